Background: an optimization exercise with open tools, aiming at small area and a short achievable clock period. Do not read the settings as production practice.
Where RTL was checked, it was by simulation tests only, not by an equivalence proof against the original.
The runs stand in the order in which they began. Some may have run side by side, so a run need not build on the results above it, and the first need not be the original design.
Not every run is shown, and edits may drop behaviour that the tests do not exercise.
No functional check of the RTL was part of runs 2 and 3.

===== flow/config.mk =====
export PLATFORM = sky130hd
export DESIGN_NAME = flt_rank_det
export DESIGN_NICKNAME = flt_rank_det
export VERILOG_FILES = /design/flow/design.v
export SDC_FILE = /design/flow/constraint.sdc
export NUM_CORES = 8
export LEC_CHECK = 0
export CAP_MARGIN = 20
export CORE_MARGIN = 2
export CORE_UTILIZATION = 40
export SLEW_MARGIN = 20

===== flow/design.v =====
module flt_rank_det (
    input  wire        clk,
    input  wire        rst,
    input  wire        sync,
    input  wire        cfg_rank_en,
    input  wire [4:0]  cfg_win,
    input  wire [4:0]  cfg_k,
    input  wire        cfg_suppress,
    input  wire [15:0] cfg_settle_base,
    input  wire [4:0]  cfg_pk_log2,
    input  wire [4:0]  cfg_rms_log2,
    input  wire [3:0]  cfg_atk,
    input  wire [3:0]  cfg_dcy,
    input  wire        in_valid,
    input  wire [15:0] in_data,
    output reg         out_valid,
    output reg  [15:0] out_data,
    output reg         out_settling,
    output reg         env_valid,
    output reg  [15:0] env,
    output reg         env_ok,
    output reg         pk_valid,
    output reg  [15:0] pk,
    output reg         pk_ok,
    output reg         rms_valid,
    output reg  [15:0] rms,
    output reg         rms_ok
);
    localparam WMAX = 15;
    wire restart = rst | sync;
    wire [4:0] win_sat = (cfg_win < 5'd3) ? 5'd3 : (cfg_win > 5'd15) ? 5'd15 : cfg_win;
    wire [3:0] win_odd = win_sat[0] ? win_sat[3:0] : win_sat[3:0] - 4'd1;
    wire [4:0] k_sat   = (cfg_k < 5'd1) ? 5'd1 :
                         (cfg_k > {1'b0, win_odd}) ? {1'b0, win_odd} : cfg_k;
    wire [4:0] pk_n_sat  = (cfg_pk_log2 < 5'd4) ? 5'd4 :
                           (cfg_pk_log2 > 5'd16) ? 5'd16 : cfg_pk_log2;
    wire [4:0] rms_n_sat = (cfg_rms_log2 < 5'd4) ? 5'd4 :
                           (cfg_rms_log2 > 5'd16) ? 5'd16 : cfg_rms_log2;
    wire [16:0] settle_new = {1'b0, cfg_settle_base} +
                             (cfg_rank_en ? {13'd0, win_odd} - 17'd1 : 17'd0);
    reg        rank_en_q;
    reg [3:0]  win_q;
    reg [3:0]  k_q;
    reg        suppress_q;
    reg [16:0] settle_q;
    reg [4:0]  pk_n_q;
    reg [4:0]  rms_n_q;
    reg [3:0]  atk_q;
    reg [3:0]  dcy_q;
    always @(posedge clk) begin
        if (restart) begin
            rank_en_q  <= cfg_rank_en;
            win_q      <= win_odd;
            k_q        <= k_sat[3:0];
            suppress_q <= cfg_suppress;
            settle_q   <= settle_new;
            pk_n_q     <= pk_n_sat;
            rms_n_q    <= rms_n_sat;
            atk_q      <= cfg_atk;
            dcy_q      <= cfg_dcy;
        end
    end
    reg signed [15:0] w [0:WMAX-1];
    reg               s1_v;
    integer i, j;
    always @(posedge clk) begin
        if (restart) begin
            for (i = 0; i < WMAX; i = i + 1)
                w[i] <= 16'sd0;
            s1_v <= 1'b0;
        end else begin
            s1_v <= in_valid;
            if (in_valid) begin
                w[0] <= in_data;
                for (i = 1; i < WMAX; i = i + 1)
                    w[i] <= w[i-1];
            end
        end
    end
    reg [3:0]  rank_cnt [0:WMAX-1];
    reg [15:0] rank_sel;
    always @* begin
        rank_sel = 16'd0;
        for (i = 0; i < WMAX; i = i + 1) begin
            rank_cnt[i] = 4'd0;
            for (j = 0; j < WMAX; j = j + 1) begin
                if (j != i && j < win_q &&
                    ((w[j] < w[i]) || (w[j] == w[i] && j < i)))
                    rank_cnt[i] = rank_cnt[i] + 4'd1;
            end
            if (i < win_q && rank_cnt[i] == k_q - 4'd1)
                rank_sel = rank_sel | w[i];
        end
    end
    wire [15:0] y = rank_en_q ? rank_sel : w[0];
    reg [31:0] idx;           
    wire       settling = (idx < {15'd0, settle_q});
    reg        d_v;
    reg [15:0] d_y;
    reg [15:0] d_pos;         
    reg        d_settling;
    always @(posedge clk) begin
        if (restart) begin
            idx          <= 32'd0;
            out_valid    <= 1'b0;
            out_data     <= 16'd0;
            out_settling <= 1'b0;
            d_v          <= 1'b0;
            d_y          <= 16'd0;
            d_pos        <= 16'd0;
            d_settling   <= 1'b0;
        end else begin
            d_v <= s1_v;
            out_valid <= s1_v && !(suppress_q && settling);
            if (s1_v) begin
                idx          <= idx + 32'd1;
                out_data     <= y;
                out_settling <= settling;
                d_y          <= y;
                d_pos        <= idx[15:0];
                d_settling   <= settling;
            end
        end
    end
    wire [15:0] y_neg = -d_y;
    wire [14:0] mag   = (d_y == 16'h8000) ? 15'h7fff :
                        d_y[15] ? y_neg[14:0] : d_y[14:0];
    reg  [30:0] env_e;
    wire [30:0] mag_x   = {mag, 16'd0};
    wire        rising  = mag_x > env_e;
    wire signed [31:0] env_d = $signed({1'b0, mag_x}) - $signed({1'b0, env_e});
    wire [3:0]  env_sh  = rising ? atk_q : dcy_q;
    wire signed [31:0] env_step = env_d >>> env_sh;
    wire [31:0] env_new = {1'b0, env_e} + env_step;
    wire [31:0] env_rnd = env_new + 32'h0000_8000;
    wire [15:0] pk_mask  = (17'h1_0000 >> (5'd16 - pk_n_q)) - 17'd1;
    wire [15:0] rms_mask = (17'h1_0000 >> (5'd16 - rms_n_q)) - 17'd1;
    wire        pk_first  = (d_pos & pk_mask) == 16'd0;
    wire        pk_last   = (d_pos & pk_mask) == pk_mask;
    wire        rms_first = (d_pos & rms_mask) == 16'd0;
    wire        rms_last  = (d_pos & rms_mask) == rms_mask;
    reg  [14:0] pk_acc;
    reg         pk_blk_ok;
    wire [14:0] pk_cur = (pk_first || mag > pk_acc) ? mag : pk_acc;
    wire        pk_cur_ok = pk_first ? !d_settling : pk_blk_ok;
    reg  [45:0] sum_acc;
    reg         rms_blk_ok;
    wire [29:0] sq      = mag * mag;
    wire [45:0] sum_cur = (rms_first ? 46'd0 : sum_acc) + {16'd0, sq};
    wire        rms_cur_ok = rms_first ? !d_settling : rms_blk_ok;
    wire [47:0] sum_x4  = {sum_cur, 2'b00} >> rms_n_q;
    reg  [31:0] sq_op;
    reg  [15:0] sq_root;
    reg  [17:0] sq_rem;
    reg  [4:0]  sq_cnt;
    reg         sq_ok;
    wire [17:0] sq_rem_t = {sq_rem[15:0], sq_op[31:30]};
    wire [17:0] sq_trial = {sq_root, 2'b01};
    wire        sq_take  = sq_rem_t >= sq_trial;
    wire [15:0] sq_root_n = {sq_root[14:0], sq_take};
    wire [16:0] rms_rnd  = {1'b0, sq_root_n} + 17'd1;
    always @(posedge clk) begin
        if (restart) begin
            env_e      <= 31'd0;
            env_valid  <= 1'b0;
            env        <= 16'd0;
            env_ok     <= 1'b0;
            pk_acc     <= 15'd0;
            pk_blk_ok  <= 1'b0;
            pk_valid   <= 1'b0;
            pk         <= 16'd0;
            pk_ok      <= 1'b0;
            sum_acc    <= 46'd0;
            rms_blk_ok <= 1'b0;
            rms_valid  <= 1'b0;
            rms        <= 16'd0;
            rms_ok     <= 1'b0;
            sq_op      <= 32'd0;
            sq_root    <= 16'd0;
            sq_rem     <= 18'd0;
            sq_cnt     <= 5'd0;
            sq_ok      <= 1'b0;
        end else begin
            env_valid <= d_v;
            pk_valid  <= d_v && pk_last;
            rms_valid <= (sq_cnt == 5'd1);
            if (sq_cnt == 5'd1) begin
                rms    <= rms_rnd[16:1];
                rms_ok <= sq_ok;
            end
            if (d_v) begin
                env_e  <= env_new[30:0];
                env    <= env_rnd[31:16];
                env_ok <= !d_settling;
                pk_acc    <= pk_cur;
                pk_blk_ok <= pk_cur_ok;
                if (pk_last) begin
                    pk    <= {1'b0, pk_cur};
                    pk_ok <= pk_cur_ok;
                end
                sum_acc    <= sum_cur;
                rms_blk_ok <= rms_cur_ok;
            end
            if (d_v && rms_last) begin
                sq_op   <= sum_x4[31:0];
                sq_root <= 16'd0;
                sq_rem  <= 18'd0;
                sq_cnt  <= 5'd16;
                sq_ok   <= rms_cur_ok;
            end else if (sq_cnt != 5'd0) begin
                sq_op   <= {sq_op[29:0], 2'b00};
                sq_root <= sq_root_n;
                sq_rem  <= sq_take ? sq_rem_t - sq_trial : sq_rem_t;
                sq_cnt  <= sq_cnt - 5'd1;
            end
        end
    end
endmodule

===== flow/constraint.sdc =====
create_clock -name core_clock -period 15.0 [get_ports {clk}]
set_input_delay 3.0000 -clock core_clock [delete_from_list [all_inputs] [get_ports {clk}]]
set_output_delay 3.0000 -clock core_clock [all_outputs]
set_load 0.01 [all_outputs]

===== flow/run.sh =====
#!/bin/bash
# synth_recipe.tcl (not shown) runs the flow's synth.tcl, then flattens the netlist and writes it again
# the make line also repeats each setting of config.mk as NAME=value (left out here)
make -C /OpenROAD-flow-scripts/flow DESIGN_CONFIG=/design/flow/config.mk WORK_HOME=/design/flow/orfs CLKGATE_MAP_FILE= SYNTH_SCRIPT=/design/flow/synth_recipe.tcl finish

==> impl_metrics.tcl, run 1 <==
set metrics [dict create \
    post-route-drc-count 0 \
    synth_common_cells "2,095 x ha_1, 1,114 x nor2_1, 1,001 x nand2_1" \
    antenna_found_initial 109 \
    synth_cells 12100 \
    cts_tree "built" \
    grt_pass1_wl_mm 829 \
    hpwl_mm 479 \
    crit_path_frequent_cell "ha_1" \
    synth_edf_count 44 \
    grt_use_total 0.483 \
    grt_pass1_vias 98900 \
    setup_violations 0 \
    startpoint_type "register" \
    drt-total-wl_mm 623 \
    worstMarginPinSlew_ps 1340 \
    critical_path_class "reg -> reg" \
    synthArstFlopShare 0 \
    worst_r2r_path_depth 58 \
    avgSynthCellArea_um2 8.08 \
    slowest_delay_ps 940 \
    hold_viol_final 0 \
    synth-seq-cells 569 \
    vias_per_cell 6.80 \
    fin_skew_ps 48.1 \
    die_w_um 498 \
    nets 14900 \
    grt_max_degree 116 \
    syn_to_final_growth_pct 12.2 \
    vias 108000 \
    run_status "timing/DRC/antenna clean" \
    rows 181 \
    syn_area_mm2 0.0977 \
    min_path_type "reg -> reg" \
    ant_nets 0 \
    rrSetupSlack_ps 910 \
    cp_slowest_cell "mux2i_4" \
    synth_area_leaders "ha_1 27%, dfxtp_1 11%, mux2i_1 4.9%" \
    clock_latency_ps 800 \
    fillers 24100 \
    arrival_ps 14820 \
    hold_end "rms[15]" \
    cts_htree_levels 3 \
    die-area_mm2 0.248 \
    postCtsSetupRepairBufs 0 \
    r2r-start "w[0][1]" \
    netlist.area_leader.share 0.268 \
    synth.most_common_cell "ha_1" \
    maxCapViolCount 0 \
    initial_core_util 0.402 \
    whs_path_depth 2 \
    drt_iter0_markers 14700 \
    grt_setup_unrepaired "false" \
    fp.dieH_um 498 \
    synth-main-ff-cell "dfxtp_1" \
    finalSetupTns_ps 0 \
    first_pass_iters 9 \
    worstHoldStart "rms[15]" \
    synth_seq_area_share 0.121 \
    worstPathMaxFanout 16 \
    ctsResizeCount 0 \
    cp_data_required_time_ps 15730 \
    end_kind "register" \
    hold_slack_ps 461 \
    pin_count 138 \
    synth_area_leader_cell "ha_1" \
    relSlewSlack 0.104 \
    place_congestion 1.12 \
    clock_tree.buffer_depth 3 \
    timing.rr.end "out_data[14]" \
    min_period_ps 14090 \
    path_clk_slew_ps 60 \
    grt.overflow.total 0 \
    root_buffer "clkbuf_16" \
    yosysWarnings 3 \
    cts-hold-fix-buffers 0 \
    fmax_ghz 0.0710 \
    period_share 0.939 \
    cts.sinks 569 \
    drive_gt1_frac 0.0855 \
    slew_viol_final 0 \
    wl_per_cell_um 39.2 \
    port_buffers 136 \
    cts_buffers 83 \
    synth.distinct_cells 134 \
    core_region_area_mm2 0.243 \
]
==> stage by stage <==
step	instances	util	cell area, um2	setup WS (ps)
3_5_place_dp	15700	0.438	106000	1640
3_3_place_gp	15700	0.437	106000	1980
6_report	15900	0.451	110000	911
2_1_floorplan	12100	-	97700	3720
4_1_cts	15800	0.450	109000	1600
5_1_grt	15800	0.450	109000	370
==> metal layers <==
metal / routed length (um) / share of wire / vias up / GRT usage
met5: 318 / 0.00051 / - / 0
met4: 68000 / 0.11 / 38 / 0.439
met3: 79400 / 0.13 / 2375 / 0.187
met2: 242000 / 0.39 / 7757 / 0.671
met1: 233000 / 0.37 / 52300 / 0.568
li1: - / - / 45700 / -
==> critical path: cells and delay by family, from the launching register on <==
family,cells,cell delay [ps]
buffers and inverters,2,510
and+or+nand+nor,17,2350
DFF,1,720
xor gates and xnor gates,2,510
AOI/OAI and AO/OA,21,4440
muxes,3,1520
adders and majority gates,13,3990
==> cell usage in the layout, fill, tap and decap left out, types with 166 or more instances in the layout <==
cell	instances
buf_4	563
nand4_1	317
xnor2_1	425
nand2_1	998
nor2_1	1111
nor3_1	190
dfxtp_1	512
o21ai_0	485
fa_1	166
a211oi_1	180
a21oi_1	724
nand3_1	303
mux2i_1	472
a21o_1	272
ha_1	2095
inv_1	828
xor2_1	204
==> final cells by class <==
cell class	count	area, um2	share of cell area
Tap cell	3202	4010	0.0365
Antenna cell	103	258	0.00235
Clock buffer	101	2260	0.0206
Timing Repair Buffer	707	5730	0.0522
Sequential cell	569	11900	0.108
Multi-Input combinational cell	10300	81600	0.744
Inverter	853	3210	0.0293
Clock inverter	54	743	0.00678
==> state kept, by name (all words and copies together) (netlist names), 17 cells and up <==
register and count:
w 240, settle_q 17, idx 32, env_e 31, sq_op 32, sum_acc 46
==> kinds of logic after synthesis <==
group	share of synthesized area
multiplexers	0.0603
flip-flops	0.121
AND/OR/NAND/NOR	0.198
buffers and inverters	0.0472
adder cells (fa/ha/maj)	0.302
XOR/XNOR	0.0748
AO/OA/AOI/OAI	0.196
other	0.0000384
==> worst max-delay path by stage <==
stage / start / endpoint
finish: w[0][1] / out_data[14]
floorplan: w[4][7] / out_data[3]
CTS: w[0][1] / out_data[14]
detailed placement: w[0][1] / out_data[14]
global route: w[2][1] / out_data[14]
global placement: w[0][1] / out_data[14]
Power of run 1 is not shown: the default activity estimate is doubtful for this run.
==> run 2, diff against run 1 <==
==> flow/design.v (replaced) <==
module flt_rank_det (
    input  wire        clk,
    input  wire        rst,
    input  wire        sync,
    input  wire        cfg_rank_en,
    input  wire [4:0]  cfg_win,
    input  wire [4:0]  cfg_k,
    input  wire        cfg_suppress,
    input  wire [15:0] cfg_settle_base,
    input  wire [4:0]  cfg_pk_log2,
    input  wire [4:0]  cfg_rms_log2,
    input  wire [3:0]  cfg_atk,
    input  wire [3:0]  cfg_dcy,
    input  wire        in_valid,
    input  wire [15:0] in_data,
    output reg         out_valid,
    output reg  [15:0] out_data,
    output reg         out_settling,
    output reg         env_valid,
    output wire [15:0] env,
    output reg         env_ok,
    output reg         pk_valid,
    output wire [15:0] pk,
    output wire        pk_ok,
    output reg         rms_valid,
    output wire [15:0] rms,
    output wire        rms_ok
);
    integer i;
    wire restart = rst | sync;
    reg        c_rank_en;
    reg [4:0]  c_win;
    reg [4:0]  c_k;
    reg        c_sup;
    reg [4:0]  c_pk;
    reg [4:0]  c_rms;
    reg [3:0]  c_atk;
    reg [3:0]  c_dcy;
    always @(posedge clk) begin
        if (restart) begin
            c_rank_en <= cfg_rank_en;
            c_win     <= cfg_win;
            c_k       <= cfg_k;
            c_sup     <= cfg_suppress;
            c_pk      <= cfg_pk_log2;
            c_rms     <= cfg_rms_log2;
            c_atk     <= cfg_atk;
            c_dcy     <= cfg_dcy;
        end
    end
    wire [3:0] win = c_win[4] ? 4'd15 :
                     (c_win < 5'd3) ? 4'd3 :
                     c_win[0] ? c_win[3:0] : c_win[3:0] - 4'd1;
    wire [3:0] km1 = (c_k == 5'd0) ? 4'd0 :
                     (c_k > {1'b0, win}) ? win - 4'd1 : c_k[3:0] - 4'd1;
    wire [4:0] pk_n  = (c_pk < 5'd4) ? 5'd4 : (c_pk > 5'd16) ? 5'd16 : c_pk;
    wire [4:0] rms_n = (c_rms < 5'd4) ? 5'd4 : (c_rms > 5'd16) ? 5'd16 : c_rms;
    reg [14:0] inw;
    reg [13:0] stay;
    always @* begin
        for (i = 0; i < 15; i = i + 1)
            inw[i] = (i < win);
        for (i = 0; i < 14; i = i + 1)
            stay[i] = (i < win - 4'd1);
    end
    reg [15:0] xa;
    reg        va;
    reg        r1;
    always @(posedge clk) begin
        xa <= in_data;
        va <= in_valid;
        r1 <= restart;
    end
    wire bv_en = va & ~r1;
    reg signed [15:0] w [0:14];
    reg [14:0]        vld;
    reg [3:0]         dr [0:14];
    reg               bv;
    reg signed [15:0] lv;
    always @* begin
        lv = 16'sd0;
        for (i = 2; i < 15; i = i + 2)
            if (win == i + 1 && vld[i])
                lv = w[i];
    end
    wire signed [15:0] xs = xa;
    wire               zx = (xs <= 16'sd0);
    reg [13:0] cb;    
    reg [13:0] db;    
    reg [3:0]  npop;
    always @* begin
        npop = 4'd0;
        for (i = 0; i < 14; i = i + 1) begin
            cb[i] = vld[i] ? (xs <= w[i]) : zx;
            db[i] = (lv < w[i]);
            if (stay[i] && !cb[i])
                npop = npop + 4'd1;
        end
    end
    always @(posedge clk) begin
        bv <= bv_en;
        if (r1) begin
            vld <= 15'd0;
        end else if (bv_en) begin
            vld <= {vld[13:0], 1'b1};
        end
        if (bv_en) begin
            w[0]  <= xs;
            dr[0] <= npop - km1;
            for (i = 1; i < 15; i = i + 1) begin
                w[i]  <= w[i-1];
                dr[i] <= dr[i-1] + {3'd0, cb[i-1]} - {3'd0, db[i-1]};
            end
        end
    end
    reg [15:0] y;
    reg        sel;
    always @* begin
        y = 16'd0;
        for (i = 0; i < 15; i = i + 1) begin
            if (i == 0)
                sel = !c_rank_en || (vld[0] && dr[0] == 4'd0);
            else
                sel = c_rank_en && inw[i] && vld[i] && dr[i] == 4'd0;
            if (sel)
                y = y | w[i];
        end
    end
    wire [14:0] ymag = y[15] ? (~y[14:0] + {14'd0, (y[14:0] != 15'd0)}) : y[14:0];
    reg [15:0] scnt;          
    reg [3:0]  wcnt;          
    reg [15:0] pos;           
    reg [14:0] mag;
    reg        cv;
    reg        c_pklast;
    reg        c_rmslast;
    wire settling_now = (scnt != 16'd0) || (wcnt != 4'd0);
    wire [15:0] pk_mask  = (17'h1_0000 >> (5'd16 - pk_n)) - 17'd1;
    wire [15:0] rms_mask = (17'h1_0000 >> (5'd16 - rms_n)) - 17'd1;
    always @(posedge clk) begin
        cv        <= bv & ~r1;
        out_valid <= bv & ~r1 & ~restart & ~(c_sup & settling_now);
        if (bv) begin
            out_data     <= y;
            mag          <= ymag;
            out_settling <= settling_now;
            c_pklast     <= &(pos | ~pk_mask);
            c_rmslast    <= &(pos | ~rms_mask);
        end
        if (restart)
            scnt <= cfg_settle_base;
        else if (bv && !r1 && wcnt == 4'd0 && scnt != 16'd0)
            scnt <= scnt - 16'd1;
        if (r1) begin
            wcnt <= c_rank_en ? win - 4'd1 : 4'd0;
            pos  <= 16'd0;
        end else if (bv) begin
            if (wcnt != 4'd0)
                wcnt <= wcnt - 4'd1;
            pos <= pos + 16'd1;
        end
    end
    reg  [30:0] e_b;
    wire [30:0] xb      = {mag, 1'b1, 15'd0};
    wire        rising  = {mag, 1'b1} > e_b[30:15];
    wire signed [31:0] env_d = $signed({1'b0, xb}) - $signed({1'b0, e_b});
    wire [3:0]  env_sh  = rising ? c_atk : c_dcy;
    wire signed [31:0] env_step = env_d >>> env_sh;
    wire [30:0] e_next  = e_b + env_step[30:0];
    assign env = {1'b0, e_b[30:16]};
    reg  [14:0] pk_acc;
    reg         pk_bok;
    reg         pk_first;
    assign pk    = {1'b0, pk_acc};
    assign pk_ok = pk_bok;
    reg  [45:0] sum_acc;
    reg         rms_bok;
    reg         rms_first;
    reg         sq_ld;
    wire [29:0] sq = mag * mag;
    always @(posedge clk) begin
        env_valid <= cv & ~r1 & ~restart;
        pk_valid  <= cv & c_pklast & ~r1 & ~restart;
        sq_ld     <= cv & c_rmslast & ~r1;
        if (r1) begin
            e_b       <= 31'h0000_8000;
            pk_first  <= 1'b1;
            rms_first <= 1'b1;
        end else if (cv) begin
            e_b    <= e_next;
            env_ok <= !out_settling;
            pk_first  <= c_pklast;
            rms_first <= c_rmslast;
            if (pk_first || mag > pk_acc)
                pk_acc <= mag;
            if (pk_first)
                pk_bok <= !out_settling;
            if (rms_first) begin
                sum_acc <= {16'd0, sq};
                rms_bok <= !out_settling;
            end else begin
                sum_acc <= sum_acc + {16'd0, sq};
            end
        end
    end
    reg  [43:0] sq_a;
    reg  [4:0]  sq_jm1;       
    always @* begin
        if (rms_n == 5'd4) begin
            sq_a   = {sum_acc[33:2], 12'd0};
            sq_jm1 = 5'd15;
        end else if (rms_n[0]) begin
            sq_a   = {1'b0, sum_acc[45:3]};
            sq_jm1 = 5'd23 - rms_n[4:1];           
        end else begin
            sq_a   = sum_acc[45:2];
            sq_jm1 = 5'd23 - rms_n[4:1];           
        end
    end
    reg  [43:0] sq_op;
    reg  [15:0] sq_root;
    reg  [15:0] sq_rem;
    reg  [4:0]  sq_cnt;
    reg         sq_ok;
    wire [17:0] sq_rem_t = {sq_rem, sq_op[43:42]};
    wire [17:0] sq_trial = {sq_root, 2'b01};
    wire        sq_take  = sq_rem_t >= sq_trial;
    wire [17:0] sq_diff  = sq_rem_t - sq_trial;
    wire        sq_take0 = sq_a[43] | sq_a[42];
    assign rms    = sq_root;
    assign rms_ok = sq_ok;
    always @(posedge clk) begin
        rms_valid <= (sq_cnt == 5'd1) & ~r1 & ~restart;
        if (r1) begin
            sq_cnt <= 5'd0;
        end else if (sq_ld) begin
            sq_op   <= {sq_a[41:0], 2'b00};
            sq_root <= {15'd0, sq_take0};
            sq_rem  <= {14'd0, sq_a[43:42] - {1'b0, sq_take0}};
            sq_cnt  <= sq_jm1;
            sq_ok   <= rms_bok;
        end else if (sq_cnt != 5'd0) begin
            sq_op   <= {sq_op[41:0], 2'b00};
            sq_rem  <= sq_take ? sq_diff[15:0] : sq_rem_t[15:0];
            sq_cnt  <= sq_cnt - 5'd1;
            if (sq_cnt == 5'd1)
                sq_root <= sq_root + {15'd0, sq_take};
            else
                sq_root <= {sq_root[14:0], sq_take};
        end
    end
endmodule
==> run 2 against run 1 <==
Net effect:
- first-iteration DRC count down 73%
- worst setup slack better by 1100 ps
- non-clock buffer count down 503
- sequential share of layout area up 20 points
- synthesized cell count down 57%
- die area down 47%
- clock-buffer cell count down 6
- worst hold slack worse by 42 ps
- register-to-register slack better by 1100 ps
- critical path type unchanged
- critical endpoint is now dr[0][3]
- highest routed layer unchanged
==> impl_metrics.tcl, run 2 <==
set metrics [dict create \
    run_status "timing/DRC/antenna clean" \
    relSlewSlack 0.260 \
    clock_tree.buffer_depth 3 \
    synth_comb_area_leader "adder cells" \
    regMostFlops "w" \
    hold_viol_final 0 \
    reg_top3 "w (240), dr (60), sum_acc (46)" \
    synth.distinct_cells 103 \
    synth-simple-area-share 0.125 \
    ant_nets 0 \
    period_share 0.865 \
    cts.sinks 617 \
    end_kind "register" \
    min_path_type "reg -> reg" \
    synth-main-ff-cell "edfxtp_1" \
    maxCapViolCount 0 \
    synth.most_common_cell "ha_1" \
    cts-hold-fix-buffers 0 \
    path_clk_slew_ps 60 \
    die-area_mm2 0.131 \
    crit_path_frequent_cell "ha_1" \
    nets 6286 \
    grt_pass1_vias 39800 \
    synthArstFlopShare 0 \
    fillers 12100 \
    synth_area_leader_cell "edfxtp_1" \
    critical_path_class "reg -> reg" \
    vias_per_cell 5.74 \
    syn_to_final_growth_pct 11.5 \
    core_region_area_mm2 0.127 \
    drive_gt1_frac 0.0595 \
    startpoint_type "register" \
    worstPathMaxFanout 16 \
    ctsResizeCount 0 \
    slew_viol_final 0 \
    syn_area_mm2 0.0513 \
    final_cell_mix "735 x ha_1, 651 x inv_1, 523 x edfxtp_1" \
    synth_edf_count 523 \
    arrival_ps 13400 \
    port_buffers 135 \
    setup.worst_path.start "xa[2]" \
    slowest_delay_ps 890 \
    r2r-start "xa[2]" \
    worstMarginPinSlew_ps 1100 \
    cts_htree_levels 3 \
    place_congestion 0.974 \
    synth_compound_area_frac 0.156 \
    grt_max_degree 102 \
    drt_iter0_markers 3935 \
    antenna_found_initial 4 \
    rows 131 \
    wl_per_cell_um 23.3 \
    fmax_ghz 0.0771 \
    synth_seq_area_share 0.343 \
    synthMuxAreaShare 0.0292 \
    largest_reg_flops 240 \
    synth_cells 5220 \
    setup_violations 0 \
    vias 40500 \
    first_pass_iters 8 \
    grt_use_total 0.248 \
    cp_slowest_cell "dfxtp_1" \
    antenna_cells 0 \
    pin_count 138 \
    synth_area_leaders "edfxtp_1 31%, ha_1 18%, fa_1 6.0%" \
    fp.dieH_um 362 \
    fin_skew_ps 47.3 \
    postCtsSetupRepairBufs 0 \
    die_w_um 362 \
    avgSynthCellArea_um2 9.82 \
    final_common_cell "ha_1" \
    cp_data_required_time_ps 15430 \
    netlist.area_leader.share 0.306 \
    grt.overflow.total 0 \
    grt_setup_unrepaired "false" \
    yosysWarnings 3 \
    root_buffer "clkbuf_16" \
    post-route-drc-count 0 \
    synth_common_cells "735 x ha_1, 654 x inv_1, 523 x edfxtp_1" \
    clock_latency_ps 700 \
    initial_core_util 0.403 \
    synth_adder_area_share 0.239 \
    finalSetupTns_ps 0 \
    min_period_ps 12970 \
    cts_tree "built" \
    drt-total-wl_mm 164 \
    worstHoldStart "rms_bok" \
    synth-seq-cells 617 \
    grt_pass1_wl_mm 247 \
    synth_xor_area_frac 0.0450 \
    hpwl_mm 124 \
    cts_buffers 78 \
]
## run 2: cell count changes after synthesis, moves of 374 or more
cell      before  now
ha_1        2095  735
nor2_1      1114  320
nand2_1     1001  315
dfxtp_1      525   94
a21oi_1      727  280
edfxtp_1      44  523
mux2i_1      479  105
## run 2: metrics by stage
step / hold WS (ps) / cell area (um2) / setup WS (ps) / utilization / instances
finish: 419 / 57200 / 2030 / 0.449 / 7055
global route: 426 / 57200 / 1220 / 0.449 / 7055
CTS: 419 / 57200 / 2090 / 0.449 / 7055
detailed placement: 405 / 54600 / 2100 / 0.429 / 6914
global placement: 404 / 54600 / 2270 / 0.429 / 6914
floorplan: 400 / 51300 / 3290 / - / 5221
## run 2: area by class of cell
| type | instances | area (um2) | share of cell area |
|---|---|---|---|
| multi-input cells | 3777 | 30600 | 0.536 |
| well taps | 1662 | 2080 | 0.0364 |
| clock inverters | 46 | 474 | 0.00829 |
| repair buffers | 204 | 1870 | 0.0327 |
| flip-flops and latches | 617 | 17600 | 0.308 |
| clock buffers | 95 | 2090 | 0.0365 |
| inverters | 654 | 2450 | 0.0429 |
## run 2: critical path, delay by kind of cell (launching register included)
| kind | cells | cell delay [ps] |
|---|---|---|
| AOI/OAI and AO/OA | 13 | 2830 |
| xor gates and xnor gates | 7 | 1550 |
| adders and majority gates | 14 | 4340 |
| buffers and inverters | 5 | 330 |
| DFF | 1 | 890 |
| muxes | 8 | 1960 |
| and+or+nand+nor | 8 | 780 |
## run 2: path summary, 6_finish.rpt
check	end	slack, ps	depth (start not counted)
setup / recovery	dr[0][3]	2030	55
setup reg to reg	dr[0][3]	2030	55
hold reg to reg	sq_ok	420	0
hold / removal	sq_ok	420	0
## run 2: logic make-up (layout without fill, tap and decap cells)
kind of cell    after synthesis  after routing
simple gates               1303           1303
compound gates             1196           1196
fa+ha+maj                   889            889
buf+inv                     827            999
flops                       617            617
xor+xnor                    244            244
mux                         143            143
other cells                   1              2
## run 2: metal layers
metal  part of all wire  vias up  track usage
li1                   -    19100            -
met1               0.42    19600        0.317
met2               0.46     1466        0.410
met3              0.064      385       0.0364
met4              0.056        4        0.121
met5            0.00017        -            0
Power of run 2 is not shown: the default activity estimate is doubtful for this run.
==> run 3, diff against run 2 <==
--- a/flow/design.v
+++ b/flow/design.v
@@ -85,15 +85,29 @@
     end
     wire signed [15:0] xs = xa;
-    wire               zx = (xs <= 16'sd0);
+    wire               zx = xa[15] | (xa == 16'd0);
+    function le16;
+        input [15:0] a;
+        input [15:0] b;
+        reg   [15:0] au, bu;
+        reg          c;
+        integer      k;
+        begin
+            au = ~a; au[15] = a[15];
+            bu = b;  bu[15] = ~b[15];
+            c  = 1'b1;
+            for (k = 0; k < 16; k = k + 1)
+                c = (au[k] & bu[k]) | (au[k] & c) | (bu[k] & c);
+            le16 = c;
+        end
+    endfunction
     reg [13:0] cb;    
     reg [13:0] db;    
     reg [3:0]  npop;
     always @* begin
-        npop = 4'd0;
+        npop = 4'd0 - km1;
         for (i = 0; i < 14; i = i + 1) begin
-            cb[i] = vld[i] ? (xs <= w[i]) : zx;
-            db[i] = (lv < w[i]);
-            if (stay[i] && !cb[i])
-                npop = npop + 4'd1;
+            cb[i] = vld[i] ? le16(xa, w[i]) : zx;
+            db[i] = !le16(w[i], lv);
+            npop = npop + {3'd0, stay[i] & !cb[i]};
         end
     end
@@ -107,5 +121,5 @@
         if (bv_en) begin
             w[0]  <= xs;
-            dr[0] <= npop - km1;
+            dr[0] <= npop;
             for (i = 1; i < 15; i = i + 1) begin
                 w[i]  <= w[i-1];
@@ -174,31 +188,54 @@
     assign pk    = {1'b0, pk_acc};
     assign pk_ok = pk_bok;
+    reg [29:0] sq_c;
+    integer    j;
+    always @* begin
+        sq_c = 30'd0;
+        for (i = 0; i < 15; i = i + 1) begin
+            sq_c = sq_c + ({29'd0, mag[i]} << (2 * i));
+            for (j = i + 1; j < 15; j = j + 1)
+                sq_c = sq_c + ({29'd0, mag[i] & mag[j]} << (i + j + 1));
+        end
+    end
+    reg  [29:0] sq;
+    reg         s_v;
+    reg         s_last;
+    reg         s_ok;
     reg  [45:0] sum_acc;
     reg         rms_bok;
     reg         rms_first;
     reg         sq_ld;
-    wire [29:0] sq = mag * mag;
     always @(posedge clk) begin
         env_valid <= cv & ~r1 & ~restart;
         pk_valid  <= cv & c_pklast & ~r1 & ~restart;
-        sq_ld     <= cv & c_rmslast & ~r1;
+        s_v       <= cv & ~r1;
+        sq_ld     <= s_v & s_last & ~r1;
+        if (cv) begin
+            sq     <= sq_c;
+            s_last <= c_rmslast;
+            s_ok   <= !out_settling;
+        end
         if (r1) begin
             e_b       <= 31'h0000_8000;
             pk_first  <= 1'b1;
             rms_first <= 1'b1;
-        end else if (cv) begin
-            e_b    <= e_next;
-            env_ok <= !out_settling;
-            pk_first  <= c_pklast;
-            rms_first <= c_rmslast;
-            if (pk_first || mag > pk_acc)
-                pk_acc <= mag;
-            if (pk_first)
-                pk_bok <= !out_settling;
-            if (rms_first) begin
-                sum_acc <= {16'd0, sq};
-                rms_bok <= !out_settling;
-            end else begin
-                sum_acc <= sum_acc + {16'd0, sq};
+        end else begin
+            if (cv) begin
+                e_b    <= e_next;
+                env_ok <= !out_settling;
+                pk_first  <= c_pklast;
+                if (pk_first || mag > pk_acc)
+                    pk_acc <= mag;
+                if (pk_first)
+                    pk_bok <= !out_settling;
+            end
+            if (s_v) begin
+                rms_first <= s_last;
+                if (rms_first) begin
+                    sum_acc <= {16'd0, sq};
+                    rms_bok <= s_ok;
+                end else begin
+                    sum_acc <= sum_acc + {16'd0, sq};
+                end
             end
         end
@@ -225,6 +262,6 @@
     wire [17:0] sq_rem_t = {sq_rem, sq_op[43:42]};
     wire [17:0] sq_trial = {sq_root, 2'b01};
-    wire        sq_take  = sq_rem_t >= sq_trial;
-    wire [17:0] sq_diff  = sq_rem_t - sq_trial;
+    wire [18:0] sq_diff  = {1'b0, sq_rem_t} - {1'b0, sq_trial};
+    wire        sq_take  = !sq_diff[18];
     wire        sq_take0 = sq_a[43] | sq_a[42];
     assign rms    = sq_root;
==> flow/flow/run.sh (new file) <==
#!/bin/bash
# Standard synthesis, then the standard ORFS steps with timing repair
# aimed at a tighter setup target (the clock period and SDC are unchanged).
set -euo pipefail
bash standard.sh synth > synth.log 2>&1
bash standard.sh SETUP_SLACK_MARGIN=10.5 TNS_END_PERCENT=100 finish > layout.log 2>&1
==> flow/standard.sh (new file) <==
#!/bin/bash
# synth_recipe.tcl (not shown) runs the flow's synth.tcl, then flattens the netlist and writes it again
# the make line also repeats each setting of config.mk as NAME=value (left out here)
make -C /OpenROAD-flow-scripts/flow DESIGN_CONFIG=/design/flow/config.mk WORK_HOME=/design/flow/orfs CLKGATE_MAP_FILE= SYNTH_SCRIPT=/design/flow/synth_recipe.tcl "${@:-finish}"
removed: flow/run.sh
==> run 3 against run 2 <==
Net effect:
- synthesized cell count fell by 14%
- utilization up 7.2 points
- via count shrank 4.9%
- routed wire length fell by 8.9%
- first-iteration DRC count up 6.9%
- worst hold slack got worse by 3.3 ps
==> impl_metrics.tcl, run 3 <==
set metrics [dict create \
    crit_family "adder cells" \
    initial_core_util 0.402 \
    reg_top3 "w (240), dr (60), sum_acc (46)" \
    syn_to_final_growth_pct 29.5 \
    arrival_ps 8290 \
    place_congestion 0.907 \
    antenna_found_initial 5 \
    vias_per_cell 5.94 \
    yosysWarnings 3 \
    synth.most_common_cell "edfxtp_1" \
    fin_skew_ps 32.9 \
    hold_viol_final 0 \
    crit_buf_inv 4 \
    setup.worst_path.start "xa[0]" \
    drive_gt1_frac 0.258 \
    drt_iter0_markers 4206 \
    synth_xor_area_frac 0.0384 \
    fmax_ghz 0.127 \
    root_buffer "clkbuf_16" \
    cp_data_required_time_ps 15430 \
    die_w_um 337 \
    largest_reg_flops 240 \
    grt_pass1_vias 37100 \
    place_inst 5935 \
    synth_edf_count 554 \
    r2r-start "xa[0]" \
    wl_per_cell_um 23.0 \
    drt-total-wl_mm 149 \
    crit_path_frequent_cell "maj3_2" \
    worstHoldStart "s_ok" \
    path_clk_slew_ps 70 \
    grt.overflow.total 0 \
    finalSetupTns_ps 0 \
    grt_max_degree 167 \
    relSlewSlack 0.273 \
    fillers 9698 \
    synth-main-ff-cell "edfxtp_1" \
    ant_nets 0 \
    min_period_ps 7860 \
    die-area_mm2 0.114 \
    cts.sinks 649 \
    synth_compound_area_frac 0.187 \
    critical_path_class "reg -> reg" \
    synth.distinct_cells 85 \
    synth_comb_area_leader "compound AO/OA/AOI/OAI gates" \
    synth_area_leader_cell "edfxtp_1" \
    hold_slack_ps 416 \
    worstPathMaxFanout 8 \
    startpoint_type "register" \
    min_path_type "reg -> reg" \
    end_kind "register" \
    synth_common_cells "554 x edfxtp_1, 365 x nand2_1, 359 x nor2_1" \
    synth-seq-cells 649 \
    netlist.area_leader.share 0.374 \
    vias 38500 \
    syn_area_mm2 0.0445 \
    synthArstFlopShare 0 \
    final_cell_mix "554 x edfxtp_1, 341 x nand2_1, 330 x nor2_1" \
    synth_cells 4471 \
    nets 5362 \
    synthMuxAreaShare 0.0302 \
    grt_pass1_wl_mm 223 \
    slowest_delay_ps 560 \
    fin_cells 6488 \
    pin_count 138 \
    period_share 0.524 \
    post-route-drc-count 0 \
    utilization 0.521 \
    grt_setup_unrepaired "true" \
    port_buffers 135 \
    synth_seq_area_share 0.417 \
    regMostFlops "w" \
    cts_buffers 80 \
    setup_violations 0 \
    clock_latency_ps 690 \
    cp_slowest_cell "fa_2" \
    hpwl_mm 97.4 \
    core_region_area_mm2 0.111 \
    worstMarginPinSlew_ps 1080 \
    fp.dieH_um 337 \
    grt_use_total 0.254 \
    synth_area_leaders "edfxtp_1 37%, ha_1 7.6%, dfxtp_1 4.3%" \
    cts_tree "built" \
    avgSynthCellArea_um2 9.95 \
    synth_adder_area_share 0.150 \
    synth-simple-area-share 0.126 \
    cts_htree_levels 3 \
    maxCapViolCount 0 \
    slew_viol_final 0 \
    rows 122 \
    run_status "timing/DRC/antenna clean" \
    final_common_cell "edfxtp_1" \
    first_pass_iters 9 \
    clock_tree.buffer_depth 3 \
]
## run 3: cell count changes after synthesis, sizes merged, moves of 47 or more
cell    before  now
ha         735  270
inv        654  357
maj3         1  144
o21a       105   13
nand3      139   75
nand4      102   39
fa         153   92
o21ai      250  191
a21oi      280  226
nand2      315  365
clkbuf     135  182
## run 3: timing repair
action / in CTS / in global routing
cloned: 14 / 1
setup buffers: 294 / 96
setup endpoints to repair: 237 / 155
gates resized for setup: 559 / 248
endpoints found under the hold margin: 0 / 0
pin swaps: 257 / 249
hold buffers: 0 / 0
## run 3: metrics by stage
| step | setup slack (ps) | cell area, um2 |
|---|---|---|
| floorplan | 7480 | 45800 |
| global placement | 7130 | 48400 |
| detailed placement | 7120 | 48400 |
| CTS | 7170 | 55700 |
| global route | 6910 | 57600 |
| finish | 7140 | 57600 |
## run 3: layer usage
metal,vias to the layer above,part of all wire,GRT usage
met1,18700,0.40,0.331
met3,423,0.097,0.0571
met5,-,0.00015,0
met4,4,0.045,0.0960
li1,17600,-,-
met2,1812,0.46,0.413
## run 3: final cells by class
cell class              count  area (um2)  area share
clock buffers             112        2200      0.0382
well taps                1488        1860      0.0323
repair buffers            595        5490      0.0952
inverters                 362        1400      0.0243
clock inverters            35         408     0.00708
multi-input cells        3246       27700       0.481
diodes                      1        2.50   0.0000434
flip-flops and latches    649       18600       0.322
## run 3: path summary, 6_finish.rpt
| kind | to | slack [ps] | cells after the start |
|---|---|---|---|
| max reg2reg | dr[0][1] | 7140 | 26 |
| min reg2reg | rms_bok | 420 | 0 |
| min | rms_bok | 420 | 0 |
| max | dr[0][1] | 7140 | 26 |
## run 3: cells by family after synthesis
group                      after synthesis
and+or+nand+nor                       1201
AOI/OAI and AO/OA                     1199
DFF                                    649
buffers and inverters                  587
adders and majority gates              506
xor gates and xnor gates               195
muxes                                  133
other                                    1
## run 3: worst register-to-register path: stages (launching register included)
cell and delay, ps:
dfxtp_4 400, buf_6 120, nand2b_4 40, maj3_2 300, maj3_2 320, maj3_2 310, maj3_2 300, maj3_2 310
maj3_2 300, maj3_2 310, o221ai_2 160, a2bb2oi_2 90, maj3_2 300, maj3_2 300, maj3_2 320, maj3_2 300
maj3_2 320, a211o_1 280, fa_1 530, inv_2 40, fa_1 520, fa_2 450, fa_2 560, ha_4 140
inv_2 40, fa_2 520, inv_2 30
Power of run 3 is not shown: the default activity estimate is doubtful for this run.
==> run 4, diff against run 3 <==
--- a/flow/design.v
+++ b/flow/design.v
@@ -103,36 +103,51 @@
     reg [13:0] cb;    
     reg [13:0] db;    
-    reg [3:0]  npop;
-    always @* begin
-        npop = 4'd0 - km1;
+    always @* begin
         for (i = 0; i < 14; i = i + 1) begin
             cb[i] = vld[i] ? le16(xa, w[i]) : zx;
-            db[i] = !le16(w[i], lv);
-            npop = npop + {3'd0, stay[i] & !cb[i]};
-        end
-    end
-    always @(posedge clk) begin
-        bv <= bv_en;
+            db[i] = vld[i] & !le16(w[i], lv);
+        end
+    end
+    reg  [13:0] cbq;
+    reg  [3:0]  npop;
+    always @* begin
+        npop = 4'd0 - km1;
+        for (i = 0; i < 14; i = i + 1)
+            npop = npop + {3'd0, cbq[i]};
+    end
+    wire [3:0] dr0 = bv ? npop : dr[0];
+    always @(posedge clk) begin
+        bv  <= bv_en;
+        cbq <= stay & ~cb;
         if (r1) begin
             vld <= 15'd0;
+            for (i = 0; i < 15; i = i + 1)
+                dr[i] <= i[3:0] - km1;
         end else if (bv_en) begin
             vld <= {vld[13:0], 1'b1};
+            dr[1] <= dr0 + {3'd0, cb[0]} - {3'd0, db[0]};
+            for (i = 2; i < 15; i = i + 1)
+                dr[i] <= dr[i-1] + {3'd0, cb[i-1]} - {3'd0, db[i-1]};
+        end else if (bv) begin
+            dr[0] <= npop;
         end
         if (bv_en) begin
-            w[0]  <= xs;
-            dr[0] <= npop;
-            for (i = 1; i < 15; i = i + 1) begin
-                w[i]  <= w[i-1];
-                dr[i] <= dr[i-1] + {3'd0, cb[i-1]} - {3'd0, db[i-1]};
-            end
+            w[0] <= xs;
+            for (i = 1; i < 15; i = i + 1)
+                w[i] <= w[i-1];
         end
     end
     reg [15:0] y;
+    reg        hit_old;
     reg        sel;
     always @* begin
-        y = 16'd0;
+        hit_old = 1'b0;
+        for (i = 1; i < 15; i = i + 1)
+            if (inw[i] && dr[i] == 4'd0)
+                hit_old = 1'b1;
+        y = c_rank_en ? 16'd0 : w[0];
         for (i = 0; i < 15; i = i + 1) begin
             if (i == 0)
-                sel = !c_rank_en || (vld[0] && dr[0] == 4'd0);
+                sel = c_rank_en && !hit_old;
             else
                 sel = c_rank_en && inw[i] && vld[i] && dr[i] == 4'd0;
@@ -155,11 +170,9 @@
         cv        <= bv & ~r1;
         out_valid <= bv & ~r1 & ~restart & ~(c_sup & settling_now);
-        if (bv) begin
-            out_data     <= y;
-            mag          <= ymag;
-            out_settling <= settling_now;
-            c_pklast     <= &(pos | ~pk_mask);
-            c_rmslast    <= &(pos | ~rms_mask);
-        end
+        out_data     <= y;
+        mag          <= ymag;
+        out_settling <= settling_now;
+        c_pklast     <= &(pos | ~pk_mask);
+        c_rmslast    <= &(pos | ~rms_mask);
         if (restart)
             scnt <= cfg_settle_base;
@@ -188,55 +201,38 @@
     assign pk    = {1'b0, pk_acc};
     assign pk_ok = pk_bok;
-    reg [29:0] sq_c;
-    integer    j;
-    always @* begin
-        sq_c = 30'd0;
-        for (i = 0; i < 15; i = i + 1) begin
-            sq_c = sq_c + ({29'd0, mag[i]} << (2 * i));
-            for (j = i + 1; j < 15; j = j + 1)
-                sq_c = sq_c + ({29'd0, mag[i] & mag[j]} << (i + j + 1));
-        end
-    end
-    reg  [29:0] sq;
-    reg         s_v;
-    reg         s_last;
-    reg         s_ok;
     reg  [45:0] sum_acc;
     reg         rms_bok;
     reg         rms_first;
     reg         sq_ld;
+    reg  [45:0] sum_nx;
+    integer     j;
+    always @* begin
+        sum_nx = rms_first ? 46'd0 : sum_acc;
+        for (i = 0; i < 15; i = i + 1) begin
+            sum_nx = sum_nx + ({45'd0, mag[i]} << (2 * i));
+            for (j = i + 1; j < 15; j = j + 1)
+                sum_nx = sum_nx + ({45'd0, mag[i] & mag[j]} << (i + j + 1));
+        end
+    end
     always @(posedge clk) begin
         env_valid <= cv & ~r1 & ~restart;
         pk_valid  <= cv & c_pklast & ~r1 & ~restart;
-        s_v       <= cv & ~r1;
-        sq_ld     <= s_v & s_last & ~r1;
-        if (cv) begin
-            sq     <= sq_c;
-            s_last <= c_rmslast;
-            s_ok   <= !out_settling;
-        end
+        sq_ld     <= cv & c_rmslast & ~r1;
         if (r1) begin
             e_b       <= 31'h0000_8000;
             pk_first  <= 1'b1;
             rms_first <= 1'b1;
-        end else begin
-            if (cv) begin
-                e_b    <= e_next;
-                env_ok <= !out_settling;
-                pk_first  <= c_pklast;
-                if (pk_first || mag > pk_acc)
-                    pk_acc <= mag;
-                if (pk_first)
-                    pk_bok <= !out_settling;
-            end
-            if (s_v) begin
-                rms_first <= s_last;
-                if (rms_first) begin
-                    sum_acc <= {16'd0, sq};
-                    rms_bok <= s_ok;
-                end else begin
-                    sum_acc <= sum_acc + {16'd0, sq};
-                end
-            end
+        end else if (cv) begin
+            e_b       <= e_next;
+            env_ok    <= !out_settling;
+            pk_first  <= c_pklast;
+            rms_first <= c_rmslast;
+            if (pk_first || mag > pk_acc)
+                pk_acc <= mag;
+            if (pk_first)
+                pk_bok <= !out_settling;
+            sum_acc <= sum_nx;
+            if (rms_first)
+                rms_bok <= !out_settling;
         end
     end
@@ -272,13 +268,16 @@
             sq_cnt <= 5'd0;
         end else if (sq_ld) begin
+            sq_cnt  <= sq_jm1;
+            sq_ok   <= rms_bok;
+        end else if (sq_cnt != 5'd0) begin
+            sq_cnt  <= sq_cnt - 5'd1;
+        end
+        if (sq_ld) begin
             sq_op   <= {sq_a[41:0], 2'b00};
             sq_root <= {15'd0, sq_take0};
             sq_rem  <= {14'd0, sq_a[43:42] - {1'b0, sq_take0}};
-            sq_cnt  <= sq_jm1;
-            sq_ok   <= rms_bok;
-        end else if (sq_cnt != 5'd0) begin
+        end else begin
             sq_op   <= {sq_op[41:0], 2'b00};
             sq_rem  <= sq_take ? sq_diff[15:0] : sq_rem_t[15:0];
-            sq_cnt  <= sq_cnt - 5'd1;
             if (sq_cnt == 5'd1)
                 sq_root <= sq_root + {15'd0, sq_take};
==> flow/run.sh (new file) <==
#!/bin/bash
# synth_recipe.tcl (not shown) runs the flow's synth.tcl, then flattens the netlist and writes it again
# the make line also repeats each setting of config.mk as NAME=value (left out here)
make -C /OpenROAD-flow-scripts/flow DESIGN_CONFIG=/design/flow/config.mk WORK_HOME=/design/flow/orfs CLKGATE_MAP_FILE= SYNTH_SCRIPT=/design/flow/synth_recipe.tcl finish
--- a/flow/config.mk
+++ b/flow/config.mk
@@ -6,4 +6,5 @@
 export NUM_CORES = 8
 export LEC_CHECK = 0
+export ABC_AREA = 1
 export CAP_MARGIN = 20
 export CORE_MARGIN = 2
removed: flow/flow/run.sh
removed: flow/standard.sh
==> run 4 against run 3 <==
Net effect:
- via count increased by 1.0%
- worst setup slack worse by 140 ps
- synthesized area down 1.4%
- first-iteration DRC count fell by 0.36%
- clock skew is 5.2 ps higher
- flip-flop and latch count decreased by 18
- synthesized cell count increased by 22%
- global-route usage fell by 0.081 points
- sequential share of layout area is 2.0 points higher
- fmax shrank 1.7%
- register-to-register slack lost 140 ps
==> impl_metrics.tcl, run 4 <==
set metrics [dict create \
    whs_path_depth 0 \
    arrival_ps 8540 \
    end_kind "register" \
    final_common_cell "nand2_1" \
    synth_area_leader_cell "edfxtp_1" \
    run_status "timing/DRC/antenna clean" \
    grt_pass1_vias 37200 \
    rows 121 \
    regMostFlops "w" \
    hpwl_mm 107 \
    fin_skew_ps 38.0 \
    worst_slack_ps 7000 \
    maxCapViolCount 0 \
    syn_area_mm2 0.0439 \
    grt_setup_unrepaired "false" \
    worstMarginPinSlew_ps 1100 \
    clock_tree.buffer_depth 3 \
    grt_use_total 0.254 \
    fmax_ghz 0.125 \
    pin_count 138 \
    synth-main-ff-cell "edfxtp_1" \
    slew_viol_final 0 \
    cts-hold-fix-buffers 0 \
    initial_core_util 0.403 \
    grt_pass1_wl_mm 221 \
    grt_max_degree 71 \
    cp_slowest_cell "dfxtp_1" \
    vias_per_cell 5.58 \
    first_pass_iters 8 \
    synth_common_cells "1,152 x nand2_1, 988 x inv_1, 415 x edfxtp_1" \
    antenna_found_initial 3 \
    drt_iter0_markers 4191 \
    postLayoutCellArea_mm2 0.0491 \
    root_buffer "clkbuf_16" \
    min_path_type "reg -> reg" \
    setup_violations 0 \
    relSlewSlack 0.265 \
    clock_latency_ps 670 \
    timing.rr.end "e_b[30]" \
    synth_edf_count 415 \
    nets 5940 \
    hold_end "sq_ok" \
    synth_cells 5451 \
    worstPathMaxFanout 39 \
    core_region_area_mm2 0.109 \
    dp_slack_ps 7070 \
    yosysWarnings 3 \
    crit_path_frequent_cell "nand2_1" \
    ant_nets 0 \
    vias 38900 \
    drt-total-wl_mm 145 \
    post-route-drc-count 0 \
    finalSetupTns_ps 0 \
    cts.sinks 631 \
    wl_per_cell_um 20.8 \
    slowest_delay_ps 870 \
    postCtsSetupRepairBufs 0 \
    synth.distinct_cells 73 \
    utilization 0.451 \
    r2r-start "mag[8]" \
    die_w_um 335 \
    synth_area_leaders "edfxtp_1 28%, dfxtp_1 9.9%, nand2_1 9.9%" \
    place_congestion 0.955 \
    startpoint_type "register" \
    port_buffers 135 \
    die-area_mm2 0.112 \
    dpl_cell_area_mm2 0.0464 \
    synth.most_common_cell "nand2_1" \
    final_cell_mix "1,151 x nand2_1, 986 x inv_1, 415 x edfxtp_1" \
    hold_viol_final 0 \
    crit_family "compound AO/OA/AOI/OAI gates" \
    path_clk_slew_ps 60 \
    netlist.area_leader.share 0.284 \
    critical_path_class "reg -> reg" \
    syn_to_final_growth_pct 11.9 \
    ctsResizeCount 0 \
    cp_data_required_time_ps 15540 \
    synthArstFlopShare 0 \
    cts_buffers 78 \
    fp.dieH_um 335 \
    largest_reg_flops 240 \
    synth_seq_area_share 0.383 \
    cts_tree "built" \
    grt.overflow.total 0 \
    avgSynthCellArea_um2 8.05 \
    reg_top3 "w (240), dr (60), sum_acc (46)" \
    crit_buf_inv 5 \
    synth-seq-cells 631 \
    worstHoldStart "rms_bok" \
    rrSetupSlack_ps 7000 \
    min_period_ps 8000 \
    period_share 0.533 \
    drive_gt1_frac 0.0554 \
    worst_r2r_path_depth 46 \
    cts_htree_levels 3 \
]
-- run 4: changes by cell type after synthesis, sizes merged, moves of 94 or more --
cell    previous run  this run
maj3             144         0
nand3             75       179
inv              357      1023
a22oi             94         0
o21ai            191       320
dfxtp             95       216
mux2i            123         4
nand2            365      1163
o22ai             37       328
edfxtp           554       415
-- run 4: how the worst max path moves through the flow --
stage          startpoint        to  slack [ps]  cells after the start
2_1_floorplan          va  dr[0][0]        2400                      4
3_3_place_gp       mag[8]   e_b[30]        7210                     46
3_5_place_dp       mag[8]   e_b[30]        7070                     46
4_1_cts            mag[8]   e_b[30]        7040                     46
5_1_grt            mag[8]   e_b[30]        6130                     46
6_report           mag[8]   e_b[30]        7000                     46
-- run 4: logic make-up after synthesis --
logic type	count (synthesis)	share of synthesized area
AOI/OAI and AO/OA	1226	0.174
xor gates and xnor gates	172	0.0345
adders and majority gates	375	0.127
buffers and inverters	1236	0.109
DFF	631	0.383
muxes	4	0.000913
other	1	0.0000855
and+or+nand+nor	1806	0.172
-- run 4: layout make-up --
class | count | area (um2)
multi-input combinational | 3585 | 22300
inverter | 1029 | 3870
clock inverter | 28 | 329
clock buffer | 114 | 2340
tap | 1414 | 1770
fill | 10700 | 59800
timing repair buffer | 174 | 1660
sequential | 631 | 16800
antenna | 1 | 2.50
-- run 4: per-layer routing --
layer | vias to the layer above | GRT usage | share of wire
li1 | 18500 | - | -
met1 | 18500 | 0.335 | 0.42
met2 | 1653 | 0.417 | 0.47
met3 | 326 | 0.0421 | 0.079
met4 | 0 | 0.0944 | 0.039
met5 | - | 0 | 0
-- run 4: stage by stage --
stage          hold WS (ps)  cells
2_1_floorplan           400   5452
3_3_place_gp            403   6833
3_5_place_dp            405   6833
4_1_cts                 417   6975
5_1_grt                 432   6975
6_report                415   6976
-- run 4: worst reg2reg max path: cells and delay by family (launching register included) --
kind                     cells  cell delay [ps]
AO/OA/AOI/OAI               15             2510
AND/OR/NAND/NOR             23             2360
adder cells (fa/ha/maj)      3             1090
buffers and inverters        5             1070
flip-flops                   1              870
Power of run 4 is not shown: the default activity estimate is doubtful for this run.
==> run 5, diff against run 4 <==
--- a/flow/design.v
+++ b/flow/design.v
@@ -29,10 +29,19 @@
     integer i;
     wire restart = rst | sync;
+    wire [3:0] win_i = cfg_win[4] ? 4'd15 :
+                       (cfg_win < 5'd3) ? 4'd3 :
+                       cfg_win[0] ? cfg_win[3:0] : cfg_win[3:0] - 4'd1;
+    wire [3:0] km1_i = (cfg_k == 5'd0) ? 4'd0 :
+                       (cfg_k > {1'b0, win_i}) ? win_i - 4'd1 : cfg_k[3:0] - 4'd1;
+    wire [4:0] pk_i  = (cfg_pk_log2 < 5'd4) ? 5'd4 :
+                       (cfg_pk_log2 > 5'd16) ? 5'd16 : cfg_pk_log2;
+    wire [4:0] rms_i = (cfg_rms_log2 < 5'd4) ? 5'd4 :
+                       (cfg_rms_log2 > 5'd16) ? 5'd16 : cfg_rms_log2;
     reg        c_rank_en;
-    reg [4:0]  c_win;
-    reg [4:0]  c_k;
+    reg [3:0]  win;           
+    reg [3:0]  km1;           
     reg        c_sup;
-    reg [4:0]  c_pk;
-    reg [4:0]  c_rms;
+    reg [4:0]  pk_n;          
+    reg [4:0]  rms_n;         
     reg [3:0]  c_atk;
     reg [3:0]  c_dcy;
@@ -40,27 +49,17 @@
         if (restart) begin
             c_rank_en <= cfg_rank_en;
-            c_win     <= cfg_win;
-            c_k       <= cfg_k;
+            win       <= win_i;
+            km1       <= km1_i;
             c_sup     <= cfg_suppress;
-            c_pk      <= cfg_pk_log2;
-            c_rms     <= cfg_rms_log2;
+            pk_n      <= pk_i;
+            rms_n     <= rms_i;
             c_atk     <= cfg_atk;
             c_dcy     <= cfg_dcy;
         end
     end
-    wire [3:0] win = c_win[4] ? 4'd15 :
-                     (c_win < 5'd3) ? 4'd3 :
-                     c_win[0] ? c_win[3:0] : c_win[3:0] - 4'd1;
-    wire [3:0] km1 = (c_k == 5'd0) ? 4'd0 :
-                     (c_k > {1'b0, win}) ? win - 4'd1 : c_k[3:0] - 4'd1;
-    wire [4:0] pk_n  = (c_pk < 5'd4) ? 5'd4 : (c_pk > 5'd16) ? 5'd16 : c_pk;
-    wire [4:0] rms_n = (c_rms < 5'd4) ? 5'd4 : (c_rms > 5'd16) ? 5'd16 : c_rms;
     reg [14:0] inw;
-    reg [13:0] stay;
     always @* begin
         for (i = 0; i < 15; i = i + 1)
             inw[i] = (i < win);
-        for (i = 0; i < 14; i = i + 1)
-            stay[i] = (i < win - 4'd1);
     end
     reg [15:0] xa;
@@ -73,17 +72,9 @@
     end
     wire bv_en = va & ~r1;
-    reg signed [15:0] w [0:14];
-    reg [14:0]        vld;
-    reg [3:0]         dr [0:14];
-    reg               bv;
-    reg signed [15:0] lv;
-    always @* begin
-        lv = 16'sd0;
-        for (i = 2; i < 15; i = i + 2)
-            if (win == i + 1 && vld[i])
-                lv = w[i];
-    end
-    wire signed [15:0] xs = xa;
-    wire               zx = xa[15] | (xa == 16'd0);
+    reg [15:0] w [0:14];
+    reg [14:0] vld;
+    reg [3:0]  dr [1:14];     
+    reg [3:0]  dr_x;          
+    reg        bv;
     function le16;
         input [15:0] a;
@@ -101,4 +92,12 @@
         end
     endfunction
+    reg [15:0] lv;
+    always @* begin
+        lv = 16'd0;
+        for (i = 2; i < 15; i = i + 2)
+            if (win == i + 1 && vld[i])
+                lv = w[i];
+    end
+    wire zx = xa[15] | (xa == 16'd0);    
     reg [13:0] cb;    
     reg [13:0] db;    
@@ -109,29 +108,33 @@
         end
     end
-    reg  [13:0] cbq;
-    reg  [3:0]  npop;
+    reg [3:0] dr_x0;
+    always @* begin
+        dr_x0 = 4'd0;
+        for (i = 0; i < 15; i = i + 1)
+            if (i < win)
+                dr_x0 = dr_x0 ^ (i[3:0] - km1);
+    end
+    reg [3:0] dr0;
     always @* begin
-        npop = 4'd0 - km1;
-        for (i = 0; i < 14; i = i + 1)
-            npop = npop + {3'd0, cbq[i]};
+        dr0 = dr_x;
+        for (i = 1; i < 15; i = i + 1)
+            if (inw[i])
+                dr0 = dr0 ^ dr[i];
     end
-    wire [3:0] dr0 = bv ? npop : dr[0];
     always @(posedge clk) begin
-        bv  <= bv_en;
-        cbq <= stay & ~cb;
+        bv <= bv_en;
         if (r1) begin
-            vld <= 15'd0;
-            for (i = 0; i < 15; i = i + 1)
+            vld  <= 15'd0;
+            dr_x <= dr_x0;
+            for (i = 1; i < 15; i = i + 1)
                 dr[i] <= i[3:0] - km1;
         end else if (bv_en) begin
-            vld <= {vld[13:0], 1'b1};
+            vld   <= {vld[13:0], 1'b1};
             dr[1] <= dr0 + {3'd0, cb[0]} - {3'd0, db[0]};
             for (i = 2; i < 15; i = i + 1)
                 dr[i] <= dr[i-1] + {3'd0, cb[i-1]} - {3'd0, db[i-1]};
-        end else if (bv) begin
-            dr[0] <= npop;
         end
         if (bv_en) begin
-            w[0] <= xs;
+            w[0] <= xa;
             for (i = 1; i < 15; i = i + 1)
                 w[i] <= w[i-1];
@@ -140,5 +143,4 @@
     reg [15:0] y;
     reg        hit_old;
-    reg        sel;
     always @* begin
         hit_old = 1'b0;
@@ -146,13 +148,8 @@
             if (inw[i] && dr[i] == 4'd0)
                 hit_old = 1'b1;
-        y = c_rank_en ? 16'd0 : w[0];
-        for (i = 0; i < 15; i = i + 1) begin
-            if (i == 0)
-                sel = c_rank_en && !hit_old;
-            else
-                sel = c_rank_en && inw[i] && vld[i] && dr[i] == 4'd0;
-            if (sel)
+        y = (!c_rank_en || !hit_old) ? w[0] : 16'd0;
+        for (i = 1; i < 15; i = i + 1)
+            if (c_rank_en && inw[i] && vld[i] && dr[i] == 4'd0)
                 y = y | w[i];
-        end
     end
     wire [14:0] ymag = y[15] ? (~y[14:0] + {14'd0, (y[14:0] != 15'd0)}) : y[14:0];
@@ -161,10 +158,16 @@
     reg [15:0] pos;           
     reg [14:0] mag;
+    reg [14:0] mag_n;         
     reg        cv;
     reg        c_pklast;
     reg        c_rmslast;
     wire settling_now = (scnt != 16'd0) || (wcnt != 4'd0);
-    wire [15:0] pk_mask  = (17'h1_0000 >> (5'd16 - pk_n)) - 17'd1;
-    wire [15:0] rms_mask = (17'h1_0000 >> (5'd16 - rms_n)) - 17'd1;
+    reg [15:0] pk_mask, rms_mask;
+    always @* begin
+        for (i = 0; i < 16; i = i + 1) begin
+            pk_mask[i]  = (i < pk_n);
+            rms_mask[i] = (i < rms_n);
+        end
+    end
     always @(posedge clk) begin
         cv        <= bv & ~r1;
@@ -172,4 +175,5 @@
         out_data     <= y;
         mag          <= ymag;
+        mag_n        <= ~ymag;
         out_settling <= settling_now;
         c_pklast     <= &(pos | ~pk_mask);
@@ -201,18 +205,618 @@
     assign pk    = {1'b0, pk_acc};
     assign pk_ok = pk_bok;
-    reg  [45:0] sum_acc;
+    reg  [45:0] acc_s, acc_c;
     reg         rms_bok;
     reg         rms_first;
     reg         sq_ld;
-    reg  [45:0] sum_nx;
-    integer     j;
-    always @* begin
-        sum_nx = rms_first ? 46'd0 : sum_acc;
-        for (i = 0; i < 15; i = i + 1) begin
-            sum_nx = sum_nx + ({45'd0, mag[i]} << (2 * i));
-            for (j = i + 1; j < 15; j = j + 1)
-                sum_nx = sum_nx + ({45'd0, mag[i] & mag[j]} << (i + j + 1));
-        end
-    end
+    wire [45:0] acc_sm = rms_first ? 46'd0 : acc_s;
+    wire [45:0] acc_cm = rms_first ? 46'd0 : acc_c;
+    wire [45:0] tr_s, tr_c;
+    wire [14:0] msq = ~mag_n;
+    wire ts1;
+    wire tc2;
+    assign ts1 = (msq[0] & msq[13]) ^ (msq[1] & msq[12]);
+    assign tc2 = (msq[0] & msq[13]) & (msq[1] & msq[12]);
+    wire ts3;
+    wire tc4;
+    assign ts3 = (msq[0] & msq[14]) ^ (msq[1] & msq[13]);
+    assign tc4 = (msq[0] & msq[14]) & (msq[1] & msq[13]);
+    wire ts5;
+    wire tc6;
+    assign ts5 = (msq[1] & msq[14]) ^ (msq[2] & msq[13]) ^ (msq[3] & msq[12]);
+    assign tc6 = ((msq[1] & msq[14]) & (msq[2] & msq[13])) | ((msq[1] & msq[14]) & (msq[3] & msq[12])) | ((msq[2] & msq[13]) & (msq[3] & msq[12]));
+    wire ts7;
+    wire tc8;
+    assign ts7 = (msq[0] & msq[7]) ^ (msq[1] & msq[6]);
+    assign tc8 = (msq[0] & msq[7]) & (msq[1] & msq[6]);
+    wire ts9;
+    wire tc10;
+    assign ts9 = (msq[0] & msq[8]) ^ (msq[1] & msq[7]);
+    assign tc10 = (msq[0] & msq[8]) & (msq[1] & msq[7]);
+    wire ts11;
+    wire tc12;
+    assign ts11 = (msq[0] & msq[9]) ^ (msq[1] & msq[8]) ^ (msq[2] & msq[7]);
+    assign tc12 = ((msq[0] & msq[9]) & (msq[1] & msq[8])) | ((msq[0] & msq[9]) & (msq[2] & msq[7])) | ((msq[1] & msq[8]) & (msq[2] & msq[7]));
+    wire ts13;
+    wire tc14;
+    assign ts13 = (msq[3] & msq[6]) ^ (msq[4] & msq[5]);
+    assign tc14 = (msq[3] & msq[6]) & (msq[4] & msq[5]);
+    wire ts15;
+    wire tc16;
+    assign ts15 = (msq[0] & msq[10]) ^ (msq[1] & msq[9]) ^ (msq[2] & msq[8]);
+    assign tc16 = ((msq[0] & msq[10]) & (msq[1] & msq[9])) | ((msq[0] & msq[10]) & (msq[2] & msq[8])) | ((msq[1] & msq[9]) & (msq[2] & msq[8]));
+    wire ts17;
+    wire tc18;
+    assign ts17 = (msq[3] & msq[7]) ^ (msq[4] & msq[6]);
+    assign tc18 = (msq[3] & msq[7]) & (msq[4] & msq[6]);
+    wire ts19;
+    wire tc20;
+    assign ts19 = (msq[0] & msq[11]) ^ (msq[1] & msq[10]) ^ (msq[2] & msq[9]);
+    assign tc20 = ((msq[0] & msq[11]) & (msq[1] & msq[10])) | ((msq[0] & msq[11]) & (msq[2] & msq[9])) | ((msq[1] & msq[10]) & (msq[2] & msq[9]));
+    wire ts21;
+    wire tc22;
+    assign ts21 = (msq[3] & msq[8]) ^ (msq[4] & msq[7]) ^ (msq[5] & msq[6]);
+    assign tc22 = ((msq[3] & msq[8]) & (msq[4] & msq[7])) | ((msq[3] & msq[8]) & (msq[5] & msq[6])) | ((msq[4] & msq[7]) & (msq[5] & msq[6]));
+    wire ts23;
+    wire tc24;
+    assign ts23 = msq[6] ^ acc_sm[12];
+    assign tc24 = msq[6] & acc_sm[12];
+    wire ts25;
+    wire tc26;
+    assign ts25 = (msq[0] & msq[12]) ^ (msq[1] & msq[11]) ^ (msq[2] & msq[10]);
+    assign tc26 = ((msq[0] & msq[12]) & (msq[1] & msq[11])) | ((msq[0] & msq[12]) & (msq[2] & msq[10])) | ((msq[1] & msq[11]) & (msq[2] & msq[10]));
+    wire ts27;
+    wire tc28;
+    assign ts27 = (msq[3] & msq[9]) ^ (msq[4] & msq[8]) ^ (msq[5] & msq[7]);
+    assign tc28 = ((msq[3] & msq[9]) & (msq[4] & msq[8])) | ((msq[3] & msq[9]) & (msq[5] & msq[7])) | ((msq[4] & msq[8]) & (msq[5] & msq[7]));
+    wire ts29;
+    wire tc30;
+    assign ts29 = acc_sm[13] ^ acc_cm[13];
+    assign tc30 = acc_sm[13] & acc_cm[13];
+    wire ts31;
+    wire tc32;
+    assign ts31 = ts1 ^ (msq[2] & msq[11]) ^ (msq[3] & msq[10]);
+    assign tc32 = (ts1 & (msq[2] & msq[11])) | (ts1 & (msq[3] & msq[10])) | ((msq[2] & msq[11]) & (msq[3] & msq[10]));
+    wire ts33;
+    wire tc34;
+    assign ts33 = (msq[4] & msq[9]) ^ (msq[5] & msq[8]) ^ (msq[6] & msq[7]);
+    assign tc34 = ((msq[4] & msq[9]) & (msq[5] & msq[8])) | ((msq[4] & msq[9]) & (msq[6] & msq[7])) | ((msq[5] & msq[8]) & (msq[6] & msq[7]));
+    wire ts35;
+    wire tc36;
+    assign ts35 = msq[7] ^ acc_sm[14] ^ acc_cm[14];
+    assign tc36 = (msq[7] & acc_sm[14]) | (msq[7] & acc_cm[14]) | (acc_sm[14] & acc_cm[14]);
+    wire ts37;
+    wire tc38;
+    assign ts37 = tc2 ^ ts3 ^ (msq[2] & msq[12]);
+    assign tc38 = (tc2 & ts3) | (tc2 & (msq[2] & msq[12])) | (ts3 & (msq[2] & msq[12]));
+    wire ts39;
+    wire tc40;
+    assign ts39 = (msq[3] & msq[11]) ^ (msq[4] & msq[10]) ^ (msq[5] & msq[9]);
+    assign tc40 = ((msq[3] & msq[11]) & (msq[4] & msq[10])) | ((msq[3] & msq[11]) & (msq[5] & msq[9])) | ((msq[4] & msq[10]) & (msq[5] & msq[9]));
+    wire ts41;
+    wire tc42;
+    assign ts41 = (msq[6] & msq[8]) ^ acc_sm[15] ^ acc_cm[15];
+    assign tc42 = ((msq[6] & msq[8]) & acc_sm[15]) | ((msq[6] & msq[8]) & acc_cm[15]) | (acc_sm[15] & acc_cm[15]);
+    wire ts43;
+    wire tc44;
+    assign ts43 = tc4 ^ ts5 ^ (msq[4] & msq[11]);
+    assign tc44 = (tc4 & ts5) | (tc4 & (msq[4] & msq[11])) | (ts5 & (msq[4] & msq[11]));
+    wire ts45;
+    wire tc46;
+    assign ts45 = (msq[5] & msq[10]) ^ (msq[6] & msq[9]) ^ (msq[7] & msq[8]);
+    assign tc46 = ((msq[5] & msq[10]) & (msq[6] & msq[9])) | ((msq[5] & msq[10]) & (msq[7] & msq[8])) | ((msq[6] & msq[9]) & (msq[7] & msq[8]));
+    wire ts47;
+    wire tc48;
+    assign ts47 = msq[8] ^ acc_sm[16] ^ acc_cm[16];
+    assign tc48 = (msq[8] & acc_sm[16]) | (msq[8] & acc_cm[16]) | (acc_sm[16] & acc_cm[16]);
+    wire ts49;
+    wire tc50;
+    assign ts49 = tc6 ^ (msq[2] & msq[14]) ^ (msq[3] & msq[13]);
+    assign tc50 = (tc6 & (msq[2] & msq[14])) | (tc6 & (msq[3] & msq[13])) | ((msq[2] & msq[14]) & (msq[3] & msq[13]));
+    wire ts51;
+    wire tc52;
+    assign ts51 = (msq[4] & msq[12]) ^ (msq[5] & msq[11]) ^ (msq[6] & msq[10]);
+    assign tc52 = ((msq[4] & msq[12]) & (msq[5] & msq[11])) | ((msq[4] & msq[12]) & (msq[6] & msq[10])) | ((msq[5] & msq[11]) & (msq[6] & msq[10]));
+    wire ts53;
+    wire tc54;
+    assign ts53 = (msq[7] & msq[9]) ^ acc_sm[17] ^ acc_cm[17];
+    assign tc54 = ((msq[7] & msq[9]) & acc_sm[17]) | ((msq[7] & msq[9]) & acc_cm[17]) | (acc_sm[17] & acc_cm[17]);
+    wire ts55;
+    wire tc56;
+    assign ts55 = (msq[3] & msq[14]) ^ (msq[4] & msq[13]) ^ (msq[5] & msq[12]);
+    assign tc56 = ((msq[3] & msq[14]) & (msq[4] & msq[13])) | ((msq[3] & msq[14]) & (msq[5] & msq[12])) | ((msq[4] & msq[13]) & (msq[5] & msq[12]));
+    wire ts57;
+    wire tc58;
+    assign ts57 = (msq[6] & msq[11]) ^ (msq[7] & msq[10]) ^ (msq[8] & msq[9]);
+    assign tc58 = ((msq[6] & msq[11]) & (msq[7] & msq[10])) | ((msq[6] & msq[11]) & (msq[8] & msq[9])) | ((msq[7] & msq[10]) & (msq[8] & msq[9]));
+    wire ts59;
+    wire tc60;
+    assign ts59 = msq[9] ^ acc_sm[18] ^ acc_cm[18];
+    assign tc60 = (msq[9] & acc_sm[18]) | (msq[9] & acc_cm[18]) | (acc_sm[18] & acc_cm[18]);
+    wire ts61;
+    wire tc62;
+    assign ts61 = (msq[4] & msq[14]) ^ (msq[5] & msq[13]) ^ (msq[6] & msq[12]);
+    assign tc62 = ((msq[4] & msq[14]) & (msq[5] & msq[13])) | ((msq[4] & msq[14]) & (msq[6] & msq[12])) | ((msq[5] & msq[13]) & (msq[6] & msq[12]));
+    wire ts63;
+    wire tc64;
+    assign ts63 = (msq[7] & msq[11]) ^ (msq[8] & msq[10]) ^ acc_sm[19];
+    assign tc64 = ((msq[7] & msq[11]) & (msq[8] & msq[10])) | ((msq[7] & msq[11]) & acc_sm[19]) | ((msq[8] & msq[10]) & acc_sm[19]);
+    wire ts65;
+    wire tc66;
+    assign ts65 = (msq[5] & msq[14]) ^ (msq[6] & msq[13]) ^ (msq[7] & msq[12]);
+    assign tc66 = ((msq[5] & msq[14]) & (msq[6] & msq[13])) | ((msq[5] & msq[14]) & (msq[7] & msq[12])) | ((msq[6] & msq[13]) & (msq[7] & msq[12]));
+    wire ts67;
+    wire tc68;
+    assign ts67 = (msq[8] & msq[11]) ^ (msq[9] & msq[10]) ^ msq[10];
+    assign tc68 = ((msq[8] & msq[11]) & (msq[9] & msq[10])) | ((msq[8] & msq[11]) & msq[10]) | ((msq[9] & msq[10]) & msq[10]);
+    wire ts69;
+    wire tc70;
+    assign ts69 = (msq[6] & msq[14]) ^ (msq[7] & msq[13]) ^ (msq[8] & msq[12]);
+    assign tc70 = ((msq[6] & msq[14]) & (msq[7] & msq[13])) | ((msq[6] & msq[14]) & (msq[8] & msq[12])) | ((msq[7] & msq[13]) & (msq[8] & msq[12]));
+    wire ts71;
+    wire tc72;
+    assign ts71 = (msq[7] & msq[14]) ^ (msq[8] & msq[13]) ^ (msq[9] & msq[12]);
+    assign tc72 = ((msq[7] & msq[14]) & (msq[8] & msq[13])) | ((msq[7] & msq[14]) & (msq[9] & msq[12])) | ((msq[8] & msq[13]) & (msq[9] & msq[12]));
+    wire ts73;
+    wire tc74;
+    assign ts73 = (msq[0] & msq[3]) ^ (msq[1] & msq[2]);
+    assign tc74 = (msq[0] & msq[3]) & (msq[1] & msq[2]);
+    wire ts75;
+    wire tc76;
+    assign ts75 = (msq[0] & msq[4]) ^ (msq[1] & msq[3]);
+    assign tc76 = (msq[0] & msq[4]) & (msq[1] & msq[3]);
+    wire ts77;
+    wire tc78;
+    assign ts77 = (msq[0] & msq[5]) ^ (msq[1] & msq[4]) ^ (msq[2] & msq[3]);
+    assign tc78 = ((msq[0] & msq[5]) & (msq[1] & msq[4])) | ((msq[0] & msq[5]) & (msq[2] & msq[3])) | ((msq[1] & msq[4]) & (msq[2] & msq[3]));
+    wire ts79;
+    wire tc80;
+    assign ts79 = msq[3] ^ acc_sm[6];
+    assign tc80 = msq[3] & acc_sm[6];
+    wire ts81;
+    wire tc82;
+    assign ts81 = (msq[0] & msq[6]) ^ (msq[1] & msq[5]) ^ (msq[2] & msq[4]);
+    assign tc82 = ((msq[0] & msq[6]) & (msq[1] & msq[5])) | ((msq[0] & msq[6]) & (msq[2] & msq[4])) | ((msq[1] & msq[5]) & (msq[2] & msq[4]));
+    wire ts83;
+    wire tc84;
+    assign ts83 = acc_sm[7] ^ acc_cm[7];
+    assign tc84 = acc_sm[7] & acc_cm[7];
+    wire ts85;
+    wire tc86;
+    assign ts85 = ts7 ^ (msq[2] & msq[5]) ^ (msq[3] & msq[4]);
+    assign tc86 = (ts7 & (msq[2] & msq[5])) | (ts7 & (msq[3] & msq[4])) | ((msq[2] & msq[5]) & (msq[3] & msq[4]));
+    wire ts87;
+    wire tc88;
+    assign ts87 = msq[4] ^ acc_sm[8] ^ acc_cm[8];
+    assign tc88 = (msq[4] & acc_sm[8]) | (msq[4] & acc_cm[8]) | (acc_sm[8] & acc_cm[8]);
+    wire ts89;
+    wire tc90;
+    assign ts89 = tc8 ^ ts9 ^ (msq[2] & msq[6]);
+    assign tc90 = (tc8 & ts9) | (tc8 & (msq[2] & msq[6])) | (ts9 & (msq[2] & msq[6]));
+    wire ts91;
+    wire tc92;
+    assign ts91 = (msq[3] & msq[5]) ^ acc_sm[9] ^ acc_cm[9];
+    assign tc92 = ((msq[3] & msq[5]) & acc_sm[9]) | ((msq[3] & msq[5]) & acc_cm[9]) | (acc_sm[9] & acc_cm[9]);
+    wire ts93;
+    wire tc94;
+    assign ts93 = tc10 ^ ts11 ^ ts13;
+    assign tc94 = (tc10 & ts11) | (tc10 & ts13) | (ts11 & ts13);
+    wire ts95;
+    wire tc96;
+    assign ts95 = msq[5] ^ acc_sm[10] ^ acc_cm[10];
+    assign tc96 = (msq[5] & acc_sm[10]) | (msq[5] & acc_cm[10]) | (acc_sm[10] & acc_cm[10]);
+    wire ts97;
+    wire tc98;
+    assign ts97 = tc12 ^ tc14 ^ ts15;
+    assign tc98 = (tc12 & tc14) | (tc12 & ts15) | (tc14 & ts15);
+    wire ts99;
+    wire tc100;
+    assign ts99 = ts17 ^ acc_sm[11] ^ acc_cm[11];
+    assign tc100 = (ts17 & acc_sm[11]) | (ts17 & acc_cm[11]) | (acc_sm[11] & acc_cm[11]);
+    wire ts101;
+    wire tc102;
+    assign ts101 = tc16 ^ tc18 ^ ts19;
+    assign tc102 = (tc16 & tc18) | (tc16 & ts19) | (tc18 & ts19);
+    wire ts103;
+    wire tc104;
+    assign ts103 = ts21 ^ ts23 ^ acc_cm[12];
+    assign tc104 = (ts21 & ts23) | (ts21 & acc_cm[12]) | (ts23 & acc_cm[12]);
+    wire ts105;
+    wire tc106;
+    assign ts105 = tc20 ^ tc22 ^ tc24;
+    assign tc106 = (tc20 & tc22) | (tc20 & tc24) | (tc22 & tc24);
+    wire ts107;
+    wire tc108;
+    assign ts107 = ts25 ^ ts27 ^ ts29;
+    assign tc108 = (ts25 & ts27) | (ts25 & ts29) | (ts27 & ts29);
+    wire ts109;
+    wire tc110;
+    assign ts109 = tc26 ^ tc28 ^ tc30;
+    assign tc110 = (tc26 & tc28) | (tc26 & tc30) | (tc28 & tc30);
+    wire ts111;
+    wire tc112;
+    assign ts111 = ts31 ^ ts33 ^ ts35;
+    assign tc112 = (ts31 & ts33) | (ts31 & ts35) | (ts33 & ts35);
+    wire ts113;
+    wire tc114;
+    assign ts113 = tc32 ^ tc34 ^ tc36;
+    assign tc114 = (tc32 & tc34) | (tc32 & tc36) | (tc34 & tc36);
+    wire ts115;
+    wire tc116;
+    assign ts115 = ts37 ^ ts39 ^ ts41;
+    assign tc116 = (ts37 & ts39) | (ts37 & ts41) | (ts39 & ts41);
+    wire ts117;
+    wire tc118;
+    assign ts117 = tc38 ^ tc40 ^ tc42;
+    assign tc118 = (tc38 & tc40) | (tc38 & tc42) | (tc40 & tc42);
+    wire ts119;
+    wire tc120;
+    assign ts119 = ts43 ^ ts45 ^ ts47;
+    assign tc120 = (ts43 & ts45) | (ts43 & ts47) | (ts45 & ts47);
+    wire ts121;
+    wire tc122;
+    assign ts121 = tc44 ^ tc46 ^ tc48;
+    assign tc122 = (tc44 & tc46) | (tc44 & tc48) | (tc46 & tc48);
+    wire ts123;
+    wire tc124;
+    assign ts123 = ts49 ^ ts51 ^ ts53;
+    assign tc124 = (ts49 & ts51) | (ts49 & ts53) | (ts51 & ts53);
+    wire ts125;
+    wire tc126;
+    assign ts125 = tc50 ^ tc52 ^ tc54;
+    assign tc126 = (tc50 & tc52) | (tc50 & tc54) | (tc52 & tc54);
+    wire ts127;
+    wire tc128;
+    assign ts127 = ts55 ^ ts57 ^ ts59;
+    assign tc128 = (ts55 & ts57) | (ts55 & ts59) | (ts57 & ts59);
+    wire ts129;
+    wire tc130;
+    assign ts129 = tc56 ^ tc58 ^ tc60;
+    assign tc130 = (tc56 & tc58) | (tc56 & tc60) | (tc58 & tc60);
+    wire ts131;
+    wire tc132;
+    assign ts131 = ts61 ^ ts63 ^ acc_cm[19];
+    assign tc132 = (ts61 & ts63) | (ts61 & acc_cm[19]) | (ts63 & acc_cm[19]);
+    wire ts133;
+    wire tc134;
+    assign ts133 = tc62 ^ tc64 ^ ts65;
+    assign tc134 = (tc62 & tc64) | (tc62 & ts65) | (tc64 & ts65);
+    wire ts135;
+    wire tc136;
+    assign ts135 = ts67 ^ acc_sm[20] ^ acc_cm[20];
+    assign tc136 = (ts67 & acc_sm[20]) | (ts67 & acc_cm[20]) | (acc_sm[20] & acc_cm[20]);
+    wire ts137;
+    wire tc138;
+    assign ts137 = tc66 ^ tc68 ^ ts69;
+    assign tc138 = (tc66 & tc68) | (tc66 & ts69) | (tc68 & ts69);
+    wire ts139;
+    wire tc140;
+    assign ts139 = (msq[9] & msq[11]) ^ acc_sm[21] ^ acc_cm[21];
+    assign tc140 = ((msq[9] & msq[11]) & acc_sm[21]) | ((msq[9] & msq[11]) & acc_cm[21]) | (acc_sm[21] & acc_cm[21]);
+    wire ts141;
+    wire tc142;
+    assign ts141 = tc70 ^ ts71 ^ (msq[10] & msq[11]);
+    assign tc142 = (tc70 & ts71) | (tc70 & (msq[10] & msq[11])) | (ts71 & (msq[10] & msq[11]));
+    wire ts143;
+    wire tc144;
+    assign ts143 = msq[11] ^ acc_sm[22] ^ acc_cm[22];
+    assign tc144 = (msq[11] & acc_sm[22]) | (msq[11] & acc_cm[22]) | (acc_sm[22] & acc_cm[22]);
+    wire ts145;
+    wire tc146;
+    assign ts145 = tc72 ^ (msq[8] & msq[14]) ^ (msq[9] & msq[13]);
+    assign tc146 = (tc72 & (msq[8] & msq[14])) | (tc72 & (msq[9] & msq[13])) | ((msq[8] & msq[14]) & (msq[9] & msq[13]));
+    wire ts147;
+    wire tc148;
+    assign ts147 = (msq[10] & msq[12]) ^ acc_sm[23] ^ acc_cm[23];
+    assign tc148 = ((msq[10] & msq[12]) & acc_sm[23]) | ((msq[10] & msq[12]) & acc_cm[23]) | (acc_sm[23] & acc_cm[23]);
+    wire ts149;
+    wire tc150;
+    assign ts149 = (msq[9] & msq[14]) ^ (msq[10] & msq[13]) ^ (msq[11] & msq[12]);
+    assign tc150 = ((msq[9] & msq[14]) & (msq[10] & msq[13])) | ((msq[9] & msq[14]) & (msq[11] & msq[12])) | ((msq[10] & msq[13]) & (msq[11] & msq[12]));
+    wire ts151;
+    wire tc152;
+    assign ts151 = msq[12] ^ acc_sm[24] ^ acc_cm[24];
+    assign tc152 = (msq[12] & acc_sm[24]) | (msq[12] & acc_cm[24]) | (acc_sm[24] & acc_cm[24]);
+    wire ts153;
+    wire tc154;
+    assign ts153 = (msq[10] & msq[14]) ^ (msq[11] & msq[13]) ^ acc_sm[25];
+    assign tc154 = ((msq[10] & msq[14]) & (msq[11] & msq[13])) | ((msq[10] & msq[14]) & acc_sm[25]) | ((msq[11] & msq[13]) & acc_sm[25]);
+    wire ts155;
+    wire tc156;
+    assign ts155 = (msq[11] & msq[14]) ^ (msq[12] & msq[13]) ^ msq[13];
+    assign tc156 = ((msq[11] & msq[14]) & (msq[12] & msq[13])) | ((msq[11] & msq[14]) & msq[13]) | ((msq[12] & msq[13]) & msq[13]);
+    wire ts157;
+    wire tc158;
+    assign ts157 = (msq[0] & msq[1]) ^ msq[1];
+    assign tc158 = (msq[0] & msq[1]) & msq[1];
+    wire ts159;
+    wire tc160;
+    assign ts159 = (msq[0] & msq[2]) ^ acc_sm[3];
+    assign tc160 = (msq[0] & msq[2]) & acc_sm[3];
+    wire ts161;
+    wire tc162;
+    assign ts161 = ts73 ^ msq[2] ^ acc_sm[4];
+    assign tc162 = (ts73 & msq[2]) | (ts73 & acc_sm[4]) | (msq[2] & acc_sm[4]);
+    wire ts163;
+    wire tc164;
+    assign ts163 = tc74 ^ ts75 ^ acc_sm[5];
+    assign tc164 = (tc74 & ts75) | (tc74 & acc_sm[5]) | (ts75 & acc_sm[5]);
+    wire ts165;
+    wire tc166;
+    assign ts165 = tc76 ^ ts77 ^ ts79;
+    assign tc166 = (tc76 & ts77) | (tc76 & ts79) | (ts77 & ts79);
+    wire ts167;
+    wire tc168;
+    assign ts167 = tc78 ^ tc80 ^ ts81;
+    assign tc168 = (tc78 & tc80) | (tc78 & ts81) | (tc80 & ts81);
+    wire ts169;
+    wire tc170;
+    assign ts169 = tc82 ^ tc84 ^ ts85;
+    assign tc170 = (tc82 & tc84) | (tc82 & ts85) | (tc84 & ts85);
+    wire ts171;
+    wire tc172;
+    assign ts171 = tc86 ^ tc88 ^ ts89;
+    assign tc172 = (tc86 & tc88) | (tc86 & ts89) | (tc88 & ts89);
+    wire ts173;
+    wire tc174;
+    assign ts173 = tc90 ^ tc92 ^ ts93;
+    assign tc174 = (tc90 & tc92) | (tc90 & ts93) | (tc92 & ts93);
+    wire ts175;
+    wire tc176;
+    assign ts175 = tc94 ^ tc96 ^ ts97;
+    assign tc176 = (tc94 & tc96) | (tc94 & ts97) | (tc96 & ts97);
+    wire ts177;
+    wire tc178;
+    assign ts177 = tc98 ^ tc100 ^ ts101;
+    assign tc178 = (tc98 & tc100) | (tc98 & ts101) | (tc100 & ts101);
+    wire ts179;
+    wire tc180;
+    assign ts179 = tc102 ^ tc104 ^ ts105;
+    assign tc180 = (tc102 & tc104) | (tc102 & ts105) | (tc104 & ts105);
+    wire ts181;
+    wire tc182;
+    assign ts181 = tc106 ^ tc108 ^ ts109;
+    assign tc182 = (tc106 & tc108) | (tc106 & ts109) | (tc108 & ts109);
+    wire ts183;
+    wire tc184;
+    assign ts183 = tc110 ^ tc112 ^ ts113;
+    assign tc184 = (tc110 & tc112) | (tc110 & ts113) | (tc112 & ts113);
+    wire ts185;
+    wire tc186;
+    assign ts185 = tc114 ^ tc116 ^ ts117;
+    assign tc186 = (tc114 & tc116) | (tc114 & ts117) | (tc116 & ts117);
+    wire ts187;
+    wire tc188;
+    assign ts187 = tc118 ^ tc120 ^ ts121;
+    assign tc188 = (tc118 & tc120) | (tc118 & ts121) | (tc120 & ts121);
+    wire ts189;
+    wire tc190;
+    assign ts189 = tc122 ^ tc124 ^ ts125;
+    assign tc190 = (tc122 & tc124) | (tc122 & ts125) | (tc124 & ts125);
+    wire ts191;
+    wire tc192;
+    assign ts191 = tc126 ^ tc128 ^ ts129;
+    assign tc192 = (tc126 & tc128) | (tc126 & ts129) | (tc128 & ts129);
+    wire ts193;
+    wire tc194;
+    assign ts193 = tc130 ^ tc132 ^ ts133;
+    assign tc194 = (tc130 & tc132) | (tc130 & ts133) | (tc132 & ts133);
+    wire ts195;
+    wire tc196;
+    assign ts195 = tc134 ^ tc136 ^ ts137;
+    assign tc196 = (tc134 & tc136) | (tc134 & ts137) | (tc136 & ts137);
+    wire ts197;
+    wire tc198;
+    assign ts197 = tc138 ^ tc140 ^ ts141;
+    assign tc198 = (tc138 & tc140) | (tc138 & ts141) | (tc140 & ts141);
+    wire ts199;
+    wire tc200;
+    assign ts199 = tc142 ^ tc144 ^ ts145;
+    assign tc200 = (tc142 & tc144) | (tc142 & ts145) | (tc144 & ts145);
+    wire ts201;
+    wire tc202;
+    assign ts201 = tc146 ^ tc148 ^ ts149;
+    assign tc202 = (tc146 & tc148) | (tc146 & ts149) | (tc148 & ts149);
+    wire ts203;
+    wire tc204;
+    assign ts203 = tc150 ^ tc152 ^ ts153;
+    assign tc204 = (tc150 & tc152) | (tc150 & ts153) | (tc152 & ts153);
+    wire ts205;
+    wire tc206;
+    assign ts205 = tc154 ^ ts155 ^ acc_sm[26];
+    assign tc206 = (tc154 & ts155) | (tc154 & acc_sm[26]) | (ts155 & acc_sm[26]);
+    wire ts207;
+    wire tc208;
+    assign ts207 = tc156 ^ (msq[12] & msq[14]) ^ acc_sm[27];
+    assign tc208 = (tc156 & (msq[12] & msq[14])) | (tc156 & acc_sm[27]) | ((msq[12] & msq[14]) & acc_sm[27]);
+    wire ts209;
+    wire tc210;
+    assign ts209 = (msq[13] & msq[14]) ^ msq[14] ^ acc_sm[28];
+    assign tc210 = ((msq[13] & msq[14]) & msq[14]) | ((msq[13] & msq[14]) & acc_sm[28]) | (msq[14] & acc_sm[28]);
+    wire ts211;
+    wire tc212;
+    assign ts211 = msq[0] ^ acc_sm[0];
+    assign tc212 = msq[0] & acc_sm[0];
+    wire ts213;
+    wire tc214;
+    assign ts213 = acc_sm[1] ^ acc_cm[1];
+    assign tc214 = acc_sm[1] & acc_cm[1];
+    wire ts215;
+    wire tc216;
+    assign ts215 = ts157 ^ acc_sm[2] ^ acc_cm[2];
+    assign tc216 = (ts157 & acc_sm[2]) | (ts157 & acc_cm[2]) | (acc_sm[2] & acc_cm[2]);
+    wire ts217;
+    wire tc218;
+    assign ts217 = tc158 ^ ts159 ^ acc_cm[3];
+    assign tc218 = (tc158 & ts159) | (tc158 & acc_cm[3]) | (ts159 & acc_cm[3]);
+    wire ts219;
+    wire tc220;
+    assign ts219 = tc160 ^ ts161 ^ acc_cm[4];
+    assign tc220 = (tc160 & ts161) | (tc160 & acc_cm[4]) | (ts161 & acc_cm[4]);
+    wire ts221;
+    wire tc222;
+    assign ts221 = tc162 ^ ts163 ^ acc_cm[5];
+    assign tc222 = (tc162 & ts163) | (tc162 & acc_cm[5]) | (ts163 & acc_cm[5]);
+    wire ts223;
+    wire tc224;
+    assign ts223 = tc164 ^ ts165 ^ acc_cm[6];
+    assign tc224 = (tc164 & ts165) | (tc164 & acc_cm[6]) | (ts165 & acc_cm[6]);
+    wire ts225;
+    wire tc226;
+    assign ts225 = tc166 ^ ts167 ^ ts83;
+    assign tc226 = (tc166 & ts167) | (tc166 & ts83) | (ts167 & ts83);
+    wire ts227;
+    wire tc228;
+    assign ts227 = tc168 ^ ts169 ^ ts87;
+    assign tc228 = (tc168 & ts169) | (tc168 & ts87) | (ts169 & ts87);
+    wire ts229;
+    wire tc230;
+    assign ts229 = tc170 ^ ts171 ^ ts91;
+    assign tc230 = (tc170 & ts171) | (tc170 & ts91) | (ts171 & ts91);
+    wire ts231;
+    wire tc232;
+    assign ts231 = tc172 ^ ts173 ^ ts95;
+    assign tc232 = (tc172 & ts173) | (tc172 & ts95) | (ts173 & ts95);
+    wire ts233;
+    wire tc234;
+    assign ts233 = tc174 ^ ts175 ^ ts99;
+    assign tc234 = (tc174 & ts175) | (tc174 & ts99) | (ts175 & ts99);
+    wire ts235;
+    wire tc236;
+    assign ts235 = tc176 ^ ts177 ^ ts103;
+    assign tc236 = (tc176 & ts177) | (tc176 & ts103) | (ts177 & ts103);
+    wire ts237;
+    wire tc238;
+    assign ts237 = tc178 ^ ts179 ^ ts107;
+    assign tc238 = (tc178 & ts179) | (tc178 & ts107) | (ts179 & ts107);
+    wire ts239;
+    wire tc240;
+    assign ts239 = tc180 ^ ts181 ^ ts111;
+    assign tc240 = (tc180 & ts181) | (tc180 & ts111) | (ts181 & ts111);
+    wire ts241;
+    wire tc242;
+    assign ts241 = tc182 ^ ts183 ^ ts115;
+    assign tc242 = (tc182 & ts183) | (tc182 & ts115) | (ts183 & ts115);
+    wire ts243;
+    wire tc244;
+    assign ts243 = tc184 ^ ts185 ^ ts119;
+    assign tc244 = (tc184 & ts185) | (tc184 & ts119) | (ts185 & ts119);
+    wire ts245;
+    wire tc246;
+    assign ts245 = tc186 ^ ts187 ^ ts123;
+    assign tc246 = (tc186 & ts187) | (tc186 & ts123) | (ts187 & ts123);
+    wire ts247;
+    wire tc248;
+    assign ts247 = tc188 ^ ts189 ^ ts127;
+    assign tc248 = (tc188 & ts189) | (tc188 & ts127) | (ts189 & ts127);
+    wire ts249;
+    wire tc250;
+    assign ts249 = tc190 ^ ts191 ^ ts131;
+    assign tc250 = (tc190 & ts191) | (tc190 & ts131) | (ts191 & ts131);
+    wire ts251;
+    wire tc252;
+    assign ts251 = tc192 ^ ts193 ^ ts135;
+    assign tc252 = (tc192 & ts193) | (tc192 & ts135) | (ts193 & ts135);
+    wire ts253;
+    wire tc254;
+    assign ts253 = tc194 ^ ts195 ^ ts139;
+    assign tc254 = (tc194 & ts195) | (tc194 & ts139) | (ts195 & ts139);
+    wire ts255;
+    wire tc256;
+    assign ts255 = tc196 ^ ts197 ^ ts143;
+    assign tc256 = (tc196 & ts197) | (tc196 & ts143) | (ts197 & ts143);
+    wire ts257;
+    wire tc258;
+    assign ts257 = tc198 ^ ts199 ^ ts147;
+    assign tc258 = (tc198 & ts199) | (tc198 & ts147) | (ts199 & ts147);
+    wire ts259;
+    wire tc260;
+    assign ts259 = tc200 ^ ts201 ^ ts151;
+    assign tc260 = (tc200 & ts201) | (tc200 & ts151) | (ts201 & ts151);
+    wire ts261;
+    wire tc262;
+    assign ts261 = tc202 ^ ts203 ^ acc_cm[25];
+    assign tc262 = (tc202 & ts203) | (tc202 & acc_cm[25]) | (ts203 & acc_cm[25]);
+    wire ts263;
+    wire tc264;
+    assign ts263 = tc204 ^ ts205 ^ acc_cm[26];
+    assign tc264 = (tc204 & ts205) | (tc204 & acc_cm[26]) | (ts205 & acc_cm[26]);
+    wire ts265;
+    wire tc266;
+    assign ts265 = tc206 ^ ts207 ^ acc_cm[27];
+    assign tc266 = (tc206 & ts207) | (tc206 & acc_cm[27]) | (ts207 & acc_cm[27]);
+    wire ts267;
+    wire tc268;
+    assign ts267 = tc208 ^ ts209 ^ acc_cm[28];
+    assign tc268 = (tc208 & ts209) | (tc208 & acc_cm[28]) | (ts209 & acc_cm[28]);
+    wire ts269;
+    wire tc270;
+    assign ts269 = tc210 ^ acc_sm[29] ^ acc_cm[29];
+    assign tc270 = (tc210 & acc_sm[29]) | (tc210 & acc_cm[29]) | (acc_sm[29] & acc_cm[29]);
+    wire ts271;
+    wire tc272;
+    assign ts271 = acc_sm[30] ^ acc_cm[30];
+    assign tc272 = acc_sm[30] & acc_cm[30];
+    wire ts273;
+    wire tc274;
+    assign ts273 = acc_sm[31] ^ acc_cm[31];
+    assign tc274 = acc_sm[31] & acc_cm[31];
+    wire ts275;
+    wire tc276;
+    assign ts275 = acc_sm[32] ^ acc_cm[32];
+    assign tc276 = acc_sm[32] & acc_cm[32];
+    wire ts277;
+    wire tc278;
+    assign ts277 = acc_sm[33] ^ acc_cm[33];
+    assign tc278 = acc_sm[33] & acc_cm[33];
+    wire ts279;
+    wire tc280;
+    assign ts279 = acc_sm[34] ^ acc_cm[34];
+    assign tc280 = acc_sm[34] & acc_cm[34];
+    wire ts281;
+    wire tc282;
+    assign ts281 = acc_sm[35] ^ acc_cm[35];
+    assign tc282 = acc_sm[35] & acc_cm[35];
+    wire ts283;
+    wire tc284;
+    assign ts283 = acc_sm[36] ^ acc_cm[36];
+    assign tc284 = acc_sm[36] & acc_cm[36];
+    wire ts285;
+    wire tc286;
+    assign ts285 = acc_sm[37] ^ acc_cm[37];
+    assign tc286 = acc_sm[37] & acc_cm[37];
+    wire ts287;
+    wire tc288;
+    assign ts287 = acc_sm[38] ^ acc_cm[38];
+    assign tc288 = acc_sm[38] & acc_cm[38];
+    wire ts289;
+    wire tc290;
+    assign ts289 = acc_sm[39] ^ acc_cm[39];
+    assign tc290 = acc_sm[39] & acc_cm[39];
+    wire ts291;
+    wire tc292;
+    assign ts291 = acc_sm[40] ^ acc_cm[40];
+    assign tc292 = acc_sm[40] & acc_cm[40];
+    wire ts293;
+    wire tc294;
+    assign ts293 = acc_sm[41] ^ acc_cm[41];
+    assign tc294 = acc_sm[41] & acc_cm[41];
+    wire ts295;
+    wire tc296;
+    assign ts295 = acc_sm[42] ^ acc_cm[42];
+    assign tc296 = acc_sm[42] & acc_cm[42];
+    wire ts297;
+    wire tc298;
+    assign ts297 = acc_sm[43] ^ acc_cm[43];
+    assign tc298 = acc_sm[43] & acc_cm[43];
+    wire ts299;
+    wire tc300;
+    assign ts299 = acc_sm[44] ^ acc_cm[44];
+    assign tc300 = acc_sm[44] & acc_cm[44];
+    wire ts301;
+    wire tc302;
+    assign ts301 = acc_sm[45] ^ acc_cm[45];
+    assign tc302 = acc_sm[45] & acc_cm[45];
+    assign tr_s = {tc300, tc298, tc296, tc294, tc292, tc290, tc288, tc286, tc284, tc282, tc280, tc278, tc276, tc274, tc272, tc270, tc268, tc266, tc264, tc262, tc260, tc258, tc256, tc254, tc252, tc250, tc248, tc246, tc244, tc242, tc240, tc238, tc236, tc234, tc232, tc230, tc228, tc226, tc224, tc222, tc220, tc218, tc216, tc214, tc212, ts211};
+    assign tr_c = {ts301, ts299, ts297, ts295, ts293, ts291, ts289, ts287, ts285, ts283, ts281, ts279, ts277, ts275, ts273, ts271, ts269, ts267, ts265, ts263, ts261, ts259, ts257, ts255, ts253, ts251, ts249, ts247, ts245, ts243, ts241, ts239, ts237, ts235, ts233, ts231, ts229, ts227, ts225, ts223, ts221, ts219, ts217, ts215, ts213, acc_cm[0]};
     always @(posedge clk) begin
         env_valid <= cv & ~r1 & ~restart;
@@ -232,9 +836,11 @@
             if (pk_first)
                 pk_bok <= !out_settling;
-            sum_acc <= sum_nx;
+            acc_s <= tr_s;
+            acc_c <= tr_c;
             if (rms_first)
                 rms_bok <= !out_settling;
         end
     end
+    wire [45:0] sum_acc = acc_s + acc_c;
     reg  [43:0] sq_a;
     reg  [4:0]  sq_jm1;       
@@ -268,8 +874,8 @@
             sq_cnt <= 5'd0;
         end else if (sq_ld) begin
-            sq_cnt  <= sq_jm1;
-            sq_ok   <= rms_bok;
+            sq_cnt <= sq_jm1;
+            sq_ok  <= rms_bok;
         end else if (sq_cnt != 5'd0) begin
-            sq_cnt  <= sq_cnt - 5'd1;
+            sq_cnt <= sq_cnt - 5'd1;
         end
         if (sq_ld) begin
==> flow/flow/run.sh (new file) <==
#!/bin/bash
set -euo pipefail
bash standard.sh synth > synth.log 2>&1
bash standard.sh SETUP_SLACK_MARGIN=10.3 TNS_END_PERCENT=100 finish > layout.log 2>&1
==> flow/standard.sh (new file) <==
#!/bin/bash
# synth_recipe.tcl (not shown) runs the flow's synth.tcl, then flattens the netlist and writes it again
# the make line also repeats each setting of config.mk as NAME=value (left out here)
make -C /OpenROAD-flow-scripts/flow DESIGN_CONFIG=/design/flow/config.mk WORK_HOME=/design/flow/orfs CLKGATE_MAP_FILE= SYNTH_SCRIPT=/design/flow/synth_recipe.tcl "${@:-finish}"
--- a/flow/config.mk
+++ b/flow/config.mk
@@ -9,4 +9,4 @@
 export CAP_MARGIN = 20
 export CORE_MARGIN = 2
-export CORE_UTILIZATION = 40
+export CORE_UTILIZATION = 65
 export SLEW_MARGIN = 20
removed: flow/run.sh
==> run 5 against run 4 <==
Net effect:
- critical path type unchanged
- global-route usage is 15 points higher
- still clean on timing, DRC and antenna
- critical path depth down 9
- design area increased by 15%
- clock skew decreased by 2.9 ps
- non-clock buffer count increased by 223
- clock-buffer cell count did not move
- cell count rose by 2.7%
- die area is 34% lower
- first-iteration DRC count is 64% higher
==> impl_metrics.tcl, run 5 <==
set metrics [dict create \
    regMostFlops "w" \
    final_cell_mix "1,138 x nand2_1, 906 x inv_1, 457 x edfxtp_1" \
    synth-seq-cells 674 \
    syn_to_final_growth_pct 20.2 \
    endpoint "e_b[3]" \
    setup_violations 0 \
    cts.sinks 674 \
    die_w_um 273 \
    root_buffer "clkbuf_16" \
    grt_use_total 0.405 \
    slew_viol_final 0 \
    grt.overflow.total 0 \
    synth_area_leader_cell "edfxtp_1" \
    cts-hold-fix-buffers 0 \
    cts_buffers 76 \
    grt_setup_unrepaired "true" \
    worstPathMaxFanout 8 \
    fin_skew_ps 35.1 \
    pin_count 138 \
    avgSynthCellArea_um2 8.00 \
    fmax_ghz 0.191 \
    crit_family "buffers and inverters" \
    clock_latency_ps 640 \
    dp_slack_ps 9070 \
    core_region_area_mm2 0.0715 \
    critical_path_class "reg -> reg" \
    synth.distinct_cells 73 \
    grt_pass1_vias 42100 \
    first_pass_iters 10 \
    die-area_mm2 0.0743 \
    vias 45300 \
    yosysWarnings 3 \
    drive_gt1_frac 0.159 \
    reg_top3 "w (240), dr (56), acc_s (46)" \
    drt_iter0_markers 6882 \
    synth_seq_area_share 0.385 \
    place_congestion 1.03 \
    min_path_type "reg -> reg" \
    final_common_cell "nand2_1" \
    slowest_delay_ps 340 \
    synth_edf_count 457 \
    cts_tree "built" \
    synth_cells 5862 \
    wl_per_cell_um 22.2 \
    synth_common_cells "1,258 x nand2_1, 956 x inv_1, 457 x edfxtp_1" \
    syn_area_mm2 0.0469 \
    worstMarginPinSlew_ps 1110 \
    end_kind "register" \
    clock_tree.buffer_depth 3 \
    ant_nets 0 \
    cp_slowest_cell "dfxtp_2" \
    min_period_ps 5230 \
    nets 6594 \
    hpwl_mm 108 \
    arrival_ps 5760 \
    worst_r2r_path_depth 37 \
    setup.worst_path.start "e_b[18]" \
    maxCapViolCount 0 \
    rrSetupSlack_ps 9770 \
    fillers 5006 \
    drt-total-wl_mm 159 \
    finalSetupTns_ps 0 \
    cts_htree_levels 3 \
    post-route-drc-count 0 \
    synthArstFlopShare 0 \
    vias_per_cell 6.32 \
    antenna_found_initial 2 \
    grt_max_degree 181 \
    netlist.area_leader.share 0.293 \
    synth-main-ff-cell "edfxtp_1" \
    period_share 0.349 \
    largest_reg_flops 240 \
    port_buffers 135 \
    relSlewSlack 0.257 \
    r2r-start "e_b[18]" \
    crit_buf_inv 15 \
    grt_pass1_wl_mm 234 \
    run_status "timing/DRC/antenna clean" \
    hold_slack_ps 422 \
    worst_slack_ps 9770 \
    startpoint_type "register" \
    cp_data_required_time_ps 15530 \
    rows 98 \
    initial_core_util 0.656 \
    fp.dieH_um 273 \
    synth.most_common_cell "nand2_1" \
    crit_path_frequent_cell "buf_4" \
    path_clk_slew_ps 60 \
    hold_viol_final 0 \
    timing.rr.end "e_b[3]" \
    synth_area_leaders "edfxtp_1 29%, nand2_1 10%, dfxtp_1 9.3%" \
    path_depth 37 \
]
==> run 5: timing repair <==
item | 4_1_cts | 5_1_grt
endpoints found under the setup margin | 104 | 88
gates resized for setup | 253 | 463
cloned | 14 | 4
pin swaps | 105 | 238
setup buffers | 108 | 102
==> run 5: kinds of logic (layout without fill, tap and decap cells) <==
group | count (synthesis) | count (layout) | synth area share
other | 1 | 3 | 0.0000799
XOR/XNOR | 212 | 212 | 0.0397
AND/OR/NAND/NOR | 2095 | 2100 | 0.185
flip-flops | 674 | 674 | 0.385
AO/OA/AOI/OAI | 1282 | 1282 | 0.167
multiplexers | 7 | 7 | 0.00149
adder cells (fa/ha/maj) | 378 | 378 | 0.122
buffers and inverters | 1213 | 1558 | 0.100
==> run 5: through the flow <==
stage | utilization | std cells | instance area, um2
after floorplan | - | 5863 | 47200
after global placement | 0.689 | 6794 | 49200
after detailed placement | 0.689 | 6794 | 49200
after CTS | 0.754 | 7057 | 53900
after global routing | 0.789 | 7163 | 56400
final | 0.789 | 7164 | 56400
==> run 5: worst min-delay path by stage <==
stage	from	end	slack [ps]	cells past startpoint
after floorplan	sq_op[41]	sq_op[43]	400	2
after global placement	rms_bok	sq_ok	410	0
after detailed placement	rms_bok	sq_ok	410	0
after CTS	c_sup	out_valid	420	1
after global routing	sq_op[27]	sq_op[29]	440	2
final	c_sup	out_valid	420	1
==> run 5: worst register-to-register path, delay by kind of cell, from the launching register on <==
| family | cells | cell delay (ps) |
|---|---|---|
| compound gates | 7 | 1040 |
| xor+xnor | 1 | 140 |
| fa+ha+maj | 2 | 550 |
| buf+inv | 15 | 1770 |
| flops | 1 | 340 |
| simple gates | 12 | 1310 |
==> run 5: cell type report <==
cell class | count | area [um2] | share of cell area
Inverter | 1011 | 4000 | 0.0710
Tap cell | 950 | 1190 | 0.0211
Sequential cell | 674 | 18100 | 0.321
Clock buffer | 114 | 2320 | 0.0411
Clock inverter | 27 | 447 | 0.00792
Timing Repair Buffer | 397 | 3780 | 0.0671
Antenna cell | 1 | 2.50 | 0.0000444
Timing Repair inverter | 9 | 67.6 | 0.00120
Multi-Input combinational cell | 3981 | 26500 | 0.470
==> run 5: per-layer routing <==
layer  wire length, um  global-route usage  share of wire  vias to the layer above
met5                13                   0       0.000082                        -
met4             10500               0.220          0.066                        2
met3             19300              0.0775           0.12                      870
met2             70500               0.635           0.44                     3289
met1             58500               0.531           0.37                    20900
li1                  -                   -              -                    20300
Power of run 5 is not shown: the default activity estimate is doubtful for this run.
==> run 6, diff against run 5 <==
--- a/flow/design.v
+++ b/flow/design.v
@@ -32,6 +32,4 @@
                        (cfg_win < 5'd3) ? 4'd3 :
                        cfg_win[0] ? cfg_win[3:0] : cfg_win[3:0] - 4'd1;
-    wire [3:0] km1_i = (cfg_k == 5'd0) ? 4'd0 :
-                       (cfg_k > {1'b0, win_i}) ? win_i - 4'd1 : cfg_k[3:0] - 4'd1;
     wire [4:0] pk_i  = (cfg_pk_log2 < 5'd4) ? 5'd4 :
                        (cfg_pk_log2 > 5'd16) ? 5'd16 : cfg_pk_log2;
@@ -40,5 +38,6 @@
     reg        c_rank_en;
     reg [3:0]  win;           
-    reg [3:0]  km1;           
+    reg [14:3] inw_r;         
+    reg [4:0]  c_k;
     reg        c_sup;
     reg [4:0]  pk_n;          
@@ -50,5 +49,7 @@
             c_rank_en <= cfg_rank_en;
             win       <= win_i;
-            km1       <= km1_i;
+            for (i = 3; i < 15; i = i + 1)
+                inw_r[i] <= (i < win_i);
+            c_k       <= cfg_k;
             c_sup     <= cfg_suppress;
             pk_n      <= pk_i;
@@ -58,9 +59,7 @@
         end
     end
-    reg [14:0] inw;
-    always @* begin
-        for (i = 0; i < 15; i = i + 1)
-            inw[i] = (i < win);
-    end
+    wire [3:0] km1 = (c_k == 5'd0) ? 4'd0 :           
+                     (c_k > {1'b0, win}) ? win - 4'd1 : c_k[3:0] - 4'd1;
+    wire [14:0] inw = {inw_r, 3'b111};
     reg [15:0] xa;
     reg        va;
@@ -77,7 +76,8 @@
     reg [3:0]  dr_x;          
     reg        bv;
-    function le16;
+    function cmp16;
         input [15:0] a;
         input [15:0] b;
+        input        eq;
         reg   [15:0] au, bu;
         reg          c;
@@ -86,16 +86,17 @@
             au = ~a; au[15] = a[15];
             bu = b;  bu[15] = ~b[15];
-            c  = 1'b1;
+            c  = eq;
             for (k = 0; k < 16; k = k + 1)
                 c = (au[k] & bu[k]) | (au[k] & c) | (bu[k] & c);
-            le16 = c;
+            cmp16 = c;
         end
     endfunction
     reg [15:0] lv;
+    reg [15:0] lv_nx;
     always @* begin
-        lv = 16'd0;
-        for (i = 2; i < 15; i = i + 2)
-            if (win == i + 1 && vld[i])
-                lv = w[i];
+        lv_nx = 16'd0;
+        for (i = 1; i < 14; i = i + 2)
+            if (inw[i+1] && (i == 13 || !inw[i+2]) && vld[i])
+                lv_nx = w[i];
     end
     wire zx = xa[15] | (xa == 16'd0);    
@@ -104,6 +105,6 @@
     always @* begin
         for (i = 0; i < 14; i = i + 1) begin
-            cb[i] = vld[i] ? le16(xa, w[i]) : zx;
-            db[i] = vld[i] & !le16(w[i], lv);
+            cb[i] = vld[i] ? cmp16(xa, w[i], 1'b1) : zx;
+            db[i] = vld[i] & cmp16(lv, w[i], 1'b0);
         end
     end
@@ -126,4 +127,5 @@
         if (r1) begin
             vld  <= 15'd0;
+            lv   <= 16'd0;
             dr_x <= dr_x0;
             for (i = 1; i < 15; i = i + 1)
@@ -131,4 +133,5 @@
         end else if (bv_en) begin
             vld   <= {vld[13:0], 1'b1};
+            lv    <= lv_nx;
             dr[1] <= dr0 + {3'd0, cb[0]} - {3'd0, db[0]};
             for (i = 2; i < 15; i = i + 1)
@@ -196,7 +199,9 @@
     wire        rising  = {mag, 1'b1} > e_b[30:15];
     wire signed [31:0] env_d = $signed({1'b0, xb}) - $signed({1'b0, e_b});
-    wire [3:0]  env_sh  = rising ? c_atk : c_dcy;
-    wire signed [31:0] env_step = env_d >>> env_sh;
-    wire [30:0] e_next  = e_b + env_step[30:0];
+    wire signed [31:0] st_a = env_d >>> c_atk;
+    wire signed [31:0] st_d = env_d >>> c_dcy;
+    wire [30:0] e_a     = e_b + st_a[30:0];
+    wire [30:0] e_d     = e_b + st_d[30:0];
+    wire [30:0] e_next  = rising ? e_a : e_d;
     assign env = {1'b0, e_b[30:16]};
     reg  [14:0] pk_acc;
==> flow/flow/run.sh (replaced) <==
#!/bin/bash
# Standard synthesis, then the standard ORFS layout steps with:
# - port buffers of a plain buffer cell (buf_2) rather than the default,
set -euo pipefail
bash standard.sh synth > synth.log 2>&1
bash standard.sh SETUP_SLACK_MARGIN=10.3 TNS_END_PERCENT=100 \
    "BUFFER_PORTS_ARGS=-buffer_cell sky130_fd_sc_hd__buf_2" finish > layout.log 2>&1
==> run 6 against run 5 <==
Net effect:
- cell count up 6.2%
- utilization decreased by 6.3 points
- sequential share of layout area up 1.8 points
- design area is 2.6% lower
- register-to-register slack improved by 550 ps
- global-route usage up 0.38 points
- non-clock buffer count decreased by 161
- clock skew grew 12 ps
- first-iteration DRC count hardly changed
- critical endpoint is now e_b[24]
==> impl_metrics.tcl, run 6 <==
set metrics [dict create \
    fp.dieH_um 280 \
    fmax_ghz 0.214 \
    place_inst 7390 \
    run_status "timing/DRC/antenna clean" \
    synth_adder_area_share 0.116 \
    end_kind "register" \
    antenna_found_initial 10 \
    clock_latency_ps 650 \
    netlist.area_leader.share 0.281 \
    drt-total-wl_mm 164 \
    synth_compound_area_frac 0.159 \
    synth.most_common_cell "nand2_1" \
    drt_iter0_markers 6884 \
    arrival_ps 5230 \
    min_path_type "reg -> reg" \
    synthArstFlopShare 0 \
    ff_latch_area_mm2 0.0186 \
    initial_core_util 0.654 \
    cts.sinks 696 \
    path_clk_slew_ps 60 \
    synth-main-ff-cell "edfxtp_1" \
    setup_violations 0 \
    grt_use_total 0.408 \
    drive_gt1_frac 0.0908 \
    synth_area_leader_cell "edfxtp_1" \
    place_congestion 0.987 \
    synth_area_leaders "edfxtp_1 28%, nand2_1 11%, dfxtp_1 9.4%" \
    ant_nets 0 \
    cp_data_required_time_ps 15550 \
    fillers 6052 \
    post-route-drc-count 0 \
    avgSynthCellArea_um2 7.66 \
    cts_tree "built" \
    dpl_cell_area_mm2 0.0508 \
    pin_count 138 \
    slew_viol_final 0 \
    grt_pass1_wl_mm 248 \
    vias_per_cell 6.22 \
    multi_input_area_mm2 0.0262 \
    worstMarginPinSlew_ps 1250 \
    synthMuxAreaShare 0.00141 \
    grt.overflow.total 0 \
    synth_seq_area_share 0.375 \
    worst_r2r_path_depth 31 \
    final_cell_mix "1,367 x nand2_1, 1,172 x inv_1, 506 x nor2_1" \
    core_region_area_mm2 0.0757 \
    largest_reg_flops 240 \
    min_period_ps 4680 \
    startpoint_type "register" \
    grt_max_degree 198 \
    synth_comb_area_leader "simple AND/OR/NAND/NOR gates" \
    synth-seq-cells 696 \
    crit_path_frequent_cell "nand2_1" \
    syn_to_final_growth_pct 10.9 \
    hpwl_mm 118 \
    cts-hold-fix-buffers 0 \
    port_buffers 135 \
    cts_htree_levels 3 \
    relSlewSlack 0.165 \
    cp_slowest_cell "dfxtp_2" \
    hold_viol_final 0 \
    whs_path_depth 2 \
    grt_pass1_vias 44000 \
    slowest_delay_ps 370 \
    vias 47300 \
    period_share 0.312 \
    die-area_mm2 0.0784 \
    finalSetupTns_ps 0 \
    die_w_um 280 \
    fin_skew_ps 46.7 \
    reg_top3 "w (240), dr (56), acc_s (46)" \
    maxCapViolCount 0 \
    fin_cells 7609 \
    postLayoutCellArea_mm2 0.0549 \
    syn_area_mm2 0.0495 \
    regMostFlops "w" \
    nets 7000 \
    worstPathMaxFanout 13 \
    critical_path_class "reg -> reg" \
    synth_common_cells "1,391 x nand2_1, 1,181 x inv_1, 520 x nor2_1" \
    rows 101 \
    grt_setup_unrepaired "true" \
    synth.distinct_cells 67 \
    final_common_cell "nand2_1" \
    wl_per_cell_um 21.6 \
    hold_slack_ps 426 \
    synth_cells 6468 \
    first_pass_iters 7 \
    root_buffer "clkbuf_16" \
    synth_xor_area_frac 0.0375 \
    cts_buffers 79 \
    yosysWarnings 4 \
    clock_tree.buffer_depth 3 \
    synth_edf_count 463 \
    synth-simple-area-share 0.199 \
]
[run 6: final timing paths]
kind | from | to | slack (ps)
worst max-delay path | e_b[17] | e_b[24] | 10320
worst min-delay path | sq_op[37] | sq_op[39] | 430
worst max register to register | e_b[17] | e_b[24] | 10320
worst min register to register | sq_op[37] | sq_op[39] | 430
[run 6: layout make-up]
type                    count  area share
repair inverters            1   0.0000911
flip-flops and latches    696       0.338
repair buffers            236      0.0291
multi-input cells        4333       0.477
inverters                1209      0.0841
well taps                 978      0.0223
diodes                     11    0.000501
clock inverters            43     0.00840
clock buffers             102      0.0398
[run 6: critical path, delay by kind of cell, from the launching register on]
| kind | cells | cell delay [ps] |
|---|---|---|
| AO/OA/AOI/OAI | 5 | 610 |
| adder cells (fa/ha/maj) | 2 | 620 |
| buffers and inverters | 9 | 1000 |
| flip-flops | 1 | 370 |
| AND/OR/NAND/NOR | 15 | 1990 |
[run 6: kinds of logic (layout without fill, tap and decap cells)]
| group | after synthesis | in the layout |
|---|---|---|
| buffers and inverters | 1443 | 1591 |
| adder cells (fa/ha/maj) | 378 | 378 |
| AND/OR/NAND/NOR | 2381 | 2383 |
| XOR/XNOR | 212 | 212 |
| multiplexers | 7 | 7 |
| AO/OA/AOI/OAI | 1350 | 1351 |
| other | 1 | 13 |
| flip-flops | 696 | 696 |
[run 6: per-layer routing]
| layer | wire (um) | vias up | GRT usage |
|---|---|---|---|
| met3 | 20400 | 632 | 0.0965 |
| met4 | 9070 | 0 | 0.198 |
| met2 | 72000 | 3102 | 0.625 |
| li1 | - | 21600 | - |
| met1 | 62700 | 22000 | 0.546 |
| met5 | 0 | - | 0.000625 |
[run 6: timing repair]
| item | 4_1_cts | 5_1_grt |
|---|---|---|
| setup endpoints to repair | 44 | 80 |
| setup buffers | 15 | 40 |
| cloned | 3 | 4 |
| gates resized for setup | 48 | 172 |
| pin swaps | 4 | 36 |
[run 6: metrics by stage]
step | util | setup WS [ps]
2_1_floorplan | - | 10020
3_3_place_gp | 0.671 | 9420
3_5_place_dp | 0.671 | 9340
4_1_cts | 0.711 | 10250
5_1_grt | 0.726 | 10050
6_report | 0.726 | 10320
Power of run 6 is not shown: the default activity estimate is doubtful for this run.
==> run 7, diff against run 6 <==
--- a/flow/design.v
+++ b/flow/design.v
@@ -40,4 +40,5 @@
     reg [14:3] inw_r;         
     reg [4:0]  c_k;
+    reg [3:0]  km1;           
     reg        c_sup;
     reg [4:0]  pk_n;          
@@ -59,6 +60,4 @@
         end
     end
-    wire [3:0] km1 = (c_k == 5'd0) ? 4'd0 :           
-                     (c_k > {1'b0, win}) ? win - 4'd1 : c_k[3:0] - 4'd1;
     wire [14:0] inw = {inw_r, 3'b111};
     reg [15:0] xa;
@@ -74,5 +73,4 @@
     reg [14:0] vld;
     reg [3:0]  dr [1:14];     
-    reg [3:0]  dr_x;          
     reg        bv;
     function cmp16;
@@ -109,11 +107,5 @@
         end
     end
-    reg [3:0] dr_x0;
-    always @* begin
-        dr_x0 = 4'd0;
-        for (i = 0; i < 15; i = i + 1)
-            if (i < win)
-                dr_x0 = dr_x0 ^ (i[3:0] - km1);
-    end
+    wire [3:0] dr_x = ((win[2:1] == 2'b01) || (win[2:1] == 2'b11)) ? win : win - 4'd1;
     reg [3:0] dr0;
     always @* begin
@@ -128,7 +120,8 @@
             vld  <= 15'd0;
             lv   <= 16'd0;
-            dr_x <= dr_x0;
+            km1  <= (c_k == 5'd0) ? 4'd0 :
+                    (c_k > {1'b0, win}) ? win - 4'd1 : c_k[3:0] - 4'd1;
             for (i = 1; i < 15; i = i + 1)
-                dr[i] <= i[3:0] - km1;
+                dr[i] <= i[3:0];
         end else if (bv_en) begin
             vld   <= {vld[13:0], 1'b1};
@@ -149,20 +142,24 @@
         hit_old = 1'b0;
         for (i = 1; i < 15; i = i + 1)
-            if (inw[i] && dr[i] == 4'd0)
+            if (inw[i] && dr[i] == km1)
                 hit_old = 1'b1;
         y = (!c_rank_en || !hit_old) ? w[0] : 16'd0;
         for (i = 1; i < 15; i = i + 1)
-            if (c_rank_en && inw[i] && vld[i] && dr[i] == 4'd0)
+            if (c_rank_en && inw[i] && vld[i] && dr[i] == km1)
                 y = y | w[i];
     end
-    wire [14:0] ymag = y[15] ? (~y[14:0] + {14'd0, (y[14:0] != 15'd0)}) : y[14:0];
+    wire [14:0] ymag = out_data[15] ? (~out_data[14:0] + {14'd0, (out_data[14:0] != 15'd0)})
+                                    : out_data[14:0];
     reg [15:0] scnt;          
     reg [3:0]  wcnt;          
     reg [15:0] pos;           
-    reg [14:0] mag;
-    reg [14:0] mag_n;         
     reg        cv;
     reg        c_pklast;
     reg        c_rmslast;
+    reg [14:0] mag;
+    reg        dv;
+    reg        d_settling;
+    reg        d_pklast;
+    reg        d_rmslast;
     wire settling_now = (scnt != 16'd0) || (wcnt != 4'd0);
     reg [15:0] pk_mask, rms_mask;
@@ -175,8 +172,11 @@
     always @(posedge clk) begin
         cv        <= bv & ~r1;
+        dv         <= cv & ~r1;
+        mag        <= ymag;
+        d_settling <= out_settling;
+        d_pklast   <= c_pklast;
+        d_rmslast  <= c_rmslast;
         out_valid <= bv & ~r1 & ~restart & ~(c_sup & settling_now);
         out_data     <= y;
-        mag          <= ymag;
-        mag_n        <= ~ymag;
         out_settling <= settling_now;
         c_pklast     <= &(pos | ~pk_mask);
@@ -210,12 +210,14 @@
     assign pk    = {1'b0, pk_acc};
     assign pk_ok = pk_bok;
-    reg  [45:0] acc_s, acc_c;
+    reg  [29:0] acc_s, acc_c;
+    reg  [15:0] acc_hi;
     reg         rms_bok;
     reg         rms_first;
     reg         sq_ld;
-    wire [45:0] acc_sm = rms_first ? 46'd0 : acc_s;
-    wire [45:0] acc_cm = rms_first ? 46'd0 : acc_c;
-    wire [45:0] tr_s, tr_c;
-    wire [14:0] msq = ~mag_n;
+    wire [29:0] acc_sm = rms_first ? 30'd0 : acc_s;
+    wire [29:0] acc_cm = rms_first ? 30'd0 : acc_c;
+    wire [29:0] tr_s, tr_c;
+    wire [1:0]  tr_cy;
+    wire [14:0] msq = dv ? mag : 15'd0;      
     wire ts1;
     wire tc2;
@@ -758,94 +760,34 @@
     assign ts269 = tc210 ^ acc_sm[29] ^ acc_cm[29];
     assign tc270 = (tc210 & acc_sm[29]) | (tc210 & acc_cm[29]) | (acc_sm[29] & acc_cm[29]);
-    wire ts271;
-    wire tc272;
-    assign ts271 = acc_sm[30] ^ acc_cm[30];
-    assign tc272 = acc_sm[30] & acc_cm[30];
-    wire ts273;
-    wire tc274;
-    assign ts273 = acc_sm[31] ^ acc_cm[31];
-    assign tc274 = acc_sm[31] & acc_cm[31];
-    wire ts275;
-    wire tc276;
-    assign ts275 = acc_sm[32] ^ acc_cm[32];
-    assign tc276 = acc_sm[32] & acc_cm[32];
-    wire ts277;
-    wire tc278;
-    assign ts277 = acc_sm[33] ^ acc_cm[33];
-    assign tc278 = acc_sm[33] & acc_cm[33];
-    wire ts279;
-    wire tc280;
-    assign ts279 = acc_sm[34] ^ acc_cm[34];
-    assign tc280 = acc_sm[34] & acc_cm[34];
-    wire ts281;
-    wire tc282;
-    assign ts281 = acc_sm[35] ^ acc_cm[35];
-    assign tc282 = acc_sm[35] & acc_cm[35];
-    wire ts283;
-    wire tc284;
-    assign ts283 = acc_sm[36] ^ acc_cm[36];
-    assign tc284 = acc_sm[36] & acc_cm[36];
-    wire ts285;
-    wire tc286;
-    assign ts285 = acc_sm[37] ^ acc_cm[37];
-    assign tc286 = acc_sm[37] & acc_cm[37];
-    wire ts287;
-    wire tc288;
-    assign ts287 = acc_sm[38] ^ acc_cm[38];
-    assign tc288 = acc_sm[38] & acc_cm[38];
-    wire ts289;
-    wire tc290;
-    assign ts289 = acc_sm[39] ^ acc_cm[39];
-    assign tc290 = acc_sm[39] & acc_cm[39];
-    wire ts291;
-    wire tc292;
-    assign ts291 = acc_sm[40] ^ acc_cm[40];
-    assign tc292 = acc_sm[40] & acc_cm[40];
-    wire ts293;
-    wire tc294;
-    assign ts293 = acc_sm[41] ^ acc_cm[41];
-    assign tc294 = acc_sm[41] & acc_cm[41];
-    wire ts295;
-    wire tc296;
-    assign ts295 = acc_sm[42] ^ acc_cm[42];
-    assign tc296 = acc_sm[42] & acc_cm[42];
-    wire ts297;
-    wire tc298;
-    assign ts297 = acc_sm[43] ^ acc_cm[43];
-    assign tc298 = acc_sm[43] & acc_cm[43];
-    wire ts299;
-    wire tc300;
-    assign ts299 = acc_sm[44] ^ acc_cm[44];
-    assign tc300 = acc_sm[44] & acc_cm[44];
-    wire ts301;
-    wire tc302;
-    assign ts301 = acc_sm[45] ^ acc_cm[45];
-    assign tc302 = acc_sm[45] & acc_cm[45];
-    assign tr_s = {tc300, tc298, tc296, tc294, tc292, tc290, tc288, tc286, tc284, tc282, tc280, tc278, tc276, tc274, tc272, tc270, tc268, tc266, tc264, tc262, tc260, tc258, tc256, tc254, tc252, tc250, tc248, tc246, tc244, tc242, tc240, tc238, tc236, tc234, tc232, tc230, tc228, tc226, tc224, tc222, tc220, tc218, tc216, tc214, tc212, ts211};
-    assign tr_c = {ts301, ts299, ts297, ts295, ts293, ts291, ts289, ts287, ts285, ts283, ts281, ts279, ts277, ts275, ts273, ts271, ts269, ts267, ts265, ts263, ts261, ts259, ts257, ts255, ts253, ts251, ts249, ts247, ts245, ts243, ts241, ts239, ts237, ts235, ts233, ts231, ts229, ts227, ts225, ts223, ts221, ts219, ts217, ts215, ts213, acc_cm[0]};
+    assign tr_s = {tc268, tc266, tc264, tc262, tc260, tc258, tc256, tc254, tc252, tc250, tc248, tc246, tc244, tc242, tc240, tc238, tc236, tc234, tc232, tc230, tc228, tc226, tc224, tc222, tc220, tc218, tc216, tc214, tc212, ts211};
+    assign tr_c = {ts269, ts267, ts265, ts263, ts261, ts259, ts257, ts255, ts253, ts251, ts249, ts247, ts245, ts243, ts241, ts239, ts237, ts235, ts233, ts231, ts229, ts227, ts225, ts223, ts221, ts219, ts217, ts215, ts213, acc_cm[0]};
+    assign tr_cy = {1'd0, tc270};
     always @(posedge clk) begin
-        env_valid <= cv & ~r1 & ~restart;
-        pk_valid  <= cv & c_pklast & ~r1 & ~restart;
-        sq_ld     <= cv & c_rmslast & ~r1;
+        acc_s     <= tr_s;
+        acc_c     <= tr_c;
+        acc_hi    <= (rms_first ? 16'd0 : acc_hi) + {14'd0, tr_cy};
+        env_valid <= dv & ~r1 & ~restart;
+        pk_valid  <= dv & d_pklast & ~r1 & ~restart;
+        sq_ld     <= dv & d_rmslast & ~r1;
         if (r1) begin
             e_b       <= 31'h0000_8000;
             pk_first  <= 1'b1;
             rms_first <= 1'b1;
-        end else if (cv) begin
+        end else if (dv) begin
             e_b       <= e_next;
-            env_ok    <= !out_settling;
-            pk_first  <= c_pklast;
-            rms_first <= c_rmslast;
+            env_ok    <= !d_settling;
+            pk_first  <= d_pklast;
+            rms_first <= d_rmslast;
             if (pk_first || mag > pk_acc)
                 pk_acc <= mag;
             if (pk_first)
-                pk_bok <= !out_settling;
-            acc_s <= tr_s;
-            acc_c <= tr_c;
+                pk_bok <= !d_settling;
             if (rms_first)
-                rms_bok <= !out_settling;
+                rms_bok <= !d_settling;
         end
     end
-    wire [45:0] sum_acc = acc_s + acc_c;
+    wire [30:0] sum_lo  = {1'b0, acc_s} + {1'b0, acc_c};
+    wire [15:0] acc_hi1 = acc_hi + 16'd1;
+    wire [45:0] sum_acc = {sum_lo[30] ? acc_hi1 : acc_hi, sum_lo[29:0]};
     reg  [43:0] sq_a;
     reg  [4:0]  sq_jm1;       
--- a/flow/config.mk
+++ b/flow/config.mk
@@ -10,3 +10,5 @@
 export CORE_MARGIN = 2
 export CORE_UTILIZATION = 65
+export CTS_CLUSTER_DIAMETER = 70
+export CTS_CLUSTER_SIZE = 40
 export SLEW_MARGIN = 20
==> run 7 against run 6 <==
Net effect:
- via count decreased by 7.7%
- first-iteration DRC count decreased by 18%
- global-route usage decreased by 2.7 points
- still clean on timing, DRC and antenna
- clock skew about the same
- sequential share of layout area decreased by 0.97 points
- design area decreased by 7.9%
- non-clock buffer count decreased by 19
- fmax increased by 1.3%
==> impl_metrics.tcl, run 7 <==
set metrics [dict create \
    relSlewSlack 0.244 \
    synth_comb_area_leader "simple AND/OR/NAND/NOR gates" \
    clock_latency_ps 650 \
    synth_adder_area_share 0.111 \
    cts_tree "built" \
    postLayoutCellArea_mm2 0.0506 \
    cp_slowest_cell "dfxtp_1" \
    drive_gt1_frac 0.0880 \
    syn_area_mm2 0.0465 \
    wl_per_cell_um 20.2 \
    final_common_cell "nand2_1" \
    synth_area_leaders "edfxtp_1 20%, dfxtp_1 15%, nand2_1 9.9%" \
    fmax_ghz 0.216 \
    synth-main-ff-cell "dfxtp_1" \
    path_cells "buf_2" \
    cp_data_required_time_ps 12000 \
    startpoint_type "register" \
    synth_xor_area_frac 0.0516 \
    cts_htree_levels 2 \
    min_path_type "reg -> reg" \
    hold_slack_ps 335 \
    nets 6602 \
    yosysWarnings 4 \
    port_buffers 135 \
    maxCapViolCount 0 \
    initial_core_util 0.654 \
    die_w_um 271 \
    grt_pass1_wl_mm 223 \
    synth_compound_area_frac 0.173 \
    largest_reg_flops 240 \
    fillers 5936 \
    core_region_area_mm2 0.0711 \
    worstMarginPinSlew_ps 1130 \
    rows 98 \
    vias 43700 \
    reg_top3 "w (240), dr (56), sq_op (42)" \
    place_congestion 1.01 \
    synth_edf_count 316 \
    post-route-drc-count 0 \
    fin_skew_ps 46.3 \
    synth.most_common_cell "nand2_1" \
    antenna_found_initial 1 \
    crit_family "flip-flops" \
    synthArstFlopShare 0 \
    finalSetupTns_ps 0 \
    period_share 0.308 \
    min_period_ps 4620 \
    end_kind "primary output" \
    synthMuxAreaShare 0.000215 \
    clock_tree.buffer_depth 3 \
    grt_max_degree 78 \
    dpl_cell_area_mm2 0.0476 \
    synth-simple-area-share 0.190 \
    synth_area_leader_cell "edfxtp_1" \
    fp.dieH_um 271 \
    pin_count 138 \
    synth_common_cells "1,230 x nand2_1, 1,143 x inv_1, 482 x nor2_1" \
    synth_seq_area_share 0.356 \
    hpwl_mm 107 \
    grt_pass1_vias 40600 \
    netlist.area_leader.share 0.204 \
    setup_violations 0 \
    root_buffer "clkbuf_16" \
    drt-total-wl_mm 145 \
    ant_nets 0 \
    synth_cells 6172 \
    crit_buf_inv 1 \
    critical_path_class "reg -> out" \
    die-area_mm2 0.0737 \
    vias_per_cell 6.07 \
    synth-seq-cells 669 \
    slowest_delay_ps 740 \
    final_cell_mix "1,210 x nand2_1, 1,130 x inv_1, 473 x nor2_1" \
    regMostFlops "w" \
    drt_iter0_markers 5654 \
    slew_viol_final 0 \
    avgSynthCellArea_um2 7.53 \
    run_status "timing/DRC/antenna clean" \
    cts_buffers 46 \
    synth.distinct_cells 72 \
    path_clk_slew_ps 100 \
    worstPathMaxFanout 11 \
    grt_setup_unrepaired "true" \
    syn_to_final_growth_pct 8.78 \
    grt.overflow.total 0 \
    arrival_ps 1620 \
    cts.sinks 669 \
    hold_viol_final 0 \
    first_pass_iters 7 \
    grt_use_total 0.381 \
]
## run 7: worst paths after layout
path | start | to | slack [ps] | cells after the start
worst max-delay path | out_data[15] | out_data[15] | 10380 | 1
worst min-delay path | c_rmslast | d_rmslast | 340 | 0
worst max register to register | e_b[18] | e_b[30] | 10420 | 30
worst min register to register | c_rmslast | d_rmslast | 340 | 0
## run 7: cells by family after synthesis
kind of cell,Yosys count
xor gates and xnor gates,274
muxes,1
AOI/OAI and AO/OA,1340
and+or+nand+nor,2145
adders and majority gates,332
other,1
DFF,669
buffers and inverters,1410
## run 7: stage by stage
step,worst slack [ps],utilization,instances
after floorplan,10370,-,6173
after global placement,9600,0.669,7058
after detailed placement,9520,0.669,7058
after CTS,10300,0.695,7150
after global routing,10220,0.711,7191
final,10380,0.711,7192
## run 7: final cells by class
class	count	area, um2	share of cell area
Tap cell	950	1190	0.0235
Clock inverter	33	329	0.00651
Multi-Input combinational cell	4096	25300	0.500
Clock buffer	52	1240	0.0244
Timing Repair inverter	2	22.5	0.000445
Antenna cell	1	2.50	0.0000495
Timing Repair Buffer	217	1420	0.0281
Inverter	1172	4450	0.0879
Sequential cell	669	16600	0.329
## run 7: layer usage
| metal | part of all wire | vias up | wire (um) | GRT usage |
|---|---|---|---|---|
| met3 | 0.12 | 391 | 17100 | 0.0787 |
| li1 | - | 20400 | - | - |
| met1 | 0.40 | 20300 | 58200 | 0.529 |
| met4 | 0.041 | 2 | 5910 | 0.140 |
| met5 | 0.00054 | - | 78 | 0 |
| met2 | 0.44 | 2509 | 64000 | 0.590 |
## run 7: repair_timing
action | in CTS | in global routing
endpoints found under the setup margin | 24 | 21
resized for setup | 49 | 190
cloned | 2 | 6
hold buffers | 0 | 0
pin swaps | 5 | 52
setup buffers | 5 | 35
Power of run 7 is not shown: the default activity estimate is doubtful for this run.
==> run 8, diff against run 7 <==
==> flow/design.v (replaced) <==
module flt_rank_det (
    input  wire        clk,
    input  wire        rst,
    input  wire        sync,
    input  wire        cfg_rank_en,
    input  wire [4:0]  cfg_win,
    input  wire [4:0]  cfg_k,
    input  wire        cfg_suppress,
    input  wire [15:0] cfg_settle_base,
    input  wire [4:0]  cfg_pk_log2,
    input  wire [4:0]  cfg_rms_log2,
    input  wire [3:0]  cfg_atk,
    input  wire [3:0]  cfg_dcy,
    input  wire        in_valid,
    input  wire [15:0] in_data,
    output reg         out_valid,
    output reg  [15:0] out_data,
    output reg         out_settling,
    output reg         env_valid,
    output wire [15:0] env,
    output reg         env_ok,
    output reg         pk_valid,
    output wire [15:0] pk,
    output wire        pk_ok,
    output reg         rms_valid,
    output wire [15:0] rms,
    output wire        rms_ok
);
    integer i;
    wire restart = rst | sync;
    wire [3:0] win_i = cfg_win[4] ? 4'd15 :
                       (cfg_win < 5'd3) ? 4'd3 :
                       cfg_win[0] ? cfg_win[3:0] : cfg_win[3:0] - 4'd1;
    wire [4:0] pk_i  = (cfg_pk_log2 < 5'd4) ? 5'd4 :
                       (cfg_pk_log2 > 5'd16) ? 5'd16 : cfg_pk_log2;
    wire [4:0] rms_i = (cfg_rms_log2 < 5'd4) ? 5'd4 :
                       (cfg_rms_log2 > 5'd16) ? 5'd16 : cfg_rms_log2;
    reg        c_rank_en;
    reg [3:0]  win;           
    reg [14:3] inw_r;         
    reg [4:0]  c_k;
    reg [3:0]  km1;           
    reg        c_sup;
    reg [4:0]  pk_n;          
    reg [4:0]  rms_n;         
    reg [3:0]  c_atk;
    reg [3:0]  c_dcy;
    always @(posedge clk) begin
        if (restart) begin
            c_rank_en <= cfg_rank_en;
            win       <= win_i;
            for (i = 3; i < 15; i = i + 1)
                inw_r[i] <= (i < win_i);
            c_k       <= cfg_k;
            c_sup     <= cfg_suppress;
            pk_n      <= pk_i;
            rms_n     <= rms_i;
            c_atk     <= cfg_atk;
            c_dcy     <= cfg_dcy;
        end
    end
    wire [14:0] inw = {inw_r, 3'b111};
    reg [15:0] xa;
    reg        va;
    reg        r1;
    always @(posedge clk) begin
        xa <= in_data;
        va <= in_valid;
        r1 <= restart;
    end
    wire bv_en = va & ~r1;
    reg [15:0] w [0:14];
    reg [14:0] vld;
    reg [3:0]  dr [1:14];     
    reg        bv;
    function cmp16;
        input [15:0] a;
        input [15:0] b;
        input        eq;
        reg   [15:0] au, bu;
        reg          c;
        integer      k;
        begin
            au = ~a; au[15] = a[15];
            bu = b;  bu[15] = ~b[15];
            c  = eq;
            for (k = 0; k < 16; k = k + 1)
                c = (au[k] & bu[k]) | (au[k] & c) | (bu[k] & c);
            cmp16 = c;
        end
    endfunction
    reg [15:0] lv;
    reg [15:0] lv_nx;
    always @* begin
        lv_nx = 16'd0;
        for (i = 1; i < 14; i = i + 2)
            if (inw[i+1] && (i == 13 || !inw[i+2]) && vld[i])
                lv_nx = w[i];
    end
    wire zx = xa[15] | (xa == 16'd0);    
    reg [13:0] cb;    
    reg [13:0] db;    
    always @* begin
        for (i = 0; i < 14; i = i + 1) begin
            cb[i] = vld[i] ? cmp16(xa, w[i], 1'b1) : zx;
            db[i] = vld[i] & cmp16(lv, w[i], 1'b0);
        end
    end
    wire [3:0] dr_x = ((win[2:1] == 2'b01) || (win[2:1] == 2'b11)) ? win : win - 4'd1;
    reg [3:0] dr0;
    always @* begin
        dr0 = dr_x;
        for (i = 1; i < 15; i = i + 1)
            if (inw[i])
                dr0 = dr0 ^ dr[i];
    end
    always @(posedge clk) begin
        bv <= bv_en;
        if (r1) begin
            vld  <= 15'd0;
            lv   <= 16'd0;
            km1  <= (c_k == 5'd0) ? 4'd0 :
                    (c_k > {1'b0, win}) ? win - 4'd1 : c_k[3:0] - 4'd1;
            for (i = 1; i < 15; i = i + 1)
                dr[i] <= i[3:0];
        end else if (bv_en) begin
            vld   <= {vld[13:0], 1'b1};
            lv    <= lv_nx;
            dr[1] <= dr0 + {3'd0, cb[0]} - {3'd0, db[0]};
            for (i = 2; i < 15; i = i + 1)
                dr[i] <= dr[i-1] + {3'd0, cb[i-1]} - {3'd0, db[i-1]};
        end
        if (bv_en) begin
            w[0] <= xa;
            for (i = 1; i < 15; i = i + 1)
                w[i] <= w[i-1];
        end
    end
    reg [15:0] y;
    reg        hit_old;
    always @* begin
        hit_old = 1'b0;
        for (i = 1; i < 15; i = i + 1)
            if (inw[i] && dr[i] == km1)
                hit_old = 1'b1;
        y = (!c_rank_en || !hit_old) ? w[0] : 16'd0;
        for (i = 1; i < 15; i = i + 1)
            if (c_rank_en && inw[i] && vld[i] && dr[i] == km1)
                y = y | w[i];
    end
    wire [14:0] ymag = out_data[15] ? (~out_data[14:0] + {14'd0, (out_data[14:0] != 15'd0)})
                                    : out_data[14:0];
    reg [15:0] scnt;          
    reg [3:0]  wcnt;          
    reg [15:0] pos;           
    reg        cv;
    reg        c_pklast;
    reg        c_rmslast;
    reg [14:0] mag;
    reg        dv;
    reg        d_settling;
    reg        d_pklast;
    reg        d_rmslast;
    wire settling_now = (scnt != 16'd0) || (wcnt != 4'd0);
    reg [15:0] pk_mask, rms_mask;
    always @* begin
        for (i = 0; i < 16; i = i + 1) begin
            pk_mask[i]  = (i < pk_n);
            rms_mask[i] = (i < rms_n);
        end
    end
    always @(posedge clk) begin
        cv        <= bv & ~r1;
        dv         <= cv & ~r1;
        mag        <= ymag;
        d_settling <= out_settling;
        d_pklast   <= c_pklast;
        d_rmslast  <= c_rmslast;
        out_valid <= bv & ~r1 & ~restart & ~(c_sup & settling_now);
        out_data     <= y;
        out_settling <= settling_now;
        c_pklast     <= &(pos | ~pk_mask);
        c_rmslast    <= &(pos | ~rms_mask);
        if (restart)
            scnt <= cfg_settle_base;
        else if (bv && !r1 && wcnt == 4'd0 && scnt != 16'd0)
            scnt <= scnt - 16'd1;
        if (r1) begin
            wcnt <= c_rank_en ? win - 4'd1 : 4'd0;
            pos  <= 16'd0;
        end else if (bv) begin
            if (wcnt != 4'd0)
                wcnt <= wcnt - 4'd1;
            pos <= pos + 16'd1;
        end
    end
    function gt16;
        input [15:0] a;
        input [15:0] b;
        reg   [15:0] g, e;
        integer      k, s;
        begin
            for (k = 0; k < 16; k = k + 1) begin
                g[k] = a[k] & ~b[k];
                e[k] = ~(a[k] ^ b[k]);
            end
            for (s = 1; s < 16; s = s * 2)
                for (k = 0; k < 16; k = k + 2 * s) begin
                    g[k] = g[k+s] | (e[k+s] & g[k]);
                    e[k] = e[k+s] & e[k];
                end
            gt16 = g[0];
        end
    endfunction
    reg  [30:0] e_b;
    wire [30:0] xb      = {mag, 1'b1, 15'd0};
    wire        rising  = gt16({mag, 1'b1}, e_b[30:15]);
    wire signed [31:0] env_d = $signed({1'b0, xb}) - $signed({1'b0, e_b});
    wire signed [31:0] st_a = env_d >>> c_atk;
    wire signed [31:0] st_d = env_d >>> c_dcy;
    wire [30:0] e_a     = e_b + st_a[30:0];
    wire [30:0] e_d     = e_b + st_d[30:0];
    wire [30:0] e_next  = rising ? e_a : e_d;
    assign env = {1'b0, e_b[30:16]};
    reg  [14:0] pk_acc;
    reg         pk_bok;
    reg         pk_first;
    assign pk    = {1'b0, pk_acc};
    assign pk_ok = pk_bok;
    reg  [45:0] sum_acc;
    reg         rms_bok;
    reg         rms_first;
    reg         sq_ld;
    wire [45:0] acc_m = rms_first ? 46'd0 : sum_acc;
    wire [45:0] tr_s, tr_c;
    wire [14:0] msq = dv ? mag : 15'd0;      
    wire ts1;
    wire tc2;
    assign ts1 = (msq[0] & msq[9]) ^ (msq[1] & msq[8]);
    assign tc2 = (msq[0] & msq[9]) & (msq[1] & msq[8]);
    wire ts3;
    wire tc4;
    assign ts3 = (msq[0] & msq[10]) ^ (msq[1] & msq[9]);
    assign tc4 = (msq[0] & msq[10]) & (msq[1] & msq[9]);
    wire ts5;
    wire tc6;
    assign ts5 = (msq[0] & msq[11]) ^ (msq[1] & msq[10]) ^ (msq[2] & msq[9]);
    assign tc6 = ((msq[0] & msq[11]) & (msq[1] & msq[10])) | ((msq[0] & msq[11]) & (msq[2] & msq[9])) | ((msq[1] & msq[10]) & (msq[2] & msq[9]));
    wire ts7;
    wire tc8;
    assign ts7 = (msq[3] & msq[8]) ^ (msq[4] & msq[7]);
    assign tc8 = (msq[3] & msq[8]) & (msq[4] & msq[7]);
    wire ts9;
    wire tc10;
    assign ts9 = (msq[0] & msq[12]) ^ (msq[1] & msq[11]) ^ (msq[2] & msq[10]);
    assign tc10 = ((msq[0] & msq[12]) & (msq[1] & msq[11])) | ((msq[0] & msq[12]) & (msq[2] & msq[10])) | ((msq[1] & msq[11]) & (msq[2] & msq[10]));
    wire ts11;
    wire tc12;
    assign ts11 = (msq[3] & msq[9]) ^ (msq[4] & msq[8]);
    assign tc12 = (msq[3] & msq[9]) & (msq[4] & msq[8]);
    wire ts13;
    wire tc14;
    assign ts13 = (msq[0] & msq[13]) ^ (msq[1] & msq[12]) ^ (msq[2] & msq[11]);
    assign tc14 = ((msq[0] & msq[13]) & (msq[1] & msq[12])) | ((msq[0] & msq[13]) & (msq[2] & msq[11])) | ((msq[1] & msq[12]) & (msq[2] & msq[11]));
    wire ts15;
    wire tc16;
    assign ts15 = (msq[3] & msq[10]) ^ (msq[4] & msq[9]) ^ (msq[5] & msq[8]);
    assign tc16 = ((msq[3] & msq[10]) & (msq[4] & msq[9])) | ((msq[3] & msq[10]) & (msq[5] & msq[8])) | ((msq[4] & msq[9]) & (msq[5] & msq[8]));
    wire ts17;
    wire tc18;
    assign ts17 = (msq[6] & msq[7]) ^ msq[7];
    assign tc18 = (msq[6] & msq[7]) & msq[7];
    wire ts19;
    wire tc20;
    assign ts19 = (msq[0] & msq[14]) ^ (msq[1] & msq[13]) ^ (msq[2] & msq[12]);
    assign tc20 = ((msq[0] & msq[14]) & (msq[1] & msq[13])) | ((msq[0] & msq[14]) & (msq[2] & msq[12])) | ((msq[1] & msq[13]) & (msq[2] & msq[12]));
    wire ts21;
    wire tc22;
    assign ts21 = (msq[3] & msq[11]) ^ (msq[4] & msq[10]) ^ (msq[5] & msq[9]);
    assign tc22 = ((msq[3] & msq[11]) & (msq[4] & msq[10])) | ((msq[3] & msq[11]) & (msq[5] & msq[9])) | ((msq[4] & msq[10]) & (msq[5] & msq[9]));
    wire ts23;
    wire tc24;
    assign ts23 = (msq[6] & msq[8]) ^ acc_m[15];
    assign tc24 = (msq[6] & msq[8]) & acc_m[15];
    wire ts25;
    wire tc26;
    assign ts25 = (msq[1] & msq[14]) ^ (msq[2] & msq[13]) ^ (msq[3] & msq[12]);
    assign tc26 = ((msq[1] & msq[14]) & (msq[2] & msq[13])) | ((msq[1] & msq[14]) & (msq[3] & msq[12])) | ((msq[2] & msq[13]) & (msq[3] & msq[12]));
    wire ts27;
    wire tc28;
    assign ts27 = (msq[4] & msq[11]) ^ (msq[5] & msq[10]) ^ (msq[6] & msq[9]);
    assign tc28 = ((msq[4] & msq[11]) & (msq[5] & msq[10])) | ((msq[4] & msq[11]) & (msq[6] & msq[9])) | ((msq[5] & msq[10]) & (msq[6] & msq[9]));
    wire ts29;
    wire tc30;
    assign ts29 = (msq[7] & msq[8]) ^ msq[8] ^ acc_m[16];
    assign tc30 = ((msq[7] & msq[8]) & msq[8]) | ((msq[7] & msq[8]) & acc_m[16]) | (msq[8] & acc_m[16]);
    wire ts31;
    wire tc32;
    assign ts31 = (msq[2] & msq[14]) ^ (msq[3] & msq[13]) ^ (msq[4] & msq[12]);
    assign tc32 = ((msq[2] & msq[14]) & (msq[3] & msq[13])) | ((msq[2] & msq[14]) & (msq[4] & msq[12])) | ((msq[3] & msq[13]) & (msq[4] & msq[12]));
    wire ts33;
    wire tc34;
    assign ts33 = (msq[5] & msq[11]) ^ (msq[6] & msq[10]) ^ (msq[7] & msq[9]);
    assign tc34 = ((msq[5] & msq[11]) & (msq[6] & msq[10])) | ((msq[5] & msq[11]) & (msq[7] & msq[9])) | ((msq[6] & msq[10]) & (msq[7] & msq[9]));
    wire ts35;
    wire tc36;
    assign ts35 = (msq[3] & msq[14]) ^ (msq[4] & msq[13]) ^ (msq[5] & msq[12]);
    assign tc36 = ((msq[3] & msq[14]) & (msq[4] & msq[13])) | ((msq[3] & msq[14]) & (msq[5] & msq[12])) | ((msq[4] & msq[13]) & (msq[5] & msq[12]));
    wire ts37;
    wire tc38;
    assign ts37 = (msq[6] & msq[11]) ^ (msq[7] & msq[10]) ^ (msq[8] & msq[9]);
    assign tc38 = ((msq[6] & msq[11]) & (msq[7] & msq[10])) | ((msq[6] & msq[11]) & (msq[8] & msq[9])) | ((msq[7] & msq[10]) & (msq[8] & msq[9]));
    wire ts39;
    wire tc40;
    assign ts39 = (msq[4] & msq[14]) ^ (msq[5] & msq[13]) ^ (msq[6] & msq[12]);
    assign tc40 = ((msq[4] & msq[14]) & (msq[5] & msq[13])) | ((msq[4] & msq[14]) & (msq[6] & msq[12])) | ((msq[5] & msq[13]) & (msq[6] & msq[12]));
    wire ts41;
    wire tc42;
    assign ts41 = (msq[5] & msq[14]) ^ (msq[6] & msq[13]) ^ (msq[7] & msq[12]);
    assign tc42 = ((msq[5] & msq[14]) & (msq[6] & msq[13])) | ((msq[5] & msq[14]) & (msq[7] & msq[12])) | ((msq[6] & msq[13]) & (msq[7] & msq[12]));
    wire ts43;
    wire tc44;
    assign ts43 = (msq[0] & msq[5]) ^ (msq[1] & msq[4]);
    assign tc44 = (msq[0] & msq[5]) & (msq[1] & msq[4]);
    wire ts45;
    wire tc46;
    assign ts45 = (msq[0] & msq[6]) ^ (msq[1] & msq[5]);
    assign tc46 = (msq[0] & msq[6]) & (msq[1] & msq[5]);
    wire ts47;
    wire tc48;
    assign ts47 = (msq[0] & msq[7]) ^ (msq[1] & msq[6]) ^ (msq[2] & msq[5]);
    assign tc48 = ((msq[0] & msq[7]) & (msq[1] & msq[6])) | ((msq[0] & msq[7]) & (msq[2] & msq[5])) | ((msq[1] & msq[6]) & (msq[2] & msq[5]));
    wire ts49;
    wire tc50;
    assign ts49 = (msq[3] & msq[4]) ^ msq[4];
    assign tc50 = (msq[3] & msq[4]) & msq[4];
    wire ts51;
    wire tc52;
    assign ts51 = (msq[0] & msq[8]) ^ (msq[1] & msq[7]) ^ (msq[2] & msq[6]);
    assign tc52 = ((msq[0] & msq[8]) & (msq[1] & msq[7])) | ((msq[0] & msq[8]) & (msq[2] & msq[6])) | ((msq[1] & msq[7]) & (msq[2] & msq[6]));
    wire ts53;
    wire tc54;
    assign ts53 = (msq[3] & msq[5]) ^ acc_m[9];
    assign tc54 = (msq[3] & msq[5]) & acc_m[9];
    wire ts55;
    wire tc56;
    assign ts55 = ts1 ^ (msq[2] & msq[7]) ^ (msq[3] & msq[6]);
    assign tc56 = (ts1 & (msq[2] & msq[7])) | (ts1 & (msq[3] & msq[6])) | ((msq[2] & msq[7]) & (msq[3] & msq[6]));
    wire ts57;
    wire tc58;
    assign ts57 = (msq[4] & msq[5]) ^ msq[5] ^ acc_m[10];
    assign tc58 = ((msq[4] & msq[5]) & msq[5]) | ((msq[4] & msq[5]) & acc_m[10]) | (msq[5] & acc_m[10]);
    wire ts59;
    wire tc60;
    assign ts59 = tc2 ^ ts3 ^ (msq[2] & msq[8]);
    assign tc60 = (tc2 & ts3) | (tc2 & (msq[2] & msq[8])) | (ts3 & (msq[2] & msq[8]));
    wire ts61;
    wire tc62;
    assign ts61 = (msq[3] & msq[7]) ^ (msq[4] & msq[6]) ^ acc_m[11];
    assign tc62 = ((msq[3] & msq[7]) & (msq[4] & msq[6])) | ((msq[3] & msq[7]) & acc_m[11]) | ((msq[4] & msq[6]) & acc_m[11]);
    wire ts63;
    wire tc64;
    assign ts63 = tc4 ^ ts5 ^ ts7;
    assign tc64 = (tc4 & ts5) | (tc4 & ts7) | (ts5 & ts7);
    wire ts65;
    wire tc66;
    assign ts65 = (msq[5] & msq[6]) ^ msq[6] ^ acc_m[12];
    assign tc66 = ((msq[5] & msq[6]) & msq[6]) | ((msq[5] & msq[6]) & acc_m[12]) | (msq[6] & acc_m[12]);
    wire ts67;
    wire tc68;
    assign ts67 = tc6 ^ tc8 ^ ts9;
    assign tc68 = (tc6 & tc8) | (tc6 & ts9) | (tc8 & ts9);
    wire ts69;
    wire tc70;
    assign ts69 = ts11 ^ (msq[5] & msq[7]) ^ acc_m[13];
    assign tc70 = (ts11 & (msq[5] & msq[7])) | (ts11 & acc_m[13]) | ((msq[5] & msq[7]) & acc_m[13]);
    wire ts71;
    wire tc72;
    assign ts71 = tc10 ^ tc12 ^ ts13;
    assign tc72 = (tc10 & tc12) | (tc10 & ts13) | (tc12 & ts13);
    wire ts73;
    wire tc74;
    assign ts73 = ts15 ^ ts17 ^ acc_m[14];
    assign tc74 = (ts15 & ts17) | (ts15 & acc_m[14]) | (ts17 & acc_m[14]);
    wire ts75;
    wire tc76;
    assign ts75 = tc14 ^ tc16 ^ tc18;
    assign tc76 = (tc14 & tc16) | (tc14 & tc18) | (tc16 & tc18);
    wire ts77;
    wire tc78;
    assign ts77 = ts19 ^ ts21 ^ ts23;
    assign tc78 = (ts19 & ts21) | (ts19 & ts23) | (ts21 & ts23);
    wire ts79;
    wire tc80;
    assign ts79 = tc20 ^ tc22 ^ tc24;
    assign tc80 = (tc20 & tc22) | (tc20 & tc24) | (tc22 & tc24);
    wire ts81;
    wire tc82;
    assign ts81 = ts25 ^ ts27 ^ ts29;
    assign tc82 = (ts25 & ts27) | (ts25 & ts29) | (ts27 & ts29);
    wire ts83;
    wire tc84;
    assign ts83 = tc26 ^ tc28 ^ tc30;
    assign tc84 = (tc26 & tc28) | (tc26 & tc30) | (tc28 & tc30);
    wire ts85;
    wire tc86;
    assign ts85 = ts31 ^ ts33 ^ acc_m[17];
    assign tc86 = (ts31 & ts33) | (ts31 & acc_m[17]) | (ts33 & acc_m[17]);
    wire ts87;
    wire tc88;
    assign ts87 = tc32 ^ tc34 ^ ts35;
    assign tc88 = (tc32 & tc34) | (tc32 & ts35) | (tc34 & ts35);
    wire ts89;
    wire tc90;
    assign ts89 = ts37 ^ msq[9] ^ acc_m[18];
    assign tc90 = (ts37 & msq[9]) | (ts37 & acc_m[18]) | (msq[9] & acc_m[18]);
    wire ts91;
    wire tc92;
    assign ts91 = tc36 ^ tc38 ^ ts39;
    assign tc92 = (tc36 & tc38) | (tc36 & ts39) | (tc38 & ts39);
    wire ts93;
    wire tc94;
    assign ts93 = (msq[7] & msq[11]) ^ (msq[8] & msq[10]) ^ acc_m[19];
    assign tc94 = ((msq[7] & msq[11]) & (msq[8] & msq[10])) | ((msq[7] & msq[11]) & acc_m[19]) | ((msq[8] & msq[10]) & acc_m[19]);
    wire ts95;
    wire tc96;
    assign ts95 = tc40 ^ ts41 ^ (msq[8] & msq[11]);
    assign tc96 = (tc40 & ts41) | (tc40 & (msq[8] & msq[11])) | (ts41 & (msq[8] & msq[11]));
    wire ts97;
    wire tc98;
    assign ts97 = (msq[9] & msq[10]) ^ msq[10] ^ acc_m[20];
    assign tc98 = ((msq[9] & msq[10]) & msq[10]) | ((msq[9] & msq[10]) & acc_m[20]) | (msq[10] & acc_m[20]);
    wire ts99;
    wire tc100;
    assign ts99 = tc42 ^ (msq[6] & msq[14]) ^ (msq[7] & msq[13]);
    assign tc100 = (tc42 & (msq[6] & msq[14])) | (tc42 & (msq[7] & msq[13])) | ((msq[6] & msq[14]) & (msq[7] & msq[13]));
    wire ts101;
    wire tc102;
    assign ts101 = (msq[8] & msq[12]) ^ (msq[9] & msq[11]) ^ acc_m[21];
    assign tc102 = ((msq[8] & msq[12]) & (msq[9] & msq[11])) | ((msq[8] & msq[12]) & acc_m[21]) | ((msq[9] & msq[11]) & acc_m[21]);
    wire ts103;
    wire tc104;
    assign ts103 = (msq[7] & msq[14]) ^ (msq[8] & msq[13]) ^ (msq[9] & msq[12]);
    assign tc104 = ((msq[7] & msq[14]) & (msq[8] & msq[13])) | ((msq[7] & msq[14]) & (msq[9] & msq[12])) | ((msq[8] & msq[13]) & (msq[9] & msq[12]));
    wire ts105;
    wire tc106;
    assign ts105 = (msq[10] & msq[11]) ^ msq[11] ^ acc_m[22];
    assign tc106 = ((msq[10] & msq[11]) & msq[11]) | ((msq[10] & msq[11]) & acc_m[22]) | (msq[11] & acc_m[22]);
    wire ts107;
    wire tc108;
    assign ts107 = (msq[8] & msq[14]) ^ (msq[9] & msq[13]) ^ (msq[10] & msq[12]);
    assign tc108 = ((msq[8] & msq[14]) & (msq[9] & msq[13])) | ((msq[8] & msq[14]) & (msq[10] & msq[12])) | ((msq[9] & msq[13]) & (msq[10] & msq[12]));
    wire ts109;
    wire tc110;
    assign ts109 = (msq[9] & msq[14]) ^ (msq[10] & msq[13]) ^ (msq[11] & msq[12]);
    assign tc110 = ((msq[9] & msq[14]) & (msq[10] & msq[13])) | ((msq[9] & msq[14]) & (msq[11] & msq[12])) | ((msq[10] & msq[13]) & (msq[11] & msq[12]));
    wire ts111;
    wire tc112;
    assign ts111 = (msq[0] & msq[3]) ^ (msq[1] & msq[2]);
    assign tc112 = (msq[0] & msq[3]) & (msq[1] & msq[2]);
    wire ts113;
    wire tc114;
    assign ts113 = (msq[0] & msq[4]) ^ (msq[1] & msq[3]);
    assign tc114 = (msq[0] & msq[4]) & (msq[1] & msq[3]);
    wire ts115;
    wire tc116;
    assign ts115 = ts43 ^ (msq[2] & msq[3]) ^ msq[3];
    assign tc116 = (ts43 & (msq[2] & msq[3])) | (ts43 & msq[3]) | ((msq[2] & msq[3]) & msq[3]);
    wire ts117;
    wire tc118;
    assign ts117 = tc44 ^ ts45 ^ (msq[2] & msq[4]);
    assign tc118 = (tc44 & ts45) | (tc44 & (msq[2] & msq[4])) | (ts45 & (msq[2] & msq[4]));
    wire ts119;
    wire tc120;
    assign ts119 = tc46 ^ ts47 ^ ts49;
    assign tc120 = (tc46 & ts47) | (tc46 & ts49) | (ts47 & ts49);
    wire ts121;
    wire tc122;
    assign ts121 = tc48 ^ tc50 ^ ts51;
    assign tc122 = (tc48 & tc50) | (tc48 & ts51) | (tc50 & ts51);
    wire ts123;
    wire tc124;
    assign ts123 = tc52 ^ tc54 ^ ts55;
    assign tc124 = (tc52 & tc54) | (tc52 & ts55) | (tc54 & ts55);
    wire ts125;
    wire tc126;
    assign ts125 = tc56 ^ tc58 ^ ts59;
    assign tc126 = (tc56 & tc58) | (tc56 & ts59) | (tc58 & ts59);
    wire ts127;
    wire tc128;
    assign ts127 = tc60 ^ tc62 ^ ts63;
    assign tc128 = (tc60 & tc62) | (tc60 & ts63) | (tc62 & ts63);
    wire ts129;
    wire tc130;
    assign ts129 = tc64 ^ tc66 ^ ts67;
    assign tc130 = (tc64 & tc66) | (tc64 & ts67) | (tc66 & ts67);
    wire ts131;
    wire tc132;
    assign ts131 = tc68 ^ tc70 ^ ts71;
    assign tc132 = (tc68 & tc70) | (tc68 & ts71) | (tc70 & ts71);
    wire ts133;
    wire tc134;
    assign ts133 = tc72 ^ tc74 ^ ts75;
    assign tc134 = (tc72 & tc74) | (tc72 & ts75) | (tc74 & ts75);
    wire ts135;
    wire tc136;
    assign ts135 = tc76 ^ tc78 ^ ts79;
    assign tc136 = (tc76 & tc78) | (tc76 & ts79) | (tc78 & ts79);
    wire ts137;
    wire tc138;
    assign ts137 = tc80 ^ tc82 ^ ts83;
    assign tc138 = (tc80 & tc82) | (tc80 & ts83) | (tc82 & ts83);
    wire ts139;
    wire tc140;
    assign ts139 = tc84 ^ tc86 ^ ts87;
    assign tc140 = (tc84 & tc86) | (tc84 & ts87) | (tc86 & ts87);
    wire ts141;
    wire tc142;
    assign ts141 = tc88 ^ tc90 ^ ts91;
    assign tc142 = (tc88 & tc90) | (tc88 & ts91) | (tc90 & ts91);
    wire ts143;
    wire tc144;
    assign ts143 = tc92 ^ tc94 ^ ts95;
    assign tc144 = (tc92 & tc94) | (tc92 & ts95) | (tc94 & ts95);
    wire ts145;
    wire tc146;
    assign ts145 = tc96 ^ tc98 ^ ts99;
    assign tc146 = (tc96 & tc98) | (tc96 & ts99) | (tc98 & ts99);
    wire ts147;
    wire tc148;
    assign ts147 = tc100 ^ tc102 ^ ts103;
    assign tc148 = (tc100 & tc102) | (tc100 & ts103) | (tc102 & ts103);
    wire ts149;
    wire tc150;
    assign ts149 = tc104 ^ tc106 ^ ts107;
    assign tc150 = (tc104 & tc106) | (tc104 & ts107) | (tc106 & ts107);
    wire ts151;
    wire tc152;
    assign ts151 = tc108 ^ ts109 ^ msq[12];
    assign tc152 = (tc108 & ts109) | (tc108 & msq[12]) | (ts109 & msq[12]);
    wire ts153;
    wire tc154;
    assign ts153 = tc110 ^ (msq[10] & msq[14]) ^ (msq[11] & msq[13]);
    assign tc154 = (tc110 & (msq[10] & msq[14])) | (tc110 & (msq[11] & msq[13])) | ((msq[10] & msq[14]) & (msq[11] & msq[13]));
    wire ts155;
    wire tc156;
    assign ts155 = (msq[11] & msq[14]) ^ (msq[12] & msq[13]) ^ msq[13];
    assign tc156 = ((msq[11] & msq[14]) & (msq[12] & msq[13])) | ((msq[11] & msq[14]) & msq[13]) | ((msq[12] & msq[13]) & msq[13]);
    wire ts157;
    wire tc158;
    assign ts157 = (msq[0] & msq[1]) ^ msq[1];
    assign tc158 = (msq[0] & msq[1]) & msq[1];
    wire ts159;
    wire tc160;
    assign ts159 = (msq[0] & msq[2]) ^ acc_m[3];
    assign tc160 = (msq[0] & msq[2]) & acc_m[3];
    wire ts161;
    wire tc162;
    assign ts161 = ts111 ^ msq[2] ^ acc_m[4];
    assign tc162 = (ts111 & msq[2]) | (ts111 & acc_m[4]) | (msq[2] & acc_m[4]);
    wire ts163;
    wire tc164;
    assign ts163 = tc112 ^ ts113 ^ acc_m[5];
    assign tc164 = (tc112 & ts113) | (tc112 & acc_m[5]) | (ts113 & acc_m[5]);
    wire ts165;
    wire tc166;
    assign ts165 = tc114 ^ ts115 ^ acc_m[6];
    assign tc166 = (tc114 & ts115) | (tc114 & acc_m[6]) | (ts115 & acc_m[6]);
    wire ts167;
    wire tc168;
    assign ts167 = tc116 ^ ts117 ^ acc_m[7];
    assign tc168 = (tc116 & ts117) | (tc116 & acc_m[7]) | (ts117 & acc_m[7]);
    wire ts169;
    wire tc170;
    assign ts169 = tc118 ^ ts119 ^ acc_m[8];
    assign tc170 = (tc118 & ts119) | (tc118 & acc_m[8]) | (ts119 & acc_m[8]);
    wire ts171;
    wire tc172;
    assign ts171 = tc120 ^ ts121 ^ ts53;
    assign tc172 = (tc120 & ts121) | (tc120 & ts53) | (ts121 & ts53);
    wire ts173;
    wire tc174;
    assign ts173 = tc122 ^ ts123 ^ ts57;
    assign tc174 = (tc122 & ts123) | (tc122 & ts57) | (ts123 & ts57);
    wire ts175;
    wire tc176;
    assign ts175 = tc124 ^ ts125 ^ ts61;
    assign tc176 = (tc124 & ts125) | (tc124 & ts61) | (ts125 & ts61);
    wire ts177;
    wire tc178;
    assign ts177 = tc126 ^ ts127 ^ ts65;
    assign tc178 = (tc126 & ts127) | (tc126 & ts65) | (ts127 & ts65);
    wire ts179;
    wire tc180;
    assign ts179 = tc128 ^ ts129 ^ ts69;
    assign tc180 = (tc128 & ts129) | (tc128 & ts69) | (ts129 & ts69);
    wire ts181;
    wire tc182;
    assign ts181 = tc130 ^ ts131 ^ ts73;
    assign tc182 = (tc130 & ts131) | (tc130 & ts73) | (ts131 & ts73);
    wire ts183;
    wire tc184;
    assign ts183 = tc132 ^ ts133 ^ ts77;
    assign tc184 = (tc132 & ts133) | (tc132 & ts77) | (ts133 & ts77);
    wire ts185;
    wire tc186;
    assign ts185 = tc134 ^ ts135 ^ ts81;
    assign tc186 = (tc134 & ts135) | (tc134 & ts81) | (ts135 & ts81);
    wire ts187;
    wire tc188;
    assign ts187 = tc136 ^ ts137 ^ ts85;
    assign tc188 = (tc136 & ts137) | (tc136 & ts85) | (ts137 & ts85);
    wire ts189;
    wire tc190;
    assign ts189 = tc138 ^ ts139 ^ ts89;
    assign tc190 = (tc138 & ts139) | (tc138 & ts89) | (ts139 & ts89);
    wire ts191;
    wire tc192;
    assign ts191 = tc140 ^ ts141 ^ ts93;
    assign tc192 = (tc140 & ts141) | (tc140 & ts93) | (ts141 & ts93);
    wire ts193;
    wire tc194;
    assign ts193 = tc142 ^ ts143 ^ ts97;
    assign tc194 = (tc142 & ts143) | (tc142 & ts97) | (ts143 & ts97);
    wire ts195;
    wire tc196;
    assign ts195 = tc144 ^ ts145 ^ ts101;
    assign tc196 = (tc144 & ts145) | (tc144 & ts101) | (ts145 & ts101);
    wire ts197;
    wire tc198;
    assign ts197 = tc146 ^ ts147 ^ ts105;
    assign tc198 = (tc146 & ts147) | (tc146 & ts105) | (ts147 & ts105);
    wire ts199;
    wire tc200;
    assign ts199 = tc148 ^ ts149 ^ acc_m[23];
    assign tc200 = (tc148 & ts149) | (tc148 & acc_m[23]) | (ts149 & acc_m[23]);
    wire ts201;
    wire tc202;
    assign ts201 = tc150 ^ ts151 ^ acc_m[24];
    assign tc202 = (tc150 & ts151) | (tc150 & acc_m[24]) | (ts151 & acc_m[24]);
    wire ts203;
    wire tc204;
    assign ts203 = tc152 ^ ts153 ^ acc_m[25];
    assign tc204 = (tc152 & ts153) | (tc152 & acc_m[25]) | (ts153 & acc_m[25]);
    wire ts205;
    wire tc206;
    assign ts205 = tc154 ^ ts155 ^ acc_m[26];
    assign tc206 = (tc154 & ts155) | (tc154 & acc_m[26]) | (ts155 & acc_m[26]);
    wire ts207;
    wire tc208;
    assign ts207 = tc156 ^ (msq[12] & msq[14]) ^ acc_m[27];
    assign tc208 = (tc156 & (msq[12] & msq[14])) | (tc156 & acc_m[27]) | ((msq[12] & msq[14]) & acc_m[27]);
    wire ts209;
    wire tc210;
    assign ts209 = (msq[13] & msq[14]) ^ msq[14] ^ acc_m[28];
    assign tc210 = ((msq[13] & msq[14]) & msq[14]) | ((msq[13] & msq[14]) & acc_m[28]) | (msq[14] & acc_m[28]);
    assign tr_s = {acc_m[45], acc_m[44], acc_m[43], acc_m[42], acc_m[41], acc_m[40], acc_m[39], acc_m[38], acc_m[37], acc_m[36], acc_m[35], acc_m[34], acc_m[33], acc_m[32], acc_m[31], acc_m[30], tc210, tc208, tc206, tc204, tc202, tc200, tc198, tc196, tc194, tc192, tc190, tc188, tc186, tc184, tc182, tc180, tc178, tc176, tc174, tc172, tc170, tc168, tc166, tc164, tc162, tc160, tc158, ts157, acc_m[1], msq[0]};
    assign tr_c = {1'b0, 1'b0, 1'b0, 1'b0, 1'b0, 1'b0, 1'b0, 1'b0, 1'b0, 1'b0, 1'b0, 1'b0, 1'b0, 1'b0, 1'b0, 1'b0, acc_m[29], ts209, ts207, ts205, ts203, ts201, ts199, ts197, ts195, ts193, ts191, ts189, ts187, ts185, ts183, ts181, ts179, ts177, ts175, ts173, ts171, ts169, ts167, ts165, ts163, ts161, ts159, acc_m[2], 1'b0, acc_m[0]};
    always @(posedge clk) begin
        sum_acc   <= tr_s + tr_c;
        env_valid <= dv & ~r1 & ~restart;
        pk_valid  <= dv & d_pklast & ~r1 & ~restart;
        sq_ld     <= dv & d_rmslast & ~r1;
        if (r1) begin
            e_b       <= 31'h0000_8000;
            pk_first  <= 1'b1;
            rms_first <= 1'b1;
        end else if (dv) begin
            e_b       <= e_next;
            env_ok    <= !d_settling;
            pk_first  <= d_pklast;
            rms_first <= d_rmslast;
            if (pk_first || mag > pk_acc)
                pk_acc <= mag;
            if (pk_first)
                pk_bok <= !d_settling;
            if (rms_first)
                rms_bok <= !d_settling;
        end
    end
    reg  [43:0] sq_a;
    reg  [4:0]  sq_jm1;       
    always @* begin
        if (rms_n == 5'd4) begin
            sq_a   = {sum_acc[33:2], 12'd0};
            sq_jm1 = 5'd15;
        end else if (rms_n[0]) begin
            sq_a   = {1'b0, sum_acc[45:3]};
            sq_jm1 = 5'd23 - rms_n[4:1];           
        end else begin
            sq_a   = sum_acc[45:2];
            sq_jm1 = 5'd23 - rms_n[4:1];           
        end
    end
    reg  [43:0] sq_op;
    reg  [15:0] sq_root;
    reg  [15:0] sq_rem;
    reg  [4:0]  sq_cnt;
    reg         sq_ok;
    wire [17:0] sq_rem_t = {sq_rem, sq_op[43:42]};
    wire [17:0] sq_trial = {sq_root, 2'b01};
    wire [18:0] sq_diff  = {1'b0, sq_rem_t} - {1'b0, sq_trial};
    wire        sq_take  = !sq_diff[18];
    wire        sq_take0 = sq_a[43] | sq_a[42];
    assign rms    = sq_root;
    assign rms_ok = sq_ok;
    always @(posedge clk) begin
        rms_valid <= (sq_cnt == 5'd1) & ~r1 & ~restart;
        if (r1) begin
            sq_cnt <= 5'd0;
        end else if (sq_ld) begin
            sq_cnt <= sq_jm1;
            sq_ok  <= rms_bok;
        end else if (sq_cnt != 5'd0) begin
            sq_cnt <= sq_cnt - 5'd1;
        end
        if (sq_ld) begin
            sq_op   <= {sq_a[41:0], 2'b00};
            sq_root <= {15'd0, sq_take0};
            sq_rem  <= {14'd0, sq_a[43:42] - {1'b0, sq_take0}};
        end else begin
            sq_op   <= {sq_op[41:0], 2'b00};
            sq_rem  <= sq_take ? sq_diff[15:0] : sq_rem_t[15:0];
            if (sq_cnt == 5'd1)
                sq_root <= sq_root + {15'd0, sq_take};
            else
                sq_root <= {sq_root[14:0], sq_take};
        end
    end
endmodule
--- a/flow/flow/run.sh
+++ b/flow/flow/run.sh
@@ -4,4 +4,4 @@
 set -euo pipefail
 bash standard.sh synth > synth.log 2>&1
-bash standard.sh SETUP_SLACK_MARGIN=10.3 TNS_END_PERCENT=100 \
+bash standard.sh SETUP_SLACK_MARGIN=10.6 TNS_END_PERCENT=100 \
     "BUFFER_PORTS_ARGS=-buffer_cell sky130_fd_sc_hd__buf_2" finish > layout.log 2>&1
--- a/flow/config.mk
+++ b/flow/config.mk
@@ -10,5 +10,5 @@
 export CORE_MARGIN = 2
 export CORE_UTILIZATION = 65
-export CTS_CLUSTER_DIAMETER = 70
-export CTS_CLUSTER_SIZE = 40
+export CTS_CLUSTER_DIAMETER = 60
+export CTS_CLUSTER_SIZE = 30
 export SLEW_MARGIN = 20
==> run 8 against run 7 <==
Net effect:
- still clean
- sequential share of layout area down 0.94 points
- cell count down 4.1%
- fmax down 0.64%
- register-to-register slack worse by 70 ps
- critical path depth up 19
- worst hold slack better by 6.9 ps
- worst setup slack worse by 30 ps
- via count down 1.8%
- synthesized area down 5.0%
- clock skew about the same
- utilization up 3.9 points
- design area down 0.45%
- critical endpoint is now sum_acc[31]
- largest cell class unchanged
==> impl_metrics.tcl, run 8 <==
set metrics [dict create \
    ant_nets 0 \
    wl_per_cell_um 21.3 \
    clock_latency_ps 660 \
    avgSynthCellArea_um2 7.53 \
    ff_latch_area_mm2 0.0161 \
    drt_iter0_markers 6106 \
    fp.dieH_um 265 \
    crit_buf_inv 5 \
    initial_core_util 0.657 \
    grt_pass1_wl_mm 219 \
    worstMarginPinSlew_ps 1170 \
    synth-main-ff-cell "dfxtp_1" \
    vias 42900 \
    maxCapViolCount 0 \
    cp_data_required_time_ps 15540 \
    synth-seq-cells 640 \
    wl_met1_mm 55.8 \
    min_period_ps 4650 \
    largest_reg_flops 240 \
    grt_setup_unrepaired "true" \
    synth_common_cells "1,186 x nand2_1, 1,012 x inv_1, 425 x nor2_1" \
    fmax_ghz 0.215 \
    final_cell_mix "1,114 x nand2_1, 983 x inv_1, 413 x o22ai_1" \
    arrival_ps 5190 \
    die-area_mm2 0.0700 \
    met2_length_mm 66.1 \
    run_status "timing/DRC/antenna clean" \
    grt_pass1_vias 39300 \
    port_buffers 135 \
    setup_violations 0 \
    hold_viol_final 0 \
    rows 95 \
    post-route-drc-count 0 \
    root_buffer "clkbuf_16" \
    synth_area_leader_cell "edfxtp_1" \
    grt.overflow.total 0 \
    final_common_cell "nand2_1" \
    path_clk_slew_ps 100 \
    cts.sinks 640 \
    worstPathMaxFanout 6 \
    fillers 5150 \
    path_cells "buf_12, nand2_8, inv_2, nand2_1, fa_2, fa_1, inv_2, fa_1, fa_2, ha_4, a21oi_4, inv_1, a31oi_1, o211ai_1, a31oi_2, o21ai_2, nand3_1, nand2_2, buf_4, xor2_1" \
    grt_max_degree 183 \
    dr_wl_met3_mm 16.0 \
    syn_area_mm2 0.0442 \
    cp_slowest_cell "fa_2" \
    synth_edf_count 316 \
    regMostFlops "w" \
    finalSetupTns_ps 0 \
    die_w_um 265 \
    utilization 0.750 \
    synth_cells 5867 \
    cts_htree_levels 2 \
    multi_input_area_mm2 0.0253 \
    antenna_found_initial 3 \
    dpl_cell_area_mm2 0.0452 \
    place_congestion 0.979 \
    min_path_type "reg -> reg" \
    period_share 0.310 \
    end_kind "register" \
    synthArstFlopShare 0 \
    netlist.area_leader.share 0.215 \
    cts_buffers 50 \
    fin_skew_ps 45.9 \
    vias_per_cell 6.21 \
    synth.most_common_cell "nand2_1" \
    relSlewSlack 0.215 \
    hold_slack_ps 342 \
    critical_path_class "reg -> reg" \
    cts_tree "built" \
    hpwl_mm 101 \
    grt_use_total 0.398 \
    synth_seq_area_share 0.362 \
    drive_gt1_frac 0.137 \
    synth.distinct_cells 70 \
    synth_area_leaders "edfxtp_1 21%, dfxtp_1 15%, nand2_1 10%" \
    first_pass_iters 6 \
    pin_count 138 \
    syn_to_final_growth_pct 14.0 \
    startpoint_type "register" \
    postLayoutCellArea_mm2 0.0503 \
    slowest_delay_ps 590 \
    clock_tree.buffer_depth 3 \
    nets 6340 \
    core_region_area_mm2 0.0672 \
    yosysWarnings 4 \
    crit_family "adder cells" \
    highest_layer "met4" \
    drt-total-wl_mm 147 \
    reg_top3 "w (240), dr (56), sum_acc (46)" \
    slew_viol_final 0 \
]
==> run 8: repair_timing <==
action | 4_1_cts | 5_1_grt
hold buffers | 0 | 0
gates resized for setup | 211 | 318
pin swaps | 56 | 118
setup buffers | 52 | 74
endpoints found under the setup margin | 67 | 70
cloned | 6 | 3
==> run 8: stage by stage <==
step / instances / setup slack, ps
6_report: 6900 / 10350
5_1_grt: 6898 / 10260
4_1_cts: 6821 / 10510
3_5_place_dp: 6669 / 9140
3_3_place_gp: 6669 / 9170
2_1_floorplan: 5868 / 10600
==> run 8: final cells by class <==
cell class | count | area share
Multi-Input combinational cell | 3951 | 0.502
Clock inverter | 40 | 0.0107
Sequential cell | 640 | 0.319
Timing Repair Buffer | 297 | 0.0415
Antenna cell | 2 | 0.0000994
Tap cell | 873 | 0.0217
Clock buffer | 54 | 0.0253
Timing Repair inverter | 3 | 0.000497
Inverter | 1040 | 0.0790
==> run 8: cell families (layout without fill, tap and decap cells) <==
| kind of cell | count (synthesis) | in the layout | share of synthesized area |
|---|---|---|---|
| simple gates | 1980 | 1982 | 0.184 |
| buf+inv | 1280 | 1434 | 0.113 |
| xor+xnor | 290 | 290 | 0.0575 |
| other cells | 1 | 4 | 0.0000849 |
| mux | 7 | 7 | 0.00159 |
| fa+ha+maj | 291 | 291 | 0.0991 |
| compound gates | 1378 | 1379 | 0.183 |
| flops | 640 | 640 | 0.362 |
==> run 8: path summary, 6_finish.rpt <==
| path | startpoint | to | slack [ps] | depth (start not counted) |
|---|---|---|---|---|
| worst max-delay path | dv | sum_acc[31] | 10350 | 20 |
| worst min-delay path | c_pklast | d_pklast | 340 | 0 |
| worst max register to register | dv | sum_acc[31] | 10350 | 20 |
| worst min register to register | c_pklast | d_pklast | 340 | 0 |
==> run 8: routing by layer <==
metal | vias up | GRT usage
met5 | - | 0
met4 | 0 | 0.203
met3 | 630 | 0.0709
met2 | 2649 | 0.627
met1 | 19900 | 0.529
li1 | 19700 | -
Power of run 8 is not shown: the default activity estimate is doubtful for this run.
==> run 9, diff against run 8 <==
--- a/flow/flow/run.sh
+++ b/flow/flow/run.sh
@@ -4,4 +4,4 @@
 set -euo pipefail
 bash standard.sh synth > synth.log 2>&1
-bash standard.sh SETUP_SLACK_MARGIN=10.6 TNS_END_PERCENT=100 \
+bash standard.sh SETUP_SLACK_MARGIN=10.8 TNS_END_PERCENT=100 \
     "BUFFER_PORTS_ARGS=-buffer_cell sky130_fd_sc_hd__buf_2" finish > layout.log 2>&1
==> run 9 against run 8 <==
Net effect:
- critical path depth did not move
- global-route usage is 1.4 points higher
- utilization is 2.0 points higher
- design area grew 2.7%
- critical path type unchanged
- critical endpoint is now sum_acc[39]
- highest routed layer unchanged
==> impl_metrics.tcl, run 9 <==
set metrics [dict create \
    synth.distinct_cells 70 \
    regMostFlops "w" \
    initial_core_util 0.657 \
    dp_slack_ps 9120 \
    finalSetupTns_ps 0 \
    cts_tree "built" \
    synth_common_cells "1,186 x nand2_1, 1,012 x inv_1, 425 x nor2_1" \
    clock_latency_ps 660 \
    port_buffers 135 \
    hold_viol_final 0 \
    reg_top3 "w (240), dr (56), sum_acc (46)" \
    startpoint_type "register" \
    hold_slack_ps 336 \
    synth_seq_area_share 0.362 \
    cts_buffers 52 \
    vias_per_cell 6.31 \
    min_path_type "reg -> reg" \
    netlist.area_leader.share 0.215 \
    synth-seq-cells 640 \
    grt_use_total 0.412 \
    run_status "timing/DRC/antenna clean" \
    root_buffer "clkbuf_16" \
    clock_tree.buffer_depth 3 \
    place_congestion 0.982 \
    critical_path_class "reg -> reg" \
    synth_comb_area_leader "simple AND/OR/NAND/NOR gates" \
    dpl_cell_area_mm2 0.0454 \
    met2_length_mm 69.9 \
    grt_setup_unrepaired "true" \
    yosysWarnings 4 \
    die_w_um 265 \
    syn_to_final_growth_pct 17.1 \
    largest_reg_flops 240 \
    synthArstFlopShare 0 \
    grt.overflow.total 0 \
    final_cell_mix "1,110 x nand2_1, 965 x inv_1, 413 x o22ai_1" \
    path_clk_slew_ps 90 \
    period_share 0.345 \
    vias 44200 \
    rows 95 \
    grt_max_degree 168 \
    worstMarginPinSlew_ps 1240 \
    grt_pass1_vias 40800 \
    final_common_cell "nand2_1" \
    post-route-drc-count 0 \
    end_kind "register" \
    fin_skew_ps 55.0 \
    cts_htree_levels 2 \
    cp_slowest_cell "o21ai_0" \
    synth.most_common_cell "nand2_1" \
    syn_area_mm2 0.0442 \
    postLayoutCellArea_mm2 0.0517 \
    drt-total-wl_mm 156 \
    min_period_ps 5180 \
    hpwl_mm 102 \
    arrival_ps 5690 \
    synth_edf_count 316 \
    worstHoldStart "c_rmslast" \
    synth_cells 5867 \
    setup_violations 0 \
    synth_adder_area_share 0.0991 \
    cts.sinks 640 \
    synth_compound_area_frac 0.183 \
    wl_met1_mm 57.1 \
    crit_path_frequent_cell "fa_1" \
    avgSynthCellArea_um2 7.53 \
    wl_per_cell_um 22.3 \
    synth_xor_area_frac 0.0575 \
    pin_count 138 \
    synthMuxAreaShare 0.00159 \
    slowest_delay_ps 810 \
    cts-hold-fix-buffers 0 \
    ant_nets 0 \
    setup.worst_path.start "rms_first" \
    antenna_found_initial 4 \
    core_region_area_mm2 0.0672 \
    dr_wl_met3_mm 18.2 \
    maxCapViolCount 0 \
    highest_layer "met4" \
    drt_iter0_markers 6150 \
    fillers 4847 \
    synth-main-ff-cell "dfxtp_1" \
    grt_pass1_wl_mm 226 \
    synth-simple-area-share 0.184 \
    cp_data_required_time_ps 15510 \
    synth_area_leader_cell "edfxtp_1" \
    fmax_ghz 0.193 \
    drive_gt1_frac 0.161 \
    r2r-start "rms_first" \
    fp.dieH_um 265 \
    die-area_mm2 0.0700 \
    nets 6441 \
    synth_area_leaders "edfxtp_1 21%, dfxtp_1 15%, nand2_1 10%" \
    worst_slack_ps 9820 \
    relSlewSlack 0.163 \
    first_pass_iters 7 \
    worstPathMaxFanout 36 \
    path_cells "buf_4, nor2_1, o21ai_0, fa_1, inv_1, fa_1, fa_1, ha_4, nand2_4, nor2_4, inv_2, nor2_4, nand2_1, o211ai_1, a31oi_2, o21ai_2, nand3_2, nand2_4, nand3_2, xor2_1" \
    slew_viol_final 0 \
]
==> run 9: cell counts after synthesis <==
Identical to the previous run, type by type.
==> run 9: kinds of logic (layout without fill, tap and decap cells) <==
| group | after synthesis | count (layout) |
|---|---|---|
| AO/OA/AOI/OAI | 1378 | 1379 |
| XOR/XNOR | 290 | 290 |
| adder cells (fa/ha/maj) | 291 | 291 |
| buffers and inverters | 1280 | 1538 |
| flip-flops | 640 | 640 |
| multiplexers | 7 | 7 |
| other | 1 | 6 |
| AND/OR/NAND/NOR | 1980 | 1981 |
==> run 9: critical path: cells and delay by family, from the launching register on <==
family	cells	cell delay, ps
simple gates	8	930
compound gates	4	1270
xor+xnor	1	180
fa+ha+maj	4	1820
buf+inv	3	540
flops	1	310
==> run 9: final timing paths <==
path                 endpoint  slack [ps]  cells past startpoint
hold reg to reg     d_rmslast         340                      0
setup / recovery  sum_acc[39]        9820                     20
hold / removal      d_rmslast         340                      0
setup reg to reg  sum_acc[39]        9820                     20
==> run 9: repair_timing <==
item,in CTS,in global routing
gates cloned,7,0
setup buffers,149,78
pin swaps,108,132
setup endpoints to repair,113,93
hold endpoints to repair,0,0
resized for setup,353,312
==> run 9: layout make-up <==
type | count | area [um2] | area share
diodes | 4 | 10.0 | 0.000194
clock buffers | 57 | 1360 | 0.0263
clock inverters | 41 | 566 | 0.0109
inverters | 1040 | 4020 | 0.0778
multi-input cells | 3950 | 25300 | 0.490
flip-flops and latches | 640 | 16100 | 0.312
well taps | 873 | 1090 | 0.0211
repair buffers | 398 | 3140 | 0.0608
repair inverters | 2 | 17.5 | 0.000339
==> run 9: per-stage QoR <==
stage / util / std cells
floorplan: - / 5868
global placement: 0.676 / 6669
detailed placement: 0.676 / 6669
CTS: 0.742 / 6923
global route: 0.770 / 7001
finish: 0.770 / 7005
==> run 9: layer usage <==
layer | GRT usage | vias to the layer above
met3 | 0.0809 | 797
met5 | 0 | -
met2 | 0.655 | 3004
li1 | - | 19900
met1 | 0.533 | 20500
met4 | 0.220 | 0
Power of run 9 is not shown: the default activity estimate is doubtful for this run.
==> run 10, diff against run 9 <==
--- a/flow/design.v
+++ b/flow/design.v
@@ -173,5 +173,5 @@
         cv        <= bv & ~r1;
         dv         <= cv & ~r1;
-        mag        <= ymag;
+        mag        <= (cv & ~r1) ? ymag : 15'd0;     
         d_settling <= out_settling;
         d_pklast   <= c_pklast;
@@ -231,8 +231,10 @@
     reg         rms_bok;
     reg         rms_first;
+    reg         rms_more;     
     reg         sq_ld;
-    wire [45:0] acc_m = rms_first ? 46'd0 : sum_acc;
+    wire [45:0] acc_m = {rms_more ? sum_acc[45:23] : 23'd0,
+                         rms_first ? 23'd0 : sum_acc[22:0]};
     wire [45:0] tr_s, tr_c;
-    wire [14:0] msq = dv ? mag : 15'd0;      
+    wire [14:0] msq = mag;                   
     wire ts1;
     wire tc2;
@@ -666,4 +668,5 @@
             pk_first  <= 1'b1;
             rms_first <= 1'b1;
+            rms_more  <= 1'b0;
         end else if (dv) begin
             e_b       <= e_next;
@@ -671,4 +674,5 @@
             pk_first  <= d_pklast;
             rms_first <= d_rmslast;
+            rms_more  <= !d_rmslast;
             if (pk_first || mag > pk_acc)
                 pk_acc <= mag;
--- a/flow/flow/run.sh
+++ b/flow/flow/run.sh
@@ -4,4 +4,4 @@
 set -euo pipefail
 bash standard.sh synth > synth.log 2>&1
-bash standard.sh SETUP_SLACK_MARGIN=10.8 TNS_END_PERCENT=100 \
+bash standard.sh SETUP_SLACK_MARGIN=10.6 TNS_END_PERCENT=100 \
     "BUFFER_PORTS_ARGS=-buffer_cell sky130_fd_sc_hd__buf_2" finish > layout.log 2>&1
==> run 10 against run 9 <==
Net effect:
- worst hold slack lost 5.6 ps
- fmax rose by 12%
- critical path depth decreased by 1
- synthesized area up 0.25%
- cell count decreased by 1.1%
- register-to-register slack improved by 570 ps
- worst setup slack better by 570 ps
- sequential share of layout area increased by 1.1 points
- die area up 0.24%
- synthesized cell count is 0.78% higher
- via count is 3.3% lower
- highest routed layer is now met5
==> impl_metrics.tcl, run 10 <==
set metrics [dict create \
    root_buffer "clkbuf_16" \
    core_region_area_mm2 0.0673 \
    startpoint_type "register" \
    fin_skew_ps 43.4 \
    vias_per_cell 6.16 \
    worstHoldStart "c_pklast" \
    cts_htree_levels 2 \
    final_cell_mix "1,213 x nand2_1, 1,034 x inv_1, 423 x o22ai_1" \
    syn_to_final_growth_pct 12.4 \
    path_clk_slew_ps 80 \
    r2r-start "mag[10]" \
    maxCapViolCount 0 \
    grt_max_degree 167 \
    avgSynthCellArea_um2 7.49 \
    nets 6371 \
    reg_top3 "w (240), dr (56), sum_acc (46)" \
    dp_slack_ps 8740 \
    synth.most_common_cell "nand2_1" \
    drt_iter0_markers 6229 \
    cts.sinks 641 \
    hpwl_mm 103 \
    netlist.area_leader.share 0.214 \
    setup_violations 0 \
    grt_pass1_vias 40100 \
    synth-seq-cells 641 \
    antenna_found_initial 5 \
    largest_reg_flops 240 \
    finalSetupTns_ps 0 \
    die_w_um 265 \
    fillers 5256 \
    grt_pass1_wl_mm 221 \
    run_status "timing/DRC/antenna clean" \
    synth_edf_count 316 \
    syn_area_mm2 0.0443 \
    synth_area_leader_cell "edfxtp_1" \
    first_pass_iters 9 \
    utilization 0.739 \
    fmax_ghz 0.217 \
    hold_viol_final 0 \
    regMostFlops "w" \
    drive_gt1_frac 0.120 \
    final_common_cell "nand2_1" \
    synth.distinct_cells 69 \
    pin_count 138 \
    place_congestion 0.996 \
    arrival_ps 5120 \
    die-area_mm2 0.0702 \
    clock_latency_ps 650 \
    worstMarginPinSlew_ps 1280 \
    cp_data_required_time_ps 15510 \
    post-route-drc-count 0 \
    end_kind "register" \
    initial_core_util 0.658 \
    clock_tree.buffer_depth 3 \
    wl_per_cell_um 21.0 \
    worst_slack_ps 10390 \
    relSlewSlack 0.140 \
    min_period_ps 4610 \
    critical_path_class "reg -> reg" \
    grt.overflow.total 0 \
    slew_viol_final 0 \
    rows 95 \
    synth-main-ff-cell "dfxtp_1" \
    min_path_type "reg -> reg" \
    drt-total-wl_mm 145 \
    port_buffers 135 \
    vias 42700 \
    grt_use_total 0.400 \
    worstPathMaxFanout 5 \
    synth_cells 5913 \
    cts-hold-fix-buffers 0 \
    period_share 0.307 \
    ant_nets 0 \
    cts_buffers 51 \
    yosysWarnings 4 \
    grt_setup_unrepaired "true" \
    synthArstFlopShare 0 \
    synth_common_cells "1,255 x nand2_1, 1,053 x inv_1, 423 x o22ai_1" \
    synth_seq_area_share 0.361 \
    synth_area_leaders "edfxtp_1 21%, dfxtp_1 15%, nand2_1 11%" \
    cts_tree "built" \
    setup.worst_path.start "mag[10]" \
    fp.dieH_um 265 \
]
run 10: timing repair:
item / 4_1_cts / 5_1_grt
pin swaps: 66 / 98
setup buffers: 77 / 43
endpoints found under the hold margin: 0 / 0
gates cloned: 7 / 2
setup endpoints to repair: 63 / 58
resized for setup: 197 / 178
run 10: layout make-up:
cell class | instances | area [um2] | area share
repair inverters | 3 | 23.8 | 0.000478
well taps | 873 | 1090 | 0.0220
multi-input cells | 3947 | 24600 | 0.494
flip-flops and latches | 641 | 16100 | 0.323
diodes | 2 | 5.00 | 0.000101
inverters | 1073 | 4080 | 0.0821
clock buffers | 56 | 1350 | 0.0271
clock inverters | 39 | 453 | 0.00911
repair buffers | 296 | 2070 | 0.0416
run 10: critical path, cell delays in order, from the launching register on:
cell,delay [ps]
dfxtp_4,370
buf_6,130
nand2_2,50
inv_2,40
fa_1,530
inv_2,50
fa_1,490
inv_2,50
fa_1,490
fa_1,540
ha_4,340
nand2_4,60
nor2_4,90
nand4_1,90
o21ai_2,200
a21oi_2,120
o21a_2,260
o21ai_4,200
nand4_1,170
xor2_1,190
run 10: path summary, 6_finish.rpt:
kind | depth (start not counted) | slack, ps | to
worst max-delay path | 19 | 10390 | sum_acc[43]
worst min-delay path | 0 | 330 | d_pklast
worst max register to register | 19 | 10390 | sum_acc[43]
worst min register to register | 0 | 330 | d_pklast
run 10: logic make-up (layout without fill, tap and decap cells):
kind of cell | count (synthesis) | after routing | share of synthesized area
AO/OA/AOI/OAI | 1394 | 1395 | 0.184
other | 1 | 4 | 0.0000847
XOR/XNOR | 278 | 278 | 0.0550
adder cells (fa/ha/maj) | 292 | 292 | 0.0992
multiplexers | 6 | 6 | 0.00136
flip-flops | 641 | 641 | 0.361
AND/OR/NAND/NOR | 1973 | 1974 | 0.183
buffers and inverters | 1328 | 1467 | 0.116
run 10: stage by stage:
stage / cells / instance area [um2] / hold WS (ps)
floorplan: 5914 / 44400 / 310
global route: 6928 / 49700 / 345
finish: 6930 / 49700 / 331
CTS: 6883 / 48700 / 333
global placement: 6703 / 45300 / 311
detailed placement: 6704 / 45300 / 315
run 10: layer usage:
layer / wire (um) / share of wire / GRT usage
met3: 16400 / 0.11 / 0.0813
met5: 65 / 0.00045 / 0.00554
met2: 65700 / 0.45 / 0.643
met1: 55200 / 0.38 / 0.518
met4: 8030 / 0.055 / 0.186
Power of run 10 is not shown: the default activity estimate is doubtful for this run.
==> run 11, diff against run 10 <==
--- a/flow/design.v
+++ b/flow/design.v
@@ -228,11 +228,14 @@
     assign pk    = {1'b0, pk_acc};
     assign pk_ok = pk_bok;
-    reg  [45:0] sum_acc;
+    reg  [22:0] s_lo;
+    reg  [22:0] s_hi;
+    reg         s_c;
     reg         rms_bok;
     reg         rms_first;
     reg         rms_more;     
     reg         sq_ld;
-    wire [45:0] acc_m = {rms_more ? sum_acc[45:23] : 23'd0,
-                         rms_first ? 23'd0 : sum_acc[22:0]};
+    wire [45:0] acc_m = {rms_more ? s_hi : 23'd0,
+                         rms_first ? 23'd0 : s_lo};
+    wire        acc_cm = rms_more & s_c;
     wire [45:0] tr_s, tr_c;
     wire [14:0] msq = mag;                   
@@ -455,210 +458,239 @@
     wire ts109;
     wire tc110;
-    assign ts109 = (msq[9] & msq[14]) ^ (msq[10] & msq[13]) ^ (msq[11] & msq[12]);
-    assign tc110 = ((msq[9] & msq[14]) & (msq[10] & msq[13])) | ((msq[9] & msq[14]) & (msq[11] & msq[12])) | ((msq[10] & msq[13]) & (msq[11] & msq[12]));
+    assign ts109 = acc_m[23] ^ acc_cm;
+    assign tc110 = acc_m[23] & acc_cm;
     wire ts111;
     wire tc112;
-    assign ts111 = (msq[0] & msq[3]) ^ (msq[1] & msq[2]);
-    assign tc112 = (msq[0] & msq[3]) & (msq[1] & msq[2]);
+    assign ts111 = (msq[9] & msq[14]) ^ (msq[10] & msq[13]) ^ (msq[11] & msq[12]);
+    assign tc112 = ((msq[9] & msq[14]) & (msq[10] & msq[13])) | ((msq[9] & msq[14]) & (msq[11] & msq[12])) | ((msq[10] & msq[13]) & (msq[11] & msq[12]));
     wire ts113;
     wire tc114;
-    assign ts113 = (msq[0] & msq[4]) ^ (msq[1] & msq[3]);
-    assign tc114 = (msq[0] & msq[4]) & (msq[1] & msq[3]);
+    assign ts113 = msq[12] ^ acc_m[24];
+    assign tc114 = msq[12] & acc_m[24];
     wire ts115;
     wire tc116;
-    assign ts115 = ts43 ^ (msq[2] & msq[3]) ^ msq[3];
-    assign tc116 = (ts43 & (msq[2] & msq[3])) | (ts43 & msq[3]) | ((msq[2] & msq[3]) & msq[3]);
+    assign ts115 = (msq[10] & msq[14]) ^ (msq[11] & msq[13]);
+    assign tc116 = (msq[10] & msq[14]) & (msq[11] & msq[13]);
     wire ts117;
     wire tc118;
-    assign ts117 = tc44 ^ ts45 ^ (msq[2] & msq[4]);
-    assign tc118 = (tc44 & ts45) | (tc44 & (msq[2] & msq[4])) | (ts45 & (msq[2] & msq[4]));
+    assign ts117 = (msq[11] & msq[14]) ^ (msq[12] & msq[13]);
+    assign tc118 = (msq[11] & msq[14]) & (msq[12] & msq[13]);
     wire ts119;
     wire tc120;
-    assign ts119 = tc46 ^ ts47 ^ ts49;
-    assign tc120 = (tc46 & ts47) | (tc46 & ts49) | (ts47 & ts49);
+    assign ts119 = (msq[0] & msq[3]) ^ (msq[1] & msq[2]);
+    assign tc120 = (msq[0] & msq[3]) & (msq[1] & msq[2]);
     wire ts121;
     wire tc122;
-    assign ts121 = tc48 ^ tc50 ^ ts51;
-    assign tc122 = (tc48 & tc50) | (tc48 & ts51) | (tc50 & ts51);
+    assign ts121 = (msq[0] & msq[4]) ^ (msq[1] & msq[3]);
+    assign tc122 = (msq[0] & msq[4]) & (msq[1] & msq[3]);
     wire ts123;
     wire tc124;
-    assign ts123 = tc52 ^ tc54 ^ ts55;
-    assign tc124 = (tc52 & tc54) | (tc52 & ts55) | (tc54 & ts55);
+    assign ts123 = ts43 ^ (msq[2] & msq[3]) ^ msq[3];
+    assign tc124 = (ts43 & (msq[2] & msq[3])) | (ts43 & msq[3]) | ((msq[2] & msq[3]) & msq[3]);
     wire ts125;
     wire tc126;
-    assign ts125 = tc56 ^ tc58 ^ ts59;
-    assign tc126 = (tc56 & tc58) | (tc56 & ts59) | (tc58 & ts59);
+    assign ts125 = tc44 ^ ts45 ^ (msq[2] & msq[4]);
+    assign tc126 = (tc44 & ts45) | (tc44 & (msq[2] & msq[4])) | (ts45 & (msq[2] & msq[4]));
     wire ts127;
     wire tc128;
-    assign ts127 = tc60 ^ tc62 ^ ts63;
-    assign tc128 = (tc60 & tc62) | (tc60 & ts63) | (tc62 & ts63);
+    assign ts127 = tc46 ^ ts47 ^ ts49;
+    assign tc128 = (tc46 & ts47) | (tc46 & ts49) | (ts47 & ts49);
     wire ts129;
     wire tc130;
-    assign ts129 = tc64 ^ tc66 ^ ts67;
-    assign tc130 = (tc64 & tc66) | (tc64 & ts67) | (tc66 & ts67);
+    assign ts129 = tc48 ^ tc50 ^ ts51;
+    assign tc130 = (tc48 & tc50) | (tc48 & ts51) | (tc50 & ts51);
     wire ts131;
     wire tc132;
-    assign ts131 = tc68 ^ tc70 ^ ts71;
-    assign tc132 = (tc68 & tc70) | (tc68 & ts71) | (tc70 & ts71);
+    assign ts131 = tc52 ^ tc54 ^ ts55;
+    assign tc132 = (tc52 & tc54) | (tc52 & ts55) | (tc54 & ts55);
     wire ts133;
     wire tc134;
-    assign ts133 = tc72 ^ tc74 ^ ts75;
-    assign tc134 = (tc72 & tc74) | (tc72 & ts75) | (tc74 & ts75);
+    assign ts133 = tc56 ^ tc58 ^ ts59;
+    assign tc134 = (tc56 & tc58) | (tc56 & ts59) | (tc58 & ts59);
     wire ts135;
     wire tc136;
-    assign ts135 = tc76 ^ tc78 ^ ts79;
-    assign tc136 = (tc76 & tc78) | (tc76 & ts79) | (tc78 & ts79);
+    assign ts135 = tc60 ^ tc62 ^ ts63;
+    assign tc136 = (tc60 & tc62) | (tc60 & ts63) | (tc62 & ts63);
     wire ts137;
     wire tc138;
-    assign ts137 = tc80 ^ tc82 ^ ts83;
-    assign tc138 = (tc80 & tc82) | (tc80 & ts83) | (tc82 & ts83);
+    assign ts137 = tc64 ^ tc66 ^ ts67;
+    assign tc138 = (tc64 & tc66) | (tc64 & ts67) | (tc66 & ts67);
     wire ts139;
     wire tc140;
-    assign ts139 = tc84 ^ tc86 ^ ts87;
-    assign tc140 = (tc84 & tc86) | (tc84 & ts87) | (tc86 & ts87);
+    assign ts139 = tc68 ^ tc70 ^ ts71;
+    assign tc140 = (tc68 & tc70) | (tc68 & ts71) | (tc70 & ts71);
     wire ts141;
     wire tc142;
-    assign ts141 = tc88 ^ tc90 ^ ts91;
-    assign tc142 = (tc88 & tc90) | (tc88 & ts91) | (tc90 & ts91);
+    assign ts141 = tc72 ^ tc74 ^ ts75;
+    assign tc142 = (tc72 & tc74) | (tc72 & ts75) | (tc74 & ts75);
     wire ts143;
     wire tc144;
-    assign ts143 = tc92 ^ tc94 ^ ts95;
-    assign tc144 = (tc92 & tc94) | (tc92 & ts95) | (tc94 & ts95);
+    assign ts143 = tc76 ^ tc78 ^ ts79;
+    assign tc144 = (tc76 & tc78) | (tc76 & ts79) | (tc78 & ts79);
     wire ts145;
     wire tc146;
-    assign ts145 = tc96 ^ tc98 ^ ts99;
-    assign tc146 = (tc96 & tc98) | (tc96 & ts99) | (tc98 & ts99);
+    assign ts145 = tc80 ^ tc82 ^ ts83;
+    assign tc146 = (tc80 & tc82) | (tc80 & ts83) | (tc82 & ts83);
     wire ts147;
     wire tc148;
-    assign ts147 = tc100 ^ tc102 ^ ts103;
-    assign tc148 = (tc100 & tc102) | (tc100 & ts103) | (tc102 & ts103);
+    assign ts147 = tc84 ^ tc86 ^ ts87;
+    assign tc148 = (tc84 & tc86) | (tc84 & ts87) | (tc86 & ts87);
     wire ts149;
     wire tc150;
-    assign ts149 = tc104 ^ tc106 ^ ts107;
-    assign tc150 = (tc104 & tc106) | (tc104 & ts107) | (tc106 & ts107);
+    assign ts149 = tc88 ^ tc90 ^ ts91;
+    assign tc150 = (tc88 & tc90) | (tc88 & ts91) | (tc90 & ts91);
     wire ts151;
     wire tc152;
-    assign ts151 = tc108 ^ ts109 ^ msq[12];
-    assign tc152 = (tc108 & ts109) | (tc108 & msq[12]) | (ts109 & msq[12]);
+    assign ts151 = tc92 ^ tc94 ^ ts95;
+    assign tc152 = (tc92 & tc94) | (tc92 & ts95) | (tc94 & ts95);
     wire ts153;
     wire tc154;
-    assign ts153 = tc110 ^ (msq[10] & msq[14]) ^ (msq[11] & msq[13]);
-    assign tc154 = (tc110 & (msq[10] & msq[14])) | (tc110 & (msq[11] & msq[13])) | ((msq[10] & msq[14]) & (msq[11] & msq[13]));
+    assign ts153 = tc96 ^ tc98 ^ ts99;
+    assign tc154 = (tc96 & tc98) | (tc96 & ts99) | (tc98 & ts99);
     wire ts155;
     wire tc156;
-    assign ts155 = (msq[11] & msq[14]) ^ (msq[12] & msq[13]) ^ msq[13];
-    assign tc156 = ((msq[11] & msq[14]) & (msq[12] & msq[13])) | ((msq[11] & msq[14]) & msq[13]) | ((msq[12] & msq[13]) & msq[13]);
+    assign ts155 = tc100 ^ tc102 ^ ts103;
+    assign tc156 = (tc100 & tc102) | (tc100 & ts103) | (tc102 & ts103);
     wire ts157;
     wire tc158;
-    assign ts157 = (msq[0] & msq[1]) ^ msq[1];
-    assign tc158 = (msq[0] & msq[1]) & msq[1];
+    assign ts157 = tc104 ^ tc106 ^ ts107;
+    assign tc158 = (tc104 & tc106) | (tc104 & ts107) | (tc106 & ts107);
     wire ts159;
     wire tc160;
-    assign ts159 = (msq[0] & msq[2]) ^ acc_m[3];
-    assign tc160 = (msq[0] & msq[2]) & acc_m[3];
+    assign ts159 = tc108 ^ tc110 ^ ts111;
+    assign tc160 = (tc108 & tc110) | (tc108 & ts111) | (tc110 & ts111);
     wire ts161;
     wire tc162;
-    assign ts161 = ts111 ^ msq[2] ^ acc_m[4];
-    assign tc162 = (ts111 & msq[2]) | (ts111 & acc_m[4]) | (msq[2] & acc_m[4]);
+    assign ts161 = tc112 ^ tc114 ^ ts115;
+    assign tc162 = (tc112 & tc114) | (tc112 & ts115) | (tc114 & ts115);
     wire ts163;
     wire tc164;
-    assign ts163 = tc112 ^ ts113 ^ acc_m[5];
-    assign tc164 = (tc112 & ts113) | (tc112 & acc_m[5]) | (ts113 & acc_m[5]);
+    assign ts163 = tc116 ^ ts117 ^ msq[13];
+    assign tc164 = (tc116 & ts117) | (tc116 & msq[13]) | (ts117 & msq[13]);
     wire ts165;
     wire tc166;
-    assign ts165 = tc114 ^ ts115 ^ acc_m[6];
-    assign tc166 = (tc114 & ts115) | (tc114 & acc_m[6]) | (ts115 & acc_m[6]);
+    assign ts165 = tc118 ^ (msq[12] & msq[14]);
+    assign tc166 = tc118 & (msq[12] & msq[14]);
     wire ts167;
     wire tc168;
-    assign ts167 = tc116 ^ ts117 ^ acc_m[7];
-    assign tc168 = (tc116 & ts117) | (tc116 & acc_m[7]) | (ts117 & acc_m[7]);
+    assign ts167 = (msq[13] & msq[14]) ^ msq[14];
+    assign tc168 = (msq[13] & msq[14]) & msq[14];
     wire ts169;
     wire tc170;
-    assign ts169 = tc118 ^ ts119 ^ acc_m[8];
-    assign tc170 = (tc118 & ts119) | (tc118 & acc_m[8]) | (ts119 & acc_m[8]);
+    assign ts169 = (msq[0] & msq[1]) ^ msq[1];
+    assign tc170 = (msq[0] & msq[1]) & msq[1];
     wire ts171;
     wire tc172;
-    assign ts171 = tc120 ^ ts121 ^ ts53;
-    assign tc172 = (tc120 & ts121) | (tc120 & ts53) | (ts121 & ts53);
+    assign ts171 = (msq[0] & msq[2]) ^ acc_m[3];
+    assign tc172 = (msq[0] & msq[2]) & acc_m[3];
     wire ts173;
     wire tc174;
-    assign ts173 = tc122 ^ ts123 ^ ts57;
-    assign tc174 = (tc122 & ts123) | (tc122 & ts57) | (ts123 & ts57);
+    assign ts173 = ts119 ^ msq[2] ^ acc_m[4];
+    assign tc174 = (ts119 & msq[2]) | (ts119 & acc_m[4]) | (msq[2] & acc_m[4]);
     wire ts175;
     wire tc176;
-    assign ts175 = tc124 ^ ts125 ^ ts61;
-    assign tc176 = (tc124 & ts125) | (tc124 & ts61) | (ts125 & ts61);
+    assign ts175 = tc120 ^ ts121 ^ acc_m[5];
+    assign tc176 = (tc120 & ts121) | (tc120 & acc_m[5]) | (ts121 & acc_m[5]);
     wire ts177;
     wire tc178;
-    assign ts177 = tc126 ^ ts127 ^ ts65;
-    assign tc178 = (tc126 & ts127) | (tc126 & ts65) | (ts127 & ts65);
+    assign ts177 = tc122 ^ ts123 ^ acc_m[6];
+    assign tc178 = (tc122 & ts123) | (tc122 & acc_m[6]) | (ts123 & acc_m[6]);
     wire ts179;
     wire tc180;
-    assign ts179 = tc128 ^ ts129 ^ ts69;
-    assign tc180 = (tc128 & ts129) | (tc128 & ts69) | (ts129 & ts69);
+    assign ts179 = tc124 ^ ts125 ^ acc_m[7];
+    assign tc180 = (tc124 & ts125) | (tc124 & acc_m[7]) | (ts125 & acc_m[7]);
     wire ts181;
     wire tc182;
-    assign ts181 = tc130 ^ ts131 ^ ts73;
-    assign tc182 = (tc130 & ts131) | (tc130 & ts73) | (ts131 & ts73);
+    assign ts181 = tc126 ^ ts127 ^ acc_m[8];
+    assign tc182 = (tc126 & ts127) | (tc126 & acc_m[8]) | (ts127 & acc_m[8]);
     wire ts183;
     wire tc184;
-    assign ts183 = tc132 ^ ts133 ^ ts77;
-    assign tc184 = (tc132 & ts133) | (tc132 & ts77) | (ts133 & ts77);
+    assign ts183 = tc128 ^ ts129 ^ ts53;
+    assign tc184 = (tc128 & ts129) | (tc128 & ts53) | (ts129 & ts53);
     wire ts185;
     wire tc186;
-    assign ts185 = tc134 ^ ts135 ^ ts81;
-    assign tc186 = (tc134 & ts135) | (tc134 & ts81) | (ts135 & ts81);
+    assign ts185 = tc130 ^ ts131 ^ ts57;
+    assign tc186 = (tc130 & ts131) | (tc130 & ts57) | (ts131 & ts57);
     wire ts187;
     wire tc188;
-    assign ts187 = tc136 ^ ts137 ^ ts85;
-    assign tc188 = (tc136 & ts137) | (tc136 & ts85) | (ts137 & ts85);
+    assign ts187 = tc132 ^ ts133 ^ ts61;
+    assign tc188 = (tc132 & ts133) | (tc132 & ts61) | (ts133 & ts61);
     wire ts189;
     wire tc190;
-    assign ts189 = tc138 ^ ts139 ^ ts89;
-    assign tc190 = (tc138 & ts139) | (tc138 & ts89) | (ts139 & ts89);
+    assign ts189 = tc134 ^ ts135 ^ ts65;
+    assign tc190 = (tc134 & ts135) | (tc134 & ts65) | (ts135 & ts65);
     wire ts191;
     wire tc192;
-    assign ts191 = tc140 ^ ts141 ^ ts93;
-    assign tc192 = (tc140 & ts141) | (tc140 & ts93) | (ts141 & ts93);
+    assign ts191 = tc136 ^ ts137 ^ ts69;
+    assign tc192 = (tc136 & ts137) | (tc136 & ts69) | (ts137 & ts69);
     wire ts193;
     wire tc194;
-    assign ts193 = tc142 ^ ts143 ^ ts97;
-    assign tc194 = (tc142 & ts143) | (tc142 & ts97) | (ts143 & ts97);
+    assign ts193 = tc138 ^ ts139 ^ ts73;
+    assign tc194 = (tc138 & ts139) | (tc138 & ts73) | (ts139 & ts73);
     wire ts195;
     wire tc196;
-    assign ts195 = tc144 ^ ts145 ^ ts101;
-    assign tc196 = (tc144 & ts145) | (tc144 & ts101) | (ts145 & ts101);
+    assign ts195 = tc140 ^ ts141 ^ ts77;
+    assign tc196 = (tc140 & ts141) | (tc140 & ts77) | (ts141 & ts77);
     wire ts197;
     wire tc198;
-    assign ts197 = tc146 ^ ts147 ^ ts105;
-    assign tc198 = (tc146 & ts147) | (tc146 & ts105) | (ts147 & ts105);
+    assign ts197 = tc142 ^ ts143 ^ ts81;
+    assign tc198 = (tc142 & ts143) | (tc142 & ts81) | (ts143 & ts81);
     wire ts199;
     wire tc200;
-    assign ts199 = tc148 ^ ts149 ^ acc_m[23];
-    assign tc200 = (tc148 & ts149) | (tc148 & acc_m[23]) | (ts149 & acc_m[23]);
+    assign ts199 = tc144 ^ ts145 ^ ts85;
+    assign tc200 = (tc144 & ts145) | (tc144 & ts85) | (ts145 & ts85);
     wire ts201;
     wire tc202;
-    assign ts201 = tc150 ^ ts151 ^ acc_m[24];
-    assign tc202 = (tc150 & ts151) | (tc150 & acc_m[24]) | (ts151 & acc_m[24]);
+    assign ts201 = tc146 ^ ts147 ^ ts89;
+    assign tc202 = (tc146 & ts147) | (tc146 & ts89) | (ts147 & ts89);
     wire ts203;
     wire tc204;
-    assign ts203 = tc152 ^ ts153 ^ acc_m[25];
-    assign tc204 = (tc152 & ts153) | (tc152 & acc_m[25]) | (ts153 & acc_m[25]);
+    assign ts203 = tc148 ^ ts149 ^ ts93;
+    assign tc204 = (tc148 & ts149) | (tc148 & ts93) | (ts149 & ts93);
     wire ts205;
     wire tc206;
-    assign ts205 = tc154 ^ ts155 ^ acc_m[26];
-    assign tc206 = (tc154 & ts155) | (tc154 & acc_m[26]) | (ts155 & acc_m[26]);
+    assign ts205 = tc150 ^ ts151 ^ ts97;
+    assign tc206 = (tc150 & ts151) | (tc150 & ts97) | (ts151 & ts97);
     wire ts207;
     wire tc208;
-    assign ts207 = tc156 ^ (msq[12] & msq[14]) ^ acc_m[27];
-    assign tc208 = (tc156 & (msq[12] & msq[14])) | (tc156 & acc_m[27]) | ((msq[12] & msq[14]) & acc_m[27]);
+    assign ts207 = tc152 ^ ts153 ^ ts101;
+    assign tc208 = (tc152 & ts153) | (tc152 & ts101) | (ts153 & ts101);
     wire ts209;
     wire tc210;
-    assign ts209 = (msq[13] & msq[14]) ^ msq[14] ^ acc_m[28];
-    assign tc210 = ((msq[13] & msq[14]) & msq[14]) | ((msq[13] & msq[14]) & acc_m[28]) | (msq[14] & acc_m[28]);
-    assign tr_s = {acc_m[45], acc_m[44], acc_m[43], acc_m[42], acc_m[41], acc_m[40], acc_m[39], acc_m[38], acc_m[37], acc_m[36], acc_m[35], acc_m[34], acc_m[33], acc_m[32], acc_m[31], acc_m[30], tc210, tc208, tc206, tc204, tc202, tc200, tc198, tc196, tc194, tc192, tc190, tc188, tc186, tc184, tc182, tc180, tc178, tc176, tc174, tc172, tc170, tc168, tc166, tc164, tc162, tc160, tc158, ts157, acc_m[1], msq[0]};
-    assign tr_c = {1'b0, 1'b0, 1'b0, 1'b0, 1'b0, 1'b0, 1'b0, 1'b0, 1'b0, 1'b0, 1'b0, 1'b0, 1'b0, 1'b0, 1'b0, 1'b0, acc_m[29], ts209, ts207, ts205, ts203, ts201, ts199, ts197, ts195, ts193, ts191, ts189, ts187, ts185, ts183, ts181, ts179, ts177, ts175, ts173, ts171, ts169, ts167, ts165, ts163, ts161, ts159, acc_m[2], 1'b0, acc_m[0]};
+    assign ts209 = tc154 ^ ts155 ^ ts105;
+    assign tc210 = (tc154 & ts155) | (tc154 & ts105) | (ts155 & ts105);
+    wire ts211;
+    wire tc212;
+    assign ts211 = tc156 ^ ts157 ^ ts109;
+    assign tc212 = (tc156 & ts157) | (tc156 & ts109) | (ts157 & ts109);
+    wire ts213;
+    wire tc214;
+    assign ts213 = tc158 ^ ts159 ^ ts113;
+    assign tc214 = (tc158 & ts159) | (tc158 & ts113) | (ts159 & ts113);
+    wire ts215;
+    wire tc216;
+    assign ts215 = tc160 ^ ts161 ^ acc_m[25];
+    assign tc216 = (tc160 & ts161) | (tc160 & acc_m[25]) | (ts161 & acc_m[25]);
+    wire ts217;
+    wire tc218;
+    assign ts217 = tc162 ^ ts163 ^ acc_m[26];
+    assign tc218 = (tc162 & ts163) | (tc162 & acc_m[26]) | (ts163 & acc_m[26]);
+    wire ts219;
+    wire tc220;
+    assign ts219 = tc164 ^ ts165 ^ acc_m[27];
+    assign tc220 = (tc164 & ts165) | (tc164 & acc_m[27]) | (ts165 & acc_m[27]);
+    wire ts221;
+    wire tc222;
+    assign ts221 = tc166 ^ ts167 ^ acc_m[28];
+    assign tc222 = (tc166 & ts167) | (tc166 & acc_m[28]) | (ts167 & acc_m[28]);
+    wire ts223;
+    wire tc224;
+    assign ts223 = tc168 ^ acc_m[29];
+    assign tc224 = tc168 & acc_m[29];
+    assign tr_s = {acc_m[45], acc_m[44], acc_m[43], acc_m[42], acc_m[41], acc_m[40], acc_m[39], acc_m[38], acc_m[37], acc_m[36], acc_m[35], acc_m[34], acc_m[33], acc_m[32], acc_m[31], tc224, tc222, tc220, tc218, tc216, tc214, tc212, tc210, tc208, tc206, tc204, tc202, tc200, tc198, tc196, tc194, tc192, tc190, tc188, tc186, tc184, tc182, tc180, tc178, tc176, tc174, tc172, tc170, ts169, acc_m[1], msq[0]};
+    assign tr_c = {1'b0, 1'b0, 1'b0, 1'b0, 1'b0, 1'b0, 1'b0, 1'b0, 1'b0, 1'b0, 1'b0, 1'b0, 1'b0, 1'b0, 1'b0, acc_m[30], ts223, ts221, ts219, ts217, ts215, ts213, ts211, ts209, ts207, ts205, ts203, ts201, ts199, ts197, ts195, ts193, ts191, ts189, ts187, ts185, ts183, ts181, ts179, ts177, ts175, ts173, ts171, acc_m[2], 1'b0, acc_m[0]};
     always @(posedge clk) begin
-        sum_acc   <= tr_s + tr_c;
+        {s_c, s_lo} <= {1'b0, tr_s[22:0]} + {1'b0, tr_c[22:0]};
+        s_hi        <= tr_s[45:23] + tr_c[45:23];
         env_valid <= dv & ~r1 & ~restart;
         pk_valid  <= dv & d_pklast & ~r1 & ~restart;
@@ -683,4 +715,5 @@
         end
     end
+    wire [45:0] sum_acc = {s_hi + {22'd0, s_c}, s_lo};
     reg  [43:0] sq_a;
     reg  [4:0]  sq_jm1;       
==> run 11 against run 10 <==
Net effect:
- critical endpoint is now s_hi[20]
- flip-flop and latch count increased by 1
- sequential share of layout area hardly changed
- cell count up 0.14%
- highest routed layer unchanged
- largest cell class unchanged
==> impl_metrics.tcl, run 11 <==
set metrics [dict create \
    run_status "timing/DRC/antenna clean" \
    cts-hold-fix-buffers 0 \
    ant_nets 0 \
    clock_tree.buffer_depth 3 \
    cts_tree "built" \
    synth-seq-cells 642 \
    synth_edf_count 316 \
    nets 6380 \
    path_clk_slew_ps 100 \
    grt_pass1_wl_mm 217 \
    path_cells "nand2_2, inv_2, fa_2, fa_2, fa_2, inv_2, fa_2, inv_2, ha_4, inv_2, fa_2, inv_2, a21o_1, a21oi_2, o21ai_2, a21boi_2, nor3_2, nand3_2, nor3_4, nand4_1, nor2_2, xnor2_1" \
    grtUsageMet2 0.624 \
    hold_viol_final 0 \
    synth_cells 5950 \
    synthArstFlopShare 0 \
    final_common_cell "nand2_1" \
    finalSetupTns_ps 0 \
    period_share 0.293 \
    cp_slowest_cell "fa_2" \
    slowest_delay_ps 540 \
    core_region_area_mm2 0.0683 \
    vias 42700 \
    cp_data_required_time_ps 15600 \
    synth_area_leaders "edfxtp_1 21%, dfxtp_1 15%, nand2_1 11%" \
    largest_reg_flops 240 \
    cts_buffers 55 \
    vias_per_cell 6.16 \
    fin_skew_ps 38.3 \
    grt_setup_unrepaired "true" \
    setup_violations 0 \
    first_pass_iters 8 \
    pin_count 138 \
    grt.overflow.total 0 \
    synth-main-ff-cell "dfxtp_1" \
    final_cell_mix "1,210 x nand2_1, 1,092 x inv_1, 468 x o22ai_1" \
    relSlewSlack 0.132 \
    fp.dieH_um 266 \
    end_kind "register" \
    die-area_mm2 0.0708 \
    drive_gt1_frac 0.112 \
    reg_top3 "w (240), dr (56), sq_op (42)" \
    syn_to_final_growth_pct 11.9 \
    initial_core_util 0.653 \
    synth.distinct_cells 67 \
    cts_htree_levels 2 \
    worstPathMaxFanout 4 \
    arrival_ps 5000 \
    grt_pass1_vias 39900 \
    min_path_type "reg -> reg" \
    synth_area_leader_cell "edfxtp_1" \
    drt_iter0_markers 5462 \
    rows 96 \
    synth_seq_area_share 0.359 \
    grtUsageMet1 0.509 \
    syn_area_mm2 0.0446 \
    antenna_found_initial 2 \
    regMostFlops "w" \
    avgSynthCellArea_um2 7.50 \
    grtUsageMet3 0.0692 \
    postLayoutCellArea_mm2 0.0500 \
    slew_viol_final 0 \
    die_w_um 266 \
    worstMarginPinSlew_ps 1290 \
    wl_per_cell_um 20.6 \
    synth_common_cells "1,250 x nand2_1, 1,116 x inv_1, 468 x o22ai_1" \
    cts.sinks 642 \
    port_buffers 135 \
    yosysWarnings 4 \
    hpwl_mm 100 \
    startpoint_type "register" \
    grt-busiest-layer "met2" \
    post-route-drc-count 0 \
    place_congestion 0.993 \
    root_buffer "clkbuf_16" \
    critical_path_class "reg -> reg" \
    grt_use_total 0.390 \
    dpl_cell_area_mm2 0.0456 \
    fmax_ghz 0.227 \
    min_period_ps 4400 \
    synth.most_common_cell "nand2_1" \
    utilization 0.731 \
    grt_max_degree 81 \
    netlist.area_leader.share 0.213 \
    clock_latency_ps 670 \
    drt-total-wl_mm 143 \
    maxCapViolCount 0 \
]
## run 11: worst max-delay path, delay by kind of cell, from the launching register on
family | cells | cell delay [ps]
AND/OR/NAND/NOR | 6 | 980
AO/OA/AOI/OAI | 4 | 480
adder cells (fa/ha/maj) | 6 | 2140
XOR/XNOR | 1 | 120
flip-flops | 1 | 380
buffers and inverters | 5 | 240
## run 11: per-stage QoR
stage	hold WS, ps	setup slack (ps)	instances
6_report	329	10600	6940
2_1_floorplan	310	10540	5951
3_5_place_dp	316	9130	6747
4_1_cts	334	10600	6884
3_3_place_gp	313	9220	6746
5_1_grt	335	10390	6939
## run 11: path summary, 6_finish.rpt
check / slack (ps) / cells after the start / endpoint / startpoint
max: 10600 / 22 / s_hi[20] / mag[13]
min: 330 / 0 / d_rmslast / c_rmslast
max reg2reg: 10600 / 22 / s_hi[20] / mag[13]
min reg2reg: 330 / 0 / d_rmslast / c_rmslast
## run 11: cell families (layout without fill, tap and decap cells)
group / count (synthesis) / after routing / synth area share
compound gates: 1338 / 1338 / 0.176
xor+xnor: 291 / 291 / 0.0576
fa+ha+maj: 303 / 303 / 0.102
buf+inv: 1388 / 1492 / 0.121
flops: 642 / 642 / 0.359
mux: 11 / 11 / 0.00247
other cells: 1 / 3 / 0.0000840
simple gates: 1976 / 1978 / 0.182
## run 11: metal layers
layer	vias up	routed length (um)
li1	19800	-
met1	19800	55800
met2	2542	64900
met3	572	14200
met4	2	8330
met5	-	15
## run 11: final cells by class
type | instances | area, um2
fill | 5447 | 18400
sequential | 642 | 16100
inverter | 1133 | 4310
clock buffer | 62 | 1440
clock inverter | 41 | 612
multi-input combinational | 3923 | 24600
timing repair inverter | 2 | 17.5
timing repair buffer | 254 | 1770
antenna | 1 | 2.50
tap | 882 | 1100
## run 11: what timing repair did
item                                    4_1_cts  5_1_grt
pin swaps                                    11       82
gates resized for setup                     129      246
setup buffers                                29       54
endpoints found under the hold margin         0        0
endpoints found under the setup margin      100       96
gates cloned                                  5        1
Power of run 11 is not shown: the default activity estimate is doubtful for this run.
==> run 12, diff against run 11 <==
--- a/flow/design.v
+++ b/flow/design.v
@@ -213,14 +213,20 @@
         end
     endfunction
-    reg  [30:0] e_b;
-    wire [30:0] xb      = {mag, 1'b1, 15'd0};
-    wire        rising  = gt16({mag, 1'b1}, e_b[30:15]);
-    wire signed [31:0] env_d = $signed({1'b0, xb}) - $signed({1'b0, e_b});
+    reg  [15:0] e_hi;         
+    reg  [14:0] e_lo;         
+    reg         e_c;
+    wire        rising  = gt16({mag, ~e_c}, e_hi);
+    wire signed [31:0] env_d = $signed({1'b0, mag, ~e_c, 15'd0}) - $signed({1'b0, e_hi, e_lo});
     wire signed [31:0] st_a = env_d >>> c_atk;
     wire signed [31:0] st_d = env_d >>> c_dcy;
-    wire [30:0] e_a     = e_b + st_a[30:0];
-    wire [30:0] e_d     = e_b + st_d[30:0];
-    wire [30:0] e_next  = rising ? e_a : e_d;
-    assign env = {1'b0, e_b[30:16]};
+    wire [30:0] st      = rising ? st_a[30:0] : st_d[30:0];
+    wire [15:0] n_lo    = {1'b0, e_lo} + {1'b0, st[14:0]};
+    wire [16:0] n_hx    = {e_hi, 1'b1} + {st[30:15], e_c};    
+    wire [15:0] n_hi    = n_hx[16:1];
+    reg  [14:0] env_r;
+    reg         env_up;       
+    reg         env_ok_p;
+    wire [15:0] e_top   = e_hi + {15'd0, e_c};
+    assign env = {1'b0, env_r};
     reg  [14:0] pk_acc;
     reg         pk_bok;
@@ -693,15 +699,22 @@
         {s_c, s_lo} <= {1'b0, tr_s[22:0]} + {1'b0, tr_c[22:0]};
         s_hi        <= tr_s[45:23] + tr_c[45:23];
-        env_valid <= dv & ~r1 & ~restart;
+        env_up    <= dv & ~r1;
+        env_valid <= env_up & ~r1 & ~restart;
+        env_r     <= e_top[15:1];
+        env_ok    <= env_ok_p;
         pk_valid  <= dv & d_pklast & ~r1 & ~restart;
         sq_ld     <= dv & d_rmslast & ~r1;
         if (r1) begin
-            e_b       <= 31'h0000_8000;
+            e_hi      <= 16'd1;
+            e_lo      <= 15'd0;
+            e_c       <= 1'b0;
             pk_first  <= 1'b1;
             rms_first <= 1'b1;
             rms_more  <= 1'b0;
         end else if (dv) begin
-            e_b       <= e_next;
-            env_ok    <= !d_settling;
+            e_hi      <= n_hi;
+            e_lo      <= n_lo[14:0];
+            e_c       <= n_lo[15];
+            env_ok_p  <= !d_settling;
             pk_first  <= d_pklast;
             rms_first <= d_rmslast;
==> run 12 against run 11 <==
Net effect:
- utilization up 0.29 points
- worst hold slack better by 3.2 ps
- fmax down 0.15%
- cell count up 0.46%
- routed wire length down 0.68%
- design area up 0.57%
- register-to-register slack better by 20 ps
- still clean
==> impl_metrics.tcl, run 12 <==
set metrics [dict create \
    run_status "timing/DRC/antenna clean" \
    regMostFlops "w" \
    vias 42500 \
    synth_seq_area_share 0.365 \
    yosysWarnings 4 \
    vias_per_cell 6.10 \
    wl_per_cell_um 20.4 \
    synth_area_leader_cell "edfxtp_1" \
    drt-total-wl_mm 142 \
    clock_latency_ps 670 \
    netlist.area_leader.share 0.211 \
    pin_count 138 \
    hold_slack_ps 332 \
    fmax_ghz 0.227 \
    drive_gt1_frac 0.112 \
    grt_pass1_wl_mm 215 \
    grt_pass1_vias 39100 \
    cts_htree_levels 2 \
    initial_core_util 0.656 \
    avgSynthCellArea_um2 7.58 \
    synth_cells 5920 \
    synth_common_cells "1,232 x nand2_1, 1,109 x inv_1, 427 x o22ai_1" \
    setup_violations 0 \
    nets 6417 \
    path_cells "buf_2" \
    root_buffer "clkbuf_16" \
    cp_slowest_cell "dfxtp_1" \
    multi_input_area_mm2 0.0243 \
    relSlewSlack 0.263 \
    core_region_area_mm2 0.0685 \
    final_cell_mix "1,198 x nand2_1, 1,081 x inv_1, 427 x o22ai_1" \
    drt_iter0_markers 5416 \
    synth.distinct_cells 67 \
    syn_to_final_growth_pct 11.9 \
    worstPathMaxFanout 3 \
    crit_family "flip-flops" \
    antenna_found_initial 7 \
    cp_data_required_time_ps 12000 \
    maxCapViolCount 0 \
    critical_path_class "reg -> out" \
    hpwl_mm 102 \
    cts_tree "built" \
    synth_area_leaders "edfxtp_1 21%, dfxtp_1 15%, nand2_1 10%" \
    startpoint_type "register" \
    reg_top3 "w (240), dr (56), sq_op (42)" \
    grt_max_degree 163 \
    ff_latch_area_mm2 0.0165 \
    hold_viol_final 0 \
    largest_reg_flops 240 \
    ant_nets 0 \
    slew_viol_final 0 \
    grt.overflow.total 0 \
    slowest_delay_ps 540 \
    synth_edf_count 316 \
    cts_buffers 53 \
    path_clk_slew_ps 90 \
    fillers 5424 \
    finalSetupTns_ps 0 \
    period_share 0.294 \
    place_congestion 0.984 \
    die-area_mm2 0.0712 \
    grt_use_total 0.386 \
    fp.dieH_um 267 \
    min_path_type "reg -> reg" \
    synth-main-ff-cell "dfxtp_1" \
    synthArstFlopShare 0 \
    first_pass_iters 9 \
    rows 96 \
    syn_area_mm2 0.0449 \
    final_common_cell "nand2_1" \
    port_buffers 135 \
    post-route-drc-count 0 \
    grt_setup_unrepaired "true" \
    synth.most_common_cell "nand2_1" \
    end_kind "primary output" \
    arrival_ps 1410 \
    clock_tree.buffer_depth 3 \
    fin_skew_ps 31.2 \
    crit_buf_inv 1 \
    synth-seq-cells 660 \
    die_w_um 267 \
    min_period_ps 4410 \
    worstMarginPinSlew_ps 1100 \
    cts.sinks 660 \
]
-- run 12: cell count changes after synthesis, sizes merged, moves of 9 or more --
| cell | change |
|---|---|
| nor3 | -9 |
| nand2 | -12 |
| a221oi | +10 |
| inv | -12 |
| o22ai | -41 |
| dfxtp | +18 |
| clkbuf | -16 |
| nor2 | +25 |
| nand4 | -20 |
| xnor2 | -14 |
| xor2 | +29 |
-- run 12: through the flow --
stage | setup WS (ps) | instances | util | instance area (um2)
CTS | 10600 | 6873 | 0.711 | 48700
finish | 10590 | 6972 | 0.734 | 50200
floorplan | 10600 | 5921 | - | 44900
global placement | 9180 | 6743 | 0.672 | 46000
global route | 10470 | 6971 | 0.734 | 50200
detailed placement | 8980 | 6743 | 0.672 | 46000
-- run 12: layout make-up --
cell class / instances / area share
Multi-Input combinational cell: 3900 / 0.483
Sequential cell: 660 / 0.328
Inverter: 1129 / 0.0857
Timing Repair Buffer: 299 / 0.0429
Clock buffer: 57 / 0.0273
Tap cell: 882 / 0.0220
Clock inverter: 42 / 0.0101
Timing Repair inverter: 1 / 0.0000996
Antenna cell: 2 / 0.0000996
-- run 12: worst paths after layout --
check / from / endpoint / slack, ps / cells after the start
max: out_data[14] / out_data[14] / 10590 / 1
min: c_rmslast / d_rmslast / 330 / 0
max reg2reg: mag[1] / s_c / 10620 / 18
min reg2reg: c_rmslast / d_rmslast / 330 / 0
-- run 12: logic make-up (layout without fill, tap and decap cells) --
kind of cell	Yosys count	in the layout	synth area share
simple gates	1942	1943	0.178
mux	9	9	0.00201
fa+ha+maj	307	307	0.103
other cells	1	4	0.0000835
flops	660	660	0.365
xor+xnor	306	306	0.0597
buf+inv	1363	1528	0.116
compound gates	1332	1333	0.176
-- run 12: per-layer routing --
layer / global-route usage / share of wire / up-vias
met5: 0 / 0.00086 / -
met4: 0.188 / 0.056 / 8
met3: 0.0648 / 0.10 / 464
met2: 0.614 / 0.45 / 2475
met1: 0.512 / 0.39 / 19700
li1: - / - / 19800
-- run 12: repair_timing --
| action | CTS | global route |
|---|---|---|
| gates resized for setup | 136 | 196 |
| pin swaps | 18 | 72 |
| setup buffers | 28 | 92 |
| setup endpoints to repair | 57 | 119 |
| gates cloned | 3 | 5 |
| hold buffers | 0 | 0 |
Power of run 12 is not shown: the default activity estimate is doubtful for this run.
==> run 13, diff against run 12 <==
--- a/flow/design.v
+++ b/flow/design.v
@@ -234,14 +234,16 @@
     assign pk    = {1'b0, pk_acc};
     assign pk_ok = pk_bok;
-    reg  [22:0] s_lo;
-    reg  [22:0] s_hi;
-    reg         s_c;
+    reg  [14:0] s_lo;
+    reg  [14:0] s_mid;
+    reg  [15:0] s_hi;
+    reg         s_c1, s_c2;
     reg         rms_bok;
     reg         rms_first;
     reg         rms_more;     
     reg         sq_ld;
-    wire [45:0] acc_m = {rms_more ? s_hi : 23'd0,
-                         rms_first ? 23'd0 : s_lo};
-    wire        acc_cm = rms_more & s_c;
+    wire [45:0] acc_m = {rms_more ? {s_hi, s_mid[14:8]} : 23'd0,
+                         rms_first ? 23'd0 : {s_mid[7:0], s_lo}};
+    wire        acc_c1 = rms_more & s_c1;
+    wire        acc_c2 = rms_more & s_c2;
     wire [45:0] tr_s, tr_c;
     wire [14:0] msq = mag;                   
@@ -292,6 +294,6 @@
     wire ts23;
     wire tc24;
-    assign ts23 = (msq[6] & msq[8]) ^ acc_m[15];
-    assign tc24 = (msq[6] & msq[8]) & acc_m[15];
+    assign ts23 = (msq[6] & msq[8]) ^ acc_m[15] ^ acc_c1;
+    assign tc24 = ((msq[6] & msq[8]) & acc_m[15]) | ((msq[6] & msq[8]) & acc_c1) | (acc_m[15] & acc_c1);
     wire ts25;
     wire tc26;
@@ -464,239 +466,212 @@
     wire ts109;
     wire tc110;
-    assign ts109 = acc_m[23] ^ acc_cm;
-    assign tc110 = acc_m[23] & acc_cm;
+    assign ts109 = (msq[9] & msq[14]) ^ (msq[10] & msq[13]) ^ (msq[11] & msq[12]);
+    assign tc110 = ((msq[9] & msq[14]) & (msq[10] & msq[13])) | ((msq[9] & msq[14]) & (msq[11] & msq[12])) | ((msq[10] & msq[13]) & (msq[11] & msq[12]));
     wire ts111;
     wire tc112;
-    assign ts111 = (msq[9] & msq[14]) ^ (msq[10] & msq[13]) ^ (msq[11] & msq[12]);
-    assign tc112 = ((msq[9] & msq[14]) & (msq[10] & msq[13])) | ((msq[9] & msq[14]) & (msq[11] & msq[12])) | ((msq[10] & msq[13]) & (msq[11] & msq[12]));
+    assign ts111 = (msq[0] & msq[3]) ^ (msq[1] & msq[2]);
+    assign tc112 = (msq[0] & msq[3]) & (msq[1] & msq[2]);
     wire ts113;
     wire tc114;
-    assign ts113 = msq[12] ^ acc_m[24];
-    assign tc114 = msq[12] & acc_m[24];
+    assign ts113 = (msq[0] & msq[4]) ^ (msq[1] & msq[3]);
+    assign tc114 = (msq[0] & msq[4]) & (msq[1] & msq[3]);
     wire ts115;
     wire tc116;
-    assign ts115 = (msq[10] & msq[14]) ^ (msq[11] & msq[13]);
-    assign tc116 = (msq[10] & msq[14]) & (msq[11] & msq[13]);
+    assign ts115 = ts43 ^ (msq[2] & msq[3]) ^ msq[3];
+    assign tc116 = (ts43 & (msq[2] & msq[3])) | (ts43 & msq[3]) | ((msq[2] & msq[3]) & msq[3]);
     wire ts117;
     wire tc118;
-    assign ts117 = (msq[11] & msq[14]) ^ (msq[12] & msq[13]);
-    assign tc118 = (msq[11] & msq[14]) & (msq[12] & msq[13]);
+    assign ts117 = tc44 ^ ts45 ^ (msq[2] & msq[4]);
+    assign tc118 = (tc44 & ts45) | (tc44 & (msq[2] & msq[4])) | (ts45 & (msq[2] & msq[4]));
     wire ts119;
     wire tc120;
-    assign ts119 = (msq[0] & msq[3]) ^ (msq[1] & msq[2]);
-    assign tc120 = (msq[0] & msq[3]) & (msq[1] & msq[2]);
+    assign ts119 = tc46 ^ ts47 ^ ts49;
+    assign tc120 = (tc46 & ts47) | (tc46 & ts49) | (ts47 & ts49);
     wire ts121;
     wire tc122;
-    assign ts121 = (msq[0] & msq[4]) ^ (msq[1] & msq[3]);
-    assign tc122 = (msq[0] & msq[4]) & (msq[1] & msq[3]);
+    assign ts121 = tc48 ^ tc50 ^ ts51;
+    assign tc122 = (tc48 & tc50) | (tc48 & ts51) | (tc50 & ts51);
     wire ts123;
     wire tc124;
-    assign ts123 = ts43 ^ (msq[2] & msq[3]) ^ msq[3];
-    assign tc124 = (ts43 & (msq[2] & msq[3])) | (ts43 & msq[3]) | ((msq[2] & msq[3]) & msq[3]);
+    assign ts123 = tc52 ^ tc54 ^ ts55;
+    assign tc124 = (tc52 & tc54) | (tc52 & ts55) | (tc54 & ts55);
     wire ts125;
     wire tc126;
-    assign ts125 = tc44 ^ ts45 ^ (msq[2] & msq[4]);
-    assign tc126 = (tc44 & ts45) | (tc44 & (msq[2] & msq[4])) | (ts45 & (msq[2] & msq[4]));
+    assign ts125 = tc56 ^ tc58 ^ ts59;
+    assign tc126 = (tc56 & tc58) | (tc56 & ts59) | (tc58 & ts59);
     wire ts127;
     wire tc128;
-    assign ts127 = tc46 ^ ts47 ^ ts49;
-    assign tc128 = (tc46 & ts47) | (tc46 & ts49) | (ts47 & ts49);
+    assign ts127 = tc60 ^ tc62 ^ ts63;
+    assign tc128 = (tc60 & tc62) | (tc60 & ts63) | (tc62 & ts63);
     wire ts129;
     wire tc130;
-    assign ts129 = tc48 ^ tc50 ^ ts51;
-    assign tc130 = (tc48 & tc50) | (tc48 & ts51) | (tc50 & ts51);
+    assign ts129 = tc64 ^ tc66 ^ ts67;
+    assign tc130 = (tc64 & tc66) | (tc64 & ts67) | (tc66 & ts67);
     wire ts131;
     wire tc132;
-    assign ts131 = tc52 ^ tc54 ^ ts55;
-    assign tc132 = (tc52 & tc54) | (tc52 & ts55) | (tc54 & ts55);
+    assign ts131 = tc68 ^ tc70 ^ ts71;
+    assign tc132 = (tc68 & tc70) | (tc68 & ts71) | (tc70 & ts71);
     wire ts133;
     wire tc134;
-    assign ts133 = tc56 ^ tc58 ^ ts59;
-    assign tc134 = (tc56 & tc58) | (tc56 & ts59) | (tc58 & ts59);
+    assign ts133 = tc72 ^ tc74 ^ ts75;
+    assign tc134 = (tc72 & tc74) | (tc72 & ts75) | (tc74 & ts75);
     wire ts135;
     wire tc136;
-    assign ts135 = tc60 ^ tc62 ^ ts63;
-    assign tc136 = (tc60 & tc62) | (tc60 & ts63) | (tc62 & ts63);
+    assign ts135 = tc76 ^ tc78 ^ ts79;
+    assign tc136 = (tc76 & tc78) | (tc76 & ts79) | (tc78 & ts79);
     wire ts137;
     wire tc138;
-    assign ts137 = tc64 ^ tc66 ^ ts67;
-    assign tc138 = (tc64 & tc66) | (tc64 & ts67) | (tc66 & ts67);
+    assign ts137 = tc80 ^ tc82 ^ ts83;
+    assign tc138 = (tc80 & tc82) | (tc80 & ts83) | (tc82 & ts83);
     wire ts139;
     wire tc140;
-    assign ts139 = tc68 ^ tc70 ^ ts71;
-    assign tc140 = (tc68 & tc70) | (tc68 & ts71) | (tc70 & ts71);
+    assign ts139 = tc84 ^ tc86 ^ ts87;
+    assign tc140 = (tc84 & tc86) | (tc84 & ts87) | (tc86 & ts87);
     wire ts141;
     wire tc142;
-    assign ts141 = tc72 ^ tc74 ^ ts75;
-    assign tc142 = (tc72 & tc74) | (tc72 & ts75) | (tc74 & ts75);
+    assign ts141 = tc88 ^ tc90 ^ ts91;
+    assign tc142 = (tc88 & tc90) | (tc88 & ts91) | (tc90 & ts91);
     wire ts143;
     wire tc144;
-    assign ts143 = tc76 ^ tc78 ^ ts79;
-    assign tc144 = (tc76 & tc78) | (tc76 & ts79) | (tc78 & ts79);
+    assign ts143 = tc92 ^ tc94 ^ ts95;
+    assign tc144 = (tc92 & tc94) | (tc92 & ts95) | (tc94 & ts95);
     wire ts145;
     wire tc146;
-    assign ts145 = tc80 ^ tc82 ^ ts83;
-    assign tc146 = (tc80 & tc82) | (tc80 & ts83) | (tc82 & ts83);
+    assign ts145 = tc96 ^ tc98 ^ ts99;
+    assign tc146 = (tc96 & tc98) | (tc96 & ts99) | (tc98 & ts99);
     wire ts147;
     wire tc148;
-    assign ts147 = tc84 ^ tc86 ^ ts87;
-    assign tc148 = (tc84 & tc86) | (tc84 & ts87) | (tc86 & ts87);
+    assign ts147 = tc100 ^ tc102 ^ ts103;
+    assign tc148 = (tc100 & tc102) | (tc100 & ts103) | (tc102 & ts103);
     wire ts149;
     wire tc150;
-    assign ts149 = tc88 ^ tc90 ^ ts91;
-    assign tc150 = (tc88 & tc90) | (tc88 & ts91) | (tc90 & ts91);
+    assign ts149 = tc104 ^ tc106 ^ ts107;
+    assign tc150 = (tc104 & tc106) | (tc104 & ts107) | (tc106 & ts107);
     wire ts151;
     wire tc152;
-    assign ts151 = tc92 ^ tc94 ^ ts95;
-    assign tc152 = (tc92 & tc94) | (tc92 & ts95) | (tc94 & ts95);
+    assign ts151 = tc108 ^ ts109 ^ msq[12];
+    assign tc152 = (tc108 & ts109) | (tc108 & msq[12]) | (ts109 & msq[12]);
     wire ts153;
     wire tc154;
-    assign ts153 = tc96 ^ tc98 ^ ts99;
-    assign tc154 = (tc96 & tc98) | (tc96 & ts99) | (tc98 & ts99);
+    assign ts153 = tc110 ^ (msq[10] & msq[14]) ^ (msq[11] & msq[13]);
+    assign tc154 = (tc110 & (msq[10] & msq[14])) | (tc110 & (msq[11] & msq[13])) | ((msq[10] & msq[14]) & (msq[11] & msq[13]));
     wire ts155;
     wire tc156;
-    assign ts155 = tc100 ^ tc102 ^ ts103;
-    assign tc156 = (tc100 & tc102) | (tc100 & ts103) | (tc102 & ts103);
+    assign ts155 = (msq[11] & msq[14]) ^ (msq[12] & msq[13]) ^ msq[13];
+    assign tc156 = ((msq[11] & msq[14]) & (msq[12] & msq[13])) | ((msq[11] & msq[14]) & msq[13]) | ((msq[12] & msq[13]) & msq[13]);
     wire ts157;
     wire tc158;
-    assign ts157 = tc104 ^ tc106 ^ ts107;
-    assign tc158 = (tc104 & tc106) | (tc104 & ts107) | (tc106 & ts107);
+    assign ts157 = (msq[0] & msq[1]) ^ msq[1];
+    assign tc158 = (msq[0] & msq[1]) & msq[1];
     wire ts159;
     wire tc160;
-    assign ts159 = tc108 ^ tc110 ^ ts111;
-    assign tc160 = (tc108 & tc110) | (tc108 & ts111) | (tc110 & ts111);
+    assign ts159 = (msq[0] & msq[2]) ^ acc_m[3];
+    assign tc160 = (msq[0] & msq[2]) & acc_m[3];
     wire ts161;
     wire tc162;
-    assign ts161 = tc112 ^ tc114 ^ ts115;
-    assign tc162 = (tc112 & tc114) | (tc112 & ts115) | (tc114 & ts115);
+    assign ts161 = ts111 ^ msq[2] ^ acc_m[4];
+    assign tc162 = (ts111 & msq[2]) | (ts111 & acc_m[4]) | (msq[2] & acc_m[4]);
     wire ts163;
     wire tc164;
-    assign ts163 = tc116 ^ ts117 ^ msq[13];
-    assign tc164 = (tc116 & ts117) | (tc116 & msq[13]) | (ts117 & msq[13]);
+    assign ts163 = tc112 ^ ts113 ^ acc_m[5];
+    assign tc164 = (tc112 & ts113) | (tc112 & acc_m[5]) | (ts113 & acc_m[5]);
     wire ts165;
     wire tc166;
-    assign ts165 = tc118 ^ (msq[12] & msq[14]);
-    assign tc166 = tc118 & (msq[12] & msq[14]);
+    assign ts165 = tc114 ^ ts115 ^ acc_m[6];
+    assign tc166 = (tc114 & ts115) | (tc114 & acc_m[6]) | (ts115 & acc_m[6]);
     wire ts167;
     wire tc168;
-    assign ts167 = (msq[13] & msq[14]) ^ msq[14];
-    assign tc168 = (msq[13] & msq[14]) & msq[14];
+    assign ts167 = tc116 ^ ts117 ^ acc_m[7];
+    assign tc168 = (tc116 & ts117) | (tc116 & acc_m[7]) | (ts117 & acc_m[7]);
     wire ts169;
     wire tc170;
-    assign ts169 = (msq[0] & msq[1]) ^ msq[1];
-    assign tc170 = (msq[0] & msq[1]) & msq[1];
+    assign ts169 = tc118 ^ ts119 ^ acc_m[8];
+    assign tc170 = (tc118 & ts119) | (tc118 & acc_m[8]) | (ts119 & acc_m[8]);
     wire ts171;
     wire tc172;
-    assign ts171 = (msq[0] & msq[2]) ^ acc_m[3];
-    assign tc172 = (msq[0] & msq[2]) & acc_m[3];
+    assign ts171 = tc120 ^ ts121 ^ ts53;
+    assign tc172 = (tc120 & ts121) | (tc120 & ts53) | (ts121 & ts53);
     wire ts173;
     wire tc174;
-    assign ts173 = ts119 ^ msq[2] ^ acc_m[4];
-    assign tc174 = (ts119 & msq[2]) | (ts119 & acc_m[4]) | (msq[2] & acc_m[4]);
+    assign ts173 = tc122 ^ ts123 ^ ts57;
+    assign tc174 = (tc122 & ts123) | (tc122 & ts57) | (ts123 & ts57);
     wire ts175;
     wire tc176;
-    assign ts175 = tc120 ^ ts121 ^ acc_m[5];
-    assign tc176 = (tc120 & ts121) | (tc120 & acc_m[5]) | (ts121 & acc_m[5]);
+    assign ts175 = tc124 ^ ts125 ^ ts61;
+    assign tc176 = (tc124 & ts125) | (tc124 & ts61) | (ts125 & ts61);
     wire ts177;
     wire tc178;
-    assign ts177 = tc122 ^ ts123 ^ acc_m[6];
-    assign tc178 = (tc122 & ts123) | (tc122 & acc_m[6]) | (ts123 & acc_m[6]);
+    assign ts177 = tc126 ^ ts127 ^ ts65;
+    assign tc178 = (tc126 & ts127) | (tc126 & ts65) | (ts127 & ts65);
     wire ts179;
     wire tc180;
-    assign ts179 = tc124 ^ ts125 ^ acc_m[7];
-    assign tc180 = (tc124 & ts125) | (tc124 & acc_m[7]) | (ts125 & acc_m[7]);
+    assign ts179 = tc128 ^ ts129 ^ ts69;
+    assign tc180 = (tc128 & ts129) | (tc128 & ts69) | (ts129 & ts69);
     wire ts181;
     wire tc182;
-    assign ts181 = tc126 ^ ts127 ^ acc_m[8];
-    assign tc182 = (tc126 & ts127) | (tc126 & acc_m[8]) | (ts127 & acc_m[8]);
+    assign ts181 = tc130 ^ ts131 ^ ts73;
+    assign tc182 = (tc130 & ts131) | (tc130 & ts73) | (ts131 & ts73);
     wire ts183;
     wire tc184;
-    assign ts183 = tc128 ^ ts129 ^ ts53;
-    assign tc184 = (tc128 & ts129) | (tc128 & ts53) | (ts129 & ts53);
+    assign ts183 = tc132 ^ ts133 ^ ts77;
+    assign tc184 = (tc132 & ts133) | (tc132 & ts77) | (ts133 & ts77);
     wire ts185;
     wire tc186;
-    assign ts185 = tc130 ^ ts131 ^ ts57;
-    assign tc186 = (tc130 & ts131) | (tc130 & ts57) | (ts131 & ts57);
+    assign ts185 = tc134 ^ ts135 ^ ts81;
+    assign tc186 = (tc134 & ts135) | (tc134 & ts81) | (ts135 & ts81);
     wire ts187;
     wire tc188;
-    assign ts187 = tc132 ^ ts133 ^ ts61;
-    assign tc188 = (tc132 & ts133) | (tc132 & ts61) | (ts133 & ts61);
+    assign ts187 = tc136 ^ ts137 ^ ts85;
+    assign tc188 = (tc136 & ts137) | (tc136 & ts85) | (ts137 & ts85);
     wire ts189;
     wire tc190;
-    assign ts189 = tc134 ^ ts135 ^ ts65;
-    assign tc190 = (tc134 & ts135) | (tc134 & ts65) | (ts135 & ts65);
+    assign ts189 = tc138 ^ ts139 ^ ts89;
+    assign tc190 = (tc138 & ts139) | (tc138 & ts89) | (ts139 & ts89);
     wire ts191;
     wire tc192;
-    assign ts191 = tc136 ^ ts137 ^ ts69;
-    assign tc192 = (tc136 & ts137) | (tc136 & ts69) | (ts137 & ts69);
+    assign ts191 = tc140 ^ ts141 ^ ts93;
+    assign tc192 = (tc140 & ts141) | (tc140 & ts93) | (ts141 & ts93);
     wire ts193;
     wire tc194;
-    assign ts193 = tc138 ^ ts139 ^ ts73;
-    assign tc194 = (tc138 & ts139) | (tc138 & ts73) | (ts139 & ts73);
+    assign ts193 = tc142 ^ ts143 ^ ts97;
+    assign tc194 = (tc142 & ts143) | (tc142 & ts97) | (ts143 & ts97);
     wire ts195;
     wire tc196;
-    assign ts195 = tc140 ^ ts141 ^ ts77;
-    assign tc196 = (tc140 & ts141) | (tc140 & ts77) | (ts141 & ts77);
+    assign ts195 = tc144 ^ ts145 ^ ts101;
+    assign tc196 = (tc144 & ts145) | (tc144 & ts101) | (ts145 & ts101);
     wire ts197;
     wire tc198;
-    assign ts197 = tc142 ^ ts143 ^ ts81;
-    assign tc198 = (tc142 & ts143) | (tc142 & ts81) | (ts143 & ts81);
+    assign ts197 = tc146 ^ ts147 ^ ts105;
+    assign tc198 = (tc146 & ts147) | (tc146 & ts105) | (ts147 & ts105);
     wire ts199;
     wire tc200;
-    assign ts199 = tc144 ^ ts145 ^ ts85;
-    assign tc200 = (tc144 & ts145) | (tc144 & ts85) | (ts145 & ts85);
+    assign ts199 = tc148 ^ ts149 ^ acc_m[23];
+    assign tc200 = (tc148 & ts149) | (tc148 & acc_m[23]) | (ts149 & acc_m[23]);
     wire ts201;
     wire tc202;
-    assign ts201 = tc146 ^ ts147 ^ ts89;
-    assign tc202 = (tc146 & ts147) | (tc146 & ts89) | (ts147 & ts89);
+    assign ts201 = tc150 ^ ts151 ^ acc_m[24];
+    assign tc202 = (tc150 & ts151) | (tc150 & acc_m[24]) | (ts151 & acc_m[24]);
     wire ts203;
     wire tc204;
-    assign ts203 = tc148 ^ ts149 ^ ts93;
-    assign tc204 = (tc148 & ts149) | (tc148 & ts93) | (ts149 & ts93);
+    assign ts203 = tc152 ^ ts153 ^ acc_m[25];
+    assign tc204 = (tc152 & ts153) | (tc152 & acc_m[25]) | (ts153 & acc_m[25]);
     wire ts205;
     wire tc206;
-    assign ts205 = tc150 ^ ts151 ^ ts97;
-    assign tc206 = (tc150 & ts151) | (tc150 & ts97) | (ts151 & ts97);
+    assign ts205 = tc154 ^ ts155 ^ acc_m[26];
+    assign tc206 = (tc154 & ts155) | (tc154 & acc_m[26]) | (ts155 & acc_m[26]);
     wire ts207;
     wire tc208;
-    assign ts207 = tc152 ^ ts153 ^ ts101;
-    assign tc208 = (tc152 & ts153) | (tc152 & ts101) | (ts153 & ts101);
+    assign ts207 = tc156 ^ (msq[12] & msq[14]) ^ acc_m[27];
+    assign tc208 = (tc156 & (msq[12] & msq[14])) | (tc156 & acc_m[27]) | ((msq[12] & msq[14]) & acc_m[27]);
     wire ts209;
     wire tc210;
-    assign ts209 = tc154 ^ ts155 ^ ts105;
-    assign tc210 = (tc154 & ts155) | (tc154 & ts105) | (ts155 & ts105);
-    wire ts211;
-    wire tc212;
-    assign ts211 = tc156 ^ ts157 ^ ts109;
-    assign tc212 = (tc156 & ts157) | (tc156 & ts109) | (ts157 & ts109);
-    wire ts213;
-    wire tc214;
-    assign ts213 = tc158 ^ ts159 ^ ts113;
-    assign tc214 = (tc158 & ts159) | (tc158 & ts113) | (ts159 & ts113);
-    wire ts215;
-    wire tc216;
-    assign ts215 = tc160 ^ ts161 ^ acc_m[25];
-    assign tc216 = (tc160 & ts161) | (tc160 & acc_m[25]) | (ts161 & acc_m[25]);
-    wire ts217;
-    wire tc218;
-    assign ts217 = tc162 ^ ts163 ^ acc_m[26];
-    assign tc218 = (tc162 & ts163) | (tc162 & acc_m[26]) | (ts163 & acc_m[26]);
-    wire ts219;
-    wire tc220;
-    assign ts219 = tc164 ^ ts165 ^ acc_m[27];
-    assign tc220 = (tc164 & ts165) | (tc164 & acc_m[27]) | (ts165 & acc_m[27]);
-    wire ts221;
-    wire tc222;
-    assign ts221 = tc166 ^ ts167 ^ acc_m[28];
-    assign tc222 = (tc166 & ts167) | (tc166 & acc_m[28]) | (ts167 & acc_m[28]);
-    wire ts223;
-    wire tc224;
-    assign ts223 = tc168 ^ acc_m[29];
-    assign tc224 = tc168 & acc_m[29];
-    assign tr_s = {acc_m[45], acc_m[44], acc_m[43], acc_m[42], acc_m[41], acc_m[40], acc_m[39], acc_m[38], acc_m[37], acc_m[36], acc_m[35], acc_m[34], acc_m[33], acc_m[32], acc_m[31], tc224, tc222, tc220, tc218, tc216, tc214, tc212, tc210, tc208, tc206, tc204, tc202, tc200, tc198, tc196, tc194, tc192, tc190, tc188, tc186, tc184, tc182, tc180, tc178, tc176, tc174, tc172, tc170, ts169, acc_m[1], msq[0]};
-    assign tr_c = {1'b0, 1'b0, 1'b0, 1'b0, 1'b0, 1'b0, 1'b0, 1'b0, 1'b0, 1'b0, 1'b0, 1'b0, 1'b0, 1'b0, 1'b0, acc_m[30], ts223, ts221, ts219, ts217, ts215, ts213, ts211, ts209, ts207, ts205, ts203, ts201, ts199, ts197, ts195, ts193, ts191, ts189, ts187, ts185, ts183, ts181, ts179, ts177, ts175, ts173, ts171, acc_m[2], 1'b0, acc_m[0]};
+    assign ts209 = (msq[13] & msq[14]) ^ msq[14] ^ acc_m[28];
+    assign tc210 = ((msq[13] & msq[14]) & msq[14]) | ((msq[13] & msq[14]) & acc_m[28]) | (msq[14] & acc_m[28]);
+    assign tr_s = {acc_m[45], acc_m[44], acc_m[43], acc_m[42], acc_m[41], acc_m[40], acc_m[39], acc_m[38], acc_m[37], acc_m[36], acc_m[35], acc_m[34], acc_m[33], acc_m[32], acc_m[31], acc_m[30], tc210, tc208, tc206, tc204, tc202, tc200, tc198, tc196, tc194, tc192, tc190, tc188, tc186, tc184, tc182, tc180, tc178, tc176, tc174, tc172, tc170, tc168, tc166, tc164, tc162, tc160, tc158, ts157, acc_m[1], msq[0]};
+    assign tr_c = {1'b0, 1'b0, 1'b0, 1'b0, 1'b0, 1'b0, 1'b0, 1'b0, 1'b0, 1'b0, 1'b0, 1'b0, 1'b0, 1'b0, 1'b0, acc_c2, acc_m[29], ts209, ts207, ts205, ts203, ts201, ts199, ts197, ts195, ts193, ts191, ts189, ts187, ts185, ts183, ts181, ts179, ts177, ts175, ts173, ts171, ts169, ts167, ts165, ts163, ts161, ts159, acc_m[2], 1'b0, acc_m[0]};
     always @(posedge clk) begin
-        {s_c, s_lo} <= {1'b0, tr_s[22:0]} + {1'b0, tr_c[22:0]};
-        s_hi        <= tr_s[45:23] + tr_c[45:23];
+        {s_c1, s_lo}  <= {1'b0, tr_s[14:0]} + {1'b0, tr_c[14:0]};
+        {s_c2, s_mid} <= {1'b0, tr_s[29:15]} + {1'b0, tr_c[29:15]};
+        s_hi          <= tr_s[45:30] + tr_c[45:30];
         env_up    <= dv & ~r1;
         env_valid <= env_up & ~r1 & ~restart;
@@ -728,5 +703,5 @@
         end
     end
-    wire [45:0] sum_acc = {s_hi + {22'd0, s_c}, s_lo};
+    wire [45:0] sum_acc = {s_hi, s_mid, s_lo} + {15'd0, s_c2, 14'd0, s_c1, 15'd0};
     reg  [43:0] sq_a;
     reg  [4:0]  sq_jm1;       
==> run 13 against run 12 <==
Net effect:
- clock skew increased by 8.2 ps
- highest routed layer unchanged
- worst hold slack improved by 3.8 ps
- die area is 0.29% higher
- synthesized cell count grew 1.2%
- largest cell class unchanged
- sequential share of layout area down 0.54 points
- still clean
- critical path depth rose by 20
- critical endpoint is now s_mid[8]
- synthesized area up 0.29%
==> impl_metrics.tcl, run 13 <==
set metrics [dict create \
    grt_pass1_vias 40600 \
    min_period_ps 4420 \
    critical_path_class "reg -> reg" \
    setup_violations 0 \
    synth.distinct_cells 71 \
    synth_area_leaders "edfxtp_1 21%, dfxtp_1 15%, nand2_1 10%" \
    min_path_type "reg -> reg" \
    grt.overflow.total 0 \
    clock_tree.buffer_depth 3 \
    endpoint "s_mid[8]" \
    cts_buffers 56 \
    pin_count 138 \
    cts.sinks 661 \
    regMostFlops "w" \
    worstMarginPinSlew_ps 1180 \
    yosysWarnings 4 \
    grt_use_total 0.407 \
    syn_area_mm2 0.0450 \
    synth_common_cells "1,234 x nand2_1, 1,149 x inv_1, 441 x o22ai_1" \
    maxCapViolCount 0 \
    synth_area_leader_cell "edfxtp_1" \
    fp.dieH_um 267 \
    synth.most_common_cell "nand2_1" \
    synth_cells 5991 \
    cts_tree "built" \
    netlist.area_leader.share 0.211 \
    arrival_ps 4950 \
    setup.worst_path.start "mag[12]" \
    worstPathMaxFanout 5 \
    fin_cells 7137 \
    synth_edf_count 316 \
    synth_seq_area_share 0.364 \
    timing.rr.end "s_mid[8]" \
    nets 6526 \
    place_inst 6874 \
    period_share 0.294 \
    grt_setup_unrepaired "true" \
    final_cell_mix "1,181 x nand2_1, 1,116 x inv_1, 441 x o22ai_1" \
    startpoint_type "register" \
    drive_gt1_frac 0.126 \
    post-route-drc-count 0 \
    syn_to_final_growth_pct 13.6 \
    grt_pass1_wl_mm 226 \
    synthArstFlopShare 0 \
    fin_skew_ps 39.4 \
    worst_r2r_path_depth 21 \
    r2r-start "mag[12]" \
    drt-total-wl_mm 151 \
    whs_path_depth 0 \
    grt_max_degree 73 \
    path_clk_slew_ps 80 \
    synth-main-ff-cell "dfxtp_1" \
    wl_per_cell_um 21.2 \
    first_pass_iters 7 \
    vias 43700 \
    finalSetupTns_ps 0 \
    antenna_cells 0 \
    relSlewSlack 0.211 \
    vias_per_cell 6.13 \
    initial_core_util 0.656 \
    avgSynthCellArea_um2 7.51 \
    root_buffer "clkbuf_16" \
    die_w_um 267 \
    worstHoldStart "c_pklast" \
    antenna_found_initial 2 \
    run_status "timing/DRC/antenna clean" \
    synth-seq-cells 661 \
    cp_data_required_time_ps 15540 \
    slew_viol_final 0 \
    hpwl_mm 105 \
    rows 96 \
    largest_reg_flops 240 \
    ant_nets 0 \
    clock_latency_ps 670 \
    cts_htree_levels 2 \
    die-area_mm2 0.0714 \
    reg_top3 "w (240), dr (56), sq_op (42)" \
    rrSetupSlack_ps 10580 \
    cts-hold-fix-buffers 0 \
    final_common_cell "nand2_1" \
    place_congestion 0.987 \
    hold_viol_final 0 \
    fmax_ghz 0.226 \
    port_buffers 135 \
    drt_iter0_markers 5888 \
    end_kind "register" \
    core_region_area_mm2 0.0686 \
]
run 13: through the flow:
step	util	setup slack [ps]	hold WS [ps]	area (um2)
detailed placement	0.676	9430	321	46300
global route	0.746	10370	349	51100
global placement	0.676	9520	310	46300
CTS	0.724	10490	340	49700
finish	0.746	10580	336	51100
floorplan	-	10600	310	45100
run 13: final cells by class:
| cell class | count | area (um2) |
|---|---|---|
| Clock inverter | 44 | 599 |
| Multi-Input combinational cell | 3927 | 24400 |
| Clock buffer | 62 | 1440 |
| Timing Repair Buffer | 341 | 2560 |
| Fill cell | 5347 | 17400 |
| Sequential cell | 661 | 16500 |
| Timing Repair inverter | 1 | 16.3 |
| Inverter | 1170 | 4470 |
| Tap cell | 931 | 1160 |
run 13: logic make-up after synthesis:
kind of cell             Yosys count  share of synthesized area
other                              1                  0.0000833
AND/OR/NAND/NOR                 1944                      0.177
multiplexers                       2                   0.000445
flip-flops                       661                      0.364
AO/OA/AOI/OAI                   1386                      0.182
XOR/XNOR                         287                     0.0558
adder cells (fa/ha/maj)          302                      0.101
buffers and inverters           1408                      0.119
run 13: repair_timing:
action                                  in CTS  in global routing
gates resized for setup                    161                260
cloned                                       8                  4
setup buffers                               67                 78
pin swaps                                   26                113
endpoints found under the setup margin      44                 54
run 13: critical path: stages, from the launching register on:
cell and delay, ps:
dfxtp_4 370, buf_12 140, buf_4 140, nand2_1 50, inv_1 60, fa_1 530
fa_1 520, inv_1 50, fa_1 490, inv_1 60, fa_1 550, ha_4 230
a21oi_2 130, nand2_2 80, nand3_2 60, nand2_2 60, buf_4 130, buf_4 120
buf_4 120, buf_4 130, buf_4 130, xor2_1 150
run 13: per-layer routing:
metal / global-route usage / up-vias / routed length (um)
li1: - / 20200 / -
met1: 0.515 / 20300 / 56800
met2: 0.644 / 2639 / 67600
met3: 0.0864 / 662 / 16400
met4: 0.236 / 2 / 10200
met5: 0 / - / 10
run 13: how the worst min path moves through the flow:
stage	slack, ps	to
after floorplan	310	d_pklast
after global placement	310	d_pklast
after detailed placement	320	d_pklast
after CTS	340	d_pklast
after global routing	350	d_pklast
final	340	d_pklast
Power of run 13 is not shown: the default activity estimate is doubtful for this run.
==> run 14, diff against run 13 <==
==> flow/design.v: back to that of run 12 <==
--- a/flow/flow/run.sh
+++ b/flow/flow/run.sh
@@ -4,4 +4,4 @@
 set -euo pipefail
 bash standard.sh synth > synth.log 2>&1
-bash standard.sh SETUP_SLACK_MARGIN=10.6 TNS_END_PERCENT=100 \
+bash standard.sh SETUP_SLACK_MARGIN=10.8 TNS_END_PERCENT=100 \
     "BUFFER_PORTS_ARGS=-buffer_cell sky130_fd_sc_hd__buf_2" finish > layout.log 2>&1
==> run 14 against run 13 <==
Net effect:
- fmax grew 0.42%
- design area is 0.45% higher
- clock-buffer cell count decreased by 2
- die area fell by 0.29%
- critical path type unchanged
- synthesized cell count is 1.2% lower
- global-route usage shrank 1.3 points
- first-iteration DRC count is 11% lower
==> impl_metrics.tcl, run 14 <==
set metrics [dict create \
    run_status "timing/DRC/antenna clean" \
    cp_data_required_time_ps 15580 \
    slowest_delay_ps 550 \
    pin_count 138 \
    antenna_found_initial 1 \
    fin_skew_ps 43.2 \
    synth-main-ff-cell "dfxtp_1" \
    period_share 0.293 \
    drt-total-wl_mm 146 \
    wl_per_cell_um 20.7 \
    vias 42800 \
    avgSynthCellArea_um2 7.58 \
    cts_tree "built" \
    regMostFlops "w" \
    final_common_cell "nand2_1" \
    critical_path_class "reg -> reg" \
    cp_slowest_cell "fa_2" \
    clock_tree.buffer_depth 3 \
    end_kind "register" \
    ff_latch_area_mm2 0.0166 \
    synth-simple-area-share 0.178 \
    synth_seq_area_share 0.365 \
    die_w_um 267 \
    worstMarginPinSlew_ps 1090 \
    synthMuxAreaShare 0.00201 \
    rows 96 \
    hold_viol_final 0 \
    postLayoutCellArea_mm2 0.0514 \
    post-route-drc-count 0 \
    finalSetupTns_ps 0 \
    synth_edf_count 316 \
    root_buffer "clkbuf_16" \
    path_clk_slew_ps 90 \
    grt.overflow.total 0 \
    cts.sinks 660 \
    grt_pass1_wl_mm 219 \
    min_period_ps 4400 \
    startpoint_type "register" \
    drt_iter0_markers 5211 \
    fillers 5198 \
    initial_core_util 0.656 \
    synthArstFlopShare 0 \
    first_pass_iters 6 \
    cts-hold-fix-buffers 0 \
    worstPathMaxFanout 4 \
    synth_area_leaders "edfxtp_1 21%, dfxtp_1 15%, nand2_1 10%" \
    crit_buf_inv 3 \
    synth_comb_area_leader "simple AND/OR/NAND/NOR gates" \
    synth_cells 5920 \
    drive_gt1_frac 0.135 \
    synth_common_cells "1,232 x nand2_1, 1,109 x inv_1, 427 x o22ai_1" \
    fin_cells 7033 \
    final_cell_mix "1,188 x nand2_1, 1,071 x inv_1, 427 x o22ai_1" \
    netlist.area_leader.share 0.211 \
    syn_area_mm2 0.0449 \
    synth_xor_area_frac 0.0597 \
    port_buffers 135 \
    crit_path_frequent_cell "fa_2" \
    hpwl_mm 102 \
    ant_nets 0 \
    dpl_cell_area_mm2 0.0460 \
    vias_per_cell 6.09 \
    synth_area_leader_cell "edfxtp_1" \
    die-area_mm2 0.0712 \
    clock_latency_ps 680 \
    crit_family "adder cells" \
    min_path_type "reg -> reg" \
    cts_buffers 54 \
    grt_setup_unrepaired "true" \
    yosysWarnings 4 \
    grt_pass1_vias 39700 \
    cts_htree_levels 2 \
    synth.distinct_cells 67 \
    largest_reg_flops 240 \
    grt_use_total 0.393 \
    grt_max_degree 164 \
    synth-seq-cells 660 \
    reg_top3 "w (240), dr (56), sq_op (42)" \
    fmax_ghz 0.227 \
    nets 6477 \
    syn_to_final_growth_pct 14.4 \
    synth.most_common_cell "nand2_1" \
    place_congestion 0.991 \
    fp.dieH_um 267 \
    slew_viol_final 0 \
    multi_input_area_mm2 0.0247 \
    relSlewSlack 0.274 \
    place_inst 6742 \
    arrival_ps 4980 \
    synth_compound_area_frac 0.176 \
    maxCapViolCount 0 \
    core_region_area_mm2 0.0685 \
    synth_adder_area_share 0.103 \
    setup_violations 0 \
    path_cells "buf_4, nand2_4, inv_2, fa_2, fa_2, fa_2, fa_2, ha_4, inv_2, fa_2, o21ai_2, a21oi_2, o21bai_1, a21oi_2, o21ai_2, nand3_2, nor2_4, nand2_2, nor2_4, nand3_2, xor2_1" \
]
## run 14: cells by family (layout without fill, tap and decap cells)
logic type | after synthesis | in the layout
simple gates | 1942 | 1946
buf+inv | 1363 | 1587
compound gates | 1332 | 1333
flops | 660 | 660
fa+ha+maj | 307 | 307
xor+xnor | 306 | 306
mux | 9 | 9
other cells | 1 | 3
## run 14: area by class of cell
| class | count | share of cell area |
|---|---|---|
| diodes | 1 | 0.0000487 |
| well taps | 882 | 0.0215 |
| repair buffers | 353 | 0.0523 |
| multi-input cells | 3903 | 0.480 |
| repair inverters | 3 | 0.000292 |
| clock inverters | 42 | 0.0108 |
| flip-flops and latches | 660 | 0.322 |
| clock buffers | 60 | 0.0282 |
| inverters | 1129 | 0.0842 |
## run 14: stage by stage
stage	utilization	hold WS (ps)	setup WS [ps]
final	0.750	329	10600
after global routing	0.750	351	10460
after detailed placement	0.672	312	9240
after floorplan	-	310	10630
after CTS	0.731	330	10660
after global placement	0.672	312	9370
## run 14: repair_timing
action                     4_1_cts  5_1_grt
gates cloned                     7        4
gates resized for setup        280      202
pin swaps                       58      105
setup buffers                  111       66
hold endpoints to repair         0        0
setup endpoints to repair      173      192
## run 14: final timing paths
check,startpoint,endpoint,slack [ps],cells after the start
hold / removal,c_pklast,d_pklast,330,0
setup reg to reg,mag[12],s_hi[20],10600,21
hold reg to reg,c_pklast,d_pklast,330,0
setup / recovery,mag[12],s_hi[20],10600,21
## run 14: metal layers
layer	global-route usage	up-vias	part of all wire
met5	0	-	0
met4	0.200	0	0.058
met3	0.0697	499	0.10
met2	0.633	2504	0.46
met1	0.511	19900	0.38
li1	-	19900	-
Power of run 14 is not shown: the default activity estimate is doubtful for this run.
==> run 15, diff against run 14 <==
--- a/flow/design.v
+++ b/flow/design.v
@@ -213,20 +213,14 @@
         end
     endfunction
-    reg  [15:0] e_hi;         
-    reg  [14:0] e_lo;         
-    reg         e_c;
-    wire        rising  = gt16({mag, ~e_c}, e_hi);
-    wire signed [31:0] env_d = $signed({1'b0, mag, ~e_c, 15'd0}) - $signed({1'b0, e_hi, e_lo});
+    reg  [30:0] e_b;
+    wire [30:0] xb      = {mag, 1'b1, 15'd0};
+    wire        rising  = gt16({mag, 1'b1}, e_b[30:15]);
+    wire signed [31:0] env_d = $signed({1'b0, xb}) - $signed({1'b0, e_b});
     wire signed [31:0] st_a = env_d >>> c_atk;
     wire signed [31:0] st_d = env_d >>> c_dcy;
-    wire [30:0] st      = rising ? st_a[30:0] : st_d[30:0];
-    wire [15:0] n_lo    = {1'b0, e_lo} + {1'b0, st[14:0]};
-    wire [16:0] n_hx    = {e_hi, 1'b1} + {st[30:15], e_c};    
-    wire [15:0] n_hi    = n_hx[16:1];
-    reg  [14:0] env_r;
-    reg         env_up;       
-    reg         env_ok_p;
-    wire [15:0] e_top   = e_hi + {15'd0, e_c};
-    assign env = {1'b0, env_r};
+    wire [30:0] e_a     = e_b + st_a[30:0];
+    wire [30:0] e_d     = e_b + st_d[30:0];
+    wire [30:0] e_next  = rising ? e_a : e_d;
+    assign env = {1'b0, e_b[30:16]};
     reg  [14:0] pk_acc;
     reg         pk_bok;
@@ -699,22 +693,15 @@
         {s_c, s_lo} <= {1'b0, tr_s[22:0]} + {1'b0, tr_c[22:0]};
         s_hi        <= tr_s[45:23] + tr_c[45:23];
-        env_up    <= dv & ~r1;
-        env_valid <= env_up & ~r1 & ~restart;
-        env_r     <= e_top[15:1];
-        env_ok    <= env_ok_p;
+        env_valid <= dv & ~r1 & ~restart;
         pk_valid  <= dv & d_pklast & ~r1 & ~restart;
         sq_ld     <= dv & d_rmslast & ~r1;
         if (r1) begin
-            e_hi      <= 16'd1;
-            e_lo      <= 15'd0;
-            e_c       <= 1'b0;
+            e_b       <= 31'h0000_8000;
             pk_first  <= 1'b1;
             rms_first <= 1'b1;
             rms_more  <= 1'b0;
         end else if (dv) begin
-            e_hi      <= n_hi;
-            e_lo      <= n_lo[14:0];
-            e_c       <= n_lo[15];
-            env_ok_p  <= !d_settling;
+            e_b       <= e_next;
+            env_ok    <= !d_settling;
             pk_first  <= d_pklast;
             rms_first <= d_rmslast;
==> run 15 against run 14 <==
Net effect:
- routed wire length rose by 3.5%
- utilization rose by 1.4 points
- via count rose by 2.3%
- die area fell by 0.53%
- clock-buffer cell count fell by 2
- first-iteration DRC count rose by 7.5%
- worst hold slack improved by 4.2 ps
- design area rose by 1.7%
- still clean
- worst setup slack got worse by 52 ps
- flip-flop and latch count fell by 18
==> impl_metrics.tcl, run 15 <==
set metrics [dict create \
    cp_data_required_time_ps 15590 \
    synth_edf_count 316 \
    first_pass_iters 8 \
    place_congestion 0.983 \
    crit_family "adder cells" \
    largest_reg_flops 240 \
    dp_slack_ps 9270 \
    hpwl_mm 102 \
    r2r-start "mag[14]" \
    hold_end "d_pklast" \
    run_status "timing/DRC/antenna clean" \
    worstPathMaxFanout 7 \
    grt_max_degree 80 \
    syn_area_mm2 0.0446 \
    maxCapViolCount 0 \
    dpl_cell_area_mm2 0.0457 \
    relSlewSlack 0.143 \
    grt-busiest-layer "met2" \
    slowest_delay_ps 620 \
    slew_viol_final 0 \
    whs_path_depth 0 \
    worst_slack_ps 10550 \
    startpoint_type "register" \
    clock_latency_ps 660 \
    synth_area_leader_cell "edfxtp_1" \
    nets 6509 \
    arrival_ps 5040 \
    avgSynthCellArea_um2 7.50 \
    ant_nets 0 \
    min_path_type "reg -> reg" \
    synth_area_leaders "edfxtp_1 21%, dfxtp_1 15%, nand2_1 11%" \
    post-route-drc-count 0 \
    netlist.area_leader.share 0.213 \
    worstMarginPinSlew_ps 1290 \
    grt_pass1_wl_mm 221 \
    antenna_found_initial 1 \
    die-area_mm2 0.0708 \
    setup_violations 0 \
    drt_iter0_markers 5600 \
    path_clk_slew_ps 90 \
    grt_pass1_vias 40100 \
    cts.sinks 642 \
    reg_top3 "w (240), dr (56), sq_op (42)" \
    pin_count 138 \
    finalSetupTns_ps 0 \
    rrSetupSlack_ps 10550 \
    root_buffer "clkbuf_16" \
    synth_seq_area_share 0.359 \
    die_w_um 266 \
    drive_gt1_frac 0.165 \
    timing.rr.end "s_hi[20]" \
    hold_viol_final 0 \
    place_inst 6751 \
    vias_per_cell 6.19 \
    syn_to_final_growth_pct 17.0 \
    multi_input_area_mm2 0.0257 \
    cp_slowest_cell "fa_1" \
    synth.distinct_cells 67 \
    rows 96 \
    grt_setup_unrepaired "true" \
    synth_common_cells "1,250 x nand2_1, 1,116 x inv_1, 468 x o22ai_1" \
    ff_latch_area_mm2 0.0162 \
    initial_core_util 0.653 \
    synth-seq-cells 642 \
    yosysWarnings 4 \
    synthArstFlopShare 0 \
    final_cell_mix "1,150 x nand2_1, 1,071 x inv_1, 468 x o22ai_1" \
    end_kind "register" \
    grt.overflow.total 0 \
    fmax_ghz 0.225 \
    drt-total-wl_mm 151 \
    grtUsageMet3 0.0808 \
    cts_tree "built" \
    synth.most_common_cell "nand2_1" \
    period_share 0.297 \
    fp.dieH_um 266 \
    fin_skew_ps 48.6 \
    min_period_ps 4450 \
    regMostFlops "w" \
    cts_buffers 52 \
    path_cells "buf_6, nand2_1, inv_1, fa_1, fa_2, fa_2, inv_1, fa_2, inv_1, a21o_1, a21oi_2, o21ai_2, a21boi_2, nor3_2, nand3_2, nor3_4, nand4_1, nor2_2, xnor2_1" \
    wl_per_cell_um 21.3 \
    grtUsageMet2 0.639 \
    cts_htree_levels 2 \
    core_region_area_mm2 0.0683 \
    critical_path_class "reg -> reg" \
    grtUsageMet1 0.513 \
    final_common_cell "nand2_1" \
    fillers 4966 \
    synth_cells 5950 \
    postLayoutCellArea_mm2 0.0523 \
    worstHoldStart "c_pklast" \
    crit_buf_inv 4 \
    worst_r2r_path_depth 19 \
    fin_cells 7066 \
    synth-main-ff-cell "dfxtp_1" \
    clock_tree.buffer_depth 3 \
    grt_use_total 0.399 \
    port_buffers 135 \
    vias 43800 \
]
[run 15: cell count changes after synthesis, sizes merged, moves of 7 or more]
| cell | delta |
|---|---|
| dfxtp | -18 |
| xor2 | -29 |
| clkbuf | +16 |
| clkinv | -8 |
| o211ai | -7 |
| inv | +12 |
| nor2 | -25 |
| xnor2 | +14 |
| nand2 | +12 |
| a21oi | +8 |
| nor3 | +9 |
| nand4 | +20 |
| o22ai | +41 |
| a221oi | -10 |
[run 15: worst register-to-register path, stage by stage (launching register included)]
cell and delay (ps):
dfxtp_4 400, buf_6 130, nand2_1 60, inv_1 80
fa_1 620, fa_2 470, fa_2 570, inv_1 80
fa_2 410, inv_1 60, a21o_1 120, a21oi_2 70
o21ai_2 160, a21boi_2 90, nor3_2 220, nand3_2 170
nor3_4 200, nand4_1 200, nor2_2 170, xnor2_1 120
[run 15: cells by family after synthesis]
group	count (synthesis)	synth area share
other cells	1	0.0000840
compound gates	1338	0.176
mux	11	0.00247
flops	642	0.359
simple gates	1976	0.182
buf+inv	1388	0.121
fa+ha+maj	303	0.102
xor+xnor	291	0.0576
[run 15: routing by layer]
layer	wire, um	share of wire	vias up
met3	15900	0.11	666
met5	0	0	-
li1	-	-	20100
met1	57000	0.38	20300
met2	68300	0.45	2668
met4	9540	0.063	0
[run 15: how the worst max path moves through the flow]
stage                 start       end  cells past startpoint
finish              mag[14]  s_hi[20]                     19
global route        mag[13]   e_b[30]                     33
CTS                 e_b[16]   e_b[30]                     37
detailed placement   mag[0]   e_b[29]                     32
global placement     mag[0]   e_b[30]                     36
floorplan            mag[6]  s_hi[20]                     22
[run 15: timing repair]
item	in CTS	in global routing
hold buffers	0	0
setup buffers	89	121
endpoints found under the setup margin	260	147
gates cloned	6	1
gates resized for setup	279	490
endpoints found under the hold margin	0	0
pin swaps	46	176
[run 15: stage by stage]
stage               hold WS, ps   util
finish                      333  0.765
floorplan                   310      -
detailed placement          312  0.668
CTS                         333  0.723
global route                343  0.765
global placement            311  0.668
[run 15: layout make-up]
class,count,share of cell area
Multi-Input combinational cell,3923,0.491
Sequential cell,642,0.311
Inverter,1133,0.0828
Timing Repair Buffer,386,0.0569
Clock buffer,58,0.0274
Tap cell,882,0.0211
Clock inverter,39,0.00939
Timing Repair inverter,2,0.000479
Antenna cell,1,0.0000479
Power of run 15 is not shown: the default activity estimate is doubtful for this run.
==> run 16, diff against run 15 <==
--- a/flow/flow/run.sh
+++ b/flow/flow/run.sh
@@ -4,4 +4,4 @@
 set -euo pipefail
 bash standard.sh synth > synth.log 2>&1
-bash standard.sh SETUP_SLACK_MARGIN=10.8 TNS_END_PERCENT=100 \
+bash standard.sh SETUP_SLACK_MARGIN=10.6 TNS_END_PERCENT=100 \
     "BUFFER_PORTS_ARGS=-buffer_cell sky130_fd_sc_hd__buf_2" finish > layout.log 2>&1
--- a/flow/config.mk
+++ b/flow/config.mk
@@ -9,5 +9,5 @@
 export CAP_MARGIN = 20
 export CORE_MARGIN = 2
-export CORE_UTILIZATION = 65
+export CORE_UTILIZATION = 70
 export CTS_CLUSTER_DIAMETER = 60
 export CTS_CLUSTER_SIZE = 30
==> run 16 against run 15 <==
Net effect:
- clock skew is 30 ps lower
- highest routed layer is now met5
- critical path depth is 11 higher
- register-to-register slack worse by 40 ps
- cell count is 1.9% lower
- clock-buffer cell count is 7 lower
- die area is 7.0% lower
- first-iteration DRC count is 20% higher
- fmax is 0.84% lower
- sequential share of layout area is 1.1 points higher
==> impl_metrics.tcl, run 16 <==
set metrics [dict create \
    synth_seq_area_share 0.359 \
    synth_compound_area_frac 0.176 \
    utilization 0.795 \
    hold_end "d_rmslast" \
    run_status "timing/DRC/antenna clean" \
    final_common_cell "nand2_1" \
    rows 92 \
    worst_r2r_path_depth 30 \
    slowest_delay_ps 380 \
    port_buffers 135 \
    fp.dieH_um 257 \
    synth_xor_area_frac 0.0576 \
    ff_latch_area_mm2 0.0161 \
    synthMuxAreaShare 0.00247 \
    wl_per_cell_um 21.3 \
    grt_setup_unrepaired "true" \
    place_congestion 1.02 \
    final_cell_mix "1,193 x nand2_1, 1,085 x inv_1, 468 x o22ai_1" \
    hold_viol_final 0 \
    whs_path_depth 0 \
    setup_violations 0 \
    rrSetupSlack_ps 10510 \
    synth-simple-area-share 0.182 \
    synth.distinct_cells 67 \
    min_path_type "reg -> reg" \
    synth_common_cells "1,250 x nand2_1, 1,116 x inv_1, 468 x o22ai_1" \
    pin_count 138 \
    startpoint_type "register" \
    crit_family "simple AND/OR/NAND/NOR gates" \
    dr_wl_met3_mm 18.0 \
    drt_iter0_markers 6737 \
    root_buffer "clkbuf_16" \
    cts_buffers 48 \
    worstHoldStart "c_rmslast" \
    vias 44100 \
    die_w_um 257 \
    synth_edf_count 316 \
    ant_nets 0 \
    yosysWarnings 4 \
    synthArstFlopShare 0 \
    cts.sinks 642 \
    core_region_area_mm2 0.0631 \
    grt_max_degree 173 \
    grt_pass1_vias 41500 \
    grt_use_total 0.423 \
    clock_latency_ps 650 \
    initial_core_util 0.708 \
    first_pass_iters 10 \
    synth_comb_area_leader "simple AND/OR/NAND/NOR gates" \
    grt_pass1_wl_mm 222 \
    fmax_ghz 0.223 \
    clock_tree.buffer_depth 3 \
    finalSetupTns_ps 0 \
    end_kind "register" \
    fillers 4455 \
    multi_input_area_mm2 0.0249 \
    synth_cells 5950 \
    vias_per_cell 6.36 \
    cp_slowest_cell "dfxtp_4" \
    synth-main-ff-cell "dfxtp_1" \
    reg_top3 "w (240), dr (56), sq_op (42)" \
    slew_viol_final 0 \
    maxCapViolCount 0 \
    fin_skew_ps 18.6 \
    relSlewSlack 0.176 \
    synth_area_leader_cell "edfxtp_1" \
    cts_htree_levels 2 \
    avgSynthCellArea_um2 7.50 \
    drive_gt1_frac 0.122 \
    cp_data_required_time_ps 15530 \
    largest_reg_flops 240 \
    syn_to_final_growth_pct 12.4 \
    cts-hold-fix-buffers 0 \
    synth-seq-cells 642 \
    synth.most_common_cell "nand2_1" \
    min_period_ps 4490 \
    hpwl_mm 99.8 \
    wl_met1_mm 52.6 \
    highest_layer "met5" \
    r2r-start "mag[14]" \
    grt.overflow.total 0 \
    syn_area_mm2 0.0446 \
    cts_tree "built" \
    synth_adder_area_share 0.102 \
    synth_area_leaders "edfxtp_1 21%, dfxtp_1 15%, nand2_1 11%" \
    critical_path_class "reg -> reg" \
    die-area_mm2 0.0658 \
    worstMarginPinSlew_ps 1230 \
    crit_buf_inv 4 \
    arrival_ps 5020 \
    post-route-drc-count 0 \
    netlist.area_leader.share 0.213 \
    worstPathMaxFanout 6 \
    path_clk_slew_ps 90 \
    period_share 0.299 \
    regMostFlops "w" \
    drt-total-wl_mm 148 \
    antenna_found_initial 10 \
    nets 6406 \
    met2_length_mm 66.4 \
    timing.rr.end "e_b[30]" \
]
[run 16: cell counts after synthesis]
No cell type changed its count.
[run 16: worst max path at each step]
stage | from | to | slack, ps | cells past startpoint
floorplan | mag[6] | s_hi[20] | 10540 | 22
global placement | mag[8] | e_b[30] | 9240 | 31
detailed placement | mag[8] | e_b[30] | 9140 | 31
CTS | sq_root[1] | sq_root[14] | 10600 | 22
global route | mag[8] | e_b[30] | 10290 | 32
finish | mag[14] | e_b[30] | 10510 | 30
[run 16: cell type report]
cell class	instances	share of cell area
diodes	8	0.000399
clock buffers	51	0.0248
clock inverters	38	0.0105
inverters	1133	0.0856
multi-input cells	3922	0.495
flip-flops and latches	642	0.322
well taps	846	0.0211
repair buffers	288	0.0403
repair inverters	2	0.000349
[run 16: routing by layer]
metal	global-route usage	vias up
li1	-	19900
met1	0.539	20100
met2	0.673	3265
met3	0.0795	857
met4	0.253	2
met5	0	-
[run 16: metrics by stage]
step	hold WS, ps	std cells	area, um2	worst slack [ps]
final	334	6930	50200	10510
after global routing	341	6923	50200	10290
after CTS	336	6851	48300	10600
after detailed placement	314	6713	45600	9140
after global placement	313	6713	45600	9240
after floorplan	310	5951	44700	10540
[run 16: worst register-to-register path, delay by kind of cell, from the launching register on]
kind | cells | cell delay [ps]
AND/OR/NAND/NOR | 17 | 1750
AO/OA/AOI/OAI | 7 | 1150
buffers and inverters | 4 | 570
adder cells (fa/ha/maj) | 2 | 540
flip-flops | 1 | 380
[run 16: logic make-up (layout without fill, tap and decap cells)]
| logic type | count (synthesis) | after routing |
|---|---|---|
| flip-flops | 642 | 642 |
| AO/OA/AOI/OAI | 1338 | 1338 |
| AND/OR/NAND/NOR | 1976 | 1977 |
| buffers and inverters | 1388 | 1512 |
| other | 1 | 10 |
| multiplexers | 11 | 11 |
| adder cells (fa/ha/maj) | 303 | 303 |
| XOR/XNOR | 291 | 291 |
[run 16: repair_timing]
| item | in CTS | in global routing |
|---|---|---|
| setup endpoints to repair | 46 | 130 |
| cloned | 2 | 2 |
| setup buffers | 47 | 69 |
| pin swaps | 18 | 83 |
| resized for setup | 146 | 305 |
Power of run 16 is not shown: the default activity estimate is doubtful for this run.
==> run 17, diff against run 16 <==
--- a/flow/config.mk
+++ b/flow/config.mk
@@ -9,5 +9,5 @@
 export CAP_MARGIN = 20
 export CORE_MARGIN = 2
-export CORE_UTILIZATION = 70
+export CORE_UTILIZATION = 58
 export CTS_CLUSTER_DIAMETER = 60
 export CTS_CLUSTER_SIZE = 30
==> run 17 against run 16 <==
Net effect:
- critical path type is now reg -> out
- clock-buffer cell count increased by 10
- critical path depth down 29
- highest routed layer unchanged
- routed wire length is 1.8% lower
==> impl_metrics.tcl, run 17 <==
set metrics [dict create \
    vias 41900 \
    rrSetupSlack_ps 10690 \
    synth_xor_area_frac 0.0576 \
    antenna_cells 0 \
    drt_iter0_markers 4384 \
    synth-seq-cells 642 \
    drive_gt1_frac 0.108 \
    grt_use_total 0.355 \
    fp.dieH_um 281 \
    synth_area_leader_cell "edfxtp_1" \
    nets 6390 \
    synth_edf_count 316 \
    fin_skew_ps 24.5 \
    netlist.area_leader.share 0.213 \
    synth_comb_area_leader "simple AND/OR/NAND/NOR gates" \
    synth-main-ff-cell "dfxtp_1" \
    worstMarginPinSlew_ps 1260 \
    initial_core_util 0.587 \
    hold_viol_final 0 \
    first_pass_iters 9 \
    slowest_delay_ps 510 \
    pin_count 138 \
    crit_family "flip-flops" \
    period_share 0.292 \
    setup.worst_path.start "out_data[11]" \
    grt_max_degree 70 \
    synth_seq_area_share 0.359 \
    port_buffers 135 \
    cts-hold-fix-buffers 0 \
    synth_area_leaders "edfxtp_1 21%, dfxtp_1 15%, nand2_1 11%" \
    synth-simple-area-share 0.182 \
    rows 101 \
    timing.rr.end "e_b[22]" \
    final_cell_mix "1,216 x nand2_1, 1,095 x inv_1, 468 x o22ai_1" \
    cp_data_required_time_ps 12000 \
    grt.overflow.total 0 \
    hpwl_mm 103 \
    relSlewSlack 0.157 \
    run_status "timing/DRC/antenna clean" \
    drt-total-wl_mm 145 \
    path_cells "buf_2" \
    worstPathMaxFanout 5 \
    r2r-start "mag[14]" \
    setup_violations 0 \
    end_kind "primary output" \
    fmax_ghz 0.229 \
    synth_common_cells "1,250 x nand2_1, 1,116 x inv_1, 468 x o22ai_1" \
    min_path_type "reg -> reg" \
    root_buffer "clkbuf_16" \
    clock_tree.buffer_depth 3 \
    critical_path_class "reg -> out" \
    cts_tree "built" \
    startpoint_type "register" \
    synth_compound_area_frac 0.176 \
    clock_latency_ps 680 \
    synthMuxAreaShare 0.00247 \
    regMostFlops "w" \
    slew_viol_final 0 \
    avgSynthCellArea_um2 7.50 \
    whs_path_depth 0 \
    reg_top3 "w (240), dr (56), sq_op (42)" \
    final_common_cell "nand2_1" \
    synth_adder_area_share 0.102 \
    hold_end "d_pklast" \
    die_w_um 281 \
    yosysWarnings 4 \
    cts_buffers 57 \
    worstHoldStart "c_pklast" \
    maxCapViolCount 0 \
    cts_htree_levels 2 \
    syn_area_mm2 0.0446 \
    grt_pass1_vias 38800 \
    worst_r2r_path_depth 30 \
    finalSetupTns_ps 0 \
    synth_cells 5950 \
    synth.most_common_cell "nand2_1" \
    path_clk_slew_ps 80 \
    arrival_ps 1370 \
    vias_per_cell 5.91 \
    antenna_found_initial 3 \
    min_period_ps 4370 \
    synth.distinct_cells 67 \
    grt_setup_unrepaired "true" \
    cp_slowest_cell "dfxtp_1" \
    grt_pass1_wl_mm 218 \
    syn_to_final_growth_pct 12.1 \
    largest_reg_flops 240 \
    core_region_area_mm2 0.0761 \
    synthArstFlopShare 0 \
    wl_per_cell_um 20.5 \
    place_congestion 0.975 \
    crit_buf_inv 1 \
    die-area_mm2 0.0792 \
    ant_nets 0 \
    cts.sinks 642 \
    post-route-drc-count 0 \
]
[run 17: cell types whose count changed in the layout (fill, tap and decap cells not counted), moves of 9 or more]
cell and delta:
buf_4 -25, nand2_1 +23, nand2_2 -19, ha_1 +16, ha_4 -15, o21ai_0 +12
o21ai_1 -11, inv_1 +10, nand3_1 +10, clkbuf_16 +9
[run 17: worst max-delay path by stage]
stage / endpoint / depth (start not counted)
after global placement: e_b[30] / 31
after detailed placement: e_b[30] / 31
final: out_data[11] / 1
after CTS: e_b[30] / 33
after global routing: e_b[30] / 31
after floorplan: s_hi[20] / 22
[run 17: routing by layer]
metal	global-route usage	vias up	part of all wire
met3	0.0525	447	0.086
met2	0.578	1979	0.46
met5	0	-	0.00016
met4	0.152	4	0.047
li1	-	19800	-
met1	0.472	19600	0.41
[run 17: per-stage QoR]
step                       util  worst slack, ps  instance area (um2)  std cells  hold WS (ps)
final                     0.658            10630                50100       7099           319
after detailed placement  0.603             9160                45900       6901           314
after global routing      0.658            10350                50100       7099           339
after global placement    0.603             9260                45800       6901           312
after CTS                 0.642            10540                48800       7040           321
after floorplan               -            10540                44700       5951           310
[run 17: layout make-up]
type | count | area (um2)
Fill cell | 6749 | 26000
Multi-Input combinational cell | 3923 | 24300
Sequential cell | 642 | 16100
Inverter | 1133 | 4300
Timing Repair Buffer | 262 | 1820
Clock buffer | 61 | 1460
Tap cell | 1030 | 1290
Clock inverter | 46 | 701
Timing Repair inverter | 2 | 17.5
[run 17: repair_timing]
item	in CTS	in global routing
gates cloned	4	3
resized for setup	139	191
endpoints found under the setup margin	50	75
setup buffers	28	56
pin swaps	17	46
[run 17: cell families after synthesis]
family,Yosys count
AOI/OAI and AO/OA,1338
xor gates and xnor gates,291
adders and majority gates,303
buffers and inverters,1388
DFF,642
muxes,11
other,1
and+or+nand+nor,1976
Power of run 17 is not shown: the default activity estimate is doubtful for this run.
==> run 18, diff against run 17 <==
--- a/flow/config.mk
+++ b/flow/config.mk
@@ -9,5 +9,5 @@
 export CAP_MARGIN = 20
 export CORE_MARGIN = 2
-export CORE_UTILIZATION = 58
+export CORE_UTILIZATION = 50
 export CTS_CLUSTER_DIAMETER = 60
 export CTS_CLUSTER_SIZE = 30
==> run 18 against run 17 <==
Net effect:
- still clean on timing, DRC and antenna
- flip-flop and latch count unchanged
- non-clock buffer count rose by 27
- design area increased by 1.8%
- cell count up 2.5%
- sequential share of layout area decreased by 0.53 points
- utilization is 8.2 points lower
- clock-buffer cell count increased by 22
- routed wire length increased by 2.8%
- synthesized area unchanged
- via count is 0.78% lower
- highest routed layer is now met4
==> impl_metrics.tcl, run 18 <==
set metrics [dict create \
    drt-total-wl_mm 149 \
    avgSynthCellArea_um2 7.50 \
    ant_nets 0 \
    wl_per_cell_um 20.5 \
    clock_latency_ps 660 \
    min_period_ps 4500 \
    slew_viol_final 0 \
    synth_edf_count 316 \
    synth_seq_area_share 0.359 \
    grt_use_total 0.318 \
    maxCapViolCount 0 \
    netlist.area_leader.share 0.213 \
    arrival_ps 5050 \
    worstMarginPinSlew_ps 1220 \
    cts-hold-fix-buffers 0 \
    fp.dieH_um 303 \
    period_share 0.300 \
    fmax_ghz 0.222 \
    synth_common_cells "1,250 x nand2_1, 1,116 x inv_1, 468 x o22ai_1" \
    synthArstFlopShare 0 \
    core_region_area_mm2 0.0884 \
    first_pass_iters 6 \
    vias 41600 \
    antenna_cells 0 \
    synth_area_leader_cell "edfxtp_1" \
    place_congestion 0.934 \
    hold_viol_final 0 \
    synth_area_leaders "edfxtp_1 21%, dfxtp_1 15%, nand2_1 11%" \
    die-area_mm2 0.0917 \
    fin_skew_ps 30.5 \
    grt_pass1_vias 39200 \
    drive_gt1_frac 0.122 \
    critical_path_class "reg -> reg" \
    relSlewSlack 0.185 \
    reg_top3 "w (240), dr (56), sq_op (42)" \
    cts_buffers 68 \
    regMostFlops "w" \
    hpwl_mm 105 \
    hold_slack_ps 342 \
    grt_pass1_wl_mm 226 \
    synth_cells 5950 \
    drt_iter0_markers 4275 \
    vias_per_cell 5.71 \
    synth-seq-cells 642 \
    run_status "timing/DRC/antenna clean" \
    nets 6428 \
    cts.sinks 642 \
    grt.overflow.total 0 \
    clock_tree.buffer_depth 3 \
    finalSetupTns_ps 0 \
    cts_tree "built" \
    cp_data_required_time_ps 15550 \
    grt_setup_unrepaired "true" \
    die_w_um 303 \
    end_kind "register" \
    largest_reg_flops 240 \
    synth.most_common_cell "nand2_1" \
    port_buffers 135 \
    synth-main-ff-cell "dfxtp_1" \
    pin_count 138 \
    antenna_found_initial 1 \
    syn_to_final_growth_pct 14.1 \
    min_path_type "reg -> reg" \
    startpoint_type "register" \
    rows 109 \
    worstPathMaxFanout 3 \
    grt_max_degree 158 \
    syn_area_mm2 0.0446 \
    synth.distinct_cells 67 \
    post-route-drc-count 0 \
    setup_violations 0 \
    final_common_cell "nand2_1" \
    cts_htree_levels 3 \
    root_buffer "clkbuf_16" \
    yosysWarnings 4 \
    final_cell_mix "1,200 x nand2_1, 1,093 x inv_1, 468 x o22ai_1" \
    initial_core_util 0.505 \
    path_clk_slew_ps 80 \
]
## run 18: cell types whose count changed in the layout (fill, tap and decap cells not counted), sizes merged
cell / change
clkinv: +1
clkinvlp: +4
buf: +27
inv: -8
clkbuf: +22
## run 18: path summary, 6_finish.rpt
kind | cells after the start | start | slack, ps | to
worst min register to register | 0 | c_pklast | 340 | d_pklast
worst max-delay path | 22 | mag[6] | 10500 | s_hi[16]
worst min-delay path | 0 | c_pklast | 340 | d_pklast
worst max register to register | 22 | mag[6] | 10500 | s_hi[16]
## run 18: final cells by class
class | instances | area [um2]
Tap cell | 1165 | 1460
Clock buffer | 83 | 1870
Inverter | 1133 | 4320
Sequential cell | 642 | 16100
Timing Repair inverter | 2 | 17.5
Multi-Input combinational cell | 3923 | 24600
Fill cell | 8450 | 37400
Timing Repair Buffer | 289 | 2000
Clock inverter | 43 | 538
## run 18: logic make-up (layout without fill, tap and decap cells)
family / count (synthesis) / after routing / synth area share
compound gates: 1338 / 1338 / 0.176
xor+xnor: 291 / 291 / 0.0576
fa+ha+maj: 303 / 303 / 0.102
buf+inv: 1388 / 1550 / 0.121
flops: 642 / 642 / 0.359
mux: 11 / 11 / 0.00247
other cells: 1 / 2 / 0.0000840
simple gates: 1976 / 1978 / 0.182
## run 18: timing repair
action	4_1_cts	5_1_grt
pin swaps	20	113
gates resized for setup	155	244
cloned	5	1
setup buffers	53	56
endpoints found under the setup margin	50	117
hold endpoints to repair	0	0
## run 18: routing by layer
| metal | vias to the layer above | global-route usage | part of all wire |
|---|---|---|---|
| met5 | - | 0 | 0 |
| met4 | 0 | 0.127 | 0.046 |
| met1 | 19600 | 0.421 | 0.42 |
| met2 | 1698 | 0.521 | 0.46 |
| met3 | 392 | 0.0487 | 0.078 |
| li1 | 19900 | - | - |
## run 18: metrics by stage
step            util  setup slack (ps)  instance area, um2  instances
2_1_floorplan      -             10540               44700       5951
3_3_place_gp   0.521              9360               46100       7039
3_5_place_dp   0.521              9330               46100       7039
4_1_cts        0.561             10550               49500       7223
5_1_grt        0.576             10280               50900       7280
6_report       0.576             10500               50900       7280
## run 18: worst max-delay path: stages, from the launching register on
cell and delay (ps):
dfxtp_4 350, buf_6 130, nand2_2 60, inv_2 40, fa_2 350, fa_2 370, fa_2 380, fa_1 600
ha_4 150, inv_2 40, fa_2 350, inv_2 60, a21o_1 110, a21oi_2 70, o21ai_2 200, a21boi_2 90
nor3_2 240, nand3_2 130, nor3_4 260, buf_4 160, buf_6 90, nand2_2 40, xor2_1 130
Power of run 18 is not shown: the default activity estimate is doubtful for this run.
==> run 19, diff against run 18 <==
--- a/flow/design.v
+++ b/flow/design.v
@@ -158,4 +158,5 @@
     reg        c_rmslast;
     reg [14:0] mag;
+    reg [14:0] mag_sqn;       
     reg        dv;
     reg        d_settling;
@@ -174,4 +175,5 @@
         dv         <= cv & ~r1;
         mag        <= (cv & ~r1) ? ymag : 15'd0;     
+        mag_sqn    <= (cv & ~r1) ? ~ymag : 15'h7fff;
         d_settling <= out_settling;
         d_pklast   <= c_pklast;
@@ -213,14 +215,20 @@
         end
     endfunction
-    reg  [30:0] e_b;
-    wire [30:0] xb      = {mag, 1'b1, 15'd0};
-    wire        rising  = gt16({mag, 1'b1}, e_b[30:15]);
-    wire signed [31:0] env_d = $signed({1'b0, xb}) - $signed({1'b0, e_b});
+    reg  [15:0] e_hi;         
+    reg  [14:0] e_lo;         
+    reg         e_c;
+    wire        rising  = gt16({mag, ~e_c}, e_hi);
+    wire signed [31:0] env_d = $signed({1'b0, mag, ~e_c, 15'd0}) - $signed({1'b0, e_hi, e_lo});
     wire signed [31:0] st_a = env_d >>> c_atk;
     wire signed [31:0] st_d = env_d >>> c_dcy;
-    wire [30:0] e_a     = e_b + st_a[30:0];
-    wire [30:0] e_d     = e_b + st_d[30:0];
-    wire [30:0] e_next  = rising ? e_a : e_d;
-    assign env = {1'b0, e_b[30:16]};
+    wire [30:0] st      = rising ? st_a[30:0] : st_d[30:0];
+    wire [15:0] n_lo    = {1'b0, e_lo} + {1'b0, st[14:0]};
+    wire [16:0] n_hx    = {e_hi, 1'b1} + {st[30:15], e_c};    
+    wire [15:0] n_hi    = n_hx[16:1];
+    reg  [14:0] env_r;
+    reg         env_up;       
+    reg         env_ok_p;
+    wire [15:0] e_top   = e_hi + {15'd0, e_c};
+    assign env = {1'b0, env_r};
     reg  [14:0] pk_acc;
     reg         pk_bok;
@@ -239,5 +247,5 @@
     wire        acc_cm = rms_more & s_c;
     wire [45:0] tr_s, tr_c;
-    wire [14:0] msq = mag;                   
+    wire [14:0] msq = ~mag_sqn;              
     wire ts1;
     wire tc2;
@@ -693,15 +701,22 @@
         {s_c, s_lo} <= {1'b0, tr_s[22:0]} + {1'b0, tr_c[22:0]};
         s_hi        <= tr_s[45:23] + tr_c[45:23];
-        env_valid <= dv & ~r1 & ~restart;
+        env_up    <= dv & ~r1;
+        env_valid <= env_up & ~r1 & ~restart;
+        env_r     <= e_top[15:1];
+        env_ok    <= env_ok_p;
         pk_valid  <= dv & d_pklast & ~r1 & ~restart;
         sq_ld     <= dv & d_rmslast & ~r1;
         if (r1) begin
-            e_b       <= 31'h0000_8000;
+            e_hi      <= 16'd1;
+            e_lo      <= 15'd0;
+            e_c       <= 1'b0;
             pk_first  <= 1'b1;
             rms_first <= 1'b1;
             rms_more  <= 1'b0;
         end else if (dv) begin
-            e_b       <= e_next;
-            env_ok    <= !d_settling;
+            e_hi      <= n_hi;
+            e_lo      <= n_lo[14:0];
+            e_c       <= n_lo[15];
+            env_ok_p  <= !d_settling;
             pk_first  <= d_pklast;
             rms_first <= d_rmslast;
--- a/flow/flow/run.sh
+++ b/flow/flow/run.sh
@@ -4,4 +4,4 @@
 set -euo pipefail
 bash standard.sh synth > synth.log 2>&1
-bash standard.sh SETUP_SLACK_MARGIN=10.6 TNS_END_PERCENT=100 \
+bash standard.sh SETUP_SLACK_MARGIN=10.7 TNS_END_PERCENT=100 \
     "BUFFER_PORTS_ARGS=-buffer_cell sky130_fd_sc_hd__buf_2" finish > layout.log 2>&1
--- a/flow/config.mk
+++ b/flow/config.mk
@@ -9,5 +9,5 @@
 export CAP_MARGIN = 20
 export CORE_MARGIN = 2
-export CORE_UTILIZATION = 50
+export CORE_UTILIZATION = 58
 export CTS_CLUSTER_DIAMETER = 60
 export CTS_CLUSTER_SIZE = 30
==> run 19 against run 18 <==
Net effect:
- non-clock buffer count increased by 23
- routed wire length is 1.2% lower
- critical endpoint is now e_hi[15]
- clock-buffer cell count shrank 8
- clock skew grew 3.2 ps
- fmax up 4.6%
- first-iteration DRC count is 17% higher
- largest cell class unchanged
- critical path depth rose by 8
- cell count down 2.1%
- worst hold slack worse by 9.1 ps
==> impl_metrics.tcl, run 19 <==
set metrics [dict create \
    startpoint_type "register" \
    grt_pass1_wl_mm 221 \
    fmax_ghz 0.232 \
    synth_common_cells "1,114 x nand2_1, 1,017 x inv_1, 481 x o22ai_1" \
    die-area_mm2 0.0798 \
    crit_path_frequent_cell "nand2_1" \
    clock_tree.buffer_depth 3 \
    place_congestion 0.952 \
    slowest_delay_ps 380 \
    min_path_type "reg -> reg" \
    wl_per_cell_um 20.7 \
    pin_count 138 \
    regMostFlops "w" \
    cp_data_required_time_ps 15520 \
    antenna_cells 0 \
    synth.most_common_cell "nand2_1" \
    synth-main-ff-cell "dfxtp_1" \
    cts_tree "built" \
    synth_area_leaders "edfxtp_1 21%, dfxtp_1 16%, nand2_1 9.3%" \
    grt_pass1_vias 39100 \
    largest_reg_flops 240 \
    drt-total-wl_mm 148 \
    synth_edf_count 316 \
    synth_area_leader_cell "edfxtp_1" \
    root_buffer "clkbuf_16" \
    worstMarginPinSlew_ps 1230 \
    netlist.area_leader.share 0.211 \
    critical_path_class "reg -> reg" \
    final_cell_mix "1,070 x nand2_1, 985 x inv_1, 481 x o22ai_1" \
    syn_to_final_growth_pct 13.8 \
    initial_core_util 0.584 \
    port_buffers 135 \
    avgSynthCellArea_um2 7.66 \
    grt_setup_unrepaired "true" \
    worstPathMaxFanout 9 \
    clock_latency_ps 630 \
    vias_per_cell 5.93 \
    synth_cells 5874 \
    period_share 0.287 \
    cp_slowest_cell "ha_2" \
    synth_seq_area_share 0.371 \
    rows 102 \
    arrival_ps 4830 \
    hold_viol_final 0 \
    cts_buffers 66 \
    fp.dieH_um 283 \
    synth.distinct_cells 77 \
    ant_nets 0 \
    path_clk_slew_ps 80 \
    final_common_cell "nand2_1" \
    min_period_ps 4310 \
    synth-seq-cells 675 \
    cts_htree_levels 3 \
    reg_top3 "w (240), dr (56), sq_op (42)" \
    finalSetupTns_ps 0 \
    setup_violations 0 \
    cts.sinks 675 \
    grt.overflow.total 0 \
    maxCapViolCount 0 \
    fin_skew_ps 33.7 \
    synthArstFlopShare 0 \
    end_kind "register" \
    drive_gt1_frac 0.129 \
    nets 6403 \
    hpwl_mm 105 \
    grt_use_total 0.356 \
    antenna_found_initial 5 \
    yosysWarnings 4 \
    grt_max_degree 166 \
    die_w_um 283 \
    first_pass_iters 6 \
    slew_viol_final 0 \
    vias 42200 \
    run_status "timing/DRC/antenna clean" \
    relSlewSlack 0.176 \
    post-route-drc-count 0 \
    syn_area_mm2 0.0450 \
    drt_iter0_markers 5016 \
    core_region_area_mm2 0.0771 \
]
run 19: cell count changes after synthesis, moves of 24 or more:
cell,change
nand2_1,-136
xor2_1,+25
o221ai_1,-24
nor2_1,+126
o21ai_1,+26
dfxtp_1,+33
inv_1,-99
o21ai_0,-26
run 19: worst paths after layout:
kind                               start       end  slack, ps  depth (start not counted)
worst max-delay path            e_hi[12]  e_hi[15]      10690                         30
worst min-delay path            c_pklast  d_pklast        330                          0
worst max register to register  e_hi[12]  e_hi[15]      10690                         30
worst min register to register  c_pklast  d_pklast        330                          0
run 19: worst max-delay path: cells and delay by family, from the launching register on:
family	cells	cell delay, ps
AO/OA/AOI/OAI	3	490
AND/OR/NAND/NOR	17	1800
flip-flops	1	370
adder cells (fa/ha/maj)	2	630
buffers and inverters	8	900
run 19: metal layers:
| metal | wire, um | track usage | part of all wire |
|---|---|---|---|
| met1 | 60100 | 0.480 | 0.41 |
| met2 | 66300 | 0.564 | 0.45 |
| met3 | 14400 | 0.0668 | 0.098 |
| met4 | 6640 | 0.147 | 0.045 |
| met5 | 12 | 0 | 0.000081 |
run 19: timing repair:
action	CTS	global route
cloned	7	3
gates resized for setup	140	251
endpoints found under the setup margin	60	69
hold buffers	0	0
setup buffers	40	89
pin swaps	21	77
run 19: layout make-up:
| class | instances | area [um2] |
|---|---|---|
| Timing Repair Buffer | 312 | 2200 |
| Fill cell | 6772 | 25900 |
| Clock buffer | 75 | 1760 |
| Inverter | 1043 | 4020 |
| Multi-Input combinational cell | 3927 | 24500 |
| Sequential cell | 675 | 16800 |
| Clock inverter | 47 | 598 |
| Tap cell | 1040 | 1300 |
| Timing Repair inverter | 5 | 38.8 |
run 19: per-stage QoR:
| step | hold slack [ps] | area (um2) | utilization | setup WS, ps | instances |
|---|---|---|---|---|---|
| floorplan | 310 | 45100 | - | 10690 | 5875 |
| global placement | 310 | 46400 | 0.602 | 9160 | 6863 |
| detailed placement | 314 | 46400 | 0.602 | 9130 | 6863 |
| CTS | 337 | 49700 | 0.645 | 10620 | 7032 |
| global route | 346 | 51200 | 0.665 | 10500 | 7124 |
| finish | 333 | 51200 | 0.665 | 10690 | 7124 |
run 19: cells by family after synthesis:
group,share of synthesized area
and+or+nand+nor,0.181
AOI/OAI and AO/OA,0.177
buffers and inverters,0.109
DFF,0.371
adders and majority gates,0.102
xor gates and xnor gates,0.0588
muxes,0.00111
other,0.0000833
Power of run 19 is not shown: the default activity estimate is doubtful for this run.
==> run 20, diff against run 19 <==
--- a/flow/design.v
+++ b/flow/design.v
@@ -158,5 +158,4 @@
     reg        c_rmslast;
     reg [14:0] mag;
-    reg [14:0] mag_sqn;       
     reg        dv;
     reg        d_settling;
@@ -175,5 +174,4 @@
         dv         <= cv & ~r1;
         mag        <= (cv & ~r1) ? ymag : 15'd0;     
-        mag_sqn    <= (cv & ~r1) ? ~ymag : 15'h7fff;
         d_settling <= out_settling;
         d_pklast   <= c_pklast;
@@ -247,5 +245,5 @@
     wire        acc_cm = rms_more & s_c;
     wire [45:0] tr_s, tr_c;
-    wire [14:0] msq = ~mag_sqn;              
+    wire [14:0] msq = mag;                   
     wire ts1;
     wire tc2;
--- a/flow/flow/run.sh
+++ b/flow/flow/run.sh
@@ -4,4 +4,4 @@
 set -euo pipefail
 bash standard.sh synth > synth.log 2>&1
-bash standard.sh SETUP_SLACK_MARGIN=10.7 TNS_END_PERCENT=100 \
+bash standard.sh SETUP_SLACK_MARGIN=10.6 TNS_END_PERCENT=100 \
     "BUFFER_PORTS_ARGS=-buffer_cell sky130_fd_sc_hd__buf_2" finish > layout.log 2>&1
==> run 20 against run 19 <==
Net effect:
- routed wire length is 0.93% higher
- highest routed layer unchanged
- still clean on timing, DRC and antenna
- cell count is 0.51% higher
- register-to-register slack worse by 70 ps
- sequential share of layout area is 0.67 points lower
==> impl_metrics.tcl, run 20 <==
set metrics [dict create \
    place_inst 6909 \
    cts_buffers 69 \
    synth_common_cells "1,232 x nand2_1, 1,109 x inv_1, 427 x o22ai_1" \
    core_region_area_mm2 0.0771 \
    end_kind "primary output" \
    final_cell_mix "1,188 x nand2_1, 1,084 x inv_1, 427 x o22ai_1" \
    largest_reg_flops 240 \
    path_cells "buf_2" \
    fin_cells 7160 \
    synth_cells 5920 \
    slowest_delay_ps 560 \
    grt_setup_unrepaired "true" \
    period_share 0.294 \
    reg_top3 "w (240), dr (56), sq_op (42)" \
    worstPathMaxFanout 4 \
    rows 102 \
    maxCapViolCount 0 \
    cts_htree_levels 3 \
    syn_to_final_growth_pct 14.1 \
    synth-seq-cells 660 \
    drt-total-wl_mm 149 \
    critical_path_class "reg -> out" \
    synth_area_leaders "edfxtp_1 21%, dfxtp_1 15%, nand2_1 10%" \
    regMostFlops "w" \
    cts.sinks 660 \
    synth_area_leader_cell "edfxtp_1" \
    worstMarginPinSlew_ps 1100 \
    cts-hold-fix-buffers 0 \
    cp_slowest_cell "dfxtp_1" \
    grtUsageMet3 0.0733 \
    startpoint_type "register" \
    synthArstFlopShare 0 \
    wl_per_cell_um 20.8 \
    grt_pass1_vias 39300 \
    yosysWarnings 4 \
    worst_r2r_path_depth 20 \
    vias_per_cell 5.90 \
    hold_end "d_pklast" \
    dp_slack_ps 9000 \
    synth.distinct_cells 67 \
    fillers 6826 \
    min_path_type "reg -> reg" \
    die_w_um 282 \
    relSlewSlack 0.265 \
    synth_edf_count 316 \
    crit_buf_inv 1 \
    slew_viol_final 0 \
    fp.dieH_um 282 \
    worst_slack_ps 10590 \
    synth_seq_area_share 0.365 \
    path_clk_slew_ps 70 \
    ant_nets 0 \
    first_pass_iters 9 \
    run_status "timing/DRC/antenna clean" \
    die-area_mm2 0.0796 \
    arrival_ps 1410 \
    setup_violations 0 \
    min_period_ps 4410 \
    syn_area_mm2 0.0449 \
    nets 6435 \
    finalSetupTns_ps 0 \
    hpwl_mm 107 \
    synth-main-ff-cell "dfxtp_1" \
    rrSetupSlack_ps 10620 \
    whs_path_depth 0 \
    fin_skew_ps 38.2 \
    final_common_cell "nand2_1" \
    antenna_found_initial 2 \
    avgSynthCellArea_um2 7.58 \
    vias 42200 \
    clock_tree.buffer_depth 3 \
    fmax_ghz 0.227 \
    root_buffer "clkbuf_16" \
    cts_tree "built" \
    pin_count 138 \
    r2r-start "mag[12]" \
    grt_max_degree 130 \
    grt_use_total 0.364 \
    grtUsageMet2 0.576 \
    hold_viol_final 0 \
    netlist.area_leader.share 0.211 \
    initial_core_util 0.582 \
    port_buffers 135 \
    clock_latency_ps 650 \
    timing.rr.end "s_hi[20]" \
    post-route-drc-count 0 \
    grt-busiest-layer "met2" \
    crit_family "flip-flops" \
    cp_data_required_time_ps 12000 \
    grt.overflow.total 0 \
    grtUsageMet1 0.482 \
    drive_gt1_frac 0.123 \
    grt_pass1_wl_mm 224 \
    place_congestion 0.992 \
    worstHoldStart "c_pklast" \
    synth.most_common_cell "nand2_1" \
    drt_iter0_markers 4746 \
]
-- run 20: cell count changes after synthesis, sizes merged, moves of 8 or more --
cell,delta
nand2,+117
inv,+88
o22ai,-54
a211oi,+8
nor2,-108
a221oi,+8
o221ai,+24
nand4,-11
or2,-10
dfxtp,-15
-- run 20: routing by layer --
| layer | wire, um | vias up |
|---|---|---|
| li1 | - | 19900 |
| met1 | 59800 | 19800 |
| met2 | 66900 | 2149 |
| met3 | 15200 | 409 |
| met4 | 6970 | 2 |
| met5 | 11 | - |
-- run 20: per-stage QoR --
step	util	instance area, um2	hold WS [ps]
after floorplan	-	44900	310
after detailed placement	0.601	46300	314
after CTS	0.645	49700	331
final	0.664	51200	330
after global placement	0.601	46300	312
after global routing	0.664	51200	334
-- run 20: logic make-up (layout without fill, tap and decap cells) --
family,count (synthesis),after routing,share of synthesized area
DFF,660,660,0.365
muxes,9,9,0.00201
other,1,5,0.0000835
buffers and inverters,1363,1557,0.116
and+or+nand+nor,1942,1943,0.178
adders and majority gates,307,307,0.103
xor gates and xnor gates,306,306,0.0597
AOI/OAI and AO/OA,1332,1333,0.176
-- run 20: worst reg2reg max path, stage by stage (launching register included) --
cell,delay (ps)
dfxtp_4,410
buf_6,140
buf_4,130
nand2_2,60
inv_2,40
fa_1,530
fa_1,440
fa_1,550
inv_2,50
fa_2,410
o21ai_4,160
a21oi_2,80
o21bai_1,190
a21oi_1,110
o21ai_2,190
nand3_2,140
nor2_4,120
nand2_2,90
nor2_4,200
nand3_2,90
xor2_1,140
-- run 20: worst max-delay path by stage --
stage,slack (ps),start,end,cells past startpoint
floorplan,10600,mag[12],s_hi[20],20
detailed placement,9000,mag[0],e_lo[14],30
finish,10590,out_data[11],out_data[11],1
global route,10410,mag[14],e_hi[15],27
global placement,9120,mag[0],e_lo[14],30
CTS,10590,mag[9],e_hi[13],33
-- run 20: final cells by class --
| class | count | area, um2 | share of cell area |
|---|---|---|---|
| diodes | 3 | 7.51 | 0.000147 |
| clock buffers | 76 | 1830 | 0.0357 |
| clock inverters | 50 | 628 | 0.0123 |
| inverters | 1129 | 4310 | 0.0841 |
| multi-input cells | 3900 | 24500 | 0.478 |
| flip-flops and latches | 660 | 16500 | 0.322 |
| well taps | 1040 | 1300 | 0.0254 |
| repair buffers | 299 | 2160 | 0.0422 |
| repair inverters | 3 | 27.5 | 0.000538 |
-- run 20: repair_timing --
item / in CTS / in global routing
cloned: 3 / 6
setup buffers: 46 / 67
resized for setup: 146 / 230
pin swaps: 28 / 81
endpoints found under the setup margin: 56 / 43
Power of run 20 is not shown: the default activity estimate is doubtful for this run.
==> run 21, diff against run 20 <==
--- a/flow/design.v
+++ b/flow/design.v
@@ -90,21 +90,5 @@
         end
     endfunction
-    reg [15:0] lv;
-    reg [15:0] lv_nx;
-    always @* begin
-        lv_nx = 16'd0;
-        for (i = 1; i < 14; i = i + 2)
-            if (inw[i+1] && (i == 13 || !inw[i+2]) && vld[i])
-                lv_nx = w[i];
-    end
     wire zx = xa[15] | (xa == 16'd0);    
-    reg [13:0] cb;    
-    reg [13:0] db;    
-    always @* begin
-        for (i = 0; i < 14; i = i + 1) begin
-            cb[i] = vld[i] ? cmp16(xa, w[i], 1'b1) : zx;
-            db[i] = vld[i] & cmp16(lv, w[i], 1'b0);
-        end
-    end
     wire [3:0] dr_x = ((win[2:1] == 2'b01) || (win[2:1] == 2'b11)) ? win : win - 4'd1;
     reg [3:0] dr0;
@@ -115,9 +99,23 @@
                 dr0 = dr0 ^ dr[i];
     end
+    reg [3:0] dr_l;
+    always @* begin
+        dr_l = 4'd0;
+        for (i = 2; i < 15; i = i + 2)
+            if (inw[i] && (i == 14 || !inw[i+1]))
+                dr_l = dr[i];
+    end
+    reg [13:0] cb;    
+    reg [13:0] db;    
+    always @* begin
+        for (i = 0; i < 14; i = i + 1) begin
+            cb[i] = vld[i] ? cmp16(xa, w[i], 1'b1) : zx;
+            db[i] = ((i == 0) ? dr0 : dr[i]) > dr_l;
+        end
+    end
     always @(posedge clk) begin
         bv <= bv_en;
         if (r1) begin
             vld  <= 15'd0;
-            lv   <= 16'd0;
             km1  <= (c_k == 5'd0) ? 4'd0 :
                     (c_k > {1'b0, win}) ? win - 4'd1 : c_k[3:0] - 4'd1;
@@ -126,5 +124,4 @@
         end else if (bv_en) begin
             vld   <= {vld[13:0], 1'b1};
-            lv    <= lv_nx;
             dr[1] <= dr0 + {3'd0, cb[0]} - {3'd0, db[0]};
             for (i = 2; i < 15; i = i + 1)
@@ -213,20 +210,14 @@
         end
     endfunction
-    reg  [15:0] e_hi;         
-    reg  [14:0] e_lo;         
-    reg         e_c;
-    wire        rising  = gt16({mag, ~e_c}, e_hi);
-    wire signed [31:0] env_d = $signed({1'b0, mag, ~e_c, 15'd0}) - $signed({1'b0, e_hi, e_lo});
+    reg  [30:0] e_b;
+    wire [30:0] xb      = {mag, 1'b1, 15'd0};
+    wire        rising  = gt16({mag, 1'b1}, e_b[30:15]);
+    wire signed [31:0] env_d = $signed({1'b0, xb}) - $signed({1'b0, e_b});
     wire signed [31:0] st_a = env_d >>> c_atk;
     wire signed [31:0] st_d = env_d >>> c_dcy;
-    wire [30:0] st      = rising ? st_a[30:0] : st_d[30:0];
-    wire [15:0] n_lo    = {1'b0, e_lo} + {1'b0, st[14:0]};
-    wire [16:0] n_hx    = {e_hi, 1'b1} + {st[30:15], e_c};    
-    wire [15:0] n_hi    = n_hx[16:1];
-    reg  [14:0] env_r;
-    reg         env_up;       
-    reg         env_ok_p;
-    wire [15:0] e_top   = e_hi + {15'd0, e_c};
-    assign env = {1'b0, env_r};
+    wire [30:0] e_a     = e_b + st_a[30:0];
+    wire [30:0] e_d     = e_b + st_d[30:0];
+    wire [30:0] e_next  = rising ? e_a : e_d;
+    assign env = {1'b0, e_b[30:16]};
     reg  [14:0] pk_acc;
     reg         pk_bok;
@@ -699,22 +690,15 @@
         {s_c, s_lo} <= {1'b0, tr_s[22:0]} + {1'b0, tr_c[22:0]};
         s_hi        <= tr_s[45:23] + tr_c[45:23];
-        env_up    <= dv & ~r1;
-        env_valid <= env_up & ~r1 & ~restart;
-        env_r     <= e_top[15:1];
-        env_ok    <= env_ok_p;
+        env_valid <= dv & ~r1 & ~restart;
         pk_valid  <= dv & d_pklast & ~r1 & ~restart;
         sq_ld     <= dv & d_rmslast & ~r1;
         if (r1) begin
-            e_hi      <= 16'd1;
-            e_lo      <= 15'd0;
-            e_c       <= 1'b0;
+            e_b       <= 31'h0000_8000;
             pk_first  <= 1'b1;
             rms_first <= 1'b1;
             rms_more  <= 1'b0;
         end else if (dv) begin
-            e_hi      <= n_hi;
-            e_lo      <= n_lo[14:0];
-            e_c       <= n_lo[15];
-            env_ok_p  <= !d_settling;
+            e_b       <= e_next;
+            env_ok    <= !d_settling;
             pk_first  <= d_pklast;
             rms_first <= d_rmslast;
==> run 21 against run 20 <==
Net effect:
- routed wire length fell by 17%
- first-iteration DRC count fell by 21%
- critical path type is now reg -> reg
- clock-buffer cell count fell by 18
- highest routed layer is now met4
- clock skew rose by 16 ps
- synthesized area fell by 7.4%
- sequential share of layout area rose by 0.84 points
- register-to-register slack barely moved
- worst setup slack improved by 47 ps
- cell count fell by 10%
==> impl_metrics.tcl, run 21 <==
set metrics [dict create \
    initial_core_util 0.583 \
    grt_pass1_wl_mm 187 \
    worstPathMaxFanout 8 \
    fin_skew_ps 54.0 \
    core_region_area_mm2 0.0712 \
    syn_to_final_growth_pct 14.9 \
    clock_tree.buffer_depth 3 \
    post-route-drc-count 0 \
    fillers 6060 \
    setup_violations 0 \
    wl_per_cell_um 19.3 \
    fmax_ghz 0.229 \
    cts.sinks 626 \
    arrival_ps 4910 \
    largest_reg_flops 240 \
    place_congestion 0.958 \
    nets 5849 \
    drt_iter0_markers 3738 \
    clock_latency_ps 660 \
    postLayoutCellArea_mm2 0.0478 \
    period_share 0.291 \
    cts_tree "built" \
    grt_pass1_vias 34400 \
    path_clk_slew_ps 80 \
    grt_max_degree 172 \
    crit_path_frequent_cell "nand2_2" \
    synth_common_cells "1,096 x nand2_1, 873 x inv_1, 350 x nor2_1" \
    relSlewSlack 0.172 \
    reg_top3 "w (240), dr (56), sq_op (42)" \
    synth_edf_count 316 \
    synth-seq-cells 626 \
    cts_htree_levels 2 \
    worst_r2r_path_depth 29 \
    pin_count 138 \
    syn_area_mm2 0.0416 \
    startpoint_type "register" \
    synth-main-ff-cell "edfxtp_1" \
    finalSetupTns_ps 0 \
    rows 98 \
    vias_per_cell 5.76 \
    slowest_delay_ps 550 \
    grt_setup_unrepaired "true" \
    port_buffers 135 \
    cp_data_required_time_ps 15550 \
    die-area_mm2 0.0738 \
    yosysWarnings 4 \
    path_depth 29 \
    drt-total-wl_mm 124 \
    maxCapViolCount 0 \
    regMostFlops "w" \
    end_kind "register" \
    multi_input_area_mm2 0.0231 \
    synth_area_leader_cell "edfxtp_1" \
    fp.dieH_um 272 \
    cp_slowest_cell "dfxtp_1" \
    synth_seq_area_share 0.378 \
    vias 36900 \
    min_path_type "reg -> reg" \
    die_w_um 272 \
    hpwl_mm 86.3 \
    worstMarginPinSlew_ps 1230 \
    synth.most_common_cell "nand2_1" \
    synthArstFlopShare 0 \
    ff_latch_area_mm2 0.0158 \
    grt_use_total 0.318 \
    min_period_ps 4370 \
    first_pass_iters 11 \
    cts-hold-fix-buffers 0 \
    critical_path_class "reg -> reg" \
    final_cell_mix "1,050 x nand2_1, 847 x inv_1, 326 x nor2_1" \
    hold_viol_final 0 \
    avgSynthCellArea_um2 7.94 \
    synth.distinct_cells 67 \
    ant_nets 0 \
    synth_area_leaders "edfxtp_1 23%, dfxtp_1 15%, nand2_1 9.9%" \
    dpl_cell_area_mm2 0.0430 \
    root_buffer "clkbuf_16" \
    whs_path_depth 0 \
    run_status "timing/DRC/antenna clean" \
    final_common_cell "nand2_1" \
    grt.overflow.total 0 \
    slew_viol_final 0 \
    crit_family "simple AND/OR/NAND/NOR gates" \
    drive_gt1_frac 0.137 \
    crit_buf_inv 7 \
    antenna_found_initial 2 \
    netlist.area_leader.share 0.228 \
    cts_buffers 53 \
    antenna_cells 0 \
    synth_cells 5234 \
]
-- run 21: cell types whose count changed in the layout (fill, tap and decap cells not counted), moves of 30 or more --
cell,change
o22ai_1,-219
nand4_1,+35
ha_1,+47
o221ai_1,-36
inv_1,-237
nand2_1,-138
a21oi_1,-30
o21ai_0,-76
xor2_1,-31
-- run 21: cell type report --
type | count | share of cell area
Timing Repair Buffer | 310 | 0.0499
Inverter | 892 | 0.0712
Clock buffer | 58 | 0.0290
Sequential cell | 626 | 0.330
Tap cell | 950 | 0.0249
Clock inverter | 42 | 0.00969
Multi-Input combinational cell | 3535 | 0.484
Timing Repair inverter | 6 | 0.000996
-- run 21: metrics by stage --
step	instances	hold slack (ps)	worst slack, ps	util
2_1_floorplan	5235	310	10610	-
3_3_place_gp	6173	313	9190	0.603
3_5_place_dp	6173	316	9160	0.603
4_1_cts	6316	336	10560	0.642
5_1_grt	6419	340	10360	0.670
6_report	6419	333	10630	0.670
-- run 21: path summary, 6_finish.rpt --
kind | start | endpoint | slack [ps]
setup / recovery | e_b[15] | e_b[30] | 10630
hold / removal | c_rmslast | d_rmslast | 330
setup reg to reg | e_b[15] | e_b[30] | 10630
hold reg to reg | c_rmslast | d_rmslast | 330
-- run 21: per-layer routing --
layer  GRT usage  up-vias  wire length, um
met5     0.00257        -                0
met4       0.117        0             5060
met3      0.0474      294            10000
met2       0.507     1454            56000
met1       0.441    17400            52600
li1            -    17800                -
-- run 21: cells by family after synthesis --
logic type | Yosys count | synth area share
compound gates | 1048 | 0.151
xor+xnor | 281 | 0.0592
fa+ha+maj | 359 | 0.126
buf+inv | 1079 | 0.101
flops | 626 | 0.378
mux | 7 | 0.00169
other cells | 1 | 0.0000903
simple gates | 1833 | 0.183
-- run 21: repair_timing --
action                                 4_1_cts  5_1_grt
setup endpoints to repair                   79       63
endpoints found under the hold margin        0        0
setup buffers                               35       95
gates resized for setup                    127      297
cloned                                       8        8
pin swaps                                   23      108
Power of run 21 is not shown: the default activity estimate is doubtful for this run.
==> run 22, diff against run 21 <==
--- a/flow/design.v
+++ b/flow/design.v
@@ -210,14 +210,20 @@
         end
     endfunction
-    reg  [30:0] e_b;
-    wire [30:0] xb      = {mag, 1'b1, 15'd0};
-    wire        rising  = gt16({mag, 1'b1}, e_b[30:15]);
-    wire signed [31:0] env_d = $signed({1'b0, xb}) - $signed({1'b0, e_b});
+    reg  [15:0] e_hi;         
+    reg  [14:0] e_lo;         
+    reg         e_c;
+    wire        rising  = gt16({mag, ~e_c}, e_hi);
+    wire signed [31:0] env_d = $signed({1'b0, mag, ~e_c, 15'd0}) - $signed({1'b0, e_hi, e_lo});
     wire signed [31:0] st_a = env_d >>> c_atk;
     wire signed [31:0] st_d = env_d >>> c_dcy;
-    wire [30:0] e_a     = e_b + st_a[30:0];
-    wire [30:0] e_d     = e_b + st_d[30:0];
-    wire [30:0] e_next  = rising ? e_a : e_d;
-    assign env = {1'b0, e_b[30:16]};
+    wire [30:0] st      = rising ? st_a[30:0] : st_d[30:0];
+    wire [15:0] n_lo    = {1'b0, e_lo} + {1'b0, st[14:0]};
+    wire [16:0] n_hx    = {e_hi, 1'b1} + {st[30:15], e_c};    
+    wire [15:0] n_hi    = n_hx[16:1];
+    reg  [14:0] env_r;
+    reg         env_up;       
+    reg         env_ok_p;
+    wire [15:0] e_top   = e_hi + {15'd0, e_c};
+    assign env = {1'b0, env_r};
     reg  [14:0] pk_acc;
     reg         pk_bok;
@@ -690,15 +696,22 @@
         {s_c, s_lo} <= {1'b0, tr_s[22:0]} + {1'b0, tr_c[22:0]};
         s_hi        <= tr_s[45:23] + tr_c[45:23];
-        env_valid <= dv & ~r1 & ~restart;
+        env_up    <= dv & ~r1;
+        env_valid <= env_up & ~r1 & ~restart;
+        env_r     <= e_top[15:1];
+        env_ok    <= env_ok_p;
         pk_valid  <= dv & d_pklast & ~r1 & ~restart;
         sq_ld     <= dv & d_rmslast & ~r1;
         if (r1) begin
-            e_b       <= 31'h0000_8000;
+            e_hi      <= 16'd1;
+            e_lo      <= 15'd0;
+            e_c       <= 1'b0;
             pk_first  <= 1'b1;
             rms_first <= 1'b1;
             rms_more  <= 1'b0;
         end else if (dv) begin
-            e_b       <= e_next;
-            env_ok    <= !d_settling;
+            e_hi      <= n_hi;
+            e_lo      <= n_lo[14:0];
+            e_c       <= n_lo[15];
+            env_ok_p  <= !d_settling;
             pk_first  <= d_pklast;
             rms_first <= d_rmslast;
==> run 22 against run 21 <==
Net effect:
- still clean
- global-route usage grew 1.6 points
- cell count fell by 0.89%
- design area fell by 0.31%
- worst setup slack worse by 150 ps
- die area increased by 0.33%
- utilization down 0.33 points
- via count down 1.1%
- synthesized area is 0.34% higher
- non-clock buffer count shrank 14
- clock skew fell by 13 ps
- clock-buffer cell count is 1 lower
- routed wire length increased by 3.0%
- critical path type unchanged
==> impl_metrics.tcl, run 22 <==
set metrics [dict create \
    setup_violations 0 \
    arrival_ps 5050 \
    synth_area_leader_cell "edfxtp_1" \
    port_buffers 135 \
    rows 98 \
    post-route-drc-count 0 \
    core_region_area_mm2 0.0714 \
    cts_buffers 55 \
    root_buffer "clkbuf_16" \
    grt.overflow.total 0 \
    final_common_cell "nand2_1" \
    vias_per_cell 5.75 \
    syn_area_mm2 0.0417 \
    run_status "timing/DRC/antenna clean" \
    grt_pass1_vias 34100 \
    clock_latency_ps 680 \
    synth.distinct_cells 74 \
    worstPathMaxFanout 6 \
    end_kind "register" \
    reg_top3 "w (240), dr (56), sq_op (42)" \
    critical_path_class "reg -> reg" \
    slew_viol_final 0 \
    cts_htree_levels 2 \
    grt_use_total 0.334 \
    ant_nets 0 \
    hpwl_mm 91.5 \
    nets 5793 \
    startpoint_type "register" \
    finalSetupTns_ps 0 \
    synth.most_common_cell "nand2_1" \
    syn_to_final_growth_pct 14.2 \
    vias 36600 \
    avgSynthCellArea_um2 8.05 \
    relSlewSlack 0.288 \
    r2r-start "mag[12]" \
    worstMarginPinSlew_ps 1070 \
    synthArstFlopShare 0 \
    place_congestion 0.947 \
    synth_edf_count 316 \
    maxCapViolCount 0 \
    drt_iter0_markers 3756 \
    clock_tree.buffer_depth 3 \
    synth_area_leaders "edfxtp_1 23%, dfxtp_1 16%, nand2_1 9.3%" \
    hold_viol_final 0 \
    pin_count 138 \
    yosysWarnings 4 \
    cts_tree "built" \
    initial_core_util 0.584 \
    grt_max_degree 86 \
    period_share 0.301 \
    drt-total-wl_mm 127 \
    final_cell_mix "997 x nand2_1, 883 x inv_1, 316 x edfxtp_1" \
    path_clk_slew_ps 80 \
    cts.sinks 644 \
    fp.dieH_um 272 \
    largest_reg_flops 240 \
    die-area_mm2 0.0740 \
    grt_pass1_wl_mm 194 \
    netlist.area_leader.share 0.228 \
    fin_skew_ps 41.2 \
    min_period_ps 4510 \
    setup.worst_path.start "mag[12]" \
    worstHoldStart "env_ok_p" \
    cp_data_required_time_ps 15530 \
    synth-seq-cells 644 \
    synth_cells 5177 \
    die_w_um 272 \
    min_path_type "reg -> reg" \
    synth_common_cells "1,032 x nand2_1, 900 x inv_1, 328 x dfxtp_1" \
    first_pass_iters 6 \
    fmax_ghz 0.222 \
    synth-main-ff-cell "dfxtp_1" \
    wl_per_cell_um 20.0 \
    synth_seq_area_share 0.385 \
    drive_gt1_frac 0.127 \
    regMostFlops "w" \
    antenna_found_initial 3 \
    grt_setup_unrepaired "true" \
]
==> run 22: kinds of logic after synthesis <==
kind of cell	after synthesis	share of synthesized area
DFF	644	0.385
and+or+nand+nor	1721	0.172
muxes	9	0.00216
other	1	0.0000899
xor gates and xnor gates	300	0.0630
adders and majority gates	363	0.127
AOI/OAI and AO/OA	1041	0.150
buffers and inverters	1098	0.101
==> run 22: worst paths after layout <==
check        endpoint  slack, ps  depth (start not counted)
max reg2reg  s_hi[18]      10490                         23
min reg2reg    env_ok        350                          0
max          s_hi[18]      10490                         23
min            env_ok        350                          0
==> run 22: repair_timing <==
action                                  4_1_cts  5_1_grt
resized for setup                           139      196
endpoints found under the setup margin       67       66
pin swaps                                    33       66
setup buffers                                41       70
cloned                                        4        4
hold buffers                                  0        0
==> run 22: stage by stage <==
stage	hold slack [ps]	util	setup slack, ps	std cells	area, um2
detailed placement	315	0.606	9160	6137	43200
global placement	312	0.606	9230	6137	43200
finish	345	0.667	10490	6362	47600
CTS	344	0.647	10530	6286	46200
global route	355	0.667	10320	6361	47600
floorplan	310	-	10640	5178	41800
==> run 22: critical path: stages, from the launching register on <==
cell	delay, ps
dfxtp_4	360
buf_12	150
nand2_4	50
inv_2	40
fa_2	390
fa_2	380
fa_2	340
fa_1	520
ha_4	170
inv_4	40
fa_2	380
o21ai_2	190
nand2_1	90
nand2_2	120
nand3_2	80
nand2_2	110
nand3_4	90
nor3_4	170
nand3_2	140
nor3_4	160
buf_4	140
buf_4	100
nand2_1	50
xor2_1	140
==> run 22: area by class of cell <==
class,count,area [um2]
well taps,950,1190
repair inverters,1,11.3
diodes,1,2.50
multi-input cells,3439,22600
flip-flops and latches,644,16200
clock inverters,47,596
clock buffers,57,1400
inverters,927,3520
fillers,6134,23800
repair buffers,296,2160
==> run 22: layer usage <==
| metal | GRT usage | part of all wire | wire (um) |
|---|---|---|---|
| met1 | 0.457 | 0.43 | 54300 |
| met2 | 0.541 | 0.46 | 58800 |
| met3 | 0.0449 | 0.074 | 9480 |
| met4 | 0.128 | 0.038 | 4830 |
| met5 | 0 | 0.000086 | 11 |
Power of run 22 is not shown: the default activity estimate is doubtful for this run.
==> run 23, diff against run 22 <==
--- a/flow/design.v
+++ b/flow/design.v
@@ -210,20 +210,14 @@
         end
     endfunction
-    reg  [15:0] e_hi;         
-    reg  [14:0] e_lo;         
-    reg         e_c;
-    wire        rising  = gt16({mag, ~e_c}, e_hi);
-    wire signed [31:0] env_d = $signed({1'b0, mag, ~e_c, 15'd0}) - $signed({1'b0, e_hi, e_lo});
+    reg  [30:0] e_b;
+    wire [30:0] xb      = {mag, 1'b1, 15'd0};
+    wire        rising  = gt16({mag, 1'b1}, e_b[30:15]);
+    wire signed [31:0] env_d = $signed({1'b0, xb}) - $signed({1'b0, e_b});
     wire signed [31:0] st_a = env_d >>> c_atk;
     wire signed [31:0] st_d = env_d >>> c_dcy;
-    wire [30:0] st      = rising ? st_a[30:0] : st_d[30:0];
-    wire [15:0] n_lo    = {1'b0, e_lo} + {1'b0, st[14:0]};
-    wire [16:0] n_hx    = {e_hi, 1'b1} + {st[30:15], e_c};    
-    wire [15:0] n_hi    = n_hx[16:1];
-    reg  [14:0] env_r;
-    reg         env_up;       
-    reg         env_ok_p;
-    wire [15:0] e_top   = e_hi + {15'd0, e_c};
-    assign env = {1'b0, env_r};
+    wire [30:0] e_a     = e_b + st_a[30:0];
+    wire [30:0] e_d     = e_b + st_d[30:0];
+    wire [30:0] e_next  = rising ? e_a : e_d;
+    assign env = {1'b0, e_b[30:16]};
     reg  [14:0] pk_acc;
     reg         pk_bok;
@@ -696,22 +690,15 @@
         {s_c, s_lo} <= {1'b0, tr_s[22:0]} + {1'b0, tr_c[22:0]};
         s_hi        <= tr_s[45:23] + tr_c[45:23];
-        env_up    <= dv & ~r1;
-        env_valid <= env_up & ~r1 & ~restart;
-        env_r     <= e_top[15:1];
-        env_ok    <= env_ok_p;
+        env_valid <= dv & ~r1 & ~restart;
         pk_valid  <= dv & d_pklast & ~r1 & ~restart;
         sq_ld     <= dv & d_rmslast & ~r1;
         if (r1) begin
-            e_hi      <= 16'd1;
-            e_lo      <= 15'd0;
-            e_c       <= 1'b0;
+            e_b       <= 31'h0000_8000;
             pk_first  <= 1'b1;
             rms_first <= 1'b1;
             rms_more  <= 1'b0;
         end else if (dv) begin
-            e_hi      <= n_hi;
-            e_lo      <= n_lo[14:0];
-            e_c       <= n_lo[15];
-            env_ok_p  <= !d_settling;
+            e_b       <= e_next;
+            env_ok    <= !d_settling;
             pk_first  <= d_pklast;
             rms_first <= d_rmslast;
--- a/flow/flow/run.sh
+++ b/flow/flow/run.sh
@@ -4,4 +4,4 @@
 set -euo pipefail
 bash standard.sh synth > synth.log 2>&1
-bash standard.sh SETUP_SLACK_MARGIN=10.6 TNS_END_PERCENT=100 \
+bash standard.sh SETUP_SLACK_MARGIN=10.75 TNS_END_PERCENT=100 \
     "BUFFER_PORTS_ARGS=-buffer_cell sky130_fd_sc_hd__buf_2" finish > layout.log 2>&1
==> run 23 against run 22 <==
Net effect:
- clock skew shrank 0.89 ps
- register-to-register slack improved by 230 ps
- die area decreased by 0.33%
- highest routed layer is now met4
- cell count up 1.1%
- via count rose by 0.98%
- still clean on timing, DRC and antenna
- flip-flop and latch count shrank 18
- critical path depth is 22 lower
==> impl_metrics.tcl, run 23 <==
set metrics [dict create \
    grt_setup_unrepaired "true" \
    fin_skew_ps 40.3 \
    hold_end "d_rmslast" \
    maxCapViolCount 0 \
    relSlewSlack 0.276 \
    path_clk_slew_ps 100 \
    fillers 6037 \
    cp_slowest_cell "edfxtp_1" \
    place_congestion 0.948 \
    cts.sinks 626 \
    synth_edf_count 316 \
    post-route-drc-count 0 \
    startpoint_type "register" \
    hold_viol_final 0 \
    clock_latency_ps 660 \
    r2r-start "e_b[26]" \
    period_share 0.289 \
    timing.rr.end "e_b[24]" \
    cts_tree "built" \
    crit_buf_inv 1 \
    min_path_type "reg -> reg" \
    root_buffer "clkbuf_16" \
    utilization 0.679 \
    grt.overflow.total 0 \
    wl_per_cell_um 19.2 \
    synth.distinct_cells 67 \
    drive_gt1_frac 0.157 \
    drt_iter0_markers 3439 \
    initial_core_util 0.583 \
    nets 5859 \
    finalSetupTns_ps 0 \
    worstPathMaxFanout 1 \
    slew_viol_final 0 \
    arrival_ps 1340 \
    grt_pass1_wl_mm 187 \
    largest_reg_flops 240 \
    reg_top3 "w (240), dr (56), sq_op (42)" \
    synth.most_common_cell "nand2_1" \
    cts_buffers 55 \
    hpwl_mm 85.6 \
    netlist.area_leader.share 0.228 \
    synth_area_leader_cell "edfxtp_1" \
    grt_use_total 0.320 \
    die-area_mm2 0.0738 \
    crit_family "flip-flops" \
    clock_tree.buffer_depth 3 \
    pin_count 138 \
    cts_htree_levels 2 \
    critical_path_class "reg -> out" \
    port_buffers 135 \
    ant_nets 0 \
    worstMarginPinSlew_ps 1090 \
    grt_max_degree 185 \
    end_kind "primary output" \
    final_cell_mix "1,033 x nand2_1, 836 x inv_1, 324 x nor2_1" \
    avgSynthCellArea_um2 7.94 \
    worst_r2r_path_depth 29 \
    synth_common_cells "1,096 x nand2_1, 873 x inv_1, 350 x nor2_1" \
    synth_area_leaders "edfxtp_1 23%, dfxtp_1 15%, nand2_1 9.9%" \
    synth-seq-cells 626 \
    path_cells "buf_2" \
    setup_violations 0 \
    final_common_cell "nand2_1" \
    grt_pass1_vias 34100 \
    slowest_delay_ps 490 \
    syn_to_final_growth_pct 16.4 \
    synth_cells 5234 \
    cts-hold-fix-buffers 0 \
    rows 98 \
    cp_data_required_time_ps 12000 \
    core_region_area_mm2 0.0712 \
    yosysWarnings 4 \
    vias 36900 \
    regMostFlops "w" \
    whs_path_depth 0 \
    die_w_um 272 \
    antenna_found_initial 1 \
    syn_area_mm2 0.0416 \
    fmax_ghz 0.230 \
    first_pass_iters 6 \
    drt-total-wl_mm 124 \
    vias_per_cell 5.74 \
    run_status "timing/DRC/antenna clean" \
    rrSetupSlack_ps 10720 \
    fp.dieH_um 272 \
    synth_seq_area_share 0.378 \
    worstHoldStart "c_rmslast" \
    synth-main-ff-cell "edfxtp_1" \
    min_period_ps 4340 \
    synthArstFlopShare 0 \
]
[run 23: final cells by class]
type | count | area [um2] | area share
clock inverter | 44 | 607 | 0.0126
sequential | 626 | 15800 | 0.328
inverter | 892 | 3390 | 0.0702
antenna | 1 | 2.50 | 0.0000518
timing repair buffer | 321 | 2380 | 0.0493
multi-input combinational | 3534 | 23500 | 0.485
clock buffer | 60 | 1450 | 0.0299
timing repair inverter | 4 | 32.5 | 0.000673
tap | 950 | 1190 | 0.0246
[run 23: worst max path at each step]
stage / from / endpoint / slack (ps) / depth (start not counted)
global placement: mag[4] / e_b[24] / 9200 / 28
finish: pk_bok / pk_ok / 10660 / 1
CTS: e_b[28] / e_b[24] / 10610 / 30
detailed placement: mag[4] / e_b[24] / 9050 / 28
floorplan: mag[7] / s_hi[20] / 10750 / 20
global route: e_b[20] / e_b[27] / 10460 / 26
[run 23: what timing repair did]
item                                    CTS  global route
setup buffers                            55            89
resized for setup                       177           372
cloned                                    8             3
pin swaps                                28           123
endpoints found under the setup margin  111            90
[run 23: kinds of logic (layout without fill, tap and decap cells)]
family,after synthesis,in the layout,synth area share
muxes,7,7,0.00169
adders and majority gates,359,359,0.126
DFF,626,626,0.378
buffers and inverters,1079,1321,0.101
AOI/OAI and AO/OA,1048,1049,0.151
xor gates and xnor gates,281,281,0.0592
and+or+nand+nor,1833,1836,0.183
other,1,3,0.0000903
[run 23: layer usage]
layer | vias up | GRT usage | share of wire
met3 | 282 | 0.0500 | 0.078
li1 | 17800 | - | -
met1 | 17400 | 0.437 | 0.43
met2 | 1393 | 0.517 | 0.46
met4 | 0 | 0.109 | 0.039
met5 | - | 0.00321 | 0
[run 23: metrics by stage]
stage               instance area (um2)  worst slack [ps]  hold WS (ps)  instances
global route                      48300             10460           345       6431
floorplan                         41600             10750           310       5235
detailed placement                43000              9050           317       6172
global placement                  43000              9200           316       6172
finish                            48300             10660           340       6432
CTS                               46200             10610           341       6339
Power of run 23 is not shown: the default activity estimate is doubtful for this run.
==> run 24, diff against run 23 <==
--- a/flow/design.v
+++ b/flow/design.v
@@ -226,13 +226,15 @@
     assign pk_ok = pk_bok;
     reg  [22:0] s_lo;
-    reg  [22:0] s_hi;
-    reg         s_c;
+    reg  [8:0]  s_mid;
+    reg  [13:0] s_hi;
+    reg         s_c1, s_c2;
     reg         rms_bok;
     reg         rms_first;
     reg         rms_more;     
     reg         sq_ld;
-    wire [45:0] acc_m = {rms_more ? s_hi : 23'd0,
+    wire [45:0] acc_m = {rms_more ? {s_hi, s_mid} : 23'd0,
                          rms_first ? 23'd0 : s_lo};
-    wire        acc_cm = rms_more & s_c;
+    wire        acc_c1 = rms_more & s_c1;
+    wire        acc_c2 = rms_more & s_c2;
     wire [45:0] tr_s, tr_c;
     wire [14:0] msq = mag;                   
@@ -455,6 +457,6 @@
     wire ts109;
     wire tc110;
-    assign ts109 = acc_m[23] ^ acc_cm;
-    assign tc110 = acc_m[23] & acc_cm;
+    assign ts109 = acc_m[23] ^ acc_c1;
+    assign tc110 = acc_m[23] & acc_c1;
     wire ts111;
     wire tc112;
@@ -686,8 +688,9 @@
     assign tc224 = tc168 & acc_m[29];
     assign tr_s = {acc_m[45], acc_m[44], acc_m[43], acc_m[42], acc_m[41], acc_m[40], acc_m[39], acc_m[38], acc_m[37], acc_m[36], acc_m[35], acc_m[34], acc_m[33], acc_m[32], acc_m[31], tc224, tc222, tc220, tc218, tc216, tc214, tc212, tc210, tc208, tc206, tc204, tc202, tc200, tc198, tc196, tc194, tc192, tc190, tc188, tc186, tc184, tc182, tc180, tc178, tc176, tc174, tc172, tc170, ts169, acc_m[1], msq[0]};
-    assign tr_c = {1'b0, 1'b0, 1'b0, 1'b0, 1'b0, 1'b0, 1'b0, 1'b0, 1'b0, 1'b0, 1'b0, 1'b0, 1'b0, 1'b0, 1'b0, acc_m[30], ts223, ts221, ts219, ts217, ts215, ts213, ts211, ts209, ts207, ts205, ts203, ts201, ts199, ts197, ts195, ts193, ts191, ts189, ts187, ts185, ts183, ts181, ts179, ts177, ts175, ts173, ts171, acc_m[2], 1'b0, acc_m[0]};
+    assign tr_c = {1'b0, 1'b0, 1'b0, 1'b0, 1'b0, 1'b0, 1'b0, 1'b0, 1'b0, 1'b0, 1'b0, 1'b0, 1'b0, acc_c2, 1'b0, acc_m[30], ts223, ts221, ts219, ts217, ts215, ts213, ts211, ts209, ts207, ts205, ts203, ts201, ts199, ts197, ts195, ts193, ts191, ts189, ts187, ts185, ts183, ts181, ts179, ts177, ts175, ts173, ts171, acc_m[2], 1'b0, acc_m[0]};
     always @(posedge clk) begin
-        {s_c, s_lo} <= {1'b0, tr_s[22:0]} + {1'b0, tr_c[22:0]};
-        s_hi        <= tr_s[45:23] + tr_c[45:23];
+        {s_c1, s_lo}  <= {1'b0, tr_s[22:0]} + {1'b0, tr_c[22:0]};
+        {s_c2, s_mid} <= {1'b0, tr_s[31:23]} + {1'b0, tr_c[31:23]};
+        s_hi          <= tr_s[45:32] + tr_c[45:32];
         env_valid <= dv & ~r1 & ~restart;
         pk_valid  <= dv & d_pklast & ~r1 & ~restart;
@@ -712,5 +715,5 @@
         end
     end
-    wire [45:0] sum_acc = {s_hi + {22'd0, s_c}, s_lo};
+    wire [45:0] sum_acc = {s_hi, s_mid, s_lo} + {13'd0, s_c2, 8'd0, s_c1, 23'd0};
     reg  [43:0] sq_a;
     reg  [4:0]  sq_jm1;       
--- a/flow/flow/run.sh
+++ b/flow/flow/run.sh
@@ -4,4 +4,4 @@
 set -euo pipefail
 bash standard.sh synth > synth.log 2>&1
-bash standard.sh SETUP_SLACK_MARGIN=10.75 TNS_END_PERCENT=100 \
+bash standard.sh SETUP_SLACK_MARGIN=10.6 TNS_END_PERCENT=100 \
     "BUFFER_PORTS_ARGS=-buffer_cell sky130_fd_sc_hd__buf_2" finish > layout.log 2>&1
==> run 24 against run 23 <==
Net effect:
- first-iteration DRC count fell by 2.1%
- critical path depth unchanged
- register-to-register slack lost 80 ps
- fmax down 1.0%
- clock-buffer cell count is 1 higher
- sequential share of layout area is 0.78 points higher
- clock skew grew 24 ps
- flip-flop and latch count rose by 1
- routed wire length decreased by 2.9%
==> impl_metrics.tcl, run 24 <==
set metrics [dict create \
    grtUsageMet1 0.432 \
    setup_violations 0 \
    synth-seq-cells 627 \
    relSlewSlack 0.239 \
    clock_tree.buffer_depth 3 \
    final_common_cell "nand2_1" \
    grt_pass1_wl_mm 186 \
    initial_core_util 0.584 \
    die_w_um 272 \
    vias_per_cell 5.68 \
    maxCapViolCount 0 \
    final_cell_mix "1,084 x nand2_1, 882 x inv_1, 323 x nor2_1" \
    end_kind "primary output" \
    run_status "timing/DRC/antenna clean" \
    synth_cells 5267 \
    cts_tree "built" \
    worst_r2r_path_depth 33 \
    crit_family "flip-flops" \
    critical_path_class "reg -> out" \
    core_region_area_mm2 0.0714 \
    crit_buf_inv 1 \
    first_pass_iters 6 \
    antenna_found_initial 3 \
    hpwl_mm 85.4 \
    cts_buffers 56 \
    wl_per_cell_um 18.7 \
    drt_iter0_markers 3366 \
    synth_edf_count 316 \
    synth_common_cells "1,110 x nand2_1, 903 x inv_1, 339 x nor2_1" \
    grt_pass1_vias 34300 \
    synth-main-ff-cell "edfxtp_1" \
    regMostFlops "w" \
    syn_area_mm2 0.0417 \
    yosysWarnings 4 \
    synthArstFlopShare 0 \
    cp_data_required_time_ps 12000 \
    rows 98 \
    dpl_cell_area_mm2 0.0431 \
    fin_skew_ps 64.2 \
    cp_slowest_cell "dfxtp_1" \
    arrival_ps 1390 \
    grt_max_degree 185 \
    grt.overflow.total 0 \
    grt_setup_unrepaired "true" \
    post-route-drc-count 0 \
    die-area_mm2 0.0740 \
    slew_viol_final 0 \
    port_buffers 135 \
    startpoint_type "register" \
    cts_htree_levels 2 \
    worstMarginPinSlew_ps 1140 \
    whs_path_depth 0 \
    fmax_ghz 0.228 \
    clock_latency_ps 660 \
    netlist.area_leader.share 0.228 \
    synth_area_leader_cell "edfxtp_1" \
    finalSetupTns_ps 0 \
    slowest_delay_ps 490 \
    fp.dieH_um 272 \
    drt-total-wl_mm 120 \
    grt_use_total 0.316 \
    nets 5839 \
    min_period_ps 4390 \
    grt-busiest-layer "met2" \
    ant_nets 0 \
    rrSetupSlack_ps 10640 \
    worstPathMaxFanout 5 \
    cts.sinks 627 \
    grtUsageMet2 0.518 \
    synth_seq_area_share 0.377 \
    avgSynthCellArea_um2 7.91 \
    period_share 0.292 \
    hold_viol_final 0 \
    r2r-start "mag[12]" \
    grtUsageMet3 0.0400 \
    reg_top3 "w (240), dr (56), sq_op (42)" \
    syn_to_final_growth_pct 13.1 \
    postLayoutCellArea_mm2 0.0471 \
    root_buffer "clkbuf_16" \
    place_congestion 0.945 \
    timing.rr.end "e_b[24]" \
    path_clk_slew_ps 90 \
    path_cells "buf_2" \
    synth.most_common_cell "nand2_1" \
    pin_count 138 \
    largest_reg_flops 240 \
    worstHoldStart "c_rmslast" \
    antenna_cells 0 \
    vias 36400 \
    min_path_type "reg -> reg" \
    synth_area_leaders "edfxtp_1 23%, dfxtp_1 15%, nand2_1 10%" \
    hold_end "d_rmslast" \
    synth.distinct_cells 73 \
    drive_gt1_frac 0.117 \
]
## run 24: cell types whose count changed after synthesis, sizes merged, moves of 9 or more
cell | previous run | this run
o21ai | 275 | 259
nor3 | 53 | 65
a31oi | 40 | 30
inv | 882 | 911
a21oi | 300 | 311
nor2 | 355 | 344
a221oi | 36 | 24
nand3 | 204 | 228
a22o | 18 | 8
o22ai | 209 | 222
nand4 | 56 | 45
nand2 | 1108 | 1119
xnor2 | 90 | 81
## run 24: repair_timing
| action | in CTS | in global routing |
|---|---|---|
| pin swaps | 9 | 68 |
| gates cloned | 5 | 0 |
| endpoints found under the hold margin | 0 | 0 |
| hold buffers | 0 | 0 |
| setup endpoints to repair | 45 | 51 |
| setup buffers | 21 | 65 |
| resized for setup | 119 | 198 |
## run 24: cell families (layout without fill, tap and decap cells)
| family | Yosys count | count (layout) | share of synthesized area |
|---|---|---|---|
| AOI/OAI and AO/OA | 1033 | 1034 | 0.148 |
| xor gates and xnor gates | 277 | 277 | 0.0582 |
| adders and majority gates | 362 | 362 | 0.127 |
| buffers and inverters | 1105 | 1294 | 0.103 |
| DFF | 627 | 627 | 0.377 |
| muxes | 9 | 9 | 0.00216 |
| other | 1 | 2 | 0.0000900 |
| and+or+nand+nor | 1853 | 1854 | 0.185 |
## run 24: final cells by class
cell class | count | area [um2]
Clock buffer | 61 | 1450
Sequential cell | 627 | 15800
Multi-Input combinational cell | 3538 | 22700
Timing Repair Buffer | 265 | 1850
Fill cell | 6270 | 24200
Inverter | 921 | 3490
Timing Repair inverter | 2 | 15.0
Clock inverter | 45 | 641
Tap cell | 950 | 1190
## run 24: how the worst max path moves through the flow
stage                       startpoint           end  slack, ps  cells past startpoint
final                     out_data[12]  out_data[12]      10610                      1
after floorplan                mag[10]      s_lo[22]      10670                     17
after global routing           mag[12]       e_b[24]      10400                     31
after global placement         mag[10]       e_b[25]       9240                     25
after detailed placement        mag[4]       e_b[25]       9170                     27
after CTS                       e_b[0]       e_b[24]      10600                     31
## run 24: through the flow
stage | utilization | cells | hold WS [ps] | setup slack (ps)
floorplan | - | 5268 | 310 | 10670
global placement | 0.603 | 6212 | 318 | 9240
detailed placement | 0.603 | 6212 | 314 | 9170
CTS | 0.642 | 6344 | 335 | 10600
global route | 0.660 | 6409 | 352 | 10400
finish | 0.660 | 6409 | 332 | 10610
## run 24: routing by layer
layer	vias up	share of wire
li1	17700	-
met1	17200	0.43
met2	1264	0.46
met3	253	0.069
met4	2	0.039
met5	-	0.00010
Power of run 24 is not shown: the default activity estimate is doubtful for this run.
==> run 25, diff against run 24 <==
==> flow/design.v: back to that of run 21 <==
--- a/flow/flow/run.sh
+++ b/flow/flow/run.sh
@@ -4,4 +4,4 @@
 set -euo pipefail
 bash standard.sh synth > synth.log 2>&1
-bash standard.sh SETUP_SLACK_MARGIN=10.6 TNS_END_PERCENT=100 \
+bash standard.sh SETUP_SLACK_MARGIN=10.9 TNS_END_PERCENT=100 \
     "BUFFER_PORTS_ARGS=-buffer_cell sky130_fd_sc_hd__buf_2" finish > layout.log 2>&1
==> run 25 against run 24 <==
Net effect:
- still clean
- worst hold slack better by 1.5 ps
- register-to-register slack gained 70 ps
- sequential share of layout area down 1.3 points
- critical path depth is the same
- design area increased by 4.7%
- first-iteration DRC count grew 4.4%
- critical endpoint is now pk_ok
- highest routed layer is now met4
==> impl_metrics.tcl, run 25 <==
set metrics [dict create \
    drt-total-wl_mm 124 \
    period_share 0.289 \
    worstMarginPinSlew_ps 1220 \
    grt_pass1_vias 34900 \
    synth_area_leader_cell "edfxtp_1" \
    synth_edf_count 316 \
    slowest_delay_ps 500 \
    core_region_area_mm2 0.0712 \
    arrival_ps 1330 \
    avgSynthCellArea_um2 7.94 \
    maxCapViolCount 0 \
    startpoint_type "register" \
    r2r-start "mag[12]" \
    final_cell_mix "1,047 x nand2_1, 837 x inv_1, 322 x nor2_1" \
    synthArstFlopShare 0 \
    vias_per_cell 5.69 \
    rows 98 \
    largest_reg_flops 240 \
    cts_buffers 57 \
    netlist.area_leader.share 0.228 \
    syn_to_final_growth_pct 18.7 \
    path_cells "buf_2" \
    die-area_mm2 0.0738 \
    clock_latency_ps 660 \
    cts_htree_levels 2 \
    synth-main-ff-cell "edfxtp_1" \
    antenna_found_initial 0 \
    fmax_ghz 0.231 \
    timing.rr.end "s_hi[20]" \
    critical_path_class "reg -> out" \
    synth_common_cells "1,096 x nand2_1, 873 x inv_1, 350 x nor2_1" \
    crit_family "flip-flops" \
    pin_count 138 \
    clock_tree.buffer_depth 3 \
    synth.distinct_cells 67 \
    cp_data_required_time_ps 12000 \
    whs_path_depth 0 \
    worst_r2r_path_depth 20 \
    synth_area_leaders "edfxtp_1 23%, dfxtp_1 15%, nand2_1 9.9%" \
    relSlewSlack 0.179 \
    cp_slowest_cell "edfxtp_1" \
    fp.dieH_um 272 \
    post-route-drc-count 0 \
    regMostFlops "w" \
    grt_setup_unrepaired "true" \
    final_common_cell "nand2_1" \
    cts-hold-fix-buffers 0 \
    finalSetupTns_ps 0 \
    end_kind "primary output" \
    synth.most_common_cell "nand2_1" \
    first_pass_iters 6 \
    yosysWarnings 4 \
    path_clk_slew_ps 80 \
    syn_area_mm2 0.0416 \
    cts_tree "built" \
    min_period_ps 4330 \
    worstHoldStart "c_pklast" \
    grt_max_degree 87 \
    synth_cells 5234 \
    worstPathMaxFanout 1 \
    run_status "timing/DRC/antenna clean" \
    reg_top3 "w (240), dr (56), sq_op (42)" \
    die_w_um 272 \
    root_buffer "clkbuf_16" \
    drt_iter0_markers 3514 \
    setup_violations 0 \
    hold_slack_ps 333 \
    rrSetupSlack_ps 10710 \
    ant_nets 0 \
    antenna_cells 0 \
    fin_skew_ps 47.1 \
    slew_viol_final 0 \
    nets 5943 \
    wl_per_cell_um 19.1 \
    drive_gt1_frac 0.169 \
    hold_viol_final 0 \
    hold_end "d_pklast" \
    cts.sinks 626 \
    hpwl_mm 85.7 \
    fillers 5932 \
    place_congestion 0.922 \
    grt_use_total 0.325 \
    grt_pass1_wl_mm 191 \
    port_buffers 135 \
    grt.overflow.total 0 \
    synth_seq_area_share 0.378 \
    synth-seq-cells 626 \
    min_path_type "reg -> reg" \
    initial_core_util 0.583 \
    vias 37100 \
    crit_buf_inv 1 \
    utilization 0.692 \
]
==> run 25: cell types whose count changed in the layout (fill, tap and decap cells not counted), sizes merged, moves of 12 or more <==
cell    change
nor3       -12
a221oi     +12
o21ai      +15
o22ai      -13
nor2       +12
nand3      -24
buf       +137
inv        -22
==> run 25: timing repair <==
item | 4_1_cts | 5_1_grt
setup endpoints to repair | 163 | 155
gates resized for setup | 417 | 205
cloned | 8 | 2
hold endpoints to repair | 0 | 0
setup buffers | 142 | 85
pin swaps | 80 | 85
==> run 25: area by class of cell <==
type	instances	area, um2	share of cell area
multi-input cells	3533	23300	0.472
flip-flops and latches	626	15900	0.322
inverters	892	3410	0.0691
repair buffers	404	3350	0.0679
clock buffers	64	1530	0.0309
well taps	950	1190	0.0241
clock inverters	44	641	0.0130
repair inverters	4	31.3	0.000634
==> run 25: worst max path at each step <==
stage | start | to | slack [ps] | cells after the start
after CTS | pk_bok | pk_ok | 10650 | 1
after global placement | mag[4] | e_b[25] | 9380 | 27
after detailed placement | mag[10] | e_b[22] | 9270 | 25
after floorplan | mag[7] | s_hi[20] | 10780 | 20
after global routing | e_b[26] | e_b[29] | 10480 | 30
final | pk_bok | pk_ok | 10670 | 1
==> run 25: layer usage <==
metal  global-route usage  vias up  routed length, um
li1                     -    18000                  -
met1                0.448    17600              53100
met2                0.523     1306              57600
met3               0.0515      249               9090
met4                0.110        0               4430
met5                    0        -                  0
==> run 25: logic make-up (layout without fill, tap and decap cells) <==
group | count (synthesis) | count (layout) | synth area share
DFF | 626 | 626 | 0.378
muxes | 7 | 7 | 0.00169
buffers and inverters | 1079 | 1408 | 0.101
other | 1 | 2 | 0.0000903
xor gates and xnor gates | 281 | 281 | 0.0592
and+or+nand+nor | 1833 | 1836 | 0.183
adders and majority gates | 359 | 359 | 0.126
AOI/OAI and AO/OA | 1048 | 1048 | 0.151
==> run 25: metrics by stage <==
step           setup WS, ps  std cells  instance area [um2]
2_1_floorplan         10780       5235                41700
3_3_place_gp           9380       6171                43000
3_5_place_dp           9270       6171                43000
4_1_cts               10650       6429                47900
5_1_grt               10480       6517                49300
6_report              10670       6517                49300
Power of run 25 is not shown: the default activity estimate is doubtful for this run.
==> run 26, diff against run 25 <==
==> flow/design.v: back to that of run 24 <==
--- a/flow/flow/run.sh
+++ b/flow/flow/run.sh
@@ -4,4 +4,4 @@
 set -euo pipefail
 bash standard.sh synth > synth.log 2>&1
-bash standard.sh SETUP_SLACK_MARGIN=10.9 TNS_END_PERCENT=100 \
+bash standard.sh SETUP_SLACK_MARGIN=10.75 TNS_END_PERCENT=100 \
     "BUFFER_PORTS_ARGS=-buffer_cell sky130_fd_sc_hd__buf_2" finish > layout.log 2>&1
==> run 26 against run 25 <==
Net effect:
- non-clock buffer count down 98
- die area up 0.27%
- fmax up 0.35%
- worst hold slack worse by 2.5 ps
- critical endpoint is now e_b[25]
- highest routed layer unchanged
- clock skew down 12 ps
- design area down 3.7%
- still clean on timing, DRC and antenna
- register-to-register slack worse by 30 ps
- clock-buffer cell count down 11
- synthesized cell count up 0.63%
- flip-flop and latch count up 1
- routed wire length down 2.7%
==> impl_metrics.tcl, run 26 <==
set metrics [dict create \
    run_status "timing/DRC/antenna clean" \
    grt_pass1_wl_mm 188 \
    synth.distinct_cells 73 \
    worstPathMaxFanout 7 \
    antenna_found_initial 1 \
    hold_viol_final 0 \
    cp_slowest_cell "dfxtp_4" \
    vias 36600 \
    pin_count 138 \
    vias_per_cell 5.68 \
    cts_tree "built" \
    initial_core_util 0.584 \
    dp_slack_ps 9090 \
    grt_max_degree 178 \
    wl_per_cell_um 18.7 \
    cts-hold-fix-buffers 0 \
    reg_top3 "w (240), dr (56), sq_op (42)" \
    rrSetupSlack_ps 10680 \
    netlist.area_leader.share 0.228 \
    drt_iter0_markers 3055 \
    min_path_type "reg -> reg" \
    synthArstFlopShare 0 \
    setup.worst_path.start "e_b[20]" \
    endpoint "e_b[25]" \
    synth_cells 5267 \
    grt.overflow.total 0 \
    yosysWarnings 4 \
    worst_slack_ps 10680 \
    synth_common_cells "1,110 x nand2_1, 903 x inv_1, 339 x nor2_1" \
    place_congestion 0.939 \
    port_buffers 135 \
    drive_gt1_frac 0.134 \
    period_share 0.288 \
    synth-main-ff-cell "edfxtp_1" \
    syn_area_mm2 0.0417 \
    worst_r2r_path_depth 30 \
    hpwl_mm 85.2 \
    whs_path_depth 0 \
    regMostFlops "w" \
    arrival_ps 4850 \
    timing.rr.end "e_b[25]" \
    fin_skew_ps 35.3 \
    die_w_um 272 \
    ff_latch_area_mm2 0.0159 \
    antenna_cells 0 \
    cp_data_required_time_ps 15530 \
    hold_slack_ps 331 \
    final_cell_mix "1,064 x nand2_1, 872 x inv_1, 322 x nor2_1" \
    cts_htree_levels 2 \
    finalSetupTns_ps 0 \
    cts_buffers 53 \
    end_kind "register" \
    grt_use_total 0.319 \
    path_clk_slew_ps 80 \
    relSlewSlack 0.155 \
    synth.most_common_cell "nand2_1" \
    fillers 6272 \
    maxCapViolCount 0 \
    synth_seq_area_share 0.377 \
    final_common_cell "nand2_1" \
    syn_to_final_growth_pct 14.0 \
    slowest_delay_ps 370 \
    r2r-start "e_b[20]" \
    critical_path_class "reg -> reg" \
    synth_area_leader_cell "edfxtp_1" \
    startpoint_type "register" \
    post-route-drc-count 0 \
    clock_tree.buffer_depth 3 \
    rows 98 \
    fp.dieH_um 272 \
    setup_violations 0 \
    ant_nets 0 \
    synth_edf_count 316 \
    place_inst 6213 \
    fin_cells 6446 \
    cts.sinks 627 \
    grt_pass1_vias 34600 \
    multi_input_area_mm2 0.0228 \
    die-area_mm2 0.0740 \
    worstMarginPinSlew_ps 1270 \
    avgSynthCellArea_um2 7.91 \
    largest_reg_flops 240 \
    fmax_ghz 0.232 \
    synth_area_leaders "edfxtp_1 23%, dfxtp_1 15%, nand2_1 10%" \
    root_buffer "clkbuf_16" \
    synth-seq-cells 627 \
    slew_viol_final 0 \
    first_pass_iters 6 \
    grt_setup_unrepaired "true" \
    clock_latency_ps 670 \
    core_region_area_mm2 0.0714 \
    nets 5879 \
    min_period_ps 4320 \
    drt-total-wl_mm 121 \
]
## run 26: changes by cell type after synthesis, sizes merged, moves of 10 or more
cell,before,now
nor2,355,344
nand2,1108,1119
a31oi,40,30
a21oi,300,311
nand3,204,228
inv,882,911
nand4,56,45
o22ai,209,222
o21ai,275,259
a221oi,36,24
nor3,53,65
a22o,18,8
## run 26: cells by family after synthesis
kind of cell               count (synthesis)  share of synthesized area
buffers and inverters                   1105                      0.103
DFF                                      627                      0.377
xor gates and xnor gates                 277                     0.0582
adders and majority gates                362                      0.127
AOI/OAI and AO/OA                       1033                      0.148
muxes                                      9                    0.00216
and+or+nand+nor                         1853                      0.185
other                                      1                  0.0000900
## run 26: routing by layer
| metal | track usage | part of all wire | vias up |
|---|---|---|---|
| li1 | - | - | 17800 |
| met3 | 0.0327 | 0.062 | 253 |
| met4 | 0.112 | 0.038 | 0 |
| met2 | 0.529 | 0.46 | 1326 |
| met5 | 0 | 0 | - |
| met1 | 0.436 | 0.44 | 17200 |
## run 26: how the worst min path moves through the flow
stage / endpoint / slack [ps] / start
finish: d_pklast / 330 / c_pklast
global route: d_pklast / 350 / c_pklast
CTS: d_pklast / 330 / c_pklast
detailed placement: d_pklast / 310 / c_pklast
global placement: d_pklast / 310 / c_pklast
floorplan: d_pklast / 310 / c_pklast
## run 26: timing repair
item / 4_1_cts / 5_1_grt
setup buffers: 86 / 40
pin swaps: 44 / 74
gates cloned: 6 / 1
gates resized for setup: 235 / 171
endpoints found under the setup margin: 83 / 70
## run 26: area by class of cell
type	count	area share
Timing Repair Buffer	306	0.0455
Clock inverter	47	0.0134
Clock buffer	53	0.0279
Multi-Input combinational cell	3539	0.480
Sequential cell	627	0.334
Timing Repair inverter	3	0.000500
Tap cell	950	0.0250
Inverter	921	0.0737
## run 26: critical path: cells and delay by family, from the launching register on
| family | cells | cell delay [ps] |
|---|---|---|
| simple gates | 13 | 1510 |
| compound gates | 8 | 1100 |
| fa+ha+maj | 2 | 610 |
| buf+inv | 6 | 530 |
| flops | 1 | 370 |
| xor+xnor | 1 | 90 |
## run 26: stage by stage
stage	instance area (um2)	utilization
detailed placement	43100	0.603
global route	47500	0.666
floorplan	41700	-
finish	47500	0.666
CTS	46600	0.653
global placement	43100	0.603
Power of run 26 is not shown: the default activity estimate is doubtful for this run.
==> run 27, diff against run 26 <==
--- a/flow/design.v
+++ b/flow/design.v
@@ -22,8 +22,8 @@
     output reg         pk_valid,
     output wire [15:0] pk,
-    output wire        pk_ok,
+    output reg         pk_ok,
     output reg         rms_valid,
     output wire [15:0] rms,
-    output wire        rms_ok
+    output reg         rms_ok
 );
     integer i;
@@ -219,10 +219,12 @@
     wire [30:0] e_d     = e_b + st_d[30:0];
     wire [30:0] e_next  = rising ? e_a : e_d;
-    assign env = {1'b0, e_b[30:16]};
+    reg  [14:0] env_r;
+    reg         env_up;       
+    reg         env_ok_p;
+    assign env = {1'b0, env_r};
     reg  [14:0] pk_acc;
     reg         pk_bok;
     reg         pk_first;
     assign pk    = {1'b0, pk_acc};
-    assign pk_ok = pk_bok;
     reg  [22:0] s_lo;
     reg  [8:0]  s_mid;
@@ -693,6 +695,11 @@
         {s_c2, s_mid} <= {1'b0, tr_s[31:23]} + {1'b0, tr_c[31:23]};
         s_hi          <= tr_s[45:32] + tr_c[45:32];
-        env_valid <= dv & ~r1 & ~restart;
+        env_up    <= dv & ~r1;
+        env_valid <= env_up & ~r1 & ~restart;
+        env_r     <= e_b[30:16];
+        env_ok_p  <= dv & !d_settling;
+        env_ok    <= env_ok_p;
         pk_valid  <= dv & d_pklast & ~r1 & ~restart;
+        pk_ok     <= dv & d_pklast & (pk_first ? !d_settling : pk_bok);
         sq_ld     <= dv & d_rmslast & ~r1;
         if (r1) begin
@@ -703,5 +710,4 @@
         end else if (dv) begin
             e_b       <= e_next;
-            env_ok    <= !d_settling;
             pk_first  <= d_pklast;
             rms_first <= d_rmslast;
@@ -741,7 +747,7 @@
     wire        sq_take0 = sq_a[43] | sq_a[42];
     assign rms    = sq_root;
-    assign rms_ok = sq_ok;
     always @(posedge clk) begin
         rms_valid <= (sq_cnt == 5'd1) & ~r1 & ~restart;
+        rms_ok    <= (sq_cnt == 5'd1) & sq_ok;
         if (r1) begin
             sq_cnt <= 5'd0;
==> run 27 against run 26 <==
Net effect:
- worst setup slack got worse by 82 ps
- register-to-register slack worse by 80 ps
- critical endpoint is now s_lo[22]
- utilization increased by 1.5 points
- non-clock buffer count is 58 higher
- critical path depth shrank 10
- fmax shrank 1.9%
- clock-buffer cell count rose by 8
- die area rose by 0.68%
- still clean
- first-iteration DRC count is 12% higher
- design area increased by 2.6%
==> impl_metrics.tcl, run 27 <==
set metrics [dict create \
    run_status "timing/DRC/antenna clean" \
    slew_viol_final 0 \
    critical_path_class "reg -> reg" \
    synth.distinct_cells 70 \
    whs_path_depth 0 \
    die_w_um 273 \
    grt_pass1_wl_mm 195 \
    syn_to_final_growth_pct 16.2 \
    syn_area_mm2 0.0420 \
    reg_top3 "w (240), dr (56), sq_op (42)" \
    finalSetupTns_ps 0 \
    synthArstFlopShare 0 \
    rows 98 \
    synth_cells 5282 \
    synth_seq_area_share 0.383 \
    pin_count 138 \
    final_cell_mix "1,055 x nand2_1, 880 x inv_1, 317 x nor2_1" \
    vias 37400 \
    antenna_cells 0 \
    post-route-drc-count 0 \
    startpoint_type "register" \
    hpwl_mm 91.2 \
    grt_pass1_vias 35200 \
    synth_edf_count 315 \
    worstMarginPinSlew_ps 1090 \
    antenna_found_initial 0 \
    synth-seq-cells 646 \
    yosysWarnings 4 \
    worst_r2r_path_depth 20 \
    hold_end "d_rmslast" \
    cts.sinks 646 \
    end_kind "register" \
    root_buffer "clkbuf_16" \
    hold_viol_final 0 \
    worstPathMaxFanout 5 \
    cts_htree_levels 2 \
    synth.most_common_cell "nand2_1" \
    cts_tree "built" \
    period_share 0.293 \
    clock_tree.buffer_depth 3 \
    avgSynthCellArea_um2 7.94 \
    synth_common_cells "1,102 x nand2_1, 918 x inv_1, 341 x nor2_1" \
    setup_violations 0 \
    drt_iter0_markers 3424 \
    cp_data_required_time_ps 15570 \
    timing.rr.end "s_lo[22]" \
    die-area_mm2 0.0745 \
    cts-hold-fix-buffers 0 \
    drive_gt1_frac 0.153 \
    synth-main-ff-cell "dfxtp_1" \
    r2r-start "mag[11]" \
    largest_reg_flops 240 \
    min_path_type "reg -> reg" \
    final_common_cell "nand2_1" \
    relSlewSlack 0.275 \
    clock_latency_ps 670 \
    synth_area_leaders "edfxtp_1 23%, dfxtp_1 16%, nand2_1 9.9%" \
    utilization 0.681 \
    grt_max_degree 188 \
    arrival_ps 4970 \
    synth_area_leader_cell "edfxtp_1" \
    worstHoldStart "c_rmslast" \
    wl_per_cell_um 19.6 \
    first_pass_iters 5 \
    nets 5967 \
    netlist.area_leader.share 0.225 \
    port_buffers 135 \
    fillers 6058 \
    regMostFlops "w" \
    vias_per_cell 5.73 \
    cts_buffers 54 \
    grt_use_total 0.333 \
    initial_core_util 0.586 \
    drt-total-wl_mm 128 \
    path_clk_slew_ps 80 \
    fp.dieH_um 273 \
    rrSetupSlack_ps 10600 \
    core_region_area_mm2 0.0716 \
    fin_skew_ps 41.9 \
    ant_nets 0 \
    fmax_ghz 0.227 \
    min_period_ps 4400 \
    grt.overflow.total 0 \
    grt_setup_unrepaired "true" \
    place_congestion 0.960 \
    maxCapViolCount 0 \
]
==> run 27: area by class of cell <==
type	instances	area [um2]	share of cell area
multi-input cells	3529	23200	0.475
flip-flops and latches	646	16200	0.333
inverters	937	3570	0.0732
repair buffers	364	2660	0.0545
clock buffers	61	1440	0.0295
well taps	950	1190	0.0244
clock inverters	41	464	0.00952
repair inverters	7	46.3	0.000950
==> run 27: logic make-up (layout without fill, tap and decap cells) <==
logic type,Yosys count,after routing,share of synthesized area
AOI/OAI and AO/OA,1034,1035,0.147
xor gates and xnor gates,277,277,0.0578
adders and majority gates,362,362,0.126
buffers and inverters,1111,1410,0.101
DFF,646,646,0.383
muxes,14,14,0.00334
other,1,2,0.0000894
and+or+nand+nor,1837,1839,0.181
==> run 27: how the worst max path moves through the flow <==
stage                 start        to  slack, ps
floorplan            mag[0]  s_lo[22]      10740
global placement     mag[4]   e_b[23]       9230
detailed placement   mag[4]   e_b[23]       9150
CTS                 mag[12]  s_lo[22]      10630
global route         mag[6]   e_b[24]      10460
finish              mag[11]  s_lo[22]      10600
==> run 27: metrics by stage <==
stage	setup WS [ps]	std cells	hold WS, ps	instance area (um2)
2_1_floorplan	10740	5283	310	42100
3_3_place_gp	9230	6248	312	43600
3_5_place_dp	9150	6248	313	43600
4_1_cts	10630	6449	332	47300
5_1_grt	10460	6535	341	48800
6_report	10600	6535	333	48800
==> run 27: routing by layer <==
layer  up-vias  GRT usage  wire length, um
met4         4      0.137             5810
met2      1414      0.552            60500
met5         -    0.00578              150
li1      18000          -                -
met3       296     0.0482             9280
met1     17700      0.438            52700
==> run 27: worst max-delay path, cell delays in order (launching register included) <==
cell	delay, ps
dfxtp_2	340
buf_12	140
nand2_1	70
inv_2	40
fa_1	530
inv_1	50
fa_2	420
fa_1	530
inv_2	50
fa_2	610
ha_4	230
nand2_2	90
o21ai_1	90
a21o_1	190
a21oi_4	150
inv_2	50
a21oi_2	160
o21a_1	150
o21bai_1	60
a21oi_1	190
xor2_1	180
==> run 27: timing repair <==
item | in CTS | in global routing
cloned | 9 | 3
endpoints found under the setup margin | 101 | 64
pin swaps | 73 | 103
setup buffers | 90 | 83
resized for setup | 273 | 227
hold endpoints to repair | 0 | 0
Power of run 27 is not shown: the default activity estimate is doubtful for this run.
==> run 28, diff against run 27 <==
--- a/flow/design.v
+++ b/flow/design.v
@@ -22,8 +22,8 @@
     output reg         pk_valid,
     output wire [15:0] pk,
-    output reg         pk_ok,
+    output wire        pk_ok,
     output reg         rms_valid,
     output wire [15:0] rms,
-    output reg         rms_ok
+    output wire        rms_ok
 );
     integer i;
@@ -219,12 +219,10 @@
     wire [30:0] e_d     = e_b + st_d[30:0];
     wire [30:0] e_next  = rising ? e_a : e_d;
-    reg  [14:0] env_r;
-    reg         env_up;       
-    reg         env_ok_p;
-    assign env = {1'b0, env_r};
+    assign env = {1'b0, e_b[30:16]};
     reg  [14:0] pk_acc;
     reg         pk_bok;
     reg         pk_first;
     assign pk    = {1'b0, pk_acc};
+    assign pk_ok = pk_bok;
     reg  [22:0] s_lo;
     reg  [8:0]  s_mid;
@@ -695,11 +693,6 @@
         {s_c2, s_mid} <= {1'b0, tr_s[31:23]} + {1'b0, tr_c[31:23]};
         s_hi          <= tr_s[45:32] + tr_c[45:32];
-        env_up    <= dv & ~r1;
-        env_valid <= env_up & ~r1 & ~restart;
-        env_r     <= e_b[30:16];
-        env_ok_p  <= dv & !d_settling;
-        env_ok    <= env_ok_p;
+        env_valid <= dv & ~r1 & ~restart;
         pk_valid  <= dv & d_pklast & ~r1 & ~restart;
-        pk_ok     <= dv & d_pklast & (pk_first ? !d_settling : pk_bok);
         sq_ld     <= dv & d_rmslast & ~r1;
         if (r1) begin
@@ -710,4 +703,5 @@
         end else if (dv) begin
             e_b       <= e_next;
+            env_ok    <= !d_settling;
             pk_first  <= d_pklast;
             rms_first <= d_rmslast;
@@ -747,7 +741,7 @@
     wire        sq_take0 = sq_a[43] | sq_a[42];
     assign rms    = sq_root;
+    assign rms_ok = sq_ok;
     always @(posedge clk) begin
         rms_valid <= (sq_cnt == 5'd1) & ~r1 & ~restart;
-        rms_ok    <= (sq_cnt == 5'd1) & sq_ok;
         if (r1) begin
             sq_cnt <= 5'd0;
--- a/flow/flow/run.sh
+++ b/flow/flow/run.sh
@@ -4,4 +4,4 @@
 set -euo pipefail
 bash standard.sh synth > synth.log 2>&1
-bash standard.sh SETUP_SLACK_MARGIN=10.75 TNS_END_PERCENT=100 \
+bash standard.sh SETUP_SLACK_MARGIN=10.85 TNS_END_PERCENT=100 \
     "BUFFER_PORTS_ARGS=-buffer_cell sky130_fd_sc_hd__buf_2" finish > layout.log 2>&1
==> run 28 against run 27 <==
Net effect:
- fmax grew 1.7%
- worst setup slack gained 75 ps
- cell count shrank 0.37%
- global-route usage shrank 1.2 points
- critical path depth grew 11
- critical endpoint is now e_b[27]
- non-clock buffer count shrank 3
- clock skew grew 7.2 ps
- worst hold slack lost 2.0 ps
- die area shrank 0.68%
- sequential share of layout area shrank 0.54 points
- routed wire length shrank 5.2%
- design area shrank 0.32%
- highest routed layer is now met4
==> impl_metrics.tcl, run 28 <==
set metrics [dict create \
    run_status "timing/DRC/antenna clean" \
    postLayoutCellArea_mm2 0.0486 \
    grt_pass1_vias 34700 \
    die-area_mm2 0.0740 \
    grt_setup_unrepaired "true" \
    initial_core_util 0.584 \
    place_congestion 0.924 \
    final_common_cell "nand2_1" \
    worstMarginPinSlew_ps 1210 \
    cts.sinks 627 \
    nets 5940 \
    rows 98 \
    first_pass_iters 8 \
    critical_path_class "reg -> reg" \
    slowest_delay_ps 370 \
    synth_common_cells "1,110 x nand2_1, 903 x inv_1, 339 x nor2_1" \
    vias 36900 \
    fmax_ghz 0.231 \
    synth-main-ff-cell "edfxtp_1" \
    synth.most_common_cell "nand2_1" \
    slew_viol_final 0 \
    grt.overflow.total 0 \
    root_buffer "clkbuf_16" \
    fp.dieH_um 272 \
    setup_violations 0 \
    clock_tree.buffer_depth 3 \
    synth-seq-cells 627 \
    antenna_cells 0 \
    cts_htree_levels 2 \
    cts-hold-fix-buffers 0 \
    cts_tree "built" \
    avgSynthCellArea_um2 7.91 \
    drt-total-wl_mm 122 \
    ant_nets 0 \
    path_clk_slew_ps 80 \
    ff_latch_area_mm2 0.0159 \
    post-route-drc-count 0 \
    dpl_cell_area_mm2 0.0431 \
    synth_seq_area_share 0.377 \
    reg_top3 "w (240), dr (56), sq_op (42)" \
    synth.distinct_cells 73 \
    drt_iter0_markers 3399 \
    min_period_ps 4320 \
    end_kind "register" \
    antenna_found_initial 0 \
    finalSetupTns_ps 0 \
    vias_per_cell 5.67 \
    die_w_um 272 \
    fin_skew_ps 49.1 \
    grt_use_total 0.321 \
    hold_viol_final 0 \
    synth_cells 5267 \
    cp_data_required_time_ps 15560 \
    synth_area_leaders "edfxtp_1 23%, dfxtp_1 15%, nand2_1 10%" \
    fillers 6022 \
    multi_input_area_mm2 0.0230 \
    largest_reg_flops 240 \
    core_region_area_mm2 0.0714 \
    drive_gt1_frac 0.153 \
    synth_area_leader_cell "edfxtp_1" \
    grt_pass1_wl_mm 189 \
    port_buffers 135 \
    hpwl_mm 85.3 \
    grt_max_degree 196 \
    wl_per_cell_um 18.7 \
    crit_path_frequent_cell "nand2_2" \
    cp_slowest_cell "dfxtp_4" \
    startpoint_type "register" \
    min_path_type "reg -> reg" \
    relSlewSlack 0.194 \
    netlist.area_leader.share 0.228 \
    regMostFlops "w" \
    worstPathMaxFanout 7 \
    syn_area_mm2 0.0417 \
    pin_count 138 \
    clock_latency_ps 690 \
    cts_buffers 57 \
    synthArstFlopShare 0 \
    synth_edf_count 316 \
    yosysWarnings 4 \
    maxCapViolCount 0 \
    period_share 0.288 \
    final_cell_mix "1,064 x nand2_1, 874 x inv_1, 319 x nor2_1" \
    syn_to_final_growth_pct 16.6 \
    arrival_ps 4880 \
]
## run 28: cell count changes in the layout (fill, tap and decap cells not counted), moves of 10 or more
cell	change
xnor2_1	-10
dfxtp_1	-34
o22ai_1	+15
buf_6	+41
inv_2	-13
dfxtp_4	+15
a21oi_1	+12
buf_2	-36
## run 28: timing repair
item | CTS | global route
endpoints found under the setup margin | 133 | 115
gates cloned | 7 | 2
gates resized for setup | 350 | 181
setup buffers | 121 | 61
pin swaps | 69 | 77
## run 28: metal layers
layer	wire length, um	track usage	vias up
met1	52100	0.436	17500
li1	-	-	18000
met5	0	0	-
met2	57400	0.536	1288
met4	4140	0.104	0
met3	8120	0.0375	222
## run 28: final timing paths
| path | startpoint | endpoint | slack, ps | cells past startpoint |
|---|---|---|---|---|
| setup / recovery | e_b[16] | e_b[27] | 10680 | 31 |
| hold / removal | c_rmslast | d_rmslast | 330 | 0 |
| setup reg to reg | e_b[16] | e_b[27] | 10680 | 31 |
| hold reg to reg | c_rmslast | d_rmslast | 330 | 0 |
## run 28: cells by family (layout without fill, tap and decap cells)
kind of cell	after synthesis	after routing	share of synthesized area
AND/OR/NAND/NOR	1853	1857	0.185
flip-flops	627	627	0.377
AO/OA/AOI/OAI	1033	1034	0.148
adder cells (fa/ha/maj)	362	362	0.127
other	1	2	0.0000900
multiplexers	9	9	0.00216
XOR/XNOR	277	277	0.0582
buffers and inverters	1105	1393	0.103
## run 28: area by class of cell
class	count	share of cell area
Inverter	921	0.0722
Clock buffer	61	0.0303
Timing Repair Buffer	361	0.0588
Tap cell	950	0.0245
Sequential cell	627	0.327
Multi-Input combinational cell	3541	0.474
Clock inverter	47	0.0123
Timing Repair inverter	3	0.000489
## run 28: worst max-delay path, delay by kind of cell, from the launching register on
kind	cells	cell delay, ps
AO/OA/AOI/OAI	6	710
adder cells (fa/ha/maj)	2	510
buffers and inverters	7	920
flip-flops	1	370
AND/OR/NAND/NOR	16	1710
## run 28: stage by stage
| step | cells | setup slack [ps] | utilization | hold slack, ps |
|---|---|---|---|---|
| floorplan | 5268 | 10860 | - | 310 |
| global placement | 6212 | 9200 | 0.603 | 311 |
| detailed placement | 6212 | 9190 | 0.603 | 312 |
| CTS | 6448 | 10720 | 0.664 | 327 |
| global route | 6511 | 10480 | 0.681 | 334 |
| finish | 6511 | 10680 | 0.681 | 331 |
Power of run 28 is not shown: the default activity estimate is doubtful for this run.
==> run 29, diff against run 28 <==
--- a/flow/flow/run.sh
+++ b/flow/flow/run.sh
@@ -4,4 +4,4 @@
 set -euo pipefail
 bash standard.sh synth > synth.log 2>&1
-bash standard.sh SETUP_SLACK_MARGIN=10.85 TNS_END_PERCENT=100 \
+bash standard.sh SETUP_SLACK_MARGIN=10.75 TNS_END_PERCENT=100 \
     "BUFFER_PORTS_ARGS=-buffer_cell sky130_fd_sc_hd__buf_2" finish > layout.log 2>&1
--- a/flow/config.mk
+++ b/flow/config.mk
@@ -9,5 +9,5 @@
 export CAP_MARGIN = 20
 export CORE_MARGIN = 2
-export CORE_UTILIZATION = 58
+export CORE_UTILIZATION = 62
 export CTS_CLUSTER_DIAMETER = 60
 export CTS_CLUSTER_SIZE = 30
==> run 29 against run 28 <==
Net effect:
- worst setup slack got worse by 55 ps
- first-iteration DRC count increased by 11%
- fmax decreased by 1.3%
- worst hold slack about the same
- global-route usage increased by 1.9 points
- routed wire length about the same
- sequential share of layout area increased by 0.25 points
- clock skew decreased by 22 ps
- die area decreased by 6.4%
- cell count decreased by 1.7%
==> impl_metrics.tcl, run 29 <==
set metrics [dict create \
    finalSetupTns_ps 0 \
    nets 5913 \
    fillers 5359 \
    worstMarginPinSlew_ps 1080 \
    fin_skew_ps 27.0 \
    drt_iter0_markers 3785 \
    syn_area_mm2 0.0417 \
    clock_latency_ps 650 \
    drive_gt1_frac 0.144 \
    die_w_um 263 \
    worst_r2r_path_depth 32 \
    synth_compound_area_frac 0.148 \
    setup_violations 0 \
    synth-main-ff-cell "edfxtp_1" \
    critical_path_class "reg -> reg" \
    worstHoldStart "c_rmslast" \
    synthMuxAreaShare 0.00216 \
    end_kind "register" \
    rows 95 \
    netlist.area_leader.share 0.228 \
    multi_input_area_mm2 0.0231 \
    vias 37300 \
    hold_viol_final 0 \
    relSlewSlack 0.280 \
    cts.sinks 627 \
    cts_buffers 53 \
    synth_seq_area_share 0.377 \
    crit_path_frequent_cell "nand2_2" \
    synth_xor_area_frac 0.0582 \
    place_congestion 0.986 \
    slew_viol_final 0 \
    drt-total-wl_mm 122 \
    grt_pass1_vias 35200 \
    antenna_cells 0 \
    yosysWarnings 4 \
    initial_core_util 0.624 \
    hold_end "d_rmslast" \
    vias_per_cell 5.82 \
    synth_comb_area_leader "simple AND/OR/NAND/NOR gates" \
    cp_data_required_time_ps 15520 \
    post-route-drc-count 0 \
    grt.overflow.total 0 \
    path_clk_slew_ps 90 \
    synth-simple-area-share 0.185 \
    synth_cells 5267 \
    regMostFlops "w" \
    crit_buf_inv 8 \
    synth_area_leader_cell "edfxtp_1" \
    grt_setup_unrepaired "true" \
    path_depth 32 \
    clock_tree.buffer_depth 3 \
    slowest_delay_ps 340 \
    wl_per_cell_um 19.0 \
    final_common_cell "nand2_1" \
    period_share 0.292 \
    timing.rr.end "e_b[21]" \
    first_pass_iters 6 \
    fmax_ghz 0.228 \
    synth.most_common_cell "nand2_1" \
    r2r-start "e_b[28]" \
    root_buffer "clkbuf_16" \
    cts-hold-fix-buffers 0 \
    ff_latch_area_mm2 0.0158 \
    grt_max_degree 82 \
    synth_common_cells "1,110 x nand2_1, 903 x inv_1, 339 x nor2_1" \
    arrival_ps 4900 \
    syn_to_final_growth_pct 15.3 \
    synth_area_leaders "edfxtp_1 23%, dfxtp_1 15%, nand2_1 10%" \
    crit_family "simple AND/OR/NAND/NOR gates" \
    min_period_ps 4380 \
    synthArstFlopShare 0 \
    reg_top3 "w (240), dr (56), sq_op (42)" \
    grt_pass1_wl_mm 189 \
    pin_count 138 \
    cts_tree "built" \
    synth_adder_area_share 0.127 \
    startpoint_type "register" \
    core_region_area_mm2 0.0668 \
    largest_reg_flops 240 \
    port_buffers 135 \
    final_cell_mix "1,063 x nand2_1, 876 x inv_1, 321 x nor2_1" \
    rrSetupSlack_ps 10620 \
    min_path_type "reg -> reg" \
    run_status "timing/DRC/antenna clean" \
    fp.dieH_um 263 \
    whs_path_depth 0 \
    worstPathMaxFanout 6 \
    synth.distinct_cells 73 \
    maxCapViolCount 0 \
    synth_edf_count 316 \
    avgSynthCellArea_um2 7.91 \
    grt_use_total 0.340 \
    antenna_found_initial 2 \
    cts_htree_levels 2 \
    utilization 0.719 \
    synth-seq-cells 627 \
    ant_nets 0 \
    die-area_mm2 0.0693 \
    cp_slowest_cell "dfxtp_2" \
    hpwl_mm 85.2 \
]
run 29: worst max path at each step:
stage / from / end / slack [ps]
6_report: e_b[28] / e_b[21] / 10620
5_1_grt: e_b[28] / e_b[21] / 10380
4_1_cts: pk_acc[13] / pk[13] / 10700
3_5_place_dp: mag[8] / e_b[22] / 9240
3_3_place_gp: mag[8] / e_b[22] / 9340
2_1_floorplan: mag[10] / s_lo[22] / 10750
run 29: through the flow:
stage                     std cells  worst slack, ps  hold WS, ps  instance area, um2
after global routing           6403            10380          338               48100
after global placement         6140             9340          314               43000
after CTS                      6343            10700          336               46900
after detailed placement       6140             9240          318               43000
after floorplan                5268            10750          310               41700
final                          6403            10620          331               48100
run 29: cell type report:
| cell class | instances | area share |
|---|---|---|
| tap | 873 | 0.0227 |
| inverter | 921 | 0.0729 |
| clock inverter | 40 | 0.0119 |
| sequential | 627 | 0.330 |
| clock buffer | 60 | 0.0299 |
| multi-input combinational | 3539 | 0.481 |
| timing repair inverter | 3 | 0.000521 |
| timing repair buffer | 340 | 0.0511 |
run 29: metal layers:
metal / vias up / wire, um / GRT usage
li1: 17900 / - / -
met1: 17500 / 49900 / 0.459
met2: 1592 / 57300 / 0.562
met3: 289 / 9330 / 0.0390
met4: 0 / 5240 / 0.136
met5: - / 0 / 0
run 29: kinds of logic (layout without fill, tap and decap cells):
group | after synthesis | count (layout)
AO/OA/AOI/OAI | 1033 | 1033
XOR/XNOR | 277 | 277
adder cells (fa/ha/maj) | 362 | 362
buffers and inverters | 1105 | 1364
flip-flops | 627 | 627
multiplexers | 9 | 9
other | 1 | 2
AND/OR/NAND/NOR | 1853 | 1856
run 29: repair_timing:
item,4_1_cts,5_1_grt
gates cloned,6,2
pin swaps,50,108
setup endpoints to repair,101,80
gates resized for setup,266,182
setup buffers,97,58
endpoints found under the hold margin,0,0
Power of run 29 is not shown: the default activity estimate is doubtful for this run.
==> run 30, diff against run 29 <==
--- a/flow/flow/run.sh
+++ b/flow/flow/run.sh
@@ -4,4 +4,4 @@
 set -euo pipefail
 bash standard.sh synth > synth.log 2>&1
-bash standard.sh SETUP_SLACK_MARGIN=10.75 TNS_END_PERCENT=100 \
+bash standard.sh SETUP_SLACK_MARGIN=10.75 TNS_END_PERCENT=20 \
     "BUFFER_PORTS_ARGS=-buffer_cell sky130_fd_sc_hd__buf_2" finish > layout.log 2>&1
--- a/flow/config.mk
+++ b/flow/config.mk
@@ -9,5 +9,5 @@
 export CAP_MARGIN = 20
 export CORE_MARGIN = 2
-export CORE_UTILIZATION = 62
+export CORE_UTILIZATION = 58
 export CTS_CLUSTER_DIAMETER = 60
 export CTS_CLUSTER_SIZE = 30
==> run 30 against run 29 <==
Net effect:
- via count decreased by 2.1%
- utilization shrank 5.6 points
- worst setup slack improved by 3.8 ps
==> impl_metrics.tcl, run 30 <==
set metrics [dict create \
    nets 5871 \
    synth_xor_area_frac 0.0582 \
    clock_latency_ps 650 \
    slew_viol_final 0 \
    synth_area_leaders "edfxtp_1 23%, dfxtp_1 15%, nand2_1 10%" \
    vias 36500 \
    synth_cells 5267 \
    drive_gt1_frac 0.130 \
    arrival_ps 1370 \
    cp_data_required_time_ps 12000 \
    slowest_delay_ps 520 \
    path_clk_slew_ps 80 \
    fp.dieH_um 272 \
    clock_tree.buffer_depth 3 \
    final_common_cell "nand2_1" \
    end_kind "primary output" \
    first_pass_iters 7 \
    port_buffers 135 \
    cts-hold-fix-buffers 0 \
    worstPathMaxFanout 4 \
    synth_seq_area_share 0.377 \
    grt_pass1_vias 34000 \
    dpl_cell_area_mm2 0.0431 \
    cts_buffers 55 \
    hold_slack_ps 333 \
    grt_use_total 0.315 \
    cp_slowest_cell "dfxtp_1" \
    drt-total-wl_mm 120 \
    yosysWarnings 4 \
    netlist.area_leader.share 0.228 \
    root_buffer "clkbuf_16" \
    fmax_ghz 0.229 \
    worstMarginPinSlew_ps 1020 \
    ant_nets 0 \
    run_status "timing/DRC/antenna clean" \
    drt_iter0_markers 3129 \
    synth.distinct_cells 73 \
    fin_skew_ps 29.8 \
    post-route-drc-count 0 \
    wl_per_cell_um 18.6 \
    crit_family "flip-flops" \
    syn_area_mm2 0.0417 \
    path_cells "buf_2" \
    grt_pass1_wl_mm 186 \
    place_congestion 0.957 \
    antenna_found_initial 4 \
    min_period_ps 4370 \
    cts.sinks 627 \
    postLayoutCellArea_mm2 0.0473 \
    core_region_area_mm2 0.0714 \
    min_path_type "reg -> reg" \
    maxCapViolCount 0 \
    die-area_mm2 0.0740 \
    synth_edf_count 316 \
    synth_compound_area_frac 0.148 \
    synth-simple-area-share 0.185 \
    setup_violations 0 \
    synthMuxAreaShare 0.00216 \
    hold_viol_final 0 \
    worst_slack_ps 10630 \
    synth_comb_area_leader "simple AND/OR/NAND/NOR gates" \
    rows 98 \
    grt_setup_unrepaired "true" \
    grt.overflow.total 0 \
    antenna_cells 0 \
    initial_core_util 0.584 \
    synth-main-ff-cell "edfxtp_1" \
    synth-seq-cells 627 \
    reg_top3 "w (240), dr (56), sq_op (42)" \
    grt_max_degree 166 \
    die_w_um 272 \
    dp_slack_ps 9170 \
    period_share 0.292 \
    regMostFlops "w" \
    startpoint_type "register" \
    synth.most_common_cell "nand2_1" \
    largest_reg_flops 240 \
    critical_path_class "reg -> out" \
    crit_buf_inv 1 \
    final_cell_mix "1,059 x nand2_1, 877 x inv_1, 321 x nor2_1" \
    synth_adder_area_share 0.127 \
    synth_area_leader_cell "edfxtp_1" \
    hpwl_mm 84.9 \
    synth_common_cells "1,110 x nand2_1, 903 x inv_1, 339 x nor2_1" \
    cts_htree_levels 2 \
    synthArstFlopShare 0 \
    syn_to_final_growth_pct 13.6 \
    vias_per_cell 5.67 \
    finalSetupTns_ps 0 \
    relSlewSlack 0.319 \
    cts_tree "built" \
    pin_count 138 \
    fillers 6283 \
    avgSynthCellArea_um2 7.91 \
]
[run 30: cell counts after synthesis]
No cell type changed its count.
[run 30: layer usage]
layer,GRT usage,share of wire,vias up
li1,-,-,17800
met1,0.431,0.43,17200
met2,0.519,0.47,1286
met3,0.0438,0.070,217
met4,0.0951,0.032,0
met5,0,0,-
[run 30: cell type report]
type	count	area, um2	share of cell area
timing repair buffer	297	2120	0.0448
inverter	921	3490	0.0738
clock inverter	41	422	0.00891
multi-input combinational	3539	22800	0.482
tap	950	1190	0.0251
sequential	627	15800	0.334
timing repair inverter	2	15.0	0.000317
clock buffer	63	1460	0.0308
[run 30: path summary, 6_finish.rpt]
path | start | endpoint | slack (ps) | cells after the start
setup / recovery | out_data[11] | out_data[11] | 10630 | 1
hold / removal | c_rmslast | d_rmslast | 330 | 0
setup reg to reg | mag[11] | s_lo[22] | 10690 | 17
hold reg to reg | c_rmslast | d_rmslast | 330 | 0
[run 30: repair_timing]
action                                 CTS  global route
resized for setup                      179           202
gates cloned                             6             1
setup buffers                           43            71
pin swaps                               33            90
setup endpoints to repair               81            88
endpoints found under the hold margin    0             0
[run 30: kinds of logic after synthesis]
group                    Yosys count
flip-flops                       627
adder cells (fa/ha/maj)          362
other                              1
AO/OA/AOI/OAI                   1033
XOR/XNOR                         277
AND/OR/NAND/NOR                 1853
buffers and inverters           1105
multiplexers                       9
[run 30: through the flow]
step,cells,util
floorplan,5268,-
global placement,6215,0.604
detailed placement,6215,0.604
CTS,6368,0.645
global route,6440,0.663
finish,6440,0.663
Power of run 30 is not shown: the default activity estimate is doubtful for this run.
==> run 31, diff against run 30 <==
--- a/flow/flow/run.sh
+++ b/flow/flow/run.sh
@@ -4,4 +4,4 @@
 set -euo pipefail
 bash standard.sh synth > synth.log 2>&1
-bash standard.sh SETUP_SLACK_MARGIN=10.75 TNS_END_PERCENT=20 \
+bash standard.sh SETUP_SLACK_MARGIN=10.75 TNS_END_PERCENT=0 \
     "BUFFER_PORTS_ARGS=-buffer_cell sky130_fd_sc_hd__buf_2" finish > layout.log 2>&1
==> run 31 against run 30 <==
Net effect:
- register-to-register slack got worse by 70 ps
- clock-buffer cell count decreased by 4
- utilization decreased by 0.082 points
- critical path type unchanged
- critical endpoint is now out_data[12]
- highest routed layer unchanged
==> impl_metrics.tcl, run 31 <==
set metrics [dict create \
    path_cells "buf_2" \
    path_depth 1 \
    antenna_cells 0 \
    grt-busiest-layer "met2" \
    clock_tree.buffer_depth 3 \
    final_common_cell "nand2_1" \
    critical_path_class "reg -> out" \
    end_kind "primary output" \
    vias 36300 \
    r2r-start "mag[0]" \
    wl_per_cell_um 18.7 \
    min_path_type "reg -> reg" \
    synth-seq-cells 627 \
    synth_area_leader_cell "edfxtp_1" \
    min_period_ps 4410 \
    ant_nets 0 \
    regMostFlops "w" \
    port_buffers 135 \
    worstPathMaxFanout 5 \
    fin_cells 6427 \
    endpoint "out_data[12]" \
    hpwl_mm 85.0 \
    nets 5858 \
    crit_family "flip-flops" \
    initial_core_util 0.584 \
    relSlewSlack 0.270 \
    root_buffer "clkbuf_16" \
    worst_r2r_path_depth 19 \
    synth_area_leaders "edfxtp_1 23%, dfxtp_1 15%, nand2_1 10%" \
    reg_top3 "w (240), dr (56), sq_op (42)" \
    fin_skew_ps 56.8 \
    hold_viol_final 0 \
    die-area_mm2 0.0740 \
    maxCapViolCount 0 \
    drt-total-wl_mm 120 \
    syn_to_final_growth_pct 13.5 \
    worstMarginPinSlew_ps 1100 \
    synth.distinct_cells 73 \
    vias_per_cell 5.65 \
    grt_max_degree 196 \
    syn_area_mm2 0.0417 \
    synth.most_common_cell "nand2_1" \
    first_pass_iters 6 \
    run_status "timing/DRC/antenna clean" \
    grt_pass1_vias 33900 \
    yosysWarnings 4 \
    cp_slowest_cell "dfxtp_1" \
    place_congestion 0.943 \
    synth-main-ff-cell "edfxtp_1" \
    synth_edf_count 316 \
    slew_viol_final 0 \
    startpoint_type "register" \
    finalSetupTns_ps 0 \
    cts_buffers 55 \
    grt.overflow.total 0 \
    die_w_um 272 \
    largest_reg_flops 240 \
    post-route-drc-count 0 \
    crit_buf_inv 1 \
    clock_latency_ps 690 \
    fp.dieH_um 272 \
    core_region_area_mm2 0.0714 \
    setup_violations 0 \
    pin_count 138 \
    grt_setup_unrepaired "true" \
    path_clk_slew_ps 90 \
    synthArstFlopShare 0 \
    avgSynthCellArea_um2 7.91 \
    drt_iter0_markers 3338 \
    cts_htree_levels 2 \
    place_inst 6215 \
    grt_use_total 0.313 \
    grtUsageMet1 0.426 \
    synth_seq_area_share 0.377 \
    rrSetupSlack_ps 10620 \
    synth_common_cells "1,110 x nand2_1, 903 x inv_1, 339 x nor2_1" \
    timing.rr.end "s_lo[21]" \
    arrival_ps 1410 \
    grtUsageMet3 0.0403 \
    final_cell_mix "1,075 x nand2_1, 881 x inv_1, 324 x nor2_1" \
    slowest_delay_ps 490 \
    cts_tree "built" \
    fmax_ghz 0.227 \
    drive_gt1_frac 0.122 \
    grtUsageMet2 0.515 \
    netlist.area_leader.share 0.228 \
    period_share 0.294 \
    rows 98 \
    antenna_found_initial 2 \
    synth_cells 5267 \
    cp_data_required_time_ps 12000 \
    cts.sinks 627 \
    setup.worst_path.start "out_data[12]" \
    grt_pass1_wl_mm 185 \
]
==> run 31: per-stage QoR <==
stage	hold slack [ps]	setup WS, ps	cell area, um2	util
floorplan	310	10530	41700	-
global placement	314	9200	43100	0.604
detailed placement	318	9140	43100	0.604
CTS	339	10580	45900	0.643
global route	349	10380	47300	0.662
finish	335	10590	47300	0.662
==> run 31: cells by family (layout without fill, tap and decap cells) <==
logic type,after synthesis,in the layout,share of synthesized area
DFF,627,627,0.377
other,1,2,0.0000900
xor gates and xnor gates,277,277,0.0582
and+or+nand+nor,1853,1854,0.185
buffers and inverters,1105,1312,0.103
AOI/OAI and AO/OA,1033,1034,0.148
adders and majority gates,362,362,0.127
muxes,9,9,0.00216
==> run 31: final cells by class <==
class                      count  area, um2
clock inverter                45        616
timing repair buffer         284       2000
sequential                   627      15800
multi-input combinational   3538      22700
inverter                     921       3480
tap                          950       1190
clock buffer                  59       1420
timing repair inverter         3       23.8
fill                        6259      24100
==> run 31: timing repair <==
item | in CTS | in global routing
pin swaps | 14 | 69
hold buffers | 0 | 0
cloned | 5 | 2
setup buffers | 22 | 79
setup endpoints to repair | 98 | 96
resized for setup | 125 | 208
==> run 31: worst min path at each step <==
stage	from	to	slack [ps]	depth (start not counted)
after global placement	c_rmslast	d_rmslast	310	0
final	c_rmslast	d_rmslast	340	0
after CTS	c_rmslast	d_rmslast	340	0
after detailed placement	c_rmslast	d_rmslast	320	0
after floorplan	c_pklast	d_pklast	310	0
after global routing	c_rmslast	d_rmslast	350	0
==> run 31: metal layers <==
layer  up-vias  wire, um
met3       223      8080
met4         0      4390
met5         -         0
li1      17800         -
met2      1171     56000
met1     17100     51600
Power of run 31 is not shown: the default activity estimate is doubtful for this run.
==> run 32, diff against run 31 <==
--- a/flow/design.v
+++ b/flow/design.v
@@ -71,5 +71,10 @@
     wire bv_en = va & ~r1;
     reg [15:0] w [0:14];
-    reg [14:0] vld;
+    reg [3:0]  nvld;          
+    reg [14:0] vld;           
+    always @* begin
+        for (i = 0; i < 15; i = i + 1)
+            vld[i] = (nvld > i);
+    end
     reg [3:0]  dr [1:14];     
     reg        bv;
@@ -117,5 +122,5 @@
         bv <= bv_en;
         if (r1) begin
-            vld  <= 15'd0;
+            nvld <= 4'd0;
             km1  <= (c_k == 5'd0) ? 4'd0 :
                     (c_k > {1'b0, win}) ? win - 4'd1 : c_k[3:0] - 4'd1;
@@ -123,5 +128,6 @@
                 dr[i] <= i[3:0];
         end else if (bv_en) begin
-            vld   <= {vld[13:0], 1'b1};
+            if (nvld != 4'd15)
+                nvld <= nvld + 4'd1;
             dr[1] <= dr0 + {3'd0, cb[0]} - {3'd0, db[0]};
             for (i = 2; i < 15; i = i + 1)
@@ -731,14 +737,14 @@
     end
     reg  [43:0] sq_op;
-    reg  [15:0] sq_root;
+    reg  [14:0] sq_root;      
     reg  [15:0] sq_rem;
     reg  [4:0]  sq_cnt;
     reg         sq_ok;
     wire [17:0] sq_rem_t = {sq_rem, sq_op[43:42]};
-    wire [17:0] sq_trial = {sq_root, 2'b01};
+    wire [17:0] sq_trial = {1'b0, sq_root, 2'b01};
     wire [18:0] sq_diff  = {1'b0, sq_rem_t} - {1'b0, sq_trial};
     wire        sq_take  = !sq_diff[18];
     wire        sq_take0 = sq_a[43] | sq_a[42];
-    assign rms    = sq_root;
+    assign rms    = {1'b0, sq_root};
     assign rms_ok = sq_ok;
     always @(posedge clk) begin
@@ -754,5 +760,5 @@
         if (sq_ld) begin
             sq_op   <= {sq_a[41:0], 2'b00};
-            sq_root <= {15'd0, sq_take0};
+            sq_root <= {14'd0, sq_take0};
             sq_rem  <= {14'd0, sq_a[43:42] - {1'b0, sq_take0}};
         end else begin
@@ -760,7 +766,7 @@
             sq_rem  <= sq_take ? sq_diff[15:0] : sq_rem_t[15:0];
             if (sq_cnt == 5'd1)
-                sq_root <= sq_root + {15'd0, sq_take};
+                sq_root <= sq_root + {14'd0, sq_take};
             else
-                sq_root <= {sq_root[14:0], sq_take};
+                sq_root <= {sq_root[13:0], sq_take};
         end
     end
--- a/flow/flow/run.sh
+++ b/flow/flow/run.sh
@@ -4,4 +4,4 @@
 set -euo pipefail
 bash standard.sh synth > synth.log 2>&1
-bash standard.sh SETUP_SLACK_MARGIN=10.75 TNS_END_PERCENT=0 \
+bash standard.sh SETUP_SLACK_MARGIN=10.75 TNS_END_PERCENT=20 \
     "BUFFER_PORTS_ARGS=-buffer_cell sky130_fd_sc_hd__buf_2" finish > layout.log 2>&1
==> run 32 against run 31 <==
Net effect:
- clock skew decreased by 28 ps
- worst setup slack improved by 47 ps
- synthesized cell count decreased by 1.0%
- still clean
- sequential share of layout area decreased by 0.38 points
- critical path depth increased by 19
- utilization increased by 0.79 points
- first-iteration DRC count decreased by 4.2%
- flip-flop and latch count decreased by 12
- highest routed layer is now met5
==> impl_metrics.tcl, run 32 <==
set metrics [dict create \
    arrival_ps 4900 \
    die-area_mm2 0.0734 \
    fillers 6033 \
    die_w_um 271 \
    synth_compound_area_frac 0.156 \
    fmax_ghz 0.229 \
    initial_core_util 0.588 \
    dp_slack_ps 9230 \
    synth_cells 5213 \
    port_buffers 134 \
    synth_area_leader_cell "edfxtp_1" \
    synth_comb_area_leader "simple AND/OR/NAND/NOR gates" \
    grt_max_degree 203 \
    wl_per_cell_um 18.8 \
    clock_tree.buffer_depth 3 \
    endpoint "s_lo[22]" \
    synth_area_leaders "edfxtp_1 23%, dfxtp_1 14%, nand2_1 9.8%" \
    setup_violations 0 \
    pin_count 138 \
    reg_top3 "w (240), dr (56), sq_op (42)" \
    final_common_cell "nand2_1" \
    drt-total-wl_mm 120 \
    cts_tree "built" \
    grt_use_total 0.316 \
    period_share 0.291 \
    synth_seq_area_share 0.374 \
    rows 97 \
    fin_cells 6368 \
    utilization 0.670 \
    first_pass_iters 5 \
    path_clk_slew_ps 80 \
    critical_path_class "reg -> reg" \
    synth_edf_count 316 \
    min_period_ps 4360 \
    synth-simple-area-share 0.179 \
    post-route-drc-count 0 \
    timing.rr.end "s_lo[22]" \
    worst_r2r_path_depth 20 \
    slew_viol_final 0 \
    grt_pass1_vias 34200 \
    netlist.area_leader.share 0.229 \
    synth_common_cells "1,079 x nand2_1, 871 x inv_1, 321 x nor2_1" \
    startpoint_type "register" \
    place_congestion 0.942 \
    antenna_found_initial 4 \
    place_inst 6138 \
    end_kind "register" \
    cts_buffers 51 \
    regMostFlops "w" \
    final_cell_mix "1,038 x nand2_1, 853 x inv_1, 316 x edfxtp_1" \
    ant_nets 0 \
    vias 36400 \
    maxCapViolCount 0 \
    cts_htree_levels 2 \
    worst_slack_ps 10640 \
    setup.worst_path.start "mag[0]" \
    rrSetupSlack_ps 10640 \
    root_buffer "clkbuf_16" \
    synth-main-ff-cell "edfxtp_1" \
    syn_to_final_growth_pct 13.9 \
    nets 5815 \
    clock_latency_ps 640 \
    synth-seq-cells 615 \
    synthArstFlopShare 0 \
    finalSetupTns_ps 0 \
    hold_viol_final 0 \
    synth_xor_area_frac 0.0572 \
    synth.most_common_cell "nand2_1" \
    synthMuxAreaShare 0.00218 \
    worstMarginPinSlew_ps 1200 \
    yosysWarnings 4 \
    cp_data_required_time_ps 15540 \
    cts-hold-fix-buffers 0 \
    drt_iter0_markers 3197 \
    grt_setup_unrepaired "true" \
    min_path_type "reg -> reg" \
    vias_per_cell 5.72 \
    synth_adder_area_share 0.129 \
    r2r-start "mag[0]" \
    grt.overflow.total 0 \
    drive_gt1_frac 0.130 \
    hpwl_mm 84.6 \
    grt_pass1_wl_mm 185 \
    avgSynthCellArea_um2 7.93 \
    relSlewSlack 0.203 \
    core_region_area_mm2 0.0703 \
    syn_area_mm2 0.0414 \
    synth.distinct_cells 69 \
    worstPathMaxFanout 5 \
    fp.dieH_um 271 \
    largest_reg_flops 240 \
    fin_skew_ps 28.6 \
    cts.sinks 615 \
    run_status "timing/DRC/antenna clean" \
]
## run 32: changes by cell type in the layout (fill, tap and decap cells not counted), moves of 11 or more
cell      change
a22o_1       +15
a22oi_1      +14
clkinv_8     -11
inv_1        -28
nand2_1      -37
nand3_1      -34
nand3_2      +15
nor2_1       -18
o21ai_0      +58
o21ai_1      +12
o22ai_1      -55
xor2_1       -13
## run 32: worst max-delay path: stages, from the launching register on
cell and delay [ps]:
dfxtp_4 400, buf_4 120, nand2_1 60, fa_1 540, inv_1 50, fa_1 480
fa_1 570, fa_1 470, ha_4 290, nand2_4 80, nor2_1 40, o21ai_1 70
o211ai_1 110, a21oi_2 220, nor2_2 80, nor2_2 140, o21ai_2 110, a21oi_2 150
nor2_1 60, nor2_1 120, xnor2_1 120
## run 32: area by class of cell
| class | count | area (um2) | area share |
|---|---|---|---|
| clock inverters | 41 | 439 | 0.00932 |
| well taps | 940 | 1180 | 0.0250 |
| repair buffers | 295 | 2130 | 0.0453 |
| flip-flops and latches | 615 | 15600 | 0.331 |
| clock buffers | 55 | 1310 | 0.0279 |
| repair inverters | 6 | 42.5 | 0.000903 |
| inverters | 894 | 3400 | 0.0721 |
| diodes | 1 | 2.50 | 0.0000531 |
| multi-input cells | 3521 | 23000 | 0.489 |
## run 32: worst min path at each step
stage,from,end,cells after the start
detailed placement,c_rmslast,d_rmslast,0
finish,c_rmslast,d_rmslast,0
global route,c_rmslast,d_rmslast,0
global placement,c_rmslast,d_rmslast,0
floorplan,c_pklast,d_pklast,0
CTS,c_rmslast,d_rmslast,0
## run 32: per-layer routing
| metal | global-route usage | share of wire | vias to the layer above |
|---|---|---|---|
| met1 | 0.434 | 0.43 | 17100 |
| met3 | 0.0479 | 0.077 | 239 |
| met5 | 0 | 0.00022 | - |
| met2 | 0.510 | 0.46 | 1420 |
| li1 | - | - | 17700 |
| met4 | 0.104 | 0.034 | 4 |
## run 32: kinds of logic after synthesis
kind of cell | Yosys count
AO/OA/AOI/OAI | 1082
XOR/XNOR | 270
adder cells (fa/ha/maj) | 365
buffers and inverters | 1083
flip-flops | 615
multiplexers | 9
other | 1
AND/OR/NAND/NOR | 1788
## run 32: timing repair
item	CTS	global route
resized for setup	211	164
pin swaps	38	90
setup endpoints to repair	76	76
setup buffers	69	51
gates cloned	10	3
## run 32: stage by stage
step	area (um2)	hold WS (ps)
6_report	47100	330
5_1_grt	47100	338
4_1_cts	46000	330
3_5_place_dp	42700	312
3_3_place_gp	42700	312
2_1_floorplan	41400	310
Power of run 32 is not shown: the default activity estimate is doubtful for this run.

## re-timing with driven ports
The results above use ideal ports. As a check the final layouts listed here were re-extracted and re-timed, cells and wires unchanged. Step 1 (the two cells are an assumption about what drives the block):
set clk [get_ports {clk}]
set_driving_cell -lib_cell sky130_fd_sc_hd__clkbuf_16 $clk
set_driving_cell -lib_cell sky130_fd_sc_hd__buf_2 [delete_from_list [all_inputs] $clk]
Step 2 also shifts input and output timing later by t, the mid clock arrival at the registers, as if the neighbouring blocks saw the same clock. Slacks: ideal ports / drivers / drivers and shift; pairs: ideal ports / drivers.
run | t, ns | setup slack, ns | worst hold slack (ns) | worst setup path at the end | slew at the worst register clock pin (ns)
run 1 | 0.888 | 0.911 / 0.911 / 0.911 | 0.461 / 0.461 / 0.461 | register to register | 0.08 / 0.08
run 2 | 0.753 | 2.027 / 2.028 / 2.028 | 0.419 / 0.419 / 0.419 | register to register | 0.07 / 0.07
run 3 | 0.746 | 7.137 / 7.137 / 7.137 | 0.416 / 0.416 / 0.416 | register to register | 0.07 / 0.07
run 4 | 0.719 | 6.998 / 6.998 / 6.998 | 0.415 / 0.415 / 0.415 | register to register | 0.07 / 0.07
run 5 | 0.695 | 9.771 / 9.771 / 9.771 | 0.422 / 0.422 / 0.422 | register to register | 0.07 / 0.07
run 6 | 0.699 | 10.321 / 10.321 / 9.928 | 0.426 / 0.426 / 0.426 | input to register | 0.07 / 0.07
run 7 | 0.699 | 10.380 / 10.309 / 10.115 | 0.335 / 0.335 / 0.335 | input to register | 0.10 / 0.10
run 8 | 0.704 | 10.350 / 10.350 / 10.350 | 0.342 / 0.342 / 0.342 | register to register | 0.11 / 0.11
run 9 | 0.707 | 9.821 / 9.821 / 9.821 | 0.336 / 0.336 / 0.336 | register to register | 0.10 / 0.10
run 10 | 0.713 | 10.393 / 10.393 / 10.162 | 0.331 / 0.331 / 0.331 | input to register | 0.10 / 0.10
run 11 | 0.725 | 10.600 / 10.538 / 10.277 | 0.329 / 0.329 / 0.329 | input to register | 0.10 / 0.10
run 12 | 0.722 | 10.594 / 10.522 / 10.616 | 0.332 / 0.332 / 0.332 | register to register | 0.10 / 0.10
run 13 | 0.717 | 10.583 / 10.555 / 10.369 | 0.336 / 0.336 / 0.336 | input to register | 0.09 / 0.09
run 14 | 0.734 | 10.601 / 10.601 / 10.601 | 0.329 / 0.329 / 0.329 | register to register | 0.10 / 0.10
run 15 | 0.718 | 10.549 / 10.549 / 10.523 | 0.333 / 0.333 / 0.333 | input to register | 0.10 / 0.10
run 16 | 0.714 | 10.512 / 10.512 / 10.476 | 0.334 / 0.334 / 0.334 | input to register | 0.10 / 0.10
run 17 | 0.735 | 10.627 / 10.554 / 10.507 | 0.319 / 0.319 / 0.319 | input to register | 0.09 / 0.09
run 18 | 0.716 | 10.496 / 10.496 / 10.496 | 0.342 / 0.342 / 0.342 | register to register | 0.09 / 0.09
run 19 | 0.688 | 10.695 / 10.646 / 10.640 | 0.333 / 0.333 / 0.333 | input to register | 0.09 / 0.09
run 20 | 0.700 | 10.587 / 10.518 / 10.379 | 0.330 / 0.330 / 0.330 | input to register | 0.09 / 0.09
run 21 | 0.702 | 10.634 / 10.586 / 10.352 | 0.333 / 0.333 / 0.333 | input to register | 0.09 / 0.09
run 22 | 0.725 | 10.486 / 10.486 / 10.285 | 0.345 / 0.345 / 0.345 | input to register | 0.10 / 0.10
run 23 | 0.708 | 10.658 / 10.591 / 10.392 | 0.340 / 0.340 / 0.340 | input to register | 0.10 / 0.10
run 24 | 0.699 | 10.613 / 10.548 / 10.554 | 0.332 / 0.332 / 0.332 | input to register | 0.10 / 0.10
run 25 | 0.708 | 10.670 / 10.600 / 10.355 | 0.333 / 0.333 / 0.333 | input to register | 0.09 / 0.09
run 26 | 0.713 | 10.685 / 10.685 / 10.525 | 0.331 / 0.331 / 0.331 | input to register | 0.10 / 0.10
run 27 | 0.726 | 10.602 / 10.602 / 10.273 | 0.333 / 0.333 / 0.333 | input to register | 0.09 / 0.09
run 28 | 0.733 | 10.677 / 10.675 / 10.319 | 0.331 / 0.331 / 0.331 | input to register | 0.09 / 0.09
run 29 | 0.698 | 10.622 / 10.576 / 10.538 | 0.331 / 0.331 / 0.331 | input to register | 0.10 / 0.10
run 30 | 0.710 | 10.626 / 10.555 / 10.555 | 0.333 / 0.333 / 0.333 | input to register | 0.09 / 0.09
run 31 | 0.730 | 10.594 / 10.525 / 10.495 | 0.335 / 0.335 / 0.335 | input to register | 0.10 / 0.10
run 32 | 0.681 | 10.641 / 10.578 / 10.282 | 0.330 / 0.330 / 0.330 | input to register | 0.09 / 0.09
After both steps every run listed still meets setup and hold. The setup slack of run 6, which loses most, moves by 0.000 ns with the drivers and by -0.393 ns with both steps.
